Context: an optimization exercise on an open-source flow, tuned for small area, a short achievable clock period and few clock cycles per item. The choices shown serve that exercise and are no tape-out recipe.
The RTL was checked by simulation tests, not by an equivalence proof against the original design.
Runs are listed by start time; runs that overlapped did not see each other's results, and the first one shown may already differ from the original design.
Some runs may be left out. An edit can pass the tests and still lose a function that they never use.

==> design.v <==
module rs72_decoder (
    input  wire         clk,
    input  wire         rst,
    input  wire         in_valid,
    output wire         in_ready,
    input  wire [35:0]  in_data,
    output wire         out_valid,
    output wire [511:0] out_data,
    output wire         out_corrected,
    output wire         out_uncorrectable,
    output wire [2:0]   out_nerr
);
    function [7:0] gf_mul;
        input [7:0] a;
        input [7:0] b;
        reg   [7:0] p;
        reg   [7:0] aa;
        integer i;
        begin
            p  = 8'd0;
            aa = a;
            for (i = 0; i < 8; i = i + 1) begin
                if (b[i])
                    p = p ^ aa;
                aa = {aa[6:0], 1'b0} ^ (aa[7] ? 8'h1d : 8'h00);
            end
            gf_mul = p;
        end
    endfunction
    function [7:0] gf_inv;
        input [7:0] x;
        begin
            case (x)
            8'h00: gf_inv = 8'h00;
            8'h01: gf_inv = 8'h01;
            8'h02: gf_inv = 8'h8e;
            8'h03: gf_inv = 8'hf4;
            8'h04: gf_inv = 8'h47;
            8'h05: gf_inv = 8'ha7;
            8'h06: gf_inv = 8'h7a;
            8'h07: gf_inv = 8'hba;
            8'h08: gf_inv = 8'had;
            8'h09: gf_inv = 8'h9d;
            8'h0a: gf_inv = 8'hdd;
            8'h0b: gf_inv = 8'h98;
            8'h0c: gf_inv = 8'h3d;
            8'h0d: gf_inv = 8'haa;
            8'h0e: gf_inv = 8'h5d;
            8'h0f: gf_inv = 8'h96;
            8'h10: gf_inv = 8'hd8;
            8'h11: gf_inv = 8'h72;
            8'h12: gf_inv = 8'hc0;
            8'h13: gf_inv = 8'h58;
            8'h14: gf_inv = 8'he0;
            8'h15: gf_inv = 8'h3e;
            8'h16: gf_inv = 8'h4c;
            8'h17: gf_inv = 8'h66;
            8'h18: gf_inv = 8'h90;
            8'h19: gf_inv = 8'hde;
            8'h1a: gf_inv = 8'h55;
            8'h1b: gf_inv = 8'h80;
            8'h1c: gf_inv = 8'ha0;
            8'h1d: gf_inv = 8'h83;
            8'h1e: gf_inv = 8'h4b;
            8'h1f: gf_inv = 8'h2a;
            8'h20: gf_inv = 8'h6c;
            8'h21: gf_inv = 8'hed;
            8'h22: gf_inv = 8'h39;
            8'h23: gf_inv = 8'h51;
            8'h24: gf_inv = 8'h60;
            8'h25: gf_inv = 8'h56;
            8'h26: gf_inv = 8'h2c;
            8'h27: gf_inv = 8'h8a;
            8'h28: gf_inv = 8'h70;
            8'h29: gf_inv = 8'hd0;
            8'h2a: gf_inv = 8'h1f;
            8'h2b: gf_inv = 8'h4a;
            8'h2c: gf_inv = 8'h26;
            8'h2d: gf_inv = 8'h8b;
            8'h2e: gf_inv = 8'h33;
            8'h2f: gf_inv = 8'h6e;
            8'h30: gf_inv = 8'h48;
            8'h31: gf_inv = 8'h89;
            8'h32: gf_inv = 8'h6f;
            8'h33: gf_inv = 8'h2e;
            8'h34: gf_inv = 8'ha4;
            8'h35: gf_inv = 8'hc3;
            8'h36: gf_inv = 8'h40;
            8'h37: gf_inv = 8'h5e;
            8'h38: gf_inv = 8'h50;
            8'h39: gf_inv = 8'h22;
            8'h3a: gf_inv = 8'hcf;
            8'h3b: gf_inv = 8'ha9;
            8'h3c: gf_inv = 8'hab;
            8'h3d: gf_inv = 8'h0c;
            8'h3e: gf_inv = 8'h15;
            8'h3f: gf_inv = 8'he1;
            8'h40: gf_inv = 8'h36;
            8'h41: gf_inv = 8'h5f;
            8'h42: gf_inv = 8'hf8;
            8'h43: gf_inv = 8'hd5;
            8'h44: gf_inv = 8'h92;
            8'h45: gf_inv = 8'h4e;
            8'h46: gf_inv = 8'ha6;
            8'h47: gf_inv = 8'h04;
            8'h48: gf_inv = 8'h30;
            8'h49: gf_inv = 8'h88;
            8'h4a: gf_inv = 8'h2b;
            8'h4b: gf_inv = 8'h1e;
            8'h4c: gf_inv = 8'h16;
            8'h4d: gf_inv = 8'h67;
            8'h4e: gf_inv = 8'h45;
            8'h4f: gf_inv = 8'h93;
            8'h50: gf_inv = 8'h38;
            8'h51: gf_inv = 8'h23;
            8'h52: gf_inv = 8'h68;
            8'h53: gf_inv = 8'h8c;
            8'h54: gf_inv = 8'h81;
            8'h55: gf_inv = 8'h1a;
            8'h56: gf_inv = 8'h25;
            8'h57: gf_inv = 8'h61;
            8'h58: gf_inv = 8'h13;
            8'h59: gf_inv = 8'hc1;
            8'h5a: gf_inv = 8'hcb;
            8'h5b: gf_inv = 8'h63;
            8'h5c: gf_inv = 8'h97;
            8'h5d: gf_inv = 8'h0e;
            8'h5e: gf_inv = 8'h37;
            8'h5f: gf_inv = 8'h41;
            8'h60: gf_inv = 8'h24;
            8'h61: gf_inv = 8'h57;
            8'h62: gf_inv = 8'hca;
            8'h63: gf_inv = 8'h5b;
            8'h64: gf_inv = 8'hb9;
            8'h65: gf_inv = 8'hc4;
            8'h66: gf_inv = 8'h17;
            8'h67: gf_inv = 8'h4d;
            8'h68: gf_inv = 8'h52;
            8'h69: gf_inv = 8'h8d;
            8'h6a: gf_inv = 8'hef;
            8'h6b: gf_inv = 8'hb3;
            8'h6c: gf_inv = 8'h20;
            8'h6d: gf_inv = 8'hec;
            8'h6e: gf_inv = 8'h2f;
            8'h6f: gf_inv = 8'h32;
            8'h70: gf_inv = 8'h28;
            8'h71: gf_inv = 8'hd1;
            8'h72: gf_inv = 8'h11;
            8'h73: gf_inv = 8'hd9;
            8'h74: gf_inv = 8'he9;
            8'h75: gf_inv = 8'hfb;
            8'h76: gf_inv = 8'hda;
            8'h77: gf_inv = 8'h79;
            8'h78: gf_inv = 8'hdb;
            8'h79: gf_inv = 8'h77;
            8'h7a: gf_inv = 8'h06;
            8'h7b: gf_inv = 8'hbb;
            8'h7c: gf_inv = 8'h84;
            8'h7d: gf_inv = 8'hcd;
            8'h7e: gf_inv = 8'hfe;
            8'h7f: gf_inv = 8'hfc;
            8'h80: gf_inv = 8'h1b;
            8'h81: gf_inv = 8'h54;
            8'h82: gf_inv = 8'ha1;
            8'h83: gf_inv = 8'h1d;
            8'h84: gf_inv = 8'h7c;
            8'h85: gf_inv = 8'hcc;
            8'h86: gf_inv = 8'he4;
            8'h87: gf_inv = 8'hb0;
            8'h88: gf_inv = 8'h49;
            8'h89: gf_inv = 8'h31;
            8'h8a: gf_inv = 8'h27;
            8'h8b: gf_inv = 8'h2d;
            8'h8c: gf_inv = 8'h53;
            8'h8d: gf_inv = 8'h69;
            8'h8e: gf_inv = 8'h02;
            8'h8f: gf_inv = 8'hf5;
            8'h90: gf_inv = 8'h18;
            8'h91: gf_inv = 8'hdf;
            8'h92: gf_inv = 8'h44;
            8'h93: gf_inv = 8'h4f;
            8'h94: gf_inv = 8'h9b;
            8'h95: gf_inv = 8'hbc;
            8'h96: gf_inv = 8'h0f;
            8'h97: gf_inv = 8'h5c;
            8'h98: gf_inv = 8'h0b;
            8'h99: gf_inv = 8'hdc;
            8'h9a: gf_inv = 8'hbd;
            8'h9b: gf_inv = 8'h94;
            8'h9c: gf_inv = 8'hac;
            8'h9d: gf_inv = 8'h09;
            8'h9e: gf_inv = 8'hc7;
            8'h9f: gf_inv = 8'ha2;
            8'ha0: gf_inv = 8'h1c;
            8'ha1: gf_inv = 8'h82;
            8'ha2: gf_inv = 8'h9f;
            8'ha3: gf_inv = 8'hc6;
            8'ha4: gf_inv = 8'h34;
            8'ha5: gf_inv = 8'hc2;
            8'ha6: gf_inv = 8'h46;
            8'ha7: gf_inv = 8'h05;
            8'ha8: gf_inv = 8'hce;
            8'ha9: gf_inv = 8'h3b;
            8'haa: gf_inv = 8'h0d;
            8'hab: gf_inv = 8'h3c;
            8'hac: gf_inv = 8'h9c;
            8'had: gf_inv = 8'h08;
            8'hae: gf_inv = 8'hbe;
            8'haf: gf_inv = 8'hb7;
            8'hb0: gf_inv = 8'h87;
            8'hb1: gf_inv = 8'he5;
            8'hb2: gf_inv = 8'hee;
            8'hb3: gf_inv = 8'h6b;
            8'hb4: gf_inv = 8'heb;
            8'hb5: gf_inv = 8'hf2;
            8'hb6: gf_inv = 8'hbf;
            8'hb7: gf_inv = 8'haf;
            8'hb8: gf_inv = 8'hc5;
            8'hb9: gf_inv = 8'h64;
            8'hba: gf_inv = 8'h07;
            8'hbb: gf_inv = 8'h7b;
            8'hbc: gf_inv = 8'h95;
            8'hbd: gf_inv = 8'h9a;
            8'hbe: gf_inv = 8'hae;
            8'hbf: gf_inv = 8'hb6;
            8'hc0: gf_inv = 8'h12;
            8'hc1: gf_inv = 8'h59;
            8'hc2: gf_inv = 8'ha5;
            8'hc3: gf_inv = 8'h35;
            8'hc4: gf_inv = 8'h65;
            8'hc5: gf_inv = 8'hb8;
            8'hc6: gf_inv = 8'ha3;
            8'hc7: gf_inv = 8'h9e;
            8'hc8: gf_inv = 8'hd2;
            8'hc9: gf_inv = 8'hf7;
            8'hca: gf_inv = 8'h62;
            8'hcb: gf_inv = 8'h5a;
            8'hcc: gf_inv = 8'h85;
            8'hcd: gf_inv = 8'h7d;
            8'hce: gf_inv = 8'ha8;
            8'hcf: gf_inv = 8'h3a;
            8'hd0: gf_inv = 8'h29;
            8'hd1: gf_inv = 8'h71;
            8'hd2: gf_inv = 8'hc8;
            8'hd3: gf_inv = 8'hf6;
            8'hd4: gf_inv = 8'hf9;
            8'hd5: gf_inv = 8'h43;
            8'hd6: gf_inv = 8'hd7;
            8'hd7: gf_inv = 8'hd6;
            8'hd8: gf_inv = 8'h10;
            8'hd9: gf_inv = 8'h73;
            8'hda: gf_inv = 8'h76;
            8'hdb: gf_inv = 8'h78;
            8'hdc: gf_inv = 8'h99;
            8'hdd: gf_inv = 8'h0a;
            8'hde: gf_inv = 8'h19;
            8'hdf: gf_inv = 8'h91;
            8'he0: gf_inv = 8'h14;
            8'he1: gf_inv = 8'h3f;
            8'he2: gf_inv = 8'he6;
            8'he3: gf_inv = 8'hf0;
            8'he4: gf_inv = 8'h86;
            8'he5: gf_inv = 8'hb1;
            8'he6: gf_inv = 8'he2;
            8'he7: gf_inv = 8'hf1;
            8'he8: gf_inv = 8'hfa;
            8'he9: gf_inv = 8'h74;
            8'hea: gf_inv = 8'hf3;
            8'heb: gf_inv = 8'hb4;
            8'hec: gf_inv = 8'h6d;
            8'hed: gf_inv = 8'h21;
            8'hee: gf_inv = 8'hb2;
            8'hef: gf_inv = 8'h6a;
            8'hf0: gf_inv = 8'he3;
            8'hf1: gf_inv = 8'he7;
            8'hf2: gf_inv = 8'hb5;
            8'hf3: gf_inv = 8'hea;
            8'hf4: gf_inv = 8'h03;
            8'hf5: gf_inv = 8'h8f;
            8'hf6: gf_inv = 8'hd3;
            8'hf7: gf_inv = 8'hc9;
            8'hf8: gf_inv = 8'h42;
            8'hf9: gf_inv = 8'hd4;
            8'hfa: gf_inv = 8'he8;
            8'hfb: gf_inv = 8'h75;
            8'hfc: gf_inv = 8'h7f;
            8'hfd: gf_inv = 8'hff;
            8'hfe: gf_inv = 8'h7e;
            8'hff: gf_inv = 8'hfd;
            default: gf_inv = 8'h00;
            endcase
        end
    endfunction
    localparam [7:0] A1 = 8'h02, A2 = 8'h04, A3 = 8'h08, A4 = 8'h10,
                     A5 = 8'h20, A6 = 8'h40, A7 = 8'h80;
    localparam [7:0] AI1 = 8'h8e, AI2 = 8'h47, AI3 = 8'had, AI4 = 8'hd8;
    localparam [2:0] S_COLLECT = 3'd0,
                     S_SYN     = 3'd1,
                     S_BM_D    = 3'd2,
                     S_BM_U    = 3'd3,
                     S_OMEGA   = 3'd4,
                     S_CHIEN   = 3'd5,
                     S_DONE    = 3'd6;
    reg [2:0]   state;
    reg [3:0]   beat;        
    reg [6:0]   cnt;         
    reg [2:0]   r;           
    reg [575:0] buf_q;       
    reg [7:0]   syn [0:7];
    reg [7:0]   lam [0:4];   
    reg [7:0]   bpoly [0:4];
    reg [7:0]   gamma;
    reg [7:0]   delta;
    reg [3:0]   len;         
    reg [7:0]   tl  [0:4];   
    reg [7:0]   tw  [0:3];   
    reg [3:0]   roots;
    reg         unc;
    reg [2:0]   nerr;
    integer i, j, k;
    wire [7:0] sym_k = buf_q[8*cnt +: 8];
    reg [7:0] syn_next [0:7];
    reg       syn_zero;
    always @* begin
        syn_zero = 1'b1;
        syn_next[0] = syn[0]                 ^ sym_k;
        syn_next[1] = gf_mul(syn[1], A1)     ^ sym_k;
        syn_next[2] = gf_mul(syn[2], A2)     ^ sym_k;
        syn_next[3] = gf_mul(syn[3], A3)     ^ sym_k;
        syn_next[4] = gf_mul(syn[4], A4)     ^ sym_k;
        syn_next[5] = gf_mul(syn[5], A5)     ^ sym_k;
        syn_next[6] = gf_mul(syn[6], A6)     ^ sym_k;
        syn_next[7] = gf_mul(syn[7], A7)     ^ sym_k;
        for (i = 0; i < 8; i = i + 1)
            if (syn_next[i] != 8'd0)
                syn_zero = 1'b0;
    end
    reg [7:0] delta_c;
    always @* begin
        delta_c = 8'd0;
        for (j = 0; j < 5; j = j + 1)
            if (j <= r)
                delta_c = delta_c ^ gf_mul(lam[j], syn[r - j]);
    end
    reg [7:0] om_c [0:3];
    always @* begin
        for (j = 0; j < 4; j = j + 1) begin
            om_c[j] = 8'd0;
            for (i = 0; i <= j; i = i + 1)
                om_c[j] = om_c[j] ^ gf_mul(syn[i], lam[j - i]);
        end
    end
    wire [7:0] lam_sum = tl[0] ^ tl[1] ^ tl[2] ^ tl[3] ^ tl[4];
    wire [7:0] om_sum  = tw[0] ^ tw[1] ^ tw[2] ^ tw[3];
    wire [7:0] dlam    = tl[1] ^ tl[3];
    wire [7:0] err_val = gf_mul(om_sum, gf_inv(dlam));
    wire       is_root = (lam_sum == 8'd0);
    wire [6:0] err_pos = 7'd71 - cnt;    
    always @(posedge clk) begin
        if (rst) begin
            state <= S_COLLECT;
            beat  <= 4'd0;
        end else begin
            case (state)
            S_COLLECT: begin
                if (in_valid) begin
                    for (k = 0; k < 72; k = k + 1)
                        for (j = 0; j < 8; j = j + 1)
                            if (beat == 8 * (k % 2) + j)
                                buf_q[8*k + j] <= in_data[k / 2];
                    beat <= beat + 4'd1;
                    if (beat == 4'd15) begin
                        state <= S_SYN;
                        cnt   <= 7'd0;
                        for (i = 0; i < 8; i = i + 1)
                            syn[i] <= 8'd0;
                    end
                end
            end
            S_SYN: begin
                for (i = 0; i < 8; i = i + 1)
                    syn[i] <= syn_next[i];
                cnt <= cnt + 7'd1;
                if (cnt == 7'd71) begin
                    if (syn_zero) begin
                        unc   <= 1'b0;
                        nerr  <= 3'd0;
                        state <= S_DONE;
                    end else begin
                        lam[0]   <= 8'd1;
                        bpoly[0] <= 8'd1;
                        for (j = 1; j < 5; j = j + 1) begin
                            lam[j]   <= 8'd0;
                            bpoly[j] <= 8'd0;
                        end
                        gamma <= 8'd1;
                        len   <= 4'd0;
                        r     <= 3'd0;
                        state <= S_BM_D;
                    end
                end
            end
            S_BM_D: begin
                delta <= delta_c;
                state <= S_BM_U;
            end
            S_BM_U: begin
                lam[0] <= gf_mul(gamma, lam[0]);
                for (j = 1; j < 5; j = j + 1)
                    lam[j] <= gf_mul(gamma, lam[j]) ^ gf_mul(delta, bpoly[j-1]);
                if (delta != 8'd0 && {len, 1'b0} <= {1'b0, r}) begin
                    for (j = 0; j < 5; j = j + 1)
                        bpoly[j] <= lam[j];
                    len   <= {1'b0, r} + 4'd1 - len;
                    gamma <= delta;
                end else begin
                    bpoly[0] <= 8'd0;
                    for (j = 1; j < 5; j = j + 1)
                        bpoly[j] <= bpoly[j-1];
                end
                r <= r + 3'd1;
                state <= (r == 3'd7) ? S_OMEGA : S_BM_D;
            end
            S_OMEGA: begin
                for (j = 0; j < 4; j = j + 1) begin
                    tw[j] <= om_c[j];
                end
                for (j = 0; j < 5; j = j + 1)
                    tl[j] <= lam[j];
                roots <= 4'd0;
                cnt   <= 7'd0;
                if (len > 4'd4) begin
                    unc   <= 1'b1;
                    nerr  <= 3'd0;
                    state <= S_DONE;
                end else begin
                    state <= S_CHIEN;
                end
            end
            S_CHIEN: begin
                if (is_root) begin
                    buf_q[8*err_pos +: 8] <= buf_q[8*err_pos +: 8] ^ err_val;
                    roots <= roots + 4'd1;
                end
                tl[0] <= tl[0];
                tl[1] <= gf_mul(tl[1], AI1);
                tl[2] <= gf_mul(tl[2], AI2);
                tl[3] <= gf_mul(tl[3], AI3);
                tl[4] <= gf_mul(tl[4], AI4);
                tw[0] <= tw[0];
                tw[1] <= gf_mul(tw[1], AI1);
                tw[2] <= gf_mul(tw[2], AI2);
                tw[3] <= gf_mul(tw[3], AI3);
                cnt <= cnt + 7'd1;
                if (cnt == 7'd71) begin
                    if ((roots + (is_root ? 4'd1 : 4'd0)) == len) begin
                        unc  <= 1'b0;
                        nerr <= len[2:0];
                    end else begin
                        unc  <= 1'b1;
                        nerr <= 3'd0;
                    end
                    state <= S_DONE;
                end
            end
            S_DONE: begin
                beat  <= 4'd0;
                state <= S_COLLECT;
            end
            default: state <= S_COLLECT;
            endcase
        end
    end
    assign in_ready          = (state == S_COLLECT);
    assign out_valid         = (state == S_DONE);
    assign out_uncorrectable = unc;
    assign out_corrected     = ~unc & (nerr != 3'd0);
    assign out_nerr          = nerr;
    assign out_data          = unc ? 512'd0 : buf_q[511:0];
endmodule
==> run.sh <==
#!/bin/bash
# synth_recipe.tcl (not shown) runs the flow's synth.tcl, then flattens the netlist and writes it again
# the make line also repeats each setting of config.mk as NAME=value (left out here)
make -C /OpenROAD-flow-scripts/flow DESIGN_CONFIG=/design/flow/config.mk WORK_HOME=/design/flow/orfs CLKGATE_MAP_FILE= SYNTH_SCRIPT=/design/flow/synth_recipe.tcl finish
==> config.mk <==
export PLATFORM = sky130hd
export DESIGN_NAME = rs72_decoder
export DESIGN_NICKNAME = rs72_decoder
export VERILOG_FILES = /design/flow/design.v
export SDC_FILE = /design/flow/constraint.sdc
export NUM_CORES = 4
export LEC_CHECK = 0
export CAP_MARGIN = 20
export CORE_MARGIN = 2
export CORE_UTILIZATION = 40
export SLEW_MARGIN = 20
==> constraint.sdc <==
create_clock -name core_clock -period 10.0 [get_ports {clk}]
set_input_delay 2.0000 -clock core_clock [delete_from_list [all_inputs] [get_ports {clk}]]
set_output_delay 2.0000 -clock core_clock [all_outputs]
set_load 0.01 [all_outputs]
==> results.toml, run 1 <==
[status]
status = "timing/DRC/antenna clean"

[worst_setup_path]
timing.rr.end = "buf_q[437]$_DFFE_PP_"
arrival_ps = 7580
reg2reg_from = "tl[1][2]$_DFFE_PP_"
reg2regPathDepth = 15
crit_slowest_cell = "clkinv_2"
max_stage_delay_ps = 720
cp_data_required_time_ps = 10610
critPathLaunchType = "flip-flop"
cp_max_fo = 65
r2r_setup_slack_ps = 3040
end_kind = "flip-flop"
timing_worst_setup_path_type = "reg2reg"
crit_chain = "xor2_4 > buf_4 > clkinv_2 > buf_4 > nand2_1 > a21oi_1 > o311ai_1 > nand4_1 > or2_0 > nand3_1 > o21ai_0 > a211o_1 > xnor3_4 > buf_4 > a221o_1"
cp_common_cell = "buf_4"

[hold_path]
hp-start = "beat[1]$_SDFFE_PP0P_"
worst_hold_path.endpoint = "beat[1]$_SDFFE_PP0P_"
hold_depth = 2
hold_path_class = "reg2reg"

[clock_tree]
clockBufferDepth = 3
cts_max_level = 3
postCtsSetupBuffers = 0
cts_tree = "done"
cts_resized = 0
cts_buffers = 97
clk_pin_slew_ps = 60
clk_latency_ps = 800
cts-root-buf = "clkbuf_16"
hold_buffers = 0
clkSinkCount = 829

[grt]
grt_max_degree = 158
gr-total-overflow = 0
grt_pass1_vias = 73891
antenna_found_initial = 42
grtUsageTotal_pct = 36.0
grt_pass1_wl_um = 557000

[synthesis]
ys_seq_area_share_pct = 29.9
synth.avg_cell_area_um2 = 9.03
synth_area_um2 = 82900
synth-main-ff-cell = "edfxtp_1"
synthMostInstantiatedCell = "nand2_1"
synth_area_leader_cell = "edfxtp_1"
ys_seq_elements = 829
syn_inst = 9175
netlist.area_leader.share_pct = 29.8
synthesis.nets = 9255
synth_edf_count = 822
synth_warnings = 8
netlist_top_cells_area = "edfxtp_1 30%, xnor2_1 15%, mux4_2 8.9%"
netlist_top_cells_count = "1592 x nand2_1, 1464 x xnor2_1, 822 x edfxtp_1"
ys_async_sr_fraction_pct = 0
ys_types = 102

[final_layout]
area_delta_synth_final_pct = 13.5
nets = 9282
design_area_um2 = 94000
fin_util_pct = 45.6
drive_gt1_share_pct = 9.89

[die]
core_um2 = 206000
fp.dieW_um = 459
die_h_um = 459
ios = 558
num_rows = 167
start_util_pct = 40.2
die_area_um2 = 211000

[timing]
slew-limit-headroom_pct = 15.0
fin_ws_ps = 3040
finalSetupViolCount = 0
tns_ps = 0
finalCriticalPeriod_ps = 6960
maxSlewViolCount = 0
clock_skew_ps = 90.3
grt_setup_unrepaired = "false"
tightest_slew_ps = 1270
fmax_mhz = 144
fin_crit_sh_pct = 69.6
final_hold_viol_count = 0

[routing]
drtPass1Iterations = 10
antenna_left = 0
wire_per_inst_um = 32.9
totalWireLength_um = 395000
via_count = 79612
via_per_inst = 6.63
drt_first_iter_violations = 13010
drc_errors = 0

[place]
pre_cts_ws_ps = 3240
place_congestion = 0.982
dpl.hpwl_um = 273000
place_area_um2 = 90600
numPortBuffers = 557

[run]
cap_violations = 0
-- flip-flops by register name, indices dropped and copies added, names as in the netlist --
signal	flops
lam	40
gamma	8
tl	40
len	4
syn	64
state	3
roots	4
delta	8
unc	1
r	3
tw	32
bpoly	32
nerr	3
beat	4
buf_q	576
cnt	7
-- area by class of cell --
cell class	instances	area [um^2]
clock buffers	109	2470
flip-flops and latches	829	24800
multi-input cells	7399	54600
diodes	22	55.1
fillers	19647	112000
inverters	57	216
repair buffers	818	7630
clock inverters	71	876
well taps	2704	3380
-- kinds of logic after synthesis --
kind of cell	synth area share, %
AND/OR/NAND/NOR	17.1
XOR/XNOR	20.8
AO/OA/AOI/OAI	15.2
buffers and inverters	4.99
flip-flops	29.9
multiplexers	11.3
adder cells (fa/ha/maj)	0.628
-- per-stage QoR --
stage	instances	hold slack, ps
global route	11991	555
finish	12009	513
global placement	11802	495
detailed placement	11804	507
floorplan	9175	424
CTS	11984	515
-- worst max-delay path by stage --
stage                       start                       to  slack, ps  depth (start not counted)
6_report       tl[1][2]$_DFFE_PP_     buf_q[437]$_DFFE_PP_       3040                         15
4_1_cts        tl[3][1]$_DFFE_PP_     buf_q[437]$_DFFE_PP_       3220                         16
2_1_floorplan            in_valid  syn[0][0]$_SDFFCE_PN0P_        790                          3
5_1_grt        tl[1][2]$_DFFE_PP_     buf_q[437]$_DFFE_PP_       2860                         15
3_5_place_dp   tl[3][1]$_DFFE_PP_     buf_q[437]$_DFFE_PP_       3240                         16
3_3_place_gp   tl[3][1]$_DFFE_PP_       buf_q[1]$_DFFE_PP_       2880                         16
-- layout by cell type (no fill, tap or decap), drive strengths merged, types with 34 or more instances in the layout --
cell / synthesis / routed
a211oi: 34 / 34
a21oi: 455 / 455
a221o: 433 / 433
a22oi: 110 / 110
a31oi: 57 / 57
and3: 34 / 34
buf: 287 / 261
clkbuf: 603 / 109
clkdlybuf4s50: 0 / 557
clkinv: 5 / 52
edfxtp: 822 / 822
ha: 40 / 40
inv: 52 / 56
mux2: 51 / 51
mux2i: 147 / 147
mux4: 326 / 326
nand2: 1592 / 1592
nand2b: 50 / 50
nand3: 97 / 97
nor2: 564 / 564
nor2b: 577 / 577
nor3: 79 / 79
o21ai: 339 / 339
o22ai: 35 / 35
xnor2: 1465 / 1465
xor2: 430 / 430
-- per-layer routing --
layer / vias to the layer above / global-route usage, % / part of all wire [%]
met1: 38693 / 45.8 / 36
li1: 32709 / - / -
met5: - / 0 / 0.058
met4: 32 / 23.3 / 7.9
met3: 1534 / 9.85 / 13
met2: 6644 / 53.6 / 43
-- worst max-delay path, delay by kind of cell, from the launching register on --
kind            cells  cell delay [ps]
compound gates      5             1210
simple gates        4             1510
xor+xnor            2              860
flops               1              490
buf+inv             4             2580
Testbench counts, summed over its fixed seeds: cycles 72,891, items 512.
Power of run 1 is not shown: the default activity estimate is doubtful for this run.
==> inputs of run 2 (changes only) <==
--- a/design.v
+++ b/design.v
@@ -293,188 +293,356 @@
     endfunction
-    localparam [7:0] A1 = 8'h02, A2 = 8'h04, A3 = 8'h08, A4 = 8'h10,
-                     A5 = 8'h20, A6 = 8'h40, A7 = 8'h80;
-    localparam [7:0] AI1 = 8'h8e, AI2 = 8'h47, AI3 = 8'had, AI4 = 8'hd8;
-    localparam [2:0] S_COLLECT = 3'd0,
-                     S_SYN     = 3'd1,
-                     S_BM_D    = 3'd2,
-                     S_BM_U    = 3'd3,
-                     S_OMEGA   = 3'd4,
-                     S_CHIEN   = 3'd5,
-                     S_DONE    = 3'd6;
-    reg [2:0]   state;
-    reg [3:0]   beat;        
-    reg [6:0]   cnt;         
-    reg [2:0]   r;           
-    reg [575:0] buf_q;       
-    reg [7:0]   syn [0:7];
-    reg [7:0]   lam [0:4];   
-    reg [7:0]   bpoly [0:4];
-    reg [7:0]   gamma;
-    reg [7:0]   delta;
-    reg [3:0]   len;         
-    reg [7:0]   tl  [0:4];   
-    reg [7:0]   tw  [0:3];   
-    reg [3:0]   roots;
-    reg         unc;
-    reg [2:0]   nerr;
-    integer i, j, k;
-    wire [7:0] sym_k = buf_q[8*cnt +: 8];
-    reg [7:0] syn_next [0:7];
-    reg       syn_zero;
-    always @* begin
-        syn_zero = 1'b1;
-        syn_next[0] = syn[0]                 ^ sym_k;
-        syn_next[1] = gf_mul(syn[1], A1)     ^ sym_k;
-        syn_next[2] = gf_mul(syn[2], A2)     ^ sym_k;
-        syn_next[3] = gf_mul(syn[3], A3)     ^ sym_k;
-        syn_next[4] = gf_mul(syn[4], A4)     ^ sym_k;
-        syn_next[5] = gf_mul(syn[5], A5)     ^ sym_k;
-        syn_next[6] = gf_mul(syn[6], A6)     ^ sym_k;
-        syn_next[7] = gf_mul(syn[7], A7)     ^ sym_k;
-        for (i = 0; i < 8; i = i + 1)
-            if (syn_next[i] != 8'd0)
-                syn_zero = 1'b0;
+    reg  [35:0] ib;
+    reg         ibv;
+    reg  [3:0]  ibb;        
+    reg  [3:0]  bcnt;       
+    wire        hold;       
+    wire        cons  = ibv & ~hold;
+    assign in_ready   = ~ibv | ~hold;
+    wire        take  = in_valid & (~ibv | ~hold) & ~rst;
+    always @(posedge clk) begin
+        if (rst) begin
+            ibv  <= 1'b0;
+            bcnt <= 4'd0;
+        end else begin
+            if (take) begin
+                ibv  <= 1'b1;
+                ibb  <= bcnt;
+                bcnt <= bcnt + 4'd1;
+            end else if (cons) begin
+                ibv  <= 1'b0;
+            end
+        end
+        if (take)
+            ib <= in_data;
+    end
+    reg  [7:0] rg [0:7];
+    wire [7:0] mv0 = {1'b0, 1'b0, 1'b0, 1'b0, 1'b0, 1'b0, 1'b0, ib[0]^ib[1]^ib[2]^ib[3]^ib[4]^ib[5]^ib[6]^ib[7]^ib[8]^ib[9]^ib[10]^ib[11]^ib[12]^ib[13]^ib[14]^ib[15]^ib[16]^ib[17]^ib[18]^ib[19]^ib[20]^ib[21]^ib[22]^ib[23]^ib[24]^ib[25]^ib[26]^ib[27]^ib[28]^ib[29]^ib[30]^ib[31]^ib[32]^ib[33]^ib[34]^ib[35]};
+    wire [7:0] fa0 = {rg[0][0], rg[0][7], rg[0][6], rg[0][5], rg[0][0]^rg[0][4], rg[0][0]^rg[0][3], rg[0][0]^rg[0][2], rg[0][1]};
+    wire [7:0] fh0 = {rg[0][0]^rg[0][4]^rg[0][5]^rg[0][6], rg[0][3]^rg[0][4]^rg[0][5], rg[0][2]^rg[0][3]^rg[0][4], rg[0][1]^rg[0][2]^rg[0][3]^rg[0][7], rg[0][1]^rg[0][2]^rg[0][4]^rg[0][5], rg[0][1]^rg[0][3]^rg[0][5]^rg[0][6], rg[0][2]^rg[0][6]^rg[0][7], rg[0][1]^rg[0][5]^rg[0][6]^rg[0][7]};
+    wire [7:0] sn0 = (ibb == 4'd0) ? mv0 : ((ibb == 4'd8) ? fh0 : fa0) ^ mv0;
+    wire [7:0] mv1 = {ib[0]^ib[2]^ib[5]^ib[6]^ib[7]^ib[8]^ib[9]^ib[10]^ib[11]^ib[12]^ib[16]^ib[17]^ib[21]^ib[23]^ib[25]^ib[27]^ib[32], ib[0]^ib[1]^ib[4]^ib[8]^ib[10]^ib[11]^ib[12]^ib[16]^ib[20]^ib[21]^ib[22]^ib[23]^ib[26]^ib[28]^ib[29]^ib[30]^ib[31], ib[0]^ib[2]^ib[6]^ib[9]^ib[10]^ib[11]^ib[13]^ib[14]^ib[16]^ib[17]^ib[22]^ib[23]^ib[24]^ib[26]^ib[29]^ib[32], ib[3]^ib[5]^ib[7]^ib[9]^ib[14]^ib[19]^ib[20]^ib[23]^ib[24]^ib[30]^ib[31]^ib[32]^ib[33]^ib[34], ib[0]^ib[3]^ib[4]^ib[6]^ib[7]^ib[9]^ib[13]^ib[16]^ib[17]^ib[18]^ib[20]^ib[21]^ib[23]^ib[24]^ib[29]^ib[30]^ib[31]^ib[33], ib[1]^ib[2]^ib[7]^ib[8]^ib[9]^ib[11]^ib[14]^ib[17]^ib[23]^ib[25]^ib[26]^ib[30]^ib[31]^ib[32], ib[0]^ib[2]^ib[4]^ib[6]^ib[7]^ib[10]^ib[11]^ib[12]^ib[15]^ib[18]^ib[19]^ib[22]^ib[26]^ib[28]^ib[29]^ib[30]^ib[34], ib[0]^ib[1]^ib[3]^ib[4]^ib[5]^ib[8]^ib[9]^ib[11]^ib[14]^ib[15]^ib[17]^ib[18]^ib[20]^ib[24]^ib[27]^ib[28]^ib[29]^ib[31]^ib[32]^ib[34]^ib[35]};
+    wire [7:0] fa1 = {rg[1][0], rg[1][7], rg[1][6], rg[1][5], rg[1][0]^rg[1][4], rg[1][0]^rg[1][3], rg[1][0]^rg[1][2], rg[1][1]};
+    wire [7:0] fh1 = {rg[1][3]^rg[1][6], rg[1][2]^rg[1][5]^rg[1][7], rg[1][1]^rg[1][4]^rg[1][6]^rg[1][7], rg[1][0]^rg[1][3]^rg[1][5]^rg[1][6]^rg[1][7], rg[1][2]^rg[1][3]^rg[1][4]^rg[1][5], rg[1][1]^rg[1][2]^rg[1][4]^rg[1][6]^rg[1][7], rg[1][0]^rg[1][1]^rg[1][5], rg[1][0]^rg[1][4]^rg[1][7]};
+    wire [7:0] sn1 = (ibb == 4'd0) ? mv1 : ((ibb == 4'd8) ? fh1 : fa1) ^ mv1;
+    wire [7:0] mv2 = {ib[0]^ib[1]^ib[4]^ib[6]^ib[7]^ib[9]^ib[10]^ib[14]^ib[17]^ib[18]^ib[19]^ib[20]^ib[21]^ib[22]^ib[23]^ib[24]^ib[26]^ib[27]^ib[30]^ib[33]^ib[34], ib[4]^ib[7]^ib[10]^ib[12]^ib[17]^ib[18]^ib[21]^ib[22]^ib[26]^ib[27]^ib[28]^ib[29]^ib[31]^ib[34], ib[4]^ib[6]^ib[7]^ib[8]^ib[9]^ib[11]^ib[12]^ib[13]^ib[14]^ib[15]^ib[16]^ib[21]^ib[22]^ib[23]^ib[24]^ib[25]^ib[28]^ib[29]^ib[30]^ib[32], ib[0]^ib[1]^ib[2]^ib[3]^ib[5]^ib[6]^ib[9]^ib[12]^ib[13]^ib[16]^ib[18]^ib[20]^ib[21]^ib[24]^ib[25]^ib[26]^ib[27]^ib[30], ib[4]^ib[5]^ib[8]^ib[9]^ib[13]^ib[14]^ib[15]^ib[16]^ib[18]^ib[21]^ib[23]^ib[24]^ib[25]^ib[27]^ib[28]^ib[30]^ib[33]^ib[34], ib[2]^ib[3]^ib[4]^ib[6]^ib[7]^ib[8]^ib[11]^ib[12]^ib[14]^ib[15]^ib[16]^ib[18]^ib[20]^ib[21]^ib[22]^ib[29]^ib[31]^ib[32]^ib[33]^ib[34], ib[1]^ib[3]^ib[5]^ib[6]^ib[7]^ib[8]^ib[9]^ib[11]^ib[13]^ib[17]^ib[19]^ib[20]^ib[25]^ib[28]^ib[31]^ib[33], ib[0]^ib[2]^ib[3]^ib[4]^ib[7]^ib[8]^ib[10]^ib[11]^ib[12]^ib[14]^ib[16]^ib[17]^ib[18]^ib[25]^ib[27]^ib[28]^ib[29]^ib[30]^ib[32]^ib[33]^ib[34]^ib[35]};
+    wire [7:0] fa2 = {rg[2][0], rg[2][7], rg[2][6], rg[2][5], rg[2][0]^rg[2][4], rg[2][0]^rg[2][3], rg[2][0]^rg[2][2], rg[2][1]};
+    wire [7:0] fh2 = {rg[2][0]^rg[2][4]^rg[2][7], rg[2][3]^rg[2][6], rg[2][2]^rg[2][5]^rg[2][7], rg[2][1]^rg[2][4]^rg[2][6]^rg[2][7], rg[2][3]^rg[2][4]^rg[2][5]^rg[2][6], rg[2][0]^rg[2][2]^rg[2][3]^rg[2][5]^rg[2][7], rg[2][0]^rg[2][1]^rg[2][2]^rg[2][6], rg[2][0]^rg[2][1]^rg[2][5]};
+    wire [7:0] sn2 = (ibb == 4'd0) ? mv2 : ((ibb == 4'd8) ? fh2 : fa2) ^ mv2;
+    wire [7:0] mv3 = {ib[0]^ib[1]^ib[3]^ib[4]^ib[5]^ib[6]^ib[12]^ib[13]^ib[16]^ib[17]^ib[18]^ib[19]^ib[21]^ib[26]^ib[27]^ib[29]^ib[33], ib[0]^ib[1]^ib[5]^ib[10]^ib[12]^ib[14]^ib[18]^ib[19]^ib[20]^ib[24]^ib[26]^ib[27]^ib[28]^ib[31]^ib[32]^ib[34], ib[0]^ib[3]^ib[4]^ib[8]^ib[9]^ib[10]^ib[11]^ib[12]^ib[13]^ib[16]^ib[19]^ib[22]^ib[23]^ib[24]^ib[27]^ib[29]^ib[31]^ib[32]^ib[33]^ib[34], ib[1]^ib[3]^ib[6]^ib[12]^ib[14]^ib[15]^ib[17]^ib[18]^ib[20]^ib[23]^ib[25]^ib[26]^ib[27]^ib[28]^ib[29]^ib[33]^ib[34], ib[2]^ib[3]^ib[6]^ib[10]^ib[11]^ib[13]^ib[14]^ib[15]^ib[16]^ib[22]^ib[23]^ib[26]^ib[27]^ib[28]^ib[29]^ib[31], ib[1]^ib[2]^ib[3]^ib[6]^ib[8]^ib[10]^ib[11]^ib[12]^ib[13]^ib[15]^ib[16]^ib[17]^ib[18]^ib[19]^ib[20]^ib[21]^ib[22]^ib[24]^ib[26]^ib[27]^ib[28]^ib[30]^ib[33]^ib[34], ib[0]^ib[1]^ib[2]^ib[3]^ib[7]^ib[8]^ib[16]^ib[17]^ib[18]^ib[19]^ib[22]^ib[23]^ib[24]^ib[26]^ib[28]^ib[31], ib[2]^ib[5]^ib[7]^ib[14]^ib[18]^ib[20]^ib[23]^ib[24]^ib[25]^ib[26]^ib[27]^ib[29]^ib[30]^ib[35]};
+    wire [7:0] fa3 = {rg[3][0], rg[3][7], rg[3][6], rg[3][5], rg[3][0]^rg[3][4], rg[3][0]^rg[3][3], rg[3][0]^rg[3][2], rg[3][1]};
+    wire [7:0] fh3 = {rg[3][0]^rg[3][1]^rg[3][5], rg[3][0]^rg[3][4]^rg[3][7], rg[3][3]^rg[3][6], rg[3][2]^rg[3][5]^rg[3][7], rg[3][0]^rg[3][4]^rg[3][5]^rg[3][6]^rg[3][7], rg[3][0]^rg[3][1]^rg[3][3]^rg[3][4]^rg[3][6], rg[3][1]^rg[3][2]^rg[3][3]^rg[3][7], rg[3][0]^rg[3][1]^rg[3][2]^rg[3][6]};
+    wire [7:0] sn3 = (ibb == 4'd0) ? mv3 : ((ibb == 4'd8) ? fh3 : fa3) ^ mv3;
+    wire [7:0] mv4 = {ib[1]^ib[6]^ib[8]^ib[11]^ib[12]^ib[13]^ib[14]^ib[15]^ib[17]^ib[19]^ib[21]^ib[23]^ib[24]^ib[25]^ib[31]^ib[32], ib[6]^ib[8]^ib[9]^ib[13]^ib[14]^ib[15]^ib[16]^ib[18]^ib[23]^ib[24]^ib[25]^ib[26]^ib[27]^ib[28]^ib[29]^ib[30]^ib[33], ib[2]^ib[5]^ib[6]^ib[13]^ib[14]^ib[15]^ib[17]^ib[20]^ib[24]^ib[25]^ib[26]^ib[30], ib[1]^ib[2]^ib[4]^ib[6]^ib[7]^ib[9]^ib[10]^ib[12]^ib[14]^ib[20]^ib[23]^ib[24]^ib[25]^ib[27]^ib[28]^ib[31]^ib[34], ib[1]^ib[2]^ib[4]^ib[5]^ib[10]^ib[14]^ib[16]^ib[17]^ib[18]^ib[20]^ib[22]^ib[23]^ib[24]^ib[25]^ib[27]^ib[28]^ib[30]^ib[31]^ib[32]^ib[33]^ib[34], ib[5]^ib[6]^ib[10]^ib[12]^ib[14]^ib[15]^ib[18]^ib[19]^ib[22]^ib[24]^ib[25]^ib[26]^ib[27]^ib[28]^ib[29]^ib[31]^ib[32]^ib[33]^ib[34], ib[0]^ib[2]^ib[3]^ib[4]^ib[6]^ib[7]^ib[8]^ib[11]^ib[13]^ib[15]^ib[18]^ib[20]^ib[24]^ib[27]^ib[29]^ib[30]^ib[32], ib[0]^ib[4]^ib[6]^ib[8]^ib[9]^ib[12]^ib[13]^ib[16]^ib[18]^ib[19]^ib[20]^ib[21]^ib[22]^ib[23]^ib[25]^ib[26]^ib[27]^ib[28]^ib[31]^ib[32]^ib[34]^ib[35]};
+    wire [7:0] fa4 = {rg[4][0], rg[4][7], rg[4][6], rg[4][5], rg[4][0]^rg[4][4], rg[4][0]^rg[4][3], rg[4][0]^rg[4][2], rg[4][1]};
+    wire [7:0] fh4 = {rg[4][0]^rg[4][1]^rg[4][2]^rg[4][6], rg[4][0]^rg[4][1]^rg[4][5], rg[4][0]^rg[4][4]^rg[4][7], rg[4][3]^rg[4][6], rg[4][0]^rg[4][1]^rg[4][5]^rg[4][6]^rg[4][7], rg[4][1]^rg[4][2]^rg[4][4]^rg[4][5]^rg[4][7], rg[4][2]^rg[4][3]^rg[4][4], rg[4][1]^rg[4][2]^rg[4][3]^rg[4][7]};
+    wire [7:0] sn4 = (ibb == 4'd0) ? mv4 : ((ibb == 4'd8) ? fh4 : fa4) ^ mv4;
+    wire [7:0] mv5 = {ib[1]^ib[3]^ib[5]^ib[6]^ib[7]^ib[8]^ib[9]^ib[11]^ib[13]^ib[17]^ib[19]^ib[20]^ib[25]^ib[28]^ib[31]^ib[33], ib[0]^ib[1]^ib[4]^ib[6]^ib[7]^ib[9]^ib[10]^ib[14]^ib[17]^ib[18]^ib[19]^ib[20]^ib[21]^ib[22]^ib[23]^ib[24]^ib[26]^ib[27]^ib[30]^ib[33]^ib[34], ib[4]^ib[6]^ib[7]^ib[8]^ib[9]^ib[11]^ib[12]^ib[13]^ib[14]^ib[15]^ib[16]^ib[21]^ib[22]^ib[23]^ib[24]^ib[25]^ib[28]^ib[29]^ib[30]^ib[32], ib[0]^ib[1]^ib[5]^ib[6]^ib[7]^ib[8]^ib[10]^ib[13]^ib[15]^ib[16]^ib[17]^ib[19]^ib[20]^ib[22]^ib[25]^ib[26]^ib[28], ib[0]^ib[1]^ib[4]^ib[7]^ib[8]^ib[11]^ib[13]^ib[15]^ib[16]^ib[19]^ib[20]^ib[21]^ib[22]^ib[25]^ib[31]^ib[32]^ib[33], ib[1]^ib[2]^ib[4]^ib[5]^ib[7]^ib[8]^ib[9]^ib[10]^ib[14]^ib[16]^ib[18]^ib[20]^ib[23]^ib[27]^ib[28]^ib[29]^ib[31]^ib[32]^ib[33], ib[2]^ib[3]^ib[4]^ib[5]^ib[8]^ib[14]^ib[15]^ib[16]^ib[20]^ib[21]^ib[27]^ib[31], ib[0]^ib[1]^ib[2]^ib[6]^ib[8]^ib[10]^ib[12]^ib[15]^ib[19]^ib[20]^ib[21]^ib[23]^ib[24]^ib[25]^ib[28]^ib[29]^ib[31]^ib[32]^ib[33]^ib[35]};
+    wire [7:0] fa5 = {rg[5][0], rg[5][7], rg[5][6], rg[5][5], rg[5][0]^rg[5][4], rg[5][0]^rg[5][3], rg[5][0]^rg[5][2], rg[5][1]};
+    wire [7:0] fh5 = {rg[5][1]^rg[5][2]^rg[5][3]^rg[5][7], rg[5][0]^rg[5][1]^rg[5][2]^rg[5][6], rg[5][0]^rg[5][1]^rg[5][5], rg[5][0]^rg[5][4]^rg[5][7], rg[5][1]^rg[5][2]^rg[5][6]^rg[5][7], rg[5][0]^rg[5][2]^rg[5][3]^rg[5][5]^rg[5][6], rg[5][3]^rg[5][4]^rg[5][5], rg[5][2]^rg[5][3]^rg[5][4]};
+    wire [7:0] sn5 = (ibb == 4'd0) ? mv5 : ((ibb == 4'd8) ? fh5 : fa5) ^ mv5;
+    wire [7:0] mv6 = {ib[0]^ib[2]^ib[3]^ib[4]^ib[6]^ib[7]^ib[8]^ib[11]^ib[13]^ib[15]^ib[18]^ib[20]^ib[24]^ib[27]^ib[29]^ib[30]^ib[32], ib[1]^ib[6]^ib[8]^ib[11]^ib[12]^ib[13]^ib[14]^ib[15]^ib[17]^ib[19]^ib[21]^ib[23]^ib[24]^ib[25]^ib[31]^ib[32], ib[2]^ib[5]^ib[6]^ib[13]^ib[14]^ib[15]^ib[17]^ib[20]^ib[24]^ib[25]^ib[26]^ib[30], ib[2]^ib[4]^ib[5]^ib[6]^ib[8]^ib[10]^ib[11]^ib[12]^ib[13]^ib[15]^ib[16]^ib[18]^ib[19]^ib[20]^ib[21]^ib[22]^ib[27]^ib[28]^ib[30]^ib[33]^ib[34], ib[1]^ib[2]^ib[5]^ib[6]^ib[9]^ib[11]^ib[12]^ib[13]^ib[14]^ib[15]^ib[16]^ib[18]^ib[19]^ib[20]^ib[21]^ib[24]^ib[25]^ib[27]^ib[28]^ib[29]^ib[31]^ib[32]^ib[33], ib[0]^ib[1]^ib[3]^ib[4]^ib[9]^ib[13]^ib[15]^ib[16]^ib[17]^ib[19]^ib[21]^ib[22]^ib[23]^ib[24]^ib[26]^ib[27]^ib[29]^ib[30]^ib[31]^ib[32]^ib[33], ib[1]^ib[4]^ib[5]^ib[12]^ib[13]^ib[14]^ib[16]^ib[19]^ib[23]^ib[24]^ib[25]^ib[29], ib[1]^ib[3]^ib[4]^ib[5]^ib[7]^ib[9]^ib[10]^ib[11]^ib[12]^ib[14]^ib[15]^ib[17]^ib[18]^ib[19]^ib[20]^ib[21]^ib[26]^ib[27]^ib[29]^ib[32]^ib[33]^ib[35]};
+    wire [7:0] fa6 = {rg[6][0], rg[6][7], rg[6][6], rg[6][5], rg[6][0]^rg[6][4], rg[6][0]^rg[6][3], rg[6][0]^rg[6][2], rg[6][1]};
+    wire [7:0] fh6 = {rg[6][2]^rg[6][3]^rg[6][4], rg[6][1]^rg[6][2]^rg[6][3]^rg[6][7], rg[6][0]^rg[6][1]^rg[6][2]^rg[6][6], rg[6][0]^rg[6][1]^rg[6][5], rg[6][0]^rg[6][2]^rg[6][3]^rg[6][7], rg[6][1]^rg[6][3]^rg[6][4]^rg[6][6]^rg[6][7], rg[6][0]^rg[6][4]^rg[6][5]^rg[6][6], rg[6][3]^rg[6][4]^rg[6][5]};
+    wire [7:0] sn6 = (ibb == 4'd0) ? mv6 : ((ibb == 4'd8) ? fh6 : fa6) ^ mv6;
+    wire [7:0] mv7 = {ib[1]^ib[4]^ib[5]^ib[12]^ib[13]^ib[14]^ib[16]^ib[19]^ib[23]^ib[24]^ib[25]^ib[29], ib[0]^ib[2]^ib[3]^ib[4]^ib[6]^ib[7]^ib[8]^ib[11]^ib[13]^ib[15]^ib[18]^ib[20]^ib[24]^ib[27]^ib[29]^ib[30]^ib[32], ib[2]^ib[5]^ib[6]^ib[13]^ib[14]^ib[15]^ib[17]^ib[20]^ib[24]^ib[25]^ib[26]^ib[30], ib[0]^ib[1]^ib[3]^ib[4]^ib[5]^ib[7]^ib[8]^ib[9]^ib[12]^ib[14]^ib[16]^ib[19]^ib[21]^ib[25]^ib[28]^ib[30]^ib[31]^ib[33], ib[0]^ib[1]^ib[3]^ib[4]^ib[5]^ib[6]^ib[7]^ib[12]^ib[13]^ib[15]^ib[18]^ib[19]^ib[21]^ib[23]^ib[24]^ib[26]^ib[27]^ib[29]^ib[31], ib[0]^ib[3]^ib[4]^ib[7]^ib[9]^ib[10]^ib[11]^ib[12]^ib[13]^ib[14]^ib[16]^ib[17]^ib[18]^ib[19]^ib[22]^ib[23]^ib[25]^ib[26]^ib[27]^ib[29]^ib[30]^ib[31]^ib[34], ib[0]^ib[3]^ib[4]^ib[11]^ib[12]^ib[13]^ib[15]^ib[18]^ib[22]^ib[23]^ib[24]^ib[28], ib[1]^ib[2]^ib[3]^ib[5]^ib[6]^ib[7]^ib[10]^ib[12]^ib[14]^ib[17]^ib[19]^ib[23]^ib[26]^ib[28]^ib[29]^ib[31]^ib[35]};
+    wire [7:0] fa7 = {rg[7][0], rg[7][7], rg[7][6], rg[7][5], rg[7][0]^rg[7][4], rg[7][0]^rg[7][3], rg[7][0]^rg[7][2], rg[7][1]};
+    wire [7:0] fh7 = {rg[7][3]^rg[7][4]^rg[7][5], rg[7][2]^rg[7][3]^rg[7][4], rg[7][1]^rg[7][2]^rg[7][3]^rg[7][7], rg[7][0]^rg[7][1]^rg[7][2]^rg[7][6], rg[7][0]^rg[7][1]^rg[7][3]^rg[7][4], rg[7][0]^rg[7][2]^rg[7][4]^rg[7][5]^rg[7][7], rg[7][1]^rg[7][5]^rg[7][6]^rg[7][7], rg[7][0]^rg[7][4]^rg[7][5]^rg[7][6]};
+    wire [7:0] sn7 = (ibb == 4'd0) ? mv7 : ((ibb == 4'd8) ? fh7 : fa7) ^ mv7;
+    wire       syn_zero_next = ~|{sn0, sn1, sn2, sn3, sn4, sn5, sn6, sn7};
+    wire [7:0] S0 = rg[0];
+    wire [7:0] S1 = rg[7];
+    wire [7:0] S2 = rg[6];
+    wire [7:0] S3 = rg[5];
+    wire [7:0] S4 = rg[4];
+    wire [7:0] S5 = rg[3];
+    wire [7:0] S6 = rg[2];
+    wire [7:0] S7 = rg[1];
+    reg  [511:0] dbuf;
+    reg          clr;           
+    reg  [7:0]   tval;          
+    reg  [6:0]   tsym;          
+    reg          tgo;           
+    integer l, c;
+    always @(posedge clk) begin
+        for (l = 0; l < 32; l = l + 1)
+            for (c = 0; c < 16; c = c + 1)
+                if ((cons && ibb == c) || clr)
+                    dbuf[16*l + c] <= ib[l] & ~clr;
+                else if (tgo && tsym == 2*l + c/8)
+                    dbuf[16*l + c] <= dbuf[16*l + c] ^ tval[c%8];
     end
-    reg [7:0] delta_c;
+    assign out_data = dbuf;
+    localparam [3:0] PH_BMU = 4'd1, PH_BMD = 4'd2, PH_OMG = 4'd3,
+                     PH_CH  = 4'd4, PH_WT  = 4'd5, PH_OUT = 4'd6;
+    reg        pend;        
+    reg        synz;        
+    reg        busy;
+    reg  [3:0] ph;
+    reg  [2:0] r;           
+    reg  [7:0] lam [0:4];   
+    reg  [7:0] bp  [0:4];
+    reg  [7:0] gam;
+    reg  [7:0] dlt;
+    reg  [3:0] len;
+    reg  [7:0] om  [0:3];   
+    reg  [5:0] sc;          
+    reg        s01;
+    reg  [3:0] grp;         
+    reg  [8-1:0] dm;       
+    reg  [2:0] nroot;
+    reg        unc;
+    reg  [2:0] nerr;
+    reg  [2:0] wt;
+    reg        f1v, f2v, f3v;
+    reg  [7:0] f1n, f1d, f2n, f2i, f3y;
+    reg  [6:0] f1k, f2k, f3k;
+    assign hold = (busy & (ph != PH_OUT)) | (pend & ~synz);
+    assign out_valid = (pend & synz) | (busy & ph == PH_OUT);
+    assign out_uncorrectable = unc;
+    assign out_corrected = ~unc & (nerr != 3'd0);
+    assign out_nerr = nerr;
+    integer j;
+    reg  [7:0] dot;
+    reg  [2:0] msk;
     always @* begin
-        delta_c = 8'd0;
+        dot = 8'd0;
         for (j = 0; j < 5; j = j + 1)
-            if (j <= r)
-                delta_c = delta_c ^ gf_mul(lam[j], syn[r - j]);
+            if (j <= msk)
+                dot = dot ^ gf_mul(lam[j], rg[j]);
     end
-    reg [7:0] om_c [0:3];
+    wire [7:0] hit;
+    wire [7:0] ce0 = lam[0] ^ {lam[2][7], lam[2][6], lam[2][5], lam[2][4], lam[2][3], lam[2][2], lam[2][1], lam[2][0]} ^ {lam[4][7], lam[4][6], lam[4][5], lam[4][4], lam[4][3], lam[4][2], lam[4][1], lam[4][0]};
+    wire [7:0] co0 = {lam[1][7], lam[1][6], lam[1][5], lam[1][4], lam[1][3], lam[1][2], lam[1][1], lam[1][0]} ^ {lam[3][7], lam[3][6], lam[3][5], lam[3][4], lam[3][3], lam[3][2], lam[3][1], lam[3][0]};
+    wire [7:0] cn0 = om[0] ^ {om[1][7], om[1][6], om[1][5], om[1][4], om[1][3], om[1][2], om[1][1], om[1][0]} ^ {om[2][7], om[2][6], om[2][5], om[2][4], om[2][3], om[2][2], om[2][1], om[2][0]} ^ {om[3][7], om[3][6], om[3][5], om[3][4], om[3][3], om[3][2], om[3][1], om[3][0]};
+    wire [6:0] cp0 = 7'd8 * grp + 7'd0;
+    assign hit[0] = (ce0 == co0) && (cp0 < 7'd72);
+    wire [7:0] ce1 = lam[0] ^ {lam[2][1], lam[2][0], lam[2][7], lam[2][6], lam[2][1]^lam[2][5], lam[2][0]^lam[2][1]^lam[2][4], lam[2][0]^lam[2][1]^lam[2][3], lam[2][0]^lam[2][2]} ^ {lam[4][0]^lam[4][1]^lam[4][3], lam[4][0]^lam[4][2], lam[4][1], lam[4][0], lam[4][0]^lam[4][1]^lam[4][3]^lam[4][7], lam[4][1]^lam[4][2]^lam[4][3]^lam[4][6], lam[4][2]^lam[4][3]^lam[4][5], lam[4][1]^lam[4][2]^lam[4][4]};
+    wire [7:0] co1 = {lam[1][0], lam[1][7], lam[1][6], lam[1][5], lam[1][0]^lam[1][4], lam[1][0]^lam[1][3], lam[1][0]^lam[1][2], lam[1][1]} ^ {lam[3][0]^lam[3][2], lam[3][1], lam[3][0], lam[3][7], lam[3][0]^lam[3][2]^lam[3][6], lam[3][0]^lam[3][1]^lam[3][2]^lam[3][5], lam[3][1]^lam[3][2]^lam[3][4], lam[3][0]^lam[3][1]^lam[3][3]};
+    wire [7:0] cn1 = om[0] ^ {om[1][0], om[1][7], om[1][6], om[1][5], om[1][0]^om[1][4], om[1][0]^om[1][3], om[1][0]^om[1][2], om[1][1]} ^ {om[2][1], om[2][0], om[2][7], om[2][6], om[2][1]^om[2][5], om[2][0]^om[2][1]^om[2][4], om[2][0]^om[2][1]^om[2][3], om[2][0]^om[2][2]} ^ {om[3][0]^om[3][2], om[3][1], om[3][0], om[3][7], om[3][0]^om[3][2]^om[3][6], om[3][0]^om[3][1]^om[3][2]^om[3][5], om[3][1]^om[3][2]^om[3][4], om[3][0]^om[3][1]^om[3][3]};
+    wire [6:0] cp1 = 7'd8 * grp + 7'd1;
+    assign hit[1] = (ce1 == co1) && (cp1 < 7'd72);
+    wire [7:0] ce2 = lam[0] ^ {lam[2][0]^lam[2][1]^lam[2][3], lam[2][0]^lam[2][2], lam[2][1], lam[2][0], lam[2][0]^lam[2][1]^lam[2][3]^lam[2][7], lam[2][1]^lam[2][2]^lam[2][3]^lam[2][6], lam[2][2]^lam[2][3]^lam[2][5], lam[2][1]^lam[2][2]^lam[2][4]} ^ {lam[4][0]^lam[4][4]^lam[4][5]^lam[4][7], lam[4][3]^lam[4][4]^lam[4][6], lam[4][2]^lam[4][3]^lam[4][5], lam[4][1]^lam[4][2]^lam[4][4], lam[4][1]^lam[4][3]^lam[4][4]^lam[4][5]^lam[4][7], lam[4][2]^lam[4][3]^lam[4][5]^lam[4][6]^lam[4][7], lam[4][0]^lam[4][1]^lam[4][2]^lam[4][6]^lam[4][7], lam[4][0]^lam[4][1]^lam[4][5]^lam[4][6]};
+    wire [7:0] co2 = {lam[1][1], lam[1][0], lam[1][7], lam[1][6], lam[1][1]^lam[1][5], lam[1][0]^lam[1][1]^lam[1][4], lam[1][0]^lam[1][1]^lam[1][3], lam[1][0]^lam[1][2]} ^ {lam[3][2]^lam[3][3]^lam[3][5], lam[3][1]^lam[3][2]^lam[3][4], lam[3][0]^lam[3][1]^lam[3][3], lam[3][0]^lam[3][2], lam[3][1]^lam[3][2]^lam[3][3]^lam[3][5], lam[3][0]^lam[3][1]^lam[3][3]^lam[3][4]^lam[3][5], lam[3][0]^lam[3][4]^lam[3][5]^lam[3][7], lam[3][3]^lam[3][4]^lam[3][6]};
+    wire [7:0] cn2 = om[0] ^ {om[1][1], om[1][0], om[1][7], om[1][6], om[1][1]^om[1][5], om[1][0]^om[1][1]^om[1][4], om[1][0]^om[1][1]^om[1][3], om[1][0]^om[1][2]} ^ {om[2][0]^om[2][1]^om[2][3], om[2][0]^om[2][2], om[2][1], om[2][0], om[2][0]^om[2][1]^om[2][3]^om[2][7], om[2][1]^om[2][2]^om[2][3]^om[2][6], om[2][2]^om[2][3]^om[2][5], om[2][1]^om[2][2]^om[2][4]} ^ {om[3][2]^om[3][3]^om[3][5], om[3][1]^om[3][2]^om[3][4], om[3][0]^om[3][1]^om[3][3], om[3][0]^om[3][2], om[3][1]^om[3][2]^om[3][3]^om[3][5], om[3][0]^om[3][1]^om[3][3]^om[3][4]^om[3][5], om[3][0]^om[3][4]^om[3][5]^om[3][7], om[3][3]^om[3][4]^om[3][6]};
+    wire [6:0] cp2 = 7'd8 * grp + 7'd2;
+    assign hit[2] = (ce2 == co2) && (cp2 < 7'd72);
+    wire [7:0] ce3 = lam[0] ^ {lam[2][2]^lam[2][3]^lam[2][5], lam[2][1]^lam[2][2]^lam[2][4], lam[2][0]^lam[2][1]^lam[2][3], lam[2][0]^lam[2][2], lam[2][1]^lam[2][2]^lam[2][3]^lam[2][5], lam[2][0]^lam[2][1]^lam[2][3]^lam[2][4]^lam[2][5], lam[2][0]^lam[2][4]^lam[2][5]^lam[2][7], lam[2][3]^lam[2][4]^lam[2][6]} ^ {lam[4][1]^lam[4][2]^lam[4][3]^lam[4][4], lam[4][0]^lam[4][1]^lam[4][2]^lam[4][3]^lam[4][7], lam[4][0]^lam[4][1]^lam[4][2]^lam[4][6]^lam[4][7], lam[4][0]^lam[4][1]^lam[4][5]^lam[4][6], lam[4][0]^lam[4][1]^lam[4][2]^lam[4][3]^lam[4][5]^lam[4][7], lam[4][0]^lam[4][3]^lam[4][6]^lam[4][7], lam[4][1]^lam[4][3]^lam[4][4]^lam[4][5]^lam[4][6], lam[4][0]^lam[4][2]^lam[4][3]^lam[4][4]^lam[4][5]};
+    wire [7:0] co3 = {lam[1][0]^lam[1][2], lam[1][1], lam[1][0], lam[1][7], lam[1][0]^lam[1][2]^lam[1][6], lam[1][0]^lam[1][1]^lam[1][2]^lam[1][5], lam[1][1]^lam[1][2]^lam[1][4], lam[1][0]^lam[1][1]^lam[1][3]} ^ {lam[3][0]^lam[3][1]^lam[3][5]^lam[3][6], lam[3][0]^lam[3][4]^lam[3][5]^lam[3][7], lam[3][3]^lam[3][4]^lam[3][6], lam[3][2]^lam[3][3]^lam[3][5], lam[3][0]^lam[3][2]^lam[3][4]^lam[3][5]^lam[3][6], lam[3][0]^lam[3][3]^lam[3][4]^lam[3][6]^lam[3][7], lam[3][0]^lam[3][1]^lam[3][2]^lam[3][3]^lam[3][7], lam[3][0]^lam[3][1]^lam[3][2]^lam[3][6]^lam[3][7]};
+    wire [7:0] cn3 = om[0] ^ {om[1][0]^om[1][2], om[1][1], om[1][0], om[1][7], om[1][0]^om[1][2]^om[1][6], om[1][0]^om[1][1]^om[1][2]^om[1][5], om[1][1]^om[1][2]^om[1][4], om[1][0]^om[1][1]^om[1][3]} ^ {om[2][2]^om[2][3]^om[2][5], om[2][1]^om[2][2]^om[2][4], om[2][0]^om[2][1]^om[2][3], om[2][0]^om[2][2], om[2][1]^om[2][2]^om[2][3]^om[2][5], om[2][0]^om[2][1]^om[2][3]^om[2][4]^om[2][5], om[2][0]^om[2][4]^om[2][5]^om[2][7], om[2][3]^om[2][4]^om[2][6]} ^ {om[3][0]^om[3][1]^om[3][5]^om[3][6], om[3][0]^om[3][4]^om[3][5]^om[3][7], om[3][3]^om[3][4]^om[3][6], om[3][2]^om[3][3]^om[3][5], om[3][0]^om[3][2]^om[3][4]^om[3][5]^om[3][6], om[3][0]^om[3][3]^om[3][4]^om[3][6]^om[3][7], om[3][0]^om[3][1]^om[3][2]^om[3][3]^om[3][7], om[3][0]^om[3][1]^om[3][2]^om[3][6]^om[3][7]};
+    wire [6:0] cp3 = 7'd8 * grp + 7'd3;
+    assign hit[3] = (ce3 == co3) && (cp3 < 7'd72);
+    wire [7:0] ce4 = lam[0] ^ {lam[2][0]^lam[2][4]^lam[2][5]^lam[2][7], lam[2][3]^lam[2][4]^lam[2][6], lam[2][2]^lam[2][3]^lam[2][5], lam[2][1]^lam[2][2]^lam[2][4], lam[2][1]^lam[2][3]^lam[2][4]^lam[2][5]^lam[2][7], lam[2][2]^lam[2][3]^lam[2][5]^lam[2][6]^lam[2][7], lam[2][0]^lam[2][1]^lam[2][2]^lam[2][6]^lam[2][7], lam[2][0]^lam[2][1]^lam[2][5]^lam[2][6]} ^ {lam[4][3]^lam[4][5]^lam[4][6]^lam[4][7], lam[4][2]^lam[4][4]^lam[4][5]^lam[4][6]^lam[4][7], lam[4][1]^lam[4][3]^lam[4][4]^lam[4][5]^lam[4][6], lam[4][0]^lam[4][2]^lam[4][3]^lam[4][4]^lam[4][5], lam[4][1]^lam[4][2]^lam[4][4]^lam[4][5]^lam[4][6]^lam[4][7], lam[4][0]^lam[4][1]^lam[4][4]^lam[4][7], lam[4][0]^lam[4][5]^lam[4][7], lam[4][4]^lam[4][6]^lam[4][7]};
+    wire [7:0] co4 = {lam[1][0]^lam[1][1]^lam[1][3], lam[1][0]^lam[1][2], lam[1][1], lam[1][0], lam[1][0]^lam[1][1]^lam[1][3]^lam[1][7], lam[1][1]^lam[1][2]^lam[1][3]^lam[1][6], lam[1][2]^lam[1][3]^lam[1][5], lam[1][1]^lam[1][2]^lam[1][4]} ^ {lam[3][1]^lam[3][2]^lam[3][3]^lam[3][4], lam[3][0]^lam[3][1]^lam[3][2]^lam[3][3]^lam[3][7], lam[3][0]^lam[3][1]^lam[3][2]^lam[3][6]^lam[3][7], lam[3][0]^lam[3][1]^lam[3][5]^lam[3][6], lam[3][0]^lam[3][1]^lam[3][2]^lam[3][3]^lam[3][5]^lam[3][7], lam[3][0]^lam[3][3]^lam[3][6]^lam[3][7], lam[3][1]^lam[3][3]^lam[3][4]^lam[3][5]^lam[3][6], lam[3][0]^lam[3][2]^lam[3][3]^lam[3][4]^lam[3][5]};
+    wire [7:0] cn4 = om[0] ^ {om[1][0]^om[1][1]^om[1][3], om[1][0]^om[1][2], om[1][1], om[1][0], om[1][0]^om[1][1]^om[1][3]^om[1][7], om[1][1]^om[1][2]^om[1][3]^om[1][6], om[1][2]^om[1][3]^om[1][5], om[1][1]^om[1][2]^om[1][4]} ^ {om[2][0]^om[2][4]^om[2][5]^om[2][7], om[2][3]^om[2][4]^om[2][6], om[2][2]^om[2][3]^om[2][5], om[2][1]^om[2][2]^om[2][4], om[2][1]^om[2][3]^om[2][4]^om[2][5]^om[2][7], om[2][2]^om[2][3]^om[2][5]^om[2][6]^om[2][7], om[2][0]^om[2][1]^om[2][2]^om[2][6]^om[2][7], om[2][0]^om[2][1]^om[2][5]^om[2][6]} ^ {om[3][1]^om[3][2]^om[3][3]^om[3][4], om[3][0]^om[3][1]^om[3][2]^om[3][3]^om[3][7], om[3][0]^om[3][1]^om[3][2]^om[3][6]^om[3][7], om[3][0]^om[3][1]^om[3][5]^om[3][6], om[3][0]^om[3][1]^om[3][2]^om[3][3]^om[3][5]^om[3][7], om[3][0]^om[3][3]^om[3][6]^om[3][7], om[3][1]^om[3][3]^om[3][4]^om[3][5]^om[3][6], om[3][0]^om[3][2]^om[3][3]^om[3][4]^om[3][5]};
+    wire [6:0] cp4 = 7'd8 * grp + 7'd4;
+    assign hit[4] = (ce4 == co4) && (cp4 < 7'd72);
+    wire [7:0] ce5 = lam[0] ^ {lam[2][0]^lam[2][1]^lam[2][2]^lam[2][6]^lam[2][7], lam[2][0]^lam[2][1]^lam[2][5]^lam[2][6], lam[2][0]^lam[2][4]^lam[2][5]^lam[2][7], lam[2][3]^lam[2][4]^lam[2][6], lam[2][0]^lam[2][1]^lam[2][3]^lam[2][5]^lam[2][6]^lam[2][7], lam[2][1]^lam[2][4]^lam[2][5]^lam[2][7], lam[2][1]^lam[2][2]^lam[2][3]^lam[2][4], lam[2][0]^lam[2][1]^lam[2][2]^lam[2][3]^lam[2][7]} ^ {lam[4][0]^lam[4][1]^lam[4][2]^lam[4][7], lam[4][0]^lam[4][1]^lam[4][6], lam[4][0]^lam[4][5]^lam[4][7], lam[4][4]^lam[4][6]^lam[4][7], lam[4][0]^lam[4][1]^lam[4][2]^lam[4][3]^lam[4][5]^lam[4][6], lam[4][4]^lam[4][5], lam[4][0]^lam[4][1]^lam[4][2]^lam[4][3]^lam[4][4], lam[4][0]^lam[4][1]^lam[4][2]^lam[4][3]};
+    wire [7:0] co5 = {lam[1][1]^lam[1][2]^lam[1][4], lam[1][0]^lam[1][1]^lam[1][3], lam[1][0]^lam[1][2], lam[1][1], lam[1][0]^lam[1][1]^lam[1][2]^lam[1][4], lam[1][0]^lam[1][2]^lam[1][3]^lam[1][4]^lam[1][7], lam[1][3]^lam[1][4]^lam[1][6], lam[1][2]^lam[1][3]^lam[1][5]} ^ {lam[3][2]^lam[3][4]^lam[3][5]^lam[3][6]^lam[3][7], lam[3][1]^lam[3][3]^lam[3][4]^lam[3][5]^lam[3][6], lam[3][0]^lam[3][2]^lam[3][3]^lam[3][4]^lam[3][5], lam[3][1]^lam[3][2]^lam[3][3]^lam[3][4], lam[3][0]^lam[3][1]^lam[3][3]^lam[3][4]^lam[3][5]^lam[3][6], lam[3][0]^lam[3][3]^lam[3][6], lam[3][4]^lam[3][6]^lam[3][7], lam[3][3]^lam[3][5]^lam[3][6]^lam[3][7]};
+    wire [7:0] cn5 = om[0] ^ {om[1][1]^om[1][2]^om[1][4], om[1][0]^om[1][1]^om[1][3], om[1][0]^om[1][2], om[1][1], om[1][0]^om[1][1]^om[1][2]^om[1][4], om[1][0]^om[1][2]^om[1][3]^om[1][4]^om[1][7], om[1][3]^om[1][4]^om[1][6], om[1][2]^om[1][3]^om[1][5]} ^ {om[2][0]^om[2][1]^om[2][2]^om[2][6]^om[2][7], om[2][0]^om[2][1]^om[2][5]^om[2][6], om[2][0]^om[2][4]^om[2][5]^om[2][7], om[2][3]^om[2][4]^om[2][6], om[2][0]^om[2][1]^om[2][3]^om[2][5]^om[2][6]^om[2][7], om[2][1]^om[2][4]^om[2][5]^om[2][7], om[2][1]^om[2][2]^om[2][3]^om[2][4], om[2][0]^om[2][1]^om[2][2]^om[2][3]^om[2][7]} ^ {om[3][2]^om[3][4]^om[3][5]^om[3][6]^om[3][7], om[3][1]^om[3][3]^om[3][4]^om[3][5]^om[3][6], om[3][0]^om[3][2]^om[3][3]^om[3][4]^om[3][5], om[3][1]^om[3][2]^om[3][3]^om[3][4], om[3][0]^om[3][1]^om[3][3]^om[3][4]^om[3][5]^om[3][6], om[3][0]^om[3][3]^om[3][6], om[3][4]^om[3][6]^om[3][7], om[3][3]^om[3][5]^om[3][6]^om[3][7]};
+    wire [6:0] cp5 = 7'd8 * grp + 7'd5;
+    assign hit[5] = (ce5 == co5) && (cp5 < 7'd72);
+    wire [7:0] ce6 = lam[0] ^ {lam[2][1]^lam[2][2]^lam[2][3]^lam[2][4], lam[2][0]^lam[2][1]^lam[2][2]^lam[2][3]^lam[2][7], lam[2][0]^lam[2][1]^lam[2][2]^lam[2][6]^lam[2][7], lam[2][0]^lam[2][1]^lam[2][5]^lam[2][6], lam[2][0]^lam[2][1]^lam[2][2]^lam[2][3]^lam[2][5]^lam[2][7], lam[2][0]^lam[2][3]^lam[2][6]^lam[2][7], lam[2][1]^lam[2][3]^lam[2][4]^lam[2][5]^lam[2][6], lam[2][0]^lam[2][2]^lam[2][3]^lam[2][4]^lam[2][5]} ^ {lam[4][0]^lam[4][1]^lam[4][2]^lam[4][3]^lam[4][4]^lam[4][5]^lam[4][6], lam[4][0]^lam[4][1]^lam[4][2]^lam[4][3]^lam[4][4]^lam[4][5], lam[4][0]^lam[4][1]^lam[4][2]^lam[4][3]^lam[4][4], lam[4][0]^lam[4][1]^lam[4][2]^lam[4][3], lam[4][3]^lam[4][4]^lam[4][5]^lam[4][6]^lam[4][7], lam[4][0]^lam[4][1], lam[4][1]^lam[4][2]^lam[4][3]^lam[4][4]^lam[4][5]^lam[4][6]^lam[4][7], lam[4][0]^lam[4][1]^lam[4][2]^lam[4][3]^lam[4][4]^lam[4][5]^lam[4][6]^lam[4][7]};
+    wire [7:0] co6 = {lam[1][2]^lam[1][3]^lam[1][5], lam[1][1]^lam[1][2]^lam[1][4], lam[1][0]^lam[1][1]^lam[1][3], lam[1][0]^lam[1][2], lam[1][1]^lam[1][2]^lam[1][3]^lam[1][5], lam[1][0]^lam[1][1]^lam[1][3]^lam[1][4]^lam[1][5], lam[1][0]^lam[1][4]^lam[1][5]^lam[1][7], lam[1][3]^lam[1][4]^lam[1][6]} ^ {lam[3][0]^lam[3][5]^lam[3][7], lam[3][4]^lam[3][6]^lam[3][7], lam[3][3]^lam[3][5]^lam[3][6]^lam[3][7], lam[3][2]^lam[3][4]^lam[3][5]^lam[3][6]^lam[3][7], lam[3][0]^lam[3][1]^lam[3][3]^lam[3][4]^lam[3][6]^lam[3][7], lam[3][2]^lam[3][3]^lam[3][6], lam[3][0]^lam[3][1]^lam[3][2]^lam[3][7], lam[3][0]^lam[3][1]^lam[3][6]};
+    wire [7:0] cn6 = om[0] ^ {om[1][2]^om[1][3]^om[1][5], om[1][1]^om[1][2]^om[1][4], om[1][0]^om[1][1]^om[1][3], om[1][0]^om[1][2], om[1][1]^om[1][2]^om[1][3]^om[1][5], om[1][0]^om[1][1]^om[1][3]^om[1][4]^om[1][5], om[1][0]^om[1][4]^om[1][5]^om[1][7], om[1][3]^om[1][4]^om[1][6]} ^ {om[2][1]^om[2][2]^om[2][3]^om[2][4], om[2][0]^om[2][1]^om[2][2]^om[2][3]^om[2][7], om[2][0]^om[2][1]^om[2][2]^om[2][6]^om[2][7], om[2][0]^om[2][1]^om[2][5]^om[2][6], om[2][0]^om[2][1]^om[2][2]^om[2][3]^om[2][5]^om[2][7], om[2][0]^om[2][3]^om[2][6]^om[2][7], om[2][1]^om[2][3]^om[2][4]^om[2][5]^om[2][6], om[2][0]^om[2][2]^om[2][3]^om[2][4]^om[2][5]} ^ {om[3][0]^om[3][5]^om[3][7], om[3][4]^om[3][6]^om[3][7], om[3][3]^om[3][5]^om[3][6]^om[3][7], om[3][2]^om[3][4]^om[3][5]^om[3][6]^om[3][7], om[3][0]^om[3][1]^om[3][3]^om[3][4]^om[3][6]^om[3][7], om[3][2]^om[3][3]^om[3][6], om[3][0]^om[3][1]^om[3][2]^om[3][7], om[3][0]^om[3][1]^om[3][6]};
+    wire [6:0] cp6 = 7'd8 * grp + 7'd6;
+    assign hit[6] = (ce6 == co6) && (cp6 < 7'd72);
+    wire [7:0] ce7 = lam[0] ^ {lam[2][1]^lam[2][3]^lam[2][4]^lam[2][5]^lam[2][6], lam[2][0]^lam[2][2]^lam[2][3]^lam[2][4]^lam[2][5], lam[2][1]^lam[2][2]^lam[2][3]^lam[2][4], lam[2][0]^lam[2][1]^lam[2][2]^lam[2][3]^lam[2][7], lam[2][0]^lam[2][2]^lam[2][3]^lam[2][4]^lam[2][5]^lam[2][7], lam[2][2]^lam[2][5], lam[2][3]^lam[2][5]^lam[2][6]^lam[2][7], lam[2][2]^lam[2][4]^lam[2][5]^lam[2][6]^lam[2][7]} ^ {lam[4][0]^lam[4][3]^lam[4][4]^lam[4][5]^lam[4][6]^lam[4][7], lam[4][2]^lam[4][3]^lam[4][4]^lam[4][5]^lam[4][6]^lam[4][7], lam[4][1]^lam[4][2]^lam[4][3]^lam[4][4]^lam[4][5]^lam[4][6]^lam[4][7], lam[4][0]^lam[4][1]^lam[4][2]^lam[4][3]^lam[4][4]^lam[4][5]^lam[4][6]^lam[4][7], lam[4][1]^lam[4][2]^lam[4][7], lam[4][1]^lam[4][3]^lam[4][4]^lam[4][5], lam[4][2]^lam[4][5]^lam[4][6]^lam[4][7], lam[4][1]^lam[4][4]^lam[4][5]^lam[4][6]^lam[4][7]};
+    wire [7:0] co7 = {lam[1][3]^lam[1][4]^lam[1][6], lam[1][2]^lam[1][3]^lam[1][5], lam[1][1]^lam[1][2]^lam[1][4], lam[1][0]^lam[1][1]^lam[1][3], lam[1][0]^lam[1][2]^lam[1][3]^lam[1][4]^lam[1][6], lam[1][1]^lam[1][2]^lam[1][4]^lam[1][5]^lam[1][6], lam[1][0]^lam[1][1]^lam[1][5]^lam[1][6], lam[1][0]^lam[1][4]^lam[1][5]^lam[1][7]} ^ {lam[3][0]^lam[3][1]^lam[3][2]^lam[3][3], lam[3][0]^lam[3][1]^lam[3][2]^lam[3][7], lam[3][0]^lam[3][1]^lam[3][6], lam[3][0]^lam[3][5]^lam[3][7], lam[3][0]^lam[3][1]^lam[3][2]^lam[3][3]^lam[3][4]^lam[3][6]^lam[3][7], lam[3][5]^lam[3][6], lam[3][0]^lam[3][1]^lam[3][2]^lam[3][3]^lam[3][4]^lam[3][5], lam[3][0]^lam[3][1]^lam[3][2]^lam[3][3]^lam[3][4]};
+    wire [7:0] cn7 = om[0] ^ {om[1][3]^om[1][4]^om[1][6], om[1][2]^om[1][3]^om[1][5], om[1][1]^om[1][2]^om[1][4], om[1][0]^om[1][1]^om[1][3], om[1][0]^om[1][2]^om[1][3]^om[1][4]^om[1][6], om[1][1]^om[1][2]^om[1][4]^om[1][5]^om[1][6], om[1][0]^om[1][1]^om[1][5]^om[1][6], om[1][0]^om[1][4]^om[1][5]^om[1][7]} ^ {om[2][1]^om[2][3]^om[2][4]^om[2][5]^om[2][6], om[2][0]^om[2][2]^om[2][3]^om[2][4]^om[2][5], om[2][1]^om[2][2]^om[2][3]^om[2][4], om[2][0]^om[2][1]^om[2][2]^om[2][3]^om[2][7], om[2][0]^om[2][2]^om[2][3]^om[2][4]^om[2][5]^om[2][7], om[2][2]^om[2][5], om[2][3]^om[2][5]^om[2][6]^om[2][7], om[2][2]^om[2][4]^om[2][5]^om[2][6]^om[2][7]} ^ {om[3][0]^om[3][1]^om[3][2]^om[3][3], om[3][0]^om[3][1]^om[3][2]^om[3][7], om[3][0]^om[3][1]^om[3][6], om[3][0]^om[3][5]^om[3][7], om[3][0]^om[3][1]^om[3][2]^om[3][3]^om[3][4]^om[3][6]^om[3][7], om[3][5]^om[3][6], om[3][0]^om[3][1]^om[3][2]^om[3][3]^om[3][4]^om[3][5], om[3][0]^om[3][1]^om[3][2]^om[3][3]^om[3][4]};
+    wire [6:0] cp7 = 7'd8 * grp + 7'd7;
+    assign hit[7] = (ce7 == co7) && (cp7 < 7'd72);
+    wire [7:0] pnd = hit & ~dm;
+    reg  [7:0] sel;
+    reg  [7:0] seln, seld;
+    reg  [6:0] selp;
+    reg        more;        
     always @* begin
-        for (j = 0; j < 4; j = j + 1) begin
-            om_c[j] = 8'd0;
-            for (i = 0; i <= j; i = i + 1)
-                om_c[j] = om_c[j] ^ gf_mul(syn[i], lam[j - i]);
-        end
+        sel  = 8'd0;
+        seln = 8'd0;
+        seld = 8'd0;
+        selp = 7'd0;
+        if (pnd[7]) begin sel = 8'd1 << 7; seln = cn7; seld = co7; selp = cp7; end
+        if (pnd[6]) begin sel = 8'd1 << 6; seln = cn6; seld = co6; selp = cp6; end
+        if (pnd[5]) begin sel = 8'd1 << 5; seln = cn5; seld = co5; selp = cp5; end
+        if (pnd[4]) begin sel = 8'd1 << 4; seln = cn4; seld = co4; selp = cp4; end
+        if (pnd[3]) begin sel = 8'd1 << 3; seln = cn3; seld = co3; selp = cp3; end
+        if (pnd[2]) begin sel = 8'd1 << 2; seln = cn2; seld = co2; selp = cp2; end
+        if (pnd[1]) begin sel = 8'd1 << 1; seln = cn1; seld = co1; selp = cp1; end
+        if (pnd[0]) begin sel = 8'd1 << 0; seln = cn0; seld = co0; selp = cp0; end
+        more = |(pnd & ~sel);
+    end
+    wire       found = |pnd;
+    wire [2:0] nroot_n = nroot + {2'd0, found};
+    wire sc0 = (gf_mul(S0, S2) == {S1[6], S1[3]^S1[5]^S1[6], S1[5], S1[2]^S1[4]^S1[5]^S1[7], S1[4]^S1[6], S1[1]^S1[4]^S1[5]^S1[6], S1[7], S1[0]^S1[4]^S1[6]^S1[7]});
+    wire sc1 = (gf_mul(S1, S3) == {S2[6], S2[3]^S2[5]^S2[6], S2[5], S2[2]^S2[4]^S2[5]^S2[7], S2[4]^S2[6], S2[1]^S2[4]^S2[5]^S2[6], S2[7], S2[0]^S2[4]^S2[6]^S2[7]});
+    wire sc2 = (gf_mul(S2, S4) == {S3[6], S3[3]^S3[5]^S3[6], S3[5], S3[2]^S3[4]^S3[5]^S3[7], S3[4]^S3[6], S3[1]^S3[4]^S3[5]^S3[6], S3[7], S3[0]^S3[4]^S3[6]^S3[7]});
+    wire sc3 = (gf_mul(S3, S5) == {S4[6], S4[3]^S4[5]^S4[6], S4[5], S4[2]^S4[4]^S4[5]^S4[7], S4[4]^S4[6], S4[1]^S4[4]^S4[5]^S4[6], S4[7], S4[0]^S4[4]^S4[6]^S4[7]});
+    wire sc4 = (gf_mul(S4, S6) == {S5[6], S5[3]^S5[5]^S5[6], S5[5], S5[2]^S5[4]^S5[5]^S5[7], S5[4]^S5[6], S5[1]^S5[4]^S5[5]^S5[6], S5[7], S5[0]^S5[4]^S5[6]^S5[7]});
+    wire sc5 = (gf_mul(S5, S7) == {S6[6], S6[3]^S6[5]^S6[6], S6[5], S6[2]^S6[4]^S6[5]^S6[7], S6[4]^S6[6], S6[1]^S6[4]^S6[5]^S6[6], S6[7], S6[0]^S6[4]^S6[6]^S6[7]});
+    wire [7:0] S0sq = {S0[6], S0[3]^S0[5]^S0[6], S0[5], S0[2]^S0[4]^S0[5]^S0[7], S0[4]^S0[6], S0[1]^S0[4]^S0[5]^S0[6], S0[7], S0[0]^S0[4]^S0[6]^S0[7]};
+    wire       bm_chg = (dlt != 8'd0) && ({len, 1'b0} <= {1'b0, r});
+    always @* begin
+        msk  = 3'd4;
+        if (ph == PH_OMG) msk = r;
+    end
+    always @* begin
+        clr  = 1'b0;
+        tgo  = f3v && (f3k < 7'd64);
+        tval = f3y;
+        tsym = f3k;
+        if (busy && ph == PH_WT && wt == 3'd0 && unc)
+            clr = 1'b1;
     end
-    wire [7:0] lam_sum = tl[0] ^ tl[1] ^ tl[2] ^ tl[3] ^ tl[4];
-    wire [7:0] om_sum  = tw[0] ^ tw[1] ^ tw[2] ^ tw[3];
-    wire [7:0] dlam    = tl[1] ^ tl[3];
-    wire [7:0] err_val = gf_mul(om_sum, gf_inv(dlam));
-    wire       is_root = (lam_sum == 8'd0);
-    wire [6:0] err_pos = 7'd71 - cnt;    
     always @(posedge clk) begin
+        f2v <= f1v;
+        f2n <= f1n;
+        f2i <= gf_inv(f1d);
+        f2k <= f1k;
+        f3v <= f2v;
+        f3y <= gf_mul(f2n, f2i);
+        f3k <= f2k;
+        f1v <= 1'b0;
+        f1n <= {seln[0]^seln[4]^seln[5]^seln[6], seln[3]^seln[4]^seln[5], seln[2]^seln[3]^seln[4], seln[1]^seln[2]^seln[3]^seln[7], seln[1]^seln[2]^seln[4]^seln[5], seln[1]^seln[3]^seln[5]^seln[6], seln[2]^seln[6]^seln[7], seln[1]^seln[5]^seln[6]^seln[7]};
+        f1d <= seld;
+        f1k <= 7'd71 - selp;
         if (rst) begin
-            state <= S_COLLECT;
-            beat  <= 4'd0;
+            pend <= 1'b0;
+            busy <= 1'b0;
+            f1v  <= 1'b0;
+            f2v  <= 1'b0;
+            f3v  <= 1'b0;
         end else begin
-            case (state)
-            S_COLLECT: begin
-                if (in_valid) begin
-                    for (k = 0; k < 72; k = k + 1)
-                        for (j = 0; j < 8; j = j + 1)
-                            if (beat == 8 * (k % 2) + j)
-                                buf_q[8*k + j] <= in_data[k / 2];
-                    beat <= beat + 4'd1;
-                    if (beat == 4'd15) begin
-                        state <= S_SYN;
-                        cnt   <= 7'd0;
-                        for (i = 0; i < 8; i = i + 1)
-                            syn[i] <= 8'd0;
+            if (cons) begin
+                if (ibb == 4'd15) begin
+                    pend <= 1'b1;
+                    synz <= syn_zero_next;
+                    unc  <= 1'b0;
+                    nerr <= 3'd0;
+                end
+            end
+            if (pend) begin
+                pend <= 1'b0;
+                if (!synz) begin
+                    busy  <= 1'b1;
+                    ph    <= PH_BMU;
+                    r     <= 3'd0;
+                    dlt   <= S0;
+                    gam   <= 8'd1;
+                    len   <= 4'd0;
+                    lam[0] <= 8'd1; bp[0] <= 8'd1;
+                    for (j = 1; j < 5; j = j + 1) begin
+                        lam[j] <= 8'd0; bp[j] <= 8'd0;
                     end
+                    sc  <= {sc5, sc4, sc3, sc2, sc1, sc0};
+                    s01 <= (S0 != 8'd0) && (S1 != 8'd0);
                 end
             end
-            S_SYN: begin
-                for (i = 0; i < 8; i = i + 1)
-                    syn[i] <= syn_next[i];
-                cnt <= cnt + 7'd1;
-                if (cnt == 7'd71) begin
-                    if (syn_zero) begin
-                        unc   <= 1'b0;
-                        nerr  <= 3'd0;
-                        state <= S_DONE;
+            if (busy) begin
+                case (ph)
+                PH_BMU: begin
+                    if (r == 3'd0 && s01 && (&sc)) begin
+                        lam[0] <= S0;
+                        lam[1] <= S1;
+                        om[0]  <= S0sq;
+                        for (j = 1; j < 4; j = j + 1) om[j] <= 8'd0;
+                        len    <= 4'd1;
+                        ph     <= PH_CH;
+                        grp    <= 4'd0;
+                        dm     <= 0;
+                        nroot  <= 3'd0;
                     end else begin
-                        lam[0]   <= 8'd1;
-                        bpoly[0] <= 8'd1;
-                        for (j = 1; j < 5; j = j + 1) begin
-                            lam[j]   <= 8'd0;
-                            bpoly[j] <= 8'd0;
+                        lam[0] <= gf_mul(gam, lam[0]);
+                        for (j = 1; j < 5; j = j + 1)
+                            lam[j] <= gf_mul(gam, lam[j]) ^ gf_mul(dlt, bp[j-1]);
+                        if (bm_chg) begin
+                            for (j = 0; j < 5; j = j + 1)
+                                bp[j] <= lam[j];
+                            len <= {1'b0, r} + 4'd1 - len;
+                            gam <= dlt;
+                        end else begin
+                            bp[0] <= 8'd0;
+                            for (j = 1; j < 5; j = j + 1)
+                                bp[j] <= bp[j-1];
                         end
-                        gamma <= 8'd1;
-                        len   <= 4'd0;
-                        r     <= 3'd0;
-                        state <= S_BM_D;
+                        rg[0] <= rg[7];
+                        for (j = 1; j < 8; j = j + 1) rg[j] <= rg[j-1];
+                        r  <= r + 3'd1;
+                        ph <= (r == 3'd7) ? PH_OMG : PH_BMD;
                     end
                 end
-            end
-            S_BM_D: begin
-                delta <= delta_c;
-                state <= S_BM_U;
-            end
-            S_BM_U: begin
-                lam[0] <= gf_mul(gamma, lam[0]);
-                for (j = 1; j < 5; j = j + 1)
-                    lam[j] <= gf_mul(gamma, lam[j]) ^ gf_mul(delta, bpoly[j-1]);
-                if (delta != 8'd0 && {len, 1'b0} <= {1'b0, r}) begin
-                    for (j = 0; j < 5; j = j + 1)
-                        bpoly[j] <= lam[j];
-                    len   <= {1'b0, r} + 4'd1 - len;
-                    gamma <= delta;
-                end else begin
-                    bpoly[0] <= 8'd0;
-                    for (j = 1; j < 5; j = j + 1)
-                        bpoly[j] <= bpoly[j-1];
+                PH_BMD: begin
+                    dlt <= dot;
+                    ph  <= PH_BMU;
                 end
-                r <= r + 3'd1;
-                state <= (r == 3'd7) ? S_OMEGA : S_BM_D;
-            end
-            S_OMEGA: begin
-                for (j = 0; j < 4; j = j + 1) begin
-                    tw[j] <= om_c[j];
-                end
-                for (j = 0; j < 5; j = j + 1)
-                    tl[j] <= lam[j];
-                roots <= 4'd0;
-                cnt   <= 7'd0;
-                if (len > 4'd4) begin
-                    unc   <= 1'b1;
-                    nerr  <= 3'd0;
-                    state <= S_DONE;
-                end else begin
-                    state <= S_CHIEN;
+                PH_OMG: begin
+                    om[r[1:0]] <= dot;
+                    rg[0] <= rg[7];
+                    for (j = 1; j < 8; j = j + 1) rg[j] <= rg[j-1];
+                    r <= r + 3'd1;
+                    if (len > 4'd4) begin
+                        unc <= 1'b1;
+                        ph  <= PH_WT;
+                        wt  <= 3'd0;
+                    end else if (r == 3'd3) begin
+                        ph    <= PH_CH;
+                        grp   <= 4'd0;
+                        dm    <= 0;
+                        nroot <= 3'd0;
+                    end
                 end
-            end
-            S_CHIEN: begin
-                if (is_root) begin
-                    buf_q[8*err_pos +: 8] <= buf_q[8*err_pos +: 8] ^ err_val;
-                    roots <= roots + 4'd1;
-                end
-                tl[0] <= tl[0];
-                tl[1] <= gf_mul(tl[1], AI1);
-                tl[2] <= gf_mul(tl[2], AI2);
-                tl[3] <= gf_mul(tl[3], AI3);
-                tl[4] <= gf_mul(tl[4], AI4);
-                tw[0] <= tw[0];
-                tw[1] <= gf_mul(tw[1], AI1);
-                tw[2] <= gf_mul(tw[2], AI2);
-                tw[3] <= gf_mul(tw[3], AI3);
-                cnt <= cnt + 7'd1;
-                if (cnt == 7'd71) begin
-                    if ((roots + (is_root ? 4'd1 : 4'd0)) == len) begin
-                        unc  <= 1'b0;
+                PH_CH: begin
+                    if (found) begin
+                        f1v   <= 1'b1;
+                        nroot <= nroot_n;
+                    end
+                    if (nroot_n == len[2:0]) begin
                         nerr <= len[2:0];
+                        ph   <= PH_WT;
+                        wt   <= 3'd2;
+                    end else if (more) begin
+                        dm <= dm | sel;
+                    end else if (grp == 4'd8) begin
+                        unc <= 1'b1;
+                        ph  <= PH_WT;
+                        wt  <= 3'd0;
                     end else begin
-                        unc  <= 1'b1;
-                        nerr <= 3'd0;
+                        dm  <= 0;
+                        grp <= grp + 4'd1;
+                        lam[1] <= {lam[1][0]^lam[1][4]^lam[1][5]^lam[1][7], lam[1][3]^lam[1][4]^lam[1][6], lam[1][2]^lam[1][3]^lam[1][5], lam[1][1]^lam[1][2]^lam[1][4], lam[1][1]^lam[1][3]^lam[1][4]^lam[1][5]^lam[1][7], lam[1][2]^lam[1][3]^lam[1][5]^lam[1][6]^lam[1][7], lam[1][0]^lam[1][1]^lam[1][2]^lam[1][6]^lam[1][7], lam[1][0]^lam[1][1]^lam[1][5]^lam[1][6]};
+                        lam[2] <= {lam[2][3]^lam[2][5]^lam[2][6]^lam[2][7], lam[2][2]^lam[2][4]^lam[2][5]^lam[2][6]^lam[2][7], lam[2][1]^lam[2][3]^lam[2][4]^lam[2][5]^lam[2][6], lam[2][0]^lam[2][2]^lam[2][3]^lam[2][4]^lam[2][5], lam[2][1]^lam[2][2]^lam[2][4]^lam[2][5]^lam[2][6]^lam[2][7], lam[2][0]^lam[2][1]^lam[2][4]^lam[2][7], lam[2][0]^lam[2][5]^lam[2][7], lam[2][4]^lam[2][6]^lam[2][7]};
+                        lam[3] <= {lam[3][0]^lam[3][1]^lam[3][2]^lam[3][3]^lam[3][4]^lam[3][5]^lam[3][6], lam[3][0]^lam[3][1]^lam[3][2]^lam[3][3]^lam[3][4]^lam[3][5], lam[3][0]^lam[3][1]^lam[3][2]^lam[3][3]^lam[3][4], lam[3][0]^lam[3][1]^lam[3][2]^lam[3][3], lam[3][3]^lam[3][4]^lam[3][5]^lam[3][6]^lam[3][7], lam[3][0]^lam[3][1], lam[3][1]^lam[3][2]^lam[3][3]^lam[3][4]^lam[3][5]^lam[3][6]^lam[3][7], lam[3][0]^lam[3][1]^lam[3][2]^lam[3][3]^lam[3][4]^lam[3][5]^lam[3][6]^lam[3][7]};
+                        lam[4] <= {lam[4][4]^lam[4][7], lam[4][3]^lam[4][6]^lam[4][7], lam[4][2]^lam[4][5]^lam[4][6]^lam[4][7], lam[4][1]^lam[4][4]^lam[4][5]^lam[4][6]^lam[4][7], lam[4][0]^lam[4][3]^lam[4][5]^lam[4][6], lam[4][2]^lam[4][5]^lam[4][7], lam[4][1]^lam[4][6], lam[4][0]^lam[4][5]};
+                        om[1] <= {om[1][0]^om[1][4]^om[1][5]^om[1][7], om[1][3]^om[1][4]^om[1][6], om[1][2]^om[1][3]^om[1][5], om[1][1]^om[1][2]^om[1][4], om[1][1]^om[1][3]^om[1][4]^om[1][5]^om[1][7], om[1][2]^om[1][3]^om[1][5]^om[1][6]^om[1][7], om[1][0]^om[1][1]^om[1][2]^om[1][6]^om[1][7], om[1][0]^om[1][1]^om[1][5]^om[1][6]};
+                        om[2] <= {om[2][3]^om[2][5]^om[2][6]^om[2][7], om[2][2]^om[2][4]^om[2][5]^om[2][6]^om[2][7], om[2][1]^om[2][3]^om[2][4]^om[2][5]^om[2][6], om[2][0]^om[2][2]^om[2][3]^om[2][4]^om[2][5], om[2][1]^om[2][2]^om[2][4]^om[2][5]^om[2][6]^om[2][7], om[2][0]^om[2][1]^om[2][4]^om[2][7], om[2][0]^om[2][5]^om[2][7], om[2][4]^om[2][6]^om[2][7]};
+                        om[3] <= {om[3][0]^om[3][1]^om[3][2]^om[3][3]^om[3][4]^om[3][5]^om[3][6], om[3][0]^om[3][1]^om[3][2]^om[3][3]^om[3][4]^om[3][5], om[3][0]^om[3][1]^om[3][2]^om[3][3]^om[3][4], om[3][0]^om[3][1]^om[3][2]^om[3][3], om[3][3]^om[3][4]^om[3][5]^om[3][6]^om[3][7], om[3][0]^om[3][1], om[3][1]^om[3][2]^om[3][3]^om[3][4]^om[3][5]^om[3][6]^om[3][7], om[3][0]^om[3][1]^om[3][2]^om[3][3]^om[3][4]^om[3][5]^om[3][6]^om[3][7]};
                     end
-                    state <= S_DONE;
                 end
+                PH_WT: begin
+                    if (unc) begin
+                        f1v <= 1'b0; f2v <= 1'b0; f3v <= 1'b0;
+                        ph  <= PH_OUT;
+                    end else if (wt == 3'd0) begin
+                        ph <= PH_OUT;
+                    end else begin
+                        wt <= wt - 3'd1;
+                    end
+                end
+                PH_OUT: begin
+                    busy <= 1'b0;
+                end
+                default: busy <= 1'b0;
+                endcase
             end
-            S_DONE: begin
-                beat  <= 4'd0;
-                state <= S_COLLECT;
-            end
-            default: state <= S_COLLECT;
-            endcase
+        end
+        if (cons) begin
+            rg[0] <= sn0;
+            rg[1] <= sn1;
+            rg[2] <= sn2;
+            rg[3] <= sn3;
+            rg[4] <= sn4;
+            rg[5] <= sn5;
+            rg[6] <= sn6;
+            rg[7] <= sn7;
         end
     end
-    assign in_ready          = (state == S_COLLECT);
-    assign out_valid         = (state == S_DONE);
-    assign out_uncorrectable = unc;
-    assign out_corrected     = ~unc & (nerr != 3'd0);
-    assign out_nerr          = nerr;
-    assign out_data          = unc ? 512'd0 : buf_q[511:0];
 endmodule
==> results.toml, run 2 <==
[synthesis]
synth-main-ff-cell = "edfxtp_1"
ys_seq_elements = 848
netlist.area_leader.share_pct = 27.3
netlist_top_cells_area = "edfxtp_1 27%, xnor2_1 27%, nand2_1 9.3%"
synth_adder_area_share_pct = 0.618
ys_async_sr_fraction_pct = 0
synth_comb_area_leader = "XOR/XNOR gates"
synth.avg_cell_area_um2 = 8.22
synthesis.nets = 10468
netlist_top_cells_count = "2608 x xnor2_1, 2110 x nand2_1, 855 x nor2_1"
ys_types = 95
synth_area_um2 = 85400
synthMostInstantiatedCell = "xnor2_1"
synth-xor-area-share_pct = 35.6
yosys.area_share.simple_pct = 16.0
synth_mux_area_share_pct = 1.29
synth_area_leader_cell = "edfxtp_1"
ys_seq_area_share_pct = 29.0
synth_edf_count = 777
syn_inst = 10389
synth_compound_area_share_pct = 12.7
synth_warnings = 4

[timing]
clock_skew_ps = 76.0
fin_crit_sh_pct = 84.5
final_hold_viol_count = 0
slew-limit-headroom_pct = 15.3
finalCriticalPeriod_ps = 8450
grt_setup_unrepaired = "false"
finalSetupViolCount = 0
tns_ps = 0
maxSlewViolCount = 0
fmax_mhz = 118
tightest_slew_ps = 1270

[die]
ios = 558
fp.dieW_um = 466
die_h_um = 466
core_um2 = 212000
num_rows = 169
die_area_um2 = 217000
start_util_pct = 40.3

[final_layout]
top_regs = "dbuf (512), rg (64), lam (40)"
nets = 10450
area_delta_synth_final_pct = 13.5
largest-register = "dbuf"
seq_area_um2 = 24800
mostFrequentLayoutCell = "xnor2_1"
fillers = 20557
multi_input_area_um2 = 57000
largest_reg_flops = 512
drive_gt1_share_pct = 5.98
final_cell_mix = "2603 x xnor2_1, 2096 x nand2_1, 853 x nor2_1"

[run]
cap_violations = 0

[clock_tree]
clk_pin_slew_ps = 60
cts_max_level = 3
cts_buffers = 102
postCtsSetupBuffers = 0
clkSinkCount = 848
clockBufferDepth = 3
cts-root-buf = "clkbuf_16"
cts_tree = "done"
hold_buffers = 0
cts_resized = 0
clk_latency_ps = 800

[place]
place_congestion = 0.991
numPortBuffers = 557
dpl.hpwl_um = 281000

[hold_path]
hold_path_class = "reg2reg"
hold_depth = 0

[grt]
busiest_layer = "met2"
antenna_found_initial = 18
grtUsageTotal_pct = 35.1
use_met1_pct = 45.7
gr-usage-met3_pct = 8.53
grt_max_degree = 203
gr-total-overflow = 0
grt_pass1_vias = 75046
use_met2_pct = 54.9
grt_pass1_wl_um = 560000

[worst_setup_path]
cp_data_required_time_ps = 10480
arrival_ps = 8930
cp_common_cell = "nand3_1"
cp_max_fo = 21
crit_chain = "xor2_1 > xor2_1 > xnor3_1 > nand3_1 > o21a_1 > a21boi_2 > nand2_1 > nor3_1 > nand3_1 > ha_1 > ha_1 > xnor2_1 > xnor2_1 > nand3_1 > nand2_1 > a211oi_1 > o31ai_4 > and2_0 > o21ai_1 > o31ai_1 > a221o_1"
max_stage_delay_ps = 1130
timing_worst_setup_path_type = "reg2reg"
end_kind = "flip-flop"
crit_slowest_cell = "edfxtp_1"
critPathLaunchType = "flip-flop"
reg2regPathDepth = 21

[status]
status = "timing/DRC/antenna clean"

[routing]
via_count = 78904
via_per_inst = 5.94
drt_first_iter_violations = 9779
drtPass1Iterations = 8
drc_errors = 0
antenna_left = 0
totalWireLength_um = 394000
wire_per_inst_um = 29.7
## run 2: routing by layer
layer | part of all wire [%] | routed length [um]
met5 | 0.014 | 56
met1 | 39 | 155000
met2 | 44 | 175000
met3 | 11 | 43300
met4 | 5.2 | 20500
## run 2: worst max-delay path, delay by kind of cell, from the launching register on
kind                       cells  cell delay, ps
xor gates and xnor gates       5            1560
AOI/OAI and AO/OA              7            2310
adders and majority gates      2             630
DFF                            1            1130
and+or+nand+nor                7            2440
## run 2: final timing paths
kind                        from             endpoint  slack (ps)
max          lam[4][7]$_DFFE_PN_  lam[3][0]$_DFFE_PN_        1550
min               f1n[3]$_DFF_P_       f2n[3]$_DFF_P_         320
max reg2reg  lam[4][7]$_DFFE_PN_  lam[3][0]$_DFFE_PN_        1550
min reg2reg       f1n[3]$_DFF_P_       f2n[3]$_DFF_P_         320
## run 2: layout make-up
| type | count | area share [%] |
|---|---|---|
| multi-input combinational | 8476 | 58.8 |
| sequential | 848 | 25.6 |
| timing repair buffer | 860 | 8.13 |
| tap | 2821 | 3.64 |
| clock buffer | 145 | 3.01 |
| clock inverter | 46 | 0.521 |
| inverter | 83 | 0.324 |
| antenna | 4 | 0.0103 |
## run 2: cell families (layout without fill, tap and decap cells)
group                      Yosys count  after routing
and+or+nand+nor                   3383           3383
xor gates and xnor gates          3283           3283
AOI/OAI and AO/OA                 1672           1672
buffers and inverters             1065           1134
DFF                                848            848
muxes                               96             96
adders and majority gates           42             42
other                                0              4
## run 2: metrics by stage
stage | util [%] | hold WS [ps] | cells | cell area (um^2) | worst slack (ps)
after floorplan | - | 310 | 10389 | 85400 | 2720
after global placement | 44.1 | 316 | 13085 | 93500 | 1710
after detailed placement | 44.1 | 312 | 13086 | 93500 | 1440
after CTS | 45.7 | 327 | 13277 | 96900 | 1350
after global routing | 45.7 | 332 | 13281 | 96900 | 1220
final | 45.7 | 324 | 13283 | 97000 | 1550
Testbench counts for the RTL of run 2, summed over its fixed seeds: cycles 14,291, items 512.
Power of run 2 is not shown: the default activity estimate is doubtful for this run.
==> inputs of run 3 (changes only) <==
==> design.v (replaced) <==
module rs72_decoder (
    input  wire         clk,
    input  wire         rst,
    input  wire         in_valid,
    output wire         in_ready,
    input  wire [35:0]  in_data,
    output wire         out_valid,
    output wire [511:0] out_data,
    output wire         out_corrected,
    output wire         out_uncorrectable,
    output wire [2:0]   out_nerr
);
    function [7:0] gf_mul;
        input [7:0] a;
        input [7:0] b;
        reg   [7:0] p;
        reg   [7:0] aa;
        integer i;
        begin
            p  = 8'd0;
            aa = a;
            for (i = 0; i < 8; i = i + 1) begin
                if (b[i])
                    p = p ^ aa;
                aa = {aa[6:0], 1'b0} ^ (aa[7] ? 8'h1d : 8'h00);
            end
            gf_mul = p;
        end
    endfunction
    function [7:0] gf_inv;
        input [7:0] x;
        begin
            case (x)
            8'h00: gf_inv = 8'h00;
            8'h01: gf_inv = 8'h01;
            8'h02: gf_inv = 8'h8e;
            8'h03: gf_inv = 8'hf4;
            8'h04: gf_inv = 8'h47;
            8'h05: gf_inv = 8'ha7;
            8'h06: gf_inv = 8'h7a;
            8'h07: gf_inv = 8'hba;
            8'h08: gf_inv = 8'had;
            8'h09: gf_inv = 8'h9d;
            8'h0a: gf_inv = 8'hdd;
            8'h0b: gf_inv = 8'h98;
            8'h0c: gf_inv = 8'h3d;
            8'h0d: gf_inv = 8'haa;
            8'h0e: gf_inv = 8'h5d;
            8'h0f: gf_inv = 8'h96;
            8'h10: gf_inv = 8'hd8;
            8'h11: gf_inv = 8'h72;
            8'h12: gf_inv = 8'hc0;
            8'h13: gf_inv = 8'h58;
            8'h14: gf_inv = 8'he0;
            8'h15: gf_inv = 8'h3e;
            8'h16: gf_inv = 8'h4c;
            8'h17: gf_inv = 8'h66;
            8'h18: gf_inv = 8'h90;
            8'h19: gf_inv = 8'hde;
            8'h1a: gf_inv = 8'h55;
            8'h1b: gf_inv = 8'h80;
            8'h1c: gf_inv = 8'ha0;
            8'h1d: gf_inv = 8'h83;
            8'h1e: gf_inv = 8'h4b;
            8'h1f: gf_inv = 8'h2a;
            8'h20: gf_inv = 8'h6c;
            8'h21: gf_inv = 8'hed;
            8'h22: gf_inv = 8'h39;
            8'h23: gf_inv = 8'h51;
            8'h24: gf_inv = 8'h60;
            8'h25: gf_inv = 8'h56;
            8'h26: gf_inv = 8'h2c;
            8'h27: gf_inv = 8'h8a;
            8'h28: gf_inv = 8'h70;
            8'h29: gf_inv = 8'hd0;
            8'h2a: gf_inv = 8'h1f;
            8'h2b: gf_inv = 8'h4a;
            8'h2c: gf_inv = 8'h26;
            8'h2d: gf_inv = 8'h8b;
            8'h2e: gf_inv = 8'h33;
            8'h2f: gf_inv = 8'h6e;
            8'h30: gf_inv = 8'h48;
            8'h31: gf_inv = 8'h89;
            8'h32: gf_inv = 8'h6f;
            8'h33: gf_inv = 8'h2e;
            8'h34: gf_inv = 8'ha4;
            8'h35: gf_inv = 8'hc3;
            8'h36: gf_inv = 8'h40;
            8'h37: gf_inv = 8'h5e;
            8'h38: gf_inv = 8'h50;
            8'h39: gf_inv = 8'h22;
            8'h3a: gf_inv = 8'hcf;
            8'h3b: gf_inv = 8'ha9;
            8'h3c: gf_inv = 8'hab;
            8'h3d: gf_inv = 8'h0c;
            8'h3e: gf_inv = 8'h15;
            8'h3f: gf_inv = 8'he1;
            8'h40: gf_inv = 8'h36;
            8'h41: gf_inv = 8'h5f;
            8'h42: gf_inv = 8'hf8;
            8'h43: gf_inv = 8'hd5;
            8'h44: gf_inv = 8'h92;
            8'h45: gf_inv = 8'h4e;
            8'h46: gf_inv = 8'ha6;
            8'h47: gf_inv = 8'h04;
            8'h48: gf_inv = 8'h30;
            8'h49: gf_inv = 8'h88;
            8'h4a: gf_inv = 8'h2b;
            8'h4b: gf_inv = 8'h1e;
            8'h4c: gf_inv = 8'h16;
            8'h4d: gf_inv = 8'h67;
            8'h4e: gf_inv = 8'h45;
            8'h4f: gf_inv = 8'h93;
            8'h50: gf_inv = 8'h38;
            8'h51: gf_inv = 8'h23;
            8'h52: gf_inv = 8'h68;
            8'h53: gf_inv = 8'h8c;
            8'h54: gf_inv = 8'h81;
            8'h55: gf_inv = 8'h1a;
            8'h56: gf_inv = 8'h25;
            8'h57: gf_inv = 8'h61;
            8'h58: gf_inv = 8'h13;
            8'h59: gf_inv = 8'hc1;
            8'h5a: gf_inv = 8'hcb;
            8'h5b: gf_inv = 8'h63;
            8'h5c: gf_inv = 8'h97;
            8'h5d: gf_inv = 8'h0e;
            8'h5e: gf_inv = 8'h37;
            8'h5f: gf_inv = 8'h41;
            8'h60: gf_inv = 8'h24;
            8'h61: gf_inv = 8'h57;
            8'h62: gf_inv = 8'hca;
            8'h63: gf_inv = 8'h5b;
            8'h64: gf_inv = 8'hb9;
            8'h65: gf_inv = 8'hc4;
            8'h66: gf_inv = 8'h17;
            8'h67: gf_inv = 8'h4d;
            8'h68: gf_inv = 8'h52;
            8'h69: gf_inv = 8'h8d;
            8'h6a: gf_inv = 8'hef;
            8'h6b: gf_inv = 8'hb3;
            8'h6c: gf_inv = 8'h20;
            8'h6d: gf_inv = 8'hec;
            8'h6e: gf_inv = 8'h2f;
            8'h6f: gf_inv = 8'h32;
            8'h70: gf_inv = 8'h28;
            8'h71: gf_inv = 8'hd1;
            8'h72: gf_inv = 8'h11;
            8'h73: gf_inv = 8'hd9;
            8'h74: gf_inv = 8'he9;
            8'h75: gf_inv = 8'hfb;
            8'h76: gf_inv = 8'hda;
            8'h77: gf_inv = 8'h79;
            8'h78: gf_inv = 8'hdb;
            8'h79: gf_inv = 8'h77;
            8'h7a: gf_inv = 8'h06;
            8'h7b: gf_inv = 8'hbb;
            8'h7c: gf_inv = 8'h84;
            8'h7d: gf_inv = 8'hcd;
            8'h7e: gf_inv = 8'hfe;
            8'h7f: gf_inv = 8'hfc;
            8'h80: gf_inv = 8'h1b;
            8'h81: gf_inv = 8'h54;
            8'h82: gf_inv = 8'ha1;
            8'h83: gf_inv = 8'h1d;
            8'h84: gf_inv = 8'h7c;
            8'h85: gf_inv = 8'hcc;
            8'h86: gf_inv = 8'he4;
            8'h87: gf_inv = 8'hb0;
            8'h88: gf_inv = 8'h49;
            8'h89: gf_inv = 8'h31;
            8'h8a: gf_inv = 8'h27;
            8'h8b: gf_inv = 8'h2d;
            8'h8c: gf_inv = 8'h53;
            8'h8d: gf_inv = 8'h69;
            8'h8e: gf_inv = 8'h02;
            8'h8f: gf_inv = 8'hf5;
            8'h90: gf_inv = 8'h18;
            8'h91: gf_inv = 8'hdf;
            8'h92: gf_inv = 8'h44;
            8'h93: gf_inv = 8'h4f;
            8'h94: gf_inv = 8'h9b;
            8'h95: gf_inv = 8'hbc;
            8'h96: gf_inv = 8'h0f;
            8'h97: gf_inv = 8'h5c;
            8'h98: gf_inv = 8'h0b;
            8'h99: gf_inv = 8'hdc;
            8'h9a: gf_inv = 8'hbd;
            8'h9b: gf_inv = 8'h94;
            8'h9c: gf_inv = 8'hac;
            8'h9d: gf_inv = 8'h09;
            8'h9e: gf_inv = 8'hc7;
            8'h9f: gf_inv = 8'ha2;
            8'ha0: gf_inv = 8'h1c;
            8'ha1: gf_inv = 8'h82;
            8'ha2: gf_inv = 8'h9f;
            8'ha3: gf_inv = 8'hc6;
            8'ha4: gf_inv = 8'h34;
            8'ha5: gf_inv = 8'hc2;
            8'ha6: gf_inv = 8'h46;
            8'ha7: gf_inv = 8'h05;
            8'ha8: gf_inv = 8'hce;
            8'ha9: gf_inv = 8'h3b;
            8'haa: gf_inv = 8'h0d;
            8'hab: gf_inv = 8'h3c;
            8'hac: gf_inv = 8'h9c;
            8'had: gf_inv = 8'h08;
            8'hae: gf_inv = 8'hbe;
            8'haf: gf_inv = 8'hb7;
            8'hb0: gf_inv = 8'h87;
            8'hb1: gf_inv = 8'he5;
            8'hb2: gf_inv = 8'hee;
            8'hb3: gf_inv = 8'h6b;
            8'hb4: gf_inv = 8'heb;
            8'hb5: gf_inv = 8'hf2;
            8'hb6: gf_inv = 8'hbf;
            8'hb7: gf_inv = 8'haf;
            8'hb8: gf_inv = 8'hc5;
            8'hb9: gf_inv = 8'h64;
            8'hba: gf_inv = 8'h07;
            8'hbb: gf_inv = 8'h7b;
            8'hbc: gf_inv = 8'h95;
            8'hbd: gf_inv = 8'h9a;
            8'hbe: gf_inv = 8'hae;
            8'hbf: gf_inv = 8'hb6;
            8'hc0: gf_inv = 8'h12;
            8'hc1: gf_inv = 8'h59;
            8'hc2: gf_inv = 8'ha5;
            8'hc3: gf_inv = 8'h35;
            8'hc4: gf_inv = 8'h65;
            8'hc5: gf_inv = 8'hb8;
            8'hc6: gf_inv = 8'ha3;
            8'hc7: gf_inv = 8'h9e;
            8'hc8: gf_inv = 8'hd2;
            8'hc9: gf_inv = 8'hf7;
            8'hca: gf_inv = 8'h62;
            8'hcb: gf_inv = 8'h5a;
            8'hcc: gf_inv = 8'h85;
            8'hcd: gf_inv = 8'h7d;
            8'hce: gf_inv = 8'ha8;
            8'hcf: gf_inv = 8'h3a;
            8'hd0: gf_inv = 8'h29;
            8'hd1: gf_inv = 8'h71;
            8'hd2: gf_inv = 8'hc8;
            8'hd3: gf_inv = 8'hf6;
            8'hd4: gf_inv = 8'hf9;
            8'hd5: gf_inv = 8'h43;
            8'hd6: gf_inv = 8'hd7;
            8'hd7: gf_inv = 8'hd6;
            8'hd8: gf_inv = 8'h10;
            8'hd9: gf_inv = 8'h73;
            8'hda: gf_inv = 8'h76;
            8'hdb: gf_inv = 8'h78;
            8'hdc: gf_inv = 8'h99;
            8'hdd: gf_inv = 8'h0a;
            8'hde: gf_inv = 8'h19;
            8'hdf: gf_inv = 8'h91;
            8'he0: gf_inv = 8'h14;
            8'he1: gf_inv = 8'h3f;
            8'he2: gf_inv = 8'he6;
            8'he3: gf_inv = 8'hf0;
            8'he4: gf_inv = 8'h86;
            8'he5: gf_inv = 8'hb1;
            8'he6: gf_inv = 8'he2;
            8'he7: gf_inv = 8'hf1;
            8'he8: gf_inv = 8'hfa;
            8'he9: gf_inv = 8'h74;
            8'hea: gf_inv = 8'hf3;
            8'heb: gf_inv = 8'hb4;
            8'hec: gf_inv = 8'h6d;
            8'hed: gf_inv = 8'h21;
            8'hee: gf_inv = 8'hb2;
            8'hef: gf_inv = 8'h6a;
            8'hf0: gf_inv = 8'he3;
            8'hf1: gf_inv = 8'he7;
            8'hf2: gf_inv = 8'hb5;
            8'hf3: gf_inv = 8'hea;
            8'hf4: gf_inv = 8'h03;
            8'hf5: gf_inv = 8'h8f;
            8'hf6: gf_inv = 8'hd3;
            8'hf7: gf_inv = 8'hc9;
            8'hf8: gf_inv = 8'h42;
            8'hf9: gf_inv = 8'hd4;
            8'hfa: gf_inv = 8'he8;
            8'hfb: gf_inv = 8'h75;
            8'hfc: gf_inv = 8'h7f;
            8'hfd: gf_inv = 8'hff;
            8'hfe: gf_inv = 8'h7e;
            8'hff: gf_inv = 8'hfd;
            default: gf_inv = 8'h00;
            endcase
        end
    endfunction
    function [7:0] gf_loc;
        input [7:0] x;
        begin
            case (x)
            8'h80: gf_loc = {1'b1, 7'd71};
            8'h1d: gf_loc = {1'b1, 7'd70};
            8'h3a: gf_loc = {1'b1, 7'd69};
            8'h74: gf_loc = {1'b1, 7'd68};
            8'he8: gf_loc = {1'b1, 7'd67};
            8'hcd: gf_loc = {1'b1, 7'd66};
            8'h87: gf_loc = {1'b1, 7'd65};
            8'h13: gf_loc = {1'b1, 7'd64};
            8'h26: gf_loc = {1'b1, 7'd63};
            8'h4c: gf_loc = {1'b1, 7'd62};
            8'h98: gf_loc = {1'b1, 7'd61};
            8'h2d: gf_loc = {1'b1, 7'd60};
            8'h5a: gf_loc = {1'b1, 7'd59};
            8'hb4: gf_loc = {1'b1, 7'd58};
            8'h75: gf_loc = {1'b1, 7'd57};
            8'hea: gf_loc = {1'b1, 7'd56};
            8'hc9: gf_loc = {1'b1, 7'd55};
            8'h8f: gf_loc = {1'b1, 7'd54};
            8'h03: gf_loc = {1'b1, 7'd53};
            8'h06: gf_loc = {1'b1, 7'd52};
            8'h0c: gf_loc = {1'b1, 7'd51};
            8'h18: gf_loc = {1'b1, 7'd50};
            8'h30: gf_loc = {1'b1, 7'd49};
            8'h60: gf_loc = {1'b1, 7'd48};
            8'hc0: gf_loc = {1'b1, 7'd47};
            8'h9d: gf_loc = {1'b1, 7'd46};
            8'h27: gf_loc = {1'b1, 7'd45};
            8'h4e: gf_loc = {1'b1, 7'd44};
            8'h9c: gf_loc = {1'b1, 7'd43};
            8'h25: gf_loc = {1'b1, 7'd42};
            8'h4a: gf_loc = {1'b1, 7'd41};
            8'h94: gf_loc = {1'b1, 7'd40};
            8'h35: gf_loc = {1'b1, 7'd39};
            8'h6a: gf_loc = {1'b1, 7'd38};
            8'hd4: gf_loc = {1'b1, 7'd37};
            8'hb5: gf_loc = {1'b1, 7'd36};
            8'h77: gf_loc = {1'b1, 7'd35};
            8'hee: gf_loc = {1'b1, 7'd34};
            8'hc1: gf_loc = {1'b1, 7'd33};
            8'h9f: gf_loc = {1'b1, 7'd32};
            8'h23: gf_loc = {1'b1, 7'd31};
            8'h46: gf_loc = {1'b1, 7'd30};
            8'h8c: gf_loc = {1'b1, 7'd29};
            8'h05: gf_loc = {1'b1, 7'd28};
            8'h0a: gf_loc = {1'b1, 7'd27};
            8'h14: gf_loc = {1'b1, 7'd26};
            8'h28: gf_loc = {1'b1, 7'd25};
            8'h50: gf_loc = {1'b1, 7'd24};
            8'ha0: gf_loc = {1'b1, 7'd23};
            8'h5d: gf_loc = {1'b1, 7'd22};
            8'hba: gf_loc = {1'b1, 7'd21};
            8'h69: gf_loc = {1'b1, 7'd20};
            8'hd2: gf_loc = {1'b1, 7'd19};
            8'hb9: gf_loc = {1'b1, 7'd18};
            8'h6f: gf_loc = {1'b1, 7'd17};
            8'hde: gf_loc = {1'b1, 7'd16};
            8'ha1: gf_loc = {1'b1, 7'd15};
            8'h5f: gf_loc = {1'b1, 7'd14};
            8'hbe: gf_loc = {1'b1, 7'd13};
            8'h61: gf_loc = {1'b1, 7'd12};
            8'hc2: gf_loc = {1'b1, 7'd11};
            8'h99: gf_loc = {1'b1, 7'd10};
            8'h2f: gf_loc = {1'b1, 7'd9};
            8'h5e: gf_loc = {1'b1, 7'd8};
            8'hbc: gf_loc = {1'b1, 7'd7};
            8'h65: gf_loc = {1'b1, 7'd6};
            8'hca: gf_loc = {1'b1, 7'd5};
            8'h89: gf_loc = {1'b1, 7'd4};
            8'h0f: gf_loc = {1'b1, 7'd3};
            8'h1e: gf_loc = {1'b1, 7'd2};
            8'h3c: gf_loc = {1'b1, 7'd1};
            8'h78: gf_loc = {1'b1, 7'd0};
            default: gf_loc = 8'h00;
            endcase
        end
    endfunction
    reg  [35:0] ib;
    reg         ibv;
    reg  [3:0]  ibb;        
    reg  [3:0]  bcnt;       
    reg  [31:0] ib2;
    reg         ib2v;
    reg  [3:0]  ib2b;
    wire        hold;       
    wire        adv2 = ib2v & ~hold;           
    wire        adv1 = ibv & (~ib2v | ~hold);   
    assign in_ready   = ~ibv | ~ib2v | ~hold;
    wire        take  = in_valid & in_ready & ~rst;
    always @(posedge clk) begin
        if (rst) begin
            ibv  <= 1'b0;
            ib2v <= 1'b0;
            bcnt <= 4'd0;
        end else begin
            if (take) begin
                ibv  <= 1'b1;
                ibb  <= bcnt;
                bcnt <= bcnt + 4'd1;
            end else if (adv1) begin
                ibv  <= 1'b0;
            end
            if (adv1)
                ib2v <= 1'b1;
            else if (adv2)
                ib2v <= 1'b0;
        end
        if (take)
            ib <= in_data;
        if (adv1) begin
            ib2  <= ib[31:0];
            ib2b <= ibb;
        end
    end
    reg  [7:0] rg [0:7];
    reg  [7:0] ds [0:7];
    wire sx0 = ib[18] ^ ib[27];
    wire sx1 = ib[13] ^ ib[6];
    wire sx2 = ib[14] ^ ib[24];
    wire sx3 = ib[19] ^ ib[1];
    wire sx4 = ib[29] ^ ib[4];
    wire sx5 = ib[11] ^ ib[8];
    wire sx6 = ib[12] ^ ib[21];
    wire sx7 = ib[16] ^ ib[23];
    wire sx8 = ib[15] ^ ib[20];
    wire sx9 = ib[17] ^ ib[26];
    wire sx10 = ib[28] ^ ib[31];
    wire sx11 = ib[25] ^ ib[5];
    wire sx12 = ib[0] ^ ib[3];
    wire sx13 = ib[30] ^ ib[7];
    wire sx14 = ib[10] ^ ib[22];
    wire sx15 = ib[32] ^ sx5;
    wire sx16 = ib[33] ^ ib[9];
    wire sx17 = ib[34] ^ sx0;
    wire sx18 = ib[2] ^ sx1;
    wire sx19 = sx12 ^ sx4;
    wire sx20 = sx11 ^ sx2;
    wire sx21 = sx18 ^ sx8;
    wire sx22 = sx3 ^ sx6;
    wire sx23 = sx14 ^ sx17;
    wire sx24 = sx13 ^ sx15;
    wire sx25 = ib[20] ^ sx10;
    wire sx26 = sx16 ^ sx7;
    wire sx27 = ib[24] ^ sx19;
    wire sx28 = sx23 ^ sx9;
    wire sx29 = ib[15] ^ ib[28];
    wire sx30 = ib[2] ^ ib[6];
    wire sx31 = ib[23] ^ ib[25];
    wire sx32 = ib[9] ^ sx7;
    wire sx33 = ib[16] ^ ib[33];
    wire sx34 = ib[7] ^ sx3;
    wire sx35 = ib[14] ^ ib[3];
    wire sx36 = sx20 ^ sx21;
    wire sx37 = ib[17] ^ sx1;
    wire sx38 = ib[20] ^ sx13;
    wire sx39 = sx4 ^ sx6;
    wire sx40 = ib[31] ^ sx15;
    wire sx41 = ib[21] ^ ib[4];
    wire sx42 = ib[29] ^ sx10;
    wire sx43 = ib[12] ^ ib[13];
    wire sx44 = ib[1] ^ ib[9];
    wire sx45 = ib[0] ^ ib[26];
    wire sx46 = ib[23] ^ sx38;
    wire sx47 = ib[32] ^ ib[5];
    wire sx48 = ib[10] ^ ib[7];
    wire sx49 = sx35 ^ sx8;
    wire sx50 = ib[26] ^ sx0;
    wire sx51 = ib[22] ^ ib[25];
    wire sx52 = ib[30] ^ sx9;
    wire sx53 = ib[35] ^ sx19;
    wire sx54 = ib[11] ^ sx14;
    wire sx55 = ib[12] ^ sx30;
    wire sx56 = ib[19] ^ ib[34];
    wire sx57 = ib[14] ^ ib[2];
    wire sx58 = ib[31] ^ sx27;
    wire sx59 = ib[3] ^ sx16;
    wire sx60 = sx2 ^ sx46;
    wire sx61 = sx2 ^ sx32;
    wire sx62 = ib[1] ^ sx25;
    wire sx63 = ib[30] ^ sx5;
    wire sx64 = ib[12] ^ sx17;
    wire sx65 = ib[28] ^ sx33;
    wire sx66 = sx11 ^ sx34;
    wire sx67 = ib[18] ^ ib[22];
    wire sx68 = ib[8] ^ sx26;
    wire sx69 = ib[24] ^ sx12;
    wire sx70 = sx1 ^ sx29;
    wire sx71 = ib[0] ^ sx41;
    wire sx72 = sx0 ^ sx22;
    wire sx73 = sx0 ^ sx21;
    wire sx74 = sx24 ^ sx27;
    wire sx75 = sx73 ^ sx74;
    wire sx76 = ib[32] ^ ib[33];
    wire sx77 = sx20 ^ sx7;
    wire sx78 = sx2 ^ sx31;
    wire sx79 = sx36 ^ sx52;
    wire sx80 = ib[15] ^ sx22;
    wire sx81 = ib[16] ^ ib[8];
    wire sx82 = sx10 ^ sx22;
    wire sx83 = sx24 ^ sx53;
    wire sx84 = ib[17] ^ sx15;
    wire sx85 = sx31 ^ sx9;
    wire sx86 = ib[21] ^ sx26;
    wire sx87 = sx58 ^ sx86;
    wire sx88 = ib[0] ^ sx9;
    wire sx89 = sx18 ^ sx54;
    wire sx90 = ib[0] ^ sx30;
    wire sx91 = ib[27] ^ sx48;
    wire sx92 = sx11 ^ sx6;
    wire sx93 = ib[10] ^ sx64;
    wire sx94 = sx25 ^ sx37;
    wire sx95 = sx5 ^ sx59;
    wire sx96 = sx66 ^ sx94;
    wire sx97 = sx95 ^ sx96;
    wire sx98 = ib[7] ^ sx39;
    wire sx99 = sx33 ^ sx40;
    wire sx100 = ib[30] ^ sx68;
    wire sx101 = sx24 ^ sx39;
    wire sx102 = sx101 ^ sx51;
    wire sx103 = sx102 ^ sx61;
    wire sx104 = sx103 ^ sx70;
    wire sx105 = ib[6] ^ sx16;
    wire sx106 = sx105 ^ sx28;
    wire sx107 = sx106 ^ sx3;
    wire sx108 = sx107 ^ sx60;
    wire sx109 = sx108 ^ sx71;
    wire sx110 = ib[29] ^ sx50;
    wire sx111 = sx34 ^ sx9;
    wire sx112 = sx67 ^ sx69;
    wire sx113 = ib[24] ^ sx22;
    wire sx114 = sx21 ^ sx63;
    wire sx115 = sx114 ^ sx65;
    wire sx116 = ib[15] ^ ib[26];
    wire sx117 = sx116 ^ sx42;
    wire sx118 = sx25 ^ sx45;
    wire sx119 = ib[5] ^ sx1;
    wire sx120 = sx72 ^ sx9;
    wire sx121 = ib[19] ^ ib[4];
    wire sx122 = ib[35] ^ ib[8];
    wire sx123 = sx121 ^ sx6;
    wire sx124 = sx23 ^ sx76;
    wire sx125 = sx37 ^ sx40;
    wire sx126 = sx125 ^ sx78;
    wire sx127 = sx126 ^ sx80;
    wire sx128 = ib[10] ^ sx42;
    wire sx129 = sx4 ^ sx47;
    wire sx130 = sx129 ^ sx48;
    wire sx131 = ib[11] ^ sx16;
    wire sx132 = sx3 ^ sx4;
    wire sx133 = sx132 ^ sx43;
    wire sx134 = sx133 ^ sx77;
    wire sx135 = ib[11] ^ sx43;
    wire sx136 = ib[14] ^ sx13;
    wire [7:0] mv0 = {1'b0, 1'b0, 1'b0, 1'b0, 1'b0, 1'b0, 1'b0, sx26^sx28^sx36^sx82^sx83};
    wire [7:0] fa0 = {rg[0][0], rg[0][7], rg[0][6], rg[0][5], rg[0][0]^rg[0][4], rg[0][0]^rg[0][3], rg[0][0]^rg[0][2], rg[0][1]};
    wire [7:0] fh0 = {rg[0][0]^rg[0][4]^rg[0][5]^rg[0][6], rg[0][3]^rg[0][4]^rg[0][5], rg[0][2]^rg[0][3]^rg[0][4], rg[0][1]^rg[0][2]^rg[0][3]^rg[0][7], rg[0][1]^rg[0][2]^rg[0][4]^rg[0][5], rg[0][1]^rg[0][3]^rg[0][5]^rg[0][6], rg[0][2]^rg[0][6]^rg[0][7], rg[0][1]^rg[0][5]^rg[0][6]^rg[0][7]};
    wire [7:0] sn0 = (ibb == 4'd0) ? mv0 : ((ibb == 4'd8) ? fh0 : fa0) ^ mv0;
    wire [7:0] mv1 = {sx32^sx84^sx90^sx91^sx92, sx14^sx39^sx45^sx62^sx63^sx7, ib[29]^ib[32]^sx61^sx88^sx89, ib[31]^sx47^sx56^sx59^sx60, ib[18]^sx37^sx38^sx87, ib[31]^sx24^sx44^sx57^sx85, ib[18]^sx13^sx29^sx4^sx45^sx54^sx55^sx56, ib[5]^sx10^sx17^sx2^sx44^sx53^sx8^sx84};
    wire [7:0] fa1 = {rg[1][0], rg[1][7], rg[1][6], rg[1][5], rg[1][0]^rg[1][4], rg[1][0]^rg[1][3], rg[1][0]^rg[1][2], rg[1][1]};
    wire [7:0] fh1 = {rg[1][3]^rg[1][6], rg[1][2]^rg[1][5]^rg[1][7], rg[1][1]^rg[1][4]^rg[1][6]^rg[1][7], rg[1][0]^rg[1][3]^rg[1][5]^rg[1][6]^rg[1][7], rg[1][2]^rg[1][3]^rg[1][4]^rg[1][5], rg[1][1]^rg[1][2]^rg[1][4]^rg[1][6]^rg[1][7], rg[1][0]^rg[1][1]^rg[1][5], rg[1][0]^rg[1][4]^rg[1][7]};
    wire [7:0] sn1 = (ibb == 4'd0) ? mv1 : ((ibb == 4'd8) ? fh1 : fa1) ^ mv1;
    wire [7:0] mv2 = {sx109, sx10^sx28^sx98, sx104, ib[16]^ib[20]^ib[30]^sx18^sx44^sx50^sx69^sx92, ib[13]^sx100^sx17^sx20^sx29^sx41, ib[34]^sx30^sx49^sx67^sx98^sx99, sx97, ib[17]^ib[25]^sx57^sx65^sx83^sx93};
    wire [7:0] fa2 = {rg[2][0], rg[2][7], rg[2][6], rg[2][5], rg[2][0]^rg[2][4], rg[2][0]^rg[2][3], rg[2][0]^rg[2][2], rg[2][1]};
    wire [7:0] fh2 = {rg[2][0]^rg[2][4]^rg[2][7], rg[2][3]^rg[2][6], rg[2][2]^rg[2][5]^rg[2][7], rg[2][1]^rg[2][4]^rg[2][6]^rg[2][7], rg[2][3]^rg[2][4]^rg[2][5]^rg[2][6], rg[2][0]^rg[2][2]^rg[2][3]^rg[2][5]^rg[2][7], rg[2][0]^rg[2][1]^rg[2][2]^rg[2][6], rg[2][0]^rg[2][1]^rg[2][5]};
    wire [7:0] sn2 = (ibb == 4'd0) ? mv2 : ((ibb == 4'd8) ? fh2 : fa2) ^ mv2;
    wire [7:0] mv3 = {sx119^sx120^sx19^sx33, sx118^sx2^sx3^sx47^sx93, ib[27]^sx14^sx26^sx27^sx40^sx43^sx56, ib[1]^ib[28]^ib[29]^ib[33]^ib[6]^sx49^sx64^sx85, ib[27]^sx117^sx35^sx7^sx89, ib[3]^sx113^sx115^sx28, ib[2]^ib[8]^sx10^sx111^sx112^sx7, ib[2]^ib[35]^sx110^sx20^sx46};
    wire [7:0] fa3 = {rg[3][0], rg[3][7], rg[3][6], rg[3][5], rg[3][0]^rg[3][4], rg[3][0]^rg[3][3], rg[3][0]^rg[3][2], rg[3][1]};
    wire [7:0] fh3 = {rg[3][0]^rg[3][1]^rg[3][5], rg[3][0]^rg[3][4]^rg[3][7], rg[3][3]^rg[3][6], rg[3][2]^rg[3][5]^rg[3][7], rg[3][0]^rg[3][4]^rg[3][5]^rg[3][6]^rg[3][7], rg[3][0]^rg[3][1]^rg[3][3]^rg[3][4]^rg[3][6], rg[3][1]^rg[3][2]^rg[3][3]^rg[3][7], rg[3][0]^rg[3][1]^rg[3][2]^rg[3][6]};
    wire [7:0] sn3 = (ibb == 4'd0) ? mv3 : ((ibb == 4'd8) ? fh3 : fa3) ^ mv3;
    wire [7:0] mv4 = {sx127, ib[25]^sx100^sx110^sx2^sx70, sx79, ib[34]^ib[4]^sx25^sx44^sx55^sx78^sx91, ib[17]^ib[2]^ib[30]^ib[4]^sx124^sx62^sx77, ib[12]^ib[19]^ib[6]^sx117^sx124^sx20, sx75, ib[32]^sx1^sx118^sx122^sx123^sx17^sx32^sx51};
    wire [7:0] fa4 = {rg[4][0], rg[4][7], rg[4][6], rg[4][5], rg[4][0]^rg[4][4], rg[4][0]^rg[4][3], rg[4][0]^rg[4][2], rg[4][1]};
    wire [7:0] fh4 = {rg[4][0]^rg[4][1]^rg[4][2]^rg[4][6], rg[4][0]^rg[4][1]^rg[4][5], rg[4][0]^rg[4][4]^rg[4][7], rg[4][3]^rg[4][6], rg[4][0]^rg[4][1]^rg[4][5]^rg[4][6]^rg[4][7], rg[4][1]^rg[4][2]^rg[4][4]^rg[4][5]^rg[4][7], rg[4][2]^rg[4][3]^rg[4][4], rg[4][1]^rg[4][2]^rg[4][3]^rg[4][7]};
    wire [7:0] sn4 = (ibb == 4'd0) ? mv4 : ((ibb == 4'd8) ? fh4 : fa4) ^ mv4;
    wire [7:0] mv5 = {sx97, sx109, sx104, ib[28]^sx1^sx14^sx66^sx8^sx81^sx88, ib[13]^sx34^sx51^sx71^sx8^sx99, sx0^sx130^sx57^sx62^sx68, ib[27]^ib[2]^ib[31]^ib[5]^sx41^sx49^sx81, sx113^sx122^sx128^sx31^sx76^sx8^sx90};
    wire [7:0] fa5 = {rg[5][0], rg[5][7], rg[5][6], rg[5][5], rg[5][0]^rg[5][4], rg[5][0]^rg[5][3], rg[5][0]^rg[5][2], rg[5][1]};
    wire [7:0] fh5 = {rg[5][1]^rg[5][2]^rg[5][3]^rg[5][7], rg[5][0]^rg[5][1]^rg[5][2]^rg[5][6], rg[5][0]^rg[5][1]^rg[5][5], rg[5][0]^rg[5][4]^rg[5][7], rg[5][1]^rg[5][2]^rg[5][6]^rg[5][7], rg[5][0]^rg[5][2]^rg[5][3]^rg[5][5]^rg[5][6], rg[5][3]^rg[5][4]^rg[5][5], rg[5][2]^rg[5][3]^rg[5][4]};
    wire [7:0] sn5 = (ibb == 4'd0) ? mv5 : ((ibb == 4'd8) ? fh5 : fa5) ^ mv5;
    wire [7:0] mv6 = {sx75, sx127, sx79, ib[5]^sx115^sx123^sx23, ib[16]^ib[32]^sx131^sx36^sx42^sx72, ib[13]^ib[15]^ib[22]^ib[27]^ib[32]^sx3^sx52^sx87, sx134, ib[35]^sx120^sx130^sx131^sx49};
    wire [7:0] fa6 = {rg[6][0], rg[6][7], rg[6][6], rg[6][5], rg[6][0]^rg[6][4], rg[6][0]^rg[6][3], rg[6][0]^rg[6][2], rg[6][1]};
    wire [7:0] fh6 = {rg[6][2]^rg[6][3]^rg[6][4], rg[6][1]^rg[6][2]^rg[6][3]^rg[6][7], rg[6][0]^rg[6][1]^rg[6][2]^rg[6][6], rg[6][0]^rg[6][1]^rg[6][5], rg[6][0]^rg[6][2]^rg[6][3]^rg[6][7], rg[6][1]^rg[6][3]^rg[6][4]^rg[6][6]^rg[6][7], rg[6][0]^rg[6][4]^rg[6][5]^rg[6][6], rg[6][3]^rg[6][4]^rg[6][5]};
    wire [7:0] sn6 = (ibb == 4'd0) ? mv6 : ((ibb == 4'd8) ? fh6 : fa6) ^ mv6;
    wire [7:0] mv7 = {sx134, sx75, sx79, ib[4]^sx11^sx12^sx136^sx16^sx81^sx82, ib[23]^ib[7]^sx119^sx50^sx58^sx80, ib[19]^ib[25]^ib[31]^sx135^sx136^sx19^sx28^sx32, ib[23]^ib[4]^sx112^sx135^sx29, ib[23]^ib[35]^ib[5]^sx111^sx128^sx35^sx55};
    wire [7:0] fa7 = {rg[7][0], rg[7][7], rg[7][6], rg[7][5], rg[7][0]^rg[7][4], rg[7][0]^rg[7][3], rg[7][0]^rg[7][2], rg[7][1]};
    wire [7:0] fh7 = {rg[7][3]^rg[7][4]^rg[7][5], rg[7][2]^rg[7][3]^rg[7][4], rg[7][1]^rg[7][2]^rg[7][3]^rg[7][7], rg[7][0]^rg[7][1]^rg[7][2]^rg[7][6], rg[7][0]^rg[7][1]^rg[7][3]^rg[7][4], rg[7][0]^rg[7][2]^rg[7][4]^rg[7][5]^rg[7][7], rg[7][1]^rg[7][5]^rg[7][6]^rg[7][7], rg[7][0]^rg[7][4]^rg[7][5]^rg[7][6]};
    wire [7:0] sn7 = (ibb == 4'd0) ? mv7 : ((ibb == 4'd8) ? fh7 : fa7) ^ mv7;
    wire [7:0] S0 = ds[0];
    wire [7:0] S1 = ds[7];
    wire [7:0] S2 = ds[6];
    wire [7:0] S3 = ds[5];
    wire [7:0] S4 = ds[4];
    wire [7:0] S5 = ds[3];
    wire [7:0] S6 = ds[2];
    wire [7:0] S7 = ds[1];
    reg  [511:0] dbuf;
    reg          clr;           
    reg  [7:0]   tval;          
    reg  [6:0]   tsym;          
    reg          tgo;           
    wire [63:0]  tsel = tgo ? (64'd1 << tsym[5:0]) : 64'd0;
    reg  [15:0]  ldc;
    reg  [31:0]  din;
    integer l, c;
    always @* begin
        for (c = 0; c < 16; c = c + 1)
            ldc[c] = (adv2 && ib2b == c) || clr;
        din = ib2 & {32{~clr}};
    end
    always @(posedge clk) begin
        for (l = 0; l < 32; l = l + 1)
            for (c = 0; c < 16; c = c + 1)
                if (ldc[c])
                    dbuf[16*l + c] <= din[l];
                else if (tsel[2*l + c/8] & tval[c%8])
                    dbuf[16*l + c] <= ~dbuf[16*l + c];
    end
    assign out_data = dbuf;
    localparam [3:0] PH_BMU = 4'd1, PH_BMD = 4'd2, PH_OMG = 4'd3,
                     PH_CS  = 4'd4, PH_RD  = 4'd5, PH_RN  = 4'd6,
                     PH_WT  = 4'd7, PH_OUT = 4'd8, PH_F2  = 4'd9,
                     PH_F3  = 4'd10, PH_F4 = 4'd11;
    reg        pend1;       
    reg        pend2;       
    reg        synz;
    reg        busy;
    reg  [3:0] ph;
    reg  [2:0] r;           
    reg  [7:0] lam [0:4];   
    reg  [7:0] bp  [0:4];
    reg  [7:0] gam;
    reg  [7:0] dlt;
    reg  [3:0] len;
    reg  [7:0] om  [0:3];   
    reg  [5:0] sc;          
    reg        s01;
    reg  [3:0] grp;         
    reg  [8-1:0] hm;       
    reg  [3:0] hg;
    reg        hv;
    reg  [8-1:0] dm;       
    reg  [2:0] nroot;
    reg        unc;
    reg  [2:0] nerr;
    reg  [1:0] wt;
    reg  [7:0] fy;          
    reg  [7:0] floc;        
    reg        f1v, f2v, f3v;
    reg  [7:0] f1n, f1d, f2n, f2i, f3y;
    reg  [6:0] f1k, f2k, f3k;
    assign hold = (busy & (ph != PH_OUT)) | (pend2 & ~synz);
    assign out_valid = (pend2 & synz) | (busy & ph == PH_OUT);
    assign out_uncorrectable = unc;
    assign out_corrected = ~unc & (nerr != 3'd0);
    assign out_nerr = nerr;
    integer j;
    reg  [7:0] ma [0:4];
    reg  [7:0] mb [0:4];
    reg  [7:0] na [1:4];
    reg  [7:0] nb [1:4];
    reg  [7:0] mp [0:4];
    reg  [7:0] np [1:4];
    wire       bmu = busy & (ph == PH_BMU);
    always @* begin
        for (j = 0; j < 5; j = j + 1) begin
            ma[j] = lam[j];
            mb[j] = bmu ? gam : ds[j];
            if (pend1) begin
                ma[j] = ds[(8 - j) % 8];
                mb[j] = ds[(14 - j) % 8];
            end
        end
        for (j = 1; j < 5; j = j + 1) begin
            na[j] = dlt;
            nb[j] = bp[j-1];
        end
        if (pend1) begin
            na[1] = S5;
            nb[1] = S7;
        end else if (!bmu) begin
            na[1] = f2n;
            nb[1] = f2i;
        end
        for (j = 0; j < 5; j = j + 1)
            mp[j] = gf_mul(ma[j], mb[j]);
        for (j = 1; j < 5; j = j + 1)
            np[j] = gf_mul(na[j], nb[j]);
    end
    reg  [7:0] dot;
    always @* begin
        dot = 8'd0;
        for (j = 0; j < 5; j = j + 1)
            if (ph != PH_OMG || j <= r)
                dot = dot ^ mp[j];
    end
    wire sc0 = (mp[0] == {S1[6], S1[3]^S1[5]^S1[6], S1[5], S1[2]^S1[4]^S1[5]^S1[7], S1[4]^S1[6], S1[1]^S1[4]^S1[5]^S1[6], S1[7], S1[0]^S1[4]^S1[6]^S1[7]});
    wire sc1 = (mp[1] == {S2[6], S2[3]^S2[5]^S2[6], S2[5], S2[2]^S2[4]^S2[5]^S2[7], S2[4]^S2[6], S2[1]^S2[4]^S2[5]^S2[6], S2[7], S2[0]^S2[4]^S2[6]^S2[7]});
    wire sc2 = (mp[2] == {S3[6], S3[3]^S3[5]^S3[6], S3[5], S3[2]^S3[4]^S3[5]^S3[7], S3[4]^S3[6], S3[1]^S3[4]^S3[5]^S3[6], S3[7], S3[0]^S3[4]^S3[6]^S3[7]});
    wire sc3 = (mp[3] == {S4[6], S4[3]^S4[5]^S4[6], S4[5], S4[2]^S4[4]^S4[5]^S4[7], S4[4]^S4[6], S4[1]^S4[4]^S4[5]^S4[6], S4[7], S4[0]^S4[4]^S4[6]^S4[7]});
    wire sc4 = (mp[4] == {S5[6], S5[3]^S5[5]^S5[6], S5[5], S5[2]^S5[4]^S5[5]^S5[7], S5[4]^S5[6], S5[1]^S5[4]^S5[5]^S5[6], S5[7], S5[0]^S5[4]^S5[6]^S5[7]});
    wire sc5 = (np[1] == {S6[6], S6[3]^S6[5]^S6[6], S6[5], S6[2]^S6[4]^S6[5]^S6[7], S6[4]^S6[6], S6[1]^S6[4]^S6[5]^S6[6], S6[7], S6[0]^S6[4]^S6[6]^S6[7]});
    wire       cnm = (ph == PH_RN);
    wire [7:0] ev0 = cnm ? om[0] : lam[0];
    wire [7:0] ev1 = cnm ? om[1] : lam[1];
    wire [7:0] ev2 = cnm ? om[2] : lam[2];
    wire [7:0] ev3 = cnm ? om[3] : lam[3];
    wire [7:0] ev4 = cnm ? 8'd0  : lam[4];
    wire cx0 = ev1[0] ^ ev3[0];
    wire cx1 = ev1[1] ^ ev3[3];
    wire cx2 = ev3[1] ^ ev3[2];
    wire cx3 = ev1[2] ^ ev3[6];
    wire cx4 = ev1[3] ^ ev3[7];
    wire cx5 = ev3[4] ^ ev3[5];
    wire cx6 = ev2[1] ^ ev4[3];
    wire cx7 = ev4[1] ^ ev4[2];
    wire cx8 = ev2[3] ^ ev4[5];
    wire cx9 = ev2[0] ^ ev4[0];
    wire cx10 = ev4[6] ^ ev4[7];
    wire cx11 = ev2[2] ^ ev4[4];
    wire cx12 = cx0 ^ cx2;
    wire cx13 = cx3 ^ ev1[4];
    wire cx14 = cx6 ^ cx7;
    wire cx15 = cx10 ^ ev2[5];
    wire cx16 = ev1[5] ^ ev3[5];
    wire cx17 = cx1 ^ ev3[0];
    wire cx18 = ev1[0] ^ ev3[4];
    wire cx19 = cx0 ^ cx5;
    wire cx20 = ev2[4] ^ ev4[4];
    wire cx21 = cx9 ^ ev2[7];
    wire cx22 = ev1[3] ^ ev3[3];
    wire cx23 = ev1[4] ^ ev3[6];
    wire cx24 = ev1[6] ^ ev3[0];
    wire cx25 = ev1[1] ^ ev3[7];
    wire cx26 = cx11 ^ cx8;
    wire cx27 = cx1 ^ ev2[6];
    wire cx28 = ev1[2] ^ ev3[2];
    wire cx29 = cx18 ^ cx2;
    wire cx30 = ev2[5] ^ ev4[1];
    wire cx31 = ev1[5] ^ ev3[7];
    wire cx32 = cx4 ^ ev1[1];
    wire cx33 = ev1[7] ^ ev3[3];
    wire cx34 = cx0 ^ ev3[5];
    wire cx35 = cx3 ^ ev3[1];
    wire cx36 = cx4 ^ ev1[6];
    wire cx37 = cx8 ^ ev4[2];
    wire cx38 = cx14 ^ ev2[4];
    wire cx39 = ev2[4] ^ ev4[5];
    wire cx40 = ev2[0] ^ ev2[7];
    wire cx41 = cx1 ^ ev3[5];
    wire cx42 = ev2[2] ^ ev4[7];
    wire cx43 = cx14 ^ cx21;
    wire cx44 = ev1[1] ^ ev3[1];
    wire cx45 = cx20 ^ ev1[4];
    wire cx46 = cx0 ^ ev3[2];
    wire cx47 = cx6 ^ ev4[0];
    wire cx48 = cx18 ^ ev3[3];
    wire cx49 = cx7 ^ ev2[3];
    wire cx50 = cx19 ^ ev3[1];
    wire cx51 = cx8 ^ ev0[3];
    wire cx52 = cx12 ^ ev2[6];
    wire cx53 = cx2 ^ ev1[2];
    wire cx54 = cx3 ^ ev3[2];
    wire cx55 = cx25 ^ cx5;
    wire cx56 = cx35 ^ ev1[5];
    wire cx57 = ev3[1] ^ ev3[6];
    wire cx58 = cx26 ^ ev3[0];
    wire cx59 = cx1 ^ ev1[3];
    wire cx60 = cx16 ^ cx4;
    wire cx61 = cx36 ^ ev3[4];
    wire cx62 = cx5 ^ ev1[0];
    wire cx63 = ev0[6] ^ ev4[6];
    wire cx64 = ev1[7] ^ ev2[7];
    wire cx65 = ev1[4] ^ ev3[4];
    wire cx66 = cx15 ^ ev0[1];
    wire cx67 = cx1 ^ cx2;
    wire cx68 = cx11 ^ ev4[3];
    wire cx69 = cx9 ^ ev2[1];
    wire cx70 = cx15 ^ ev2[4];
    wire cx71 = cx3 ^ ev2[3];
    wire cx72 = ev0[5] ^ ev3[6];
    wire cx73 = cx38 ^ ev4[0];
    wire cx74 = cx17 ^ ev1[4];
    wire cx75 = ev2[1] ^ ev2[6];
    wire cx76 = cx4 ^ cx41;
    wire cx77 = cx12 ^ ev3[3];
    wire cx78 = cx13 ^ ev2[5];
    wire cx79 = cx23 ^ ev1[3];
    wire cx80 = cx12 ^ ev1[5];
    wire cx81 = cx0 ^ cx9;
    wire cx82 = ev2[1] ^ ev4[1];
    wire cx83 = ev0[2] ^ ev2[2];
    wire cx84 = ev0[4] ^ ev3[4];
    wire cx85 = cx16 ^ ev4[5];
    wire cx86 = ev0[5] ^ ev2[5];
    wire cx87 = ev1[6] ^ ev3[6];
    wire cx88 = ev0[7] ^ ev4[7];
    wire cx89 = cx11 ^ cx17;
    wire cx90 = cx7 ^ ev0[0];
    wire cx91 = cx90 ^ ev3[1];
    wire cx92 = cx29 ^ ev1[2];
    wire cx93 = cx37 ^ cx6;
    wire cx94 = cx12 ^ ev1[3];
    wire cx95 = cx94 ^ ev3[5];
    wire cx96 = cx23 ^ cx46;
    wire cx97 = cx30 ^ ev4[7];
    wire cx98 = ev0[4] ^ ev2[6];
    wire cx99 = ev2[7] ^ ev4[1];
    wire cx100 = ev0[6] ^ ev4[2];
    wire cx101 = ev1[7] ^ ev3[1];
    wire cx102 = cx47 ^ ev0[7];
    wire cx103 = cx3 ^ cx48;
    wire cx104 = cx39 ^ ev0[0];
    wire cx105 = ev2[2] ^ ev4[0];
    wire cx106 = cx19 ^ cx32;
    wire cx107 = cx10 ^ cx27;
    wire cx108 = cx50 ^ ev1[4];
    wire cx109 = cx16 ^ cx67;
    wire cx110 = cx40 ^ cx6;
    wire cx111 = cx24 ^ ev3[2];
    wire cx112 = ev2[0] ^ ev4[4];
    wire cx113 = cx33 ^ ev3[0];
    wire cx114 = cx113 ^ ev3[1];
    wire cx115 = cx41 ^ ev3[2];
    wire cx116 = cx20 ^ cx37;
    wire cx117 = cx116 ^ cx52;
    wire cx118 = cx32 ^ ev3[6];
    wire cx119 = cx30 ^ ev4[3];
    wire cx120 = cx119 ^ ev4[6];
    wire cx121 = cx53 ^ ev3[7];
    wire cx122 = ev0[1] ^ ev4[5];
    wire cx123 = cx1 ^ cx31;
    wire cx124 = cx123 ^ ev3[4];
    wire cx125 = cx71 ^ ev0[2];
    wire cx126 = cx14 ^ cx54;
    wire cx127 = cx126 ^ ev2[5];
    wire cx128 = cx19 ^ ev1[6];
    wire cx129 = cx33 ^ ev3[2];
    wire cx130 = cx129 ^ ev3[5];
    wire cx131 = cx42 ^ cx55;
    wire cx132 = cx34 ^ cx35;
    wire cx133 = cx28 ^ cx5;
    wire cx134 = cx133 ^ cx74;
    wire cx135 = cx21 ^ cx75;
    wire cx136 = cx22 ^ cx5;
    wire cx137 = cx136 ^ cx56;
    wire cx138 = cx12 ^ cx76;
    wire cx139 = cx20 ^ cx64;
    wire cx140 = cx139 ^ ev2[1];
    wire cx141 = cx34 ^ cx57;
    wire cx142 = cx2 ^ cx25;
    wire cx143 = ev1[2] ^ ev3[7];
    wire cx144 = cx29 ^ cx59;
    wire cx145 = cx60 ^ ev3[3];
    wire cx146 = cx23 ^ cx61;
    wire cx147 = cx0 ^ cx22;
    wire cx148 = cx27 ^ cx43;
    wire cx149 = cx19 ^ cx28;
    wire cx150 = cx149 ^ ev3[3];
    wire cx151 = cx57 ^ cx62;
    wire cx152 = cx13 ^ ev3[2];
    wire cx153 = cx24 ^ cx79;
    wire cx154 = cx70 ^ ev4[3];
    wire cx155 = cx31 ^ ev1[7];
    wire cx156 = cx45 ^ cx8;
    wire cx157 = ev1[0] ^ ev1[5];
    wire cx158 = cx157 ^ ev3[2];
    wire cx159 = cx17 ^ cx4;
    wire cx160 = cx159 ^ cx56;
    wire cx161 = cx160 ^ ev3[4];
    wire cx162 = cx62 ^ ev3[7];
    wire cx163 = cx13 ^ cx25;
    wire cx164 = cx163 ^ ev3[4];
    wire cx165 = cx26 ^ cx43;
    wire cx166 = cx60 ^ ev1[2];
    wire cx167 = cx33 ^ cx65;
    wire cx168 = cx5 ^ cx80;
    wire cx169 = cx168 ^ ev1[6];
    wire cx170 = cx13 ^ ev1[1];
    wire cx171 = cx170 ^ ev1[6];
    wire cx172 = cx61 ^ cx77;
    wire cx173 = cx32 ^ cx34;
    wire cx174 = cx13 ^ cx44;
    wire cx175 = cx4 ^ cx53;
    wire cx176 = cx175 ^ ev1[5];
    wire cx177 = cx2 ^ cx22;
    wire cx178 = cx177 ^ cx24;
    wire [7:0] hit;
    wire [7:0] ct0 = {cx64^cx88^ev3[7], cx63^cx87^ev2[6], cx85^cx86, cx45^cx84, cx22^ev0[3]^ev2[3]^ev4[3], cx28^cx83^ev4[2], cx44^cx82^ev0[1], cx81^ev0[0]};
    wire [7:0] co0 = {ev1[7]^ev3[7], cx87, cx16, cx65, cx22, cx28, cx44, cx0};
    assign hit[0] = (ct0 == 8'd0) && (8 * grp + 0 < 72);
    wire [7:0] ct1 = {cx102^cx46^ev4[1], cx100^cx101^cx9, cx24^cx99^ev0[5], cx31^cx98^ev4[0], cx47^cx96^cx97^ev0[3], cx38^cx95^ev0[2]^ev2[0]^ev4[6], cx92^cx93^ev0[1]^ev2[0], cx89^cx91^ev2[0]};
    wire [7:0] co1 = {cx46, cx101, cx24, cx31, cx96, cx95, cx92, cx17^ev3[1]};
    assign hit[1] = (ct1 == 8'd0) && (8 * grp + 1 < 72);
    wire [7:0] ct2 = {cx115^cx69^cx8^cx88^ev4[4], cx29^cx63^cx68^ev2[0], cx114^cx6^ev0[5]^ev4[2]^ev4[5], cx111^cx112^cx7^ev0[4], cx109^cx110^cx51^ev4[1]^ev4[4]^ev4[7], cx107^cx108^cx83^cx93, cx105^cx106^cx49^cx66, cx103^cx104^cx105^cx82^ev4[6]};
    wire [7:0] co2 = {cx115, cx29, cx114, cx111, cx109, cx1^cx108, cx106, cx103};
    assign hit[2] = (ct2 == 8'd0) && (8 * grp + 2 < 72);
    wire [7:0] ct3 = {cx132^cx49^cx68^ev0[7]^ev2[5], cx131^cx73^ev0[6]^ev3[0], cx10^cx48^cx49^cx69^cx72, cx130^cx9^ev0[4]^ev2[2]^ev4[1]^ev4[5]^ev4[6], cx127^cx128^cx42^cx51^ev4[0], cx124^cx125^cx6^cx70^cx81, cx120^cx121^cx122^cx17^cx40^cx45, cx117^cx118^ev0[0]^ev4[0]^ev4[3]};
    wire [7:0] co3 = {cx132, cx55^ev3[0], cx48^ev3[6], cx130, cx128^cx54, cx0^cx124^cx3, cx121^cx74, cx118^cx12};
    assign hit[3] = (ct3 == 8'd0) && (8 * grp + 3 < 72);
    wire [7:0] ct4 = {cx144^cx15^cx39^cx40^ev0[7]^ev4[3], cx10^cx117^cx143^ev0[6]^ev3[3], cx120^cx142^cx58^cx72, cx11^cx141^cx39^cx47^ev0[4]^ev4[2], cx138^cx140^cx15^cx51^cx7, cx125^cx36^cx89^cx97^ev2[6]^ev2[7]^ev4[0], cx122^cx135^cx137^cx42, cx112^cx134^cx15^cx75^ev0[0]};
    wire [7:0] co4 = {cx144, cx143^cx77, cx142^ev3[0]^ev3[6], cx141, cx138^ev1[7], cx17^cx3^cx36, cx137, cx134};
    assign hit[4] = (ct4 == 8'd0) && (8 * grp + 4 < 72);
    wire [7:0] ct5 = {cx131^cx135^cx152^cx7^ev0[7], cx151^cx27^cx30^cx63^cx69^ev1[3], cx150^cx21^cx39^cx86^ev4[7], cx107^cx2^cx20^cx84^ev2[3], cx148^cx50^cx51^cx78^ev4[6], cx140^cx147^cx78^ev0[2]^ev4[5], cx11^cx146^cx73^ev0[1]^ev2[3], cx145^cx43^cx71^ev0[0]^ev2[2]};
    wire [7:0] co5 = {cx152^cx55, cx151^cx59, cx150, cx67^ev3[4], cx1^cx13^cx50, cx13^cx147^ev1[7], cx146, cx145^cx3};
    assign hit[5] = (ct5 == 8'd0) && (8 * grp + 5 < 72);
    wire [7:0] ct6 = {cx166^cx58^cx73^ev0[7]^ev4[6], cx164^cx165^ev0[6], cx11^cx148^cx4^cx72^ev1[0]^ev3[5], cx127^cx162^cx9^cx98, cx110^cx15^cx161^cx26^ev0[3], cx158^cx21^cx27^cx79^ev0[2]^ev2[3]^ev4[1], cx14^cx155^cx156^cx52^cx66, cx153^cx154^cx26^cx9^cx91};
    wire [7:0] co6 = {cx166^ev3[0], cx164, cx76^ev1[0]^ev3[6], cx162^cx54, cx161, cx158^cx23^cx59, cx12^cx155^ev1[4], cx153^ev3[1]};
    assign hit[6] = (ct6 == 8'd0) && (8 * grp + 6 < 72);
    wire [7:0] ct7 = {cx102^cx15^cx156^cx178^ev2[6], cx100^cx154^cx176^cx58^ev2[0], cx10^cx174^cx38^cx58^ev0[5], cx10^cx165^cx173^ev0[4], cx172^cx40^cx42^cx49^cx78^ev0[3]^ev2[4], cx171^cx30^cx68^cx85^ev0[2], cx169^cx27^cx37^cx66^ev2[7], cx104^cx11^cx15^cx167^cx52^cx99^ev1[5]};
    wire [7:0] co7 = {cx178^ev1[4], cx176^ev3[0], cx174^ev3[0], cx173, cx13^cx172, cx16^cx171, cx1^cx169, cx167^cx80};
    assign hit[7] = (ct7 == 8'd0) && (8 * grp + 7 < 72);
    wire [7:0] pnd = hm & ~dm;
    reg  [7:0] sel;
    reg  [2:0] selq;
    always @* begin
        sel  = 8'd0;
        selq = 3'd0;
        if (pnd[7]) begin sel = 8'd1 << 7; selq = 3'd7; end
        if (pnd[6]) begin sel = 8'd1 << 6; selq = 3'd6; end
        if (pnd[5]) begin sel = 8'd1 << 5; selq = 3'd5; end
        if (pnd[4]) begin sel = 8'd1 << 4; selq = 3'd4; end
        if (pnd[3]) begin sel = 8'd1 << 3; selq = 3'd3; end
        if (pnd[2]) begin sel = 8'd1 << 2; selq = 3'd2; end
        if (pnd[1]) begin sel = 8'd1 << 1; selq = 3'd1; end
        if (pnd[0]) begin sel = 8'd1 << 0; selq = 3'd0; end
    end
    wire       more  = |(pnd & ~sel);
    reg  [7:0] selt, selo;
    always @* begin
        selt = 8'd0;
        selo = 8'd0;
        if (sel[0]) begin selt = selt | ct0; selo = selo | co0; end
        if (sel[1]) begin selt = selt | ct1; selo = selo | co1; end
        if (sel[2]) begin selt = selt | ct2; selo = selo | co2; end
        if (sel[3]) begin selt = selt | ct3; selo = selo | co3; end
        if (sel[4]) begin selt = selt | ct4; selo = selo | co4; end
        if (sel[5]) begin selt = selt | ct5; selo = selo | co5; end
        if (sel[6]) begin selt = selt | ct6; selo = selo | co6; end
        if (sel[7]) begin selt = selt | ct7; selo = selo | co7; end
    end
    wire [7:0] S0sc = {S0[0]^S0[4]^S0[5]^S0[6], S0[3]^S0[4]^S0[5], S0[2]^S0[3]^S0[4], S0[1]^S0[2]^S0[3]^S0[7], S0[1]^S0[2]^S0[4]^S0[5], S0[1]^S0[3]^S0[5]^S0[6], S0[2]^S0[6]^S0[7], S0[1]^S0[5]^S0[6]^S0[7]};
    wire [7:0] f1ns = {f1n[0]^f1n[4]^f1n[5]^f1n[6], f1n[3]^f1n[4]^f1n[5], f1n[2]^f1n[3]^f1n[4], f1n[1]^f1n[2]^f1n[3]^f1n[7], f1n[1]^f1n[2]^f1n[4]^f1n[5], f1n[1]^f1n[3]^f1n[5]^f1n[6], f1n[2]^f1n[6]^f1n[7], f1n[1]^f1n[5]^f1n[6]^f1n[7]};
    wire       bm_chg = (dlt != 8'd0) && ({len, 1'b0} <= {1'b0, r});
    wire [2:0] nroot_n = nroot + 3'd1;
    always @* begin
        clr  = 1'b0;
        tgo  = f3v && (f3k < 7'd64);
        tval = f3y;
        tsym = f3k;
        if (busy && ph == PH_F4) begin
            tval = fy;
            tsym = floc[6:0];
            tgo  = floc[7] && (floc[6:0] < 7'd64);
            clr  = ~floc[7];
        end
        if (busy && ph == PH_WT && wt == 2'd0 && unc)
            clr = 1'b1;
    end
    always @(posedge clk) begin
        f2v <= f1v;
        f2n <= f1ns;
        f2i <= gf_inv(f1d);
        f2k <= f1k;
        f3v <= f2v;
        f3y <= np[1];
        f3k <= f2k;
        f1v <= 1'b0;
        floc <= gf_loc(f3y);
        if (rst) begin
            pend1 <= 1'b0;
            pend2 <= 1'b0;
            busy  <= 1'b0;
            ph    <= PH_OUT;
            f1v   <= 1'b0;
            f2v   <= 1'b0;
            f3v   <= 1'b0;
        end else begin
            pend1 <= 1'b0;
            pend2 <= pend1;
            if (adv1 && ibb == 4'd15) begin
                pend1 <= 1'b1;
                unc   <= 1'b0;
                nerr  <= 3'd0;
            end
            if (pend1) begin
                synz <= ~|{ds[0], ds[1], ds[2], ds[3], ds[4], ds[5], ds[6], ds[7]};
                sc   <= {sc5, sc4, sc3, sc2, sc1, sc0};
                s01  <= (S0 != 8'd0) && (S1 != 8'd0);
                f1n  <= S1;
                f1d  <= S0;
                fy   <= S0sc;
                lam[0] <= 8'd1;
                lam[1] <= S0;
                for (j = 2; j < 5; j = j + 1) lam[j] <= 8'd0;
                bp[0] <= (S0 != 8'd0) ? 8'd1 : 8'd0;
                bp[1] <= (S0 != 8'd0) ? 8'd0 : 8'd1;
                for (j = 2; j < 5; j = j + 1) bp[j] <= 8'd0;
                gam <= (S0 != 8'd0) ? S0 : 8'd1;
                len <= (S0 != 8'd0) ? 4'd1 : 4'd0;
                r   <= 3'd1;
                for (j = 0; j < 4; j = j + 1) om[j] <= 8'd0;
                ds[0] <= ds[7];
                for (j = 1; j < 8; j = j + 1) ds[j] <= ds[j-1];
            end
            if (pend2 && !synz) begin
                busy <= 1'b1;
                if (s01 && (&sc)) begin
                    ph <= PH_F2;              
                end else begin
                    dlt <= dot;               
                    ph  <= PH_BMU;
                end
            end
            if (busy) begin
                case (ph)
                PH_BMU: begin
                    lam[0] <= mp[0];
                    for (j = 1; j < 5; j = j + 1)
                        lam[j] <= mp[j] ^ np[j];
                    if (bm_chg) begin
                        for (j = 0; j < 5; j = j + 1)
                            bp[j] <= lam[j];
                        len <= {1'b0, r} + 4'd1 - len;
                        gam <= dlt;
                    end else begin
                        bp[0] <= 8'd0;
                        for (j = 1; j < 5; j = j + 1)
                            bp[j] <= bp[j-1];
                    end
                    ds[0] <= ds[7];
                    for (j = 1; j < 8; j = j + 1) ds[j] <= ds[j-1];
                    r  <= r + 3'd1;
                    ph <= (r == 3'd7) ? PH_OMG : PH_BMD;
                end
                PH_BMD: begin
                    dlt <= dot;
                    ph  <= PH_BMU;
                end
                PH_OMG: begin
                    om[r[1:0]] <= dot;
                    ds[0] <= ds[7];
                    for (j = 1; j < 8; j = j + 1) ds[j] <= ds[j-1];
                    r <= r + 3'd1;
                    if (len > 4'd4) begin
                        unc <= 1'b1;
                        ph  <= PH_WT;
                        wt  <= 2'd0;
                    end else if ({1'b0, r} + 4'd1 >= len) begin
                        ph    <= PH_CS;
                        grp   <= 4'd0;
                        hv    <= 1'b0;
                        nroot <= 3'd0;
                    end
                end
                PH_CS: begin
                    if (hv && hm != 0) begin
                        grp <= hg;
                        hv  <= 1'b0;
                        dm  <= 0;
                        ph  <= PH_RD;
                        lam[1] <= {lam[1][3]^lam[1][4]^lam[1][5], lam[1][2]^lam[1][3]^lam[1][4], lam[1][1]^lam[1][2]^lam[1][3]^lam[1][7], lam[1][0]^lam[1][1]^lam[1][2]^lam[1][6], lam[1][0]^lam[1][1]^lam[1][3]^lam[1][4], lam[1][0]^lam[1][2]^lam[1][4]^lam[1][5]^lam[1][7], lam[1][1]^lam[1][5]^lam[1][6]^lam[1][7], lam[1][0]^lam[1][4]^lam[1][5]^lam[1][6]};
                        lam[2] <= {lam[2][1]^lam[2][4]^lam[2][6]^lam[2][7], lam[2][0]^lam[2][3]^lam[2][5]^lam[2][6]^lam[2][7], lam[2][2]^lam[2][4]^lam[2][5]^lam[2][6], lam[2][1]^lam[2][3]^lam[2][4]^lam[2][5], lam[2][0]^lam[2][1]^lam[2][2]^lam[2][3]^lam[2][6]^lam[2][7], lam[2][0]^lam[2][2]^lam[2][4]^lam[2][5], lam[2][3]^lam[2][6], lam[2][2]^lam[2][5]^lam[2][7]};
                        lam[3] <= {lam[3][0]^lam[3][7], lam[3][6]^lam[3][7], lam[3][5]^lam[3][6], lam[3][4]^lam[3][5], lam[3][0]^lam[3][3]^lam[3][4], lam[3][0]^lam[3][2]^lam[3][3], lam[3][0]^lam[3][1]^lam[3][2], lam[3][0]^lam[3][1]};
                        lam[4] <= {lam[4][0]^lam[4][3]^lam[4][6], lam[4][2]^lam[4][5], lam[4][1]^lam[4][4]^lam[4][7], lam[4][0]^lam[4][3]^lam[4][6]^lam[4][7], lam[4][0]^lam[4][2]^lam[4][3]^lam[4][5], lam[4][0]^lam[4][1]^lam[4][2]^lam[4][3]^lam[4][4]^lam[4][6]^lam[4][7], lam[4][1]^lam[4][2]^lam[4][5], lam[4][0]^lam[4][1]^lam[4][4]^lam[4][7]};
                        om[1] <= {om[1][3]^om[1][4]^om[1][5], om[1][2]^om[1][3]^om[1][4], om[1][1]^om[1][2]^om[1][3]^om[1][7], om[1][0]^om[1][1]^om[1][2]^om[1][6], om[1][0]^om[1][1]^om[1][3]^om[1][4], om[1][0]^om[1][2]^om[1][4]^om[1][5]^om[1][7], om[1][1]^om[1][5]^om[1][6]^om[1][7], om[1][0]^om[1][4]^om[1][5]^om[1][6]};
                        om[2] <= {om[2][1]^om[2][4]^om[2][6]^om[2][7], om[2][0]^om[2][3]^om[2][5]^om[2][6]^om[2][7], om[2][2]^om[2][4]^om[2][5]^om[2][6], om[2][1]^om[2][3]^om[2][4]^om[2][5], om[2][0]^om[2][1]^om[2][2]^om[2][3]^om[2][6]^om[2][7], om[2][0]^om[2][2]^om[2][4]^om[2][5], om[2][3]^om[2][6], om[2][2]^om[2][5]^om[2][7]};
                        om[3] <= {om[3][0]^om[3][7], om[3][6]^om[3][7], om[3][5]^om[3][6], om[3][4]^om[3][5], om[3][0]^om[3][3]^om[3][4], om[3][0]^om[3][2]^om[3][3], om[3][0]^om[3][1]^om[3][2], om[3][0]^om[3][1]};
                    end else if (hv && hg == 4'd8) begin
                        unc <= 1'b1;
                        ph  <= PH_WT;
                        wt  <= 2'd0;
                    end else begin
                        hm  <= hit;
                        hg  <= grp;
                        hv  <= 1'b1;
                        grp <= grp + 4'd1;
                        lam[1] <= {lam[1][0]^lam[1][4]^lam[1][5]^lam[1][7], lam[1][3]^lam[1][4]^lam[1][6], lam[1][2]^lam[1][3]^lam[1][5], lam[1][1]^lam[1][2]^lam[1][4], lam[1][1]^lam[1][3]^lam[1][4]^lam[1][5]^lam[1][7], lam[1][2]^lam[1][3]^lam[1][5]^lam[1][6]^lam[1][7], lam[1][0]^lam[1][1]^lam[1][2]^lam[1][6]^lam[1][7], lam[1][0]^lam[1][1]^lam[1][5]^lam[1][6]};
                        lam[2] <= {lam[2][3]^lam[2][5]^lam[2][6]^lam[2][7], lam[2][2]^lam[2][4]^lam[2][5]^lam[2][6]^lam[2][7], lam[2][1]^lam[2][3]^lam[2][4]^lam[2][5]^lam[2][6], lam[2][0]^lam[2][2]^lam[2][3]^lam[2][4]^lam[2][5], lam[2][1]^lam[2][2]^lam[2][4]^lam[2][5]^lam[2][6]^lam[2][7], lam[2][0]^lam[2][1]^lam[2][4]^lam[2][7], lam[2][0]^lam[2][5]^lam[2][7], lam[2][4]^lam[2][6]^lam[2][7]};
                        lam[3] <= {lam[3][0]^lam[3][1]^lam[3][2]^lam[3][3]^lam[3][4]^lam[3][5]^lam[3][6], lam[3][0]^lam[3][1]^lam[3][2]^lam[3][3]^lam[3][4]^lam[3][5], lam[3][0]^lam[3][1]^lam[3][2]^lam[3][3]^lam[3][4], lam[3][0]^lam[3][1]^lam[3][2]^lam[3][3], lam[3][3]^lam[3][4]^lam[3][5]^lam[3][6]^lam[3][7], lam[3][0]^lam[3][1], lam[3][1]^lam[3][2]^lam[3][3]^lam[3][4]^lam[3][5]^lam[3][6]^lam[3][7], lam[3][0]^lam[3][1]^lam[3][2]^lam[3][3]^lam[3][4]^lam[3][5]^lam[3][6]^lam[3][7]};
                        lam[4] <= {lam[4][4]^lam[4][7], lam[4][3]^lam[4][6]^lam[4][7], lam[4][2]^lam[4][5]^lam[4][6]^lam[4][7], lam[4][1]^lam[4][4]^lam[4][5]^lam[4][6]^lam[4][7], lam[4][0]^lam[4][3]^lam[4][5]^lam[4][6], lam[4][2]^lam[4][5]^lam[4][7], lam[4][1]^lam[4][6], lam[4][0]^lam[4][5]};
                        om[1] <= {om[1][0]^om[1][4]^om[1][5]^om[1][7], om[1][3]^om[1][4]^om[1][6], om[1][2]^om[1][3]^om[1][5], om[1][1]^om[1][2]^om[1][4], om[1][1]^om[1][3]^om[1][4]^om[1][5]^om[1][7], om[1][2]^om[1][3]^om[1][5]^om[1][6]^om[1][7], om[1][0]^om[1][1]^om[1][2]^om[1][6]^om[1][7], om[1][0]^om[1][1]^om[1][5]^om[1][6]};
                        om[2] <= {om[2][3]^om[2][5]^om[2][6]^om[2][7], om[2][2]^om[2][4]^om[2][5]^om[2][6]^om[2][7], om[2][1]^om[2][3]^om[2][4]^om[2][5]^om[2][6], om[2][0]^om[2][2]^om[2][3]^om[2][4]^om[2][5], om[2][1]^om[2][2]^om[2][4]^om[2][5]^om[2][6]^om[2][7], om[2][0]^om[2][1]^om[2][4]^om[2][7], om[2][0]^om[2][5]^om[2][7], om[2][4]^om[2][6]^om[2][7]};
                        om[3] <= {om[3][0]^om[3][1]^om[3][2]^om[3][3]^om[3][4]^om[3][5]^om[3][6], om[3][0]^om[3][1]^om[3][2]^om[3][3]^om[3][4]^om[3][5], om[3][0]^om[3][1]^om[3][2]^om[3][3]^om[3][4], om[3][0]^om[3][1]^om[3][2]^om[3][3], om[3][3]^om[3][4]^om[3][5]^om[3][6]^om[3][7], om[3][0]^om[3][1], om[3][1]^om[3][2]^om[3][3]^om[3][4]^om[3][5]^om[3][6]^om[3][7], om[3][0]^om[3][1]^om[3][2]^om[3][3]^om[3][4]^om[3][5]^om[3][6]^om[3][7]};
                    end
                end
                PH_RD: begin
                    f1d <= selo;
                    f1k <= 7'd71 - (7'd8 * {3'd0, grp} + {4'd0, selq});
                    ph  <= PH_RN;
                end
                PH_RN: begin
                    f1n   <= selt;
                    f1v   <= 1'b1;
                    dm    <= dm | sel;
                    nroot <= nroot_n;
                    if (nroot_n == len[2:0]) begin
                        nerr <= len[2:0];
                        ph   <= PH_WT;
                        wt   <= 2'd2;
                    end else if (more) begin
                        ph <= PH_RD;
                    end else if (grp == 4'd8) begin
                        unc <= 1'b1;
                        ph  <= PH_WT;
                        wt  <= 2'd0;
                    end else begin
                        ph  <= PH_CS;
                        grp <= grp + 4'd1;
                        lam[1] <= {lam[1][0]^lam[1][4]^lam[1][5]^lam[1][7], lam[1][3]^lam[1][4]^lam[1][6], lam[1][2]^lam[1][3]^lam[1][5], lam[1][1]^lam[1][2]^lam[1][4], lam[1][1]^lam[1][3]^lam[1][4]^lam[1][5]^lam[1][7], lam[1][2]^lam[1][3]^lam[1][5]^lam[1][6]^lam[1][7], lam[1][0]^lam[1][1]^lam[1][2]^lam[1][6]^lam[1][7], lam[1][0]^lam[1][1]^lam[1][5]^lam[1][6]};
                        lam[2] <= {lam[2][3]^lam[2][5]^lam[2][6]^lam[2][7], lam[2][2]^lam[2][4]^lam[2][5]^lam[2][6]^lam[2][7], lam[2][1]^lam[2][3]^lam[2][4]^lam[2][5]^lam[2][6], lam[2][0]^lam[2][2]^lam[2][3]^lam[2][4]^lam[2][5], lam[2][1]^lam[2][2]^lam[2][4]^lam[2][5]^lam[2][6]^lam[2][7], lam[2][0]^lam[2][1]^lam[2][4]^lam[2][7], lam[2][0]^lam[2][5]^lam[2][7], lam[2][4]^lam[2][6]^lam[2][7]};
                        lam[3] <= {lam[3][0]^lam[3][1]^lam[3][2]^lam[3][3]^lam[3][4]^lam[3][5]^lam[3][6], lam[3][0]^lam[3][1]^lam[3][2]^lam[3][3]^lam[3][4]^lam[3][5], lam[3][0]^lam[3][1]^lam[3][2]^lam[3][3]^lam[3][4], lam[3][0]^lam[3][1]^lam[3][2]^lam[3][3], lam[3][3]^lam[3][4]^lam[3][5]^lam[3][6]^lam[3][7], lam[3][0]^lam[3][1], lam[3][1]^lam[3][2]^lam[3][3]^lam[3][4]^lam[3][5]^lam[3][6]^lam[3][7], lam[3][0]^lam[3][1]^lam[3][2]^lam[3][3]^lam[3][4]^lam[3][5]^lam[3][6]^lam[3][7]};
                        lam[4] <= {lam[4][4]^lam[4][7], lam[4][3]^lam[4][6]^lam[4][7], lam[4][2]^lam[4][5]^lam[4][6]^lam[4][7], lam[4][1]^lam[4][4]^lam[4][5]^lam[4][6]^lam[4][7], lam[4][0]^lam[4][3]^lam[4][5]^lam[4][6], lam[4][2]^lam[4][5]^lam[4][7], lam[4][1]^lam[4][6], lam[4][0]^lam[4][5]};
                        om[1] <= {om[1][0]^om[1][4]^om[1][5]^om[1][7], om[1][3]^om[1][4]^om[1][6], om[1][2]^om[1][3]^om[1][5], om[1][1]^om[1][2]^om[1][4], om[1][1]^om[1][3]^om[1][4]^om[1][5]^om[1][7], om[1][2]^om[1][3]^om[1][5]^om[1][6]^om[1][7], om[1][0]^om[1][1]^om[1][2]^om[1][6]^om[1][7], om[1][0]^om[1][1]^om[1][5]^om[1][6]};
                        om[2] <= {om[2][3]^om[2][5]^om[2][6]^om[2][7], om[2][2]^om[2][4]^om[2][5]^om[2][6]^om[2][7], om[2][1]^om[2][3]^om[2][4]^om[2][5]^om[2][6], om[2][0]^om[2][2]^om[2][3]^om[2][4]^om[2][5], om[2][1]^om[2][2]^om[2][4]^om[2][5]^om[2][6]^om[2][7], om[2][0]^om[2][1]^om[2][4]^om[2][7], om[2][0]^om[2][5]^om[2][7], om[2][4]^om[2][6]^om[2][7]};
                        om[3] <= {om[3][0]^om[3][1]^om[3][2]^om[3][3]^om[3][4]^om[3][5]^om[3][6], om[3][0]^om[3][1]^om[3][2]^om[3][3]^om[3][4]^om[3][5], om[3][0]^om[3][1]^om[3][2]^om[3][3]^om[3][4], om[3][0]^om[3][1]^om[3][2]^om[3][3], om[3][3]^om[3][4]^om[3][5]^om[3][6]^om[3][7], om[3][0]^om[3][1], om[3][1]^om[3][2]^om[3][3]^om[3][4]^om[3][5]^om[3][6]^om[3][7], om[3][0]^om[3][1]^om[3][2]^om[3][3]^om[3][4]^om[3][5]^om[3][6]^om[3][7]};
                    end
                end
                PH_F2: ph <= PH_F3;           
                PH_F3: ph <= PH_F4;           
                PH_F4: begin                  
                    unc  <= ~floc[7];
                    nerr <= {2'd0, floc[7]};
                    ph   <= PH_OUT;
                end
                PH_WT: begin
                    if (unc) begin
                        f1v <= 1'b0; f2v <= 1'b0; f3v <= 1'b0;
                        ph  <= PH_OUT;
                    end else if (wt == 2'd0) begin
                        ph <= PH_OUT;
                    end else begin
                        wt <= wt - 2'd1;
                    end
                end
                PH_OUT: begin
                    busy <= 1'b0;
                end
                default: busy <= 1'b0;
                endcase
            end
        end
        if (adv1) begin
            rg[0] <= sn0;
            rg[1] <= sn1;
            rg[2] <= sn2;
            rg[3] <= sn3;
            rg[4] <= sn4;
            rg[5] <= sn5;
            rg[6] <= sn6;
            rg[7] <= sn7;
            if (ibb == 4'd15) begin
                ds[0] <= sn0;
                ds[1] <= sn1;
                ds[2] <= sn2;
                ds[3] <= sn3;
                ds[4] <= sn4;
                ds[5] <= sn5;
                ds[6] <= sn6;
                ds[7] <= sn7;
            end
        end
    end
endmodule
--- a/config.mk
+++ b/config.mk
@@ -10,2 +10,3 @@
 export CORE_UTILIZATION = 40
+export SETUP_SLACK_MARGIN = 5
 export SLEW_MARGIN = 20
==> results.toml, run 3 <==
[synthesis]
synth_warnings = 11
synth_area_um2 = 77500
synthMostInstantiatedCell = "xnor2_1"
ys_async_sr_fraction_pct = 0
synth_area_leader_cell = "edfxtp_1"
synth-main-ff-cell = "edfxtp_1"
netlist.area_leader.share_pct = 33.0
synth.avg_cell_area_um2 = 8.80
synth_edf_count = 852
netlist_top_cells_area = "edfxtp_1 33%, xnor2_1 15%, o21ai_0 6.2%"
netlist_top_cells_count = "1335 x xnor2_1, 974 x nor2_1, 966 x o21ai_0"
ys_types = 97
ys_seq_area_share_pct = 36.2
ys_seq_elements = 978
syn_inst = 8809
synthesis.nets = 8894

[grt]
antenna_found_initial = 6
grtUsageTotal_pct = 35.0
grt_max_degree = 213
grt_pass1_vias = 67070
gr-total-overflow = 0
grt_pass1_wl_um = 508000

[final_layout]
drive_gt1_share_pct = 7.07
top_regs = "dbuf (512), ds (64), rg (64)"
area_delta_synth_final_pct = 15.7
mostFrequentLayoutCell = "xnor2_1"
nets = 8987
final_cell_mix = "1311 x xnor2_1, 967 x nor2_1, 953 x o21ai_0"
largest_reg_flops = 512
largest-register = "dbuf"

[clock_tree]
cts_tree = "done"
clk_pin_slew_ps = 60
cts_max_level = 3
clk_latency_ps = 800
clockBufferDepth = 3
cts-root-buf = "clkbuf_16"
hold_buffers = 0
clkSinkCount = 978
cts_buffers = 114

[routing]
via_per_inst = 6.34
antenna_left = 0
totalWireLength_um = 361000
via_count = 73043
drtPass1Iterations = 7
drt_first_iter_violations = 9939
wire_per_inst_um = 31.3
drc_errors = 0

[place]
numPortBuffers = 557
dpl.hpwl_um = 262000
place_congestion = 1.01

[hold_path]
hp-start = "f2k[4]$_DFF_P_"
hold_path_class = "reg2reg"

[worst_setup_path]
max_stage_delay_ps = 1080
crit_buf_inv = 0
timing_worst_setup_path_type = "reg2reg"
cp_data_required_time_ps = 10550
critPathLaunchType = "flip-flop"
arrival_ps = 5620
crit_slowest_cell = "edfxtp_1"
crit_chain = "mux2i_4 > xnor2_1 > xnor2_1 > nor2b_1 > xnor3_1 > xnor3_1 > xnor2_2 > xnor2_1 > a21oi_1 > xnor3_1 > a221o_1"
end_kind = "flip-flop"
crit_family = "XOR/XNOR gates"
reg2reg_from = "lam[2][4]$_DFFE_PN_"
critPathLaunch = "lam[2][4]$_DFFE_PN_"
cp_max_fo = 11

[timing]
finalCriticalPeriod_ps = 5070
grt_setup_unrepaired = "true"
tns_ps = 0
final_hold_viol_count = 0
slew-limit-headroom_pct = 16.9
fmax_mhz = 197
finalSetupViolCount = 0
clock_skew_ps = 63.2
maxSlewViolCount = 0
fin_crit_sh_pct = 50.7
tightest_slew_ps = 1250

[die]
die_area_um2 = 197000
start_util_pct = 40.3
core_um2 = 193000
num_rows = 161
fp.dieW_um = 444
die_h_um = 444
ios = 558

[status]
status = "timing/DRC/antenna clean"

[run]
cap_violations = 0
-- run 3: cell types whose count changed after synthesis, moves of 30 or more --
cell / change
buf_1: -42
clkbuf_1: -125
dfxtp_1: +55
edfxtp_1: +75
mux2i_1: +151
nand2_1: -1347
nor2_1: +119
nor2b_1: +44
o21ai_0: +591
o22ai_1: +30
xnor2_1: -1273
xor2_1: -41
-- run 3: path summary, 6_finish.rpt --
path,endpoint,slack (ps),cells after the start
min,f3k[4]$_DFF_P_,320,0
min reg2reg,f3k[4]$_DFF_P_,320,0
max reg2reg,om[3][4]$_DFFE_PP_,4930,11
max,om[3][4]$_DFFE_PP_,4930,11
-- run 3: repair_timing --
item,CTS,global route
gates resized for setup,66,69
setup endpoints to repair,190,149
pin swaps,2,3
setup buffers,4,31
-- run 3: final cells by class --
| type | instances | area, um^2 |
|---|---|---|
| clock inverters | 69 | 603 |
| fillers | 18475 | 103000 |
| diodes | 2 | 5.00 |
| well taps | 2526 | 3160 |
| clock buffers | 142 | 3000 |
| multi-input cells | 6939 | 47000 |
| repair buffers | 797 | 7510 |
| inverters | 72 | 289 |
| flip-flops and latches | 978 | 28100 |
-- run 3: logic make-up after synthesis --
family          count (synthesis)  share of synthesized area (%)
mux                           248                           3.40
compound gates               2465                           19.8
simple gates                 2262                           12.5
flops                         978                           36.2
xor+xnor                     1917                           22.8
fa+ha+maj                      47                          0.765
buf+inv                       892                           4.45
-- run 3: metrics by stage --
| stage | hold WS [ps] | setup slack, ps | instance area [um^2] | cells | utilization (%) |
|---|---|---|---|---|---|
| floorplan | 310 | 4860 | 77600 | 8809 | - |
| global placement | 313 | 4030 | 85100 | 11277 | 44.2 |
| detailed placement | 315 | 3880 | 85100 | 11277 | 44.2 |
| CTS | 324 | 5000 | 89100 | 11492 | 46.3 |
| global route | 340 | 4920 | 89700 | 11524 | 46.6 |
| finish | 320 | 4930 | 89700 | 11525 | 46.6 |
-- run 3: layer usage --
metal / GRT usage [%] / vias to the layer above / wire length, um
li1: - / 31364 / -
met1: 45.3 / 35954 / 138000
met2: 54.9 / 4798 / 163000
met3: 6.33 / 925 / 35900
met4: 20.0 / 2 / 24600
met5: 0 / - / 13
Testbench counts for the RTL of run 3, summed over its fixed seeds: cycles 13,811, items 512.
Power of run 3 is not shown: the default activity estimate is doubtful for this run.
==> inputs of run 4 (changes only) <==
--- a/design.v
+++ b/design.v
@@ -630,5 +630,5 @@
     reg        s01;
-    reg  [3:0] grp;         
+    reg  [4-1:0] grp;      
     reg  [8-1:0] hm;       
-    reg  [3:0] hg;
+    reg  [4-1:0] hg;
     reg        hv;
@@ -644,4 +644,6 @@
     reg  [6:0] f1k, f2k, f3k;
-    assign hold = (busy & (ph != PH_OUT)) | (pend2 & ~synz);
-    assign out_valid = (pend2 & synz) | (busy & ph == PH_OUT);
+    reg        holdr;       
+    reg        outr;        
+    assign hold = holdr;
+    assign out_valid = (pend2 & synz) | outr;
     assign out_uncorrectable = unc;
@@ -967,2 +969,4 @@
             ph    <= PH_OUT;
+            holdr <= 1'b0;
+            outr  <= 1'b0;
             f1v   <= 1'b0;
@@ -979,3 +983,4 @@
             if (pend1) begin
-                synz <= ~|{ds[0], ds[1], ds[2], ds[3], ds[4], ds[5], ds[6], ds[7]};
+                synz  <= ~|{ds[0], ds[1], ds[2], ds[3], ds[4], ds[5], ds[6], ds[7]};
+                holdr <=  |{ds[0], ds[1], ds[2], ds[3], ds[4], ds[5], ds[6], ds[7]};
                 sc   <= {sc5, sc4, sc3, sc2, sc1, sc0};
@@ -1043,3 +1048,3 @@
                         ph    <= PH_CS;
-                        grp   <= 4'd0;
+                        grp   <= 0;
                         hv    <= 1'b0;
@@ -1061,3 +1066,3 @@
                         om[3] <= {om[3][0]^om[3][7], om[3][6]^om[3][7], om[3][5]^om[3][6], om[3][4]^om[3][5], om[3][0]^om[3][3]^om[3][4], om[3][0]^om[3][2]^om[3][3], om[3][0]^om[3][1]^om[3][2], om[3][0]^om[3][1]};
-                    end else if (hv && hg == 4'd8) begin
+                    end else if (hv && hg == 8) begin
                         unc <= 1'b1;
@@ -1069,3 +1074,3 @@
                         hv  <= 1'b1;
-                        grp <= grp + 4'd1;
+                        grp <= grp + 1'b1;
                         lam[1] <= {lam[1][0]^lam[1][4]^lam[1][5]^lam[1][7], lam[1][3]^lam[1][4]^lam[1][6], lam[1][2]^lam[1][3]^lam[1][5], lam[1][1]^lam[1][2]^lam[1][4], lam[1][1]^lam[1][3]^lam[1][4]^lam[1][5]^lam[1][7], lam[1][2]^lam[1][3]^lam[1][5]^lam[1][6]^lam[1][7], lam[1][0]^lam[1][1]^lam[1][2]^lam[1][6]^lam[1][7], lam[1][0]^lam[1][1]^lam[1][5]^lam[1][6]};
@@ -1081,3 +1086,3 @@
                     f1d <= selo;
-                    f1k <= 7'd71 - (7'd8 * {3'd0, grp} + {4'd0, selq});
+                    f1k <= 7'd71 - (7'd8 * grp + {4'd0, selq});
                     ph  <= PH_RN;
@@ -1095,3 +1100,3 @@
                         ph <= PH_RD;
-                    end else if (grp == 4'd8) begin
+                    end else if (grp == 8) begin
                         unc <= 1'b1;
@@ -1101,3 +1106,3 @@
                         ph  <= PH_CS;
-                        grp <= grp + 4'd1;
+                        grp <= grp + 1'b1;
                         lam[1] <= {lam[1][0]^lam[1][4]^lam[1][5]^lam[1][7], lam[1][3]^lam[1][4]^lam[1][6], lam[1][2]^lam[1][3]^lam[1][5], lam[1][1]^lam[1][2]^lam[1][4], lam[1][1]^lam[1][3]^lam[1][4]^lam[1][5]^lam[1][7], lam[1][2]^lam[1][3]^lam[1][5]^lam[1][6]^lam[1][7], lam[1][0]^lam[1][1]^lam[1][2]^lam[1][6]^lam[1][7], lam[1][0]^lam[1][1]^lam[1][5]^lam[1][6]};
@@ -1116,3 +1121,3 @@
                     nerr <= {2'd0, floc[7]};
-                    ph   <= PH_OUT;
+                    ph <= PH_OUT; holdr <= 1'b0; outr <= 1'b1;
                 end
@@ -1121,5 +1126,5 @@
                         f1v <= 1'b0; f2v <= 1'b0; f3v <= 1'b0;
-                        ph  <= PH_OUT;
+                        ph <= PH_OUT; holdr <= 1'b0; outr <= 1'b1;
                     end else if (wt == 2'd0) begin
-                        ph <= PH_OUT;
+                        ph <= PH_OUT; holdr <= 1'b0; outr <= 1'b1;
                     end else begin
@@ -1130,2 +1135,3 @@
                     busy <= 1'b0;
+                    outr <= 1'b0;
                 end
==> flow/run.sh (new file) <==
#!/bin/bash
set -e
cp standard.sh standard.sh.txt
grep -v '^export SETUP_SLACK_MARGIN' config.mk > config.mk.new
echo 'export SETUP_SLACK_MARGIN = 6.5' >> config.mk.new
mv config.mk.new config.mk
bash standard.sh > standard.log 2>&1
==> standard.sh (new file) <==
#!/bin/bash
# synth_recipe.tcl (not shown) runs the flow's synth.tcl, then flattens the netlist and writes it again
# the make line also repeats each setting of config.mk as NAME=value (left out here)
make -C /OpenROAD-flow-scripts/flow DESIGN_CONFIG=/design/flow/config.mk WORK_HOME=/design/flow/orfs CLKGATE_MAP_FILE= SYNTH_SCRIPT=/design/flow/synth_recipe.tcl "${@:-finish}"
--- a/config.mk
+++ b/config.mk
@@ -10,3 +10,3 @@
 export CORE_UTILIZATION = 40
-export SETUP_SLACK_MARGIN = 5
 export SLEW_MARGIN = 20
+export SETUP_SLACK_MARGIN = 6.5
removed: run.sh
==> results.toml, run 4 <==
[status]
status = "timing/DRC/antenna clean"

[final_layout]
drive_gt1_share_pct = 23.9
mostFrequentLayoutCell = "xnor2_1"
final_cell_mix = "1174 x xnor2_1, 936 x nor2_1, 852 x edfxtp_1"
largest-register = "dbuf"
area_delta_synth_final_pct = 27.3
design_area_um2 = 100000
largest_reg_flops = 512
top_regs = "dbuf (512), ds (64), rg (64)"
nets = 9736

[routing]
wire_per_inst_um = 31.0
drtPass1Iterations = 9
totalWireLength_um = 384000
via_count = 77444
drc_errors = 0
drt_first_iter_violations = 10725
via_per_inst = 6.26
antenna_left = 0

[synthesis]
synthesis.nets = 8961
ys_types = 116
synth_warnings = 11
synthMostInstantiatedCell = "xnor2_1"
netlist.area_leader.share_pct = 32.5
ys_async_sr_fraction_pct = 0
synth_adder_area_share_pct = 0.767
synth_area_leader_cell = "edfxtp_1"
netlist_top_cells_area = "edfxtp_1 33%, xnor2_1 15%, o21ai_0 5.7%"
syn_inst = 8876
synth_comb_area_leader = "XOR/XNOR gates"
netlist_top_cells_count = "1381 x xnor2_1, 968 x nor2_1, 893 x o21ai_0"
yosys.area_share.simple_pct = 12.6
synth_compound_area_share_pct = 19.6
synth_edf_count = 852
synth-main-ff-cell = "edfxtp_1"
synth.avg_cell_area_um2 = 8.86
synth_mux_area_share_pct = 3.50
ys_seq_area_share_pct = 35.8
synth_area_um2 = 78700
ys_seq_elements = 980
synth-xor-area-share_pct = 23.0

[die]
ios = 558
start_util_pct = 40.3
core_um2 = 195000
die_h_um = 447
die_area_um2 = 200000
fp.dieW_um = 447
num_rows = 162

[place]
pre_cts_ws_ps = 4150
place_area_um2 = 86300
numPortBuffers = 557
place_congestion = 1.03
dpl.hpwl_um = 266000

[clock_tree]
clk_latency_ps = 830
clockBufferDepth = 3
clk_pin_slew_ps = 60
cts_buffers = 111
cts_tree = "done"
cts_max_level = 3
cts-root-buf = "clkbuf_16"
clkSinkCount = 980

[timing]
clock_skew_ps = 87.9
final_hold_viol_count = 0
finalSetupViolCount = 0
fin_crit_sh_pct = 42.9
grt_setup_unrepaired = "true"
tns_ps = 0
tightest_slew_ps = 1250
finalCriticalPeriod_ps = 4290
maxSlewViolCount = 0
fmax_mhz = 233
slew-limit-headroom_pct = 16.7
fin_ws_ps = 5710

[grt]
grt_pass1_wl_um = 538000
grt_pass1_vias = 72788
grtUsageTotal_pct = 36.6
gr-total-overflow = 0
antenna_found_initial = 11
grt_max_degree = 218

[worst_setup_path]
crit_chain = "buf_4 > buf_4 > nor2_1 > nand2_1 > nor2_1 > nand3_1 > nor2_2 > a22oi_2 > xor2_2 > buf_6 > o221ai_1 > a21boi_2"
timing_worst_setup_path_type = "reg2reg"
reg2reg_from = "ph[3]$_SDFF_PP1_"
timing.rr.end = "om[2][2]$_DFFE_PP_"
crit_family = "simple AND/OR/NAND/NOR gates"
cp_data_required_time_ps = 10480
r2r_setup_slack_ps = 5710
reg2regPathDepth = 12
crit_buf_inv = 3
arrival_ps = 4770
cp_max_fo = 10
crit_slowest_cell = "nor2_2"
end_kind = "flip-flop"
critPathLaunchType = "flip-flop"
max_stage_delay_ps = 730

[hold_path]
hp-start = "f2k[2]$_DFF_P_"
worst_hold_path.endpoint = "f3k[2]$_DFF_P_"
hold_path_class = "reg2reg"
hold_depth = 0

[run]
cap_violations = 0
==> run 4: changes by cell type in the layout (fill, tap and decap cells not counted), moves of 137 or more <==
cell and change:
xnor2_2 +150, o21ai_0 -170, clkdlybuf4s50_1 -520, buf_2 +336, buf_4 +514, xnor2_1 -137
==> run 4: cell families (layout without fill, tap and decap cells) <==
logic type,count (synthesis),in the layout
AO/OA/AOI/OAI,2419,2419
AND/OR/NAND/NOR,2309,2313
multiplexers,244,244
flip-flops,980,980
adder cells (fa/ha/maj),48,48
buffers and inverters,919,1781
other,0,4
XOR/XNOR,1957,1957
==> run 4: metal layers <==
layer | track usage, % | up-vias | wire, um
met2 | 55.6 | 5420 | 166000
met5 | 0 | - | 73
met1 | 46.4 | 37817 | 143000
met4 | 23.1 | 8 | 29600
met3 | 9.13 | 1256 | 45100
li1 | - | 32943 | -
==> run 4: cell type report <==
| type | count | area (um^2) |
|---|---|---|
| fill | 17912 | 95000 |
| multi-input combinational | 6981 | 52100 |
| sequential | 980 | 28200 |
| timing repair buffer | 1493 | 12600 |
| tap | 2624 | 3280 |
| clock buffer | 147 | 2990 |
| clock inverter | 57 | 591 |
| inverter | 83 | 343 |
| antenna | 4 | 10.0 |
| timing repair inverter | 1 | 8.76 |
==> run 4: repair_timing <==
action / in CTS / in global routing
hold buffers: 0 / 0
gates cloned: 21 / 5
pin swaps: 196 / 167
endpoints found under the setup margin: 1713 / 329
resized for setup: 2539 / 346
setup buffers: 576 / 115
==> run 4: worst max-delay path by stage <==
stage                     start                  to  depth (start not counted)
3_3_place_gp   ph[2]$_SDFF_PP0_     sc[5]$_DFFE_PP_                         14
3_5_place_dp   pend1$_SDFF_PP0_  om[2][2]$_DFFE_PP_                         14
5_1_grt         busy$_SDFF_PP0_  om[2][2]$_DFFE_PP_                         17
2_1_floorplan               rst  om[1][3]$_DFFE_PP_                          7
6_report       ph[3]$_SDFF_PP1_  om[2][2]$_DFFE_PP_                         12
4_1_cts         busy$_SDFF_PP0_     sc[5]$_DFFE_PP_                         17
==> run 4: per-stage QoR <==
| stage | util, % | hold slack (ps) | cells |
|---|---|---|---|
| global route | 51.3 | 332 | 12368 |
| detailed placement | 44.2 | 312 | 11444 |
| finish | 51.3 | 326 | 12370 |
| floorplan | - | 310 | 8876 |
| global placement | 44.2 | 312 | 11440 |
| CTS | 49.8 | 326 | 12245 |
==> run 4: worst reg2reg max path: cells and delay by family (launching register included) <==
kind / cells / cell delay [ps]
xor gates and xnor gates: 1 / 240
buffers and inverters: 3 / 500
DFF: 1 / 380
and+or+nand+nor: 5 / 2230
AOI/OAI and AO/OA: 3 / 650
Testbench counts for the RTL of run 4, summed over its fixed seeds: cycles 13,811, items 512.
Power of run 4 is not shown: the default activity estimate is doubtful for this run.
==> inputs of run 5 (changes only) <==
--- a/design.v
+++ b/design.v
@@ -297,74 +297,74 @@
             case (x)
-            8'h80: gf_loc = {1'b1, 7'd71};
-            8'h1d: gf_loc = {1'b1, 7'd70};
-            8'h3a: gf_loc = {1'b1, 7'd69};
-            8'h74: gf_loc = {1'b1, 7'd68};
-            8'he8: gf_loc = {1'b1, 7'd67};
-            8'hcd: gf_loc = {1'b1, 7'd66};
-            8'h87: gf_loc = {1'b1, 7'd65};
-            8'h13: gf_loc = {1'b1, 7'd64};
-            8'h26: gf_loc = {1'b1, 7'd63};
-            8'h4c: gf_loc = {1'b1, 7'd62};
-            8'h98: gf_loc = {1'b1, 7'd61};
-            8'h2d: gf_loc = {1'b1, 7'd60};
-            8'h5a: gf_loc = {1'b1, 7'd59};
-            8'hb4: gf_loc = {1'b1, 7'd58};
-            8'h75: gf_loc = {1'b1, 7'd57};
-            8'hea: gf_loc = {1'b1, 7'd56};
-            8'hc9: gf_loc = {1'b1, 7'd55};
-            8'h8f: gf_loc = {1'b1, 7'd54};
-            8'h03: gf_loc = {1'b1, 7'd53};
-            8'h06: gf_loc = {1'b1, 7'd52};
-            8'h0c: gf_loc = {1'b1, 7'd51};
-            8'h18: gf_loc = {1'b1, 7'd50};
-            8'h30: gf_loc = {1'b1, 7'd49};
-            8'h60: gf_loc = {1'b1, 7'd48};
-            8'hc0: gf_loc = {1'b1, 7'd47};
-            8'h9d: gf_loc = {1'b1, 7'd46};
-            8'h27: gf_loc = {1'b1, 7'd45};
-            8'h4e: gf_loc = {1'b1, 7'd44};
-            8'h9c: gf_loc = {1'b1, 7'd43};
-            8'h25: gf_loc = {1'b1, 7'd42};
-            8'h4a: gf_loc = {1'b1, 7'd41};
-            8'h94: gf_loc = {1'b1, 7'd40};
-            8'h35: gf_loc = {1'b1, 7'd39};
-            8'h6a: gf_loc = {1'b1, 7'd38};
-            8'hd4: gf_loc = {1'b1, 7'd37};
-            8'hb5: gf_loc = {1'b1, 7'd36};
-            8'h77: gf_loc = {1'b1, 7'd35};
-            8'hee: gf_loc = {1'b1, 7'd34};
-            8'hc1: gf_loc = {1'b1, 7'd33};
-            8'h9f: gf_loc = {1'b1, 7'd32};
-            8'h23: gf_loc = {1'b1, 7'd31};
-            8'h46: gf_loc = {1'b1, 7'd30};
-            8'h8c: gf_loc = {1'b1, 7'd29};
-            8'h05: gf_loc = {1'b1, 7'd28};
-            8'h0a: gf_loc = {1'b1, 7'd27};
-            8'h14: gf_loc = {1'b1, 7'd26};
-            8'h28: gf_loc = {1'b1, 7'd25};
-            8'h50: gf_loc = {1'b1, 7'd24};
-            8'ha0: gf_loc = {1'b1, 7'd23};
-            8'h5d: gf_loc = {1'b1, 7'd22};
-            8'hba: gf_loc = {1'b1, 7'd21};
-            8'h69: gf_loc = {1'b1, 7'd20};
-            8'hd2: gf_loc = {1'b1, 7'd19};
-            8'hb9: gf_loc = {1'b1, 7'd18};
-            8'h6f: gf_loc = {1'b1, 7'd17};
-            8'hde: gf_loc = {1'b1, 7'd16};
-            8'ha1: gf_loc = {1'b1, 7'd15};
-            8'h5f: gf_loc = {1'b1, 7'd14};
-            8'hbe: gf_loc = {1'b1, 7'd13};
-            8'h61: gf_loc = {1'b1, 7'd12};
-            8'hc2: gf_loc = {1'b1, 7'd11};
-            8'h99: gf_loc = {1'b1, 7'd10};
-            8'h2f: gf_loc = {1'b1, 7'd9};
-            8'h5e: gf_loc = {1'b1, 7'd8};
-            8'hbc: gf_loc = {1'b1, 7'd7};
-            8'h65: gf_loc = {1'b1, 7'd6};
-            8'hca: gf_loc = {1'b1, 7'd5};
-            8'h89: gf_loc = {1'b1, 7'd4};
-            8'h0f: gf_loc = {1'b1, 7'd3};
-            8'h1e: gf_loc = {1'b1, 7'd2};
-            8'h3c: gf_loc = {1'b1, 7'd1};
-            8'h78: gf_loc = {1'b1, 7'd0};
+            8'h01: gf_loc = {1'b1, 7'd71};
+            8'h02: gf_loc = {1'b1, 7'd70};
+            8'h04: gf_loc = {1'b1, 7'd69};
+            8'h08: gf_loc = {1'b1, 7'd68};
+            8'h10: gf_loc = {1'b1, 7'd67};
+            8'h20: gf_loc = {1'b1, 7'd66};
+            8'h40: gf_loc = {1'b1, 7'd65};
+            8'h80: gf_loc = {1'b1, 7'd64};
+            8'h1d: gf_loc = {1'b1, 7'd63};
+            8'h3a: gf_loc = {1'b1, 7'd62};
+            8'h74: gf_loc = {1'b1, 7'd61};
+            8'he8: gf_loc = {1'b1, 7'd60};
+            8'hcd: gf_loc = {1'b1, 7'd59};
+            8'h87: gf_loc = {1'b1, 7'd58};
+            8'h13: gf_loc = {1'b1, 7'd57};
+            8'h26: gf_loc = {1'b1, 7'd56};
+            8'h4c: gf_loc = {1'b1, 7'd55};
+            8'h98: gf_loc = {1'b1, 7'd54};
+            8'h2d: gf_loc = {1'b1, 7'd53};
+            8'h5a: gf_loc = {1'b1, 7'd52};
+            8'hb4: gf_loc = {1'b1, 7'd51};
+            8'h75: gf_loc = {1'b1, 7'd50};
+            8'hea: gf_loc = {1'b1, 7'd49};
+            8'hc9: gf_loc = {1'b1, 7'd48};
+            8'h8f: gf_loc = {1'b1, 7'd47};
+            8'h03: gf_loc = {1'b1, 7'd46};
+            8'h06: gf_loc = {1'b1, 7'd45};
+            8'h0c: gf_loc = {1'b1, 7'd44};
+            8'h18: gf_loc = {1'b1, 7'd43};
+            8'h30: gf_loc = {1'b1, 7'd42};
+            8'h60: gf_loc = {1'b1, 7'd41};
+            8'hc0: gf_loc = {1'b1, 7'd40};
+            8'h9d: gf_loc = {1'b1, 7'd39};
+            8'h27: gf_loc = {1'b1, 7'd38};
+            8'h4e: gf_loc = {1'b1, 7'd37};
+            8'h9c: gf_loc = {1'b1, 7'd36};
+            8'h25: gf_loc = {1'b1, 7'd35};
+            8'h4a: gf_loc = {1'b1, 7'd34};
+            8'h94: gf_loc = {1'b1, 7'd33};
+            8'h35: gf_loc = {1'b1, 7'd32};
+            8'h6a: gf_loc = {1'b1, 7'd31};
+            8'hd4: gf_loc = {1'b1, 7'd30};
+            8'hb5: gf_loc = {1'b1, 7'd29};
+            8'h77: gf_loc = {1'b1, 7'd28};
+            8'hee: gf_loc = {1'b1, 7'd27};
+            8'hc1: gf_loc = {1'b1, 7'd26};
+            8'h9f: gf_loc = {1'b1, 7'd25};
+            8'h23: gf_loc = {1'b1, 7'd24};
+            8'h46: gf_loc = {1'b1, 7'd23};
+            8'h8c: gf_loc = {1'b1, 7'd22};
+            8'h05: gf_loc = {1'b1, 7'd21};
+            8'h0a: gf_loc = {1'b1, 7'd20};
+            8'h14: gf_loc = {1'b1, 7'd19};
+            8'h28: gf_loc = {1'b1, 7'd18};
+            8'h50: gf_loc = {1'b1, 7'd17};
+            8'ha0: gf_loc = {1'b1, 7'd16};
+            8'h5d: gf_loc = {1'b1, 7'd15};
+            8'hba: gf_loc = {1'b1, 7'd14};
+            8'h69: gf_loc = {1'b1, 7'd13};
+            8'hd2: gf_loc = {1'b1, 7'd12};
+            8'hb9: gf_loc = {1'b1, 7'd11};
+            8'h6f: gf_loc = {1'b1, 7'd10};
+            8'hde: gf_loc = {1'b1, 7'd9};
+            8'ha1: gf_loc = {1'b1, 7'd8};
+            8'h5f: gf_loc = {1'b1, 7'd7};
+            8'hbe: gf_loc = {1'b1, 7'd6};
+            8'h61: gf_loc = {1'b1, 7'd5};
+            8'hc2: gf_loc = {1'b1, 7'd4};
+            8'h99: gf_loc = {1'b1, 7'd3};
+            8'h2f: gf_loc = {1'b1, 7'd2};
+            8'h5e: gf_loc = {1'b1, 7'd1};
+            8'hbc: gf_loc = {1'b1, 7'd0};
             default: gf_loc = 8'h00;
@@ -623,3 +623,3 @@
     reg  [7:0] lam [0:4];   
-    reg  [7:0] bp  [0:4];
+    reg  [7:0] bp  [0:4];   
     reg  [7:0] gam;
@@ -627,3 +627,2 @@
     reg  [3:0] len;
-    reg  [7:0] om  [0:3];   
     reg  [5:0] sc;          
@@ -632,2 +631,3 @@
     reg  [8-1:0] hm;       
+    reg  [7:0] hco [0:8-1];   
     reg  [4-1:0] hg;
@@ -641,11 +641,12 @@
     reg  [7:0] floc;        
-    reg        f1v, f2v, f3v;
-    reg  [7:0] f1n, f1d, f2n, f2i, f3y;
-    reg  [6:0] f1k, f2k, f3k;
+    reg        f2v, f3v;
+    reg  [7:0] f2n, f2i, f3y;
+    reg  [6:0] f2k, f3k;
     reg        holdr;       
     reg        outr;        
+    reg        corr;        
     assign hold = holdr;
-    assign out_valid = (pend2 & synz) | outr;
+    assign out_valid = outr;
     assign out_uncorrectable = unc;
-    assign out_corrected = ~unc & (nerr != 3'd0);
+    assign out_corrected = corr;
     assign out_nerr = nerr;
@@ -658,3 +659,4 @@
     reg  [7:0] np [1:4];
-    wire       bmu = busy & (ph == PH_BMU);
+    reg        bmu;         
+    reg        omgm;        
     always @* begin
@@ -675,3 +677,3 @@
             nb[1] = S7;
-        end else if (!bmu) begin
+        end else if (!bmu || pend2) begin
             na[1] = f2n;
@@ -679,2 +681,7 @@
         end
+        if (omgm)                   
+            for (j = 1; j < 5; j = j + 1) begin
+                na[j] = lam[j-1];
+                nb[j] = ds[(j + 6) % 8];
+            end
         for (j = 0; j < 5; j = j + 1)
@@ -684,2 +691,13 @@
     end
+    reg  [7:0] npx [1:4];
+    always @*
+        for (j = 1; j < 5; j = j + 1)
+            npx[j] = pend2 ? ({8{bp[j-1][0]}} & dlt) : np[j];
+    reg  [7:0] ndot;
+    always @* begin
+        ndot = 8'd0;
+        for (j = 1; j < 5; j = j + 1)
+            if (j <= r + 2)
+                ndot = ndot ^ np[j];
+    end
     reg  [7:0] dot;
@@ -698,227 +716,273 @@
     wire       cnm = (ph == PH_RN);
-    wire [7:0] ev0 = cnm ? om[0] : lam[0];
-    wire [7:0] ev1 = cnm ? om[1] : lam[1];
-    wire [7:0] ev2 = cnm ? om[2] : lam[2];
-    wire [7:0] ev3 = cnm ? om[3] : lam[3];
+    wire [7:0] ev0 = cnm ? bp[0] : lam[0];
+    wire [7:0] ev1 = cnm ? bp[1] : lam[1];
+    wire [7:0] ev2 = cnm ? bp[2] : lam[2];
+    wire [7:0] ev3 = cnm ? bp[3] : lam[3];
     wire [7:0] ev4 = cnm ? 8'd0  : lam[4];
-    wire cx0 = ev1[0] ^ ev3[0];
-    wire cx1 = ev1[1] ^ ev3[3];
-    wire cx2 = ev3[1] ^ ev3[2];
-    wire cx3 = ev1[2] ^ ev3[6];
-    wire cx4 = ev1[3] ^ ev3[7];
-    wire cx5 = ev3[4] ^ ev3[5];
-    wire cx6 = ev2[1] ^ ev4[3];
-    wire cx7 = ev4[1] ^ ev4[2];
-    wire cx8 = ev2[3] ^ ev4[5];
-    wire cx9 = ev2[0] ^ ev4[0];
-    wire cx10 = ev4[6] ^ ev4[7];
-    wire cx11 = ev2[2] ^ ev4[4];
-    wire cx12 = cx0 ^ cx2;
-    wire cx13 = cx3 ^ ev1[4];
-    wire cx14 = cx6 ^ cx7;
-    wire cx15 = cx10 ^ ev2[5];
-    wire cx16 = ev1[5] ^ ev3[5];
-    wire cx17 = cx1 ^ ev3[0];
-    wire cx18 = ev1[0] ^ ev3[4];
-    wire cx19 = cx0 ^ cx5;
-    wire cx20 = ev2[4] ^ ev4[4];
-    wire cx21 = cx9 ^ ev2[7];
-    wire cx22 = ev1[3] ^ ev3[3];
-    wire cx23 = ev1[4] ^ ev3[6];
-    wire cx24 = ev1[6] ^ ev3[0];
-    wire cx25 = ev1[1] ^ ev3[7];
-    wire cx26 = cx11 ^ cx8;
-    wire cx27 = cx1 ^ ev2[6];
-    wire cx28 = ev1[2] ^ ev3[2];
-    wire cx29 = cx18 ^ cx2;
-    wire cx30 = ev2[5] ^ ev4[1];
-    wire cx31 = ev1[5] ^ ev3[7];
-    wire cx32 = cx4 ^ ev1[1];
-    wire cx33 = ev1[7] ^ ev3[3];
-    wire cx34 = cx0 ^ ev3[5];
-    wire cx35 = cx3 ^ ev3[1];
-    wire cx36 = cx4 ^ ev1[6];
-    wire cx37 = cx8 ^ ev4[2];
-    wire cx38 = cx14 ^ ev2[4];
-    wire cx39 = ev2[4] ^ ev4[5];
-    wire cx40 = ev2[0] ^ ev2[7];
-    wire cx41 = cx1 ^ ev3[5];
-    wire cx42 = ev2[2] ^ ev4[7];
-    wire cx43 = cx14 ^ cx21;
-    wire cx44 = ev1[1] ^ ev3[1];
-    wire cx45 = cx20 ^ ev1[4];
-    wire cx46 = cx0 ^ ev3[2];
-    wire cx47 = cx6 ^ ev4[0];
-    wire cx48 = cx18 ^ ev3[3];
-    wire cx49 = cx7 ^ ev2[3];
-    wire cx50 = cx19 ^ ev3[1];
-    wire cx51 = cx8 ^ ev0[3];
-    wire cx52 = cx12 ^ ev2[6];
-    wire cx53 = cx2 ^ ev1[2];
-    wire cx54 = cx3 ^ ev3[2];
-    wire cx55 = cx25 ^ cx5;
-    wire cx56 = cx35 ^ ev1[5];
-    wire cx57 = ev3[1] ^ ev3[6];
-    wire cx58 = cx26 ^ ev3[0];
-    wire cx59 = cx1 ^ ev1[3];
-    wire cx60 = cx16 ^ cx4;
-    wire cx61 = cx36 ^ ev3[4];
-    wire cx62 = cx5 ^ ev1[0];
-    wire cx63 = ev0[6] ^ ev4[6];
-    wire cx64 = ev1[7] ^ ev2[7];
-    wire cx65 = ev1[4] ^ ev3[4];
-    wire cx66 = cx15 ^ ev0[1];
-    wire cx67 = cx1 ^ cx2;
-    wire cx68 = cx11 ^ ev4[3];
-    wire cx69 = cx9 ^ ev2[1];
-    wire cx70 = cx15 ^ ev2[4];
-    wire cx71 = cx3 ^ ev2[3];
-    wire cx72 = ev0[5] ^ ev3[6];
-    wire cx73 = cx38 ^ ev4[0];
-    wire cx74 = cx17 ^ ev1[4];
-    wire cx75 = ev2[1] ^ ev2[6];
-    wire cx76 = cx4 ^ cx41;
-    wire cx77 = cx12 ^ ev3[3];
-    wire cx78 = cx13 ^ ev2[5];
-    wire cx79 = cx23 ^ ev1[3];
-    wire cx80 = cx12 ^ ev1[5];
-    wire cx81 = cx0 ^ cx9;
-    wire cx82 = ev2[1] ^ ev4[1];
-    wire cx83 = ev0[2] ^ ev2[2];
-    wire cx84 = ev0[4] ^ ev3[4];
-    wire cx85 = cx16 ^ ev4[5];
-    wire cx86 = ev0[5] ^ ev2[5];
-    wire cx87 = ev1[6] ^ ev3[6];
-    wire cx88 = ev0[7] ^ ev4[7];
-    wire cx89 = cx11 ^ cx17;
-    wire cx90 = cx7 ^ ev0[0];
-    wire cx91 = cx90 ^ ev3[1];
-    wire cx92 = cx29 ^ ev1[2];
-    wire cx93 = cx37 ^ cx6;
-    wire cx94 = cx12 ^ ev1[3];
-    wire cx95 = cx94 ^ ev3[5];
-    wire cx96 = cx23 ^ cx46;
-    wire cx97 = cx30 ^ ev4[7];
-    wire cx98 = ev0[4] ^ ev2[6];
-    wire cx99 = ev2[7] ^ ev4[1];
-    wire cx100 = ev0[6] ^ ev4[2];
-    wire cx101 = ev1[7] ^ ev3[1];
-    wire cx102 = cx47 ^ ev0[7];
-    wire cx103 = cx3 ^ cx48;
-    wire cx104 = cx39 ^ ev0[0];
-    wire cx105 = ev2[2] ^ ev4[0];
-    wire cx106 = cx19 ^ cx32;
-    wire cx107 = cx10 ^ cx27;
-    wire cx108 = cx50 ^ ev1[4];
-    wire cx109 = cx16 ^ cx67;
-    wire cx110 = cx40 ^ cx6;
-    wire cx111 = cx24 ^ ev3[2];
-    wire cx112 = ev2[0] ^ ev4[4];
-    wire cx113 = cx33 ^ ev3[0];
-    wire cx114 = cx113 ^ ev3[1];
-    wire cx115 = cx41 ^ ev3[2];
-    wire cx116 = cx20 ^ cx37;
-    wire cx117 = cx116 ^ cx52;
-    wire cx118 = cx32 ^ ev3[6];
-    wire cx119 = cx30 ^ ev4[3];
-    wire cx120 = cx119 ^ ev4[6];
-    wire cx121 = cx53 ^ ev3[7];
-    wire cx122 = ev0[1] ^ ev4[5];
-    wire cx123 = cx1 ^ cx31;
-    wire cx124 = cx123 ^ ev3[4];
-    wire cx125 = cx71 ^ ev0[2];
-    wire cx126 = cx14 ^ cx54;
-    wire cx127 = cx126 ^ ev2[5];
-    wire cx128 = cx19 ^ ev1[6];
-    wire cx129 = cx33 ^ ev3[2];
-    wire cx130 = cx129 ^ ev3[5];
-    wire cx131 = cx42 ^ cx55;
-    wire cx132 = cx34 ^ cx35;
-    wire cx133 = cx28 ^ cx5;
-    wire cx134 = cx133 ^ cx74;
-    wire cx135 = cx21 ^ cx75;
-    wire cx136 = cx22 ^ cx5;
-    wire cx137 = cx136 ^ cx56;
-    wire cx138 = cx12 ^ cx76;
-    wire cx139 = cx20 ^ cx64;
-    wire cx140 = cx139 ^ ev2[1];
-    wire cx141 = cx34 ^ cx57;
-    wire cx142 = cx2 ^ cx25;
-    wire cx143 = ev1[2] ^ ev3[7];
-    wire cx144 = cx29 ^ cx59;
-    wire cx145 = cx60 ^ ev3[3];
-    wire cx146 = cx23 ^ cx61;
-    wire cx147 = cx0 ^ cx22;
-    wire cx148 = cx27 ^ cx43;
-    wire cx149 = cx19 ^ cx28;
-    wire cx150 = cx149 ^ ev3[3];
-    wire cx151 = cx57 ^ cx62;
-    wire cx152 = cx13 ^ ev3[2];
-    wire cx153 = cx24 ^ cx79;
-    wire cx154 = cx70 ^ ev4[3];
-    wire cx155 = cx31 ^ ev1[7];
-    wire cx156 = cx45 ^ cx8;
-    wire cx157 = ev1[0] ^ ev1[5];
-    wire cx158 = cx157 ^ ev3[2];
-    wire cx159 = cx17 ^ cx4;
-    wire cx160 = cx159 ^ cx56;
-    wire cx161 = cx160 ^ ev3[4];
-    wire cx162 = cx62 ^ ev3[7];
-    wire cx163 = cx13 ^ cx25;
-    wire cx164 = cx163 ^ ev3[4];
-    wire cx165 = cx26 ^ cx43;
-    wire cx166 = cx60 ^ ev1[2];
-    wire cx167 = cx33 ^ cx65;
-    wire cx168 = cx5 ^ cx80;
-    wire cx169 = cx168 ^ ev1[6];
-    wire cx170 = cx13 ^ ev1[1];
-    wire cx171 = cx170 ^ ev1[6];
-    wire cx172 = cx61 ^ cx77;
-    wire cx173 = cx32 ^ cx34;
-    wire cx174 = cx13 ^ cx44;
-    wire cx175 = cx4 ^ cx53;
-    wire cx176 = cx175 ^ ev1[5];
-    wire cx177 = cx2 ^ cx22;
-    wire cx178 = cx177 ^ cx24;
+    wire cx0 = ev1[6] ^ ev3[3];
+    wire cx1 = ev1[7] ^ ev3[4];
+    wire cx2 = ev1[4] ^ ev3[0];
+    wire cx3 = ev1[5] ^ ev3[1];
+    wire cx4 = ev1[3] ^ ev3[6];
+    wire cx5 = ev1[0] ^ ev1[2];
+    wire cx6 = ev1[1] ^ ev3[5];
+    wire cx7 = cx0 ^ ev3[2];
+    wire cx8 = cx3 ^ ev3[7];
+    wire cx9 = ev2[7] ^ ev4[3];
+    wire cx10 = ev2[4] ^ ev4[5];
+    wire cx11 = ev2[5] ^ ev4[6];
+    wire cx12 = cx1 ^ cx6;
+    wire cx13 = ev2[3] ^ ev4[4];
+    wire cx14 = ev2[6] ^ ev4[2];
+    wire cx15 = ev2[1] ^ ev4[7];
+    wire cx16 = cx4 ^ ev3[4];
+    wire cx17 = ev2[2] ^ ev4[0];
+    wire cx18 = cx2 ^ ev1[3];
+    wire cx19 = cx5 ^ ev2[0];
+    wire cx20 = ev3[2] ^ ev3[3];
+    wire cx21 = ev3[1] ^ ev3[7];
+    wire cx22 = cx13 ^ cx9;
+    wire cx23 = cx3 ^ ev1[2];
+    wire cx24 = cx11 ^ ev4[1];
+    wire cx25 = cx2 ^ ev3[5];
+    wire cx26 = cx8 ^ ev1[0];
+    wire cx27 = ev1[6] ^ ev3[2];
+    wire cx28 = ev1[3] ^ ev3[3];
+    wire cx29 = cx1 ^ cx7;
+    wire cx30 = ev1[4] ^ ev3[5];
+    wire cx31 = ev1[5] ^ ev3[6];
+    wire cx32 = cx14 ^ cx15;
+    wire cx33 = cx10 ^ ev2[6];
+    wire cx34 = cx12 ^ ev3[6];
+    wire cx35 = cx6 ^ ev3[4];
+    wire cx36 = cx4 ^ cx5;
+    wire cx37 = cx0 ^ ev1[0];
+    wire cx38 = cx10 ^ ev2[2];
+    wire cx39 = cx4 ^ ev3[0];
+    wire cx40 = cx27 ^ ev1[1];
+    wire cx41 = cx23 ^ cx6;
+    wire cx42 = cx0 ^ cx1;
+    wire cx43 = ev1[5] ^ ev3[7];
+    wire cx44 = cx16 ^ cx2;
+    wire cx45 = cx17 ^ cx9;
+    wire cx46 = cx17 ^ ev0[2];
+    wire cx47 = ev4[0] ^ ev4[7];
+    wire cx48 = ev4[1] ^ ev4[5];
+    wire cx49 = cx2 ^ cx4;
+    wire cx50 = ev1[2] ^ ev3[2];
+    wire cx51 = ev1[5] ^ ev3[5];
+    wire cx52 = ev1[6] ^ ev3[6];
+    wire cx53 = ev3[0] ^ ev3[7];
+    wire cx54 = cx14 ^ ev4[6];
+    wire cx55 = cx18 ^ cx29;
+    wire cx56 = cx33 ^ ev2[7];
+    wire cx57 = cx21 ^ cx7;
+    wire cx58 = cx24 ^ ev2[3];
+    wire cx59 = cx1 ^ cx20;
+    wire cx60 = cx26 ^ cx30;
+    wire cx61 = cx31 ^ cx7;
+    wire cx62 = cx35 ^ ev3[7];
+    wire cx63 = cx9 ^ ev2[5];
+    wire cx64 = cx2 ^ cx5;
+    wire cx65 = cx11 ^ cx19;
+    wire cx66 = cx0 ^ ev1[2];
+    wire cx67 = cx18 ^ ev1[7];
+    wire cx68 = cx3 ^ cx39;
+    wire cx69 = cx13 ^ ev0[7];
+    wire cx70 = cx7 ^ ev1[4];
+    wire cx71 = cx12 ^ ev3[1];
+    wire cx72 = cx1 ^ cx8;
+    wire cx73 = ev1[2] ^ ev3[3];
+    wire cx74 = cx40 ^ ev3[4];
+    wire cx75 = cx43 ^ ev1[4];
+    wire cx76 = ev1[1] ^ ev3[0];
+    wire cx77 = ev0[0] ^ ev2[0];
+    wire cx78 = ev0[1] ^ ev2[1];
+    wire cx79 = ev0[3] ^ ev2[3];
+    wire cx80 = ev0[4] ^ ev4[4];
+    wire cx81 = ev0[5] ^ ev4[5];
+    wire cx82 = ev0[6] ^ ev4[6];
+    wire cx83 = cx19 ^ ev4[4];
+    wire cx84 = ev1[0] ^ ev4[1];
+    wire cx85 = cx22 ^ ev0[3];
+    wire cx86 = ev4[3] ^ ev4[7];
+    wire cx87 = cx15 ^ ev1[1];
+    wire cx88 = ev1[7] ^ ev4[2];
+    wire cx89 = cx13 ^ ev4[5];
+    wire cx90 = cx32 ^ ev2[4];
+    wire cx91 = cx41 ^ ev2[1];
+    wire cx92 = cx36 ^ cx8;
+    wire cx93 = cx11 ^ cx22;
+    wire cx94 = ev2[0] ^ ev2[7];
+    wire cx95 = ev1[0] ^ ev3[0];
+    wire cx96 = ev1[1] ^ ev3[1];
+    wire cx97 = cx50 ^ ev2[2];
+    wire cx98 = ev1[4] ^ ev2[4];
+    wire cx99 = cx52 ^ ev2[6];
+    wire cx100 = ev1[7] ^ ev3[7];
+    wire cx101 = cx0 ^ cx34;
+    wire cx102 = cx101 ^ cx53;
+    wire cx103 = cx14 ^ ev2[1];
+    wire cx104 = cx12 ^ cx21;
+    wire cx105 = cx55 ^ ev2[3];
+    wire cx106 = cx15 ^ ev4[1];
+    wire cx107 = cx19 ^ cx8;
+    wire cx108 = cx85 ^ ev2[4];
+    wire cx109 = cx16 ^ cx20;
+    wire cx110 = cx109 ^ cx23;
+    wire cx111 = cx110 ^ ev3[0];
+    wire cx112 = cx111 ^ ev3[5];
+    wire cx113 = cx17 ^ cx56;
+    wire cx114 = ev0[4] ^ ev2[5];
+    wire cx115 = cx16 ^ cx25;
+    wire cx116 = cx115 ^ cx57;
+    wire cx117 = ev2[6] ^ ev2[7];
+    wire cx118 = cx59 ^ cx60;
+    wire cx119 = cx118 ^ ev3[6];
+    wire cx120 = ev0[6] ^ ev2[4];
+    wire cx121 = cx61 ^ cx62;
+    wire cx122 = cx37 ^ cx62;
+    wire cx123 = ev4[2] ^ ev4[6];
+    wire cx124 = cx34 ^ ev0[1];
+    wire cx125 = cx86 ^ ev4[2];
+    wire cx126 = cx16 ^ cx66;
+    wire cx127 = cx32 ^ cx48;
+    wire cx128 = ev2[0] ^ ev4[4];
+    wire cx129 = cx37 ^ cx67;
+    wire cx130 = cx24 ^ cx25;
+    wire cx131 = cx66 ^ cx8;
+    wire cx132 = cx1 ^ cx27;
+    wire cx133 = cx132 ^ cx68;
+    wire cx134 = cx30 ^ cx57;
+    wire cx135 = cx134 ^ ev1[7];
+    wire cx136 = cx15 ^ ev4[0];
+    wire cx137 = cx31 ^ cx59;
+    wire cx138 = cx137 ^ ev1[0];
+    wire cx139 = cx26 ^ ev3[5];
+    wire cx140 = cx3 ^ cx70;
+    wire cx141 = cx14 ^ ev2[3];
+    wire cx142 = cx36 ^ ev3[1];
+    wire cx143 = cx37 ^ cx71;
+    wire cx144 = cx58 ^ ev0[4];
+    wire cx145 = cx18 ^ cx40;
+    wire cx146 = cx145 ^ cx72;
+    wire cx147 = cx83 ^ ev0[5];
+    wire cx148 = cx63 ^ ev2[2];
+    wire cx149 = cx67 ^ cx7;
+    wire cx150 = cx91 ^ ev0[6];
+    wire cx151 = cx23 ^ cx29;
+    wire cx152 = cx151 ^ cx49;
+    wire cx153 = cx73 ^ ev3[7];
+    wire cx154 = cx16 ^ cx3;
+    wire cx155 = cx154 ^ ev1[0];
+    wire cx156 = cx7 ^ ev1[1];
+    wire cx157 = cx10 ^ ev4[0];
+    wire cx158 = cx12 ^ cx18;
+    wire cx159 = cx158 ^ ev3[7];
+    wire cx160 = cx26 ^ ev3[3];
+    wire cx161 = cx160 ^ ev3[6];
+    wire cx162 = cx53 ^ cx74;
+    wire cx163 = ev1[7] ^ ev3[1];
+    wire cx164 = cx163 ^ ev3[3];
+    wire cx165 = cx164 ^ ev3[5];
+    wire cx166 = cx16 ^ ev3[2];
+    wire cx167 = cx25 ^ cx42;
+    wire cx168 = cx167 ^ ev1[5];
+    wire cx169 = cx12 ^ cx68;
+    wire cx170 = cx169 ^ ev1[6];
+    wire cx171 = cx10 ^ ev3[4];
+    wire cx172 = cx20 ^ cx8;
+    wire cx173 = cx172 ^ ev3[6];
+    wire cx174 = cx43 ^ cx64;
+    wire cx175 = cx174 ^ ev3[2];
+    wire cx176 = cx79 ^ ev2[1];
+    wire cx177 = cx18 ^ cx71;
+    wire cx178 = cx38 ^ cx54;
+    wire cx179 = cx49 ^ ev3[2];
+    wire cx180 = cx70 ^ cx92;
+    wire cx181 = cx11 ^ cx75;
+    wire cx182 = cx29 ^ ev1[1];
+    wire cx183 = cx182 ^ ev1[3];
+    wire cx184 = ev2[0] ^ ev4[7];
+    wire cx185 = cx28 ^ cx30;
+    wire cx186 = cx185 ^ cx72;
+    wire cx187 = cx25 ^ cx27;
+    wire cx188 = cx187 ^ cx31;
+    wire cx189 = cx188 ^ ev3[4];
+    wire cx190 = cx44 ^ ev1[6];
+    wire cx191 = cx26 ^ cx28;
+    wire cx192 = cx191 ^ cx76;
+    wire cx193 = cx192 ^ ev1[7];
+    wire cx194 = cx74 ^ ev3[1];
+    wire cx195 = cx20 ^ ev1[3];
+    wire cx196 = cx44 ^ cx7;
+    wire cx197 = cx196 ^ ev1[2];
+    wire cx198 = cx61 ^ cx76;
+    wire cx199 = cx21 ^ cx42;
+    wire cx200 = cx4 ^ cx42;
+    wire cx201 = cx200 ^ cx51;
+    wire cx202 = cx12 ^ cx20;
+    wire cx203 = cx39 ^ cx73;
+    wire cx204 = cx203 ^ ev3[5];
+    wire cx205 = cx21 ^ cx44;
+    wire cx206 = cx60 ^ ev3[2];
     wire [7:0] hit;
-    wire [7:0] ct0 = {cx64^cx88^ev3[7], cx63^cx87^ev2[6], cx85^cx86, cx45^cx84, cx22^ev0[3]^ev2[3]^ev4[3], cx28^cx83^ev4[2], cx44^cx82^ev0[1], cx81^ev0[0]};
-    wire [7:0] co0 = {ev1[7]^ev3[7], cx87, cx16, cx65, cx22, cx28, cx44, cx0};
-    assign hit[0] = (ct0 == 8'd0) && (8 * grp + 0 < 72);
-    wire [7:0] ct1 = {cx102^cx46^ev4[1], cx100^cx101^cx9, cx24^cx99^ev0[5], cx31^cx98^ev4[0], cx47^cx96^cx97^ev0[3], cx38^cx95^ev0[2]^ev2[0]^ev4[6], cx92^cx93^ev0[1]^ev2[0], cx89^cx91^ev2[0]};
-    wire [7:0] co1 = {cx46, cx101, cx24, cx31, cx96, cx95, cx92, cx17^ev3[1]};
-    assign hit[1] = (ct1 == 8'd0) && (8 * grp + 1 < 72);
-    wire [7:0] ct2 = {cx115^cx69^cx8^cx88^ev4[4], cx29^cx63^cx68^ev2[0], cx114^cx6^ev0[5]^ev4[2]^ev4[5], cx111^cx112^cx7^ev0[4], cx109^cx110^cx51^ev4[1]^ev4[4]^ev4[7], cx107^cx108^cx83^cx93, cx105^cx106^cx49^cx66, cx103^cx104^cx105^cx82^ev4[6]};
-    wire [7:0] co2 = {cx115, cx29, cx114, cx111, cx109, cx1^cx108, cx106, cx103};
-    assign hit[2] = (ct2 == 8'd0) && (8 * grp + 2 < 72);
-    wire [7:0] ct3 = {cx132^cx49^cx68^ev0[7]^ev2[5], cx131^cx73^ev0[6]^ev3[0], cx10^cx48^cx49^cx69^cx72, cx130^cx9^ev0[4]^ev2[2]^ev4[1]^ev4[5]^ev4[6], cx127^cx128^cx42^cx51^ev4[0], cx124^cx125^cx6^cx70^cx81, cx120^cx121^cx122^cx17^cx40^cx45, cx117^cx118^ev0[0]^ev4[0]^ev4[3]};
-    wire [7:0] co3 = {cx132, cx55^ev3[0], cx48^ev3[6], cx130, cx128^cx54, cx0^cx124^cx3, cx121^cx74, cx118^cx12};
-    assign hit[3] = (ct3 == 8'd0) && (8 * grp + 3 < 72);
-    wire [7:0] ct4 = {cx144^cx15^cx39^cx40^ev0[7]^ev4[3], cx10^cx117^cx143^ev0[6]^ev3[3], cx120^cx142^cx58^cx72, cx11^cx141^cx39^cx47^ev0[4]^ev4[2], cx138^cx140^cx15^cx51^cx7, cx125^cx36^cx89^cx97^ev2[6]^ev2[7]^ev4[0], cx122^cx135^cx137^cx42, cx112^cx134^cx15^cx75^ev0[0]};
-    wire [7:0] co4 = {cx144, cx143^cx77, cx142^ev3[0]^ev3[6], cx141, cx138^ev1[7], cx17^cx3^cx36, cx137, cx134};
-    assign hit[4] = (ct4 == 8'd0) && (8 * grp + 4 < 72);
-    wire [7:0] ct5 = {cx131^cx135^cx152^cx7^ev0[7], cx151^cx27^cx30^cx63^cx69^ev1[3], cx150^cx21^cx39^cx86^ev4[7], cx107^cx2^cx20^cx84^ev2[3], cx148^cx50^cx51^cx78^ev4[6], cx140^cx147^cx78^ev0[2]^ev4[5], cx11^cx146^cx73^ev0[1]^ev2[3], cx145^cx43^cx71^ev0[0]^ev2[2]};
-    wire [7:0] co5 = {cx152^cx55, cx151^cx59, cx150, cx67^ev3[4], cx1^cx13^cx50, cx13^cx147^ev1[7], cx146, cx145^cx3};
-    assign hit[5] = (ct5 == 8'd0) && (8 * grp + 5 < 72);
-    wire [7:0] ct6 = {cx166^cx58^cx73^ev0[7]^ev4[6], cx164^cx165^ev0[6], cx11^cx148^cx4^cx72^ev1[0]^ev3[5], cx127^cx162^cx9^cx98, cx110^cx15^cx161^cx26^ev0[3], cx158^cx21^cx27^cx79^ev0[2]^ev2[3]^ev4[1], cx14^cx155^cx156^cx52^cx66, cx153^cx154^cx26^cx9^cx91};
-    wire [7:0] co6 = {cx166^ev3[0], cx164, cx76^ev1[0]^ev3[6], cx162^cx54, cx161, cx158^cx23^cx59, cx12^cx155^ev1[4], cx153^ev3[1]};
-    assign hit[6] = (ct6 == 8'd0) && (8 * grp + 6 < 72);
-    wire [7:0] ct7 = {cx102^cx15^cx156^cx178^ev2[6], cx100^cx154^cx176^cx58^ev2[0], cx10^cx174^cx38^cx58^ev0[5], cx10^cx165^cx173^ev0[4], cx172^cx40^cx42^cx49^cx78^ev0[3]^ev2[4], cx171^cx30^cx68^cx85^ev0[2], cx169^cx27^cx37^cx66^ev2[7], cx104^cx11^cx15^cx167^cx52^cx99^ev1[5]};
-    wire [7:0] co7 = {cx178^ev1[4], cx176^ev3[0], cx174^ev3[0], cx173, cx13^cx172, cx16^cx171, cx1^cx169, cx167^cx80};
-    assign hit[7] = (ct7 == 8'd0) && (8 * grp + 7 < 72);
-    wire [7:0] pnd = hm & ~dm;
+    wire [7:0] ct0 = {cx100^ev0[7]^ev2[7]^ev4[7], cx82^cx99, cx51^cx81^ev2[5], cx80^cx98^ev3[4], cx28^cx79^ev4[3], cx97^ev0[2]^ev4[2], cx78^cx96^ev4[1], cx77^cx95^ev4[0]};
+    wire [7:0] co0 = {cx100, cx52, cx51, ev1[4]^ev3[4], cx28, cx50, cx96, cx95};
+    assign hit[0] = (ct0 == 8'd0);
+    wire [7:0] ct1 = {cx121^cx63^cx84^ev0[7]^ev2[0], cx119^cx120^cx14^cx47^ev2[7], cx116^cx117^cx58^ev0[5], cx112^cx113^cx114, cx106^cx107^cx108^cx2^cx99, cx105^cx46^cx54^cx84, cx104^cx19^cx4^cx45^cx78^ev4[5], cx102^cx103^cx83^ev0[0]};
+    wire [7:0] co1 = {cx121^ev1[0], cx119, cx116, cx112, cx52^cx64^cx8, cx55^ev1[0], cx104^cx36, cx102^cx5};
+    assign hit[1] = (ct1 == 8'd0);
+    wire [7:0] ct2 = {cx136^cx138^cx48^cx69, cx128^cx135^cx45^cx82, cx133^cx32^cx81^ev4[3], cx130^cx131^cx80^cx88^ev2[0], cx108^cx129^cx87, cx126^cx127^cx128^cx46^ev4[3]^ev4[6], cx124^cx125^cx65^ev2[3], cx122^cx123^cx38^ev0[0]^ev4[1]};
+    wire [7:0] co2 = {cx138, cx135, cx133, cx131^cx25^ev1[7], cx129^ev1[1], cx126, cx34^cx5, cx122};
+    assign hit[2] = (ct2 == 8'd0);
+    wire [7:0] ct3 = {cx152^cx54^cx69^ev2[2]^ev2[4], cx148^cx149^cx150^cx48^ev2[3], cx146^cx147^cx17^cx90, cx0^cx107^cx144^cx49^cx87^cx9, cx143^cx47^cx89^ev0[3]^ev2[0], cx141^cx142^cx98^ev0[2]^ev4[3], cx124^cx140^cx24^ev2[4]^ev2[6]^ev4[4], cx10^cx105^cx139^cx47^cx63^ev0[0]};
+    wire [7:0] co3 = {cx152, cx149^cx41, cx146^cx5, cx0^cx2^cx92^ev1[1], cx143, cx142^ev1[4], cx140^cx34, cx139^cx55};
+    assign hit[3] = (ct3 == 8'd0);
+    wire [7:0] ct4 = {cx157^cx166^cx24^cx87^cx94^ev0[7], cx13^cx165^cx19^cx33^cx47^cx82, cx162^cx81^cx93^ev2[2], cx103^cx161^cx38^cx80^ev4[3], cx123^cx157^cx159^cx85, cx156^cx22^cx46^cx65^cx90, cx141^cx155^cx45^ev0[1]^ev4[7], cx130^cx153^cx32^ev0[0]^ev2[2]};
+    wire [7:0] co4 = {cx166^ev1[1], cx165^cx5, cx162, cx161, cx159, cx156^cx5, cx155, cx153^cx25};
+    assign hit[4] = (ct4 == 8'd0);
+    wire [7:0] ct5 = {cx181^cx183^cx184^cx33^cx69, cx180^cx38^cx93^ev0[6]^ev4[7], cx178^cx179^cx22^cx91^ev0[5], cx114^cx127^cx177^cx19^cx22^ev2[2], cx175^cx176^cx45^cx48^cx88, cx171^cx173^cx46^cx58^ev2[1]^ev4[2], cx117^cx15^cx17^cx170^cx24^ev0[1], cx136^cx168^cx56^cx65^ev0[0]};
+    wire [7:0] co5 = {cx183^cx75, cx180, cx179^cx41, cx177^cx5, cx175^ev1[7], cx173^ev3[4], cx170, cx168^cx5};
+    assign hit[5] = (ct5 == 8'd0);
+    wire [7:0] ct6 = {cx178^cx197^cx86^ev0[7], cx150^cx195^cx24^cx88^cx89, cx10^cx147^cx194^cx2^cx45^ev4[1], cx193^cx22^cx32^ev0[4]^ev4[0], cx171^cx28^cx84^cx94^ev0[3]^ev2[5]^ev4[7], cx125^cx190^cx46^cx89, cx106^cx189^cx33^ev0[1]^ev4[4], cx186^cx47^cx77^cx93};
+    wire [7:0] co6 = {cx197, cx195^cx41^ev1[7], cx194^cx64, cx193, cx28^ev1[0]^ev3[4], cx190, cx189, cx186};
+    assign hit[6] = (ct6 == 8'd0);
+    wire [7:0] ct7 = {cx206^cx69^ev2[5]^ev2[6], cx120^cx148^cx205^ev4[7], cx204^cx90^ev0[5]^ev2[3]^ev4[6], cx144^cx184^cx35^cx97^ev4[5], cx113^cx176^cx181^cx202, cx15^cx201^cx38^cx94^ev0[2], cx199^cx65^cx78^ev2[7], cx198^cx56^cx77};
+    wire [7:0] co7 = {cx206, cx205, cx204, cx35^cx50, cx202^cx75, cx201, cx199^cx5, cx198};
+    assign hit[7] = (ct7 == 8'd0);
     reg  [7:0] sel;
+    reg  [7:0] fsel, nsel;
     reg  [2:0] selq;
+    wire [7:0] pndn = hm & ~dm & ~sel;
     always @* begin
-        sel  = 8'd0;
+        fsel = 8'd0;
+        nsel = 8'd0;
         selq = 3'd0;
-        if (pnd[7]) begin sel = 8'd1 << 7; selq = 3'd7; end
-        if (pnd[6]) begin sel = 8'd1 << 6; selq = 3'd6; end
-        if (pnd[5]) begin sel = 8'd1 << 5; selq = 3'd5; end
-        if (pnd[4]) begin sel = 8'd1 << 4; selq = 3'd4; end
-        if (pnd[3]) begin sel = 8'd1 << 3; selq = 3'd3; end
-        if (pnd[2]) begin sel = 8'd1 << 2; selq = 3'd2; end
-        if (pnd[1]) begin sel = 8'd1 << 1; selq = 3'd1; end
-        if (pnd[0]) begin sel = 8'd1 << 0; selq = 3'd0; end
+        if (hm[7]) fsel = 8'd1 << 7;
+        if (pndn[7]) nsel = 8'd1 << 7;
+        if (sel[7]) selq = 3'd7;
+        if (hm[6]) fsel = 8'd1 << 6;
+        if (pndn[6]) nsel = 8'd1 << 6;
+        if (sel[6]) selq = 3'd6;
+        if (hm[5]) fsel = 8'd1 << 5;
+        if (pndn[5]) nsel = 8'd1 << 5;
+        if (sel[5]) selq = 3'd5;
+        if (hm[4]) fsel = 8'd1 << 4;
+        if (pndn[4]) nsel = 8'd1 << 4;
+        if (sel[4]) selq = 3'd4;
+        if (hm[3]) fsel = 8'd1 << 3;
+        if (pndn[3]) nsel = 8'd1 << 3;
+        if (sel[3]) selq = 3'd3;
+        if (hm[2]) fsel = 8'd1 << 2;
+        if (pndn[2]) nsel = 8'd1 << 2;
+        if (sel[2]) selq = 3'd2;
+        if (hm[1]) fsel = 8'd1 << 1;
+        if (pndn[1]) nsel = 8'd1 << 1;
+        if (sel[1]) selq = 3'd1;
+        if (hm[0]) fsel = 8'd1 << 0;
+        if (pndn[0]) nsel = 8'd1 << 0;
+        if (sel[0]) selq = 3'd0;
     end
-    wire       more  = |(pnd & ~sel);
+    wire       more  = |pndn;
     reg  [7:0] selt, selo;
@@ -927,13 +991,12 @@
         selo = 8'd0;
-        if (sel[0]) begin selt = selt | ct0; selo = selo | co0; end
-        if (sel[1]) begin selt = selt | ct1; selo = selo | co1; end
-        if (sel[2]) begin selt = selt | ct2; selo = selo | co2; end
-        if (sel[3]) begin selt = selt | ct3; selo = selo | co3; end
-        if (sel[4]) begin selt = selt | ct4; selo = selo | co4; end
-        if (sel[5]) begin selt = selt | ct5; selo = selo | co5; end
-        if (sel[6]) begin selt = selt | ct6; selo = selo | co6; end
-        if (sel[7]) begin selt = selt | ct7; selo = selo | co7; end
+        if (sel[0]) begin selt = selt | ct0; selo = selo | hco[0]; end
+        if (sel[1]) begin selt = selt | ct1; selo = selo | hco[1]; end
+        if (sel[2]) begin selt = selt | ct2; selo = selo | hco[2]; end
+        if (sel[3]) begin selt = selt | ct3; selo = selo | hco[3]; end
+        if (sel[4]) begin selt = selt | ct4; selo = selo | hco[4]; end
+        if (sel[5]) begin selt = selt | ct5; selo = selo | hco[5]; end
+        if (sel[6]) begin selt = selt | ct6; selo = selo | hco[6]; end
+        if (sel[7]) begin selt = selt | ct7; selo = selo | hco[7]; end
     end
-    wire [7:0] S0sc = {S0[0]^S0[4]^S0[5]^S0[6], S0[3]^S0[4]^S0[5], S0[2]^S0[3]^S0[4], S0[1]^S0[2]^S0[3]^S0[7], S0[1]^S0[2]^S0[4]^S0[5], S0[1]^S0[3]^S0[5]^S0[6], S0[2]^S0[6]^S0[7], S0[1]^S0[5]^S0[6]^S0[7]};
-    wire [7:0] f1ns = {f1n[0]^f1n[4]^f1n[5]^f1n[6], f1n[3]^f1n[4]^f1n[5], f1n[2]^f1n[3]^f1n[4], f1n[1]^f1n[2]^f1n[3]^f1n[7], f1n[1]^f1n[2]^f1n[4]^f1n[5], f1n[1]^f1n[3]^f1n[5]^f1n[6], f1n[2]^f1n[6]^f1n[7], f1n[1]^f1n[5]^f1n[6]^f1n[7]};
+    wire [7:0] S1sq = {S1[6], S1[3]^S1[5]^S1[6], S1[5], S1[2]^S1[4]^S1[5]^S1[7], S1[4]^S1[6], S1[1]^S1[4]^S1[5]^S1[6], S1[7], S1[0]^S1[4]^S1[6]^S1[7]};
     wire       bm_chg = (dlt != 8'd0) && ({len, 1'b0} <= {1'b0, r});
@@ -955,6 +1018,6 @@
     always @(posedge clk) begin
-        f2v <= f1v;
-        f2n <= f1ns;
-        f2i <= gf_inv(f1d);
-        f2k <= f1k;
+        f2v <= 1'b0;
+        f2n <= pend1 ? S1 : selt;
+        f2i <= gf_inv(pend1 ? S0 : selo);
+        f2k <= 7'd71 - (grp + 7'd9 * selq);
         f3v <= f2v;
@@ -962,3 +1025,2 @@
         f3k <= f2k;
-        f1v <= 1'b0;
         floc <= gf_loc(f3y);
@@ -968,2 +1030,4 @@
             busy  <= 1'b0;
+            bmu   <= 1'b0;
+            omgm  <= 1'b0;
             ph    <= PH_OUT;
@@ -971,3 +1035,2 @@
             outr  <= 1'b0;
-            f1v   <= 1'b0;
             f2v   <= 1'b0;
@@ -977,2 +1040,3 @@
             pend2 <= pend1;
+            if (pend2) outr <= 1'b0;
             if (adv1 && ibb == 4'd15) begin
@@ -981,2 +1045,3 @@
                 nerr  <= 3'd0;
+                corr  <= 1'b0;
             end
@@ -985,35 +1050,31 @@
                 holdr <=  |{ds[0], ds[1], ds[2], ds[3], ds[4], ds[5], ds[6], ds[7]};
+                outr  <= ~|{ds[0], ds[1], ds[2], ds[3], ds[4], ds[5], ds[6], ds[7]};
                 sc   <= {sc5, sc4, sc3, sc2, sc1, sc0};
                 s01  <= (S0 != 8'd0) && (S1 != 8'd0);
-                f1n  <= S1;
-                f1d  <= S0;
-                fy   <= S0sc;
-                lam[0] <= 8'd1;
-                lam[1] <= S0;
-                for (j = 2; j < 5; j = j + 1) lam[j] <= 8'd0;
-                bp[0] <= (S0 != 8'd0) ? 8'd1 : 8'd0;
-                bp[1] <= (S0 != 8'd0) ? 8'd0 : 8'd1;
-                for (j = 2; j < 5; j = j + 1) bp[j] <= 8'd0;
-                gam <= (S0 != 8'd0) ? S0 : 8'd1;
-                len <= (S0 != 8'd0) ? 4'd1 : 4'd0;
-                r   <= 3'd1;
-                for (j = 0; j < 4; j = j + 1) om[j] <= 8'd0;
-                ds[0] <= ds[7];
-                for (j = 1; j < 8; j = j + 1) ds[j] <= ds[j-1];
-            end
-            if (pend2 && !synz) begin
-                busy <= 1'b1;
-                if (s01 && (&sc)) begin
-                    ph <= PH_F2;              
+                fy   <= S0;
+                for (j = 0; j < 5; j = j + 1) begin
+                    lam[j] <= 8'd0;
+                    bp[j]  <= 8'd0;
+                end
+                if (S0 != 8'd0) begin
+                    lam[0] <= S0; lam[1] <= S1; bp[1] <= 8'd1;
+                    gam <= S0; len <= 4'd1;
+                end else if (S1 != 8'd0) begin
+                    lam[0] <= 8'd1; lam[2] <= S1; bp[0] <= 8'd1;
+                    gam <= S1; len <= 4'd2;
                 end else begin
-                    dlt <= dot;               
-                    ph  <= PH_BMU;
+                    lam[0] <= 8'd1; bp[2] <= 8'd1;
+                    gam <= 8'd1; len <= 4'd0;
                 end
+                r   <= 3'd2;
+                dlt <= (S0 != 8'd0) ? (mp[0] ^ S1sq) : S2;    
+                for (j = 0; j < 8; j = j + 1) ds[j] <= ds[(j + 6) % 8];
             end
-            if (busy) begin
-                case (ph)
-                PH_BMU: begin
+            bmu <= 1'b0;
+            if (pend1)
+                bmu <= 1'b1;
+            if ((busy && ph == PH_BMU) || (pend2 && !synz)) begin
                     lam[0] <= mp[0];
                     for (j = 1; j < 5; j = j + 1)
-                        lam[j] <= mp[j] ^ np[j];
+                        lam[j] <= mp[j] ^ npx[j];
                     if (bm_chg) begin
@@ -1028,2 +1089,5 @@
                     end
+                    if (r == 3'd7)   
+                        for (j = 0; j < 5; j = j + 1)
+                            bp[j] <= 8'd0;
                     ds[0] <= ds[7];
@@ -1032,3 +1096,7 @@
                     ph <= (r == 3'd7) ? PH_OMG : PH_BMD;
-                end
+                    if (r == 3'd7) omgm <= 1'b1;
+                            end
+            if (busy) begin
+                case (ph)
+                PH_BMU: ;
                 PH_BMD: begin
@@ -1036,13 +1104,16 @@
                     ph  <= PH_BMU;
+                    bmu <= 1'b1;
                 end
                 PH_OMG: begin
-                    om[r[1:0]] <= dot;
-                    ds[0] <= ds[7];
-                    for (j = 1; j < 8; j = j + 1) ds[j] <= ds[j-1];
-                    r <= r + 3'd1;
+                    bp[r[1:0]]        <= dot;
+                    bp[r[1:0] + 2'd1] <= ndot;
+                    for (j = 0; j < 8; j = j + 1) ds[j] <= ds[(j + 6) % 8];
+                    r <= r + 3'd2;
                     if (len > 4'd4) begin
-                        unc <= 1'b1;
-                        ph  <= PH_WT;
-                        wt  <= 2'd0;
-                    end else if ({1'b0, r} + 4'd1 >= len) begin
+                        unc  <= 1'b1;
+                        ph   <= PH_WT;
+                        wt   <= 2'd0;
+                        omgm <= 1'b0;
+                    end else if ({1'b0, r} + 4'd2 >= len) begin
+                        omgm  <= 1'b0;
                         ph    <= PH_CS;
@@ -1058,10 +1129,11 @@
                         dm  <= 0;
-                        ph  <= PH_RD;
-                        lam[1] <= {lam[1][3]^lam[1][4]^lam[1][5], lam[1][2]^lam[1][3]^lam[1][4], lam[1][1]^lam[1][2]^lam[1][3]^lam[1][7], lam[1][0]^lam[1][1]^lam[1][2]^lam[1][6], lam[1][0]^lam[1][1]^lam[1][3]^lam[1][4], lam[1][0]^lam[1][2]^lam[1][4]^lam[1][5]^lam[1][7], lam[1][1]^lam[1][5]^lam[1][6]^lam[1][7], lam[1][0]^lam[1][4]^lam[1][5]^lam[1][6]};
-                        lam[2] <= {lam[2][1]^lam[2][4]^lam[2][6]^lam[2][7], lam[2][0]^lam[2][3]^lam[2][5]^lam[2][6]^lam[2][7], lam[2][2]^lam[2][4]^lam[2][5]^lam[2][6], lam[2][1]^lam[2][3]^lam[2][4]^lam[2][5], lam[2][0]^lam[2][1]^lam[2][2]^lam[2][3]^lam[2][6]^lam[2][7], lam[2][0]^lam[2][2]^lam[2][4]^lam[2][5], lam[2][3]^lam[2][6], lam[2][2]^lam[2][5]^lam[2][7]};
-                        lam[3] <= {lam[3][0]^lam[3][7], lam[3][6]^lam[3][7], lam[3][5]^lam[3][6], lam[3][4]^lam[3][5], lam[3][0]^lam[3][3]^lam[3][4], lam[3][0]^lam[3][2]^lam[3][3], lam[3][0]^lam[3][1]^lam[3][2], lam[3][0]^lam[3][1]};
-                        lam[4] <= {lam[4][0]^lam[4][3]^lam[4][6], lam[4][2]^lam[4][5], lam[4][1]^lam[4][4]^lam[4][7], lam[4][0]^lam[4][3]^lam[4][6]^lam[4][7], lam[4][0]^lam[4][2]^lam[4][3]^lam[4][5], lam[4][0]^lam[4][1]^lam[4][2]^lam[4][3]^lam[4][4]^lam[4][6]^lam[4][7], lam[4][1]^lam[4][2]^lam[4][5], lam[4][0]^lam[4][1]^lam[4][4]^lam[4][7]};
-                        om[1] <= {om[1][3]^om[1][4]^om[1][5], om[1][2]^om[1][3]^om[1][4], om[1][1]^om[1][2]^om[1][3]^om[1][7], om[1][0]^om[1][1]^om[1][2]^om[1][6], om[1][0]^om[1][1]^om[1][3]^om[1][4], om[1][0]^om[1][2]^om[1][4]^om[1][5]^om[1][7], om[1][1]^om[1][5]^om[1][6]^om[1][7], om[1][0]^om[1][4]^om[1][5]^om[1][6]};
-                        om[2] <= {om[2][1]^om[2][4]^om[2][6]^om[2][7], om[2][0]^om[2][3]^om[2][5]^om[2][6]^om[2][7], om[2][2]^om[2][4]^om[2][5]^om[2][6], om[2][1]^om[2][3]^om[2][4]^om[2][5], om[2][0]^om[2][1]^om[2][2]^om[2][3]^om[2][6]^om[2][7], om[2][0]^om[2][2]^om[2][4]^om[2][5], om[2][3]^om[2][6], om[2][2]^om[2][5]^om[2][7]};
-                        om[3] <= {om[3][0]^om[3][7], om[3][6]^om[3][7], om[3][5]^om[3][6], om[3][4]^om[3][5], om[3][0]^om[3][3]^om[3][4], om[3][0]^om[3][2]^om[3][3], om[3][0]^om[3][1]^om[3][2], om[3][0]^om[3][1]};
+                        sel <= fsel;
+                        ph  <= PH_RN;
+                        lam[1] <= {lam[1][6], lam[1][5], lam[1][4], lam[1][3]^lam[1][7], lam[1][2]^lam[1][7], lam[1][1]^lam[1][7], lam[1][0], lam[1][7]};
+                        lam[2] <= {lam[2][5], lam[2][4], lam[2][3]^lam[2][7], lam[2][2]^lam[2][6]^lam[2][7], lam[2][1]^lam[2][6]^lam[2][7], lam[2][0]^lam[2][6], lam[2][7], lam[2][6]};
+                        lam[3] <= {lam[3][4], lam[3][3]^lam[3][7], lam[3][2]^lam[3][6]^lam[3][7], lam[3][1]^lam[3][5]^lam[3][6]^lam[3][7], lam[3][0]^lam[3][5]^lam[3][6], lam[3][5]^lam[3][7], lam[3][6], lam[3][5]};
+                        lam[4] <= {lam[4][3]^lam[4][7], lam[4][2]^lam[4][6]^lam[4][7], lam[4][1]^lam[4][5]^lam[4][6]^lam[4][7], lam[4][0]^lam[4][4]^lam[4][5]^lam[4][6], lam[4][4]^lam[4][5]^lam[4][7], lam[4][4]^lam[4][6], lam[4][5], lam[4][4]};
+                        bp[1] <= {bp[1][6], bp[1][5], bp[1][4], bp[1][3]^bp[1][7], bp[1][2]^bp[1][7], bp[1][1]^bp[1][7], bp[1][0], bp[1][7]};
+                        bp[2] <= {bp[2][5], bp[2][4], bp[2][3]^bp[2][7], bp[2][2]^bp[2][6]^bp[2][7], bp[2][1]^bp[2][6]^bp[2][7], bp[2][0]^bp[2][6], bp[2][7], bp[2][6]};
+                        bp[3] <= {bp[3][4], bp[3][3]^bp[3][7], bp[3][2]^bp[3][6]^bp[3][7], bp[3][1]^bp[3][5]^bp[3][6]^bp[3][7], bp[3][0]^bp[3][5]^bp[3][6], bp[3][5]^bp[3][7], bp[3][6], bp[3][5]};
                     end else if (hv && hg == 8) begin
@@ -1072,2 +1144,10 @@
                         hm  <= hit;
+                        hco[0] <= co0;
+                        hco[1] <= co1;
+                        hco[2] <= co2;
+                        hco[3] <= co3;
+                        hco[4] <= co4;
+                        hco[5] <= co5;
+                        hco[6] <= co6;
+                        hco[7] <= co7;
                         hg  <= grp;
@@ -1075,20 +1155,15 @@
                         grp <= grp + 1'b1;
-                        lam[1] <= {lam[1][0]^lam[1][4]^lam[1][5]^lam[1][7], lam[1][3]^lam[1][4]^lam[1][6], lam[1][2]^lam[1][3]^lam[1][5], lam[1][1]^lam[1][2]^lam[1][4], lam[1][1]^lam[1][3]^lam[1][4]^lam[1][5]^lam[1][7], lam[1][2]^lam[1][3]^lam[1][5]^lam[1][6]^lam[1][7], lam[1][0]^lam[1][1]^lam[1][2]^lam[1][6]^lam[1][7], lam[1][0]^lam[1][1]^lam[1][5]^lam[1][6]};
-                        lam[2] <= {lam[2][3]^lam[2][5]^lam[2][6]^lam[2][7], lam[2][2]^lam[2][4]^lam[2][5]^lam[2][6]^lam[2][7], lam[2][1]^lam[2][3]^lam[2][4]^lam[2][5]^lam[2][6], lam[2][0]^lam[2][2]^lam[2][3]^lam[2][4]^lam[2][5], lam[2][1]^lam[2][2]^lam[2][4]^lam[2][5]^lam[2][6]^lam[2][7], lam[2][0]^lam[2][1]^lam[2][4]^lam[2][7], lam[2][0]^lam[2][5]^lam[2][7], lam[2][4]^lam[2][6]^lam[2][7]};
-                        lam[3] <= {lam[3][0]^lam[3][1]^lam[3][2]^lam[3][3]^lam[3][4]^lam[3][5]^lam[3][6], lam[3][0]^lam[3][1]^lam[3][2]^lam[3][3]^lam[3][4]^lam[3][5], lam[3][0]^lam[3][1]^lam[3][2]^lam[3][3]^lam[3][4], lam[3][0]^lam[3][1]^lam[3][2]^lam[3][3], lam[3][3]^lam[3][4]^lam[3][5]^lam[3][6]^lam[3][7], lam[3][0]^lam[3][1], lam[3][1]^lam[3][2]^lam[3][3]^lam[3][4]^lam[3][5]^lam[3][6]^lam[3][7], lam[3][0]^lam[3][1]^lam[3][2]^lam[3][3]^lam[3][4]^lam[3][5]^lam[3][6]^lam[3][7]};
-                        lam[4] <= {lam[4][4]^lam[4][7], lam[4][3]^lam[4][6]^lam[4][7], lam[4][2]^lam[4][5]^lam[4][6]^lam[4][7], lam[4][1]^lam[4][4]^lam[4][5]^lam[4][6]^lam[4][7], lam[4][0]^lam[4][3]^lam[4][5]^lam[4][6], lam[4][2]^lam[4][5]^lam[4][7], lam[4][1]^lam[4][6], lam[4][0]^lam[4][5]};
-                        om[1] <= {om[1][0]^om[1][4]^om[1][5]^om[1][7], om[1][3]^om[1][4]^om[1][6], om[1][2]^om[1][3]^om[1][5], om[1][1]^om[1][2]^om[1][4], om[1][1]^om[1][3]^om[1][4]^om[1][5]^om[1][7], om[1][2]^om[1][3]^om[1][5]^om[1][6]^om[1][7], om[1][0]^om[1][1]^om[1][2]^om[1][6]^om[1][7], om[1][0]^om[1][1]^om[1][5]^om[1][6]};
-                        om[2] <= {om[2][3]^om[2][5]^om[2][6]^om[2][7], om[2][2]^om[2][4]^om[2][5]^om[2][6]^om[2][7], om[2][1]^om[2][3]^om[2][4]^om[2][5]^om[2][6], om[2][0]^om[2][2]^om[2][3]^om[2][4]^om[2][5], om[2][1]^om[2][2]^om[2][4]^om[2][5]^om[2][6]^om[2][7], om[2][0]^om[2][1]^om[2][4]^om[2][7], om[2][0]^om[2][5]^om[2][7], om[2][4]^om[2][6]^om[2][7]};
-                        om[3] <= {om[3][0]^om[3][1]^om[3][2]^om[3][3]^om[3][4]^om[3][5]^om[3][6], om[3][0]^om[3][1]^om[3][2]^om[3][3]^om[3][4]^om[3][5], om[3][0]^om[3][1]^om[3][2]^om[3][3]^om[3][4], om[3][0]^om[3][1]^om[3][2]^om[3][3], om[3][3]^om[3][4]^om[3][5]^om[3][6]^om[3][7], om[3][0]^om[3][1], om[3][1]^om[3][2]^om[3][3]^om[3][4]^om[3][5]^om[3][6]^om[3][7], om[3][0]^om[3][1]^om[3][2]^om[3][3]^om[3][4]^om[3][5]^om[3][6]^om[3][7]};
+                        lam[1] <= {lam[1][0], lam[1][7], lam[1][6], lam[1][5], lam[1][0]^lam[1][4], lam[1][0]^lam[1][3], lam[1][0]^lam[1][2], lam[1][1]};
+                        lam[2] <= {lam[2][1], lam[2][0], lam[2][7], lam[2][6], lam[2][1]^lam[2][5], lam[2][0]^lam[2][1]^lam[2][4], lam[2][0]^lam[2][1]^lam[2][3], lam[2][0]^lam[2][2]};
+                        lam[3] <= {lam[3][0]^lam[3][2], lam[3][1], lam[3][0], lam[3][7], lam[3][0]^lam[3][2]^lam[3][6], lam[3][0]^lam[3][1]^lam[3][2]^lam[3][5], lam[3][1]^lam[3][2]^lam[3][4], lam[3][0]^lam[3][1]^lam[3][3]};
+                        lam[4] <= {lam[4][0]^lam[4][1]^lam[4][3], lam[4][0]^lam[4][2], lam[4][1], lam[4][0], lam[4][0]^lam[4][1]^lam[4][3]^lam[4][7], lam[4][1]^lam[4][2]^lam[4][3]^lam[4][6], lam[4][2]^lam[4][3]^lam[4][5], lam[4][1]^lam[4][2]^lam[4][4]};
+                        bp[1] <= {bp[1][0], bp[1][7], bp[1][6], bp[1][5], bp[1][0]^bp[1][4], bp[1][0]^bp[1][3], bp[1][0]^bp[1][2], bp[1][1]};
+                        bp[2] <= {bp[2][1], bp[2][0], bp[2][7], bp[2][6], bp[2][1]^bp[2][5], bp[2][0]^bp[2][1]^bp[2][4], bp[2][0]^bp[2][1]^bp[2][3], bp[2][0]^bp[2][2]};
+                        bp[3] <= {bp[3][0]^bp[3][2], bp[3][1], bp[3][0], bp[3][7], bp[3][0]^bp[3][2]^bp[3][6], bp[3][0]^bp[3][1]^bp[3][2]^bp[3][5], bp[3][1]^bp[3][2]^bp[3][4], bp[3][0]^bp[3][1]^bp[3][3]};
                     end
                 end
-                PH_RD: begin
-                    f1d <= selo;
-                    f1k <= 7'd71 - (7'd8 * grp + {4'd0, selq});
-                    ph  <= PH_RN;
-                end
                 PH_RN: begin
-                    f1n   <= selt;
-                    f1v   <= 1'b1;
+                    f2v   <= 1'b1;
                     dm    <= dm | sel;
+                    sel   <= nsel;
                     nroot <= nroot_n;
@@ -1096,6 +1171,7 @@
                         nerr <= len[2:0];
+                        corr <= 1'b1;
                         ph   <= PH_WT;
-                        wt   <= 2'd2;
+                        wt   <= 2'd1;
                     end else if (more) begin
-                        ph <= PH_RD;
+                        ph <= PH_RN;
                     end else if (grp == 8) begin
@@ -1107,12 +1183,11 @@
                         grp <= grp + 1'b1;
-                        lam[1] <= {lam[1][0]^lam[1][4]^lam[1][5]^lam[1][7], lam[1][3]^lam[1][4]^lam[1][6], lam[1][2]^lam[1][3]^lam[1][5], lam[1][1]^lam[1][2]^lam[1][4], lam[1][1]^lam[1][3]^lam[1][4]^lam[1][5]^lam[1][7], lam[1][2]^lam[1][3]^lam[1][5]^lam[1][6]^lam[1][7], lam[1][0]^lam[1][1]^lam[1][2]^lam[1][6]^lam[1][7], lam[1][0]^lam[1][1]^lam[1][5]^lam[1][6]};
-                        lam[2] <= {lam[2][3]^lam[2][5]^lam[2][6]^lam[2][7], lam[2][2]^lam[2][4]^lam[2][5]^lam[2][6]^lam[2][7], lam[2][1]^lam[2][3]^lam[2][4]^lam[2][5]^lam[2][6], lam[2][0]^lam[2][2]^lam[2][3]^lam[2][4]^lam[2][5], lam[2][1]^lam[2][2]^lam[2][4]^lam[2][5]^lam[2][6]^lam[2][7], lam[2][0]^lam[2][1]^lam[2][4]^lam[2][7], lam[2][0]^lam[2][5]^lam[2][7], lam[2][4]^lam[2][6]^lam[2][7]};
-                        lam[3] <= {lam[3][0]^lam[3][1]^lam[3][2]^lam[3][3]^lam[3][4]^lam[3][5]^lam[3][6], lam[3][0]^lam[3][1]^lam[3][2]^lam[3][3]^lam[3][4]^lam[3][5], lam[3][0]^lam[3][1]^lam[3][2]^lam[3][3]^lam[3][4], lam[3][0]^lam[3][1]^lam[3][2]^lam[3][3], lam[3][3]^lam[3][4]^lam[3][5]^lam[3][6]^lam[3][7], lam[3][0]^lam[3][1], lam[3][1]^lam[3][2]^lam[3][3]^lam[3][4]^lam[3][5]^lam[3][6]^lam[3][7], lam[3][0]^lam[3][1]^lam[3][2]^lam[3][3]^lam[3][4]^lam[3][5]^lam[3][6]^lam[3][7]};
-                        lam[4] <= {lam[4][4]^lam[4][7], lam[4][3]^lam[4][6]^lam[4][7], lam[4][2]^lam[4][5]^lam[4][6]^lam[4][7], lam[4][1]^lam[4][4]^lam[4][5]^lam[4][6]^lam[4][7], lam[4][0]^lam[4][3]^lam[4][5]^lam[4][6], lam[4][2]^lam[4][5]^lam[4][7], lam[4][1]^lam[4][6], lam[4][0]^lam[4][5]};
-                        om[1] <= {om[1][0]^om[1][4]^om[1][5]^om[1][7], om[1][3]^om[1][4]^om[1][6], om[1][2]^om[1][3]^om[1][5], om[1][1]^om[1][2]^om[1][4], om[1][1]^om[1][3]^om[1][4]^om[1][5]^om[1][7], om[1][2]^om[1][3]^om[1][5]^om[1][6]^om[1][7], om[1][0]^om[1][1]^om[1][2]^om[1][6]^om[1][7], om[1][0]^om[1][1]^om[1][5]^om[1][6]};
-                        om[2] <= {om[2][3]^om[2][5]^om[2][6]^om[2][7], om[2][2]^om[2][4]^om[2][5]^om[2][6]^om[2][7], om[2][1]^om[2][3]^om[2][4]^om[2][5]^om[2][6], om[2][0]^om[2][2]^om[2][3]^om[2][4]^om[2][5], om[2][1]^om[2][2]^om[2][4]^om[2][5]^om[2][6]^om[2][7], om[2][0]^om[2][1]^om[2][4]^om[2][7], om[2][0]^om[2][5]^om[2][7], om[2][4]^om[2][6]^om[2][7]};
-                        om[3] <= {om[3][0]^om[3][1]^om[3][2]^om[3][3]^om[3][4]^om[3][5]^om[3][6], om[3][0]^om[3][1]^om[3][2]^om[3][3]^om[3][4]^om[3][5], om[3][0]^om[3][1]^om[3][2]^om[3][3]^om[3][4], om[3][0]^om[3][1]^om[3][2]^om[3][3], om[3][3]^om[3][4]^om[3][5]^om[3][6]^om[3][7], om[3][0]^om[3][1], om[3][1]^om[3][2]^om[3][3]^om[3][4]^om[3][5]^om[3][6]^om[3][7], om[3][0]^om[3][1]^om[3][2]^om[3][3]^om[3][4]^om[3][5]^om[3][6]^om[3][7]};
+                        lam[1] <= {lam[1][0], lam[1][7], lam[1][6], lam[1][5], lam[1][0]^lam[1][4], lam[1][0]^lam[1][3], lam[1][0]^lam[1][2], lam[1][1]};
+                        lam[2] <= {lam[2][1], lam[2][0], lam[2][7], lam[2][6], lam[2][1]^lam[2][5], lam[2][0]^lam[2][1]^lam[2][4], lam[2][0]^lam[2][1]^lam[2][3], lam[2][0]^lam[2][2]};
+                        lam[3] <= {lam[3][0]^lam[3][2], lam[3][1], lam[3][0], lam[3][7], lam[3][0]^lam[3][2]^lam[3][6], lam[3][0]^lam[3][1]^lam[3][2]^lam[3][5], lam[3][1]^lam[3][2]^lam[3][4], lam[3][0]^lam[3][1]^lam[3][3]};
+                        lam[4] <= {lam[4][0]^lam[4][1]^lam[4][3], lam[4][0]^lam[4][2], lam[4][1], lam[4][0], lam[4][0]^lam[4][1]^lam[4][3]^lam[4][7], lam[4][1]^lam[4][2]^lam[4][3]^lam[4][6], lam[4][2]^lam[4][3]^lam[4][5], lam[4][1]^lam[4][2]^lam[4][4]};
+                        bp[1] <= {bp[1][0], bp[1][7], bp[1][6], bp[1][5], bp[1][0]^bp[1][4], bp[1][0]^bp[1][3], bp[1][0]^bp[1][2], bp[1][1]};
+                        bp[2] <= {bp[2][1], bp[2][0], bp[2][7], bp[2][6], bp[2][1]^bp[2][5], bp[2][0]^bp[2][1]^bp[2][4], bp[2][0]^bp[2][1]^bp[2][3], bp[2][0]^bp[2][2]};
+                        bp[3] <= {bp[3][0]^bp[3][2], bp[3][1], bp[3][0], bp[3][7], bp[3][0]^bp[3][2]^bp[3][6], bp[3][0]^bp[3][1]^bp[3][2]^bp[3][5], bp[3][1]^bp[3][2]^bp[3][4], bp[3][0]^bp[3][1]^bp[3][3]};
                     end
                 end
-                PH_F2: ph <= PH_F3;           
                 PH_F3: ph <= PH_F4;           
@@ -1121,2 +1196,3 @@
                     nerr <= {2'd0, floc[7]};
+                    corr <= floc[7];
                     ph <= PH_OUT; holdr <= 1'b0; outr <= 1'b1;
@@ -1125,3 +1201,3 @@
                     if (unc) begin
-                        f1v <= 1'b0; f2v <= 1'b0; f3v <= 1'b0;
+                        f2v <= 1'b0; f3v <= 1'b0;
                         ph <= PH_OUT; holdr <= 1'b0; outr <= 1'b1;
@@ -1141,2 +1217,7 @@
         end
+        if (!rst && pend2 && !synz) begin
+            busy <= 1'b1;
+            if (s01 && (&sc))
+                ph <= PH_F3;                  
+        end
         if (adv1) begin
@@ -1151,10 +1232,10 @@
             if (ibb == 4'd15) begin
-                ds[0] <= sn0;
-                ds[1] <= sn1;
-                ds[2] <= sn2;
-                ds[3] <= sn3;
-                ds[4] <= sn4;
-                ds[5] <= sn5;
-                ds[6] <= sn6;
-                ds[7] <= sn7;
+                ds[0] <= {sn0[0]^sn0[4]^sn0[5]^sn0[6], sn0[3]^sn0[4]^sn0[5], sn0[2]^sn0[3]^sn0[4], sn0[1]^sn0[2]^sn0[3]^sn0[7], sn0[1]^sn0[2]^sn0[4]^sn0[5], sn0[1]^sn0[3]^sn0[5]^sn0[6], sn0[2]^sn0[6]^sn0[7], sn0[1]^sn0[5]^sn0[6]^sn0[7]};
+                ds[1] <= {sn1[0]^sn1[4]^sn1[5]^sn1[6], sn1[3]^sn1[4]^sn1[5], sn1[2]^sn1[3]^sn1[4], sn1[1]^sn1[2]^sn1[3]^sn1[7], sn1[1]^sn1[2]^sn1[4]^sn1[5], sn1[1]^sn1[3]^sn1[5]^sn1[6], sn1[2]^sn1[6]^sn1[7], sn1[1]^sn1[5]^sn1[6]^sn1[7]};
+                ds[2] <= {sn2[0]^sn2[4]^sn2[5]^sn2[6], sn2[3]^sn2[4]^sn2[5], sn2[2]^sn2[3]^sn2[4], sn2[1]^sn2[2]^sn2[3]^sn2[7], sn2[1]^sn2[2]^sn2[4]^sn2[5], sn2[1]^sn2[3]^sn2[5]^sn2[6], sn2[2]^sn2[6]^sn2[7], sn2[1]^sn2[5]^sn2[6]^sn2[7]};
+                ds[3] <= {sn3[0]^sn3[4]^sn3[5]^sn3[6], sn3[3]^sn3[4]^sn3[5], sn3[2]^sn3[3]^sn3[4], sn3[1]^sn3[2]^sn3[3]^sn3[7], sn3[1]^sn3[2]^sn3[4]^sn3[5], sn3[1]^sn3[3]^sn3[5]^sn3[6], sn3[2]^sn3[6]^sn3[7], sn3[1]^sn3[5]^sn3[6]^sn3[7]};
+                ds[4] <= {sn4[0]^sn4[4]^sn4[5]^sn4[6], sn4[3]^sn4[4]^sn4[5], sn4[2]^sn4[3]^sn4[4], sn4[1]^sn4[2]^sn4[3]^sn4[7], sn4[1]^sn4[2]^sn4[4]^sn4[5], sn4[1]^sn4[3]^sn4[5]^sn4[6], sn4[2]^sn4[6]^sn4[7], sn4[1]^sn4[5]^sn4[6]^sn4[7]};
+                ds[5] <= {sn5[0]^sn5[4]^sn5[5]^sn5[6], sn5[3]^sn5[4]^sn5[5], sn5[2]^sn5[3]^sn5[4], sn5[1]^sn5[2]^sn5[3]^sn5[7], sn5[1]^sn5[2]^sn5[4]^sn5[5], sn5[1]^sn5[3]^sn5[5]^sn5[6], sn5[2]^sn5[6]^sn5[7], sn5[1]^sn5[5]^sn5[6]^sn5[7]};
+                ds[6] <= {sn6[0]^sn6[4]^sn6[5]^sn6[6], sn6[3]^sn6[4]^sn6[5], sn6[2]^sn6[3]^sn6[4], sn6[1]^sn6[2]^sn6[3]^sn6[7], sn6[1]^sn6[2]^sn6[4]^sn6[5], sn6[1]^sn6[3]^sn6[5]^sn6[6], sn6[2]^sn6[6]^sn6[7], sn6[1]^sn6[5]^sn6[6]^sn6[7]};
+                ds[7] <= {sn7[0]^sn7[4]^sn7[5]^sn7[6], sn7[3]^sn7[4]^sn7[5], sn7[2]^sn7[3]^sn7[4], sn7[1]^sn7[2]^sn7[3]^sn7[7], sn7[1]^sn7[2]^sn7[4]^sn7[5], sn7[1]^sn7[3]^sn7[5]^sn7[6], sn7[2]^sn7[6]^sn7[7], sn7[1]^sn7[5]^sn7[6]^sn7[7]};
             end
==> flow/run.sh (replaced) <==
#!/bin/bash
set -e
cp standard.sh standard.sh.txt
grep -v '^export SETUP_SLACK_MARGIN' config.mk > config.mk.new
echo 'export SETUP_SLACK_MARGIN = 6.3' >> config.mk.new
echo 'export BUFFER_PORTS_ARGS = -buffer_cell sky130_fd_sc_hd__buf_2' >> config.mk.new
mv config.mk.new config.mk
bash standard.sh > standard.log 2>&1
--- a/config.mk
+++ b/config.mk
@@ -9,4 +9,5 @@
 export CORE_MARGIN = 2
-export CORE_UTILIZATION = 40
+export CORE_UTILIZATION = 50
 export SLEW_MARGIN = 20
-export SETUP_SLACK_MARGIN = 6.5
+export SETUP_SLACK_MARGIN = 6.3
+export BUFFER_PORTS_ARGS = -buffer_cell sky130_fd_sc_hd__buf_2
==> results.toml, run 5 <==
[status]
status = "timing/DRC/antenna clean"

[final_layout]
fillers = 14019
largest-register = "dbuf"
multi_input_area_um2 = 58400
design_area_um2 = 107000
drive_gt1_share_pct = 26.8
seq_area_um2 = 28800
final_cell_mix = "1205 x nor2_1, 1169 x xnor2_1, 870 x edfxtp_1"
mostFrequentLayoutCell = "nor2_1"
largest_reg_flops = 512
nets = 10434
area_delta_synth_final_pct = 26.5

[synthesis]
syn_inst = 9553
synth_area_leader_cell = "edfxtp_1"
synthesis.nets = 9657
synth_area_um2 = 84900
synth-main-ff-cell = "edfxtp_1"
ys_types = 117
ys_async_sr_fraction_pct = 0
netlist_top_cells_area = "edfxtp_1 31%, xnor2_1 14%, xor2_1 5.7%"
netlist.area_leader.share_pct = 30.8
ys_seq_elements = 999
ys_seq_area_share_pct = 33.8
synth_warnings = 12
synthMostInstantiatedCell = "xnor2_1"
synth.avg_cell_area_um2 = 8.89
netlist_top_cells_count = "1365 x xnor2_1, 1253 x nor2_1, 870 x edfxtp_1"
synth_edf_count = 870

[timing]
grt_setup_unrepaired = "true"
slew-limit-headroom_pct = 19.7
fmax_mhz = 245
maxSlewViolCount = 0
final_hold_viol_count = 0
finalCriticalPeriod_ps = 4080
tns_ps = 0
tightest_slew_ps = 1200
fin_ws_ps = 5920
fin_crit_sh_pct = 40.8
clock_skew_ps = 55.1
finalSetupViolCount = 0

[worst_setup_path]
timing_worst_setup_path_type = "reg2reg"
max_stage_delay_ps = 590
crit_family = "XOR/XNOR gates"
crit_buf_inv = 3
cp_max_fo = 11
end_kind = "flip-flop"
cp_common_cell = "buf_12"
arrival_ps = 4710
crit_slowest_cell = "or4_4"
crit_chain = "buf_12 > buf_12 > xnor2_1 > mux2_4 > nand2_2 > xnor3_1 > xnor3_2 > nor2_4 > and3_1 > or4_4 > buf_6 > nor3_4 > o31ai_2 > a31oi_1"
cp_data_required_time_ps = 10630
critPathLaunchType = "flip-flop"

[place]
place_area_um2 = 89300
place_congestion = 1.04
dpl.hpwl_um = 295000
pre_cts_ws_ps = 4340
numPortBuffers = 557

[grt]
antenna_found_initial = 21
grt_pass1_vias = 78242
grt_max_degree = 109
use_met1_pct = 60.0
grtUsageTotal_pct = 47.6
gr-usage-met3_pct = 15.0
gr-total-overflow = 0
busiest_layer = "met2"
use_met2_pct = 68.1
grt_pass1_wl_um = 599000

[routing]
via_count = 86900
totalWireLength_um = 436000
wire_per_inst_um = 34.4
via_per_inst = 6.87
drtPass1Iterations = 10
antenna_left = 0
drt_first_iter_violations = 14876
drc_errors = 0

[die]
fp.dieW_um = 416
die_h_um = 416
start_util_pct = 50.2
die_area_um2 = 173000
num_rows = 151
ios = 558
core_um2 = 169000

[clock_tree]
cts_buffers = 115
clkSinkCount = 999
hold_buffers = 0
clockBufferDepth = 3
clk_pin_slew_ps = 60
clk_latency_ps = 830
cts_tree = "done"
cts_max_level = 3
cts-root-buf = "clkbuf_16"

[hold_path]
hold_path_class = "reg2reg"

[run]
cap_violations = 0
-- run 5: cell types whose count changed after synthesis, sizes merged, moves of 38 or more --
| cell | before | now |
|---|---|---|
| o21ai | 923 | 858 |
| xor2 | 502 | 554 |
| xnor3 | 50 | 88 |
| a21oi | 338 | 403 |
| nand2 | 802 | 582 |
| clkbuf | 629 | 684 |
| mux2 | 26 | 88 |
| a222oi | 5 | 51 |
| mux2i | 205 | 273 |
| a211oi | 561 | 622 |
| nor2 | 969 | 1255 |
-- run 5: final timing paths --
path	startpoint	to	slack, ps	cells after the start
max	lam[3][6]$_DFFE_PN_	bp[2][4]$_DFFE_PP_	5920	14
max reg2reg	lam[3][6]$_DFFE_PN_	bp[2][4]$_DFFE_PP_	5920	14
min	f2k[1]$_DFF_P_	f3k[1]$_DFF_P_	330	0
min reg2reg	f2k[1]$_DFF_P_	f3k[1]$_DFF_P_	330	0
-- run 5: area by class of cell --
class	count	area share, %
Clock buffer	143	2.85
Multi-Input combinational cell	7525	54.4
Clock inverter	73	0.682
Timing Repair Buffer	1571	12.2
Inverter	117	0.489
Tap cell	2218	2.58
Sequential cell	999	26.8
Antenna cell	8	0.0186
Timing Repair inverter	1	0.00815
-- run 5: routing by layer --
layer	vias up	part of all wire, %	wire [um]
li1	35694	-	-
met1	41731	35	152000
met2	7412	40	176000
met3	2041	14	62900
met4	22	10	44200
met5	-	0.091	396
-- run 5: cells by family after synthesis --
kind of cell,share of synthesized area (%)
buf+inv,5.06
mux,4.83
xor+xnor,23.0
fa+ha+maj,0.976
flops,33.8
compound gates,20.0
simple gates,12.3
-- run 5: timing repair --
action                                 CTS  global route
cloned                                  37             4
setup endpoints to repair              806           408
setup buffers                          442           244
gates resized for setup                891           520
pin swaps                              186           265
endpoints found under the hold margin    0             0
-- run 5: stage by stage --
step,cells,utilization [%],hold slack [ps]
after floorplan,9553,-,310
after global placement,11701,52.8,312
after detailed placement,11703,52.8,312
after CTS,12398,60.7,326
after global routing,12651,63.5,327
final,12655,63.5,327
Testbench counts for the RTL of run 5, summed over its fixed seeds: cycles 12,579, items 512.
Power of run 5 is not shown: the default activity estimate is doubtful for this run.
==> inputs of run 6 (changes only) <==
--- a/config.mk
+++ b/config.mk
@@ -9,3 +9,3 @@
 export CORE_MARGIN = 2
-export CORE_UTILIZATION = 50
+export CORE_UTILIZATION = 40
 export SLEW_MARGIN = 20
==> results.toml, run 6 <==
[clock_tree]
clk_pin_slew_ps = 70
hold_buffers = 0
cts-root-buf = "clkbuf_16"
clkSinkCount = 999
cts_tree = "done"
cts_max_level = 3
clk_latency_ps = 860
cts_buffers = 114
clockBufferDepth = 3

[final_layout]
drive_gt1_share_pct = 26.2
largest_reg_flops = 512
nets = 10367
mostFrequentLayoutCell = "nor2_1"
area_delta_synth_final_pct = 26.5
layout.cells.non_filler = 13190
largest-register = "dbuf"
final_cell_mix = "1194 x nor2_1, 1182 x xnor2_1, 870 x edfxtp_1"

[die]
fp.dieW_um = 465
start_util_pct = 40.1
die_area_um2 = 216000
num_rows = 169
core_um2 = 211000
die_h_um = 465
ios = 558

[run]
cap_violations = 0

[grt]
gr-total-overflow = 0
grtUsageTotal_pct = 38.2
grt_max_degree = 225
grt_pass1_wl_um = 603000
grt_pass1_vias = 78647
antenna_found_initial = 17

[hold_path]
hold_path_class = "reg2reg"
hold_depth = 0
worst_hold_path.endpoint = "f3k[6]$_DFF_P_"
hp-start = "f2k[6]$_DFF_P_"

[worst_setup_path]
reg2reg_from = "pend1$_SDFF_PP0_"
reg2regPathDepth = 17
cp_max_fo = 7
arrival_ps = 4800
timing_worst_setup_path_type = "reg2reg"
critPathLaunchType = "flip-flop"
cp_data_required_time_ps = 10500
r2r_setup_slack_ps = 5700
end_kind = "flip-flop"
timing.rr.end = "sc[5]$_DFFE_PP_"

[timing]
final_hold_viol_count = 0
maxSlewViolCount = 0
clock_skew_ps = 129
fmax_mhz = 233
grt_setup_unrepaired = "true"
finalCriticalPeriod_ps = 4300
tightest_slew_ps = 1370
fin_crit_sh_pct = 43.0
finalSetupViolCount = 0
slew-limit-headroom_pct = 8.41
tns_ps = 0

[routing]
totalWireLength_um = 436000
drtPass1Iterations = 9
antenna_left = 0
drc_errors = 0
via_count = 85731
drt_first_iter_violations = 13941
via_per_inst = 6.50
wire_per_inst_um = 33.1

[place]
place_inst = 12305
place_congestion = 1.01
dpl.hpwl_um = 295000
numPortBuffers = 557

[synthesis]
netlist.area_leader.share_pct = 30.8
synthesis.nets = 9657
synth_comb_area_leader = "XOR/XNOR gates"
yosys.area_share.simple_pct = 12.3
ys_seq_elements = 999
netlist_top_cells_area = "edfxtp_1 31%, xnor2_1 14%, xor2_1 5.7%"
synth_area_leader_cell = "edfxtp_1"
synth_adder_area_share_pct = 0.976
ys_async_sr_fraction_pct = 0
syn_inst = 9553
synth_warnings = 12
ys_seq_area_share_pct = 33.8
synth_area_um2 = 84900
synth.avg_cell_area_um2 = 8.89
synth-main-ff-cell = "edfxtp_1"
synth_compound_area_share_pct = 20.0
ys_types = 117
synth_mux_area_share_pct = 4.83
netlist_top_cells_count = "1365 x xnor2_1, 1253 x nor2_1, 870 x edfxtp_1"
synthMostInstantiatedCell = "xnor2_1"
synth_edf_count = 870
synth-xor-area-share_pct = 23.0

[status]
status = "timing/DRC/antenna clean"
==> run 6: cell count changes in the layout (fill, tap and decap cells not counted), moves of 10 or more <==
cell and change:
xnor2_2 -13, xnor2_1 +13, nor2_4 +13, xor2_2 -18
mux2i_1 +19, xor2_1 +15, buf_4 -86, clkinv_2 -11
buf_6 +30, nor2_1 -11, nor3_1 -10, mux2i_4 -15
buf_12 -10
==> run 6: worst max path at each step <==
stage | end | slack [ps] | start | depth (start not counted)
after detailed placement | f2n[7]$_DFF_P_ | 4420 | ph[1]$_DFF_P_ | 13
after CTS | bp[1][2]$_DFFE_PP_ | 5870 | pend1$_SDFF_PP0_ | 17
after floorplan | hco[0][0]$_DFFE_PP_ | 6170 | rst | 3
after global routing | bp[2][5]$_DFFE_PP_ | 5680 | pend1$_SDFF_PP0_ | 17
final | sc[5]$_DFFE_PP_ | 5700 | pend1$_SDFF_PP0_ | 17
after global placement | bp[3][1]$_DFFE_PP_ | 4410 | pend1$_SDFF_PP0_ | 11
==> run 6: worst max-delay path, cell delays in order (launching register included) <==
cell	delay, ps
dfxtp_4	400
buf_12	150
buf_16	150
nor4bb_4	350
a311o_2	340
xor2_4	210
o21ai_4	80
buf_6	140
buf_6	130
buf_6	120
a221o_1	350
a31oi_4	310
xnor2_4	200
buf_6	170
xnor2_2	180
and3_1	180
nor2_1	70
nor4_2	420
==> run 6: layout make-up <==
cell class                 count  area, um^2
sequential                   999       28800
antenna                       12        30.0
clock inverter                68         599
tap                         2821        3530
timing repair inverter         5        65.1
timing repair buffer        1504       12600
fill                       19558      104000
inverter                     117         494
multi-input combinational   7522       58300
clock buffer                 142        3020
==> run 6: what timing repair did <==
action | 4_1_cts | 5_1_grt
gates cloned | 41 | 8
setup endpoints to repair | 409 | 446
resized for setup | 1002 | 449
setup buffers | 374 | 238
pin swaps | 272 | 261
==> run 6: logic make-up after synthesis <==
kind of cell	after synthesis
AO/OA/AOI/OAI	2617
AND/OR/NAND/NOR	2431
XOR/XNOR	2039
buffers and inverters	1036
flip-flops	999
multiplexers	366
adder cells (fa/ha/maj)	65
==> run 6: metrics by stage <==
stage	hold WS, ps	setup WS, ps	util, %	cell area, um^2
4_1_cts	331	5870	48.6	103000
5_1_grt	332	5680	50.8	107000
3_5_place_dp	317	4420	42.6	90000
2_1_floorplan	310	6170	-	85000
3_3_place_gp	313	4410	42.6	90000
6_report	329	5700	50.8	107000
==> run 6: metal layers <==
metal | vias to the layer above | part of all wire [%] | GRT usage, %
li1 | 35541 | - | -
met1 | 41577 | 37 | 49.1
met2 | 6846 | 42 | 56.5
met3 | 1755 | 13 | 9.92
met4 | 12 | 8.7 | 25.3
met5 | - | 0.019 | 0
Power of run 6 is not shown: the default activity estimate is doubtful for this run.
==> inputs of run 7 (changes only) <==
--- a/config.mk
+++ b/config.mk
@@ -9,4 +9,5 @@
 export CORE_MARGIN = 2
-export CORE_UTILIZATION = 40
+export CORE_UTILIZATION = 50
 export SLEW_MARGIN = 20
+export TNS_END_PERCENT = 30
 export SETUP_SLACK_MARGIN = 6.3
==> results.toml, run 7 <==
[final_layout]
mostFrequentLayoutCell = "nor2_1"
fillers = 13915
drive_gt1_share_pct = 27.3
multi_input_area_um2 = 58600
final_cell_mix = "1197 x nor2_1, 1153 x xnor2_1, 870 x edfxtp_1"
largest-register = "dbuf"
seq_area_um2 = 28800
nets = 10472
largest_reg_flops = 512
area_delta_synth_final_pct = 27.3

[clock_tree]
clk_latency_ps = 810
hold_buffers = 0
cts_buffers = 115
cts_max_level = 3
cts-root-buf = "clkbuf_16"
cts_tree = "done"
clkSinkCount = 999
clk_pin_slew_ps = 70
clockBufferDepth = 3

[grt]
grt_pass1_vias = 78198
grt_max_degree = 187
grt_pass1_wl_um = 593000
grtUsageTotal_pct = 47.1
antenna_found_initial = 23
gr-total-overflow = 0

[timing]
final_hold_viol_count = 0
finalCriticalPeriod_ps = 4310
finalSetupViolCount = 0
fin_crit_sh_pct = 43.1
grt_setup_unrepaired = "true"
maxSlewViolCount = 7
clock_skew_ps = 68.4
slew-limit-headroom_pct = -2.49
tns_ps = 0
fmax_mhz = 232
tightest_slew_ps = 1530

[status]
so.violations = "capacitance limit, slew limit"
status = "complete, but fails checks"

[die]
ios = 558
start_util_pct = 50.2
die_area_um2 = 173000
num_rows = 151
core_um2 = 169000
die_h_um = 416
fp.dieW_um = 416

[routing]
drtPass1Iterations = 13
wire_per_inst_um = 34.2
totalWireLength_um = 435000
drc_errors = 0
via_per_inst = 6.87
via_count = 87379
drt_first_iter_violations = 14245
antenna_left = 0

[synthesis]
netlist.area_leader.share_pct = 30.8
ys_seq_elements = 999
synth.avg_cell_area_um2 = 8.89
synth_area_um2 = 84900
ys_seq_area_share_pct = 33.8
ys_async_sr_fraction_pct = 0
netlist_top_cells_area = "edfxtp_1 31%, xnor2_1 14%, xor2_1 5.7%"
synthMostInstantiatedCell = "xnor2_1"
synthesis.nets = 9657
ys_types = 117
synth_warnings = 12
netlist_top_cells_count = "1365 x xnor2_1, 1253 x nor2_1, 870 x edfxtp_1"
synth_edf_count = 870
synth-main-ff-cell = "edfxtp_1"
synth_area_leader_cell = "edfxtp_1"
syn_inst = 9553

[worst_setup_path]
cp_data_required_time_ps = 10640
timing_worst_setup_path_type = "reg2reg"
critPathLaunchType = "flip-flop"
arrival_ps = 4950
cp_max_fo = 6
end_kind = "flip-flop"

[place]
dpl.hpwl_um = 294000
place_congestion = 1.07
numPortBuffers = 557

[hold_path]
hold_path_class = "reg2reg"

[run]
cap_violations = 1
==> run 7: worst max-delay path, cell delays in order, from the launching register on <==
cell,delay (ps)
dfxtp_4,480
buf_12,160
buf_6,100
buf_8,110
buf_16,120
mux2_2,380
o21a_4,250
buf_12,140
nor3_1,260
a21oi_1,90
o22ai_1,300
xnor2_1,180
xnor2_2,540
o211ai_1,180
buf_4,200
and3_4,180
o311a_1,310
o31ai_2,180
==> run 7: layer usage <==
| metal | global-route usage [%] | wire length (um) | up-vias |
|---|---|---|---|
| met5 | 0 | 267 | - |
| met2 | 67.6 | 179000 | 7413 |
| met4 | 35.2 | 43200 | 22 |
| li1 | - | - | 35712 |
| met3 | 13.7 | 59300 | 1996 |
| met1 | 59.9 | 153000 | 42236 |
==> run 7: path summary, 6_finish.rpt <==
path                                      from            endpoint  slack (ps)  depth (start not counted)
worst max-delay path            bmu$_SDFF_PP0_  bp[1][4]$_DFFE_PP_        5690                         17
worst min-delay path            f2k[5]$_DFF_P_      f3k[5]$_DFF_P_         320                          0
worst max register to register  bmu$_SDFF_PP0_  bp[1][4]$_DFFE_PP_        5690                         17
worst min register to register  f2k[5]$_DFF_P_      f3k[5]$_DFF_P_         320                          0
==> run 7: cells by family after synthesis <==
| kind of cell | share of synthesized area (%) |
|---|---|
| AO/OA/AOI/OAI | 20.0 |
| XOR/XNOR | 23.0 |
| adder cells (fa/ha/maj) | 0.976 |
| buffers and inverters | 5.06 |
| flip-flops | 33.8 |
| multiplexers | 4.83 |
| AND/OR/NAND/NOR | 12.3 |
==> run 7: repair_timing <==
item | 4_1_cts | 5_1_grt
cloned | 39 | 10
setup buffers | 392 | 337
setup endpoints to repair | 718 | 531
hold endpoints to repair | 0 | 0
pin swaps | 203 | 297
gates resized for setup | 931 | 518
==> run 7: metrics by stage <==
| step | hold slack (ps) | instances | area [um^2] | worst slack, ps | utilization, % |
|---|---|---|---|---|---|
| after global placement | 310 | 11686 | 89100 | 3710 | 52.7 |
| final | 325 | 12711 | 108000 | 5690 | 63.9 |
| after global routing | 330 | 12691 | 108000 | 5730 | 63.8 |
| after CTS | 316 | 12340 | 102000 | 6000 | 60.5 |
| after floorplan | 310 | 9553 | 84900 | 6100 | - |
| after detailed placement | 312 | 11689 | 89200 | 3840 | 52.8 |
==> run 7: cell type report <==
type | count | area share, %
Multi-Input combinational cell | 7522 | 54.3
Sequential cell | 999 | 26.6
Timing Repair Buffer | 1608 | 12.5
Clock buffer | 155 | 2.94
Tap cell | 2218 | 2.57
Clock inverter | 65 | 0.558
Inverter | 117 | 0.469
Antenna cell | 22 | 0.0510
Timing Repair inverter | 5 | 0.0452
Power of run 7 is not shown: the default activity estimate is doubtful for this run.
==> inputs of run 8 (changes only) <==
--- a/config.mk
+++ b/config.mk
@@ -7,2 +7,3 @@
 export LEC_CHECK = 0
+export ABC_AREA = 1
 export CAP_MARGIN = 20
==> results.toml, run 8 <==
[timing]
slew-limit-headroom_pct = 22.7
finalSetupViolCount = 0
fin_crit_sh_pct = 42.0
tns_ps = 0
grt_setup_unrepaired = "true"
finalCriticalPeriod_ps = 4200
clock_skew_ps = 116
worst_hold_slack_ps = 327
final_hold_viol_count = 0
tightest_slew_ps = 1160
maxSlewViolCount = 0
fmax_mhz = 238

[die]
num_rows = 149
fp.dieW_um = 412
start_util_pct = 50.4
core_um2 = 165000
die_area_um2 = 170000
die_h_um = 412
ios = 558

[status]
status = "timing/DRC/antenna clean"

[grt]
gr-total-overflow = 0
grt_pass1_wl_um = 577000
grtUsageTotal_pct = 46.7
antenna_found_initial = 22
grt_pass1_vias = 79928
grt_max_degree = 99

[synthesis]
netlist_top_cells_area = "edfxtp_1 31%, nand2_1 11%, xor2_1 10%"
netlist_top_cells_count = "2391 x nand2_1, 1034 x o21ai_0, 971 x xor2_1"
synth_warnings = 12
synth.avg_cell_area_um2 = 7.89
ys_seq_area_share_pct = 34.5
ys_types = 83
ys_seq_elements = 999
ys_async_sr_fraction_pct = 0
synth-main-ff-cell = "edfxtp_1"
syn_inst = 10560
synthesis.nets = 10664
synth_area_leader_cell = "edfxtp_1"
synthMostInstantiatedCell = "nand2_1"
synth_edf_count = 870
synth_area_um2 = 83300
netlist.area_leader.share_pct = 31.4

[worst_setup_path]
cp_num_cells = 10
reg2regPathDepth = 10
max_stage_delay_ps = 840
reg2reg_from = "ds[7][7]$_DFF_P_"
cp_data_required_time_ps = 10670
crit_chain = "inv_1 > nand4_1 > nor4_1 > inv_1 > nor2_1 > nand4_1 > nor3_2 > nand2_1 > o311ai_0 > inv_1"
cp_max_fo = 7
cp_common_cell = "inv_1"
timing.rr.end = "holdr$_SDFF_PP0_"
crit_family = "simple AND/OR/NAND/NOR gates"
critPathLaunchType = "flip-flop"
timing_worst_setup_path_type = "reg2reg"
arrival_ps = 4880
crit_buf_inv = 3
crit_slowest_cell = "nor4_1"
r2r_setup_slack_ps = 5800
end_kind = "flip-flop"

[final_layout]
final_cell_mix = "1971 x nand2_1, 930 x o21ai_0, 870 x edfxtp_1"
fin_util_pct = 65.3
mostFrequentLayoutCell = "nand2_1"
largest_reg_flops = 512
fillers = 13653
drive_gt1_share_pct = 27.2
nets = 11714
design_area_um2 = 108000
largest-register = "dbuf"
area_delta_synth_final_pct = 29.5

[routing]
drc_errors = 0
via_count = 89563
via_per_inst = 6.44
totalWireLength_um = 430000
wire_per_inst_um = 30.9
antenna_left = 0
drtPass1Iterations = 9
drt_first_iter_violations = 14441

[clock_tree]
cts_tree = "done"
clkSinkCount = 999
clk_pin_slew_ps = 60
cts_max_level = 3
clockBufferDepth = 3
hold_buffers = 0
cts_buffers = 111
cts-root-buf = "clkbuf_16"
clk_latency_ps = 850

[place]
place_area_um2 = 88000
place_congestion = 1.08
dpl.hpwl_um = 298000
numPortBuffers = 557

[run]
cap_violations = 0

[hold_path]
hold_path_class = "reg2reg"
worst_hold_path.endpoint = "f3k[1]$_DFF_P_"
hp-start = "f2k[1]$_DFF_P_"
hold_depth = 0
==> run 8: logic make-up after synthesis <==
family,after synthesis,synth area share (%)
and+or+nand+nor,4055,20.4
AOI/OAI and AO/OA,1809,12.8
xor gates and xnor gates,1655,18.3
buffers and inverters,1465,6.85
DFF,999,34.5
muxes,512,6.15
adders and majority gates,65,0.994
==> run 8: what timing repair did <==
item | 4_1_cts | 5_1_grt
pin swaps | 181 | 432
endpoints found under the hold margin | 0 | 0
setup endpoints to repair | 1397 | 1291
setup buffers | 354 | 375
resized for setup | 925 | 1037
gates cloned | 29 | 24
==> run 8: per-stage QoR <==
stage / instances / worst slack [ps]
finish: 13915 / 5800
global route: 13899 / 5850
CTS: 13496 / 6090
detailed placement: 12902 / 4240
global placement: 12900 / 4190
floorplan: 10560 / 4770
==> run 8: worst max path at each step <==
stage	to	startpoint	slack, ps
after detailed placement	bp[1][6]$_DFFE_PP_	pend2$_SDFF_PP0_	4240
final	holdr$_SDFF_PP0_	ds[7][7]$_DFF_P_	5800
after floorplan	bp[1][0]$_DFFE_PP_	rst	4770
after CTS	dbuf[287]$_DFFE_PP_	ph[3]$_DFF_P_	6090
after global routing	bp[3][4]$_DFFE_PP_	pend1$_SDFF_PP0_	5850
after global placement	bp[1][6]$_DFFE_PP_	pend2$_SDFF_PP0_	4190
==> run 8: worst reg2reg max path: cells and delay by family (launching register included) <==
family,cells,cell delay [ps]
flip-flops,1,440
buffers and inverters,3,640
AO/OA/AOI/OAI,1,170
AND/OR/NAND/NOR,6,2800
==> run 8: layout make-up <==
class,count,area [um^2],share of cell area (%)
multi-input combinational,8104,57200,53.0
sequential,999,28800,26.6
timing repair buffer,1451,11500,10.6
inverter,931,3720,3.45
clock buffer,146,3100,2.87
tap,2189,2740,2.54
clock inverter,65,821,0.760
timing repair inverter,12,97.6,0.0904
antenna,18,45.0,0.0417
==> run 8: layer usage <==
metal	up-vias	share of wire, %	GRT usage (%)
met4	21	9.9	33.7
met2	7551	41	68.4
met5	-	0.056	0.537
li1	37336	-	-
met1	42444	35	58.3
met3	2211	14	14.1
Power of run 8 is not shown: the default activity estimate is doubtful for this run.

[re-timing with driven ports]
The results above use ideal ports. As a check the final layouts listed here were re-extracted and re-timed, cells and wires unchanged.
Step 1: set_driving_cell puts a clkbuf_16 on clk and a buf_2 on each other input, an assumption about the parent block.
Step 2, shift: input delay + t, output delay - t, t = (earliest + latest rising clock arrival at the registers) / 2. This alone moves slack from input paths to output paths.
a / b / c = no drivers / after step 1 / after step 2; a / b = the first two.
run | t, ns | setup WS [ns] | slew at the worst register clock pin (ns) | worst slew at a driven data input, ns
run 1 | 0.840 | 3.037 / 3.037 / 3.037 | 0.07 / 0.07 | 0.19
run 2 | 0.854 | 1.554 / 1.554 / 1.554 | 0.08 / 0.08 | 0.14
run 3 | 0.862 | 4.928 / 4.916 / 4.650 | 0.08 / 0.08 | 0.08
run 4 | 0.871 | 5.706 / 5.706 / 5.706 | 0.07 / 0.07 | 0.20
run 5 | 0.890 | 5.921 / 5.921 / 5.462 | 0.07 / 0.07 | 0.11
run 6 | 0.881 | 5.700 / 5.700 / 5.389 | 0.07 / 0.07 | 0.16
run 7 | 0.860 | 5.690 / 5.690 / 5.409 | 0.07 / 0.07 | 0.11
run 8 | 0.881 | 5.795 / 5.795 / 5.217 | 0.07 / 0.07 | 0.09
The setup slack of run 8, which loses most, moves by 0.000 ns with the drivers and by -0.578 ns with both steps.
